What follows belongs to an exercise in optimizing a design on an open flow for small area, a short achievable clock period and few clock cycles per item; a production flow would make more cautious choices. Where RTL was checked, it was by simulation tests only, not by an equivalence proof against the original. The runs stand in the order in which they began. Some may have run side by side, so a run need not build on the results above it, and the first need not be the original design. Some runs may be left out. An edit can pass the tests and still lose a function that they never use. For runs 2 to 5, 8 to 12, 18, 19, 21 and 24 to 27, only the layout was checked, not whether the RTL still works.

==> flow/design.v <==
module sec_sha256 (
    input  wire         clk,
    input  wire         rst,       
    input  wire         start,     
    input  wire         first,     
    input  wire [511:0] block,     
    output wire         ready,
    output wire [255:0] digest     
);
    localparam [2047:0] K_ALL = {
        32'h428a2f98, 32'h71374491, 32'hb5c0fbcf, 32'he9b5dba5,
        32'h3956c25b, 32'h59f111f1, 32'h923f82a4, 32'hab1c5ed5,
        32'hd807aa98, 32'h12835b01, 32'h243185be, 32'h550c7dc3,
        32'h72be5d74, 32'h80deb1fe, 32'h9bdc06a7, 32'hc19bf174,
        32'he49b69c1, 32'hefbe4786, 32'h0fc19dc6, 32'h240ca1cc,
        32'h2de92c6f, 32'h4a7484aa, 32'h5cb0a9dc, 32'h76f988da,
        32'h983e5152, 32'ha831c66d, 32'hb00327c8, 32'hbf597fc7,
        32'hc6e00bf3, 32'hd5a79147, 32'h06ca6351, 32'h14292967,
        32'h27b70a85, 32'h2e1b2138, 32'h4d2c6dfc, 32'h53380d13,
        32'h650a7354, 32'h766a0abb, 32'h81c2c92e, 32'h92722c85,
        32'ha2bfe8a1, 32'ha81a664b, 32'hc24b8b70, 32'hc76c51a3,
        32'hd192e819, 32'hd6990624, 32'hf40e3585, 32'h106aa070,
        32'h19a4c116, 32'h1e376c08, 32'h2748774c, 32'h34b0bcb5,
        32'h391c0cb3, 32'h4ed8aa4a, 32'h5b9cca4f, 32'h682e6ff3,
        32'h748f82ee, 32'h78a5636f, 32'h84c87814, 32'h8cc70208,
        32'h90befffa, 32'ha4506ceb, 32'hbef9a3f7, 32'hc67178f2
    };
    localparam [255:0] IV = {32'h6a09e667, 32'hbb67ae85, 32'h3c6ef372, 32'ha54ff53a,
                             32'h510e527f, 32'h9b05688c, 32'h1f83d9ab, 32'h5be0cd19};
    localparam S_IDLE  = 2'd0;
    localparam S_ROUND = 2'd1;
    localparam S_FINAL = 2'd2;
    reg [1:0] state;
    reg [5:0] round;
    assign ready = (state == S_IDLE);
    wire [31:0] k_now  = K_ALL[2047 - 32*round -: 32];
    always @(posedge clk) begin
        if (rst) begin
            state <= S_IDLE;
            round <= 6'd0;
        end else begin
            case (state)
                S_IDLE: begin
                    if (start) begin
                        state <= S_ROUND;
                        round <= 6'd0;
                    end
                end
                S_ROUND: begin
                    round <= round + 6'd1;
                    if (round == 6'd63)
                        state <= S_FINAL;
                end
                default: state <= S_IDLE;
            endcase
        end
    end
    reg [31:0] H [0:7];
    reg [31:0] a, b, c, d, e, f, g, h;
    reg [31:0] W [0:15];    
    wire [31:0] s1_e  = {e[5:0], e[31:6]} ^ {e[10:0], e[31:11]} ^ {e[24:0], e[31:25]};
    wire [31:0] ch    = (e & f) ^ (~e & g);
    wire [31:0] s0_a  = {a[1:0], a[31:2]} ^ {a[12:0], a[31:13]} ^ {a[21:0], a[31:22]};
    wire [31:0] maj   = (a & b) ^ (a & c) ^ (b & c);
    wire [31:0] t1    = h + s1_e + ch + k_now + W[0];
    wire [31:0] t2    = s0_a + maj;
    wire [31:0] w1    = W[1];
    wire [31:0] w14   = W[14];
    wire [31:0] ss0   = {w1[6:0], w1[31:7]} ^ {w1[17:0], w1[31:18]} ^ {3'b000, w1[31:3]};
    wire [31:0] ss1   = {w14[16:0], w14[31:17]} ^ {w14[18:0], w14[31:19]} ^ {10'b0, w14[31:10]};
    wire [31:0] w_new = ss1 + W[9] + ss0 + W[0];
    integer i;
    always @(posedge clk) begin
        case (state)
            S_IDLE: begin
                if (start) begin
                    for (i = 0; i < 16; i = i + 1)
                        W[i] <= block[511 - 32*i -: 32];
                    if (first) begin
                        for (i = 0; i < 8; i = i + 1)
                            H[i] <= IV[255 - 32*i -: 32];
                        {a, b, c, d, e, f, g, h} <= IV;
                    end else begin
                        {a, b, c, d, e, f, g, h} <= {H[0], H[1], H[2], H[3],
                                                     H[4], H[5], H[6], H[7]};
                    end
                end
            end
            S_ROUND: begin
                h <= g;
                g <= f;
                f <= e;
                e <= d + t1;
                d <= c;
                c <= b;
                b <= a;
                a <= t1 + t2;
                for (i = 0; i < 15; i = i + 1)
                    W[i] <= W[i+1];
                W[15] <= w_new;
            end
            S_FINAL: begin
                H[0] <= H[0] + a;
                H[1] <= H[1] + b;
                H[2] <= H[2] + c;
                H[3] <= H[3] + d;
                H[4] <= H[4] + e;
                H[5] <= H[5] + f;
                H[6] <= H[6] + g;
                H[7] <= H[7] + h;
            end
            default: ;
        endcase
    end
    assign digest = {H[0], H[1], H[2], H[3], H[4], H[5], H[6], H[7]};
endmodule
==> flow/run.sh <==
#!/bin/bash
# synth_recipe.tcl (not shown) runs the flow's synth.tcl, then flattens the netlist and writes it again
# the make line also repeats each setting of config.mk as NAME=value (left out here)
make -C /OpenROAD-flow-scripts/flow DESIGN_CONFIG=/design/flow/config.mk WORK_HOME=/design/flow/orfs CLKGATE_MAP_FILE= SYNTH_SCRIPT=/design/flow/synth_recipe.tcl finish
==> flow/config.mk <==
export PLATFORM = sky130hd
export DESIGN_NAME = sec_sha256
export DESIGN_NICKNAME = sec_sha256
export VERILOG_FILES = /design/flow/design.v
export SDC_FILE = /design/flow/constraint.sdc
export NUM_CORES = 4
export LEC_CHECK = 0
export CAP_MARGIN = 20
export CORE_MARGIN = 2
export CORE_UTILIZATION = 40
export SLEW_MARGIN = 20
==> flow/constraint.sdc <==
create_clock -name core_clock -period 11.0 [get_ports {clk}]
set_input_delay 2.2000 -clock core_clock [delete_from_list [all_inputs] [get_ports {clk}]]
set_output_delay 2.2000 -clock core_clock [all_outputs]
set_load 0.01 [all_outputs]
==> results of run 1 <==
==> flip-flops by register name, indices dropped and copies added (netlist names) <==
register	count
e	32
W	512
f	32
state	2
d	32
H	256
c	32
round	6
h	32
b	32
a	32
g	32
==> per-layer routing <==
metal / up-vias / share of wire (%) / global-route usage (%) / wire length [um]
met5: - / 0.088 / 0 / 262
met4: 38 / 5.7 / 16.14 / 16770
met3: 527 / 6.9 / 4.886 / 20470
met2: 2702 / 47 / 51.05 / 138300
met1: 30170 / 41 / 41.28 / 121000
li1: 28480 / - / - / -
==> cell usage after synthesis, drive strengths merged (25+ instances only) <==
library cell  instances  area share [%]
nand3               108            0.75
nor2b                56            0.49
and3                 25            0.22
clkbuf              389             2.0
nor3                191             1.3
a31oi                45            0.39
xnor2               407             5.0
xor2                159             1.9
edfxtp             1024              43
ha                  389             6.8
inv                 295             1.5
a21o                171             1.8
buf                  40            0.22
nand2              1969              10
fa                  195             5.4
o31ai                39            0.42
mux2i                31            0.43
o211ai               50            0.52
o21bai               45            0.47
o21a                 55            0.58
nor2                508             2.7
o21ai               531             3.7
nand2b               64            0.56
nand4                30            0.26
a211oi               73            0.76
a21oi               572             4.0
mux2                 28            0.44
==> area by class of cell <==
class / count / area, sq um
fillers: 17010 / 92490
multi-input cells: 6053 / 38140
flip-flops and latches: 1032 / 30910
repair buffers: 893 / 8812
clock buffers: 149 / 3112
well taps: 2355 / 2947
inverters: 297 / 1121
clock inverters: 61 / 676.9
diodes: 11 / 27.53
==> path summary, 6_finish.rpt <==
check | start | depth (start not counted) | endpoint
setup / recovery | round[1] | 38 | a[31]
hold / removal | W[3][2] | 2 | W[2][2]
setup reg to reg | round[1] | 38 | a[31]
hold reg to reg | W[3][2] | 2 | W[2][2]
==> kinds of logic after synthesis <==
kind of cell | synth area share, %
simple gates | 17.60
mux | 0.9989
fa+ha+maj | 12.58
compound gates | 14.88
xor+xnor | 6.982
flops | 43.14
buf+inv | 3.812
==> worst min-delay path, cell delays in order (launching register included) <==
cell and delay, ns:
edfxtp_1 0.32, nand2_1 0.05, nand2_1 0.05
==> per-stage QoR <==
stage	setup WS (ns)	hold WS, ns
2_1_floorplan	-3.351	0.4836
3_3_place_gp	1.036	0.4890
3_5_place_dp	0.8621	0.4934
4_1_cts	0.8223	0.4998
5_1_grt	0.1322	0.5244
6_report	0.6630	0.5051
==> out/metrics.yaml, run 1 <==
status:
  outcome: "timing/DRC/antenna clean"
cells_and_area:
  fin_area_sq_um: 85740
  area_growth_pct: 19.67
  final_common_cell: "nand2_1"
  stdcell_count: 10850
  final_cell_mix: "nand2_1 (1969), edfxtp_1 (1024), clkdlybuf4s50_1 (771), a21oi_1 (571), o21ai_0 (528)"
  final_core_util_pct: 48.11
  drive_gt1_share_pct: 4.290
  nNetsFinal: 9496
synth:
  synth_nets: 8911
  syn_area_sq_um: 71650
  async_flop_share_pct: 0
  synth_flop_cell: "edfxtp_1"
  synth_area_per_cell_sq_um: 9.173
  netlist-cell-type-count: 89
  yosysWarnings: 3
  ys_seq_elements: 1032
  synth-edff-count: 1024
  syn_inst: 7811
  synth_seq_area_share_pct: 43.14
floorplan:
  num_rows: 155
  initial_core_util_pct: 40.20
  die_y_um: 427.2
  fp.dieArea_sq_um: 182500
  dieWidth_um: 427.2
  core_region_area_sq_um: 178200
  io_pins: 773
setup_path:
  critPathBufInv: 7
  reg2reg_slack_ns: 0.66
  critPathKind: "reg2reg"
  cp_top_family: "compound AO/OA/AOI/OAI gates"
  worstSetupEndpointType: "register"
  required_ns: 11.61
  cp.arrival_ns: 10.94
  cp_max_fo: 24
  crit_path_start_kind: "register"
  crit_slowest_cell: "xor2_4"
  critPathMaxStageDelay_ns: 0.78
routing:
  viasPerCell: 5.706
  drt_iter0_markers: 6109
  drc: 0
  routed-via-count: 61920
  final_antenna_net_count: 0
  wl_per_cell_um: 27.35
  wl_um: 296800
  first_pass_iters: 6
grt:
  antenna_found_initial: 32
  grtUsageTotal_pct: 31.68
  overflow: 0
  grt_pass1_vias: 59270
  grt_pass1_wl_um: 419300
  grt_max_degree: 196
clock_tree:
  cts_setup_buffers: 0
  clk_latency_ns: 0.78
  cts-root-buf: "clkbuf_16"
  clk_pin_slew_ns: 0.07
  clk_path_buf_depth: 3
  h-tree-depth: 3
  cts_tree: "built"
  cts_inserted_buffers: 119
  ctsHoldBuffers: 0
  cts.sinks: 1032
  post_cts_resize_count: 0
placement:
  port_buffers: 772
  gp_congestion: 0.9941
  dpl.cell_count: 10630
  place_area_sq_um: 81920
  hpwl_um: 229100
timing:
  max_freq_ghz: 0.09674
  worst_pin_slew_ns: 1.134
  min_period_ns: 10.34
  finClkSkew_ns: 0.02749
  setup_viol: 0
  tns_ns: 0
  maxSlewHeadroom_pct: 24.39
  hold_viol: 0
  period_share_pct: 93.97
  rsz0062_at_grt: "no"
  slew_violations: 0
worst_hold_path:
  hp-class: "reg2reg"
flow_run:
  cap_violations: 0
Testbench counts, summed over its fixed seeds: cycles 25,806, blocks 391.
Power of run 1 is left out: the tool's default activity adds up to more than one toggle a clock period on the data nets, which glitch-free logic cannot reach.
==> inputs of run 2 (changes only) <==
==> flow/design.v (replaced) <==
module sec_sha256 (
    input  wire         clk,
    input  wire         rst,       
    input  wire         start,     
    input  wire         first,     
    input  wire [511:0] block,     
    output wire         ready,
    output wire [255:0] digest     
);
    localparam [255:0] IV = {32'h6a09e667, 32'hbb67ae85, 32'h3c6ef372, 32'ha54ff53a,
                             32'h510e527f, 32'h9b05688c, 32'h1f83d9ab, 32'h5be0cd19};
    function [31:0] k_next(input [5:0] t);
        case (t)
            6'd0:  k_next = 32'h71374491; 6'd1:  k_next = 32'hb5c0fbcf;
            6'd2:  k_next = 32'he9b5dba5; 6'd3:  k_next = 32'h3956c25b;
            6'd4:  k_next = 32'h59f111f1; 6'd5:  k_next = 32'h923f82a4;
            6'd6:  k_next = 32'hab1c5ed5; 6'd7:  k_next = 32'hd807aa98;
            6'd8:  k_next = 32'h12835b01; 6'd9:  k_next = 32'h243185be;
            6'd10: k_next = 32'h550c7dc3; 6'd11: k_next = 32'h72be5d74;
            6'd12: k_next = 32'h80deb1fe; 6'd13: k_next = 32'h9bdc06a7;
            6'd14: k_next = 32'hc19bf174; 6'd15: k_next = 32'he49b69c1;
            6'd16: k_next = 32'hefbe4786; 6'd17: k_next = 32'h0fc19dc6;
            6'd18: k_next = 32'h240ca1cc; 6'd19: k_next = 32'h2de92c6f;
            6'd20: k_next = 32'h4a7484aa; 6'd21: k_next = 32'h5cb0a9dc;
            6'd22: k_next = 32'h76f988da; 6'd23: k_next = 32'h983e5152;
            6'd24: k_next = 32'ha831c66d; 6'd25: k_next = 32'hb00327c8;
            6'd26: k_next = 32'hbf597fc7; 6'd27: k_next = 32'hc6e00bf3;
            6'd28: k_next = 32'hd5a79147; 6'd29: k_next = 32'h06ca6351;
            6'd30: k_next = 32'h14292967; 6'd31: k_next = 32'h27b70a85;
            6'd32: k_next = 32'h2e1b2138; 6'd33: k_next = 32'h4d2c6dfc;
            6'd34: k_next = 32'h53380d13; 6'd35: k_next = 32'h650a7354;
            6'd36: k_next = 32'h766a0abb; 6'd37: k_next = 32'h81c2c92e;
            6'd38: k_next = 32'h92722c85; 6'd39: k_next = 32'ha2bfe8a1;
            6'd40: k_next = 32'ha81a664b; 6'd41: k_next = 32'hc24b8b70;
            6'd42: k_next = 32'hc76c51a3; 6'd43: k_next = 32'hd192e819;
            6'd44: k_next = 32'hd6990624; 6'd45: k_next = 32'hf40e3585;
            6'd46: k_next = 32'h106aa070; 6'd47: k_next = 32'h19a4c116;
            6'd48: k_next = 32'h1e376c08; 6'd49: k_next = 32'h2748774c;
            6'd50: k_next = 32'h34b0bcb5; 6'd51: k_next = 32'h391c0cb3;
            6'd52: k_next = 32'h4ed8aa4a; 6'd53: k_next = 32'h5b9cca4f;
            6'd54: k_next = 32'h682e6ff3; 6'd55: k_next = 32'h748f82ee;
            6'd56: k_next = 32'h78a5636f; 6'd57: k_next = 32'h84c87814;
            6'd58: k_next = 32'h8cc70208; 6'd59: k_next = 32'h90befffa;
            6'd60: k_next = 32'ha4506ceb; 6'd61: k_next = 32'hbef9a3f7;
            6'd62: k_next = 32'hc67178f2; default: k_next = 32'h00000000;
        endcase
    endfunction
    localparam [31:0] K0 = 32'h428a2f98;
    reg       busy;
    reg [5:0] cnt;      
    assign ready = ~busy;
    wire last   = (cnt == 6'd63);
    wire round0 = busy & (cnt == 6'd0);
    always @(posedge clk) begin
        if (rst) begin
            busy <= 1'b0;
            cnt  <= 6'd0;
        end else if (busy) begin
            cnt <= cnt + 6'd1;
            if (last) busy <= 1'b0;
        end else begin
            cnt <= 6'd0;
            if (start) busy <= 1'b1;
        end
    end
    reg [31:0] H0, H1, H2, H3, H4, H5, H6, H7;
    reg [31:0] a, b, c, d, e, f, g, h;
    reg [31:0] W [0:15];    
    reg [31:0] p;           
    function [63:0] csa(input [31:0] x, input [31:0] y, input [31:0] z);
        csa = {((x & y) | (x & z) | (y & z)) << 1, x ^ y ^ z};
    endfunction
    wire [31:0] s1_e = {e[5:0], e[31:6]} ^ {e[10:0], e[31:11]} ^ {e[24:0], e[31:25]};
    wire [31:0] ch   = (e & f) ^ (~e & g);
    wire [31:0] s0_a = {a[1:0], a[31:2]} ^ {a[12:0], a[31:13]} ^ {a[21:0], a[31:22]};
    wire [31:0] maj  = (a & b) | (a & c) | (b & c);
    wire [31:0] xa = round0 ? h : (last ? H0 : 32'd0);
    wire [31:0] xe = round0 ? h : (last ? H4 : 32'd0);
    wire [63:0] ca1 = csa(s1_e, ch, p);
    wire [63:0] ca2 = csa(s0_a, maj, xa);
    wire [63:0] ca3 = csa(ca1[31:0], ca1[63:32], ca2[31:0]);
    wire [63:0] ca4 = csa(ca3[31:0], ca3[63:32], ca2[63:32]);
    wire [31:0] a_new = ca4[31:0] + ca4[63:32];
    wire [63:0] ce1 = csa(d, p, xe);
    wire [63:0] ce2 = csa(ce1[31:0], ce1[63:32], s1_e);
    wire [63:0] ce3 = csa(ce2[31:0], ce2[63:32], ch);
    wire [31:0] e_new = ce3[31:0] + ce3[63:32];
    wire [31:0] w1   = W[1];
    wire [31:0] w14  = W[14];
    wire [31:0] ss0  = {w1[6:0], w1[31:7]} ^ {w1[17:0], w1[31:18]} ^ {3'b000, w1[31:3]};
    wire [31:0] ss1  = {w14[16:0], w14[31:17]} ^ {w14[18:0], w14[31:19]} ^ {10'b0, w14[31:10]};
    wire [31:0] w_new = ss1 + W[9] + ss0 + W[0];
    wire [31:0] p_run  = g + k_next(cnt) + W[1];
    wire [31:0] p_init = K0 + block[511:480];
    wire        fin   = busy & (cnt[5:2] == 4'hf) & (cnt[1:0] != 2'd0);    
    wire [31:0] fa_a  = H3 + a;
    wire [31:0] fa_e  = H7 + e;
    integer i;
    always @(posedge clk) begin
        for (i = 0; i < 15; i = i + 1)
            W[i] <= busy ? W[i+1] : block[511 - 32*i -: 32];
        W[15] <= busy ? w_new : block[31:0];
        p <= busy ? p_run : p_init;
        if (busy) begin
            a <= a_new; b <= a; c <= b; d <= c;
            e <= e_new; f <= e; g <= f; h <= g;
        end else if (first) begin
            {a, b, c, d, e, f, g, h} <= IV;
        end else begin
            {a, b, c, d, e, f, g, h} <= {H0, H1, H2, H3, H4, H5, H6, H7};
        end
        if (!busy) begin
            if (start && first)
                {H0, H1, H2, H3, H4, H5, H6, H7} <= IV;
        end else begin
            if (fin) begin
                H1 <= fa_a; H2 <= H1; H3 <= H2;
                H5 <= fa_e; H6 <= H5; H7 <= H6;
            end
            if (last) begin
                H0 <= a_new;
                H4 <= e_new;
            end
        end
    end
    assign digest = {H0, H1, H2, H3, H4, H5, H6, H7};
endmodule
==> run 2 against run 1 <==
Net effect:
- die area fell by 19%
- critical path depth fell by 17
- synthesized cell count fell by 32%
- utilization rose by 1.7 points
- via count fell by 28%
- flip-flop and latch count rose by 63
- first-iteration DRC count fell by 24%
- routed wire length fell by 22%
- final cell count fell by 27%
- maximum frequency rose by 53%
- critical path type unchanged
==> out/metrics.yaml, run 2 <==
status:
  outcome: "timing/DRC/antenna clean"
clock_tree:
  clk_path_buf_depth: 3
  clk_pin_slew_ns: 0.06
  ctsHoldBuffers: 0
  cts.sinks: 1095
  cts_tree: "built"
  cts-root-buf: "clkbuf_16"
  cts_inserted_buffers: 119
  cts_setup_buffers: 0
  clk_latency_ns: 0.79
  post_cts_resize_count: 0
  h-tree-depth: 3
routing:
  drt_iter0_markers: 4632
  wl_um: 231200
  wl_per_cell_um: 29.09
  viasPerCell: 5.587
  first_pass_iters: 6
  drc: 0
  final_antenna_net_count: 0
  routed-via-count: 44410
placement:
  hpwl_um: 183200
  port_buffers: 772
  gp_congestion: 0.9969
synth:
  synth_most_common_cell: "dfxtp_1"
  synth_top_area_share_pct: 28.93
  synthTopCellsByArea: "dfxtp_1 (29%), edfxtp_1 (13%), fa_1 (11%), mux2_2 (9.7%), xnor2_1 (4.9%)"
  yosysWarnings: 2
  syn_area_sq_um: 58060
  synth_common_cells: "dfxtp_1 (839), mux2_2 (498), inv_1 (328)"
  synth_seq_area_share_pct: 42.17
  syn_inst: 5293
  synth_flop_cell: "dfxtp_1"
  synth-edff-count: 256
  synth_nets: 6327
  netlist-cell-type-count: 83
  ys_seq_elements: 1095
  async_flop_share_pct: 0
  yosys.area.top_type: "dfxtp_1"
  synth_area_per_cell_sq_um: 10.97
cells_and_area:
  fillCellCount: 13160
  regMostFlops: "W"
  largest_register_ffs: 512
  final_common_cell: "dfxtp_1"
  final_core_util_pct: 49.78
  drive_gt1_share_pct: 13.13
  nNetsFinal: 6961
  area_growth_pct: 23.32
  final_cell_mix: "dfxtp_1 (838), clkdlybuf4s50_1 (772), mux2_2 (498), inv_1 (328), xnor2_1 (321)"
timing:
  period_share_pct: 61.38
  worst_pin_slew_ns: 1.077
  slew_violations: 0
  setup_viol: 0
  min_period_ns: 6.751
  rsz0062_at_grt: "no"
  max_freq_ghz: 0.1481
  maxSlewHeadroom_pct: 28.21
  hold_viol: 0
  finClkSkew_ns: 0.08581
  tns_ns: 0
  whs_ns: 0.4432
worst_hold_path:
  min_path_cells: 1
  hp-class: "reg2reg"
floorplan:
  fp.dieArea_sq_um: 148200
  num_rows: 139
  io_pins: 773
  dieWidth_um: 385.0
  core_region_area_sq_um: 143800
  die_y_um: 385.0
  initial_core_util_pct: 40.37
grt:
  grt_pass1_vias: 44130
  grt_pass1_wl_um: 321300
  grtUsageTotal_pct: 30.35
  antenna_found_initial: 50
  grt_max_degree: 160
  overflow: 0
flow_run:
  cap_violations: 0
setup_path:
  crit_slowest_cell: "dfxtp_1"
  critPathMaxStageDelay_ns: 0.66
  worstSetupEndpointType: "register"
  crit_chain: "ha_1 -> inv_1 -> nor3_2 -> buf_4 -> a22oi_1 -> fa_1 -> inv_1 -> fa_1 -> inv_1 -> fa_1 -> inv_1 -> ha_1 -> fa_1 -> a21o_1 -> a221o_1 -> a2111oi_4 -> nor4_1 -> nor4b_1 -> o31ai_1 -> xnor2_1 -> nand2_1"
  required_ns: 11.48
  cp_max_fo: 28
  crit_path_start_kind: "register"
  r2r_cells: 21
  cp.arrival_ns: 7.23
  critPathKind: "reg2reg"
## run 2: cell type report
class                   count  area [sq um]  share of cell area, %
clock inverters            55         558.0                 0.7793
inverters                 330          1244                  1.737
diodes                     20         50.05                0.06990
multi-input cells        3560         31270                  43.67
flip-flops and latches   1095         24490                  34.20
repair buffers            821          8133                  11.36
clock buffers             165          3485                  4.866
well taps                1903          2381                  3.325
## run 2: kinds of logic after synthesis
| family | count (synthesis) | share of synthesized area, % |
|---|---|---|
| buffers and inverters | 638 | 4.146 |
| DFF | 1095 | 42.17 |
| and+or+nand+nor | 891 | 7.430 |
| muxes | 536 | 10.33 |
| xor gates and xnor gates | 426 | 6.426 |
| adders and majority gates | 546 | 15.67 |
| AOI/OAI and AO/OA | 1161 | 13.83 |
## run 2: final timing paths
kind / end / slack, ns / start
setup / recovery: H0[30] / 4.25 / cnt[0]
hold / removal: W[2][5] / 0.44 / W[3][5]
setup reg to reg: H0[30] / 4.25 / cnt[0]
hold reg to reg: W[2][5] / 0.44 / W[3][5]
## run 2: worst max-delay path: cells and delay by family, from the launching register on
kind | cells | cell delay, ns
compound gates | 5 | 1.38
xor+xnor | 1 | 0.15
fa+ha+maj | 6 | 2.70
buf+inv | 5 | 0.63
flops | 1 | 0.66
simple gates | 4 | 0.89
## run 2: through the flow
| stage | cells | area [sq um] | worst slack (ns) |
|---|---|---|---|
| 3_3_place_gp | 7709 | 67510 | 4.394 |
| 3_5_place_dp | 7709 | 67510 | 4.345 |
| 6_report | 7949 | 71600 | 4.249 |
| 5_1_grt | 7939 | 71580 | 3.930 |
| 4_1_cts | 7929 | 71550 | 4.310 |
| 2_1_floorplan | 5293 | 58070 | 1.911 |
## run 2: routing by layer
metal,share of wire (%),GRT usage [%],up-vias
met2,48,50.52,1980
met4,4.7,12.83,46
met5,0.12,0,-
met1,39,37.60,22070
li1,-,-,19850
met3,8.6,7.136,461
Power of run 2 is left out for the same reason.
==> inputs of run 3 (changes only) <==
--- a/flow/design.v
+++ b/flow/design.v
@@ -50,14 +50,24 @@
     reg [5:0] cnt;      
+    reg       round0;   
+    reg       last;     
+    reg       fin;      
     assign ready = ~busy;
-    wire last   = (cnt == 6'd63);
-    wire round0 = busy & (cnt == 6'd0);
     always @(posedge clk) begin
         if (rst) begin
-            busy <= 1'b0;
-            cnt  <= 6'd0;
+            busy   <= 1'b0;
+            cnt    <= 6'd0;
+            round0 <= 1'b0;
+            last   <= 1'b0;
+            fin    <= 1'b0;
         end else if (busy) begin
-            cnt <= cnt + 6'd1;
+            cnt    <= cnt + 6'd1;
+            round0 <= 1'b0;
+            last   <= (cnt == 6'd62);
+            fin    <= (cnt == 6'd60) | (cnt == 6'd61) | (cnt == 6'd62);
             if (last) busy <= 1'b0;
         end else begin
-            cnt <= 6'd0;
+            cnt    <= 6'd0;
+            round0 <= start;
+            last   <= 1'b0;
+            fin    <= 1'b0;
             if (start) busy <= 1'b1;
@@ -69,2 +79,19 @@
     reg [31:0] p;           
+    function [31:0] add32(input [31:0] u, input [31:0] v);
+        reg [31:0] g, p, G, P, G2, P2;
+        integer i, l, dd;
+        begin
+            g = u & v; p = u ^ v; G = g; P = p;
+            for (l = 0; l < 5; l = l + 1) begin
+                dd = 1 << l; G2 = G; P2 = P;
+                for (i = 0; i < 32; i = i + 1)
+                    if ((i / dd) % 2 == 1) begin
+                        G2[i] = G[i] | (P[i] & G[(i/dd)*dd - 1]);
+                        P2[i] = P[i] & P[(i/dd)*dd - 1];
+                    end
+                G = G2; P = P2;
+            end
+            add32 = p ^ {G[30:0], 1'b0};
+        end
+    endfunction
     function [63:0] csa(input [31:0] x, input [31:0] y, input [31:0] z);
@@ -82,3 +109,3 @@
     wire [63:0] ca4 = csa(ca3[31:0], ca3[63:32], ca2[63:32]);
-    wire [31:0] a_new = ca4[31:0] + ca4[63:32];
+    wire [31:0] a_new = add32(ca4[31:0], ca4[63:32]);
     wire [63:0] ce1 = csa(d, p, xe);
@@ -86,3 +113,3 @@
     wire [63:0] ce3 = csa(ce2[31:0], ce2[63:32], ch);
-    wire [31:0] e_new = ce3[31:0] + ce3[63:32];
+    wire [31:0] e_new = add32(ce3[31:0], ce3[63:32]);
     wire [31:0] w1   = W[1];
@@ -91,8 +118,10 @@
     wire [31:0] ss1  = {w14[16:0], w14[31:17]} ^ {w14[18:0], w14[31:19]} ^ {10'b0, w14[31:10]};
-    wire [31:0] w_new = ss1 + W[9] + ss0 + W[0];
-    wire [31:0] p_run  = g + k_next(cnt) + W[1];
+    wire [63:0] cw1   = csa(ss1, ss0, W[9]);
+    wire [63:0] cw2   = csa(cw1[31:0], cw1[63:32], W[0]);
+    wire [31:0] w_new = add32(cw2[31:0], cw2[63:32]);
+    wire [63:0] cp1    = csa(g, k_next(cnt), W[1]);
+    wire [31:0] p_run  = add32(cp1[31:0], cp1[63:32]);
     wire [31:0] p_init = K0 + block[511:480];
-    wire        fin   = busy & (cnt[5:2] == 4'hf) & (cnt[1:0] != 2'd0);    
-    wire [31:0] fa_a  = H3 + a;
-    wire [31:0] fa_e  = H7 + e;
+    wire [31:0] fa_a  = add32(H3, a);
+    wire [31:0] fa_e  = add32(H7, e);
     integer i;
==> run 3 against run 2 <==
Net effect:
- non-clock buffer count down 12
- clock-buffer cell count down 13
- final area down 2.4%
- sequential share of layout area up 0.91 points
- global-route usage down 1.5 points
- synthesized cell count down 7.0%
- setup slack better by 0.68 ns
- critical path depth down 3
- worst hold slack better by 0.0084 ns
- final cell count down 5.0%
- die area down 3.0%
- synthesized area down 3.1%
- critical path type unchanged
- largest cell class unchanged
==> out/metrics.yaml, run 3 <==
routing:
  final_antenna_net_count: 0
  drc: 0
  first_pass_iters: 8
  viasPerCell: 5.306
  wl_um: 211300
  wl_per_cell_um: 27.99
  routed-via-count: 40060
  drt_iter0_markers: 3649
synth:
  synth_nets: 5965
  yosys.area.top_type: "dfxtp_1"
  synth_common_cells: "dfxtp_1 (842), mux2_2 (506), xnor2_1 (363)"
  netlist-cell-type-count: 91
  synth_seq_area_share_pct: 43.60
  ys_seq_elements: 1098
  async_flop_share_pct: 0
  synthTopCellsByArea: "dfxtp_1 (30%), edfxtp_1 (14%), fa_1 (11%), mux2_2 (10%), xnor2_1 (5.6%)"
  synth-edff-count: 256
  syn_inst: 4920
  synth_top_area_share_pct: 29.95
  synth_flop_cell: "dfxtp_1"
  synth_area_per_cell_sq_um: 11.44
  yosysWarnings: 2
  synth_most_common_cell: "dfxtp_1"
  syn_area_sq_um: 56290
clock_tree:
  clk_latency_ns: 0.77
  ctsHoldBuffers: 0
  cts_inserted_buffers: 121
  cts_setup_buffers: 0
  cts.sinks: 1098
  cts_tree: "built"
  h-tree-depth: 3
  post_cts_resize_count: 0
  clk_path_buf_depth: 3
  cts-root-buf: "clkbuf_16"
  clk_pin_slew_ns: 0.06
status:
  outcome: "timing/DRC/antenna clean"
floorplan:
  dieWidth_um: 379.1
  initial_core_util_pct: 40.34
  io_pins: 773
  core_region_area_sq_um: 139500
  die_y_um: 379.1
  fp.dieArea_sq_um: 143700
  num_rows: 137
timing:
  rsz0062_at_grt: "no"
  setup_viol: 0
  tns_ns: 0
  slew_violations: 0
  finClkSkew_ns: 0.02782
  period_share_pct: 55.21
  worst_pin_slew_ns: 1.178
  min_period_ns: 6.073
  max_freq_ghz: 0.1647
  maxSlewHeadroom_pct: 21.46
  hold_viol: 0
setup_path:
  cp.arrival_ns: 6.54
  critPathMaxStageDelay_ns: 0.81
  worstSetupEndpointType: "register"
  crit_chain: "nor2b_4 -> buf_4 -> a22o_1 -> fa_1 -> fa_1 -> fa_1 -> ha_1 -> fa_1 -> a21o_1 -> a21oi_1 -> o21a_1 -> o21ai_1 -> a21oi_1 -> nor3_1 -> or3_1 -> a21o_1 -> xnor2_1 -> nand2_1"
  crit_path_start_kind: "register"
  crit_slowest_cell: "dfxtp_2"
  critPathKind: "reg2reg"
  cp_max_fo: 32
  cpMostUsedCell: "fa_1"
  required_ns: 11.47
  critPathBufInv: 1
  cp_top_family: "adder cells"
placement:
  port_buffers: 772
  gp_congestion: 0.9448
  hpwl_um: 168000
grt:
  grt_pass1_wl_um: 295500
  grt_pass1_vias: 40240
  antenna_found_initial: 30
  grt_max_degree: 160
  grtUsageTotal_pct: 28.85
  overflow: 0
cells_and_area:
  final_common_cell: "dfxtp_1"
  nNetsFinal: 6606
  area_growth_pct: 24.22
  largest_register_ffs: 512
  drive_gt1_share_pct: 13.96
  fillCellCount: 12600
  regMostFlops: "W"
  final_cell_mix: "dfxtp_1 (840), clkdlybuf4s50_1 (772), mux2_2 (506), xnor2_1 (363), inv_1 (344)"
worst_hold_path:
  hp-class: "reg2reg"
flow_run:
  cap_violations: 0
-- run 3: changes by cell type after synthesis, moves of 14 or more --
cell / before / now
a21oi_1: 264 / 183
nand2_1: 259 / 199
o21ai_0: 174 / 123
xnor2_1: 322 / 363
nor2_1: 212 / 173
a21o_1: 109 / 82
xor2_1: 104 / 78
a211oi_1: 43 / 19
o21ai_1: 5 / 24
nand3_1: 63 / 46
inv_1: 328 / 344
o22ai_1: 20 / 5
nor3_1: 52 / 38
-- run 3: cell type report --
type | count | area [sq um] | area share (%)
flip-flops and latches | 1098 | 24550 | 35.11
inverters | 347 | 1308 | 1.870
multi-input cells | 3184 | 29380 | 42.01
well taps | 1876 | 2347 | 3.357
repair buffers | 809 | 8055 | 11.52
clock buffers | 152 | 3354 | 4.798
diodes | 8 | 20.02 | 0.02863
clock inverters | 75 | 909.6 | 1.301
-- run 3: per-stage QoR --
step                std cells  worst slack [ns]  hold slack [ns]  instance area (sq um)  utilization (%)
floorplan                4920             4.073           0.4329                  56290                -
global placement         7314             4.922           0.4348                  65630            47.04
detailed placement       7314             4.925           0.4384                  65630            47.04
CTS                      7541             4.966           0.4415                  69900            50.10
global route             7545             4.534           0.4609                  69910            50.10
finish                   7549             4.927           0.4516                  69920            50.11
-- run 3: worst register-to-register path: stages (launching register included) --
cell and delay (ns):
dfxtp_2 0.81, nor2b_4 0.08, buf_4 0.28, a22o_1 0.31, fa_1 0.52, fa_1 0.45
fa_1 0.49, ha_1 0.22, fa_1 0.41, a21o_1 0.17, a21oi_1 0.22, o21a_1 0.18
o21ai_1 0.25, a21oi_1 0.37, nor3_1 0.16, or3_1 0.40, a21o_1 0.20, xnor2_1 0.17
nand2_1 0.08
-- run 3: cell families (layout without fill, tap and decap cells) --
kind of cell / Yosys count / count (layout) / synth area share (%)
AOI/OAI and AO/OA: 919 / 919 / 11.65
xor gates and xnor gates: 441 / 441 / 6.862
adders and majority gates: 567 / 567 / 16.73
buffers and inverters: 638 / 1383 / 4.259
DFF: 1098 / 1098 / 43.60
muxes: 533 / 533 / 10.60
other: 0 / 8 / 0
and+or+nand+nor: 724 / 724 / 6.295
-- run 3: worst paths after layout --
| check | startpoint | slack, ns | cells past startpoint | end |
|---|---|---|---|---|
| worst min register to register | W[8][31] | 0.45 | 1 | W[7][31] |
| worst min-delay path | W[8][31] | 0.45 | 1 | W[7][31] |
| worst max register to register | round0 | 4.93 | 18 | H0[29] |
| worst max-delay path | round0 | 4.93 | 18 | H0[29] |
-- run 3: routing by layer --
metal,part of all wire (%),vias to the layer above,GRT usage (%)
met3,6.5,337,5.491
met1,40,19750,36.41
met4,4.1,40,10.92
li1,-,18310,-
met2,49,1614,48.76
met5,0.12,-,0
Power of run 3 is left out for the same reason.
==> inputs of run 4 (changes only) <==
--- a/flow/design.v
+++ b/flow/design.v
@@ -109,3 +109,3 @@
     wire [63:0] ca4 = csa(ca3[31:0], ca3[63:32], ca2[63:32]);
-    wire [31:0] a_new = add32(ca4[31:0], ca4[63:32]);
+    wire [31:0] a_new = ca4[31:0] + ca4[63:32];
     wire [63:0] ce1 = csa(d, p, xe);
@@ -113,3 +113,3 @@
     wire [63:0] ce3 = csa(ce2[31:0], ce2[63:32], ch);
-    wire [31:0] e_new = add32(ce3[31:0], ce3[63:32]);
+    wire [31:0] e_new = ce3[31:0] + ce3[63:32];
     wire [31:0] w1   = W[1];
==> run 4 against run 3 <==
Net effect:
- synthesized area up 1.8%
- sequential share of layout area down 0.53 points
- critical path depth unchanged
- die area up 1.8%
- final cell count up 3.4%
- worst hold slack worse by 0.030 ns
- critical path type unchanged
- largest cell class unchanged
- highest routed layer unchanged
==> out/metrics.yaml, run 4 <==
setup_path:
  cpMostUsedCell: "fa_1"
  worstReg2RegEnd: "H0[29]"
  crit_path_start_kind: "register"
  crit_slowest_cell: "o311ai_0"
  crit_chain: "nor2b_4 -> buf_4 -> buf_4 -> a22oi_1 -> fa_1 -> fa_1 -> inv_1 -> fa_1 -> ha_1 -> o21ai_0 -> nor2_1 -> o311ai_0 -> a21oi_1 -> nor3_1 -> o21a_1 -> o21bai_1 -> o31ai_1 -> a21oi_1"
  critPathBufInv: 3
  cp.arrival_ns: 6.88
  cp_max_fo: 33
  rr_startpoint: "round0"
  reg2reg_slack_ns: 4.60
  cp_top_family: "compound AO/OA/AOI/OAI gates"
  required_ns: 11.49
  r2r_cells: 18
  critPathMaxStageDelay_ns: 0.66
  worstSetupEndpointType: "register"
  critPathKind: "reg2reg"
worst_hold_path:
  min_path_cells: 1
  hold_path_end: "W[12][12]"
  min_from: "W[13][12]"
  hp-class: "reg2reg"
synth:
  async_flop_share_pct: 0
  ys_seq_elements: 1098
  synth-edff-count: 256
  synth_common_cells: "dfxtp_1 (842), mux2_2 (500), xnor2_1 (342)"
  netlist-cell-type-count: 91
  syn_area_sq_um: 57330
  synth_nets: 6179
  synth_top_area_share_pct: 29.40
  synth_seq_area_share_pct: 42.81
  synth_flop_cell: "dfxtp_1"
  yosysWarnings: 2
  synth_most_common_cell: "dfxtp_1"
  synthTopCellsByArea: "dfxtp_1 (29%), edfxtp_1 (13%), fa_1 (10%), mux2_2 (9.8%), xnor2_1 (5.2%)"
  yosys.area.top_type: "dfxtp_1"
  synth_area_per_cell_sq_um: 11.14
  syn_inst: 5145
placement:
  place_area_sq_um: 66820
  hpwl_um: 176000
  gp_congestion: 0.9834
  pre_cts_ws_ns: 4.628
  port_buffers: 772
clock_tree:
  clk_latency_ns: 0.79
  cts_setup_buffers: 0
  clk_path_buf_depth: 3
  cts-root-buf: "clkbuf_16"
  cts_tree: "built"
  clk_pin_slew_ns: 0.06
  post_cts_resize_count: 0
  cts.sinks: 1098
  h-tree-depth: 3
  ctsHoldBuffers: 0
  cts_inserted_buffers: 119
timing:
  postLayoutSetupSlackWorst_ns: 4.605
  setup_viol: 0
  maxSlewHeadroom_pct: 26.15
  hold_viol: 0
  finClkSkew_ns: 0.05170
  rsz0062_at_grt: "no"
  max_freq_ghz: 0.1564
  min_period_ns: 6.395
  worst_pin_slew_ns: 1.108
  period_share_pct: 58.14
  slew_violations: 0
  tns_ns: 0
cells_and_area:
  final_common_cell: "dfxtp_1"
  regMostFlops: "W"
  area_growth_pct: 23.85
  final_cell_mix: "dfxtp_1 (840), clkdlybuf4s50_1 (772), mux2_2 (500), xnor2_1 (341), fa_1 (298)"
  drive_gt1_share_pct: 13.84
  final_core_util_pct: 50.02
  fin_area_sq_um: 71000
  largest_register_ffs: 512
  nNetsFinal: 6833
routing:
  routedLengthMet1_um: 91000
  final_antenna_net_count: 0
  viasPerCell: 5.455
  routed-via-count: 42590
  wl_met3_um: 15100
  drc: 0
  met2WireLength_um: 106500
  wl_um: 222600
  wl_per_cell_um: 28.51
  top_layer: "met5"
  first_pass_iters: 6
  drt_iter0_markers: 3479
floorplan:
  initial_core_util_pct: 40.39
  fp.dieArea_sq_um: 146400
  core_region_area_sq_um: 141900
  io_pins: 773
  dieWidth_um: 382.6
  die_y_um: 382.6
  num_rows: 138
grt:
  grtUsageTotal_pct: 29.72
  overflow: 0
  grt_pass1_vias: 42340
  antenna_found_initial: 35
  grt_pass1_wl_um: 312000
  grt_max_degree: 161
flow_run:
  cap_violations: 0
status:
  outcome: "timing/DRC/antenna clean"
run 4: cell types whose count changed in the layout (fill, tap and decap cells not counted), sizes merged, moves of 21 or more:
cell and change:
xnor2 -21, inv -49, o21ai +48, nand2 +57, fa -24, nor3 +25
run 4: per-stage QoR:
step,hold WS (ns),instances
after floorplan,0.4275,5145
after global placement,0.4365,7568
after detailed placement,0.4384,7568
after CTS,0.4210,7793
after global routing,0.4171,7800
final,0.4220,7807
run 4: how the worst max path moves through the flow:
stage | startpoint | end | slack, ns | depth (start not counted)
floorplan | first | H1[0] | 3.87 | 3
global placement | round0 | H0[29] | 4.66 | 18
CTS | round0 | H0[29] | 4.61 | 18
detailed placement | round0 | H0[29] | 4.63 | 18
finish | round0 | H0[29] | 4.60 | 18
global route | round0 | H0[29] | 4.22 | 18
run 4: final cells by class:
class	count	area (sq um)
sequential	1098	24550
antenna	14	35.03
inverter	296	1116
clock buffer	167	3410
clock inverter	58	728.2
tap	1890	2365
timing repair buffer	828	8173
fill	12950	70930
multi-input combinational	3456	30620
run 4: kinds of logic (layout without fill, tap and decap cells):
family | count (synthesis) | in the layout | share of synthesized area, %
other cells | 0 | 14 | 0
fa+ha+maj | 539 | 539 | 15.57
buf+inv | 591 | 1349 | 3.900
simple gates | 865 | 865 | 7.338
compound gates | 1074 | 1074 | 13.15
mux | 538 | 538 | 10.49
flops | 1098 | 1098 | 42.81
xor+xnor | 440 | 440 | 6.735
run 4: per-layer routing:
layer | vias to the layer above | track usage (%)
met3 | 392 | 5.690
met2 | 1714 | 49.59
met1 | 21060 | 37.91
li1 | 19370 | -
met4 | 46 | 11.53
met5 | - | 0
run 4: worst reg2reg max path, cell delays in order (launching register included):
cell and delay [ns]:
dfxtp_2 0.50, nor2b_4 0.49, buf_4 0.48, buf_4 0.35, a22oi_1 0.14, fa_1 0.51
fa_1 0.52, inv_1 0.06, fa_1 0.48, ha_1 0.33, o21ai_0 0.09, nor2_1 0.10
o311ai_0 0.66, a21oi_1 0.33, nor3_1 0.27, o21a_1 0.24, o21bai_1 0.14, o31ai_1 0.31
a21oi_1 0.11
Power of run 4 is left out for the same reason.
==> inputs of run 5 (changes only) <==
--- a/flow/design.v
+++ b/flow/design.v
@@ -109,3 +109,3 @@
     wire [63:0] ca4 = csa(ca3[31:0], ca3[63:32], ca2[63:32]);
-    wire [31:0] a_new = ca4[31:0] + ca4[63:32];
+    wire [31:0] a_new = add32(ca4[31:0], ca4[63:32]);
     wire [63:0] ce1 = csa(d, p, xe);
@@ -113,3 +113,3 @@
     wire [63:0] ce3 = csa(ce2[31:0], ce2[63:32], ch);
-    wire [31:0] e_new = ce3[31:0] + ce3[63:32];
+    wire [31:0] e_new = add32(ce3[31:0], ce3[63:32]);
     wire [31:0] w1   = W[1];
==> flow/flow/run.sh (new file) <==
#!/bin/bash
# Standard ORFS layout (standard.sh) with two changes to how it is made:
#  * port buffers use the small sky130_fd_sc_hd__buf_1 instead of the default pick;
#  * timing repair aims for extra setup slack beyond the clock period.
set -euo pipefail
export BUFFER_PORTS_ARGS="-buffer_cell sky130_fd_sc_hd__buf_1"
export SETUP_SLACK_MARGIN=6
bash standard.sh > standard_sh.log 2>&1
==> flow/standard.sh (new file) <==
#!/bin/bash
# synth_recipe.tcl (not shown) runs the flow's synth.tcl, then flattens the netlist and writes it again
# the make line also repeats each setting of config.mk as NAME=value (left out here)
make -C /OpenROAD-flow-scripts/flow DESIGN_CONFIG=/design/flow/config.mk WORK_HOME=/design/flow/orfs CLKGATE_MAP_FILE= SYNTH_SCRIPT=/design/flow/synth_recipe.tcl "${@:-finish}"
removed: flow/run.sh
==> run 5 against run 4 <==
Net effect:
- synthesized cell count decreased by 4.4%
- highest routed layer unchanged
- via count decreased by 5.4%
- synthesized area decreased by 1.8%
- final cell count decreased by 2.6%
- still clean
- maximum frequency increased by 22%
- die area decreased by 1.8%
==> out/metrics.yaml, run 5 <==
status:
  outcome: "timing/DRC/antenna clean"
setup_path:
  cp.arrival_ns: 5.73
  crit_chain: "nor2b_4 -> buf_12 -> buf_16 -> buf_12 -> a22oi_2 -> fa_1 -> inv_2 -> fa_1 -> fa_1 -> ha_4 -> nand4_1 -> or4_4 -> a21oi_4 -> o41a_1 -> a2111o_1 -> a21oi_2 -> xor2_1 -> nand2_1"
  critPathBufInv: 4
  cp_top_family: "adder cells"
  cp_max_fo: 6
  required_ns: 11.49
  r2r_cells: 18
  crit_slowest_cell: "or4_4"
  critPathMaxStageDelay_ns: 0.58
  critPathKind: "reg2reg"
  cpMostUsedCell: "fa_1"
  crit_path_start_kind: "register"
  cp_num_cells: 18
  worstSetupEndpointType: "register"
  reg2reg_slack_ns: 5.76
cells_and_area:
  fillCellCount: 12960
  regMostFlops: "W"
  nNetsFinal: 6662
  area_growth_pct: 17.98
  regArea_sq_um: 24610
  final_common_cell: "dfxtp_1"
  final_cell_mix: "dfxtp_1 (801), buf_1 (772), mux2_2 (506), xnor2_1 (341), inv_1 (338)"
  largest_register_ffs: 512
  fin_area_sq_um: 66410
  multi_input_area_sq_um: 30080
  drive_gt1_share_pct: 17.08
synth:
  syn_area_sq_um: 56290
  async_flop_share_pct: 0
  synth_common_cells: "dfxtp_1 (842), mux2_2 (506), xnor2_1 (363)"
  synthTopCellsByArea: "dfxtp_1 (30%), edfxtp_1 (14%), fa_1 (11%), mux2_2 (10%), xnor2_1 (5.6%)"
  synth_seq_area_share_pct: 43.60
  synth_top_area_share_pct: 29.95
  synth-edff-count: 256
  synth_nets: 5965
  yosys.area.top_type: "dfxtp_1"
  synth_area_per_cell_sq_um: 11.44
  yosysWarnings: 2
  netlist-cell-type-count: 91
  synth_flop_cell: "dfxtp_1"
  synth_most_common_cell: "dfxtp_1"
  syn_inst: 4920
  ys_seq_elements: 1098
timing:
  slew_violations: 0
  tns_ns: 0
  min_period_ns: 5.244
  maxSlewHeadroom_pct: 27.09
  setup_viol: 0
  worst_pin_slew_ns: 1.094
  rsz0062_at_grt: "yes"
  max_freq_ghz: 0.1907
  finClkSkew_ns: 0.07155
  period_share_pct: 47.67
  postLayoutSetupSlackWorst_ns: 5.756
  hold_viol: 0
clock_tree:
  clk_path_buf_depth: 3
  cts.sinks: 1098
  cts-root-buf: "clkbuf_16"
  cts_inserted_buffers: 117
  clk_pin_slew_ns: 0.06
  h-tree-depth: 3
  clk_latency_ns: 0.79
  cts_tree: "built"
floorplan:
  fp.dieArea_sq_um: 143700
  num_rows: 137
  core_region_area_sq_um: 139500
  dieWidth_um: 379.1
  die_y_um: 379.1
  initial_core_util_pct: 40.34
  io_pins: 773
grt:
  grt_pass1_vias: 40290
  grt_max_degree: 185
  grt_pass1_wl_um: 290200
  grtUsageTotal_pct: 28.25
  antenna_found_initial: 31
  overflow: 0
routing:
  drc: 0
  first_pass_iters: 5
  routed-via-count: 40300
  wl_um: 208300
  wl_per_cell_um: 27.38
  final_antenna_net_count: 0
  viasPerCell: 5.297
  drt_iter0_markers: 3138
flow_run:
  cap_violations: 0
worst_hold_path:
  hp-class: "reg2reg"
  min_path_cells: 1
placement:
  place_area_sq_um: 60810
  port_buffers: 772
  gp_congestion: 0.9729
  hpwl_um: 163400
  pre_cts_ws_ns: 4.751
run 5: cell types whose count changed in the layout (fill, tap and decap cells not counted), moves of 39 or more:
cell,delta
clkdlybuf4s50_1,-772
nand2_1,-55
buf_1,+772
inv_1,+47
o21ai_0,-67
dfxtp_1,-39
run 5: routing by layer:
layer  share of wire (%)  routed length, um  vias to the layer above  track usage (%)
li1                    -                  -                    18410                -
met1                  41              84860                    19950            35.84
met2                  48              99840                     1567            46.93
met3                 6.8              14270                      332            5.790
met4                 4.4               9099                       34            11.28
met5                0.10                214                        -                0
run 5: final timing paths:
| check | start | to |
|---|---|---|
| max reg2reg | last | H4[30] |
| min | W[8][11] | W[7][11] |
| min reg2reg | W[8][11] | W[7][11] |
| max | last | H4[30] |
run 5: cells by family after synthesis:
| group | Yosys count | synth area share (%) |
|---|---|---|
| xor gates and xnor gates | 441 | 6.862 |
| DFF | 1098 | 43.60 |
| muxes | 533 | 10.60 |
| and+or+nand+nor | 724 | 6.295 |
| buffers and inverters | 638 | 4.259 |
| AOI/OAI and AO/OA | 919 | 11.65 |
| adders and majority gates | 567 | 16.73 |
run 5: cell type report:
class,instances,share of cell area (%)
clock buffers,166,5.019
flip-flops and latches,1098,37.06
multi-input cells,3184,45.29
repair buffers,869,5.777
well taps,1876,3.535
inverters,347,1.969
diodes,10,0.03768
clock inverters,57,1.308
run 5: through the flow:
stage / hold slack [ns] / util (%) / std cells
global route: 0.4570 / 47.59 / 7602
detailed placement: 0.4384 / 43.58 / 7319
CTS: 0.4398 / 47.31 / 7581
floorplan: 0.4329 / - / 4920
global placement: 0.4346 / 43.58 / 7319
finish: 0.4230 / 47.59 / 7607
run 5: worst register-to-register path: stages, from the launching register on:
cell and delay (ns):
dfxtp_2 0.34, nor2b_4 0.26, buf_12 0.16, buf_16 0.13
buf_12 0.14, a22oi_2 0.07, fa_1 0.56, inv_2 0.04
fa_1 0.57, fa_1 0.48, ha_4 0.30, nand4_1 0.26
or4_4 0.59, a21oi_4 0.26, o41a_1 0.22, a2111o_1 0.23
a21oi_2 0.08, xor2_1 0.22, nand2_1 0.08
run 5: what timing repair did:
item,CTS,global route
pin swaps,69,58
setup buffers,34,16
hold buffers,0,0
endpoints found under the setup margin,88,59
cloned,5,0
gates resized for setup,128,58
Power of run 5 is left out for the same reason.
==> inputs of run 6 (changes only) <==
--- a/flow/design.v
+++ b/flow/design.v
@@ -11,38 +11,2 @@
                              32'h510e527f, 32'h9b05688c, 32'h1f83d9ab, 32'h5be0cd19};
-    function [31:0] k_next(input [5:0] t);
-        case (t)
-            6'd0:  k_next = 32'h71374491; 6'd1:  k_next = 32'hb5c0fbcf;
-            6'd2:  k_next = 32'he9b5dba5; 6'd3:  k_next = 32'h3956c25b;
-            6'd4:  k_next = 32'h59f111f1; 6'd5:  k_next = 32'h923f82a4;
-            6'd6:  k_next = 32'hab1c5ed5; 6'd7:  k_next = 32'hd807aa98;
-            6'd8:  k_next = 32'h12835b01; 6'd9:  k_next = 32'h243185be;
-            6'd10: k_next = 32'h550c7dc3; 6'd11: k_next = 32'h72be5d74;
-            6'd12: k_next = 32'h80deb1fe; 6'd13: k_next = 32'h9bdc06a7;
-            6'd14: k_next = 32'hc19bf174; 6'd15: k_next = 32'he49b69c1;
-            6'd16: k_next = 32'hefbe4786; 6'd17: k_next = 32'h0fc19dc6;
-            6'd18: k_next = 32'h240ca1cc; 6'd19: k_next = 32'h2de92c6f;
-            6'd20: k_next = 32'h4a7484aa; 6'd21: k_next = 32'h5cb0a9dc;
-            6'd22: k_next = 32'h76f988da; 6'd23: k_next = 32'h983e5152;
-            6'd24: k_next = 32'ha831c66d; 6'd25: k_next = 32'hb00327c8;
-            6'd26: k_next = 32'hbf597fc7; 6'd27: k_next = 32'hc6e00bf3;
-            6'd28: k_next = 32'hd5a79147; 6'd29: k_next = 32'h06ca6351;
-            6'd30: k_next = 32'h14292967; 6'd31: k_next = 32'h27b70a85;
-            6'd32: k_next = 32'h2e1b2138; 6'd33: k_next = 32'h4d2c6dfc;
-            6'd34: k_next = 32'h53380d13; 6'd35: k_next = 32'h650a7354;
-            6'd36: k_next = 32'h766a0abb; 6'd37: k_next = 32'h81c2c92e;
-            6'd38: k_next = 32'h92722c85; 6'd39: k_next = 32'ha2bfe8a1;
-            6'd40: k_next = 32'ha81a664b; 6'd41: k_next = 32'hc24b8b70;
-            6'd42: k_next = 32'hc76c51a3; 6'd43: k_next = 32'hd192e819;
-            6'd44: k_next = 32'hd6990624; 6'd45: k_next = 32'hf40e3585;
-            6'd46: k_next = 32'h106aa070; 6'd47: k_next = 32'h19a4c116;
-            6'd48: k_next = 32'h1e376c08; 6'd49: k_next = 32'h2748774c;
-            6'd50: k_next = 32'h34b0bcb5; 6'd51: k_next = 32'h391c0cb3;
-            6'd52: k_next = 32'h4ed8aa4a; 6'd53: k_next = 32'h5b9cca4f;
-            6'd54: k_next = 32'h682e6ff3; 6'd55: k_next = 32'h748f82ee;
-            6'd56: k_next = 32'h78a5636f; 6'd57: k_next = 32'h84c87814;
-            6'd58: k_next = 32'h8cc70208; 6'd59: k_next = 32'h90befffa;
-            6'd60: k_next = 32'ha4506ceb; 6'd61: k_next = 32'hbef9a3f7;
-            6'd62: k_next = 32'hc67178f2; default: k_next = 32'h00000000;
-        endcase
-    endfunction
     localparam [31:0] K0 = 32'h428a2f98;
@@ -103,4 +67,3 @@
     wire [31:0] maj  = (a & b) | (a & c) | (b & c);
-    wire [31:0] xa = round0 ? h : (last ? H0 : 32'd0);
-    wire [31:0] xe = round0 ? h : (last ? H4 : 32'd0);
+    reg [31:0] xa, xe;
     wire [63:0] ca1 = csa(s1_e, ch, p);
@@ -121,5 +84,76 @@
     wire [31:0] w_new = add32(cw2[31:0], cw2[63:32]);
-    wire [63:0] cp1    = csa(g, k_next(cnt), W[1]);
+    reg  [31:0] kn;
+    wire [5:0]  cnt_next = busy ? cnt + 6'd1 : 6'd0;
+    always @(posedge clk) begin
+        case (cnt_next)
+            6'd0: kn <= 32'h71374491;
+            6'd1: kn <= 32'hb5c0fbcf;
+            6'd2: kn <= 32'he9b5dba5;
+            6'd3: kn <= 32'h3956c25b;
+            6'd4: kn <= 32'h59f111f1;
+            6'd5: kn <= 32'h923f82a4;
+            6'd6: kn <= 32'hab1c5ed5;
+            6'd7: kn <= 32'hd807aa98;
+            6'd8: kn <= 32'h12835b01;
+            6'd9: kn <= 32'h243185be;
+            6'd10: kn <= 32'h550c7dc3;
+            6'd11: kn <= 32'h72be5d74;
+            6'd12: kn <= 32'h80deb1fe;
+            6'd13: kn <= 32'h9bdc06a7;
+            6'd14: kn <= 32'hc19bf174;
+            6'd15: kn <= 32'he49b69c1;
+            6'd16: kn <= 32'hefbe4786;
+            6'd17: kn <= 32'h0fc19dc6;
+            6'd18: kn <= 32'h240ca1cc;
+            6'd19: kn <= 32'h2de92c6f;
+            6'd20: kn <= 32'h4a7484aa;
+            6'd21: kn <= 32'h5cb0a9dc;
+            6'd22: kn <= 32'h76f988da;
+            6'd23: kn <= 32'h983e5152;
+            6'd24: kn <= 32'ha831c66d;
+            6'd25: kn <= 32'hb00327c8;
+            6'd26: kn <= 32'hbf597fc7;
+            6'd27: kn <= 32'hc6e00bf3;
+            6'd28: kn <= 32'hd5a79147;
+            6'd29: kn <= 32'h06ca6351;
+            6'd30: kn <= 32'h14292967;
+            6'd31: kn <= 32'h27b70a85;
+            6'd32: kn <= 32'h2e1b2138;
+            6'd33: kn <= 32'h4d2c6dfc;
+            6'd34: kn <= 32'h53380d13;
+            6'd35: kn <= 32'h650a7354;
+            6'd36: kn <= 32'h766a0abb;
+            6'd37: kn <= 32'h81c2c92e;
+            6'd38: kn <= 32'h92722c85;
+            6'd39: kn <= 32'ha2bfe8a1;
+            6'd40: kn <= 32'ha81a664b;
+            6'd41: kn <= 32'hc24b8b70;
+            6'd42: kn <= 32'hc76c51a3;
+            6'd43: kn <= 32'hd192e819;
+            6'd44: kn <= 32'hd6990624;
+            6'd45: kn <= 32'hf40e3585;
+            6'd46: kn <= 32'h106aa070;
+            6'd47: kn <= 32'h19a4c116;
+            6'd48: kn <= 32'h1e376c08;
+            6'd49: kn <= 32'h2748774c;
+            6'd50: kn <= 32'h34b0bcb5;
+            6'd51: kn <= 32'h391c0cb3;
+            6'd52: kn <= 32'h4ed8aa4a;
+            6'd53: kn <= 32'h5b9cca4f;
+            6'd54: kn <= 32'h682e6ff3;
+            6'd55: kn <= 32'h748f82ee;
+            6'd56: kn <= 32'h78a5636f;
+            6'd57: kn <= 32'h84c87814;
+            6'd58: kn <= 32'h8cc70208;
+            6'd59: kn <= 32'h90befffa;
+            6'd60: kn <= 32'ha4506ceb;
+            6'd61: kn <= 32'hbef9a3f7;
+            6'd62: kn <= 32'hc67178f2;
+            6'd63: kn <= 32'h00000000;
+        endcase
+    end
+    wire [63:0] cp1    = csa(g, kn, W[1]);
     wire [31:0] p_run  = add32(cp1[31:0], cp1[63:32]);
     wire [31:0] p_init = K0 + block[511:480];
+    wire [31:0] h_init = first ? IV[31:0] : H7;
     wire [31:0] fa_a  = add32(H3, a);
@@ -132,2 +166,12 @@
         p <= busy ? p_run : p_init;
+        if (!busy) begin
+            xa <= h_init;
+            xe <= h_init;
+        end else if (cnt == 6'd62) begin
+            xa <= H0;
+            xe <= H4;
+        end else begin
+            xa <= 32'd0;
+            xe <= 32'd0;
+        end
         if (busy) begin
--- a/flow/flow/run.sh
+++ b/flow/flow/run.sh
@@ -6,3 +6,3 @@
 export BUFFER_PORTS_ARGS="-buffer_cell sky130_fd_sc_hd__buf_1"
-export SETUP_SLACK_MARGIN=6
+export SETUP_SLACK_MARGIN=7
 bash standard.sh > standard_sh.log 2>&1
==> run 6 against run 5 <==
Net effect:
- final area grew 3.4%
- critical endpoint is now a[31]
- final cell count grew 1.8%
- synthesized cell count grew 1.2%
- still clean on timing, DRC and antenna
- highest routed layer unchanged
==> out/metrics.yaml, run 6 <==
cells_and_area:
  regMostFlops: "W"
  area_growth_pct: 21.22
  largest_register_ffs: 512
  drive_gt1_share_pct: 21.38
  nNetsFinal: 6780
  final_cell_mix: "buf_1 (771), dfxtp_1 (740), mux2_2 (488), inv_1 (311), fa_1 (309)"
  final_common_cell: "buf_1"
clock_tree:
  ctsHoldBuffers: 0
  clk_latency_ns: 0.78
  h-tree-depth: 3
  cts.sinks: 1129
  cts_inserted_buffers: 121
  cts-root-buf: "clkbuf_16"
  clk_pin_slew_ns: 0.06
  cts_tree: "built"
  clk_path_buf_depth: 3
routing:
  final_antenna_net_count: 0
  wl_um: 209400
  drc: 0
  routed-via-count: 41350
  viasPerCell: 5.338
  wl_per_cell_um: 27.02
  first_pass_iters: 6
  drt_iter0_markers: 3714
floorplan:
  dieWidth_um: 380.4
  die_y_um: 380.4
  fp.dieArea_sq_um: 144700
  initial_core_util_pct: 40.17
  num_rows: 138
  io_pins: 773
  core_region_area_sq_um: 141100
grt:
  grtUsageTotal_pct: 27.93
  antenna_found_initial: 38
  grt_pass1_wl_um: 291900
  grt_pass1_vias: 40810
  grt_max_degree: 190
  overflow: 0
timing:
  setup_viol: 0
  period_share_pct: 44.37
  hold_viol: 0
  maxSlewHeadroom_pct: 11.97
  max_freq_ghz: 0.2049
  min_period_ns: 4.880
  slew_violations: 0
  tns_ns: 0
  worst_pin_slew_ns: 1.321
  rsz0062_at_grt: "yes"
  finClkSkew_ns: 0.06542
synth:
  synth_mux_area_share_pct: 10.52
  synth_top_area_share_pct: 30.84
  synthTopCellsByArea: "dfxtp_1 (31%), edfxtp_1 (14%), fa_1 (11%), mux2_2 (9.9%), xnor2_1 (5.2%)"
  synth-adder-area-share_pct: 16.34
  yosys.area_share.xor_xnor_pct: 6.801
  ys_seq_elements: 1129
  synth_area_per_cell_sq_um: 11.38
  synth_common_cells: "dfxtp_1 (873), mux2_2 (496), xnor2_1 (336)"
  synth_comb_area_leader: "adder cells"
  synth_compound_area_share_pct: 10.97
  netlist-cell-type-count: 70
  synth-edff-count: 256
  synth_simple_gate_area_share_pct: 6.931
  syn_area_sq_um: 56660
  synth_flop_cell: "dfxtp_1"
  synth_nets: 6026
  syn_inst: 4981
  async_flop_share_pct: 0
  yosys.area.top_type: "dfxtp_1"
  synth_seq_area_share_pct: 44.41
  yosysWarnings: 2
  synth_most_common_cell: "dfxtp_1"
setup_path:
  crit_path_start_kind: "register"
  worstSetupEndpointType: "register"
  critPathKind: "reg2reg"
  required_ns: 11.66
  cp_max_fo: 4
  cp.arrival_ns: 5.54
status:
  outcome: "timing/DRC/antenna clean"
placement:
  hpwl_um: 160600
  port_buffers: 772
  gp_congestion: 0.9940
worst_hold_path:
  hp-class: "reg2reg"
flow_run:
  cap_violations: 0
run 6: logic make-up (layout without fill, tap and decap cells):
family,after synthesis,count (layout)
AO/OA/AOI/OAI,905,905
AND/OR/NAND/NOR,818,818
flip-flops,1129,1129
other,0,16
buffers and inverters,607,1467
multiplexers,530,530
adder cells (fa/ha/maj),552,552
XOR/XNOR,440,440
run 6: final cells by class:
cell class	count	area, sq um
clock buffers	164	3371
diodes	16	40.04
clock inverters	65	753.2
flip-flops and latches	1129	25520
well taps	1890	2365
inverters	318	1205
repair buffers	920	4160
multi-input cells	3245	31280
fillers	12950	72380
run 6: metal layers:
metal  GRT usage (%)  wire [um]
met1           38.62      90070
met2           43.21      94990
met3           6.741      17930
met4           8.385       6239
met5               0        126
run 6: worst paths after layout:
kind / startpoint / end / slack (ns) / cells after the start
max reg2reg: e[2] / a[31] / 6.12 / 17
min: W[5][9] / W[4][9] / 0.40 / 1
max: e[2] / a[31] / 6.12 / 17
min reg2reg: W[5][9] / W[4][9] / 0.40 / 1
run 6: metrics by stage:
| step | setup WS, ns | instances | area [sq um] | hold WS [ns] | util, % |
|---|---|---|---|---|---|
| 6_report | 6.120 | 7747 | 68690 | 0.4010 | 48.69 |
| 5_1_grt | 5.939 | 7739 | 68670 | 0.4112 | 48.68 |
| 4_1_cts | 6.161 | 7675 | 67240 | 0.4149 | 47.66 |
| 3_5_place_dp | 5.616 | 7393 | 61690 | 0.4384 | 43.73 |
| 3_3_place_gp | 5.651 | 7393 | 61690 | 0.4350 | 43.73 |
| 2_1_floorplan | 6.412 | 4981 | 57260 | 0.4323 | - |
run 6: what timing repair did:
action                                  CTS  global route
endpoints found under the setup margin  180           135
setup buffers                            53            56
pin swaps                                85           108
resized for setup                       285           188
run 6: critical path, stage by stage, from the launching register on:
cell     delay (ns)
dfxtp_4        0.43
mux2i_1        0.32
inv_1          0.14
o21ai_0        0.41
fa_1           0.53
fa_1           0.54
inv_1          0.06
fa_2           0.39
a21o_1         0.21
a21oi_4        0.19
o21ai_4        0.09
a21oi_4        0.24
o32ai_4        0.14
a221o_1        0.42
a21oi_2        0.22
mux2i_1        0.19
nand2_1        0.08
a21o_1         0.15
Testbench counts for the RTL of run 6, summed over its fixed seeds: cycles 25,415, blocks 391.
Power of run 6 is left out for the same reason.
==> inputs of run 7 (changes only) <==
--- a/flow/flow/run.sh
+++ b/flow/flow/run.sh
@@ -6,3 +6,3 @@
 export BUFFER_PORTS_ARGS="-buffer_cell sky130_fd_sc_hd__buf_1"
-export SETUP_SLACK_MARGIN=7
+export SETUP_SLACK_MARGIN=6
 bash standard.sh > standard_sh.log 2>&1
==> run 7 against run 6 <==
Net effect:
- still clean
- die area unchanged
- register-to-register slack worse by 0.06 ns
- critical path depth grew 1
- synthesized cell count did not move
- routed wire length up 1.1%
- final cell count fell by 1.2%
- setup slack worse by 0.061 ns
- largest cell class unchanged
==> out/metrics.yaml, run 7 <==
worst_hold_path:
  hold_path_end: "W[3][15]"
  hp-class: "reg2reg"
  min_path_cells: 1
  min_from: "W[4][15]"
synth:
  synth-edff-count: 256
  syn_inst: 4981
  yosys.area.top_type: "dfxtp_1"
  ys_seq_elements: 1129
  synth_nets: 6026
  synth_top_area_share_pct: 30.84
  yosysWarnings: 2
  synthTopCellsByArea: "dfxtp_1 (31%), edfxtp_1 (14%), fa_1 (11%), mux2_2 (9.9%), xnor2_1 (5.2%)"
  netlist-cell-type-count: 70
  synth_area_per_cell_sq_um: 11.38
  syn_area_sq_um: 56660
  synth_flop_cell: "dfxtp_1"
  synth_most_common_cell: "dfxtp_1"
  synth_seq_area_share_pct: 44.41
  synth_common_cells: "dfxtp_1 (873), mux2_2 (496), xnor2_1 (336)"
  async_flop_share_pct: 0
timing:
  slew_violations: 0
  finClkSkew_ns: 0.03586
  hold_viol: 0
  postLayoutSetupSlackWorst_ns: 6.059
  setup_viol: 0
  tns_ns: 0
  maxSlewHeadroom_pct: 25.65
  period_share_pct: 44.92
  max_freq_ghz: 0.2024
  worst_pin_slew_ns: 1.115
  min_period_ns: 4.941
  rsz0062_at_grt: "yes"
clock_tree:
  cts_inserted_buffers: 130
  h-tree-depth: 4
  clk_latency_ns: 0.77
  clk_path_buf_depth: 3
  cts.sinks: 1129
  cts-root-buf: "clkbuf_16"
  clk_pin_slew_ns: 0.06
  cts_tree: "built"
floorplan:
  die_y_um: 380.4
  fp.dieArea_sq_um: 144700
  num_rows: 138
  initial_core_util_pct: 40.17
  core_region_area_sq_um: 141100
  io_pins: 773
  dieWidth_um: 380.4
cells_and_area:
  stdcell_count: 7657
  largest_register_ffs: 512
  final_common_cell: "dfxtp_1"
  area_growth_pct: 17.34
  regMostFlops: "W"
  final_core_util_pct: 47.13
  final_cell_mix: "dfxtp_1 (800), buf_1 (772), mux2_2 (496), fa_1 (320), inv_1 (313)"
  drive_gt1_share_pct: 16.35
  nNetsFinal: 6698
routing:
  routed-via-count: 41050
  final_antenna_net_count: 0
  wl_per_cell_um: 27.64
  drt_iter0_markers: 3849
  viasPerCell: 5.361
  first_pass_iters: 6
  drc: 0
  wl_um: 211700
grt:
  overflow: 0
  grtUsageTotal_pct: 28.55
  grt_max_degree: 102
  grt_pass1_wl_um: 297000
  antenna_found_initial: 42
  grt_pass1_vias: 40420
setup_path:
  crit_chain: "xnor2_4 -> xnor2_4 -> fa_1 -> inv_2 -> fa_1 -> fa_1 -> inv_1 -> ha_2 -> fa_2 -> a21o_1 -> a21oi_4 -> o21ai_4 -> a21oi_4 -> o32ai_4 -> a221o_1 -> a21oi_2 -> xor2_1 -> nand2_1"
  critPathMaxStageDelay_ns: 0.49
  rr_startpoint: "a[15]"
  r2r_cells: 18
  critPathKind: "reg2reg"
  required_ns: 11.46
  worstReg2RegEnd: "H0[29]"
  cp.arrival_ns: 5.40
  cpMostUsedCell: "fa_1"
  crit_path_start_kind: "register"
  crit_slowest_cell: "fa_1"
  worstSetupEndpointType: "register"
  cp_max_fo: 3
  reg2reg_slack_ns: 6.06
flow_run:
  cap_violations: 0
placement:
  gp_congestion: 0.9720
  pre_cts_ws_ns: 4.709
  hpwl_um: 165200
  dpl.cell_count: 7395
  port_buffers: 772
status:
  outcome: "timing/DRC/antenna clean"
-- run 7: cell counts after synthesis --
No cell type changed its count.
-- run 7: logic make-up after synthesis --
kind of cell    count (synthesis)  share of synthesized area, %
simple gates                  818                         6.931
compound gates                905                         10.97
buf+inv                       607                         4.021
mux                           530                         10.52
flops                        1129                         44.41
xor+xnor                      440                         6.801
fa+ha+maj                     552                         16.34
-- run 7: layout make-up --
cell class,count,area [sq um]
antenna,12,30.03
clock buffer,182,3674
clock inverter,52,655.6
fill,13290,74580
inverter,318,1206
multi-input combinational,3245,29910
sequential,1129,25310
tap,1890,2365
timing repair buffer,829,3349
-- run 7: per-stage QoR --
stage / area, sq um / hold slack [ns]
6_report: 66490 / 0.4399
5_1_grt: 66470 / 0.4515
4_1_cts: 66060 / 0.4521
3_5_place_dp: 61220 / 0.4384
3_3_place_gp: 61220 / 0.4356
2_1_floorplan: 56670 / 0.4329
-- run 7: how the worst max path moves through the flow --
stage	start	end	cells past startpoint	slack (ns)
finish	a[15]	H0[29]	18	6.06
global route	e[13]	a[31]	19	5.88
CTS	e[15]	H0[29]	16	6.00
detailed placement	a[15]	H0[29]	18	4.71
global placement	a[15]	H0[31]	18	4.72
floorplan	a[4]	H0[31]	19	6.02
-- run 7: repair_timing --
| action | CTS | global route |
|---|---|---|
| setup buffers | 5 | 10 |
| gates cloned | 0 | 0 |
| resized for setup | 114 | 85 |
| hold buffers | 0 | 0 |
| pin swaps | 19 | 25 |
| setup endpoints to repair | 71 | 42 |
-- run 7: critical path: cells and delay by family, from the launching register on --
| kind | cells | cell delay (ns) |
|---|---|---|
| AOI/OAI and AO/OA | 7 | 1.54 |
| xor gates and xnor gates | 3 | 0.57 |
| adders and majority gates | 5 | 1.94 |
| buffers and inverters | 2 | 0.12 |
| DFF | 1 | 0.36 |
| and+or+nand+nor | 1 | 0.08 |
-- run 7: routing by layer --
layer | share of wire (%) | vias to the layer above | GRT usage, %
li1 | - | 18510 | -
met1 | 43 | 20670 | 39.16
met2 | 46 | 1538 | 45.08
met3 | 8.4 | 291 | 7.225
met4 | 2.5 | 50 | 6.805
met5 | 0.15 | - | 0
Power of run 7 is left out for the same reason.
==> inputs of run 8 (changes only) <==
==> flow/design.v (replaced) <==
module sec_sha256 (
    input  wire         clk,
    input  wire         rst,       
    input  wire         start,     
    input  wire         first,     
    input  wire [511:0] block,     
    output wire         ready,
    output wire [255:0] digest     
);
    localparam [255:0] IV = {32'h6a09e667, 32'hbb67ae85, 32'h3c6ef372, 32'ha54ff53a,
                             32'h510e527f, 32'h9b05688c, 32'h1f83d9ab, 32'h5be0cd19};
    localparam [31:0] K0 = 32'h428a2f98;
    reg       busy;
    reg [5:0] cnt;      
    reg       fin;      
    assign ready = ~busy;
    always @(posedge clk) begin
        if (rst) begin
            busy <= 1'b0;
            cnt  <= 6'd0;
            fin  <= 1'b0;
        end else if (busy) begin
            cnt <= cnt + 6'd1;
            fin <= (cnt == 6'd60) | (cnt == 6'd61) | (cnt == 6'd62);
            if (cnt == 6'd63) busy <= 1'b0;
        end else begin
            cnt <= 6'd0;
            fin <= 1'b0;
            if (start) busy <= 1'b1;
        end
    end
    reg  [31:0] kn;
    wire [5:0]  cnt_next = busy ? cnt + 6'd1 : 6'd0;
    always @(posedge clk) begin
        case (cnt_next)
            6'd0: kn <= 32'h71374491;
            6'd1: kn <= 32'hb5c0fbcf;
            6'd2: kn <= 32'he9b5dba5;
            6'd3: kn <= 32'h3956c25b;
            6'd4: kn <= 32'h59f111f1;
            6'd5: kn <= 32'h923f82a4;
            6'd6: kn <= 32'hab1c5ed5;
            6'd7: kn <= 32'hd807aa98;
            6'd8: kn <= 32'h12835b01;
            6'd9: kn <= 32'h243185be;
            6'd10: kn <= 32'h550c7dc3;
            6'd11: kn <= 32'h72be5d74;
            6'd12: kn <= 32'h80deb1fe;
            6'd13: kn <= 32'h9bdc06a7;
            6'd14: kn <= 32'hc19bf174;
            6'd15: kn <= 32'he49b69c1;
            6'd16: kn <= 32'hefbe4786;
            6'd17: kn <= 32'h0fc19dc6;
            6'd18: kn <= 32'h240ca1cc;
            6'd19: kn <= 32'h2de92c6f;
            6'd20: kn <= 32'h4a7484aa;
            6'd21: kn <= 32'h5cb0a9dc;
            6'd22: kn <= 32'h76f988da;
            6'd23: kn <= 32'h983e5152;
            6'd24: kn <= 32'ha831c66d;
            6'd25: kn <= 32'hb00327c8;
            6'd26: kn <= 32'hbf597fc7;
            6'd27: kn <= 32'hc6e00bf3;
            6'd28: kn <= 32'hd5a79147;
            6'd29: kn <= 32'h06ca6351;
            6'd30: kn <= 32'h14292967;
            6'd31: kn <= 32'h27b70a85;
            6'd32: kn <= 32'h2e1b2138;
            6'd33: kn <= 32'h4d2c6dfc;
            6'd34: kn <= 32'h53380d13;
            6'd35: kn <= 32'h650a7354;
            6'd36: kn <= 32'h766a0abb;
            6'd37: kn <= 32'h81c2c92e;
            6'd38: kn <= 32'h92722c85;
            6'd39: kn <= 32'ha2bfe8a1;
            6'd40: kn <= 32'ha81a664b;
            6'd41: kn <= 32'hc24b8b70;
            6'd42: kn <= 32'hc76c51a3;
            6'd43: kn <= 32'hd192e819;
            6'd44: kn <= 32'hd6990624;
            6'd45: kn <= 32'hf40e3585;
            6'd46: kn <= 32'h106aa070;
            6'd47: kn <= 32'h19a4c116;
            6'd48: kn <= 32'h1e376c08;
            6'd49: kn <= 32'h2748774c;
            6'd50: kn <= 32'h34b0bcb5;
            6'd51: kn <= 32'h391c0cb3;
            6'd52: kn <= 32'h4ed8aa4a;
            6'd53: kn <= 32'h5b9cca4f;
            6'd54: kn <= 32'h682e6ff3;
            6'd55: kn <= 32'h748f82ee;
            6'd56: kn <= 32'h78a5636f;
            6'd57: kn <= 32'h84c87814;
            6'd58: kn <= 32'h8cc70208;
            6'd59: kn <= 32'h90befffa;
            6'd60: kn <= 32'ha4506ceb;
            6'd61: kn <= 32'hbef9a3f7;
            6'd62: kn <= 32'hc67178f2;
            6'd63: kn <= 32'h00000000;
        endcase
    end
    function [31:0] add32(input [31:0] u, input [31:0] v);
        reg [31:0] g, p, G, P, G2, P2;
        integer i, l, dd;
        begin
            g = u & v; p = u ^ v; G = g; P = p;
            for (l = 0; l < 5; l = l + 1) begin
                dd = 1 << l; G2 = G; P2 = P;
                for (i = 0; i < 32; i = i + 1)
                    if ((i / dd) % 2 == 1) begin
                        G2[i] = G[i] | (P[i] & G[(i/dd)*dd - 1]);
                        P2[i] = P[i] & P[(i/dd)*dd - 1];
                    end
                G = G2; P = P2;
            end
            add32 = p ^ {G[30:0], 1'b0};
        end
    endfunction
    function [63:0] csa(input [31:0] x, input [31:0] y, input [31:0] z);
        csa = {((x & y) | (x & z) | (y & z)) << 1, x ^ y ^ z};
    endfunction
    reg [31:0] R0, R1, R2, R3, R4, R5, R6, R7;    
    reg [31:0] a, b, c, d, e, f, g;
    reg [31:0] W [0:15];    
    reg [31:0] ps, pc;      
    wire [31:0] sa = add32(R3, a);    
    wire [31:0] se = add32(R7, e);    
    wire [31:0] s1_e = {e[5:0], e[31:6]} ^ {e[10:0], e[31:11]} ^ {e[24:0], e[31:25]};
    wire [31:0] ch   = (e & f) ^ (~e & g);
    wire [31:0] s0_a = {a[1:0], a[31:2]} ^ {a[12:0], a[31:13]} ^ {a[21:0], a[31:22]};
    wire [31:0] maj  = (a & b) | (a & c) | (b & c);
    wire [63:0] cq  = csa(ps, pc, ch);
    wire [63:0] ca1 = csa(s0_a, s1_e, maj);
    wire [63:0] ca2 = csa(cq[31:0], cq[63:32], ca1[31:0]);
    wire [63:0] ca3 = csa(ca2[31:0], ca2[63:32], ca1[63:32]);
    wire [31:0] a_new = add32(ca3[31:0], ca3[63:32]);
    wire [63:0] ce1 = csa(cq[31:0], cq[63:32], d);
    wire [63:0] ce2 = csa(ce1[31:0], ce1[63:32], s1_e);
    wire [31:0] e_new = add32(ce2[31:0], ce2[63:32]);
    wire [31:0] w1   = W[1];
    wire [31:0] w14  = W[14];
    wire [31:0] ss0  = {w1[6:0], w1[31:7]} ^ {w1[17:0], w1[31:18]} ^ {3'b000, w1[31:3]};
    wire [31:0] ss1  = {w14[16:0], w14[31:17]} ^ {w14[18:0], w14[31:19]} ^ {10'b0, w14[31:10]};
    wire [63:0] cw1  = csa(ss1, ss0, W[9]);
    wire [63:0] cw2  = csa(cw1[31:0], cw1[63:32], W[0]);
    wire [31:0] w_new = add32(cw2[31:0], cw2[63:32]);
    wire [31:0] h_init = first ? IV[31:0] : R6;
    wire [63:0] p_run  = csa(g, kn, W[1]);
    wire [63:0] p_init = csa(h_init, K0, block[511:480]);
    wire        rot    = busy ? fin : (start & ~first);
    wire        ld_iv  = ~busy & start & first;
    integer i;
    always @(posedge clk) begin
        for (i = 0; i < 15; i = i + 1)
            W[i] <= busy ? W[i+1] : block[511 - 32*i -: 32];
        W[15] <= busy ? w_new : block[31:0];
        {pc, ps} <= busy ? p_run : p_init;
        if (busy) begin
            a <= a_new;
            e <= e_new;
        end else if (start) begin
            a <= first ? IV[255:224] : sa;
            e <= first ? IV[127:96]  : se;
        end
        if (busy) begin
            b <= a; c <= b; d <= c;
            f <= e; g <= f;
        end else if (first) begin
            b <= IV[223:192]; c <= IV[191:160]; d <= IV[159:128];
            f <= IV[95:64];   g <= IV[63:32];
        end else begin
            b <= R0; c <= R1; d <= R2;
            f <= R4; g <= R5;
        end
        if (ld_iv) begin
            {R0, R1, R2, R3} <= IV[255:128];
            {R4, R5, R6, R7} <= IV[127:0];
        end else if (rot) begin
            R0 <= sa; R1 <= R0; R2 <= R1; R3 <= R2;
            R4 <= se; R5 <= R4; R6 <= R5; R7 <= R6;
        end
    end
    assign digest = {sa, R0, R1, R2, se, R4, R5, R6};
endmodule
==> run 8 against run 7 <==
Net effect:
- still clean on timing, DRC and antenna
- routed wire length rose by 7.4%
- sequential share of layout area fell by 3.8 points
- flip-flop and latch count fell by 34
==> out/metrics.yaml, run 8 <==
status:
  outcome: "timing/DRC/antenna clean"
synth:
  async_flop_share_pct: 0
  synth_flop_cell: "dfxtp_1"
  netlist-cell-type-count: 77
  yosysWarnings: 2
  synth_seq_area_share_pct: 41.23
  synthTopCellsByArea: "dfxtp_1 (38%), mux2_2 (11%), fa_1 (11%), nand2_1 (6.0%), ha_1 (4.8%)"
  ys_seq_elements: 1095
  yosys.area.top_type: "dfxtp_1"
  syn_inst: 5536
  synth_top_area_share_pct: 37.72
  syn_area_sq_um: 54720
  synth-edff-count: 64
  synth_common_cells: "dfxtp_1 (1031), nand2_1 (874), mux2_2 (547)"
  synth_most_common_cell: "dfxtp_1"
  synth_area_per_cell_sq_um: 9.884
  synth_nets: 6555
clock_tree:
  cts_tree: "built"
  cts_inserted_buffers: 116
  ctsHoldBuffers: 0
  clk_latency_ns: 0.78
  clk_path_buf_depth: 3
  cts-root-buf: "clkbuf_16"
  h-tree-depth: 3
  clk_pin_slew_ns: 0.06
  cts.sinks: 1095
flow_run:
  cap_violations: 0
setup_path:
  crit_chain: "ha_2 -> inv_2 -> fa_2 -> nor2b_2 -> o31a_1 -> o211a_4 -> o2111a_2 -> o2111a_2 -> o21a_4 -> buf_4 -> buf_4 -> o311ai_4 -> buf_2"
  crit_slowest_cell: "edfxtp_1"
  required_ns: 8.80
  critPathMaxStageDelay_ns: 0.40
  critPathKind: "reg2out"
  worstSetupEndpointType: "primary output"
  crit_path_start_kind: "register"
  cp.arrival_ns: 3.82
  cp_max_fo: 4
routing:
  met2WireLength_um: 97200
  final_antenna_net_count: 0
  drt_iter0_markers: 5305
  drc: 0
  routed-via-count: 45360
  wl_per_cell_um: 27.76
  wl_met3_um: 23780
  top_layer: "met5"
  wl_um: 227400
  viasPerCell: 5.539
  first_pass_iters: 6
  routedLengthMet1_um: 99650
floorplan:
  die_y_um: 373.9
  dieWidth_um: 373.9
  io_pins: 773
  fp.dieArea_sq_um: 139800
  initial_core_util_pct: 40.34
  core_region_area_sq_um: 135600
  num_rows: 135
timing:
  max_freq_ghz: 0.1662
  tns_ns: 0
  maxSlewHeadroom_pct: 26.19
  hold_viol: 0
  worst_pin_slew_ns: 1.107
  rsz0062_at_grt: "yes"
  setup_viol: 0
  min_period_ns: 6.017
  slew_violations: 0
  period_share_pct: 54.70
  finClkSkew_ns: 0.07677
grt:
  overflow: 0
  grt_pass1_wl_um: 314500
  grt_pass1_vias: 42910
  grtUsageTotal_pct: 31.11
  grt_max_degree: 201
  antenna_found_initial: 30
placement:
  hpwl_um: 172500
  port_buffers: 772
  gp_congestion: 0.9990
  dpl.cell_count: 7789
cells_and_area:
  stdcell_count: 8190
  area_growth_pct: 20.49
  nNetsFinal: 7324
  final_core_util_pct: 48.61
  regMostFlops: "W"
  final_common_cell: "dfxtp_1"
  largest_register_ffs: 512
  final_cell_mix: "dfxtp_1 (1025), nand2_1 (867), buf_1 (721), mux2_2 (545), o21ai_0 (327)"
  drive_gt1_share_pct: 19.52
worst_hold_path:
  hp-class: "reg2reg"
-- run 8: cell families (layout without fill, tap and decap cells) --
family                     Yosys count  count (layout)  synth area share [%]
and+or+nand+nor                   1444            1444                 10.97
DFF                               1095            1095                 41.23
AOI/OAI and AO/OA                  995             995                 11.02
buffers and inverters              580            1442                 3.983
muxes                              551             551                 11.35
adders and majority gates          505             505                 15.59
xor gates and xnor gates           366             366                 5.858
other                                0              11                     0
-- run 8: layout make-up --
class	instances	area, sq um
clock buffer	175	3417
sequential	1095	22570
inverter	226	853.3
multi-input combinational	3861	31430
timing repair buffer	1005	4975
antenna	11	27.53
clock inverter	36	430.4
tap	1781	2228
fill	12650	69710
-- run 8: final timing paths --
path	start	end	slack (ns)	cells after the start
max	e[0]	digest[117]	4.98	13
min reg2reg	W[11][15]	W[10][15]	0.42	1
min	W[11][15]	W[10][15]	0.42	1
max reg2reg	e[31]	a[31]	5.31	17
-- run 8: layer usage --
metal	GRT usage, %	up-vias
met2	45.23	2347
met5	0	-
li1	-	20270
met1	44.93	22390
met4	8.823	24
met3	8.449	328
-- run 8: per-stage QoR --
step / worst slack (ns) / cell area [sq um] / hold WS, ns
2_1_floorplan: 6.031 / 54730 / 0.4196
4_1_cts: 5.034 / 64580 / 0.4104
3_3_place_gp: 5.013 / 59030 / 0.4338
5_1_grt: 4.929 / 65920 / 0.4185
6_report: 4.983 / 65930 / 0.4227
3_5_place_dp: 4.971 / 59030 / 0.4384
-- run 8: critical path, delay by kind of cell, from the launching register on --
family          cells  cell delay [ns]
compound gates      6             1.67
simple gates        1             0.05
flops               1             0.40
buf+inv             4             0.52
fa+ha+maj           2             0.40
-- run 8: timing repair --
action | in CTS | in global routing
pin swaps | 71 | 92
gates resized for setup | 215 | 179
setup buffers | 102 | 77
endpoints found under the setup margin | 108 | 102
Power of run 8 is left out for the same reason.
==> inputs of run 9 (changes only) <==
--- a/flow/design.v
+++ b/flow/design.v
@@ -13,3 +13,5 @@
     reg       busy;
+    reg       idle;     
     reg [5:0] cnt;      
+    reg       last;     
     reg       fin;      
@@ -19,12 +21,22 @@
             busy <= 1'b0;
+            idle <= 1'b1;
             cnt  <= 6'd0;
+            last <= 1'b0;
             fin  <= 1'b0;
         end else if (busy) begin
-            cnt <= cnt + 6'd1;
-            fin <= (cnt == 6'd60) | (cnt == 6'd61) | (cnt == 6'd62);
-            if (cnt == 6'd63) busy <= 1'b0;
+            cnt  <= cnt + 6'd1;
+            last <= (cnt == 6'd63) & ~last;
+            fin  <= ((cnt == 6'd60) | (cnt == 6'd61) | (cnt == 6'd62) | (cnt == 6'd63)) & ~last;
+            if (last) begin
+                busy <= 1'b0;
+                idle <= 1'b1;
+            end
         end else begin
-            cnt <= 6'd0;
-            fin <= 1'b0;
-            if (start) busy <= 1'b1;
+            cnt  <= 6'd0;
+            last <= 1'b0;
+            fin  <= 1'b0;
+            if (start) begin
+                busy <= 1'b1;
+                idle <= 1'b0;
+            end
         end
@@ -146,6 +158,5 @@
     wire [31:0] w_new = add32(cw2[31:0], cw2[63:32]);
-    wire [31:0] h_init = first ? IV[31:0] : R6;
+    wire [31:0] h_init = first ? IV[31:0] : R7;
     wire [63:0] p_run  = csa(g, kn, W[1]);
     wire [63:0] p_init = csa(h_init, K0, block[511:480]);
-    wire        rot    = busy ? fin : (start & ~first);
     wire        ld_iv  = ~busy & start & first;
@@ -154,22 +165,12 @@
         for (i = 0; i < 15; i = i + 1)
-            W[i] <= busy ? W[i+1] : block[511 - 32*i -: 32];
-        W[15] <= busy ? w_new : block[31:0];
-        {pc, ps} <= busy ? p_run : p_init;
-        if (busy) begin
-            a <= a_new;
-            e <= e_new;
-        end else if (start) begin
-            a <= first ? IV[255:224] : sa;
-            e <= first ? IV[127:96]  : se;
-        end
-        if (busy) begin
-            b <= a; c <= b; d <= c;
-            f <= e; g <= f;
-        end else if (first) begin
-            b <= IV[223:192]; c <= IV[191:160]; d <= IV[159:128];
-            f <= IV[95:64];   g <= IV[63:32];
-        end else begin
-            b <= R0; c <= R1; d <= R2;
-            f <= R4; g <= R5;
-        end
+            W[i] <= ({32{busy}} & W[i+1]) | ({32{idle}} & block[511 - 32*i -: 32]);
+        W[15] <= ({32{busy}} & w_new) | ({32{idle}} & block[31:0]);
+        {pc, ps} <= ({64{busy}} & p_run) | ({64{idle}} & p_init);
+        a <= ({32{busy}} & a_new) | ({32{idle}} & (first ? IV[255:224] : R0));
+        b <= ({32{busy}} & a)     | ({32{idle}} & (first ? IV[223:192] : R1));
+        c <= ({32{busy}} & b)     | ({32{idle}} & (first ? IV[191:160] : R2));
+        d <= ({32{busy}} & c)     | ({32{idle}} & (first ? IV[159:128] : R3));
+        e <= ({32{busy}} & e_new) | ({32{idle}} & (first ? IV[127:96]  : R4));
+        f <= ({32{busy}} & e)     | ({32{idle}} & (first ? IV[95:64]   : R5));
+        g <= ({32{busy}} & f)     | ({32{idle}} & (first ? IV[63:32]   : R6));
         if (ld_iv) begin
@@ -177,3 +178,3 @@
             {R4, R5, R6, R7} <= IV[127:0];
-        end else if (rot) begin
+        end else if (fin) begin
             R0 <= sa; R1 <= R0; R2 <= R1; R3 <= R2;
@@ -182,3 +183,3 @@
     end
-    assign digest = {sa, R0, R1, R2, se, R4, R5, R6};
+    assign digest = {R0, R1, R2, R3, R4, R5, R6, R7};
 endmodule
==> run 9 against run 8 <==
Net effect:
- routed wire length shrank 4.9%
- synthesized area shrank 2.8%
- highest routed layer unchanged
- worst hold slack better by 0.017 ns
- still clean
- critical path type is now reg2reg
- non-clock buffer count is 164 lower
==> out/metrics.yaml, run 9 <==
cells_and_area:
  final_core_util_pct: 47.28
  nNetsFinal: 6900
  drive_gt1_share_pct: 7.472
  fillCellCount: 12570
  regMostFlops: "W"
  area_growth_pct: 17.17
  fin_area_sq_um: 62310
  largest_register_ffs: 512
  final_common_cell: "dfxtp_1"
  final_cell_mix: "dfxtp_1 (1058), buf_1 (771), a22o_1 (578), nand2_1 (546), o21ai_0 (377)"
clock_tree:
  ctsHoldBuffers: 0
  h-tree-depth: 3
  clk_path_buf_depth: 3
  clk_latency_ns: 0.77
  cts_inserted_buffers: 120
  clk_pin_slew_ns: 0.06
  cts-root-buf: "clkbuf_16"
  cts_tree: "built"
  cts.sinks: 1097
synth:
  syn_area_sq_um: 53180
  async_flop_share_pct: 0
  synth_common_cells: "dfxtp_1 (1097), a22o_1 (578), nand2_1 (549)"
  synth-edff-count: 0
  synthTopCellsByArea: "dfxtp_1 (41%), fa_1 (11%), a22o_1 (9.5%), ha_1 (4.9%), mux2i_1 (4.0%)"
  ys_seq_elements: 1097
  synth_top_area_share_pct: 41.30
  netlist-cell-type-count: 83
  yosys.area.top_type: "dfxtp_1"
  yosysWarnings: 2
  syn_inst: 5300
  synth_most_common_cell: "dfxtp_1"
  synth_area_per_cell_sq_um: 10.03
  synth_nets: 6319
  synth_seq_area_share_pct: 41.30
  synth_flop_cell: "dfxtp_1"
setup_path:
  crit_path_start: "cnt[0]"
  cp_max_fo: 15
  required_ns: 11.54
  critPathKind: "reg2reg"
  crit_path_start_kind: "register"
  worstSetupEndpointType: "register"
  cp.arrival_ns: 5.58
  rr_startpoint: "cnt[0]"
placement:
  gp_congestion: 0.9865
  hpwl_um: 165800
  place_area_sq_um: 57300
  port_buffers: 772
timing:
  min_period_ns: 5.040
  maxSlewHeadroom_pct: 27.53
  rsz0062_at_grt: "yes"
  max_freq_ghz: 0.1984
  slew_violations: 0
  period_share_pct: 45.81
  setup_viol: 0
  tns_ns: 0
  finClkSkew_ns: 0.04556
  worst_pin_slew_ns: 1.087
  hold_viol: 0
floorplan:
  initial_core_util_pct: 40.35
  num_rows: 133
  fp.dieArea_sq_um: 135900
  core_region_area_sq_um: 131800
  dieWidth_um: 368.6
  die_y_um: 368.6
  io_pins: 773
routing:
  routed-via-count: 43000
  viasPerCell: 5.552
  drt_iter0_markers: 4262
  drc: 0
  final_antenna_net_count: 0
  first_pass_iters: 7
  wl_um: 216300
  wl_per_cell_um: 27.92
grt:
  antenna_found_initial: 20
  grt_max_degree: 239
  overflow: 0
  grt_pass1_vias: 42410
  grtUsageTotal_pct: 30.95
  grt_pass1_wl_um: 305500
worst_hold_path:
  min_from: "f[16]"
  hp-class: "reg2reg"
flow_run:
  cap_violations: 0
status:
  outcome: "timing/DRC/antenna clean"
run 9: final cells by class:
class,count,area [sq um],area share (%)
flip-flops and latches,1097,22050,35.39
clock buffers,169,3600,5.777
diodes,8,20.02,0.03213
repair buffers,841,3486,5.594
inverters,269,1018,1.634
well taps,1755,2196,3.524
clock inverters,54,749.5,1.203
multi-input cells,3552,29190,46.85
run 9: logic make-up (layout without fill, tap and decap cells):
| family | count (synthesis) | in the layout | share of synthesized area [%] |
|---|---|---|---|
| AND/OR/NAND/NOR | 1024 | 1024 | 8.174 |
| other | 0 | 8 | 0 |
| multiplexers | 247 | 247 | 4.748 |
| buffers and inverters | 651 | 1333 | 4.602 |
| flip-flops | 1097 | 1097 | 41.30 |
| AO/OA/AOI/OAI | 1427 | 1427 | 19.40 |
| XOR/XNOR | 350 | 350 | 5.764 |
| adder cells (fa/ha/maj) | 504 | 504 | 16.02 |
run 9: final timing paths:
check	to	slack [ns]	depth (start not counted)
max	kn[26]	5.96	11
min	g[16]	0.44	2
max reg2reg	kn[26]	5.96	11
min reg2reg	g[16]	0.44	2
run 9: layer usage:
layer	GRT usage [%]	wire length [um]	share of wire, %	vias up
li1	-	-	-	19620
met3	4.911	14320	6.6	386
met1	39.31	88170	41	21180
met2	51.31	102000	47	1805
met4	14.77	11710	5.4	4
met5	0	24	0.011	-
run 9: worst max-delay path: stages (launching register included):
cell and delay (ns):
dfxtp_1 0.32, inv_1 0.24, ha_1 0.81, nand2_1 0.29, buf_4 0.33, inv_1 0.54, ha_1 0.80, nand2_1 0.54
a32oi_1 0.36, o221ai_1 0.18, nand2_1 0.16, o21ai_0 0.23
run 9: stage by stage:
| step | hold WS (ns) | std cells | setup slack (ns) |
|---|---|---|---|
| global route | 0.4591 | 7745 | 5.918 |
| finish | 0.4394 | 7745 | 5.960 |
| floorplan | 0.4133 | 5300 | 6.036 |
| CTS | 0.4362 | 7719 | 5.958 |
| global placement | 0.4207 | 7494 | 4.965 |
| detailed placement | 0.4273 | 7494 | 4.941 |
run 9: repair_timing:
action                                 4_1_cts  5_1_grt
gates resized for setup                     58       58
endpoints found under the hold margin        0        0
setup endpoints to repair                   37       30
setup buffers                                2       18
pin swaps                                    4       13
Power of run 9 is not shown: the default activity estimate is doubtful for this run.
==> inputs of run 10 (changes only) <==
--- a/flow/design.v
+++ b/flow/design.v
@@ -43,72 +43,74 @@
     end
-    reg  [31:0] kn;
-    wire [5:0]  cnt_next = busy ? cnt + 6'd1 : 6'd0;
-    always @(posedge clk) begin
-        case (cnt_next)
-            6'd0: kn <= 32'h71374491;
-            6'd1: kn <= 32'hb5c0fbcf;
-            6'd2: kn <= 32'he9b5dba5;
-            6'd3: kn <= 32'h3956c25b;
-            6'd4: kn <= 32'h59f111f1;
-            6'd5: kn <= 32'h923f82a4;
-            6'd6: kn <= 32'hab1c5ed5;
-            6'd7: kn <= 32'hd807aa98;
-            6'd8: kn <= 32'h12835b01;
-            6'd9: kn <= 32'h243185be;
-            6'd10: kn <= 32'h550c7dc3;
-            6'd11: kn <= 32'h72be5d74;
-            6'd12: kn <= 32'h80deb1fe;
-            6'd13: kn <= 32'h9bdc06a7;
-            6'd14: kn <= 32'hc19bf174;
-            6'd15: kn <= 32'he49b69c1;
-            6'd16: kn <= 32'hefbe4786;
-            6'd17: kn <= 32'h0fc19dc6;
-            6'd18: kn <= 32'h240ca1cc;
-            6'd19: kn <= 32'h2de92c6f;
-            6'd20: kn <= 32'h4a7484aa;
-            6'd21: kn <= 32'h5cb0a9dc;
-            6'd22: kn <= 32'h76f988da;
-            6'd23: kn <= 32'h983e5152;
-            6'd24: kn <= 32'ha831c66d;
-            6'd25: kn <= 32'hb00327c8;
-            6'd26: kn <= 32'hbf597fc7;
-            6'd27: kn <= 32'hc6e00bf3;
-            6'd28: kn <= 32'hd5a79147;
-            6'd29: kn <= 32'h06ca6351;
-            6'd30: kn <= 32'h14292967;
-            6'd31: kn <= 32'h27b70a85;
-            6'd32: kn <= 32'h2e1b2138;
-            6'd33: kn <= 32'h4d2c6dfc;
-            6'd34: kn <= 32'h53380d13;
-            6'd35: kn <= 32'h650a7354;
-            6'd36: kn <= 32'h766a0abb;
-            6'd37: kn <= 32'h81c2c92e;
-            6'd38: kn <= 32'h92722c85;
-            6'd39: kn <= 32'ha2bfe8a1;
-            6'd40: kn <= 32'ha81a664b;
-            6'd41: kn <= 32'hc24b8b70;
-            6'd42: kn <= 32'hc76c51a3;
-            6'd43: kn <= 32'hd192e819;
-            6'd44: kn <= 32'hd6990624;
-            6'd45: kn <= 32'hf40e3585;
-            6'd46: kn <= 32'h106aa070;
-            6'd47: kn <= 32'h19a4c116;
-            6'd48: kn <= 32'h1e376c08;
-            6'd49: kn <= 32'h2748774c;
-            6'd50: kn <= 32'h34b0bcb5;
-            6'd51: kn <= 32'h391c0cb3;
-            6'd52: kn <= 32'h4ed8aa4a;
-            6'd53: kn <= 32'h5b9cca4f;
-            6'd54: kn <= 32'h682e6ff3;
-            6'd55: kn <= 32'h748f82ee;
-            6'd56: kn <= 32'h78a5636f;
-            6'd57: kn <= 32'h84c87814;
-            6'd58: kn <= 32'h8cc70208;
-            6'd59: kn <= 32'h90befffa;
-            6'd60: kn <= 32'ha4506ceb;
-            6'd61: kn <= 32'hbef9a3f7;
-            6'd62: kn <= 32'hc67178f2;
-            6'd63: kn <= 32'h00000000;
+    reg [31:0] kn;
+    reg [31:0] k2;
+    always @(*) begin
+        case (cnt)
+            6'd0: k2 = 32'hb5c0fbcf;
+            6'd1: k2 = 32'he9b5dba5;
+            6'd2: k2 = 32'h3956c25b;
+            6'd3: k2 = 32'h59f111f1;
+            6'd4: k2 = 32'h923f82a4;
+            6'd5: k2 = 32'hab1c5ed5;
+            6'd6: k2 = 32'hd807aa98;
+            6'd7: k2 = 32'h12835b01;
+            6'd8: k2 = 32'h243185be;
+            6'd9: k2 = 32'h550c7dc3;
+            6'd10: k2 = 32'h72be5d74;
+            6'd11: k2 = 32'h80deb1fe;
+            6'd12: k2 = 32'h9bdc06a7;
+            6'd13: k2 = 32'hc19bf174;
+            6'd14: k2 = 32'he49b69c1;
+            6'd15: k2 = 32'hefbe4786;
+            6'd16: k2 = 32'h0fc19dc6;
+            6'd17: k2 = 32'h240ca1cc;
+            6'd18: k2 = 32'h2de92c6f;
+            6'd19: k2 = 32'h4a7484aa;
+            6'd20: k2 = 32'h5cb0a9dc;
+            6'd21: k2 = 32'h76f988da;
+            6'd22: k2 = 32'h983e5152;
+            6'd23: k2 = 32'ha831c66d;
+            6'd24: k2 = 32'hb00327c8;
+            6'd25: k2 = 32'hbf597fc7;
+            6'd26: k2 = 32'hc6e00bf3;
+            6'd27: k2 = 32'hd5a79147;
+            6'd28: k2 = 32'h06ca6351;
+            6'd29: k2 = 32'h14292967;
+            6'd30: k2 = 32'h27b70a85;
+            6'd31: k2 = 32'h2e1b2138;
+            6'd32: k2 = 32'h4d2c6dfc;
+            6'd33: k2 = 32'h53380d13;
+            6'd34: k2 = 32'h650a7354;
+            6'd35: k2 = 32'h766a0abb;
+            6'd36: k2 = 32'h81c2c92e;
+            6'd37: k2 = 32'h92722c85;
+            6'd38: k2 = 32'ha2bfe8a1;
+            6'd39: k2 = 32'ha81a664b;
+            6'd40: k2 = 32'hc24b8b70;
+            6'd41: k2 = 32'hc76c51a3;
+            6'd42: k2 = 32'hd192e819;
+            6'd43: k2 = 32'hd6990624;
+            6'd44: k2 = 32'hf40e3585;
+            6'd45: k2 = 32'h106aa070;
+            6'd46: k2 = 32'h19a4c116;
+            6'd47: k2 = 32'h1e376c08;
+            6'd48: k2 = 32'h2748774c;
+            6'd49: k2 = 32'h34b0bcb5;
+            6'd50: k2 = 32'h391c0cb3;
+            6'd51: k2 = 32'h4ed8aa4a;
+            6'd52: k2 = 32'h5b9cca4f;
+            6'd53: k2 = 32'h682e6ff3;
+            6'd54: k2 = 32'h748f82ee;
+            6'd55: k2 = 32'h78a5636f;
+            6'd56: k2 = 32'h84c87814;
+            6'd57: k2 = 32'h8cc70208;
+            6'd58: k2 = 32'h90befffa;
+            6'd59: k2 = 32'ha4506ceb;
+            6'd60: k2 = 32'hbef9a3f7;
+            6'd61: k2 = 32'hc67178f2;
+            6'd62: k2 = 32'h00000000;
+            6'd63: k2 = 32'h00000000;
         endcase
     end
+    always @(posedge clk)
+        kn <= busy ? k2 : 32'h71374491;
     function [31:0] add32(input [31:0] u, input [31:0] v);
==> run 10 against run 9 <==
Net effect:
- still clean
- critical path depth up 8
- non-clock buffer count is 7 higher
- worst hold slack got worse by 0.012 ns
- via count is 0.45% lower
- final area decreased by 0.54%
- final cell count is 0.75% lower
- register-to-register slack improved by 0.03 ns
- first-iteration DRC count grew 1.3%
- sequential share of layout area grew 0.30 points
- synthesized cell count fell by 1.2%
- setup slack improved by 0.025 ns
==> out/metrics.yaml, run 10 <==
status:
  outcome: "timing/DRC/antenna clean"
floorplan:
  initial_core_util_pct: 40.29
  dieWidth_um: 367.9
  io_pins: 773
  core_region_area_sq_um: 131500
  fp.dieArea_sq_um: 135300
  die_y_um: 367.9
  num_rows: 133
timing:
  whs_ns: 0.4277
  rsz0062_at_grt: "yes"
  maxSlewHeadroom_pct: 19.67
  hold_viol: 0
  slew_violations: 0
  tns_ns: 0
  period_share_pct: 45.58
  max_freq_ghz: 0.1994
  finClkSkew_ns: 0.04967
  min_period_ns: 5.014
  setup_viol: 0
  worst_pin_slew_ns: 1.205
routing:
  final_antenna_net_count: 0
  viasPerCell: 5.569
  routed-via-count: 42810
  drt_iter0_markers: 4318
  first_pass_iters: 6
  wl_um: 216500
  drc: 0
  wl_per_cell_um: 28.17
placement:
  hpwl_um: 166300
  gp_congestion: 1.042
  port_buffers: 772
setup_path:
  required_ns: 11.60
  worstSetupEndpointType: "register"
  crit_path_start_kind: "register"
  critPathKind: "reg2reg"
  cp_max_fo: 6
  cp.arrival_ns: 5.62
synth:
  synth_seq_area_share_pct: 41.46
  yosysWarnings: 2
  synthTopCellsByArea: "dfxtp_1 (41%), fa_1 (11%), a22o_1 (9.6%), ha_1 (4.8%), mux2i_1 (4.3%)"
  synth-edff-count: 0
  async_flop_share_pct: 0
  synth_top_area_share_pct: 41.46
  netlist-cell-type-count: 78
  syn_area_sq_um: 52960
  synth_common_cells: "dfxtp_1 (1097), a22o_1 (582), nand2_1 (528)"
  synth_area_per_cell_sq_um: 10.11
  syn_inst: 5238
  synth_nets: 6254
  ys_seq_elements: 1097
  yosys.area.top_type: "dfxtp_1"
  synth_flop_cell: "dfxtp_1"
  synth_most_common_cell: "dfxtp_1"
clock_tree:
  cts_tree: "built"
  cts_inserted_buffers: 117
  clk_latency_ns: 0.78
  ctsHoldBuffers: 0
  clk_path_buf_depth: 3
  h-tree-depth: 3
  clk_pin_slew_ns: 0.07
  cts.sinks: 1097
  cts-root-buf: "clkbuf_16"
cells_and_area:
  area_growth_pct: 17.02
  final_cell_mix: "dfxtp_1 (1037), buf_1 (771), a22o_1 (582), nand2_1 (527), o21ai_0 (367)"
  drive_gt1_share_pct: 8.014
  multi_input_area_sq_um: 29090
  regArea_sq_um: 22120
  regMostFlops: "W"
  largest_register_ffs: 512
  fillCellCount: 12620
  final_core_util_pct: 47.14
  nNetsFinal: 6835
  final_common_cell: "dfxtp_1"
worst_hold_path:
  hp-class: "reg2reg"
grt:
  antenna_found_initial: 17
  grtUsageTotal_pct: 30.97
  grt_pass1_vias: 42180
  grt_pass1_wl_um: 304000
  overflow: 0
  grt_max_degree: 217
flow_run:
  cap_violations: 0
run 10: changes by cell type after synthesis, moves of 8 or more:
cell,change
a211oi_1,+10
a21oi_1,+14
a31oi_1,-9
buf_1,+11
mux2i_1,+13
nand2_1,-21
nand3_1,-19
nor2_1,-8
nor3_1,-8
o21ai_0,-9
xor2_1,+27
run 10: cell families (layout without fill, tap and decap cells):
kind of cell / Yosys count / after routing / synth area share [%]
compound gates: 1388 / 1388 / 18.84
xor+xnor: 379 / 379 / 6.267
fa+ha+maj: 501 / 501 / 16.01
buf+inv: 655 / 1332 / 4.644
flops: 1097 / 1097 / 41.46
mux: 267 / 267 / 5.268
other cells: 0 / 17 / 0
simple gates: 951 / 951 / 7.505
run 10: final cells by class:
| cell class | count | area share (%) |
|---|---|---|
| tap | 1755 | 3.543 |
| clock inverter | 55 | 1.084 |
| timing repair buffer | 848 | 5.703 |
| clock buffer | 160 | 5.340 |
| inverter | 269 | 1.633 |
| antenna | 17 | 0.06864 |
| sequential | 1097 | 35.69 |
| multi-input combinational | 3486 | 46.94 |
run 10: what timing repair did:
item / 4_1_cts / 5_1_grt
pin swaps: 8 / 22
setup buffers: 15 / 19
endpoints found under the setup margin: 32 / 22
resized for setup: 102 / 71
run 10: stage by stage:
step / area [sq um] / setup WS, ns / cells
after floorplan: 52970 / 6.049 / 5238
after global placement: 57020 / 5.346 / 7421
after detailed placement: 57020 / 5.230 / 7421
after CTS: 61480 / 6.016 / 7651
after global routing: 61960 / 5.897 / 7679
final: 61980 / 5.986 / 7687
run 10: critical path: stages (launching register included):
cell and delay, ns:
dfxtp_2 0.46, mux2_2 0.38, fa_1 0.59, fa_1 0.56, inv_1 0.05, fa_1 0.53
inv_1 0.05, ha_1 0.35, a21o_1 0.18, a31oi_1 0.15, o31a_1 0.29, buf_4 0.15
buf_4 0.12, inv_1 0.05, a21oi_1 0.23, o21ba_2 0.18, nor2b_1 0.05, nor2_1 0.10
xor2_1 0.26, o21ai_0 0.11
run 10: routing by layer:
layer	wire length, um	GRT usage, %	share of wire, %	up-vias
met4	11580	13.90	5.3	4
met1	84810	38.16	39	21150
met2	104100	52.37	48	1927
li1	-	-	-	19310
met3	15960	5.967	7.4	418
met5	27	0	0.012	-
run 10: final timing paths:
path              start     to  slack [ns]  depth (start not counted)
setup / recovery  e[11]  e[15]        5.99                         19
hold / removal     b[5]   c[5]        0.43                          2
setup reg to reg  e[11]  e[15]        5.99                         19
hold reg to reg    b[5]   c[5]        0.43                          2
Power of run 10 is not shown: the default activity estimate is doubtful for this run.
==> inputs of run 11 (changes only) <==
--- a/flow/config.mk
+++ b/flow/config.mk
@@ -10,2 +10,5 @@
 export CORE_UTILIZATION = 40
+export CTS_BUF_LIST = sky130_fd_sc_hd__clkbuf_16
+export CTS_CLUSTER_DIAMETER = 150
+export CTS_CLUSTER_SIZE = 24
 export SLEW_MARGIN = 20
==> run 11 against run 10 <==
Net effect:
- non-clock buffer count grew 15
- synthesized area is the same
- clock-buffer cell count shrank 108
- critical path depth is the same
- first-iteration DRC count grew 5.9%
- worst hold slack gained 0.0077 ns
- global-route usage shrank 0.26 points
- sequential share of layout area grew 1.5 points
- flip-flop and latch count is the same
- clock skew grew 0.0040 ns
- critical path type unchanged
- critical endpoint is now a[31]
- highest routed layer unchanged
==> out/metrics.yaml, run 11 <==
clock_tree:
  clk_pin_slew_ns: 0.12
  clk_path_buf_depth: 3
  cts-root-buf: "clkbuf_16"
  clk_latency_ns: 0.72
  cts_tree: "built"
  cts.sinks: 1097
  ctsHoldBuffers: 0
  h-tree-depth: 2
  cts_inserted_buffers: 52
synth:
  synth_top_area_share_pct: 41.46
  synthTopCellsByArea: "dfxtp_1 (41%), fa_1 (11%), a22o_1 (9.6%), ha_1 (4.8%), mux2i_1 (4.3%)"
  syn_inst: 5238
  synth_flop_cell: "dfxtp_1"
  synth_common_cells: "dfxtp_1 (1097), a22o_1 (582), nand2_1 (528)"
  async_flop_share_pct: 0
  syn_area_sq_um: 52960
  yosysWarnings: 2
  netlist-cell-type-count: 78
  synth_most_common_cell: "dfxtp_1"
  synth-edff-count: 0
  synth_nets: 6254
  synth_area_per_cell_sq_um: 10.11
  synth_seq_area_share_pct: 41.46
  ys_seq_elements: 1097
  yosys.area.top_type: "dfxtp_1"
timing:
  max_freq_ghz: 0.2008
  postLayoutSetupSlackWorst_ns: 6.019
  min_period_ns: 4.981
  rsz0062_at_grt: "yes"
  setup_viol: 0
  slew_violations: 0
  finClkSkew_ns: 0.05367
  period_share_pct: 45.28
  tns_ns: 0
  maxSlewHeadroom_pct: 16.48
  hold_viol: 0
  worst_pin_slew_ns: 1.253
setup_path:
  required_ns: 11.59
  cp_max_fo: 5
  cp.arrival_ns: 5.57
  worstSetupEndpointType: "register"
  critPathKind: "reg2reg"
  reg2reg_slack_ns: 6.02
  crit_path_start_kind: "register"
floorplan:
  core_region_area_sq_um: 131500
  dieWidth_um: 367.9
  io_pins: 773
  num_rows: 133
  die_y_um: 367.9
  initial_core_util_pct: 40.29
  fp.dieArea_sq_um: 135300
routing:
  wl_per_cell_um: 28.54
  routed-via-count: 42360
  drt_iter0_markers: 4571
  viasPerCell: 5.615
  first_pass_iters: 8
  final_antenna_net_count: 0
  wl_um: 215300
  drc: 0
placement:
  pre_cts_ws_ns: 5.230
  gp_congestion: 1.042
  place_area_sq_um: 57020
  hpwl_um: 166300
  port_buffers: 772
worst_hold_path:
  hp-class: "reg2reg"
cells_and_area:
  regArea_sq_um: 22120
  drive_gt1_share_pct: 6.130
  regMostFlops: "W"
  nNetsFinal: 6785
  multi_input_area_sq_um: 29080
  fillCellCount: 12820
  fin_area_sq_um: 59500
  final_cell_mix: "dfxtp_1 (1039), buf_1 (771), a22o_1 (582), nand2_1 (527), o21ai_0 (364)"
  final_common_cell: "dfxtp_1"
  area_growth_pct: 12.34
  largest_register_ffs: 512
grt:
  grt_pass1_wl_um: 301500
  overflow: 0
  grt_max_degree: 217
  antenna_found_initial: 17
  grtUsageTotal_pct: 30.71
  grt_pass1_vias: 41530
status:
  outcome: "timing/DRC/antenna clean"
flow_run:
  cap_violations: 0
run 11: worst paths after layout:
kind          from     to  cells past startpoint
max          e[13]  a[31]                     19
min          c[31]  d[31]                      2
max reg2reg  e[13]  a[31]                     19
min reg2reg  c[31]  d[31]                      2
run 11: through the flow:
step / hold slack, ns / util (%) / instances
after floorplan: 0.4133 / - / 5238
after global placement: 0.4247 / 43.37 / 7421
after detailed placement: 0.4298 / 43.37 / 7421
after CTS: 0.4455 / 44.81 / 7499
after global routing: 0.4626 / 45.25 / 7540
final: 0.4354 / 45.26 / 7543
run 11: layout make-up:
class | instances | share of cell area [%]
Multi-Input combinational cell | 3486 | 48.87
Timing Repair Buffer | 863 | 6.151
Clock inverter | 8 | 0.1661
Sequential cell | 1097 | 37.18
Antenna cell | 13 | 0.05468
Tap cell | 1755 | 3.691
Inverter | 269 | 1.701
Clock buffer | 52 | 2.187
run 11: cell families (layout without fill, tap and decap cells):
logic type / after synthesis / in the layout / synth area share, %
flops: 1097 / 1097 / 41.46
fa+ha+maj: 501 / 501 / 16.01
xor+xnor: 379 / 379 / 6.267
other cells: 0 / 13 / 0
simple gates: 951 / 951 / 7.505
mux: 267 / 267 / 5.268
buf+inv: 655 / 1192 / 4.644
compound gates: 1388 / 1388 / 18.84
run 11: critical path, stage by stage (launching register included):
cell and delay [ns]:
dfxtp_4 0.39, buf_4 0.15, xor2_2 0.18, xnor2_2 0.14, buf_4 0.16, fa_1 0.54, inv_1 0.05, fa_1 0.47
fa_1 0.47, ha_2 0.21, a211o_1 0.32, nor3_2 0.12, and4_4 0.31, nor4b_4 0.08, o21ai_2 0.25, a211oi_2 0.12
or3_4 0.37, o31a_1 0.26, xnor2_1 0.12, a22o_1 0.17
run 11: metal layers:
metal	routed length, um	track usage (%)	share of wire [%]	vias to the layer above
met5	26	0	0.012	-
met2	105100	52.56	49	1888
met1	84090	38.35	39	20980
met4	10490	13.17	4.9	4
li1	-	-	-	19120
met3	15560	4.637	7.2	363
run 11: timing repair:
item                       CTS  global route
gates resized for setup     96            86
setup endpoints to repair   33            27
setup buffers               18            31
pin swaps                    4            38
Power of run 11 is not shown: the default activity estimate is doubtful for this run.
==> inputs of run 12 (changes only) <==
--- a/flow/config.mk
+++ b/flow/config.mk
@@ -10,5 +10,5 @@
 export CORE_UTILIZATION = 40
-export CTS_BUF_LIST = sky130_fd_sc_hd__clkbuf_16
-export CTS_CLUSTER_DIAMETER = 150
-export CTS_CLUSTER_SIZE = 24
+export CTS_BUF_LIST = sky130_fd_sc_hd__clkbuf_8 sky130_fd_sc_hd__clkbuf_16
+export CTS_CLUSTER_DIAMETER = 120
+export CTS_CLUSTER_SIZE = 16
 export SLEW_MARGIN = 20
==> run 12 against run 11 <==
Net effect:
- final cell count rose by 0.44%
- maximum frequency rose by 0.31%
- utilization rose by 0.70 points
- clock skew fell by 0.014 ns
- setup slack improved by 0.015 ns
- critical path depth rose by 1
- register-to-register slack improved by 0.02 ns
- worst hold slack got worse by 0.0025 ns
- via count barely moved
- synthesized cell count did not move
- largest cell class unchanged
- highest routed layer unchanged
==> out/metrics.yaml, run 12 <==
routing:
  final_antenna_net_count: 0
  viasPerCell: 5.591
  drt_iter0_markers: 4422
  drc: 0
  first_pass_iters: 6
  routed-via-count: 42360
  wl_per_cell_um: 28.48
  wl_um: 215800
synth:
  syn_area_sq_um: 52960
  async_flop_share_pct: 0
  synth_most_common_cell: "dfxtp_1"
  syn_inst: 5238
  synth_seq_area_share_pct: 41.46
  synth_top_area_share_pct: 41.46
  netlist-cell-type-count: 78
  yosys.area.top_type: "dfxtp_1"
  synth_common_cells: "dfxtp_1 (1097), a22o_1 (582), nand2_1 (528)"
  synth_area_per_cell_sq_um: 10.11
  synth_flop_cell: "dfxtp_1"
  yosysWarnings: 2
  synth_nets: 6254
  synthTopCellsByArea: "dfxtp_1 (41%), fa_1 (11%), a22o_1 (9.6%), ha_1 (4.8%), mux2i_1 (4.3%)"
  synth-edff-count: 0
  ys_seq_elements: 1097
floorplan:
  dieWidth_um: 367.9
  initial_core_util_pct: 40.29
  io_pins: 773
  die_y_um: 367.9
  num_rows: 133
  core_region_area_sq_um: 131500
  fp.dieArea_sq_um: 135300
cells_and_area:
  regMostFlops: "W"
  final_cell_mix: "dfxtp_1 (1036), buf_1 (771), a22o_1 (582), nand2_1 (527), o21ai_0 (364)"
  nNetsFinal: 6807
  final_common_cell: "dfxtp_1"
  largest_register_ffs: 512
  area_growth_pct: 14.07
  fillCellCount: 12760
  stdcell_count: 7576
  drive_gt1_share_pct: 6.734
setup_path:
  crit_chain: "xnor2_2 -> xnor2_2 -> inv_1 -> fa_1 -> inv_1 -> fa_2 -> fa_1 -> ha_2 -> inv_2 -> fa_2 -> nor2b_2 -> o2111ai_2 -> and4_4 -> nor4b_4 -> o21ai_4 -> a211oi_2 -> or3_4 -> o31a_1 -> xnor2_1 -> a22o_1"
  crit_path_start_kind: "register"
  required_ns: 11.61
  crit_slowest_cell: "fa_1"
  reg2reg_slack_ns: 6.03
  cp.arrival_ns: 5.57
  cp_max_fo: 4
  critPathMaxStageDelay_ns: 0.54
  worstSetupEndpointType: "register"
  critPathKind: "reg2reg"
timing:
  maxSlewHeadroom_pct: 18.89
  finClkSkew_ns: 0.03957
  tns_ns: 0
  hold_viol: 0
  whs_ns: 0.4329
  worst_pin_slew_ns: 1.217
  setup_viol: 0
  period_share_pct: 45.14
  rsz0062_at_grt: "yes"
  slew_violations: 0
  min_period_ns: 4.965
  max_freq_ghz: 0.2014
clock_tree:
  cts.sinks: 1097
  clk_pin_slew_ns: 0.09
  cts-root-buf: "clkbuf_16"
  h-tree-depth: 3
  cts_tree: "built"
  clk_path_buf_depth: 3
  cts_inserted_buffers: 80
  ctsHoldBuffers: 0
  clk_latency_ns: 0.72
status:
  outcome: "timing/DRC/antenna clean"
grt:
  grt_pass1_vias: 41810
  grtUsageTotal_pct: 30.90
  grt_max_degree: 217
  overflow: 0
  antenna_found_initial: 18
  grt_pass1_wl_um: 303000
flow_run:
  cap_violations: 0
placement:
  port_buffers: 772
  hpwl_um: 166300
  gp_congestion: 1.042
  dpl.cell_count: 7421
worst_hold_path:
  hp-class: "reg2reg"
run 12: metal layers:
metal	vias to the layer above	GRT usage [%]	part of all wire (%)
met1	20910	37.94	39
met2	1862	52.36	48
met4	8	13.96	5.1
met3	409	5.953	7.6
met5	-	0	0.022
li1	19170	-	-
run 12: layout make-up:
| class | instances | area, sq um | share of cell area [%] |
|---|---|---|---|
| diodes | 15 | 37.54 | 0.06213 |
| clock buffers | 80 | 2002 | 3.314 |
| clock inverters | 17 | 246.5 | 0.4080 |
| inverters | 269 | 1012 | 1.675 |
| multi-input cells | 3486 | 29160 | 48.27 |
| flip-flops and latches | 1097 | 22130 | 36.63 |
| well taps | 1755 | 2196 | 3.635 |
| repair buffers | 857 | 3631 | 6.010 |
run 12: worst max-delay path: cells and delay by family (launching register included):
kind / cells / cell delay (ns)
and+or+nand+nor: 4 / 0.99
AOI/OAI and AO/OA: 5 / 0.86
adders and majority gates: 5 / 1.94
buffers and inverters: 3 / 0.20
DFF: 1 / 0.38
xor gates and xnor gates: 3 / 0.49
run 12: final timing paths:
| kind | from | endpoint | cells past startpoint |
|---|---|---|---|
| worst max-delay path | e[26] | a[31] | 20 |
| worst min-delay path | c[31] | d[31] | 2 |
| worst max register to register | e[26] | a[31] | 20 |
| worst min register to register | c[31] | d[31] | 2 |
run 12: kinds of logic after synthesis:
| family | after synthesis | share of synthesized area [%] |
|---|---|---|
| DFF | 1097 | 41.46 |
| adders and majority gates | 501 | 16.01 |
| buffers and inverters | 655 | 4.644 |
| muxes | 267 | 5.268 |
| and+or+nand+nor | 951 | 7.505 |
| xor gates and xnor gates | 379 | 6.267 |
| AOI/OAI and AO/OA | 1388 | 18.84 |
run 12: what timing repair did:
action / in CTS / in global routing
endpoints found under the setup margin: 32 / 24
setup buffers: 14 / 29
gates resized for setup: 94 / 103
pin swaps: 5 / 46
run 12: metrics by stage:
stage	instance area [sq um]	setup WS (ns)	util, %
2_1_floorplan	52970	6.049	-
3_3_place_gp	57020	5.346	43.37
3_5_place_dp	57020	5.230	43.37
4_1_cts	59730	5.965	45.44
5_1_grt	60400	5.859	45.95
6_report	60420	6.035	45.96
Power of run 12 is not shown: the default activity estimate is doubtful for this run.
==> inputs of run 13 (changes only) <==
--- a/flow/design.v
+++ b/flow/design.v
@@ -17,2 +17,3 @@
     reg       fin;      
+    reg       nfin;     
     assign ready = ~busy;
@@ -25,2 +26,3 @@
             fin  <= 1'b0;
+            nfin <= 1'b1;
         end else if (busy) begin
@@ -29,2 +31,3 @@
             fin  <= ((cnt == 6'd60) | (cnt == 6'd61) | (cnt == 6'd62) | (cnt == 6'd63)) & ~last;
+            nfin <= ~(((cnt == 6'd60) | (cnt == 6'd61) | (cnt == 6'd62) | (cnt == 6'd63)) & ~last);
             if (last) begin
@@ -37,2 +40,3 @@
             fin  <= 1'b0;
+            nfin <= 1'b1;
             if (start) begin
@@ -43,74 +47,36 @@
     end
-    reg [31:0] kn;
-    reg [31:0] k2;
-    always @(*) begin
-        case (cnt)
-            6'd0: k2 = 32'hb5c0fbcf;
-            6'd1: k2 = 32'he9b5dba5;
-            6'd2: k2 = 32'h3956c25b;
-            6'd3: k2 = 32'h59f111f1;
-            6'd4: k2 = 32'h923f82a4;
-            6'd5: k2 = 32'hab1c5ed5;
-            6'd6: k2 = 32'hd807aa98;
-            6'd7: k2 = 32'h12835b01;
-            6'd8: k2 = 32'h243185be;
-            6'd9: k2 = 32'h550c7dc3;
-            6'd10: k2 = 32'h72be5d74;
-            6'd11: k2 = 32'h80deb1fe;
-            6'd12: k2 = 32'h9bdc06a7;
-            6'd13: k2 = 32'hc19bf174;
-            6'd14: k2 = 32'he49b69c1;
-            6'd15: k2 = 32'hefbe4786;
-            6'd16: k2 = 32'h0fc19dc6;
-            6'd17: k2 = 32'h240ca1cc;
-            6'd18: k2 = 32'h2de92c6f;
-            6'd19: k2 = 32'h4a7484aa;
-            6'd20: k2 = 32'h5cb0a9dc;
-            6'd21: k2 = 32'h76f988da;
-            6'd22: k2 = 32'h983e5152;
-            6'd23: k2 = 32'ha831c66d;
-            6'd24: k2 = 32'hb00327c8;
-            6'd25: k2 = 32'hbf597fc7;
-            6'd26: k2 = 32'hc6e00bf3;
-            6'd27: k2 = 32'hd5a79147;
-            6'd28: k2 = 32'h06ca6351;
-            6'd29: k2 = 32'h14292967;
-            6'd30: k2 = 32'h27b70a85;
-            6'd31: k2 = 32'h2e1b2138;
-            6'd32: k2 = 32'h4d2c6dfc;
-            6'd33: k2 = 32'h53380d13;
-            6'd34: k2 = 32'h650a7354;
-            6'd35: k2 = 32'h766a0abb;
-            6'd36: k2 = 32'h81c2c92e;
-            6'd37: k2 = 32'h92722c85;
-            6'd38: k2 = 32'ha2bfe8a1;
-            6'd39: k2 = 32'ha81a664b;
-            6'd40: k2 = 32'hc24b8b70;
-            6'd41: k2 = 32'hc76c51a3;
-            6'd42: k2 = 32'hd192e819;
-            6'd43: k2 = 32'hd6990624;
-            6'd44: k2 = 32'hf40e3585;
-            6'd45: k2 = 32'h106aa070;
-            6'd46: k2 = 32'h19a4c116;
-            6'd47: k2 = 32'h1e376c08;
-            6'd48: k2 = 32'h2748774c;
-            6'd49: k2 = 32'h34b0bcb5;
-            6'd50: k2 = 32'h391c0cb3;
-            6'd51: k2 = 32'h4ed8aa4a;
-            6'd52: k2 = 32'h5b9cca4f;
-            6'd53: k2 = 32'h682e6ff3;
-            6'd54: k2 = 32'h748f82ee;
-            6'd55: k2 = 32'h78a5636f;
-            6'd56: k2 = 32'h84c87814;
-            6'd57: k2 = 32'h8cc70208;
-            6'd58: k2 = 32'h90befffa;
-            6'd59: k2 = 32'ha4506ceb;
-            6'd60: k2 = 32'hbef9a3f7;
-            6'd61: k2 = 32'hc67178f2;
-            6'd62: k2 = 32'h00000000;
-            6'd63: k2 = 32'h00000000;
-        endcase
-    end
-    always @(posedge clk)
-        kn <= busy ? k2 : 32'h71374491;
+    wire [63:0] oh = 64'd1 << cnt;
+    wire [31:0] kn;
+    assign kn[0] = oh[0] | oh[1] | oh[2] | oh[3] | oh[4] | oh[6] | oh[8] | oh[10] | oh[13] | oh[15] | oh[19] | oh[24] | oh[26] | oh[27] | oh[28] | oh[29] | oh[30] | oh[31] | oh[34] | oh[36] | oh[38] | oh[39] | oh[40] | oh[42] | oh[43] | oh[45] | oh[50] | oh[51] | oh[53] | oh[54] | oh[56] | oh[60] | oh[61];
+    assign kn[1] = oh[1] | oh[3] | oh[9] | oh[10] | oh[12] | oh[13] | oh[16] | oh[17] | oh[19] | oh[20] | oh[22] | oh[23] | oh[26] | oh[27] | oh[28] | oh[30] | oh[34] | oh[36] | oh[37] | oh[40] | oh[42] | oh[47] | oh[51] | oh[52] | oh[53] | oh[54] | oh[55] | oh[56] | oh[59] | oh[60] | oh[61] | oh[62];
+    assign kn[2] = oh[1] | oh[2] | oh[5] | oh[6] | oh[9] | oh[11] | oh[12] | oh[13] | oh[14] | oh[16] | oh[17] | oh[18] | oh[19] | oh[21] | oh[24] | oh[26] | oh[28] | oh[30] | oh[31] | oh[33] | oh[35] | oh[37] | oh[38] | oh[44] | oh[45] | oh[47] | oh[49] | oh[50] | oh[53] | oh[55] | oh[56] | oh[57] | oh[61];
+    assign kn[3] = oh[1] | oh[3] | oh[7] | oh[9] | oh[12] | oh[18] | oh[19] | oh[20] | oh[21] | oh[22] | oh[24] | oh[25] | oh[32] | oh[33] | oh[36] | oh[37] | oh[40] | oh[43] | oh[48] | oh[49] | oh[52] | oh[53] | oh[55] | oh[56] | oh[58] | oh[59] | oh[60];
+    assign kn[4] = oh[0] | oh[3] | oh[4] | oh[6] | oh[7] | oh[9] | oh[11] | oh[12] | oh[14] | oh[21] | oh[22] | oh[23] | oh[27] | oh[29] | oh[32] | oh[33] | oh[34] | oh[35] | oh[36] | oh[41] | oh[43] | oh[46] | oh[47] | oh[50] | oh[51] | oh[54] | oh[57] | oh[59] | oh[61] | oh[62];
+    assign kn[5] = oh[2] | oh[4] | oh[5] | oh[9] | oh[11] | oh[12] | oh[13] | oh[14] | oh[19] | oh[20] | oh[24] | oh[27] | oh[30] | oh[32] | oh[33] | oh[36] | oh[37] | oh[39] | oh[41] | oh[42] | oh[44] | oh[46] | oh[50] | oh[51] | oh[54] | oh[55] | oh[56] | oh[59] | oh[60] | oh[61] | oh[62];
+    assign kn[6] = oh[1] | oh[3] | oh[4] | oh[6] | oh[10] | oh[11] | oh[12] | oh[14] | oh[15] | oh[17] | oh[18] | oh[19] | oh[21] | oh[22] | oh[23] | oh[24] | oh[25] | oh[26] | oh[27] | oh[28] | oh[29] | oh[30] | oh[33] | oh[35] | oh[40] | oh[41] | oh[46] | oh[49] | oh[52] | oh[53] | oh[54] | oh[55] | oh[56] | oh[59] | oh[60] | oh[61] | oh[62];
+    assign kn[7] = oh[0] | oh[1] | oh[2] | oh[4] | oh[5] | oh[6] | oh[7] | oh[9] | oh[10] | oh[12] | oh[13] | oh[15] | oh[16] | oh[17] | oh[18] | oh[20] | oh[21] | oh[22] | oh[25] | oh[26] | oh[27] | oh[31] | oh[33] | oh[36] | oh[38] | oh[39] | oh[42] | oh[45] | oh[50] | oh[51] | oh[54] | oh[55] | oh[59] | oh[60] | oh[61] | oh[62];
+    assign kn[8] = oh[1] | oh[2] | oh[4] | oh[8] | oh[9] | oh[10] | oh[11] | oh[12] | oh[14] | oh[15] | oh[16] | oh[17] | oh[18] | oh[21] | oh[23] | oh[25] | oh[26] | oh[27] | oh[28] | oh[29] | oh[30] | oh[32] | oh[33] | oh[34] | oh[35] | oh[37] | oh[41] | oh[42] | oh[45] | oh[47] | oh[49] | oh[54] | oh[56] | oh[59] | oh[61];
+    assign kn[9] = oh[1] | oh[2] | oh[3] | oh[5] | oh[6] | oh[7] | oh[8] | oh[13] | oh[16] | oh[24] | oh[25] | oh[26] | oh[27] | oh[29] | oh[31] | oh[35] | oh[36] | oh[40] | oh[41] | oh[44] | oh[49] | oh[52] | oh[53] | oh[54] | oh[55] | oh[56] | oh[58] | oh[59] | oh[61];
+    assign kn[10] = oh[0] | oh[6] | oh[9] | oh[10] | oh[11] | oh[13] | oh[16] | oh[17] | oh[19] | oh[20] | oh[24] | oh[25] | oh[26] | oh[33] | oh[34] | oh[38] | oh[40] | oh[44] | oh[45] | oh[48] | oh[49] | oh[50] | oh[51] | oh[54] | oh[59] | oh[60];
+    assign kn[11] = oh[1] | oh[2] | oh[6] | oh[7] | oh[8] | oh[10] | oh[11] | oh[15] | oh[17] | oh[19] | oh[21] | oh[22] | oh[26] | oh[27] | oh[30] | oh[31] | oh[33] | oh[34] | oh[36] | oh[37] | oh[38] | oh[39] | oh[41] | oh[43] | oh[48] | oh[50] | oh[51] | oh[52] | oh[53] | oh[54] | oh[57] | oh[59] | oh[60] | oh[62];
+    assign kn[12] = oh[1] | oh[2] | oh[4] | oh[6] | oh[8] | oh[10] | oh[11] | oh[12] | oh[14] | oh[17] | oh[23] | oh[26] | oh[28] | oh[35] | oh[42] | oh[45] | oh[49] | oh[50] | oh[57] | oh[59] | oh[62];
+    assign kn[13] = oh[1] | oh[7] | oh[10] | oh[12] | oh[14] | oh[15] | oh[18] | oh[19] | oh[21] | oh[25] | oh[26] | oh[29] | oh[30] | oh[32] | oh[33] | oh[35] | oh[38] | oh[39] | oh[40] | oh[43] | oh[45] | oh[46] | oh[48] | oh[49] | oh[50] | oh[52] | oh[54] | oh[56] | oh[57] | oh[59] | oh[60] | oh[61] | oh[62];
+    assign kn[14] = oh[0] | oh[1] | oh[2] | oh[3] | oh[6] | oh[8] | oh[10] | oh[11] | oh[14] | oh[15] | oh[16] | oh[23] | oh[24] | oh[26] | oh[29] | oh[33] | oh[35] | oh[37] | oh[39] | oh[40] | oh[42] | oh[43] | oh[47] | oh[48] | oh[49] | oh[53] | oh[54] | oh[56] | oh[57] | oh[59] | oh[60] | oh[62];
+    assign kn[15] = oh[1] | oh[2] | oh[3] | oh[5] | oh[7] | oh[9] | oh[12] | oh[14] | oh[17] | oh[18] | oh[20] | oh[21] | oh[22] | oh[24] | oh[28] | oh[37] | oh[39] | oh[41] | oh[43] | oh[46] | oh[47] | oh[50] | oh[52] | oh[53] | oh[55] | oh[59] | oh[61];
+    assign kn[16] = oh[0] | oh[2] | oh[4] | oh[5] | oh[7] | oh[8] | oh[9] | oh[14] | oh[15] | oh[17] | oh[19] | oh[22] | oh[24] | oh[25] | oh[26] | oh[28] | oh[30] | oh[31] | oh[32] | oh[39] | oh[41] | oh[44] | oh[48] | oh[55] | oh[56] | oh[58] | oh[61] | oh[62];
+    assign kn[17] = oh[0] | oh[3] | oh[5] | oh[7] | oh[8] | oh[11] | oh[12] | oh[14] | oh[15] | oh[16] | oh[23] | oh[25] | oh[28] | oh[29] | oh[31] | oh[32] | oh[35] | oh[36] | oh[37] | oh[38] | oh[39] | oh[40] | oh[41] | oh[43] | oh[45] | oh[46] | oh[48] | oh[54] | oh[55] | oh[58] | oh[59];
+    assign kn[18] = oh[0] | oh[2] | oh[3] | oh[5] | oh[6] | oh[7] | oh[10] | oh[11] | oh[12] | oh[13] | oh[16] | oh[18] | oh[20] | oh[23] | oh[28] | oh[31] | oh[33] | oh[39] | oh[42] | oh[45] | oh[47] | oh[48] | oh[51] | oh[53] | oh[54] | oh[55] | oh[56] | oh[58] | oh[59];
+    assign kn[19] = oh[5] | oh[6] | oh[10] | oh[11] | oh[12] | oh[13] | oh[14] | oh[15] | oh[16] | oh[18] | oh[19] | oh[22] | oh[23] | oh[26] | oh[29] | oh[30] | oh[32] | oh[33] | oh[34] | oh[35] | oh[36] | oh[39] | oh[40] | oh[41] | oh[42] | oh[44] | oh[45] | oh[46] | oh[49] | oh[51] | oh[52] | oh[53] | oh[54] | oh[55] | oh[57] | oh[59] | oh[61];
+    assign kn[20] = oh[0] | oh[2] | oh[3] | oh[4] | oh[5] | oh[6] | oh[9] | oh[11] | oh[12] | oh[13] | oh[14] | oh[15] | oh[16] | oh[20] | oh[21] | oh[22] | oh[23] | oh[24] | oh[26] | oh[31] | oh[32] | oh[34] | oh[38] | oh[39] | oh[40] | oh[43] | oh[44] | oh[48] | oh[50] | oh[51] | oh[52] | oh[53] | oh[59] | oh[60] | oh[61] | oh[62];
+    assign kn[21] = oh[0] | oh[2] | oh[4] | oh[5] | oh[9] | oh[11] | oh[16] | oh[19] | oh[20] | oh[21] | oh[22] | oh[23] | oh[24] | oh[27] | oh[28] | oh[30] | oh[31] | oh[33] | oh[34] | oh[36] | oh[38] | oh[39] | oh[42] | oh[46] | oh[47] | oh[48] | oh[50] | oh[54] | oh[56] | oh[59] | oh[61] | oh[62];
+    assign kn[22] = oh[1] | oh[3] | oh[4] | oh[12] | oh[13] | oh[17] | oh[19] | oh[20] | oh[22] | oh[26] | oh[27] | oh[29] | oh[36] | oh[37] | oh[38] | oh[41] | oh[42] | oh[46] | oh[49] | oh[52] | oh[57] | oh[58] | oh[60] | oh[61] | oh[62];
+    assign kn[23] = oh[1] | oh[2] | oh[4] | oh[8] | oh[11] | oh[12] | oh[13] | oh[14] | oh[15] | oh[16] | oh[17] | oh[19] | oh[21] | oh[22] | oh[27] | oh[28] | oh[29] | oh[31] | oh[37] | oh[39] | oh[43] | oh[44] | oh[47] | oh[50] | oh[52] | oh[53] | oh[55] | oh[56] | oh[57] | oh[58] | oh[59] | oh[61];
+    assign kn[24] = oh[0] | oh[1] | oh[2] | oh[3] | oh[4] | oh[6] | oh[10] | oh[13] | oh[14] | oh[16] | oh[17] | oh[19] | oh[26] | oh[28] | oh[31] | oh[33] | oh[34] | oh[35] | oh[37] | oh[42] | oh[43] | oh[47] | oh[49] | oh[51] | oh[53];
+    assign kn[25] = oh[5] | oh[6] | oh[8] | oh[11] | oh[13] | oh[16] | oh[17] | oh[20] | oh[22] | oh[26] | oh[27] | oh[29] | oh[31] | oh[32] | oh[34] | oh[36] | oh[38] | oh[39] | oh[41] | oh[42] | oh[44] | oh[48] | oh[49] | oh[52] | oh[53] | oh[61] | oh[62];
+    assign kn[26] = oh[1] | oh[9] | oh[10] | oh[15] | oh[16] | oh[17] | oh[18] | oh[19] | oh[21] | oh[22] | oh[26] | oh[27] | oh[28] | oh[29] | oh[30] | oh[31] | oh[32] | oh[33] | oh[35] | oh[36] | oh[42] | oh[44] | oh[45] | oh[48] | oh[49] | oh[50] | oh[52] | oh[55] | oh[57] | oh[58] | oh[60] | oh[61] | oh[62];
+    assign kn[27] = oh[2] | oh[3] | oh[4] | oh[6] | oh[7] | oh[13] | oh[16] | oh[17] | oh[19] | oh[20] | oh[21] | oh[23] | oh[24] | oh[26] | oh[32] | oh[33] | oh[40] | oh[47] | oh[48] | oh[51] | oh[52] | oh[53] | oh[54] | oh[56] | oh[58] | oh[61];
+    assign kn[28] = oh[0] | oh[1] | oh[3] | oh[4] | oh[5] | oh[7] | oh[8] | oh[10] | oh[11] | oh[13] | oh[21] | oh[22] | oh[23] | oh[25] | oh[26] | oh[28] | oh[30] | oh[34] | oh[36] | oh[38] | oh[43] | oh[44] | oh[45] | oh[46] | oh[47] | oh[48] | oh[50] | oh[51] | oh[53] | oh[55] | oh[56] | oh[59] | oh[61];
+    assign kn[29] = oh[0] | oh[1] | oh[2] | oh[3] | oh[6] | oh[9] | oh[11] | oh[15] | oh[16] | oh[18] | oh[19] | oh[22] | oh[24] | oh[25] | oh[26] | oh[31] | oh[32] | oh[35] | oh[36] | oh[39] | oh[40] | oh[45] | oh[49] | oh[50] | oh[51] | oh[54] | oh[55] | oh[56] | oh[60] | oh[61];
+    assign kn[30] = oh[0] | oh[2] | oh[4] | oh[7] | oh[10] | oh[11] | oh[14] | oh[15] | oh[16] | oh[20] | oh[21] | oh[22] | oh[27] | oh[28] | oh[33] | oh[34] | oh[35] | oh[36] | oh[41] | oh[42] | oh[43] | oh[44] | oh[45] | oh[52] | oh[53] | oh[54] | oh[55] | oh[56] | oh[62];
+    assign kn[31] = oh[1] | oh[2] | oh[5] | oh[6] | oh[7] | oh[12] | oh[13] | oh[14] | oh[15] | oh[16] | oh[23] | oh[24] | oh[25] | oh[26] | oh[27] | oh[28] | oh[37] | oh[38] | oh[39] | oh[40] | oh[41] | oh[42] | oh[43] | oh[44] | oh[45] | oh[57] | oh[58] | oh[59] | oh[60] | oh[61] | oh[62];
     function [31:0] add32(input [31:0] u, input [31:0] v);
@@ -139,3 +105,2 @@
     reg [31:0] ps, pc;      
-    wire [31:0] sa = add32(R3, a);    
     wire [31:0] se = add32(R7, e);    
@@ -159,3 +124,5 @@
     wire [63:0] cw2  = csa(cw1[31:0], cw1[63:32], W[0]);
-    wire [31:0] w_new = add32(cw2[31:0], cw2[63:32]);
+    wire [31:0] w_new = add32(({32{nfin}} & cw2[31:0])  | ({32{fin}} & R3),
+                              ({32{nfin}} & cw2[63:32]) | ({32{fin}} & a));
+    wire [31:0] sa    = w_new;    
     wire [31:0] h_init = first ? IV[31:0] : R7;
--- a/flow/config.mk
+++ b/flow/config.mk
@@ -10,5 +10,5 @@
 export CORE_UTILIZATION = 40
-export CTS_BUF_LIST = sky130_fd_sc_hd__clkbuf_8 sky130_fd_sc_hd__clkbuf_16
-export CTS_CLUSTER_DIAMETER = 120
-export CTS_CLUSTER_SIZE = 16
+export CTS_BUF_LIST = sky130_fd_sc_hd__clkbuf_16
+export CTS_CLUSTER_DIAMETER = 150
+export CTS_CLUSTER_SIZE = 24
 export SLEW_MARGIN = 20
==> run 13 against run 12 <==
Net effect:
- utilization down 0.68 points
- global-route usage up 4.0 points
- final cell count fell by 0.34%
- die area decreased by 2.1%
- critical endpoint unchanged
- synthesized cell count rose by 0.65%
==> out/metrics.yaml, run 13 <==
status:
  outcome: "timing/DRC/antenna clean"
routing:
  wl_um: 241000
  wl_per_cell_um: 31.92
  first_pass_iters: 7
  drt_iter0_markers: 5615
  wl_met3_um: 21440
  final_antenna_net_count: 0
  met2WireLength_um: 104400
  drc: 0
  top_layer: "met5"
  viasPerCell: 5.824
  routed-via-count: 43970
  routedLengthMet1_um: 104700
timing:
  maxSlewHeadroom_pct: 23.71
  slew_violations: 0
  finClkSkew_ns: 0.04970
  period_share_pct: 45.45
  setup_viol: 0
  rsz0062_at_grt: "yes"
  whs_ns: 0.4506
  max_freq_ghz: 0.2000
  hold_viol: 0
  tns_ns: 0
  min_period_ns: 5.000
  worst_pin_slew_ns: 1.144
flow_run:
  cap_violations: 0
setup_path:
  crit_path_start_kind: "register"
  cp.arrival_ns: 5.59
  worstReg2RegEnd: "a[31]"
  cp_top_family: "adder cells"
  critPathKind: "reg2reg"
  critPathMaxStageDelay_ns: 0.60
  reg2reg_slack_ns: 6.00
  cp_max_fo: 5
  critPathBufInv: 3
  rr_startpoint: "e[26]"
  crit_chain: "buf_4 -> xnor2_1 -> xnor2_1 -> inv_1 -> fa_1 -> fa_1 -> fa_1 -> inv_1 -> ha_1 -> nand4_1 -> o41ai_4 -> a41oi_2 -> a21oi_2 -> a21oi_2 -> xnor2_1 -> a22o_1"
  required_ns: 11.59
  r2r_cells: 16
  crit_slowest_cell: "fa_1"
  worstSetupEndpointType: "register"
worst_hold_path:
  hp-class: "reg2reg"
  hold_path_end: "g[23]"
  min_from: "f[23]"
  min_path_cells: 2
floorplan:
  initial_core_util_pct: 40.18
  die_y_um: 364.0
  fp.dieArea_sq_um: 132500
  core_region_area_sq_um: 129000
  dieWidth_um: 364.0
  num_rows: 132
  io_pins: 773
cells_and_area:
  nNetsFinal: 6762
  largest_register_ffs: 512
  final_common_cell: "dfxtp_1"
  area_growth_pct: 12.68
  regMostFlops: "W"
  final_cell_mix: "dfxtp_1 (978), buf_1 (771), a22o_1 (615), nand2_1 (560), o21ai_0 (409)"
  fillCellCount: 12710
  drive_gt1_share_pct: 6.553
clock_tree:
  ctsHoldBuffers: 0
  cts-root-buf: "clkbuf_16"
  clk_pin_slew_ns: 0.11
  cts_inserted_buffers: 50
  cts.sinks: 1066
  cts_tree: "built"
  h-tree-depth: 2
  clk_path_buf_depth: 3
  clk_latency_ns: 0.71
synth:
  ys_seq_elements: 1066
  synth_nets: 6239
  syn_area_sq_um: 51830
  synth_most_common_cell: "dfxtp_1"
  netlist-cell-type-count: 74
  syn_inst: 5272
  synth_top_area_share_pct: 41.18
  synth_seq_area_share_pct: 41.18
  synthTopCellsByArea: "dfxtp_1 (41%), fa_1 (11%), a22o_1 (10%), xnor2_1 (4.5%), mux2i_1 (4.3%)"
  synth_common_cells: "dfxtp_1 (1066), a22o_1 (616), nand2_1 (561)"
  yosysWarnings: 2
  synth-edff-count: 0
  async_flop_share_pct: 0
  synth_area_per_cell_sq_um: 9.831
  yosys.area.top_type: "dfxtp_1"
  synth_flop_cell: "dfxtp_1"
placement:
  hpwl_um: 189200
  gp_congestion: 1.010
  port_buffers: 772
grt:
  antenna_found_initial: 26
  grt_pass1_wl_um: 325400
  grt_max_degree: 181
  grtUsageTotal_pct: 34.95
  grt_pass1_vias: 40910
  overflow: 0
run 13: cell count changes in the layout (fill, tap and decap cells not counted), moves of 19 or more:
| cell | previous run | this run |
|---|---|---|
| a22o_1 | 582 | 615 |
| buf_4 | 77 | 96 |
| clkbuf_16 | 80 | 50 |
| dfxtp_1 | 1036 | 978 |
| dfxtp_2 | 24 | 53 |
| ha_1 | 198 | 153 |
| mux2_2 | 31 | 0 |
| nand2_1 | 527 | 560 |
| o21ai_0 | 364 | 409 |
| o22ai_1 | 8 | 52 |
| xnor2_2 | 22 | 41 |
| xor2_1 | 125 | 87 |
run 13: worst max path at each step:
stage,startpoint,to,slack [ns],cells past startpoint
final,e[26],a[31],6.00,16
after detailed placement,e[27],a[31],4.67,19
after global routing,e[7],a[29],5.83,20
after global placement,e[27],a[29],4.80,19
after CTS,W[14][20],R0[17],6.00,17
after floorplan,e[27],a[31],6.04,20
run 13: routing by layer:
metal	GRT usage, %	vias to the layer above
li1	-	19260
met2	51.69	2321
met1	50.21	22010
met5	0	-
met4	13.08	14
met3	6.780	369
run 13: area by class of cell:
cell class	count	area [sq um]	share of cell area (%)
tap	1742	2180	3.732
clock buffer	50	1251	2.143
clock inverter	6	55.05	0.09427
antenna	9	22.52	0.03857
timing repair buffer	871	3667	6.280
multi-input combinational	3524	28620	49.01
sequential	1066	21540	36.88
inverter	282	1061	1.817
run 13: through the flow:
stage / cells / utilization, % / instance area [sq um] / setup WS, ns
finish: 7550 / 45.27 / 58400 / 6.000
CTS: 7507 / 44.60 / 57530 / 6.002
global route: 7542 / 45.26 / 58380 / 5.829
floorplan: 5272 / - / 51830 / 6.044
global placement: 7445 / 43.35 / 55920 / 4.795
detailed placement: 7446 / 43.36 / 55930 / 4.672
run 13: logic make-up after synthesis:
family	count (synthesis)	share of synthesized area [%]
flops	1066	41.18
fa+ha+maj	452	15.12
xor+xnor	355	5.999
compound gates	1482	20.27
mux	225	4.346
buf+inv	682	4.939
simple gates	1010	8.143
run 13: repair_timing:
item	in CTS	in global routing
hold endpoints to repair	0	0
endpoints found under the setup margin	46	51
pin swaps	7	46
gates resized for setup	75	162
setup buffers	5	34
run 13: worst min-delay path, delay by kind of cell (launching register included):
| kind | cells | cell delay [ns] |
|---|---|---|
| AND/OR/NAND/NOR | 2 | 0.10 |
| flip-flops | 1 | 0.32 |
Testbench counts for the RTL of run 13, summed over its fixed seeds: cycles 25,806, blocks 391.
Power of run 13 is not shown: the default activity estimate is doubtful for this run.
==> inputs of run 14 (changes only) <==
--- a/flow/config.mk
+++ b/flow/config.mk
@@ -12,3 +12,3 @@
 export CTS_CLUSTER_DIAMETER = 150
-export CTS_CLUSTER_SIZE = 24
+export CTS_CLUSTER_SIZE = 20
 export SLEW_MARGIN = 20
==> run 14 against run 13 <==
Net effect:
- still clean
- worst hold slack worse by 0.0069 ns
- sequential share of layout area down 0.21 points
- synthesized area is the same
- first-iteration DRC count is 2.6% higher
- clock-buffer cell count grew 10
- critical path depth rose by 2
- final cell count increased by 0.24%
==> out/metrics.yaml, run 14 <==
setup_path:
  crit_slowest_cell: "fa_1"
  cp.arrival_ns: 5.50
  crit_path_start_kind: "register"
  critPathKind: "reg2reg"
  cp_num_cells: 18
  crit_chain: "xnor2_1 -> xnor2_1 -> inv_1 -> fa_1 -> fa_1 -> fa_1 -> inv_1 -> ha_1 -> a21o_1 -> a21o_1 -> a21oi_1 -> o21a_1 -> o41ai_4 -> a41oi_2 -> nand2b_1 -> a21oi_2 -> xor2_1 -> o21ai_1"
  cp_max_fo: 6
  critPathMaxStageDelay_ns: 0.61
  critPathBufInv: 2
  worstSetupEndpointType: "register"
  cp_top_family: "adder cells"
  required_ns: 11.56
  cpMostUsedCell: "fa_1"
  r2r_cells: 18
grt:
  grt_pass1_vias: 40990
  antenna_found_initial: 27
  grt_max_degree: 181
  grtUsageTotal_pct: 34.99
  overflow: 0
  grt_pass1_wl_um: 325800
synth:
  netlist-cell-type-count: 74
  synth_comb_area_leader: "compound AO/OA/AOI/OAI gates"
  synth_most_common_cell: "dfxtp_1"
  ys_seq_elements: 1066
  syn_area_sq_um: 51830
  synth_seq_area_share_pct: 41.18
  synth_area_per_cell_sq_um: 9.831
  synth_common_cells: "dfxtp_1 (1066), a22o_1 (616), nand2_1 (561)"
  synth_flop_cell: "dfxtp_1"
  synth_simple_gate_area_share_pct: 8.143
  yosysWarnings: 2
  yosys.area_share.xor_xnor_pct: 5.999
  synth_top_area_share_pct: 41.18
  synth_nets: 6239
  syn_inst: 5272
  synth-adder-area-share_pct: 15.12
  synth_compound_area_share_pct: 20.27
  async_flop_share_pct: 0
  synthTopCellsByArea: "dfxtp_1 (41%), fa_1 (11%), a22o_1 (10%), xnor2_1 (4.5%), mux2i_1 (4.3%)"
  synth_mux_area_share_pct: 4.346
  yosys.area.top_type: "dfxtp_1"
  synth-edff-count: 0
flow_run:
  cap_violations: 0
routing:
  drc: 0
  final_antenna_net_count: 0
  wl_um: 240900
  viasPerCell: 5.814
  routed-via-count: 44000
  wl_per_cell_um: 31.84
  first_pass_iters: 8
  drt_iter0_markers: 5763
timing:
  finClkSkew_ns: 0.05639
  worst_pin_slew_ns: 1.167
  tns_ns: 0
  setup_viol: 0
  maxSlewHeadroom_pct: 22.23
  max_freq_ghz: 0.2024
  slew_violations: 0
  rsz0062_at_grt: "yes"
  min_period_ns: 4.942
  hold_viol: 0
  period_share_pct: 44.92
cells_and_area:
  final_cell_mix: "dfxtp_1 (980), buf_1 (771), a22o_1 (615), nand2_1 (560), o21ai_0 (409)"
  nNetsFinal: 6774
  drive_gt1_share_pct: 6.710
  final_common_cell: "dfxtp_1"
  fin_area_sq_um: 58710
  area_growth_pct: 13.28
  largest_register_ffs: 512
  regMostFlops: "W"
  final_core_util_pct: 45.52
worst_hold_path:
  hp-class: "reg2reg"
  min_path_cells: 2
clock_tree:
  h-tree-depth: 2
  ctsHoldBuffers: 0
  cts-root-buf: "clkbuf_16"
  cts_inserted_buffers: 59
  cts.sinks: 1066
  clk_path_buf_depth: 3
  cts_tree: "built"
  clk_pin_slew_ns: 0.09
  clk_latency_ns: 0.72
placement:
  port_buffers: 772
  place_area_sq_um: 55930
  gp_congestion: 1.010
  hpwl_um: 189200
floorplan:
  dieWidth_um: 364.0
  num_rows: 132
  die_y_um: 364.0
  core_region_area_sq_um: 129000
  fp.dieArea_sq_um: 132500
  io_pins: 773
  initial_core_util_pct: 40.18
status:
  outcome: "timing/DRC/antenna clean"
## run 14: cell types whose count changed in the layout (fill, tap and decap cells not counted), moves of 5 or more
cell / previous run / this run
clkbuf_16: 50 / 60
diode_2: 9 / 14
xnor2_1: 219 / 214
xnor2_2: 41 / 46
## run 14: worst register-to-register path: cells and delay by family, from the launching register on
kind,cells,cell delay [ns]
xor+xnor,3,0.77
compound gates,8,1.30
buf+inv,2,0.40
simple gates,1,0.13
fa+ha+maj,4,1.83
flops,1,0.39
## run 14: per-stage QoR
stage          instances  setup WS [ns]  hold WS [ns]
5_1_grt             7556          5.867        0.4658
3_3_place_gp        7445          4.795        0.4321
3_5_place_dp        7446          4.672        0.4372
4_1_cts             7516          5.970        0.4494
2_1_floorplan       5272          6.044        0.4187
6_report            7568          6.058        0.4436
## run 14: kinds of logic (layout without fill, tap and decap cells)
family / after synthesis / in the layout
adders and majority gates: 452 / 452
buffers and inverters: 682 / 1222
and+or+nand+nor: 1010 / 1010
other: 0 / 14
AOI/OAI and AO/OA: 1482 / 1482
xor gates and xnor gates: 355 / 355
DFF: 1066 / 1066
muxes: 225 / 225
## run 14: timing repair
action                                 in CTS  in global routing
gates cloned                                0                  0
pin swaps                                   8                 52
endpoints found under the hold margin       0                  0
setup buffers                               4                 38
gates resized for setup                    69                167
setup endpoints to repair                  47                 53
## run 14: layer usage
metal / vias up / track usage [%] / wire [um]
met5: - / 0 / 60
met4: 10 / 13.48 / 10660
met3: 371 / 6.854 / 21460
met2: 2319 / 51.57 / 103900
met1: 22000 / 50.26 / 104800
li1: 19300 / - / -
## run 14: final timing paths
check,from,end,slack (ns)
min,c[1],d[1],0.44
min reg2reg,c[1],d[1],0.44
max,e[9],a[29],6.06
max reg2reg,e[9],a[29],6.06
## run 14: layout make-up
type	instances	area (sq um)
fillers	12670	70280
multi-input cells	3524	28660
flip-flops and latches	1066	21530
repair buffers	874	3694
well taps	1742	2180
clock buffers	60	1501
inverters	282	1061
clock inverters	6	52.55
diodes	14	35.03
Power of run 14 is not shown: the default activity estimate is doubtful for this run.
==> inputs of run 15 (changes only) <==
--- a/flow/config.mk
+++ b/flow/config.mk
@@ -9,3 +9,3 @@
 export CORE_MARGIN = 2
-export CORE_UTILIZATION = 40
+export CORE_UTILIZATION = 55
 export CTS_BUF_LIST = sky130_fd_sc_hd__clkbuf_16
==> run 15 against run 14 <==
Net effect:
- still clean on timing, DRC and antenna
- critical path depth fell by 7
- final area fell by 1.9%
- utilization rose by 16 points
- global-route usage rose by 8.9 points
- clock-buffer cell count fell by 1
- synthesized area did not move
- flip-flop and latch count did not move
- critical endpoint is now ps[11]
- largest cell class unchanged
==> out/metrics.yaml, run 15 <==
status:
  outcome: "timing/DRC/antenna clean"
setup_path:
  cp.arrival_ns: 5.73
  crit_path_start_kind: "register"
  worstSetupEndpointType: "register"
  reg2reg_slack_ns: 5.91
  rr_startpoint: "cnt[2]"
  cp_max_fo: 39
  r2r_cells: 11
  required_ns: 11.64
  crit_chain: "buf_4 -> inv_1 -> ha_1 -> buf_4 -> nand2_1 -> o21ai_0 -> o22ai_1 -> o221ai_1 -> nor4_1 -> fa_1 -> o22ai_1"
  crit_slowest_cell: "nor4_1"
  critPathKind: "reg2reg"
  worstReg2RegEnd: "ps[11]"
  critPathMaxStageDelay_ns: 0.84
cells_and_area:
  fillCellCount: 8200
  regMostFlops: "W"
  area_growth_pct: 11.09
  nNetsFinal: 6750
  largest_register_ffs: 512
  final_core_util_pct: 61.69
  drive_gt1_share_pct: 5.305
  final_cell_mix: "dfxtp_1 (998), buf_1 (771), a22o_1 (616), nand2_1 (559), o21ai_0 (410)"
  regArea_sq_um: 21470
  multi_input_area_sq_um: 28360
  final_common_cell: "dfxtp_1"
  stdcell_count: 7052
synth:
  synth_flop_cell: "dfxtp_1"
  yosys.area.top_type: "dfxtp_1"
  synth_common_cells: "dfxtp_1 (1066), a22o_1 (616), nand2_1 (561)"
  synth-edff-count: 0
  synth_nets: 6239
  synth_most_common_cell: "dfxtp_1"
  synth_top_area_share_pct: 41.18
  synthTopCellsByArea: "dfxtp_1 (41%), fa_1 (11%), a22o_1 (10%), xnor2_1 (4.5%), mux2i_1 (4.3%)"
  ys_seq_elements: 1066
  yosysWarnings: 2
  netlist-cell-type-count: 74
  syn_inst: 5272
  syn_area_sq_um: 51830
  synth_area_per_cell_sq_um: 9.831
  synth_seq_area_share_pct: 41.18
  async_flop_share_pct: 0
grt:
  grtUsageTotal_pct: 43.87
  grt_max_degree: 228
  grt_pass1_vias: 41130
  antenna_found_initial: 17
  overflow: 0
  grt_pass1_wl_um: 305400
timing:
  tns_ns: 0
  postLayoutSetupSlackWorst_ns: 5.906
  slew_violations: 0
  setup_viol: 0
  max_freq_ghz: 0.1963
  hold_viol: 0
  maxSlewHeadroom_pct: 26.39
  finClkSkew_ns: 0.05266
  min_period_ns: 5.094
  rsz0062_at_grt: "yes"
  worst_pin_slew_ns: 1.104
  period_share_pct: 46.31
floorplan:
  initial_core_util_pct: 55.53
  num_rows: 112
  core_region_area_sq_um: 93330
  die_y_um: 311.0
  fp.dieArea_sq_um: 96700
  io_pins: 773
  dieWidth_um: 311.0
routing:
  viasPerCell: 6.301
  wl_per_cell_um: 31.30
  drc: 0
  routed-via-count: 44440
  final_antenna_net_count: 0
  drt_iter0_markers: 6793
  wl_um: 220700
  first_pass_iters: 6
clock_tree:
  clk_path_buf_depth: 3
  cts_tree: "built"
  clk_pin_slew_ns: 0.11
  ctsHoldBuffers: 0
  cts.sinks: 1066
  clk_latency_ns: 0.73
  h-tree-depth: 2
  cts_inserted_buffers: 59
  cts-root-buf: "clkbuf_16"
flow_run:
  cap_violations: 0
placement:
  hpwl_um: 172500
  pre_cts_ws_ns: 4.875
  port_buffers: 772
  dpl.cell_count: 6956
  gp_congestion: 1.086
worst_hold_path:
  min_path_cells: 2
  hp-class: "reg2reg"
  hold_path_end: "d[29]"
  min_from: "c[29]"
-- run 15: worst max-delay path, delay by kind of cell (launching register included) --
kind                     cells  cell delay (ns)
AO/OA/AOI/OAI                4             1.23
adder cells (fa/ha/maj)      2             0.92
AND/OR/NAND/NOR              2             1.38
flip-flops                   1             0.32
buffers and inverters        3             1.18
-- run 15: final cells by class --
cell class / instances / area share [%]
Timing Repair Buffer: 850 / 6.157
Antenna cell: 11 / 0.04781
Tap cell: 1254 / 2.725
Clock buffer: 59 / 2.564
Clock inverter: 6 / 0.1021
Inverter: 282 / 1.843
Multi-Input combinational cell: 3524 / 49.27
Sequential cell: 1066 / 37.30
-- run 15: routing by layer --
| metal | GRT usage [%] | part of all wire, % |
|---|---|---|
| met5 | 0 | 0.098 |
| met4 | 20.29 | 5.5 |
| met3 | 12.03 | 12 |
| met2 | 63.35 | 42 |
| met1 | 61.04 | 40 |
-- run 15: metrics by stage --
step / hold WS [ns] / instance area [sq um]
after floorplan: 0.4187 / 51830
after global placement: 0.4282 / 55310
after detailed placement: 0.4307 / 55310
after CTS: 0.4483 / 57160
after global routing: 0.4576 / 57560
final: 0.4464 / 57580
-- run 15: worst max path at each step --
stage	from	endpoint	slack, ns	cells after the start
floorplan	e[27]	a[31]	6.04	20
global placement	e[27]	a[31]	4.95	19
global route	e[0]	a[31]	5.89	18
detailed placement	e[27]	a[29]	4.88	19
finish	cnt[2]	ps[11]	5.91	11
CTS	e[21]	a[29]	5.95	17
-- run 15: what timing repair did --
item / CTS / global route
gates resized for setup: 75 / 83
pin swaps: 5 / 23
setup endpoints to repair: 55 / 46
setup buffers: 5 / 15
-- run 15: kinds of logic (layout without fill, tap and decap cells) --
kind of cell / Yosys count / in the layout / synth area share, %
AO/OA/AOI/OAI: 1482 / 1482 / 20.27
other: 0 / 11 / 0
XOR/XNOR: 355 / 355 / 5.999
AND/OR/NAND/NOR: 1010 / 1010 / 8.143
flip-flops: 1066 / 1066 / 41.18
adder cells (fa/ha/maj): 452 / 452 / 15.12
multiplexers: 225 / 225 / 4.346
buffers and inverters: 682 / 1197 / 4.939
Power of run 15 is not shown: the default activity estimate is doubtful for this run.
==> inputs of run 16 (changes only) <==
--- a/flow/flow/run.sh
+++ b/flow/flow/run.sh
@@ -6,3 +6,3 @@
 export BUFFER_PORTS_ARGS="-buffer_cell sky130_fd_sc_hd__buf_1"
-export SETUP_SLACK_MARGIN=6
+export SETUP_SLACK_MARGIN=6.4
 bash standard.sh > standard_sh.log 2>&1
--- a/flow/config.mk
+++ b/flow/config.mk
@@ -9,3 +9,3 @@
 export CORE_MARGIN = 2
-export CORE_UTILIZATION = 55
+export CORE_UTILIZATION = 40
 export CTS_BUF_LIST = sky130_fd_sc_hd__clkbuf_16
==> run 16 against run 15 <==
Net effect:
- still clean on timing, DRC and antenna
- worst hold slack worse by 0.0022 ns
- flip-flop and latch count is the same
- final cell count rose by 8.4%
- highest routed layer unchanged
==> out/metrics.yaml, run 16 <==
status:
  outcome: "timing/DRC/antenna clean"
setup_path:
  worstSetupEndpointType: "register"
  r2r_cells: 21
  cp.arrival_ns: 5.47
  reg2reg_slack_ns: 6.10
  cp_max_fo: 3
  crit_path_start_kind: "register"
  required_ns: 11.57
  critPathKind: "reg2reg"
grt:
  antenna_found_initial: 28
  grt_max_degree: 227
  grt_pass1_wl_um: 327000
  grtUsageTotal_pct: 34.96
  grt_pass1_vias: 41610
  overflow: 0
worst_hold_path:
  hp-class: "reg2reg"
  min_path_cells: 1
clock_tree:
  clk_pin_slew_ns: 0.10
  cts_tree: "built"
  cts-root-buf: "clkbuf_16"
  clk_path_buf_depth: 3
  cts_inserted_buffers: 59
  cts.sinks: 1066
  h-tree-depth: 2
  clk_latency_ns: 0.72
synth:
  synth_common_cells: "dfxtp_1 (1066), a22o_1 (616), nand2_1 (561)"
  ys_seq_elements: 1066
  synth_nets: 6239
  synth_top_area_share_pct: 41.18
  async_flop_share_pct: 0
  yosys.area.top_type: "dfxtp_1"
  synth_most_common_cell: "dfxtp_1"
  syn_inst: 5272
  yosysWarnings: 2
  synth_flop_cell: "dfxtp_1"
  synth_seq_area_share_pct: 41.18
  netlist-cell-type-count: 74
  synthTopCellsByArea: "dfxtp_1 (41%), fa_1 (11%), a22o_1 (10%), xnor2_1 (4.5%), mux2i_1 (4.3%)"
  syn_area_sq_um: 51830
  synth_area_per_cell_sq_um: 9.831
  synth-edff-count: 0
floorplan:
  die_y_um: 364.0
  num_rows: 132
  initial_core_util_pct: 40.18
  io_pins: 773
  core_region_area_sq_um: 129000
  dieWidth_um: 364.0
  fp.dieArea_sq_um: 132500
routing:
  wl_per_cell_um: 31.67
  drc: 0
  drt_iter0_markers: 5885
  final_antenna_net_count: 0
  viasPerCell: 5.808
  wl_um: 242100
  routed-via-count: 44390
  first_pass_iters: 8
timing:
  min_period_ns: 4.900
  setup_viol: 0
  tns_ns: 0
  slew_violations: 0
  worst_pin_slew_ns: 1.150
  rsz0062_at_grt: "yes"
  period_share_pct: 44.55
  finClkSkew_ns: 0.03001
  hold_viol: 0
  maxSlewHeadroom_pct: 22.50
  max_freq_ghz: 0.2041
placement:
  gp_congestion: 1.044
  hpwl_um: 188800
  place_area_sq_um: 55960
  port_buffers: 772
cells_and_area:
  fin_area_sq_um: 60350
  final_cell_mix: "dfxtp_1 (958), buf_1 (771), a22o_1 (616), nand2_1 (556), o21ai_0 (391)"
  drive_gt1_share_pct: 10.44
  largest_register_ffs: 512
  final_common_cell: "dfxtp_1"
  nNetsFinal: 6850
  area_growth_pct: 16.45
  regMostFlops: "W"
flow_run:
  cap_violations: 0
[run 16: cell counts after synthesis]
No cell type changed its count.
[run 16: area by class of cell]
| class | count | area [sq um] |
|---|---|---|
| Inverter | 282 | 1061 |
| Tap cell | 1742 | 2180 |
| Sequential cell | 1066 | 21620 |
| Multi-Input combinational cell | 3524 | 29550 |
| Antenna cell | 12 | 30.03 |
| Clock inverter | 8 | 105.1 |
| Clock buffer | 59 | 1476 |
| Timing Repair Buffer | 950 | 4335 |
| Fill cell | 12410 | 68640 |
[run 16: critical path: stages, from the launching register on]
cell and delay (ns):
dfxtp_4 0.38, xnor2_4 0.22, xnor2_4 0.17, inv_2 0.06, fa_1 0.50, fa_1 0.44
fa_1 0.54, inv_2 0.05, ha_4 0.15, fa_2 0.35, a211oi_2 0.29, o211a_1 0.28
nor3_2 0.07, a211oi_2 0.14, buf_4 0.19, o41ai_4 0.11, buf_4 0.16, and2_4 0.13
o21a_1 0.21, nor2_2 0.10, xor2_1 0.15, o21ai_1 0.07
[run 16: timing repair]
| action | 4_1_cts | 5_1_grt |
|---|---|---|
| gates resized for setup | 257 | 188 |
| hold buffers | 0 | 0 |
| setup endpoints to repair | 91 | 74 |
| pin swaps | 89 | 147 |
| setup buffers | 53 | 69 |
[run 16: stage by stage]
stage	util (%)	hold WS, ns	setup slack [ns]	std cells
after detailed placement	43.39	0.4313	5.304	7442
after CTS	45.71	0.4397	6.158	7562
final	46.79	0.4443	6.100	7643
after global routing	46.77	0.4545	5.986	7635
after global placement	43.34	0.4310	5.417	7440
after floorplan	-	0.4187	6.344	5272
[run 16: logic make-up (layout without fill, tap and decap cells)]
family / count (synthesis) / count (layout) / synth area share [%]
xor+xnor: 355 / 355 / 5.999
other cells: 0 / 12 / 0
mux: 225 / 225 / 4.346
simple gates: 1010 / 1010 / 8.143
buf+inv: 682 / 1299 / 4.939
fa+ha+maj: 452 / 452 / 15.12
flops: 1066 / 1066 / 41.18
compound gates: 1482 / 1482 / 20.27
[run 16: path summary, 6_finish.rpt]
kind / from / endpoint
hold / removal: W[13][10] / W[12][10]
hold reg to reg: W[13][10] / W[12][10]
setup reg to reg: e[27] / a[26]
setup / recovery: e[27] / a[26]
[run 16: layer usage]
layer	vias to the layer above	wire length (um)	track usage [%]
li1	19440	-	-
met4	28	13590	15.91
met2	2439	102400	50.49
met1	21970	102000	49.60
met5	-	207	0
met3	526	23860	7.741
Power of run 16 is not shown: the default activity estimate is doubtful for this run.
==> inputs of run 17 (changes only) <==
--- a/flow/flow/run.sh
+++ b/flow/flow/run.sh
@@ -6,3 +6,3 @@
 export BUFFER_PORTS_ARGS="-buffer_cell sky130_fd_sc_hd__buf_1"
-export SETUP_SLACK_MARGIN=6.4
+export SETUP_SLACK_MARGIN=6
 bash standard.sh > standard_sh.log 2>&1
--- a/flow/config.mk
+++ b/flow/config.mk
@@ -9,3 +9,3 @@
 export CORE_MARGIN = 2
-export CORE_UTILIZATION = 40
+export CORE_UTILIZATION = 33
 export CTS_BUF_LIST = sky130_fd_sc_hd__clkbuf_16
==> run 17 against run 16 <==
Net effect:
- synthesized area is the same
- synthesized cell count unchanged
- final area shrank 2.0%
- register-to-register slack got worse by 0.15 ns
- highest routed layer unchanged
==> out/metrics.yaml, run 17 <==
status:
  outcome: "timing/DRC/antenna clean"
timing:
  hold_viol: 0
  min_period_ns: 5.047
  whs_ns: 0.4434
  rsz0062_at_grt: "yes"
  max_freq_ghz: 0.1981
  finClkSkew_ns: 0.04967
  worst_pin_slew_ns: 1.235
  slew_violations: 0
  setup_viol: 0
  tns_ns: 0
  period_share_pct: 45.88
  maxSlewHeadroom_pct: 17.70
clock_tree:
  clk_latency_ns: 0.73
  clk_path_buf_depth: 3
  cts-root-buf: "clkbuf_16"
  cts_tree: "built"
  cts.sinks: 1066
  cts_inserted_buffers: 59
  h-tree-depth: 2
  clk_pin_slew_ns: 0.10
  ctsHoldBuffers: 0
synth:
  syn_area_sq_um: 51830
  syn_inst: 5272
  synth_nets: 6239
  yosysWarnings: 2
  ys_seq_elements: 1066
  synthTopCellsByArea: "dfxtp_1 (41%), fa_1 (11%), a22o_1 (10%), xnor2_1 (4.5%), mux2i_1 (4.3%)"
  synth_area_per_cell_sq_um: 9.831
  synth_most_common_cell: "dfxtp_1"
  netlist-cell-type-count: 74
  synth_top_area_share_pct: 41.18
  yosys.area.top_type: "dfxtp_1"
  synth_flop_cell: "dfxtp_1"
  synth_common_cells: "dfxtp_1 (1066), a22o_1 (616), nand2_1 (561)"
  synth_seq_area_share_pct: 41.18
  async_flop_share_pct: 0
  synth-edff-count: 0
routing:
  wl_um: 252700
  wl_per_cell_um: 32.10
  first_pass_iters: 7
  final_antenna_net_count: 0
  routed-via-count: 43820
  drt_iter0_markers: 5440
  viasPerCell: 5.567
  drc: 0
setup_path:
  worstReg2RegEnd: "a[29]"
  reg2reg_slack_ns: 5.95
  r2r_cells: 20
  rr_startpoint: "e[7]"
  crit_path_start: "e[7]"
  worstSetupEndpointType: "register"
  critPathKind: "reg2reg"
  cp_max_fo: 7
  crit_path_start_kind: "register"
  required_ns: 11.55
  cp.arrival_ns: 5.60
cells_and_area:
  drive_gt1_share_pct: 6.859
  regMostFlops: "W"
  largest_register_ffs: 512
  final_core_util_pct: 37.90
  stdcell_count: 7872
  nNetsFinal: 6766
  fillCellCount: 15830
  area_growth_pct: 14.09
  final_common_cell: "dfxtp_1"
  final_cell_mix: "dfxtp_1 (976), buf_1 (771), a22o_1 (616), nand2_1 (560), o21ai_0 (404)"
floorplan:
  io_pins: 773
  core_region_area_sq_um: 156000
  initial_core_util_pct: 33.22
  num_rows: 145
  dieWidth_um: 400.3
  die_y_um: 400.3
  fp.dieArea_sq_um: 160200
grt:
  overflow: 0
  antenna_found_initial: 35
  grtUsageTotal_pct: 30.14
  grt_max_degree: 215
  grt_pass1_vias: 41630
  grt_pass1_wl_um: 341300
worst_hold_path:
  min_path_cells: 1
  hp-class: "reg2reg"
  hold_path_end: "W[7][0]"
  min_from: "W[8][0]"
placement:
  port_buffers: 772
  dpl.cell_count: 7759
  hpwl_um: 199700
  gp_congestion: 1.034
flow_run:
  cap_violations: 0
## run 17: cell counts after synthesis
No cell type changed its count.
## run 17: worst max-delay path by stage
stage / endpoint / slack (ns) / cells past startpoint
floorplan: a[31] / 6.04 / 20
global placement: a[29] / 4.63 / 19
detailed placement: a[29] / 4.70 / 19
CTS: a[29] / 5.97 / 20
global route: a[29] / 5.75 / 20
finish: a[29] / 5.95 / 20
## run 17: final cells by class
type                            count  area, sq um  area share (%)
Clock buffer                       60         1501           2.539
Timing Repair Buffer              866         3685           6.232
Clock inverter                      5        46.29         0.07829
Antenna cell                       11        27.53         0.04655
Tap cell                         2058         2575           4.355
Multi-Input combinational cell   3524        28700           48.53
Sequential cell                  1066        21540           36.43
Inverter                          282         1061           1.794
## run 17: stage by stage
| step | cell area [sq um] | setup WS (ns) |
|---|---|---|
| 4_1_cts | 58320 | 5.966 |
| 3_5_place_dp | 56340 | 4.695 |
| 3_3_place_gp | 56330 | 4.629 |
| 5_1_grt | 59120 | 5.750 |
| 2_1_floorplan | 51830 | 6.044 |
| 6_report | 59130 | 5.953 |
## run 17: cells by family after synthesis
| logic type | Yosys count | share of synthesized area (%) |
|---|---|---|
| buf+inv | 682 | 4.939 |
| compound gates | 1482 | 20.27 |
| xor+xnor | 355 | 5.999 |
| fa+ha+maj | 452 | 15.12 |
| flops | 1066 | 41.18 |
| simple gates | 1010 | 8.143 |
| mux | 225 | 4.346 |
## run 17: routing by layer
layer	vias to the layer above	global-route usage, %	routed length (um)
li1	19280	-	-
met1	21850	41.69	108200
met2	2283	46.12	111300
met3	394	5.593	20690
met4	14	12.34	12310
met5	-	0	100
## run 17: critical path, stage by stage, from the launching register on
cell and delay [ns]:
dfxtp_4 0.40, xnor2_2 0.16, xnor2_2 0.28, inv_2 0.07, fa_1 0.53, inv_1 0.05, fa_1 0.49, fa_1 0.44
ha_2 0.19, fa_2 0.39, a211oi_4 0.28, o211a_1 0.26, nor3_2 0.06, a211oi_2 0.19, buf_4 0.19, o41ai_4 0.11
a41oi_2 0.25, nand2b_1 0.13, a21oi_2 0.17, xor2_1 0.17, o21ai_1 0.08
## run 17: repair_timing
| action | CTS | global route |
|---|---|---|
| cloned | 0 | 0 |
| endpoints found under the hold margin | 0 | 0 |
| resized for setup | 113 | 146 |
| setup endpoints to repair | 66 | 50 |
| setup buffers | 4 | 33 |
| pin swaps | 8 | 61 |
Power of run 17 is not shown: the default activity estimate is doubtful for this run.
==> inputs of run 18 (changes only) <==
--- a/flow/design.v
+++ b/flow/design.v
@@ -130,3 +130,6 @@
     wire [63:0] p_init = csa(h_init, K0, block[511:480]);
-    wire        ld_iv  = ~busy & start & first;
+    wire        ld_iv  = idle & start & first;    
+    wire        hold   = ~fin & ~ld_iv;            
+    wire        ld_r   = idle & ~first;            
+    wire        ld_c   = idle & first;             
     integer i;
@@ -137,16 +140,17 @@
         {pc, ps} <= ({64{busy}} & p_run) | ({64{idle}} & p_init);
-        a <= ({32{busy}} & a_new) | ({32{idle}} & (first ? IV[255:224] : R0));
-        b <= ({32{busy}} & a)     | ({32{idle}} & (first ? IV[223:192] : R1));
-        c <= ({32{busy}} & b)     | ({32{idle}} & (first ? IV[191:160] : R2));
-        d <= ({32{busy}} & c)     | ({32{idle}} & (first ? IV[159:128] : R3));
-        e <= ({32{busy}} & e_new) | ({32{idle}} & (first ? IV[127:96]  : R4));
-        f <= ({32{busy}} & e)     | ({32{idle}} & (first ? IV[95:64]   : R5));
-        g <= ({32{busy}} & f)     | ({32{idle}} & (first ? IV[63:32]   : R6));
-        if (ld_iv) begin
-            {R0, R1, R2, R3} <= IV[255:128];
-            {R4, R5, R6, R7} <= IV[127:0];
-        end else if (fin) begin
-            R0 <= sa; R1 <= R0; R2 <= R1; R3 <= R2;
-            R4 <= se; R5 <= R4; R6 <= R5; R7 <= R6;
-        end
+        a <= ({32{busy}} & a_new) | ({32{ld_r}} & R0) | ({32{ld_c}} & IV[255:224]);
+        b <= ({32{busy}} & a)     | ({32{ld_r}} & R1) | ({32{ld_c}} & IV[223:192]);
+        c <= ({32{busy}} & b)     | ({32{ld_r}} & R2) | ({32{ld_c}} & IV[191:160]);
+        d <= ({32{busy}} & c)     | ({32{ld_r}} & R3) | ({32{ld_c}} & IV[159:128]);
+        e <= ({32{busy}} & e_new) | ({32{ld_r}} & R4) | ({32{ld_c}} & IV[127:96]);
+        f <= ({32{busy}} & e)     | ({32{ld_r}} & R5) | ({32{ld_c}} & IV[95:64]);
+        g <= ({32{busy}} & f)     | ({32{ld_r}} & R6) | ({32{ld_c}} & IV[63:32]);
+        R0 <= ({32{fin}} & sa) | ({32{hold}} & R0) | ({32{ld_iv}} & IV[255:224]);
+        R1 <= ({32{fin}} & R0) | ({32{hold}} & R1) | ({32{ld_iv}} & IV[223:192]);
+        R2 <= ({32{fin}} & R1) | ({32{hold}} & R2) | ({32{ld_iv}} & IV[191:160]);
+        R3 <= ({32{fin}} & R2) | ({32{hold}} & R3) | ({32{ld_iv}} & IV[159:128]);
+        R4 <= ({32{fin}} & se) | ({32{hold}} & R4) | ({32{ld_iv}} & IV[127:96]);
+        R5 <= ({32{fin}} & R4) | ({32{hold}} & R5) | ({32{ld_iv}} & IV[95:64]);
+        R6 <= ({32{fin}} & R5) | ({32{hold}} & R6) | ({32{ld_iv}} & IV[63:32]);
+        R7 <= ({32{fin}} & R6) | ({32{hold}} & R7) | ({32{ld_iv}} & IV[31:0]);
     end
--- a/flow/config.mk
+++ b/flow/config.mk
@@ -9,3 +9,3 @@
 export CORE_MARGIN = 2
-export CORE_UTILIZATION = 33
+export CORE_UTILIZATION = 40
 export CTS_BUF_LIST = sky130_fd_sc_hd__clkbuf_16
==> run 18 against run 17 <==
Net effect:
- register-to-register slack better by 0.11 ns
- final area decreased by 1.9%
- via count up 1.7%
- maximum frequency grew 2.2%
- synthesized area decreased by 0.10%
- flip-flop and latch count unchanged
- final cell count shrank 3.4%
- global-route usage increased by 4.2 points
- first-iteration DRC count up 10%
- die area decreased by 17%
- worst hold slack improved by 0.0097 ns
==> out/metrics.yaml, run 18 <==
synth:
  yosys.area.top_type: "dfxtp_1"
  synthTopCellsByArea: "dfxtp_1 (41%), fa_1 (11%), a22o_1 (11%), nand2_1 (5.3%), o21ai_0 (5.0%)"
  synth-edff-count: 0
  syn_inst: 5344
  synth_top_area_share_pct: 41.22
  synth_flop_cell: "dfxtp_1"
  yosysWarnings: 2
  async_flop_share_pct: 0
  synth_seq_area_share_pct: 41.22
  synth_nets: 6311
  synth_most_common_cell: "dfxtp_1"
  netlist-cell-type-count: 85
  synth_common_cells: "dfxtp_1 (1066), nand2_1 (734), a22o_1 (639)"
  ys_seq_elements: 1066
  synth_area_per_cell_sq_um: 9.688
  syn_area_sq_um: 51770
clock_tree:
  cts_tree: "built"
  ctsHoldBuffers: 0
  h-tree-depth: 2
  clk_pin_slew_ns: 0.09
  cts-root-buf: "clkbuf_16"
  cts_inserted_buffers: 59
  clk_path_buf_depth: 3
  cts.sinks: 1066
  clk_latency_ns: 0.73
timing:
  setup_viol: 0
  tns_ns: 0
  maxSlewHeadroom_pct: 21.08
  max_freq_ghz: 0.2025
  slew_violations: 0
  min_period_ns: 4.937
  period_share_pct: 44.88
  worst_pin_slew_ns: 1.167
  whs_ns: 0.4530
  rsz0062_at_grt: "yes"
  finClkSkew_ns: 0.04157
  postLayoutSetupSlackWorst_ns: 6.063
  hold_viol: 0
setup_path:
  cp_top_family: "compound AO/OA/AOI/OAI gates"
  rr_startpoint: "W[1][18]"
  worstReg2RegEnd: "W[15][30]"
  r2r_cells: 16
  critPathMaxStageDelay_ns: 0.52
  critPathKind: "reg2reg"
  reg2reg_slack_ns: 6.06
  crit_slowest_cell: "fa_1"
  cp.arrival_ns: 5.56
  critPathBufInv: 0
  crit_path_start_kind: "register"
  required_ns: 11.62
  cp_num_cells: 16
  worstSetupEndpointType: "register"
  cp_max_fo: 7
  crit_chain: "xnor2_2 -> xnor2_1 -> fa_1 -> ha_1 -> a22o_1 -> ha_1 -> fa_1 -> a211oi_2 -> o21a_1 -> o31ai_1 -> a211o_2 -> a22oi_2 -> nand2_1 -> a311oi_1 -> xnor2_1 -> a22o_1"
status:
  outcome: "timing/DRC/antenna clean"
cells_and_area:
  regMostFlops: "W"
  final_cell_mix: "dfxtp_1 (1007), buf_1 (771), nand2_1 (734), a22o_1 (639), o21ai_0 (502)"
  nNetsFinal: 6809
  largest_register_ffs: 512
  final_core_util_pct: 44.98
  final_common_cell: "dfxtp_1"
  drive_gt1_share_pct: 5.130
  fillCellCount: 12660
  area_growth_pct: 12.06
routing:
  drt_iter0_markers: 5999
  routed-via-count: 44580
  wl_um: 236500
  wl_per_cell_um: 31.11
  drc: 0
  first_pass_iters: 6
  viasPerCell: 5.863
  final_antenna_net_count: 0
placement:
  hpwl_um: 185400
  pre_cts_ws_ns: 5.221
  gp_congestion: 1.021
  port_buffers: 772
worst_hold_path:
  hold_path_end: "W[5][26]"
  min_path_cells: 1
  hp-class: "reg2reg"
  min_from: "W[6][26]"
floorplan:
  core_region_area_sq_um: 129000
  dieWidth_um: 363.8
  num_rows: 132
  fp.dieArea_sq_um: 132300
  io_pins: 773
  die_y_um: 363.8
  initial_core_util_pct: 40.14
grt:
  grt_pass1_vias: 41430
  grtUsageTotal_pct: 34.30
  overflow: 0
  grt_max_degree: 229
  grt_pass1_wl_um: 321700
  antenna_found_initial: 27
flow_run:
  cap_violations: 0
[run 18: changes by cell type after synthesis, sizes merged, moves of 9 or more]
cell and delta:
a21o +11, xor2 -9, inv -11, a22o +23, a21oi -19, nand2 +173
o21ai +86, mux2i -111, nor3 +12, nand3 +13, buf +10, nor2 -121
xnor2 +12
[run 18: worst max-delay path by stage]
stage | end | startpoint | slack (ns)
final | W[15][30] | W[1][18] | 6.06
after global routing | a[26] | e[12] | 5.92
after CTS | a[31] | e[27] | 5.95
after detailed placement | a[31] | e[13] | 5.22
after global placement | a[31] | e[13] | 5.23
after floorplan | a[15] | e[13] | 6.23
[run 18: logic make-up after synthesis]
family	synth area share (%)
and+or+nand+nor	8.579
adders and majority gates	15.14
buffers and inverters	5.003
muxes	2.248
AOI/OAI and AO/OA	21.76
DFF	41.22
xor gates and xnor gates	6.056
[run 18: layout make-up]
cell class / count / area [sq um] / share of cell area (%)
Multi-Input combinational cell: 3594 / 28240 / 48.67
Sequential cell: 1066 / 21460 / 36.99
Timing Repair Buffer: 848 / 3510 / 6.049
Tap cell: 1742 / 2180 / 3.757
Clock buffer: 59 / 1476 / 2.545
Inverter: 273 / 1031 / 1.777
Clock inverter: 8 / 86.33 / 0.1488
Antenna cell: 14 / 35.03 / 0.06039
[run 18: metal layers]
| layer | vias up | share of wire, % | GRT usage (%) | wire, um |
|---|---|---|---|---|
| li1 | 19470 | - | - | - |
| met1 | 22040 | 41 | 46.50 | 96890 |
| met2 | 2547 | 44 | 52.43 | 104800 |
| met3 | 500 | 9.4 | 7.153 | 22340 |
| met4 | 20 | 5.2 | 15.65 | 12370 |
| met5 | - | 0.058 | 0 | 138 |
[run 18: worst reg2reg max path, delay by kind of cell, from the launching register on]
family                   cells  cell delay [ns]
XOR/XNOR                     3             0.67
flip-flops                   1             0.39
AO/OA/AOI/OAI                8             2.05
AND/OR/NAND/NOR              1             0.14
adder cells (fa/ha/maj)      4             1.61
[run 18: timing repair]
| item | 4_1_cts | 5_1_grt |
|---|---|---|
| setup buffers | 2 | 15 |
| setup endpoints to repair | 35 | 49 |
| gates cloned | 0 | 0 |
| gates resized for setup | 41 | 96 |
| pin swaps | 7 | 30 |
[run 18: through the flow]
step	area, sq um	instances
4_1_cts	57540	7575
3_5_place_dp	55830	7506
2_1_floorplan	51770	5344
5_1_grt	57990	7595
6_report	58020	7604
3_3_place_gp	55830	7506
Power of run 18 is not shown: the default activity estimate is doubtful for this run.
==> inputs of run 19 (changes only) <==
--- a/flow/design.v
+++ b/flow/design.v
@@ -111,3 +111,5 @@
     wire [63:0] cq  = csa(ps, pc, ch);
-    wire [63:0] ca1 = csa(s0_a, s1_e, maj);
+    wire [63:0] ca1 = {((s0_a & s1_e) | (s0_a & maj) | (s1_e & maj)) << 1,
+                       {a[1:0], a[31:2]} ^ {a[12:0], a[31:13]} ^ {a[21:0], a[31:22]} ^
+                       {e[5:0], e[31:6]} ^ {e[10:0], e[31:11]} ^ {e[24:0], e[31:25]} ^ maj};
     wire [63:0] ca2 = csa(cq[31:0], cq[63:32], ca1[31:0]);
==> run 19 against run 18 <==
Net effect:
- still clean
- flip-flop and latch count is the same
- maximum frequency decreased by 1.9%
- setup slack got worse by 0.097 ns
- highest routed layer unchanged
==> out/metrics.yaml, run 19 <==
status:
  outcome: "timing/DRC/antenna clean"
floorplan:
  die_y_um: 364.5
  dieWidth_um: 364.5
  fp.dieArea_sq_um: 132900
  num_rows: 132
  core_region_area_sq_um: 129300
  io_pins: 773
  initial_core_util_pct: 40.20
setup_path:
  r2r_cells: 11
  critPathKind: "reg2reg"
  worstReg2RegEnd: "ps[28]"
  required_ns: 11.56
  cp.arrival_ns: 5.59
  reg2reg_slack_ns: 5.97
  crit_path_start_kind: "register"
  rr_startpoint: "cnt[2]"
  cp_max_fo: 39
  worstSetupEndpointType: "register"
grt:
  grt_pass1_wl_um: 324600
  overflow: 0
  grt_max_degree: 251
  grtUsageTotal_pct: 34.55
  antenna_found_initial: 20
  grt_pass1_vias: 41990
synth:
  synth-edff-count: 0
  synth_top_area_share_pct: 41.05
  synth_comb_area_leader: "compound AO/OA/AOI/OAI gates"
  synth_simple_gate_area_share_pct: 9.586
  syn_area_sq_um: 51990
  yosys.area_share.xor_xnor_pct: 6.958
  netlist-cell-type-count: 69
  ys_seq_elements: 1066
  syn_inst: 5452
  synth_area_per_cell_sq_um: 9.535
  synth_mux_area_share_pct: 2.214
  synth_most_common_cell: "dfxtp_1"
  synth_compound_area_share_pct: 20.89
  synth_seq_area_share_pct: 41.05
  synth_flop_cell: "dfxtp_1"
  synth_nets: 6388
  synth-adder-area-share_pct: 14.50
  synth_common_cells: "dfxtp_1 (1066), nand2_1 (796), a22o_1 (619)"
  synthTopCellsByArea: "dfxtp_1 (41%), a22o_1 (10%), fa_1 (10%), nand2_1 (5.7%), xnor2_1 (5.5%)"
  async_flop_share_pct: 0
  yosysWarnings: 2
  yosys.area.top_type: "dfxtp_1"
clock_tree:
  cts-root-buf: "clkbuf_16"
  cts_inserted_buffers: 59
  cts_tree: "built"
  clk_path_buf_depth: 3
  clk_latency_ns: 0.72
  clk_pin_slew_ns: 0.09
  h-tree-depth: 2
  cts.sinks: 1066
cells_and_area:
  nNetsFinal: 6883
  area_growth_pct: 11.64
  fin_area_sq_um: 58040
  drive_gt1_share_pct: 4.350
  fillCellCount: 12860
  largest_register_ffs: 512
  final_common_cell: "dfxtp_1"
  final_cell_mix: "dfxtp_1 (1007), nand2_1 (796), buf_1 (771), a22o_1 (619), o21ai_0 (464)"
  stdcell_count: 7704
  regMostFlops: "W"
worst_hold_path:
  hold_path_end: "g[26]"
  hp-class: "reg2reg"
  min_from: "f[26]"
  min_path_cells: 2
timing:
  max_freq_ghz: 0.1986
  slew_violations: 0
  period_share_pct: 45.77
  maxSlewHeadroom_pct: 14.32
  tns_ns: 0
  worst_pin_slew_ns: 1.285
  whs_ns: 0.4509
  finClkSkew_ns: 0.02578
  setup_viol: 0
  min_period_ns: 5.035
  rsz0062_at_grt: "yes"
  hold_viol: 0
flow_run:
  cap_violations: 0
routing:
  wl_um: 239600
  final_antenna_net_count: 0
  drc: 0
  viasPerCell: 5.814
  routed-via-count: 44790
  wl_per_cell_um: 31.10
  first_pass_iters: 6
  drt_iter0_markers: 5465
placement:
  port_buffers: 772
  dpl.cell_count: 7620
  hpwl_um: 188600
  place_area_sq_um: 56070
  gp_congestion: 0.9954
-- run 19: worst max-delay path by stage --
| stage | start | endpoint | slack [ns] |
|---|---|---|---|
| after floorplan | e[1] | e[27] | 6.35 |
| after global placement | e[1] | e[30] | 5.63 |
| after detailed placement | e[1] | e[30] | 5.58 |
| after CTS | W[14][14] | W[15][31] | 6.01 |
| after global routing | W[14][22] | R0[31] | 5.95 |
| final | cnt[2] | ps[28] | 5.97 |
-- run 19: logic make-up (layout without fill, tap and decap cells) --
logic type | count (synthesis) | in the layout
compound gates | 1541 | 1541
xor+xnor | 413 | 413
fa+ha+maj | 453 | 453
buf+inv | 665 | 1167
flops | 1066 | 1066
mux | 115 | 115
other cells | 0 | 8
simple gates | 1199 | 1199
-- run 19: cell type report --
class                   count  area (sq um)  area share [%]
well taps                1742          2180           3.755
diodes                      8         20.02         0.03449
repair buffers            839          3446           5.937
multi-input cells        3721         28410           48.94
flip-flops and latches   1066         21450           36.96
inverters                 260         978.4           1.686
clock buffers              59          1476           2.544
clock inverters             9         80.08          0.1380
-- run 19: repair_timing --
item | in CTS | in global routing
pin swaps | 3 | 10
hold buffers | 0 | 0
gates cloned | 0 | 0
endpoints found under the setup margin | 34 | 56
resized for setup | 29 | 88
setup buffers | 2 | 6
-- run 19: critical path: stages (launching register included) --
cell and delay, ns:
dfxtp_2 0.32, buf_4 0.42, inv_1 0.44, nand2_1 0.47
nor2_1 0.23, nor2_1 0.44, a21oi_1 0.16, a311oi_1 0.35
nand4_1 0.14, nor3_1 0.86, fa_1 0.57, o21ai_0 0.46
-- run 19: per-stage QoR --
step / worst slack [ns] / utilization (%)
after floorplan: 6.345 / -
after global placement: 5.634 / 43.35
after detailed placement: 5.584 / 43.36
after CTS: 6.006 / 44.64
after global routing: 5.951 / 44.87
final: 5.965 / 44.88
-- run 19: per-layer routing --
layer  GRT usage [%]  wire length [um]  part of all wire [%]
met1           46.60             99190                    41
met2           52.89            106400                    44
met3           7.541             21970                   9.2
met4           15.66             11970                   5.0
met5               0                71                 0.030
Power of run 19 is not shown: the default activity estimate is doubtful for this run.
==> inputs of run 20 (changes only) <==
==> flow/design.v (replaced) <==
module sec_sha256 (
    input  wire         clk,
    input  wire         rst,       
    input  wire         start,     
    input  wire         first,     
    input  wire [511:0] block,     
    output wire         ready,
    output wire [255:0] digest     
);
    localparam [255:0] IV = {32'h6a09e667, 32'hbb67ae85, 32'h3c6ef372, 32'ha54ff53a,
                             32'h510e527f, 32'h9b05688c, 32'h1f83d9ab, 32'h5be0cd19};
    localparam [31:0] K0 = 32'h428a2f98;
    reg       busy;
    reg       idle;     
    reg [5:0] cnt;      
    reg       last;     
    reg       fin;      
    reg       nfin;     
    assign ready = ~busy;
    always @(posedge clk) begin
        if (rst) begin
            busy <= 1'b0;
            idle <= 1'b1;
            cnt  <= 6'd0;
            last <= 1'b0;
            fin  <= 1'b0;
            nfin <= 1'b1;
        end else if (busy) begin
            cnt  <= cnt + 6'd1;
            last <= (cnt == 6'd63) & ~last;
            fin  <= ((cnt == 6'd60) | (cnt == 6'd61) | (cnt == 6'd62) | (cnt == 6'd63)) & ~last;
            nfin <= ~(((cnt == 6'd60) | (cnt == 6'd61) | (cnt == 6'd62) | (cnt == 6'd63)) & ~last);
            if (last) begin
                busy <= 1'b0;
                idle <= 1'b1;
            end
        end else begin
            cnt  <= 6'd0;
            last <= 1'b0;
            fin  <= 1'b0;
            nfin <= 1'b1;
            if (start) begin
                busy <= 1'b1;
                idle <= 1'b0;
            end
        end
    end
    wire [63:0] oh = 64'd1 << cnt;
    wire [31:0] k2;
    assign k2[0] = oh[0] | oh[1] | oh[2] | oh[3] | oh[5] | oh[7] | oh[9] | oh[12] | oh[14] | oh[18] | oh[23] | oh[25] | oh[26] | oh[27] | oh[28] | oh[29] | oh[30] | oh[33] | oh[35] | oh[37] | oh[38] | oh[39] | oh[41] | oh[42] | oh[44] | oh[49] | oh[50] | oh[52] | oh[53] | oh[55] | oh[59] | oh[60];
    assign k2[1] = oh[0] | oh[2] | oh[8] | oh[9] | oh[11] | oh[12] | oh[15] | oh[16] | oh[18] | oh[19] | oh[21] | oh[22] | oh[25] | oh[26] | oh[27] | oh[29] | oh[33] | oh[35] | oh[36] | oh[39] | oh[41] | oh[46] | oh[50] | oh[51] | oh[52] | oh[53] | oh[54] | oh[55] | oh[58] | oh[59] | oh[60] | oh[61];
    assign k2[2] = oh[0] | oh[1] | oh[4] | oh[5] | oh[8] | oh[10] | oh[11] | oh[12] | oh[13] | oh[15] | oh[16] | oh[17] | oh[18] | oh[20] | oh[23] | oh[25] | oh[27] | oh[29] | oh[30] | oh[32] | oh[34] | oh[36] | oh[37] | oh[43] | oh[44] | oh[46] | oh[48] | oh[49] | oh[52] | oh[54] | oh[55] | oh[56] | oh[60];
    assign k2[3] = oh[0] | oh[2] | oh[6] | oh[8] | oh[11] | oh[17] | oh[18] | oh[19] | oh[20] | oh[21] | oh[23] | oh[24] | oh[31] | oh[32] | oh[35] | oh[36] | oh[39] | oh[42] | oh[47] | oh[48] | oh[51] | oh[52] | oh[54] | oh[55] | oh[57] | oh[58] | oh[59];
    assign k2[4] = oh[2] | oh[3] | oh[5] | oh[6] | oh[8] | oh[10] | oh[11] | oh[13] | oh[20] | oh[21] | oh[22] | oh[26] | oh[28] | oh[31] | oh[32] | oh[33] | oh[34] | oh[35] | oh[40] | oh[42] | oh[45] | oh[46] | oh[49] | oh[50] | oh[53] | oh[56] | oh[58] | oh[60] | oh[61];
    assign k2[5] = oh[1] | oh[3] | oh[4] | oh[8] | oh[10] | oh[11] | oh[12] | oh[13] | oh[18] | oh[19] | oh[23] | oh[26] | oh[29] | oh[31] | oh[32] | oh[35] | oh[36] | oh[38] | oh[40] | oh[41] | oh[43] | oh[45] | oh[49] | oh[50] | oh[53] | oh[54] | oh[55] | oh[58] | oh[59] | oh[60] | oh[61];
    assign k2[6] = oh[0] | oh[2] | oh[3] | oh[5] | oh[9] | oh[10] | oh[11] | oh[13] | oh[14] | oh[16] | oh[17] | oh[18] | oh[20] | oh[21] | oh[22] | oh[23] | oh[24] | oh[25] | oh[26] | oh[27] | oh[28] | oh[29] | oh[32] | oh[34] | oh[39] | oh[40] | oh[45] | oh[48] | oh[51] | oh[52] | oh[53] | oh[54] | oh[55] | oh[58] | oh[59] | oh[60] | oh[61];
    assign k2[7] = oh[0] | oh[1] | oh[3] | oh[4] | oh[5] | oh[6] | oh[8] | oh[9] | oh[11] | oh[12] | oh[14] | oh[15] | oh[16] | oh[17] | oh[19] | oh[20] | oh[21] | oh[24] | oh[25] | oh[26] | oh[30] | oh[32] | oh[35] | oh[37] | oh[38] | oh[41] | oh[44] | oh[49] | oh[50] | oh[53] | oh[54] | oh[58] | oh[59] | oh[60] | oh[61];
    assign k2[8] = oh[0] | oh[1] | oh[3] | oh[7] | oh[8] | oh[9] | oh[10] | oh[11] | oh[13] | oh[14] | oh[15] | oh[16] | oh[17] | oh[20] | oh[22] | oh[24] | oh[25] | oh[26] | oh[27] | oh[28] | oh[29] | oh[31] | oh[32] | oh[33] | oh[34] | oh[36] | oh[40] | oh[41] | oh[44] | oh[46] | oh[48] | oh[53] | oh[55] | oh[58] | oh[60];
    assign k2[9] = oh[0] | oh[1] | oh[2] | oh[4] | oh[5] | oh[6] | oh[7] | oh[12] | oh[15] | oh[23] | oh[24] | oh[25] | oh[26] | oh[28] | oh[30] | oh[34] | oh[35] | oh[39] | oh[40] | oh[43] | oh[48] | oh[51] | oh[52] | oh[53] | oh[54] | oh[55] | oh[57] | oh[58] | oh[60];
    assign k2[10] = oh[5] | oh[8] | oh[9] | oh[10] | oh[12] | oh[15] | oh[16] | oh[18] | oh[19] | oh[23] | oh[24] | oh[25] | oh[32] | oh[33] | oh[37] | oh[39] | oh[43] | oh[44] | oh[47] | oh[48] | oh[49] | oh[50] | oh[53] | oh[58] | oh[59];
    assign k2[11] = oh[0] | oh[1] | oh[5] | oh[6] | oh[7] | oh[9] | oh[10] | oh[14] | oh[16] | oh[18] | oh[20] | oh[21] | oh[25] | oh[26] | oh[29] | oh[30] | oh[32] | oh[33] | oh[35] | oh[36] | oh[37] | oh[38] | oh[40] | oh[42] | oh[47] | oh[49] | oh[50] | oh[51] | oh[52] | oh[53] | oh[56] | oh[58] | oh[59] | oh[61];
    assign k2[12] = oh[0] | oh[1] | oh[3] | oh[5] | oh[7] | oh[9] | oh[10] | oh[11] | oh[13] | oh[16] | oh[22] | oh[25] | oh[27] | oh[34] | oh[41] | oh[44] | oh[48] | oh[49] | oh[56] | oh[58] | oh[61];
    assign k2[13] = oh[0] | oh[6] | oh[9] | oh[11] | oh[13] | oh[14] | oh[17] | oh[18] | oh[20] | oh[24] | oh[25] | oh[28] | oh[29] | oh[31] | oh[32] | oh[34] | oh[37] | oh[38] | oh[39] | oh[42] | oh[44] | oh[45] | oh[47] | oh[48] | oh[49] | oh[51] | oh[53] | oh[55] | oh[56] | oh[58] | oh[59] | oh[60] | oh[61];
    assign k2[14] = oh[0] | oh[1] | oh[2] | oh[5] | oh[7] | oh[9] | oh[10] | oh[13] | oh[14] | oh[15] | oh[22] | oh[23] | oh[25] | oh[28] | oh[32] | oh[34] | oh[36] | oh[38] | oh[39] | oh[41] | oh[42] | oh[46] | oh[47] | oh[48] | oh[52] | oh[53] | oh[55] | oh[56] | oh[58] | oh[59] | oh[61];
    assign k2[15] = oh[0] | oh[1] | oh[2] | oh[4] | oh[6] | oh[8] | oh[11] | oh[13] | oh[16] | oh[17] | oh[19] | oh[20] | oh[21] | oh[23] | oh[27] | oh[36] | oh[38] | oh[40] | oh[42] | oh[45] | oh[46] | oh[49] | oh[51] | oh[52] | oh[54] | oh[58] | oh[60];
    assign k2[16] = oh[1] | oh[3] | oh[4] | oh[6] | oh[7] | oh[8] | oh[13] | oh[14] | oh[16] | oh[18] | oh[21] | oh[23] | oh[24] | oh[25] | oh[27] | oh[29] | oh[30] | oh[31] | oh[38] | oh[40] | oh[43] | oh[47] | oh[54] | oh[55] | oh[57] | oh[60] | oh[61];
    assign k2[17] = oh[2] | oh[4] | oh[6] | oh[7] | oh[10] | oh[11] | oh[13] | oh[14] | oh[15] | oh[22] | oh[24] | oh[27] | oh[28] | oh[30] | oh[31] | oh[34] | oh[35] | oh[36] | oh[37] | oh[38] | oh[39] | oh[40] | oh[42] | oh[44] | oh[45] | oh[47] | oh[53] | oh[54] | oh[57] | oh[58];
    assign k2[18] = oh[1] | oh[2] | oh[4] | oh[5] | oh[6] | oh[9] | oh[10] | oh[11] | oh[12] | oh[15] | oh[17] | oh[19] | oh[22] | oh[27] | oh[30] | oh[32] | oh[38] | oh[41] | oh[44] | oh[46] | oh[47] | oh[50] | oh[52] | oh[53] | oh[54] | oh[55] | oh[57] | oh[58];
    assign k2[19] = oh[4] | oh[5] | oh[9] | oh[10] | oh[11] | oh[12] | oh[13] | oh[14] | oh[15] | oh[17] | oh[18] | oh[21] | oh[22] | oh[25] | oh[28] | oh[29] | oh[31] | oh[32] | oh[33] | oh[34] | oh[35] | oh[38] | oh[39] | oh[40] | oh[41] | oh[43] | oh[44] | oh[45] | oh[48] | oh[50] | oh[51] | oh[52] | oh[53] | oh[54] | oh[56] | oh[58] | oh[60];
    assign k2[20] = oh[1] | oh[2] | oh[3] | oh[4] | oh[5] | oh[8] | oh[10] | oh[11] | oh[12] | oh[13] | oh[14] | oh[15] | oh[19] | oh[20] | oh[21] | oh[22] | oh[23] | oh[25] | oh[30] | oh[31] | oh[33] | oh[37] | oh[38] | oh[39] | oh[42] | oh[43] | oh[47] | oh[49] | oh[50] | oh[51] | oh[52] | oh[58] | oh[59] | oh[60] | oh[61];
    assign k2[21] = oh[1] | oh[3] | oh[4] | oh[8] | oh[10] | oh[15] | oh[18] | oh[19] | oh[20] | oh[21] | oh[22] | oh[23] | oh[26] | oh[27] | oh[29] | oh[30] | oh[32] | oh[33] | oh[35] | oh[37] | oh[38] | oh[41] | oh[45] | oh[46] | oh[47] | oh[49] | oh[53] | oh[55] | oh[58] | oh[60] | oh[61];
    assign k2[22] = oh[0] | oh[2] | oh[3] | oh[11] | oh[12] | oh[16] | oh[18] | oh[19] | oh[21] | oh[25] | oh[26] | oh[28] | oh[35] | oh[36] | oh[37] | oh[40] | oh[41] | oh[45] | oh[48] | oh[51] | oh[56] | oh[57] | oh[59] | oh[60] | oh[61];
    assign k2[23] = oh[0] | oh[1] | oh[3] | oh[7] | oh[10] | oh[11] | oh[12] | oh[13] | oh[14] | oh[15] | oh[16] | oh[18] | oh[20] | oh[21] | oh[26] | oh[27] | oh[28] | oh[30] | oh[36] | oh[38] | oh[42] | oh[43] | oh[46] | oh[49] | oh[51] | oh[52] | oh[54] | oh[55] | oh[56] | oh[57] | oh[58] | oh[60];
    assign k2[24] = oh[0] | oh[1] | oh[2] | oh[3] | oh[5] | oh[9] | oh[12] | oh[13] | oh[15] | oh[16] | oh[18] | oh[25] | oh[27] | oh[30] | oh[32] | oh[33] | oh[34] | oh[36] | oh[41] | oh[42] | oh[46] | oh[48] | oh[50] | oh[52];
    assign k2[25] = oh[4] | oh[5] | oh[7] | oh[10] | oh[12] | oh[15] | oh[16] | oh[19] | oh[21] | oh[25] | oh[26] | oh[28] | oh[30] | oh[31] | oh[33] | oh[35] | oh[37] | oh[38] | oh[40] | oh[41] | oh[43] | oh[47] | oh[48] | oh[51] | oh[52] | oh[60] | oh[61];
    assign k2[26] = oh[0] | oh[8] | oh[9] | oh[14] | oh[15] | oh[16] | oh[17] | oh[18] | oh[20] | oh[21] | oh[25] | oh[26] | oh[27] | oh[28] | oh[29] | oh[30] | oh[31] | oh[32] | oh[34] | oh[35] | oh[41] | oh[43] | oh[44] | oh[47] | oh[48] | oh[49] | oh[51] | oh[54] | oh[56] | oh[57] | oh[59] | oh[60] | oh[61];
    assign k2[27] = oh[1] | oh[2] | oh[3] | oh[5] | oh[6] | oh[12] | oh[15] | oh[16] | oh[18] | oh[19] | oh[20] | oh[22] | oh[23] | oh[25] | oh[31] | oh[32] | oh[39] | oh[46] | oh[47] | oh[50] | oh[51] | oh[52] | oh[53] | oh[55] | oh[57] | oh[60];
    assign k2[28] = oh[0] | oh[2] | oh[3] | oh[4] | oh[6] | oh[7] | oh[9] | oh[10] | oh[12] | oh[20] | oh[21] | oh[22] | oh[24] | oh[25] | oh[27] | oh[29] | oh[33] | oh[35] | oh[37] | oh[42] | oh[43] | oh[44] | oh[45] | oh[46] | oh[47] | oh[49] | oh[50] | oh[52] | oh[54] | oh[55] | oh[58] | oh[60];
    assign k2[29] = oh[0] | oh[1] | oh[2] | oh[5] | oh[8] | oh[10] | oh[14] | oh[15] | oh[17] | oh[18] | oh[21] | oh[23] | oh[24] | oh[25] | oh[30] | oh[31] | oh[34] | oh[35] | oh[38] | oh[39] | oh[44] | oh[48] | oh[49] | oh[50] | oh[53] | oh[54] | oh[55] | oh[59] | oh[60];
    assign k2[30] = oh[1] | oh[3] | oh[6] | oh[9] | oh[10] | oh[13] | oh[14] | oh[15] | oh[19] | oh[20] | oh[21] | oh[26] | oh[27] | oh[32] | oh[33] | oh[34] | oh[35] | oh[40] | oh[41] | oh[42] | oh[43] | oh[44] | oh[51] | oh[52] | oh[53] | oh[54] | oh[55] | oh[61];
    assign k2[31] = oh[0] | oh[1] | oh[4] | oh[5] | oh[6] | oh[11] | oh[12] | oh[13] | oh[14] | oh[15] | oh[22] | oh[23] | oh[24] | oh[25] | oh[26] | oh[27] | oh[36] | oh[37] | oh[38] | oh[39] | oh[40] | oh[41] | oh[42] | oh[43] | oh[44] | oh[56] | oh[57] | oh[58] | oh[59] | oh[60] | oh[61];
    reg [31:0] kn;
    always @(posedge clk)
        kn <= busy ? k2 : 32'h71374491;
    function [31:0] add32(input [31:0] u, input [31:0] v);
        reg [31:0] g, p, G, P, G2, P2;
        integer i, l, dd;
        begin
            g = u & v; p = u ^ v; G = g; P = p;
            for (l = 0; l < 5; l = l + 1) begin
                dd = 1 << l; G2 = G; P2 = P;
                for (i = 0; i < 32; i = i + 1)
                    if ((i / dd) % 2 == 1) begin
                        G2[i] = G[i] | (P[i] & G[(i/dd)*dd - 1]);
                        P2[i] = P[i] & P[(i/dd)*dd - 1];
                    end
                G = G2; P = P2;
            end
            add32 = p ^ {G[30:0], 1'b0};
        end
    endfunction
    function [63:0] csa(input [31:0] x, input [31:0] y, input [31:0] z);
        csa = {((x & y) | (x & z) | (y & z)) << 1, x ^ y ^ z};
    endfunction
    reg [31:0] R0, R1, R2, R3, R4, R5, R6, R7;    
    reg [31:0] a, b, c, d, e, f, g;
    reg [31:0] W [0:15];    
    reg [31:0] p;           
    wire [31:0] se = add32(R7, e);    
    wire [31:0] s1_e = {e[5:0], e[31:6]} ^ {e[10:0], e[31:11]} ^ {e[24:0], e[31:25]};
    wire [31:0] ch   = (e & f) ^ (~e & g);
    wire [31:0] s0_a = {a[1:0], a[31:2]} ^ {a[12:0], a[31:13]} ^ {a[21:0], a[31:22]};
    wire [31:0] maj  = (a & b) | (a & c) | (b & c);
    wire [63:0] ca1 = csa(p, ch, maj);
    wire [63:0] ca2 = csa(ca1[31:0], ca1[63:32], s0_a);
    wire [63:0] ca3 = csa(ca2[31:0], ca2[63:32], s1_e);
    wire [31:0] a_new = add32(ca3[31:0], ca3[63:32]);
    wire [63:0] ce1 = csa(d, p, ch);
    wire [63:0] ce2 = csa(ce1[31:0], ce1[63:32], s1_e);
    wire [31:0] e_new = add32(ce2[31:0], ce2[63:32]);
    wire [31:0] w1   = W[1];
    wire [31:0] w14  = W[14];
    wire [31:0] ss0  = {w1[6:0], w1[31:7]} ^ {w1[17:0], w1[31:18]} ^ {3'b000, w1[31:3]};
    wire [31:0] ss1  = {w14[16:0], w14[31:17]} ^ {w14[18:0], w14[31:19]} ^ {10'b0, w14[31:10]};
    wire [63:0] cw1  = csa(ss1, ss0, W[9]);
    wire [63:0] cw2  = csa(cw1[31:0], cw1[63:32], W[0]);
    wire [31:0] w_new = add32(({32{nfin}} & cw2[31:0])  | ({32{fin}} & R3),
                              ({32{nfin}} & cw2[63:32]) | ({32{fin}} & a));
    wire [31:0] sa    = w_new;    
    wire [31:0] h_init = first ? IV[31:0] : R7;
    wire [63:0] p_run  = csa(g, kn, W[1]);
    wire [63:0] p_init = csa(h_init, K0, block[511:480]);
    wire [31:0] p_next = add32(({32{busy}} & p_run[31:0])  | ({32{idle}} & p_init[31:0]),
                               ({32{busy}} & p_run[63:32]) | ({32{idle}} & p_init[63:32]));
    wire        ld_iv  = idle & start & first;    
    wire        hold   = ~fin & ~ld_iv;            
    wire        ld_r   = idle & ~first;            
    wire        ld_c   = idle & first;             
    integer i;
    always @(posedge clk) begin
        for (i = 0; i < 15; i = i + 1)
            W[i] <= ({32{busy}} & W[i+1]) | ({32{idle}} & block[511 - 32*i -: 32]);
        W[15] <= ({32{busy}} & w_new) | ({32{idle}} & block[31:0]);
        p <= p_next;
        a <= ({32{busy}} & a_new) | ({32{ld_r}} & R0) | ({32{ld_c}} & IV[255:224]);
        b <= ({32{busy}} & a)     | ({32{ld_r}} & R1) | ({32{ld_c}} & IV[223:192]);
        c <= ({32{busy}} & b)     | ({32{ld_r}} & R2) | ({32{ld_c}} & IV[191:160]);
        d <= ({32{busy}} & c)     | ({32{ld_r}} & R3) | ({32{ld_c}} & IV[159:128]);
        e <= ({32{busy}} & e_new) | ({32{ld_r}} & R4) | ({32{ld_c}} & IV[127:96]);
        f <= ({32{busy}} & e)     | ({32{ld_r}} & R5) | ({32{ld_c}} & IV[95:64]);
        g <= ({32{busy}} & f)     | ({32{ld_r}} & R6) | ({32{ld_c}} & IV[63:32]);
        R0 <= ({32{fin}} & sa) | ({32{hold}} & R0) | ({32{ld_iv}} & IV[255:224]);
        R1 <= ({32{fin}} & R0) | ({32{hold}} & R1) | ({32{ld_iv}} & IV[223:192]);
        R2 <= ({32{fin}} & R1) | ({32{hold}} & R2) | ({32{ld_iv}} & IV[191:160]);
        R3 <= ({32{fin}} & R2) | ({32{hold}} & R3) | ({32{ld_iv}} & IV[159:128]);
        R4 <= ({32{fin}} & se) | ({32{hold}} & R4) | ({32{ld_iv}} & IV[127:96]);
        R5 <= ({32{fin}} & R4) | ({32{hold}} & R5) | ({32{ld_iv}} & IV[95:64]);
        R6 <= ({32{fin}} & R5) | ({32{hold}} & R6) | ({32{ld_iv}} & IV[63:32]);
        R7 <= ({32{fin}} & R6) | ({32{hold}} & R7) | ({32{ld_iv}} & IV[31:0]);
    end
    assign digest = {R0, R1, R2, R3, R4, R5, R6, R7};
endmodule
==> run 20 against run 19 <==
Net effect:
- still clean
- sequential share of layout area fell by 0.89 points
- critical path depth rose by 3
- synthesized area rose by 2.0%
- worst hold slack got worse by 0.0067 ns
- routed wire length rose by 6.7%
- clock skew rose by 0.034 ns
- clock-buffer cell count rose by 2
- setup slack improved by 0.064 ns
- critical path type unchanged
- critical endpoint is now W[15][26]
- highest routed layer unchanged
==> out/metrics.yaml, run 20 <==
synth:
  synth_nets: 6499
  ys_seq_elements: 1067
  synth_common_cells: "dfxtp_1 (1067), nand2_1 (710), a22o_1 (675)"
  synth-edff-count: 0
  syn_inst: 5526
  netlist-cell-type-count: 87
  synth_top_area_share_pct: 40.29
  synth_most_common_cell: "dfxtp_1"
  syn_area_sq_um: 53010
  async_flop_share_pct: 0
  synth_area_per_cell_sq_um: 9.593
  yosys.area.top_type: "dfxtp_1"
  synthTopCellsByArea: "dfxtp_1 (40%), a22o_1 (11%), fa_1 (10%), nand2_1 (5.0%), ha_1 (4.5%)"
  synth_seq_area_share_pct: 40.29
  synth_flop_cell: "dfxtp_1"
  yosysWarnings: 2
routing:
  wl_um: 255700
  routed-via-count: 46310
  wl_per_cell_um: 32.82
  drc: 0
  drt_iter0_markers: 6022
  first_pass_iters: 6
  viasPerCell: 5.945
  final_antenna_net_count: 0
cells_and_area:
  fillCellCount: 12990
  regMostFlops: "W"
  final_cell_mix: "dfxtp_1 (1022), buf_1 (771), nand2_1 (709), a22o_1 (675), o21ai_0 (450)"
  nNetsFinal: 6995
  drive_gt1_share_pct: 4.977
  largest_register_ffs: 512
  area_growth_pct: 12.08
  stdcell_count: 7791
  fin_area_sq_um: 59420
  final_common_cell: "dfxtp_1"
setup_path:
  worstSetupEndpointType: "register"
  cp_max_fo: 4
  critPathBufInv: 0
  critPathKind: "reg2reg"
  cp_top_family: "compound AO/OA/AOI/OAI gates"
  crit_slowest_cell: "dfxtp_1"
  cp.arrival_ns: 5.65
  crit_chain: "xnor2_1 -> xnor2_1 -> fa_1 -> fa_1 -> a22o_1 -> ha_1 -> o21ai_0 -> o21ai_1 -> and4_1 -> o21ai_4 -> o21ai_0 -> a31oi_1 -> xnor2_2 -> a22o_1"
  required_ns: 11.68
  crit_path_start_kind: "register"
  critPathMaxStageDelay_ns: 0.60
grt:
  grt_pass1_wl_um: 347200
  overflow: 0
  grtUsageTotal_pct: 36.27
  antenna_found_initial: 32
  grt_pass1_vias: 43020
  grt_max_degree: 194
timing:
  postLayoutSetupSlackWorst_ns: 6.030
  tns_ns: 0
  hold_viol: 0
  maxSlewHeadroom_pct: 23.80
  max_freq_ghz: 0.2012
  worst_pin_slew_ns: 1.135
  period_share_pct: 45.19
  finClkSkew_ns: 0.05933
  min_period_ns: 4.970
  setup_viol: 0
  slew_violations: 0
  rsz0062_at_grt: "yes"
placement:
  pre_cts_ws_ns: 5.020
  port_buffers: 772
  gp_congestion: 1.033
  hpwl_um: 204100
  place_area_sq_um: 57260
  dpl.cell_count: 7714
floorplan:
  io_pins: 773
  die_y_um: 368.0
  num_rows: 133
  initial_core_util_pct: 40.32
  dieWidth_um: 368.0
  core_region_area_sq_um: 131500
  fp.dieArea_sq_um: 135500
clock_tree:
  h-tree-depth: 2
  cts.sinks: 1067
  cts_inserted_buffers: 60
  clk_latency_ns: 0.75
  cts_tree: "built"
  cts-root-buf: "clkbuf_16"
  clk_pin_slew_ns: 0.10
  cts_setup_buffers: 0
  clk_path_buf_depth: 3
flow_run:
  cap_violations: 0
worst_hold_path:
  hp-class: "reg2reg"
status:
  outcome: "timing/DRC/antenna clean"
run 20: cell count changes in the layout (fill, tap and decap cells not counted), sizes merged, moves of 31 or more:
cell	change
ha	+31
nand2	-86
a21oi	+35
inv	+69
maj3	-31
xnor2	-54
a22o	+55
o22ai	-45
run 20: worst reg2reg max path: stages (launching register included):
cell	delay [ns]
dfxtp_1	0.60
xnor2_1	0.15
xnor2_1	0.45
fa_1	0.57
fa_1	0.47
a22o_1	0.23
ha_1	0.28
o21ai_0	0.11
o21ai_1	0.24
and4_1	0.34
o21ai_4	0.13
o21ai_0	0.42
a31oi_1	0.21
xnor2_2	0.47
a22o_1	0.25
run 20: area by class of cell:
| class | instances | area, sq um | area share, % |
|---|---|---|---|
| Inverter | 332 | 1246 | 2.097 |
| Timing Repair Buffer | 848 | 3543 | 5.964 |
| Clock inverter | 7 | 130.1 | 0.2190 |
| Clock buffer | 61 | 1526 | 2.569 |
| Antenna cell | 8 | 20.02 | 0.03369 |
| Sequential cell | 1067 | 21430 | 36.07 |
| Tap cell | 1755 | 2196 | 3.696 |
| Multi-Input combinational cell | 3713 | 29320 | 49.35 |
run 20: final timing paths:
| kind | from | endpoint | slack (ns) | cells past startpoint |
|---|---|---|---|---|
| worst min-delay path | W[11][11] | W[10][11] | 0.44 | 1 |
| worst max-delay path | W[14][21] | W[15][26] | 6.03 | 14 |
| worst min register to register | W[11][11] | W[10][11] | 0.44 | 1 |
| worst max register to register | W[14][21] | W[15][26] | 6.03 | 14 |
run 20: repair_timing:
action,4_1_cts,5_1_grt
hold endpoints to repair,0,0
gates resized for setup,38,79
hold buffers,0,0
setup endpoints to repair,58,54
cloned,0,1
pin swaps,0,2
run 20: metrics by stage:
stage | hold slack [ns] | utilization [%]
2_1_floorplan | 0.4186 | -
3_3_place_gp | 0.4340 | 43.55
3_5_place_dp | 0.4392 | 43.56
4_1_cts | 0.4484 | 44.92
5_1_grt | 0.4613 | 45.18
6_report | 0.4442 | 45.20
run 20: cells by family (layout without fill, tap and decap cells):
family	count (synthesis)	after routing	synth area share (%)
AOI/OAI and AO/OA	1646	1646	22.22
and+or+nand+nor	1115	1115	9.002
DFF	1067	1067	40.29
buffers and inverters	746	1248	5.355
adders and majority gates	459	459	14.59
xor gates and xnor gates	350	350	5.835
muxes	143	143	2.705
other	0	8	0
run 20: per-layer routing:
layer | up-vias | GRT usage, % | share of wire [%]
met5 | - | 0 | 0.047
met4 | 20 | 12.71 | 4.1
met3 | 416 | 6.601 | 9.2
met2 | 2441 | 55.35 | 44
met1 | 23240 | 51.28 | 43
li1 | 20200 | - | -
Testbench counts for the RTL of run 20, summed over its fixed seeds: cycles 25,806, blocks 391.
Power of run 20 is not shown: the default activity estimate is doubtful for this run.
==> inputs of run 21 (changes only) <==
--- a/flow/design.v
+++ b/flow/design.v
@@ -17,3 +17,2 @@
     reg       fin;      
-    reg       nfin;     
     assign ready = ~busy;
@@ -26,3 +25,2 @@
             fin  <= 1'b0;
-            nfin <= 1'b1;
         end else if (busy) begin
@@ -31,3 +29,2 @@
             fin  <= ((cnt == 6'd60) | (cnt == 6'd61) | (cnt == 6'd62) | (cnt == 6'd63)) & ~last;
-            nfin <= ~(((cnt == 6'd60) | (cnt == 6'd61) | (cnt == 6'd62) | (cnt == 6'd63)) & ~last);
             if (last) begin
@@ -40,3 +37,2 @@
             fin  <= 1'b0;
-            nfin <= 1'b1;
             if (start) begin
@@ -108,2 +104,3 @@
     reg [31:0] p;           
+    wire [31:0] sa = add32(R3, a);    
     wire [31:0] se = add32(R7, e);    
@@ -126,5 +123,3 @@
     wire [63:0] cw2  = csa(cw1[31:0], cw1[63:32], W[0]);
-    wire [31:0] w_new = add32(({32{nfin}} & cw2[31:0])  | ({32{fin}} & R3),
-                              ({32{nfin}} & cw2[63:32]) | ({32{fin}} & a));
-    wire [31:0] sa    = w_new;    
+    wire [31:0] w_new = add32(cw2[31:0], cw2[63:32]);
     wire [31:0] h_init = first ? IV[31:0] : R7;
--- a/flow/flow/run.sh
+++ b/flow/flow/run.sh
@@ -6,3 +6,3 @@
 export BUFFER_PORTS_ARGS="-buffer_cell sky130_fd_sc_hd__buf_1"
-export SETUP_SLACK_MARGIN=6
+export SETUP_SLACK_MARGIN=6.5
 bash standard.sh > standard_sh.log 2>&1
==> run 21 against run 20 <==
Net effect:
- highest routed layer is now met4
- first-iteration DRC count shrank 28%
- via count shrank 3.8%
- synthesized area is essentially flat
- setup slack gained 0.32 ns
- die area is essentially flat
- non-clock buffer count grew 80
- worst hold slack gained 0.0037 ns
==> out/metrics.yaml, run 21 <==
timing:
  max_freq_ghz: 0.2151
  slew_violations: 0
  rsz0062_at_grt: "yes"
  tns_ns: 0
  hold_viol: 0
  min_period_ns: 4.648
  period_share_pct: 42.26
  finClkSkew_ns: 0.04941
  worst_pin_slew_ns: 1.103
  postLayoutSetupSlackWorst_ns: 6.352
  whs_ns: 0.4479
  setup_viol: 0
  maxSlewHeadroom_pct: 25.71
setup_path:
  required_ns: 11.59
  crit_slowest_cell: "a2111oi_4"
  worstSetupEndpointType: "register"
  cp_max_fo: 6
  cp_top_family: "compound AO/OA/AOI/OAI gates"
  crit_path_start_kind: "input pin"
  critPathBufInv: 3
  crit_chain: "clkbuf_16 -> buf_16 -> nand2b_4 -> ha_4 -> o21ai_2 -> ha_1 -> a21o_1 -> a21o_1 -> a221oi_4 -> buf_6 -> a2111oi_4 -> o21a_4 -> a2111oi_4 -> o31ai_2 -> a21oi_2 -> xnor2_1"
  cp.arrival_ns: 5.23
  critPathKind: "in2reg"
  critPathMaxStageDelay_ns: 0.39
cells_and_area:
  nNetsFinal: 7130
  regMostFlops: "W"
  stdcell_count: 7894
  multi_input_area_sq_um: 29890
  final_cell_mix: "dfxtp_1 (996), buf_1 (771), nand2_1 (716), a22o_1 (597), o21ai_0 (454)"
  final_common_cell: "dfxtp_1"
  drive_gt1_share_pct: 7.488
  area_growth_pct: 14.82
  fillCellCount: 12810
  regArea_sq_um: 21510
  largest_register_ffs: 512
routing:
  drc: 0
  drt_iter0_markers: 4335
  routed-via-count: 44540
  final_antenna_net_count: 0
  wl_um: 229400
  wl_per_cell_um: 29.06
  first_pass_iters: 8
  viasPerCell: 5.642
synth:
  synth_flop_cell: "dfxtp_1"
  syn_area_sq_um: 52980
  syn_inst: 5525
  yosys.area.top_type: "dfxtp_1"
  synth_common_cells: "dfxtp_1 (1066), nand2_1 (717), a22o_1 (597)"
  synth_seq_area_share_pct: 40.28
  async_flop_share_pct: 0
  synth_area_per_cell_sq_um: 9.589
  synthTopCellsByArea: "dfxtp_1 (40%), fa_1 (10%), a22o_1 (9.9%), ha_1 (5.2%), xnor2_1 (5.1%)"
  ys_seq_elements: 1066
  synth-edff-count: 0
  yosysWarnings: 2
  netlist-cell-type-count: 77
  synth_most_common_cell: "dfxtp_1"
  synth_nets: 6532
  synth_top_area_share_pct: 40.28
placement:
  hpwl_um: 176800
  pre_cts_ws_ns: 4.823
  gp_congestion: 1.041
  port_buffers: 772
  dpl.cell_count: 7736
status:
  outcome: "timing/DRC/antenna clean"
floorplan:
  fp.dieArea_sq_um: 135400
  num_rows: 133
  dieWidth_um: 367.9
  die_y_um: 367.9
  io_pins: 773
  core_region_area_sq_um: 131500
  initial_core_util_pct: 40.30
grt:
  overflow: 0
  grtUsageTotal_pct: 32.57
  grt_pass1_wl_um: 318600
  antenna_found_initial: 9
  grt_pass1_vias: 43240
  grt_max_degree: 214
clock_tree:
  clk_latency_ns: 0.73
  h-tree-depth: 2
  cts-root-buf: "clkbuf_16"
  cts.sinks: 1066
  clk_path_buf_depth: 3
  cts_tree: "built"
  clk_pin_slew_ns: 0.09
  cts_inserted_buffers: 59
flow_run:
  cap_violations: 0
worst_hold_path:
  hp-class: "reg2reg"
==> run 21: timing repair <==
item | in CTS | in global routing
setup buffers | 23 | 52
pin swaps | 31 | 74
endpoints found under the setup margin | 97 | 162
gates resized for setup | 167 | 122
hold buffers | 0 | 0
gates cloned | 4 | 2
==> run 21: final timing paths <==
| kind | start | end | slack [ns] | depth (start not counted) |
|---|---|---|---|---|
| worst max-delay path | first | p[31] | 6.35 | 16 |
| worst min-delay path | f[27] | g[27] | 0.45 | 2 |
| worst max register to register | b[26] | a[31] | 6.55 | 12 |
| worst min register to register | f[27] | g[27] | 0.45 | 2 |
==> run 21: worst reg2reg max path: stages, from the launching register on <==
cell	delay (ns)
dfxtp_1	0.33
o21ai_0	0.83
fa_1	0.61
fa_1	0.55
inv_1	0.06
fa_1	0.49
ha_1	0.36
a21oi_1	0.29
nand2b_1	0.20
a31oi_2	0.11
a21o_1	0.20
xor2_1	0.14
a22o_1	0.18
==> run 21: cell families (layout without fill, tap and decap cells) <==
group,after synthesis,in the layout,synth area share (%)
DFF,1066,1066,40.28
muxes,145,145,2.742
AOI/OAI and AO/OA,1578,1578,20.84
adders and majority gates,493,493,15.46
other,0,9,0
xor gates and xnor gates,403,403,6.662
buffers and inverters,730,1335,5.182
and+or+nand+nor,1110,1110,8.838
==> run 21: routing by layer <==
metal  wire length (um)  vias up  track usage, %
met5                  0        -               0
met4              16190        0           18.72
met3              15230      465           4.618
met2             108200     1893           54.53
met1              89720    21970           40.04
li1                   -    20220               -
==> run 21: layout make-up <==
type	instances	share of cell area (%)
diodes	9	0.03702
well taps	1755	3.610
repair buffers	928	7.166
inverters	339	2.092
clock inverters	8	0.1316
clock buffers	60	2.468
flip-flops and latches	1066	35.36
multi-input cells	3729	49.14
==> run 21: through the flow <==
stage / util [%] / area (sq um)
5_1_grt: 46.26 / 60820
3_3_place_gp: 43.64 / 57370
3_5_place_dp: 43.64 / 57370
2_1_floorplan: - / 53150
4_1_cts: 45.51 / 59830
6_report: 46.27 / 60830
Power of run 21 is not shown: the default activity estimate is doubtful for this run.
==> inputs of run 22 (changes only) <==
--- a/flow/design.v
+++ b/flow/design.v
@@ -17,2 +17,3 @@
     reg       fin;      
+    reg       nfin;     
     assign ready = ~busy;
@@ -25,2 +26,3 @@
             fin  <= 1'b0;
+            nfin <= 1'b1;
         end else if (busy) begin
@@ -29,2 +31,3 @@
             fin  <= ((cnt == 6'd60) | (cnt == 6'd61) | (cnt == 6'd62) | (cnt == 6'd63)) & ~last;
+            nfin <= ~(((cnt == 6'd60) | (cnt == 6'd61) | (cnt == 6'd62) | (cnt == 6'd63)) & ~last);
             if (last) begin
@@ -37,2 +40,3 @@
             fin  <= 1'b0;
+            nfin <= 1'b1;
             if (start) begin
@@ -104,3 +108,2 @@
     reg [31:0] p;           
-    wire [31:0] sa = add32(R3, a);    
     wire [31:0] se = add32(R7, e);    
@@ -123,3 +126,5 @@
     wire [63:0] cw2  = csa(cw1[31:0], cw1[63:32], W[0]);
-    wire [31:0] w_new = add32(cw2[31:0], cw2[63:32]);
+    wire [31:0] w_new = add32(({32{nfin}} & cw2[31:0])  | ({32{fin}} & R3),
+                              ({32{nfin}} & cw2[63:32]) | ({32{fin}} & a));
+    wire [31:0] sa    = w_new;    
     wire [31:0] h_init = first ? IV[31:0] : R7;
--- a/flow/flow/run.sh
+++ b/flow/flow/run.sh
@@ -6,3 +6,3 @@
 export BUFFER_PORTS_ARGS="-buffer_cell sky130_fd_sc_hd__buf_1"
-export SETUP_SLACK_MARGIN=6.5
+export SETUP_SLACK_MARGIN=6.8
 bash standard.sh > standard_sh.log 2>&1
==> run 22 against run 21 <==
Net effect:
- via count increased by 5.8%
- die area about the same
- critical path depth decreased by 1
- final area increased by 4.1%
- register-to-register slack got worse by 0.04 ns
- maximum frequency increased by 3.5%
- synthesized cell count about the same
- sequential share of layout area decreased by 0.98 points
- clock-buffer cell count unchanged
- largest cell class unchanged
==> out/metrics.yaml, run 22 <==
cells_and_area:
  largest_register_ffs: 512
  drive_gt1_share_pct: 13.01
  fin_area_sq_um: 63350
  regMostFlops: "W"
  nNetsFinal: 7136
  final_core_util_pct: 48.19
  final_common_cell: "dfxtp_1"
  fillCellCount: 12630
  area_growth_pct: 19.50
  final_cell_mix: "dfxtp_1 (930), buf_1 (766), nand2_1 (705), a22o_1 (672), o21ai_0 (403)"
status:
  outcome: "timing/DRC/antenna clean"
grt:
  grt_pass1_wl_um: 350700
  grt_max_degree: 214
  grt-busiest-layer: "met2"
  grtUsageTotal_pct: 36.77
  grt_pass1_vias: 44180
  use_met2_pct: 55.66
  antenna_found_initial: 25
  grtUsageMet1_pct: 51.09
  overflow: 0
  grtUsageMet3_pct: 7.521
timing:
  maxSlewHeadroom_pct: 18.62
  period_share_pct: 40.82
  worst_pin_slew_ns: 1.208
  max_freq_ghz: 0.2227
  min_period_ns: 4.491
  tns_ns: 0
  slew_violations: 0
  setup_viol: 0
  rsz0062_at_grt: "yes"
  hold_viol: 0
  finClkSkew_ns: 0.07600
clock_tree:
  clk_latency_ns: 0.77
  cts_inserted_buffers: 60
  clk_pin_slew_ns: 0.09
  h-tree-depth: 2
  ctsHoldBuffers: 0
  cts-root-buf: "clkbuf_16"
  cts_tree: "built"
  cts.sinks: 1067
  clk_path_buf_depth: 3
floorplan:
  num_rows: 133
  io_pins: 773
  die_y_um: 368.0
  dieWidth_um: 368.0
  fp.dieArea_sq_um: 135500
  initial_core_util_pct: 40.32
  core_region_area_sq_um: 131500
synth:
  syn_area_sq_um: 53010
  async_flop_share_pct: 0
  synth-adder-area-share_pct: 14.59
  synth_mux_area_share_pct: 2.705
  synth_seq_area_share_pct: 40.29
  ys_seq_elements: 1067
  synth_comb_area_leader: "compound AO/OA/AOI/OAI gates"
  yosysWarnings: 2
  synthTopCellsByArea: "dfxtp_1 (40%), a22o_1 (11%), fa_1 (10%), nand2_1 (5.0%), ha_1 (4.5%)"
  yosys.area.top_type: "dfxtp_1"
  yosys.area_share.xor_xnor_pct: 5.835
  syn_inst: 5526
  synth_common_cells: "dfxtp_1 (1067), nand2_1 (710), a22o_1 (675)"
  synth_area_per_cell_sq_um: 9.593
  synth_flop_cell: "dfxtp_1"
  synth_simple_gate_area_share_pct: 9.002
  synth-edff-count: 0
  netlist-cell-type-count: 87
  synth_top_area_share_pct: 40.29
  synth_nets: 6499
  synth_most_common_cell: "dfxtp_1"
  synth_compound_area_share_pct: 22.22
setup_path:
  cpMostUsedCell: "fa_1"
  crit_chain: "mux2i_4 -> fa_1 -> fa_1 -> inv_1 -> fa_1 -> ha_4 -> and4_4 -> and2_4 -> o31a_1 -> buf_4 -> nor2_4 -> o221ai_4 -> and3_4 -> o31a_1 -> o31ai_1"
  critPathKind: "reg2reg"
  cp_top_family: "adder cells"
  worstReg2RegEnd: "a[30]"
  cp_max_fo: 5
  critPathMaxStageDelay_ns: 0.52
  worstSetupEndpointType: "register"
  cp.arrival_ns: 5.15
  rr_startpoint: "e[11]"
  crit_path_start: "e[11]"
  reg2reg_slack_ns: 6.51
  crit_path_start_kind: "register"
  r2r_cells: 15
  crit_slowest_cell: "fa_1"
  required_ns: 11.66
  critPathBufInv: 2
worst_hold_path:
  hp-class: "reg2reg"
  hold_path_end: "W[7][28]"
  min_path_cells: 1
  min_from: "W[8][28]"
routing:
  first_pass_iters: 6
  wl_per_cell_um: 32.83
  final_antenna_net_count: 0
  drt_iter0_markers: 6018
  drc: 0
  viasPerCell: 5.940
  wl_um: 260400
  routed-via-count: 47120
placement:
  gp_congestion: 1.015
  port_buffers: 772
  hpwl_um: 204000
  place_area_sq_um: 57380
flow_run:
  cap_violations: 0
[run 22: changes by cell type after synthesis, moves of 24 or more]
cell / change
a22o_1: +78
xnor2_1: -37
ha_1: -30
o21ai_0: -29
buf_1: -26
a21o_1: -24
clkbuf_1: +41
[run 22: per-layer routing]
metal  vias to the layer above  part of all wire [%]
met2                      2578                    44
met3                       487                   9.5
li1                      20470                     -
met4                        14                   5.1
met5                         -                 0.039
met1                     23570                    42
[run 22: worst max path at each step]
stage / to / slack (ns) / depth (start not counted)
after detailed placement: p[31] / 5.23 / 13
after floorplan: p[29] / 6.05 / 15
after global placement: p[30] / 5.28 / 13
after global routing: a[26] / 6.44 / 15
after CTS: a[22] / 6.56 / 15
final: a[30] / 6.51 / 15
[run 22: worst register-to-register path: stages (launching register included)]
cell	delay [ns]
dfxtp_4	0.39
mux2i_4	0.39
fa_1	0.48
fa_1	0.51
inv_1	0.05
fa_1	0.52
ha_4	0.21
and4_4	0.20
and2_4	0.14
o31a_1	0.37
buf_4	0.18
nor2_4	0.18
o221ai_4	0.16
and3_4	0.22
o31a_1	0.24
o31ai_1	0.23
[run 22: kinds of logic (layout without fill, tap and decap cells)]
kind of cell,count (synthesis),count (layout)
simple gates,1115,1115
fa+ha+maj,459,459
xor+xnor,350,350
flops,1067,1067
mux,143,143
buf+inv,746,1390
other cells,0,7
compound gates,1646,1646
[run 22: per-stage QoR]
stage,instances,worst slack (ns),hold WS [ns]
after floorplan,5526,6.055,0.4186
after global placement,7706,5.283,0.4338
after detailed placement,7707,5.232,0.4387
after CTS,7847,6.563,0.4435
after global routing,7927,6.441,0.4500
final,7932,6.509,0.4376
[run 22: repair_timing]
| action | CTS | global route |
|---|---|---|
| pin swaps | 114 | 157 |
| endpoints found under the setup margin | 125 | 95 |
| endpoints found under the hold margin | 0 | 0 |
| gates resized for setup | 492 | 211 |
| gates cloned | 4 | 0 |
| setup buffers | 67 | 76 |
[run 22: cell type report]
class	instances	area [sq um]	area share, %
clock buffers	60	1501	2.370
flip-flops and latches	1067	21780	34.38
repair buffers	989	4871	7.689
inverters	332	1249	1.971
multi-input cells	3713	31560	49.82
well taps	1755	2196	3.466
diodes	7	17.52	0.02765
clock inverters	9	176.4	0.2785
Testbench counts for the RTL of run 22, summed over its fixed seeds: cycles 25,806, blocks 391.
Power of run 22 is not shown: the default activity estimate is doubtful for this run.
==> inputs of run 23 (changes only) <==
--- a/flow/flow/run.sh
+++ b/flow/flow/run.sh
@@ -6,3 +6,3 @@
 export BUFFER_PORTS_ARGS="-buffer_cell sky130_fd_sc_hd__buf_1"
-export SETUP_SLACK_MARGIN=6.8
+export SETUP_SLACK_MARGIN=6.5
 bash standard.sh > standard_sh.log 2>&1
==> run 23 against run 22 <==
Net effect:
- sequential share of layout area grew 0.74 points
- still clean on timing, DRC and antenna
- routed wire length shrank 3.3%
- critical path depth grew 1
- maximum frequency shrank 0.56%
- highest routed layer unchanged
- via count shrank 1.8%
- first-iteration DRC count shrank 6.7%
- global-route usage shrank 1.3 points
- final cell count shrank 0.71%
- clock skew shrank 0.050 ns
==> out/metrics.yaml, run 23 <==
routing:
  final_antenna_net_count: 0
  wl_per_cell_um: 31.97
  routed-via-count: 46270
  first_pass_iters: 5
  drc: 0
  wl_um: 251800
  drt_iter0_markers: 5612
  viasPerCell: 5.875
setup_path:
  worstSetupEndpointType: "register"
  cpMostUsedCell: "xnor2_2"
  crit_slowest_cell: "xnor2_2"
  cp_max_fo: 4
  crit_chain: "buf_4 -> xnor2_2 -> xnor2_2 -> fa_1 -> fa_1 -> a22o_1 -> ha_1 -> o21ai_2 -> o21ai_2 -> and4_4 -> o21ai_4 -> buf_6 -> o21ai_4 -> a21oi_1 -> xnor2_2 -> a22o_1"
  reg2reg_slack_ns: 6.48
  critPathBufInv: 2
  critPathMaxStageDelay_ns: 0.52
  crit_path_start_kind: "register"
  cp.arrival_ns: 5.18
  cp_top_family: "adder cells"
  critPathKind: "reg2reg"
  required_ns: 11.67
worst_hold_path:
  hp-class: "reg2reg"
placement:
  port_buffers: 772
  hpwl_um: 195900
  gp_congestion: 1.033
timing:
  finClkSkew_ns: 0.02582
  period_share_pct: 41.05
  slew_violations: 0
  min_period_ns: 4.516
  worst_pin_slew_ns: 1.229
  rsz0062_at_grt: "yes"
  max_freq_ghz: 0.2215
  hold_viol: 0
  maxSlewHeadroom_pct: 15.96
  setup_viol: 0
  tns_ns: 0
clock_tree:
  cts-root-buf: "clkbuf_16"
  cts_inserted_buffers: 61
  h-tree-depth: 2
  cts.sinks: 1067
  cts_tree: "built"
  clk_pin_slew_ns: 0.10
  clk_path_buf_depth: 3
  clk_latency_ns: 0.74
  ctsHoldBuffers: 0
status:
  outcome: "timing/DRC/antenna clean"
grt:
  grt_pass1_wl_um: 340000
  grt_pass1_vias: 43150
  antenna_found_initial: 35
  overflow: 0
  grt_max_degree: 205
  grtUsageTotal_pct: 35.50
synth:
  synth_common_cells: "dfxtp_1 (1067), nand2_1 (710), a22o_1 (675)"
  synth_nets: 6499
  async_flop_share_pct: 0
  yosysWarnings: 2
  syn_area_sq_um: 53010
  ys_seq_elements: 1067
  synth_flop_cell: "dfxtp_1"
  synth-edff-count: 0
  synth_top_area_share_pct: 40.29
  synth_area_per_cell_sq_um: 9.593
  synth_seq_area_share_pct: 40.29
  netlist-cell-type-count: 87
  yosys.area.top_type: "dfxtp_1"
  synthTopCellsByArea: "dfxtp_1 (40%), a22o_1 (11%), fa_1 (10%), nand2_1 (5.0%), ha_1 (4.5%)"
  syn_inst: 5526
  synth_most_common_cell: "dfxtp_1"
floorplan:
  fp.dieArea_sq_um: 135500
  core_region_area_sq_um: 131500
  dieWidth_um: 368.0
  io_pins: 773
  initial_core_util_pct: 40.32
  num_rows: 133
  die_y_um: 368.0
cells_and_area:
  largest_register_ffs: 512
  final_common_cell: "dfxtp_1"
  regMostFlops: "W"
  area_growth_pct: 16.47
  nNetsFinal: 7073
  drive_gt1_share_pct: 9.907
  final_cell_mix: "dfxtp_1 (942), buf_1 (771), nand2_1 (709), a22o_1 (675), o21ai_0 (411)"
flow_run:
  cap_violations: 0
## run 23: repair_timing
action	in CTS	in global routing
cloned	5	1
gates resized for setup	320	169
endpoints found under the setup margin	110	72
setup buffers	28	54
pin swaps	50	88
## run 23: path summary, 6_finish.rpt
kind,startpoint,end,cells after the start
max,W[14][19],W[15][20],16
min,W[5][2],W[4][2],1
max reg2reg,W[14][19],W[15][20],16
min reg2reg,W[5][2],W[4][2],1
## run 23: worst reg2reg max path: stages, from the launching register on
cell,delay (ns)
dfxtp_4,0.39
buf_4,0.16
xnor2_2,0.14
xnor2_2,0.33
fa_1,0.51
fa_1,0.42
a22o_1,0.23
ha_1,0.36
o21ai_2,0.10
o21ai_2,0.19
and4_4,0.28
o21ai_4,0.11
buf_6,0.15
o21ai_4,0.20
a21oi_1,0.13
xnor2_2,0.52
a22o_1,0.23
## run 23: logic make-up (layout without fill, tap and decap cells)
kind of cell	count (synthesis)	after routing	share of synthesized area, %
other	0	14	0
AND/OR/NAND/NOR	1115	1116	9.002
flip-flops	1067	1067	40.29
adder cells (fa/ha/maj)	459	459	14.59
multiplexers	143	143	2.705
AO/OA/AOI/OAI	1646	1646	22.22
XOR/XNOR	350	350	5.835
buffers and inverters	746	1326	5.355
## run 23: cell type report
type	instances	area, sq um
Tap cell	1755	2196
Timing Repair Buffer	924	4305
Antenna cell	14	35.03
Inverter	332	1246
Clock buffer	62	1551
Multi-Input combinational cell	3714	30600
Sequential cell	1067	21680
Fill cell	12750	69720
Clock inverter	8	128.9
## run 23: through the flow
| step | util [%] | setup WS (ns) | instances | instance area (sq um) | hold slack (ns) |
|---|---|---|---|---|---|
| CTS | 45.96 | 6.456 | 7807 | 60420 | 0.4447 |
| detailed placement | 43.53 | 4.964 | 7704 | 57230 | 0.4388 |
| global placement | 43.53 | 5.035 | 7704 | 57230 | 0.4323 |
| finish | 46.96 | 6.484 | 7876 | 61740 | 0.4408 |
| global route | 46.95 | 6.375 | 7867 | 61720 | 0.4567 |
| floorplan | - | 6.055 | 5526 | 53200 | 0.4186 |
## run 23: per-layer routing
layer | track usage [%] | part of all wire [%] | up-vias
li1 | - | - | 20340
met1 | 48.72 | 42 | 23150
met2 | 53.75 | 44 | 2299
met3 | 9.175 | 9.8 | 452
met4 | 12.81 | 4.3 | 28
met5 | 0 | 0.079 | -
Power of run 23 is not shown: the default activity estimate is doubtful for this run.
==> inputs of run 24 (changes only) <==
--- a/flow/design.v
+++ b/flow/design.v
@@ -83,3 +83,3 @@
     always @(posedge clk)
-        kn <= busy ? k2 : 32'h71374491;
+        kn <= (busy & ~last & ~rst) ? k2 : ((idle & start & ~rst) ? 32'h71374491 : K0);
     function [31:0] add32(input [31:0] u, input [31:0] v);
@@ -130,6 +130,6 @@
     wire [31:0] h_init = first ? IV[31:0] : R7;
-    wire [63:0] p_run  = csa(g, kn, W[1]);
-    wire [63:0] p_init = csa(h_init, K0, block[511:480]);
-    wire [31:0] p_next = add32(({32{busy}} & p_run[31:0])  | ({32{idle}} & p_init[31:0]),
-                               ({32{busy}} & p_run[63:32]) | ({32{idle}} & p_init[63:32]));
+    wire [31:0] p_h    = ({32{busy}} & g)    | ({32{idle}} & h_init);
+    wire [31:0] p_w    = ({32{busy}} & W[1]) | ({32{idle}} & block[511:480]);
+    wire [63:0] p_cs   = csa(p_h, kn, p_w);
+    wire [31:0] p_next = add32(p_cs[31:0], p_cs[63:32]);
     wire        ld_iv  = idle & start & first;    
==> run 24 against run 23 <==
Net effect:
- die area down 0.98%
- synthesized cell count shrank 0.18%
- worst hold slack gained 0.0039 ns
- largest cell class unchanged
- first-iteration DRC count fell by 6.9%
- still clean on timing, DRC and antenna
==> out/metrics.yaml, run 24 <==
synth:
  synthTopCellsByArea: "dfxtp_1 (41%), a22o_1 (10%), fa_1 (10%), nand2_1 (4.8%), xnor2_1 (4.8%)"
  syn_inst: 5516
  synth_flop_cell: "dfxtp_1"
  synth_area_per_cell_sq_um: 9.515
  synth_common_cells: "dfxtp_1 (1067), nand2_1 (674), a22o_1 (626)"
  async_flop_share_pct: 0
  synth_seq_area_share_pct: 40.70
  synth_nets: 6458
  yosysWarnings: 2
  yosys.area.top_type: "dfxtp_1"
  synth-edff-count: 0
  syn_area_sq_um: 52490
  synth_most_common_cell: "dfxtp_1"
  netlist-cell-type-count: 78
  synth_top_area_share_pct: 40.70
  ys_seq_elements: 1067
clock_tree:
  clk_path_buf_depth: 3
  clk_pin_slew_ns: 0.10
  ctsHoldBuffers: 0
  cts-root-buf: "clkbuf_16"
  cts_inserted_buffers: 59
  h-tree-depth: 2
  clk_latency_ns: 0.74
  cts.sinks: 1067
  cts_tree: "built"
cells_and_area:
  nNetsFinal: 7083
  largest_register_ffs: 512
  final_cell_mix: "dfxtp_1 (959), buf_1 (771), nand2_1 (670), a22o_1 (626), inv_1 (437)"
  regMostFlops: "W"
  drive_gt1_share_pct: 10.58
  area_growth_pct: 18.13
  fin_area_sq_um: 62000
  final_common_cell: "dfxtp_1"
placement:
  port_buffers: 772
  hpwl_um: 183300
  gp_congestion: 1.017
  place_area_sq_um: 57000
setup_path:
  crit_chain: "a21o_1 -> o21ai_4 -> fa_1 -> fa_1 -> inv_1 -> fa_1 -> ha_4 -> and4_4 -> nor4bb_4 -> a32oi_4 -> a21oi_4 -> a221o_1 -> a211o_1 -> a211o_1 -> xnor2_1 -> a22o_1"
  critPathMaxStageDelay_ns: 0.56
  critPathKind: "reg2reg"
  required_ns: 11.60
  cpMostUsedCell: "fa_1"
  crit_path_start_kind: "register"
  worstSetupEndpointType: "register"
  cp.arrival_ns: 5.50
  crit_slowest_cell: "fa_1"
  cp_max_fo: 4
  crit_path_start: "c[17]"
  rr_startpoint: "c[17]"
grt:
  antenna_found_initial: 30
  grt_max_degree: 174
  grt_pass1_wl_um: 327900
  grt_pass1_vias: 42840
  overflow: 0
  grtUsageTotal_pct: 34.06
timing:
  maxSlewHeadroom_pct: 17.35
  tns_ns: 0
  worst_pin_slew_ns: 1.240
  finClkSkew_ns: 0.03889
  period_share_pct: 44.54
  min_period_ns: 4.899
  slew_violations: 0
  hold_viol: 0
  rsz0062_at_grt: "yes"
  max_freq_ghz: 0.2041
  setup_viol: 0
routing:
  drc: 0
  final_antenna_net_count: 0
  routed-via-count: 45420
  viasPerCell: 5.748
  drt_iter0_markers: 5223
  first_pass_iters: 6
  wl_per_cell_um: 30.28
  wl_um: 239200
status:
  outcome: "timing/DRC/antenna clean"
worst_hold_path:
  min_from: "W[5][24]"
  hp-class: "reg2reg"
flow_run:
  cap_violations: 0
floorplan:
  dieWidth_um: 366.2
  die_y_um: 366.2
  core_region_area_sq_um: 129800
  initial_core_util_pct: 40.43
  io_pins: 773
  num_rows: 132
  fp.dieArea_sq_um: 134100
[run 24: changes by cell type after synthesis, moves of 13 or more]
cell     change
inv_1      +111
o21ai_0     -71
a22o_1      -49
a22oi_1     +49
nand2_1     -36
ha_1        -31
a21oi_1     +25
o21ai_1     +24
xor2_1      +19
xnor2_1     +17
or2_2       -16
o31ai_1     -13
or3_1       -13
[run 24: final timing paths]
| path | depth (start not counted) | endpoint | slack (ns) |
|---|---|---|---|
| max | 16 | a[31] | 6.10 |
| min | 1 | W[4][24] | 0.44 |
| max reg2reg | 16 | a[31] | 6.10 |
| min reg2reg | 1 | W[4][24] | 0.44 |
[run 24: cell type report]
cell class / count / area (sq um)
fillers: 12610 / 67810
clock buffers: 59 / 1476
inverters: 442 / 1659
multi-input cells: 3598 / 30050
diodes: 13 / 32.53
flip-flops and latches: 1067 / 21630
clock inverters: 7 / 88.84
well taps: 1742 / 2180
repair buffers: 973 / 4877
[run 24: repair_timing]
item | in CTS | in global routing
setup buffers | 66 | 50
gates cloned | 7 | 3
endpoints found under the setup margin | 161 | 132
gates resized for setup | 325 | 160
pin swaps | 75 | 118
[run 24: kinds of logic after synthesis]
family / Yosys count / synth area share [%]
adder cells (fa/ha/maj): 428 / 14.00
multiplexers: 145 / 2.770
XOR/XNOR: 384 / 6.408
flip-flops: 1067 / 40.70
AO/OA/AOI/OAI: 1611 / 21.80
buffers and inverters: 851 / 6.088
AND/OR/NAND/NOR: 1030 / 8.236
[run 24: per-layer routing]
metal	wire length [um]	share of wire [%]	global-route usage (%)	vias to the layer above
met1	102300	43	47.46	22910
met2	106800	45	52.36	2051
li1	-	-	-	20120
met4	9331	3.9	11.44	10
met3	20670	8.6	7.122	321
met5	166	0.069	0	-
[run 24: through the flow]
| stage | instances | hold slack (ns) | setup slack, ns | utilization [%] |
|---|---|---|---|---|
| 2_1_floorplan | 5516 | 0.4186 | 5.798 | - |
| 3_3_place_gp | 7696 | 0.4302 | 4.566 | 43.91 |
| 3_5_place_dp | 7696 | 0.4393 | 4.460 | 43.91 |
| 4_1_cts | 7835 | 0.4477 | 6.166 | 46.79 |
| 5_1_grt | 7899 | 0.4603 | 6.022 | 47.76 |
| 6_report | 7901 | 0.4446 | 6.101 | 47.76 |
[run 24: worst max-delay path: cells and delay by family, from the launching register on]
kind,cells,cell delay (ns)
AOI/OAI and AO/OA,8,2.03
adders and majority gates,4,1.84
and+or+nand+nor,2,0.38
DFF,1,0.35
xor gates and xnor gates,1,0.13
buffers and inverters,1,0.05
Power of run 24 is not shown: the default activity estimate is doubtful for this run.
==> inputs of run 25 (changes only) <==
--- a/flow/flow/run.sh
+++ b/flow/flow/run.sh
@@ -6,3 +6,3 @@
 export BUFFER_PORTS_ARGS="-buffer_cell sky130_fd_sc_hd__buf_1"
-export SETUP_SLACK_MARGIN=6.5
+export SETUP_SLACK_MARGIN=6.3
 bash standard.sh > standard_sh.log 2>&1
==> run 25 against run 24 <==
Net effect:
- critical path depth up 2
- critical endpoint is now a[28]
- via count down 0.49%
- die area unchanged
- non-clock buffer count down 37
==> out/metrics.yaml, run 25 <==
status:
  outcome: "timing/DRC/antenna clean"
setup_path:
  crit_chain: "buf_4 -> xor2_1 -> xnor2_2 -> fa_1 -> inv_1 -> fa_1 -> ha_1 -> o21ai_1 -> nand2b_1 -> a32oi_4 -> a21oi_4 -> a221o_1 -> a211o_1 -> buf_4 -> buf_6 -> buf_6 -> xnor2_4 -> o21ai_1"
  required_ns: 11.57
  critPathMaxStageDelay_ns: 0.50
  cp_max_fo: 5
  crit_slowest_cell: "fa_1"
  crit_path_start_kind: "register"
  cp.arrival_ns: 5.45
  worstSetupEndpointType: "register"
  critPathKind: "reg2reg"
synth:
  ys_seq_elements: 1067
  syn_area_sq_um: 52490
  synth_area_per_cell_sq_um: 9.515
  synth_common_cells: "dfxtp_1 (1067), nand2_1 (674), a22o_1 (626)"
  synth_nets: 6458
  async_flop_share_pct: 0
  synth_most_common_cell: "dfxtp_1"
  synth_seq_area_share_pct: 40.70
  synthTopCellsByArea: "dfxtp_1 (41%), a22o_1 (10%), fa_1 (10%), nand2_1 (4.8%), xnor2_1 (4.8%)"
  synth_top_area_share_pct: 40.70
  yosysWarnings: 2
  syn_inst: 5516
  yosys.area.top_type: "dfxtp_1"
  synth_flop_cell: "dfxtp_1"
  netlist-cell-type-count: 78
  synth-edff-count: 0
clock_tree:
  ctsHoldBuffers: 0
  cts_inserted_buffers: 59
  clk_latency_ns: 0.72
  clk_pin_slew_ns: 0.10
  cts.sinks: 1067
  clk_path_buf_depth: 3
  h-tree-depth: 2
  cts-root-buf: "clkbuf_16"
  cts_tree: "built"
floorplan:
  dieWidth_um: 366.2
  io_pins: 773
  initial_core_util_pct: 40.43
  num_rows: 132
  die_y_um: 366.2
  fp.dieArea_sq_um: 134100
  core_region_area_sq_um: 129800
cells_and_area:
  regMostFlops: "W"
  multi_input_area_sq_um: 29650
  final_cell_mix: "dfxtp_1 (965), buf_1 (771), nand2_1 (672), a22o_1 (625), inv_1 (438)"
  area_growth_pct: 16.43
  final_common_cell: "dfxtp_1"
  nNetsFinal: 7046
  fillCellCount: 12640
  largest_register_ffs: 512
  drive_gt1_share_pct: 9.344
  regArea_sq_um: 21610
grt:
  grt_pass1_wl_um: 329500
  grtUsageTotal_pct: 34.35
  antenna_found_initial: 24
  grt_max_degree: 187
  overflow: 0
  grt_pass1_vias: 42920
worst_hold_path:
  hp-class: "reg2reg"
routing:
  wl_per_cell_um: 30.48
  drt_iter0_markers: 5444
  wl_um: 239700
  final_antenna_net_count: 0
  routed-via-count: 45190
  first_pass_iters: 5
  drc: 0
  viasPerCell: 5.747
timing:
  worst_pin_slew_ns: 1.350
  tns_ns: 0
  hold_viol: 0
  min_period_ns: 4.883
  slew_violations: 0
  finClkSkew_ns: 0.03176
  setup_viol: 0
  max_freq_ghz: 0.2048
  period_share_pct: 44.39
  maxSlewHeadroom_pct: 9.344
  rsz0062_at_grt: "yes"
placement:
  port_buffers: 772
  hpwl_um: 185600
  gp_congestion: 1.010
flow_run:
  cap_violations: 0
run 25: area by class of cell:
class	instances	area share (%)
Sequential cell	1067	35.36
Inverter	442	2.715
Tap cell	1742	3.567
Clock inverter	7	0.08395
Timing Repair Buffer	936	7.215
Multi-Input combinational cell	3598	48.52
Antenna cell	11	0.04504
Clock buffer	61	2.498
run 25: what timing repair did:
action,4_1_cts,5_1_grt
cloned,6,0
setup buffers,61,17
hold endpoints to repair,0,0
pin swaps,90,71
gates resized for setup,290,136
setup endpoints to repair,101,67
run 25: cells by family after synthesis:
logic type | share of synthesized area, %
mux | 2.770
buf+inv | 6.088
fa+ha+maj | 14.00
compound gates | 21.80
flops | 40.70
xor+xnor | 6.408
simple gates | 8.236
run 25: worst paths after layout:
path	startpoint	slack, ns	end	depth (start not counted)
worst max-delay path	a[7]	6.12	a[28]	18
worst min-delay path	W[10][16]	0.45	W[9][16]	1
worst max register to register	a[7]	6.12	a[28]	18
worst min register to register	W[10][16]	0.45	W[9][16]	1
run 25: critical path, delay by kind of cell (launching register included):
family          cells  cell delay (ns)
compound gates      6             1.48
xor+xnor            3             0.82
fa+ha+maj           3             1.23
buf+inv             5             0.65
flops               1             0.35
simple gates        1             0.18
run 25: through the flow:
step | instances | instance area [sq um] | hold slack, ns | worst slack (ns) | util (%)
floorplan | 5516 | 52720 | 0.4186 | 5.798 | -
global placement | 7699 | 56830 | 0.4351 | 4.663 | 43.78
detailed placement | 7701 | 56850 | 0.4332 | 4.654 | 43.80
CTS | 7836 | 60330 | 0.4497 | 6.206 | 46.47
global route | 7860 | 61100 | 0.4607 | 6.052 | 47.07
finish | 7864 | 61110 | 0.4512 | 6.117 | 47.07
run 25: metal layers:
metal | vias up | track usage, % | share of wire [%]
li1 | 20070 | - | -
met5 | - | 0 | 0.046
met3 | 321 | 7.180 | 8.8
met2 | 2043 | 51.97 | 44
met4 | 16 | 10.93 | 3.6
met1 | 22740 | 48.78 | 44
Power of run 25 is not shown: the default activity estimate is doubtful for this run.
==> inputs of run 26 (changes only) <==
--- a/flow/design.v
+++ b/flow/design.v
@@ -17,3 +17,2 @@
     reg       fin;      
-    reg       nfin;     
     assign ready = ~busy;
@@ -26,3 +25,2 @@
             fin  <= 1'b0;
-            nfin <= 1'b1;
         end else if (busy) begin
@@ -31,3 +29,2 @@
             fin  <= ((cnt == 6'd60) | (cnt == 6'd61) | (cnt == 6'd62) | (cnt == 6'd63)) & ~last;
-            nfin <= ~(((cnt == 6'd60) | (cnt == 6'd61) | (cnt == 6'd62) | (cnt == 6'd63)) & ~last);
             if (last) begin
@@ -40,3 +37,2 @@
             fin  <= 1'b0;
-            nfin <= 1'b1;
             if (start) begin
@@ -108,2 +104,3 @@
     reg [31:0] p;           
+    wire [31:0] sa = add32(R3, a);    
     wire [31:0] se = add32(R7, e);    
@@ -126,5 +123,3 @@
     wire [63:0] cw2  = csa(cw1[31:0], cw1[63:32], W[0]);
-    wire [31:0] w_new = add32(({32{nfin}} & cw2[31:0])  | ({32{fin}} & R3),
-                              ({32{nfin}} & cw2[63:32]) | ({32{fin}} & a));
-    wire [31:0] sa    = w_new;    
+    wire [31:0] w_new = add32(cw2[31:0], cw2[63:32]);
     wire [31:0] h_init = first ? IV[31:0] : R7;
--- a/flow/flow/run.sh
+++ b/flow/flow/run.sh
@@ -6,3 +6,3 @@
 export BUFFER_PORTS_ARGS="-buffer_cell sky130_fd_sc_hd__buf_1"
-export SETUP_SLACK_MARGIN=6.3
+export SETUP_SLACK_MARGIN=6.5
 bash standard.sh > standard_sh.log 2>&1
==> run 26 against run 25 <==
Net effect:
- first-iteration DRC count down 9.4%
- utilization decreased by 0.61 points
- still clean on timing, DRC and antenna
- highest routed layer unchanged
- non-clock buffer count fell by 37
- synthesized cell count shrank 0.22%
- final area down 1.3%
- sequential share of layout area is 0.36 points higher
- worst hold slack worse by 0.047 ns
- synthesized area hardly changed
- register-to-register slack improved by 0.28 ns
- maximum frequency up 0.65%
==> out/metrics.yaml, run 26 <==
clock_tree:
  cts_inserted_buffers: 59
  clk_latency_ns: 0.75
  h-tree-depth: 2
  cts_tree: "built"
  cts-root-buf: "clkbuf_16"
  cts.sinks: 1066
  ctsHoldBuffers: 0
  clk_path_buf_depth: 3
  clk_pin_slew_ns: 0.10
routing:
  routed-via-count: 44650
  drc: 0
  drt_iter0_markers: 4932
  wl_per_cell_um: 28.97
  wl_um: 227500
  final_antenna_net_count: 0
  first_pass_iters: 6
  viasPerCell: 5.687
cells_and_area:
  regMostFlops: "W"
  area_growth_pct: 15.03
  final_cell_mix: "dfxtp_1 (978), buf_1 (768), nand2_1 (674), a22o_1 (535), inv_1 (440)"
  fillCellCount: 12670
  largest_register_ffs: 512
  fin_area_sq_um: 60320
  drive_gt1_share_pct: 7.193
  final_core_util_pct: 46.47
  final_common_cell: "dfxtp_1"
  nNetsFinal: 7058
setup_path:
  crit_chain: "clkbuf_16 -> bufbuf_16 -> buf_4 -> o21a_1 -> a21oi_1 -> fa_1 -> inv_1 -> ha_1 -> nand4_1 -> nor2_2 -> o211ai_1 -> buf_4 -> a311oi_4 -> a41oi_2 -> a21oi_2 -> nor2_1 -> xor2_1"
  worstReg2RegEnd: "p[30]"
  crit_slowest_cell: "fa_1"
  critPathMaxStageDelay_ns: 0.45
  critPathKind: "in2reg"
  r2r_cells: 12
  cpMostUsedCell: "buf_4"
  reg2reg_slack_ns: 6.40
  crit_path_start_kind: "input pin"
  rr_startpoint: "busy"
  cp.arrival_ns: 5.42
  required_ns: 11.56
  critPathBufInv: 5
  cp_max_fo: 5
  worstSetupEndpointType: "register"
  cp_top_family: "compound AO/OA/AOI/OAI gates"
timing:
  maxSlewHeadroom_pct: 26.11
  setup_viol: 0
  max_freq_ghz: 0.2061
  slew_violations: 0
  tns_ns: 0
  min_period_ns: 4.852
  hold_viol: 0
  rsz0062_at_grt: "yes"
  finClkSkew_ns: 0.09075
  period_share_pct: 44.11
  worst_pin_slew_ns: 1.093
grt:
  grt_pass1_wl_um: 318000
  grtUsageMet1_pct: 44.52
  use_met2_pct: 51.69
  antenna_found_initial: 34
  grtUsageTotal_pct: 32.61
  grt-busiest-layer: "met2"
  grt_pass1_vias: 42810
  grtUsageMet3_pct: 6.720
  grt_max_degree: 217
  overflow: 0
worst_hold_path:
  hp-class: "reg2reg"
  min_from: "W[15][25]"
  hold_path_end: "W[14][25]"
  min_path_cells: 1
floorplan:
  core_region_area_sq_um: 129800
  die_y_um: 366.1
  io_pins: 773
  fp.dieArea_sq_um: 134000
  dieWidth_um: 366.1
  initial_core_util_pct: 40.39
  num_rows: 132
synth:
  synth_flop_cell: "dfxtp_1"
  yosysWarnings: 2
  ys_seq_elements: 1066
  synth_area_per_cell_sq_um: 9.527
  synth_nets: 6480
  synthTopCellsByArea: "dfxtp_1 (41%), fa_1 (10%), a22o_1 (8.9%), xnor2_1 (4.8%), nand2_1 (4.8%)"
  synth_common_cells: "dfxtp_1 (1066), nand2_1 (676), a22o_1 (535)"
  synth_top_area_share_pct: 40.70
  syn_inst: 5504
  netlist-cell-type-count: 73
  yosys.area.top_type: "dfxtp_1"
  async_flop_share_pct: 0
  synth_seq_area_share_pct: 40.70
  synth-edff-count: 0
  synth_most_common_cell: "dfxtp_1"
  syn_area_sq_um: 52440
placement:
  gp_congestion: 1.004
  place_area_sq_um: 56730
  hpwl_um: 173000
  port_buffers: 772
status:
  outcome: "timing/DRC/antenna clean"
flow_run:
  cap_violations: 0
## run 26: cell types whose count changed after synthesis, moves of 23 or more
cell	change
a22o_1	-91
a21o_1	+23
o21ai_0	+84
ha_1	+30
clkbuf_1	-25
o21ai_1	-37
## run 26: kinds of logic after synthesis
kind of cell             Yosys count  share of synthesized area, %
AO/OA/AOI/OAI                   1580                         20.98
adder cells (fa/ha/maj)          462                         14.88
multiplexers                     143                         2.734
buffers and inverters            824                         5.898
flip-flops                      1066                         40.70
AND/OR/NAND/NOR                 1040                         8.313
XOR/XNOR                         389                         6.497
## run 26: worst max-delay path by stage
stage | start | end | slack, ns | cells after the start
2_1_floorplan | first | p[31] | 5.80 | 16
3_3_place_gp | first | p[31] | 4.22 | 16
3_5_place_dp | first | p[31] | 4.19 | 16
4_1_cts | first | p[31] | 6.28 | 17
5_1_grt | first | p[31] | 6.05 | 17
6_report | first | p[31] | 6.15 | 17
## run 26: stage by stage
| step | setup slack [ns] | cells | hold WS, ns |
|---|---|---|---|
| 4_1_cts | 6.281 | 7797 | 0.4121 |
| 3_3_place_gp | 4.222 | 7695 | 0.4264 |
| 5_1_grt | 6.054 | 7844 | 0.4166 |
| 3_5_place_dp | 4.188 | 7695 | 0.4354 |
| 2_1_floorplan | 5.801 | 5504 | 0.4186 |
| 6_report | 6.148 | 7852 | 0.4044 |
## run 26: layer usage
metal  routed length (um)  share of wire [%]
met1                96160                 42
met2               103000                 45
met3                20550                9.0
met4                 7725                3.4
met5                   54              0.024
## run 26: worst reg2reg max path: stages, from the launching register on
cell and delay (ns):
dfxtp_4 0.66, buf_4 0.74, buf_4 0.95, a21oi_1 0.26
fa_1 0.55, inv_1 0.04, ha_1 0.22, nor3_1 0.35
a311oi_4 0.08, a41oi_2 0.25, nand2b_1 0.14, a211oi_2 0.22
nor2_1 0.06
## run 26: cell type report
cell class                 instances  area [sq um]  area share, %
antenna                           21         52.55        0.08712
clock buffer                      59          1476          2.448
clock inverter                     9         133.9         0.2219
inverter                         442          1659          2.751
multi-input combinational       3614         28960          48.02
sequential                      1066         21540          35.72
tap                             1742          2180          3.613
timing repair buffer             899          4310          7.146
## run 26: what timing repair did
action,4_1_cts,5_1_grt
setup buffers,24,33
pin swaps,23,47
cloned,10,1
gates resized for setup,159,164
endpoints found under the setup margin,84,57
Power of run 26 is not shown: the default activity estimate is doubtful for this run.
==> inputs of run 27 (changes only) <==
--- a/flow/flow/run.sh
+++ b/flow/flow/run.sh
@@ -6,3 +6,3 @@
 export BUFFER_PORTS_ARGS="-buffer_cell sky130_fd_sc_hd__buf_1"
-export SETUP_SLACK_MARGIN=6.5
+export SETUP_SLACK_MARGIN=6.8
 bash standard.sh > standard_sh.log 2>&1
==> run 27 against run 26 <==
Net effect:
- still clean on timing, DRC and antenna
- final area is 1.8% higher
- routed wire length shrank 0.28%
- worst hold slack better by 0.047 ns
- first-iteration DRC count shrank 3.4%
- clock skew up 0.014 ns
- flip-flop and latch count unchanged
- sequential share of layout area is 0.49 points lower
- global-route usage is 0.19 points lower
- setup slack gained 0.065 ns
- critical endpoint unchanged
- highest routed layer unchanged
==> out/metrics.yaml, run 27 <==
setup_path:
  cp_max_fo: 20
  cp.arrival_ns: 5.38
  critPathMaxStageDelay_ns: 0.53
  cp_top_family: "compound AO/OA/AOI/OAI gates"
  worstSetupEndpointType: "register"
  critPathKind: "in2reg"
  rr_startpoint: "idle"
  crit_chain: "clkbuf_16 -> nor2b_4 -> buf_4 -> buf_12 -> a22oi_1 -> fa_1 -> inv_1 -> ha_1 -> nand4_1 -> nor2_2 -> o211ai_1 -> buf_4 -> a311oi_4 -> a41oi_2 -> a21oi_2 -> nor2_1 -> xor2_1"
  worstReg2RegEnd: "p[31]"
  required_ns: 11.59
  r2r_cells: 15
  cpMostUsedCell: "buf_4"
  reg2reg_slack_ns: 6.47
  critPathBufInv: 5
  crit_slowest_cell: "fa_1"
  crit_path_start_kind: "input pin"
synth:
  synth_seq_area_share_pct: 40.70
  synthTopCellsByArea: "dfxtp_1 (41%), fa_1 (10%), a22o_1 (8.9%), xnor2_1 (4.8%), nand2_1 (4.8%)"
  synth_most_common_cell: "dfxtp_1"
  synth-edff-count: 0
  syn_area_sq_um: 52440
  synth_area_per_cell_sq_um: 9.527
  async_flop_share_pct: 0
  yosysWarnings: 2
  synth_nets: 6480
  ys_seq_elements: 1066
  netlist-cell-type-count: 73
  synth_top_area_share_pct: 40.70
  yosys.area.top_type: "dfxtp_1"
  syn_inst: 5504
  synth_flop_cell: "dfxtp_1"
  synth_common_cells: "dfxtp_1 (1066), nand2_1 (676), a22o_1 (535)"
worst_hold_path:
  hold_path_end: "W[2][15]"
  min_from: "W[3][15]"
  min_path_cells: 1
  hp-class: "reg2reg"
routing:
  final_antenna_net_count: 0
  wl_um: 226900
  drc: 0
  drt_iter0_markers: 4765
  first_pass_iters: 8
  wl_per_cell_um: 28.74
  routed-via-count: 44950
  viasPerCell: 5.694
placement:
  hpwl_um: 172400
  pre_cts_ws_ns: 4.300
  gp_congestion: 0.9867
  port_buffers: 772
floorplan:
  initial_core_util_pct: 40.39
  die_y_um: 366.1
  dieWidth_um: 366.1
  num_rows: 132
  core_region_area_sq_um: 129800
  fp.dieArea_sq_um: 134000
  io_pins: 773
timing:
  maxSlewHeadroom_pct: 27.56
  setup_viol: 0
  tns_ns: 0
  slew_violations: 0
  hold_viol: 0
  max_freq_ghz: 0.2089
  finClkSkew_ns: 0.1043
  min_period_ns: 4.787
  worst_pin_slew_ns: 1.084
  postLayoutSetupSlackWorst_ns: 6.213
  rsz0062_at_grt: "yes"
  period_share_pct: 43.52
cells_and_area:
  regMostFlops: "W"
  area_growth_pct: 17.08
  nNetsFinal: 7101
  drive_gt1_share_pct: 9.561
  final_cell_mix: "dfxtp_1 (964), buf_1 (767), nand2_1 (673), a22o_1 (535), inv_1 (433)"
  largest_register_ffs: 512
  fillCellCount: 12680
  final_common_cell: "dfxtp_1"
  final_core_util_pct: 47.29
clock_tree:
  cts_inserted_buffers: 59
  clk_pin_slew_ns: 0.09
  cts_tree: "built"
  clk_latency_ns: 0.78
  cts.sinks: 1066
  clk_path_buf_depth: 3
  h-tree-depth: 2
  cts-root-buf: "clkbuf_16"
grt:
  grt_pass1_wl_um: 316600
  grtUsageTotal_pct: 32.42
  grt_max_degree: 188
  overflow: 0
  grt_pass1_vias: 43080
  antenna_found_initial: 35
status:
  outcome: "timing/DRC/antenna clean"
flow_run:
  cap_violations: 0
## run 27: final cells by class
| cell class | count | area, sq um | area share (%) |
|---|---|---|---|
| Inverter | 442 | 1659 | 2.702 |
| Sequential cell | 1066 | 21630 | 35.23 |
| Clock buffer | 59 | 1476 | 2.405 |
| Antenna cell | 24 | 60.06 | 0.09783 |
| Clock inverter | 6 | 113.9 | 0.1855 |
| Timing Repair Buffer | 942 | 4569 | 7.443 |
| Multi-Input combinational cell | 3614 | 29710 | 48.39 |
| Tap cell | 1742 | 2180 | 3.550 |
## run 27: per-stage QoR
stage,hold WS (ns),cell area [sq um],std cells
2_1_floorplan,0.4186,52780,5504
3_3_place_gp,0.4271,56800,7692
3_5_place_dp,0.4364,56810,7692
4_1_cts,0.4542,60260,7834
5_1_grt,0.4670,61380,7891
6_report,0.4510,61390,7895
## run 27: layer usage
metal | share of wire [%] | up-vias | routed length, um | global-route usage [%]
li1 | - | 20130 | - | -
met1 | 42 | 22450 | 96120 | 44.09
met2 | 46 | 2056 | 104000 | 51.40
met3 | 8.6 | 311 | 19540 | 6.691
met4 | 3.2 | 8 | 7162 | 10.48
met5 | 0.026 | - | 58 | 0
## run 27: worst max path at each step
stage                     start    end  slack, ns  cells past startpoint
final                     first  p[31]       6.21                     17
after global routing      first  p[31]       6.13                     17
after CTS                 first  p[31]       6.24                     17
after detailed placement  first  p[31]       4.30                     16
after global placement    first  p[31]       4.34                     16
after floorplan           first  p[31]       5.80                     16
## run 27: timing repair
action                     4_1_cts  5_1_grt
hold buffers                     0        0
setup endpoints to repair      151       64
gates resized for setup        312      162
cloned                           8        0
pin swaps                       74       95
setup buffers                   69       37
## run 27: cell families (layout without fill, tap and decap cells)
| family | after synthesis | in the layout | synth area share (%) |
|---|---|---|---|
| muxes | 143 | 143 | 2.734 |
| xor gates and xnor gates | 389 | 389 | 6.497 |
| other | 0 | 24 | 0 |
| DFF | 1066 | 1066 | 40.70 |
| AOI/OAI and AO/OA | 1580 | 1580 | 20.98 |
| adders and majority gates | 462 | 462 | 14.88 |
| and+or+nand+nor | 1040 | 1040 | 8.313 |
| buffers and inverters | 824 | 1449 | 5.898 |
Power of run 27 is not shown: the default activity estimate is doubtful for this run.
==> inputs of run 28 (changes only) <==
--- a/flow/design.v
+++ b/flow/design.v
@@ -17,2 +17,3 @@
     reg       fin;      
+    reg       nfin;     
     assign ready = ~busy;
@@ -25,2 +26,3 @@
             fin  <= 1'b0;
+            nfin <= 1'b1;
         end else if (busy) begin
@@ -29,2 +31,3 @@
             fin  <= ((cnt == 6'd60) | (cnt == 6'd61) | (cnt == 6'd62) | (cnt == 6'd63)) & ~last;
+            nfin <= ~(((cnt == 6'd60) | (cnt == 6'd61) | (cnt == 6'd62) | (cnt == 6'd63)) & ~last);
             if (last) begin
@@ -37,2 +40,3 @@
             fin  <= 1'b0;
+            nfin <= 1'b1;
             if (start) begin
@@ -79,3 +83,3 @@
     always @(posedge clk)
-        kn <= (busy & ~last & ~rst) ? k2 : ((idle & start & ~rst) ? 32'h71374491 : K0);
+        kn <= busy ? k2 : 32'h71374491;
     function [31:0] add32(input [31:0] u, input [31:0] v);
@@ -104,3 +108,2 @@
     reg [31:0] p;           
-    wire [31:0] sa = add32(R3, a);    
     wire [31:0] se = add32(R7, e);    
@@ -123,8 +126,10 @@
     wire [63:0] cw2  = csa(cw1[31:0], cw1[63:32], W[0]);
-    wire [31:0] w_new = add32(cw2[31:0], cw2[63:32]);
+    wire [31:0] w_new = add32(({32{nfin}} & cw2[31:0])  | ({32{fin}} & R3),
+                              ({32{nfin}} & cw2[63:32]) | ({32{fin}} & a));
+    wire [31:0] sa    = w_new;    
     wire [31:0] h_init = first ? IV[31:0] : R7;
-    wire [31:0] p_h    = ({32{busy}} & g)    | ({32{idle}} & h_init);
-    wire [31:0] p_w    = ({32{busy}} & W[1]) | ({32{idle}} & block[511:480]);
-    wire [63:0] p_cs   = csa(p_h, kn, p_w);
-    wire [31:0] p_next = add32(p_cs[31:0], p_cs[63:32]);
+    wire [63:0] p_run  = csa(g, kn, W[1]);
+    wire [63:0] p_init = csa(h_init, K0, block[511:480]);
+    wire [31:0] p_next = add32(({32{busy}} & p_run[31:0])  | ({32{idle}} & p_init[31:0]),
+                               ({32{busy}} & p_run[63:32]) | ({32{idle}} & p_init[63:32]));
     wire        ld_iv  = idle & start & first;    
--- a/flow/flow/run.sh
+++ b/flow/flow/run.sh
@@ -6,3 +6,3 @@
 export BUFFER_PORTS_ARGS="-buffer_cell sky130_fd_sc_hd__buf_1"
-export SETUP_SLACK_MARGIN=6.8
+export SETUP_SLACK_MARGIN=6.65
 bash standard.sh > standard_sh.log 2>&1
==> run 28 against run 27 <==
Net effect:
- still clean
- sequential share of layout area is 0.17 points lower
- final cell count decreased by 0.15%
- flip-flop and latch count rose by 1
- via count rose by 3.9%
- highest routed layer unchanged
==> out/metrics.yaml, run 28 <==
cells_and_area:
  regArea_sq_um: 21730
  regMostFlops: "W"
  final_core_util_pct: 47.15
  drive_gt1_share_pct: 10.76
  nNetsFinal: 7089
  largest_register_ffs: 512
  final_common_cell: "dfxtp_1"
  multi_input_area_sq_um: 30720
  final_cell_mix: "dfxtp_1 (934), buf_1 (767), nand2_1 (708), a22o_1 (675), o21ai_0 (403)"
  area_growth_pct: 16.93
  fillCellCount: 12760
clock_tree:
  ctsHoldBuffers: 0
  cts_tree: "built"
  h-tree-depth: 2
  cts.sinks: 1067
  cts_inserted_buffers: 60
  clk_pin_slew_ns: 0.11
  clk_path_buf_depth: 3
  clk_latency_ns: 0.74
  cts-root-buf: "clkbuf_16"
placement:
  hpwl_um: 201700
  port_buffers: 772
  gp_congestion: 1.049
floorplan:
  core_region_area_sq_um: 131500
  num_rows: 133
  dieWidth_um: 368.0
  io_pins: 773
  initial_core_util_pct: 40.32
  die_y_um: 368.0
  fp.dieArea_sq_um: 135500
setup_path:
  reg2reg_slack_ns: 6.46
  critPathKind: "reg2reg"
  cp_max_fo: 4
  r2r_cells: 16
  required_ns: 11.68
  critPathBufInv: 3
  crit_path_start_kind: "register"
  crit_chain: "mux2i_4 -> fa_1 -> fa_1 -> inv_2 -> fa_1 -> ha_4 -> and4_4 -> and2_4 -> buf_6 -> o31ai_4 -> buf_4 -> a21oi_4 -> or2_4 -> fa_2 -> nand2_1 -> nand2_1"
  worstSetupEndpointType: "register"
  cp_top_family: "adder cells"
  cp.arrival_ns: 5.22
  critPathMaxStageDelay_ns: 0.57
  crit_slowest_cell: "fa_2"
  cpMostUsedCell: "fa_1"
  worstReg2RegEnd: "a[16]"
  rr_startpoint: "e[9]"
grt:
  grtUsageTotal_pct: 36.49
  grt_pass1_wl_um: 348700
  grtUsageMet3_pct: 6.625
  grt_pass1_vias: 43220
  grt_max_degree: 206
  use_met2_pct: 55.48
  grt-busiest-layer: "met2"
  grtUsageMet1_pct: 51.49
  overflow: 0
  antenna_found_initial: 28
synth:
  synth_seq_area_share_pct: 40.29
  synth_common_cells: "dfxtp_1 (1067), nand2_1 (710), a22o_1 (675)"
  ys_seq_elements: 1067
  async_flop_share_pct: 0
  synth-edff-count: 0
  synth_most_common_cell: "dfxtp_1"
  yosysWarnings: 2
  synth_nets: 6499
  synth_top_area_share_pct: 40.29
  synth_flop_cell: "dfxtp_1"
  netlist-cell-type-count: 87
  syn_area_sq_um: 53010
  yosys.area.top_type: "dfxtp_1"
  syn_inst: 5526
  synthTopCellsByArea: "dfxtp_1 (40%), a22o_1 (11%), fa_1 (10%), nand2_1 (5.0%), ha_1 (4.5%)"
  synth_area_per_cell_sq_um: 9.593
worst_hold_path:
  hp-class: "reg2reg"
  min_path_cells: 1
  hold_path_end: "busy"
  min_from: "last"
flow_run:
  cap_violations: 0
routing:
  drt_iter0_markers: 5951
  final_antenna_net_count: 0
  drc: 0
  wl_per_cell_um: 32.76
  first_pass_iters: 6
  wl_um: 258200
  routed-via-count: 46690
  viasPerCell: 5.922
timing:
  rsz0062_at_grt: "yes"
  maxSlewHeadroom_pct: 19.99
  hold_viol: 0
  max_freq_ghz: 0.2201
  worst_pin_slew_ns: 1.192
  tns_ns: 0
  setup_viol: 0
  slew_violations: 0
  period_share_pct: 41.31
  min_period_ns: 4.544
  finClkSkew_ns: 0.04673
status:
  outcome: "timing/DRC/antenna clean"
run 28: layout make-up:
type                       count  share of cell area [%]
antenna                        5                 0.02018
timing repair buffer         942                   7.218
multi-input combinational   3713                   49.55
clock buffer                  61                   2.463
sequential                  1067                   35.05
tap                         1755                   3.542
clock inverter                 8                  0.1433
inverter                     332                   2.010
run 28: logic make-up after synthesis:
family / share of synthesized area (%)
XOR/XNOR: 5.835
multiplexers: 2.705
AO/OA/AOI/OAI: 22.22
adder cells (fa/ha/maj): 14.59
buffers and inverters: 5.355
flip-flops: 40.29
AND/OR/NAND/NOR: 9.002
run 28: worst max-delay path by stage:
| stage | start | endpoint | slack, ns | cells past startpoint |
|---|---|---|---|---|
| floorplan | first | p[29] | 6.05 | 15 |
| global placement | first | p[30] | 4.89 | 14 |
| detailed placement | first | p[30] | 4.87 | 14 |
| CTS | e[11] | a[26] | 6.51 | 14 |
| global route | e[9] | a[16] | 6.39 | 16 |
| finish | e[9] | a[16] | 6.46 | 16 |
run 28: metrics by stage:
| stage | instances | instance area (sq um) | hold slack [ns] | worst slack, ns |
|---|---|---|---|---|
| floorplan | 5526 | 53250 | 0.4186 | 6.055 |
| global placement | 7705 | 57260 | 0.4337 | 4.888 |
| detailed placement | 7705 | 57260 | 0.4395 | 4.868 |
| CTS | 7831 | 60730 | 0.4156 | 6.512 |
| global route | 7881 | 61980 | 0.4358 | 6.393 |
| finish | 7883 | 61990 | 0.4219 | 6.456 |
run 28: layer usage:
metal / vias to the layer above / part of all wire [%]
met5: - / 0.034
met1: 23360 / 42
met4: 14 / 4.4
met3: 437 / 9.4
li1: 20360 / -
met2: 2513 / 44
run 28: repair_timing:
action,in CTS,in global routing
setup buffers,52,46
pin swaps,78,103
gates resized for setup,382,177
cloned,5,1
setup endpoints to repair,122,82
run 28: worst reg2reg max path, delay by kind of cell, from the launching register on:
| kind | cells | cell delay, ns |
|---|---|---|
| fa+ha+maj | 5 | 2.37 |
| simple gates | 5 | 0.72 |
| flops | 1 | 0.39 |
| compound gates | 2 | 0.35 |
| buf+inv | 3 | 0.34 |
| mux | 1 | 0.31 |
Testbench counts for the RTL of run 28, summed over its fixed seeds: cycles 25,806, blocks 391.
Power of run 28 is not shown: the default activity estimate is doubtful for this run.
==> inputs of run 29 (changes only) <==
--- a/flow/flow/run.sh
+++ b/flow/flow/run.sh
@@ -6,3 +6,3 @@
 export BUFFER_PORTS_ARGS="-buffer_cell sky130_fd_sc_hd__buf_1"
-export SETUP_SLACK_MARGIN=6.65
+export SETUP_SLACK_MARGIN=6.5
 bash standard.sh > standard_sh.log 2>&1
--- a/flow/config.mk
+++ b/flow/config.mk
@@ -9,3 +9,3 @@
 export CORE_MARGIN = 2
-export CORE_UTILIZATION = 40
+export CORE_UTILIZATION = 45
 export CTS_BUF_LIST = sky130_fd_sc_hd__clkbuf_16
==> run 29 against run 28 <==
Net effect:
- setup slack got worse by 0.024 ns
- die area fell by 11%
- synthesized cell count did not move
- still clean on timing, DRC and antenna
- critical path type unchanged
- clock skew fell by 0.0059 ns
- utilization rose by 5.1 points
- synthesized area did not move
- sequential share of layout area rose by 0.58 points
- final cell count fell by 3.5%
- critical path depth did not move
- largest cell class unchanged
==> out/metrics.yaml, run 29 <==
status:
  outcome: "timing/DRC/antenna clean"
synth:
  async_flop_share_pct: 0
  synth_area_per_cell_sq_um: 9.593
  synth_common_cells: "dfxtp_1 (1067), nand2_1 (710), a22o_1 (675)"
  syn_inst: 5526
  synth_top_area_share_pct: 40.29
  ys_seq_elements: 1067
  yosys.area.top_type: "dfxtp_1"
  netlist-cell-type-count: 87
  synth_seq_area_share_pct: 40.29
  synth_flop_cell: "dfxtp_1"
  synthTopCellsByArea: "dfxtp_1 (40%), a22o_1 (11%), fa_1 (10%), nand2_1 (5.0%), ha_1 (4.5%)"
  syn_area_sq_um: 53010
  synth_nets: 6499
  yosysWarnings: 2
  synth-edff-count: 0
  synth_most_common_cell: "dfxtp_1"
setup_path:
  worstSetupEndpointType: "register"
  required_ns: 11.65
  crit_chain: "mux2i_4 -> fa_1 -> fa_1 -> inv_2 -> fa_1 -> ha_4 -> and4_4 -> and2_4 -> o31a_1 -> nor2_4 -> o221ai_4 -> buf_12 -> buf_6 -> and3_4 -> o31a_1 -> o31ai_2"
  crit_path_start_kind: "register"
  cpMostUsedCell: "fa_1"
  cp.arrival_ns: 5.22
  cp_max_fo: 5
  crit_slowest_cell: "fa_1"
  critPathKind: "reg2reg"
  critPathMaxStageDelay_ns: 0.57
flow_run:
  cap_violations: 0
timing:
  rsz0062_at_grt: "yes"
  min_period_ns: 4.567
  worst_pin_slew_ns: 1.219
  max_freq_ghz: 0.2189
  slew_violations: 0
  finClkSkew_ns: 0.04079
  tns_ns: 0
  maxSlewHeadroom_pct: 16.63
  hold_viol: 0
  period_share_pct: 41.52
  setup_viol: 0
clock_tree:
  ctsHoldBuffers: 0
  clk_pin_slew_ns: 0.09
  cts_tree: "built"
  cts_inserted_buffers: 60
  cts-root-buf: "clkbuf_16"
  clk_path_buf_depth: 3
  h-tree-depth: 2
  cts.sinks: 1067
  clk_latency_ns: 0.75
grt:
  grt_max_degree: 223
  overflow: 0
  grtUsageTotal_pct: 39.89
  grt_pass1_vias: 43210
  grt_pass1_wl_um: 339900
  antenna_found_initial: 17
floorplan:
  fp.dieArea_sq_um: 120600
  io_pins: 773
  core_region_area_sq_um: 116500
  num_rows: 125
  initial_core_util_pct: 45.50
  die_y_um: 347.2
  dieWidth_um: 347.2
routing:
  viasPerCell: 6.118
  wl_per_cell_um: 33.06
  wl_um: 251600
  drc: 0
  final_antenna_net_count: 0
  routed-via-count: 46560
  drt_iter0_markers: 5603
  first_pass_iters: 6
placement:
  hpwl_um: 197600
  port_buffers: 772
  gp_congestion: 1.063
cells_and_area:
  final_common_cell: "dfxtp_1"
  fillCellCount: 10910
  largest_register_ffs: 512
  regMostFlops: "W"
  nNetsFinal: 7046
  drive_gt1_share_pct: 9.673
  final_cell_mix: "dfxtp_1 (938), buf_1 (767), nand2_1 (709), a22o_1 (674), o21ai_0 (424)"
  area_growth_pct: 14.95
worst_hold_path:
  hp-class: "reg2reg"
## run 29: metrics by stage
stage	hold slack, ns	utilization, %	setup slack (ns)	area, sq um	instances
global route	0.4515	52.29	6.339	60920	7605
detailed placement	0.4383	48.85	5.151	56920	7474
floorplan	0.4186	-	6.055	53200	5526
global placement	0.4327	48.85	5.201	56920	7474
finish	0.4392	52.30	6.433	60940	7610
CTS	0.4317	51.40	6.420	59890	7571
## run 29: area by class of cell
cell class	count	area, sq um	share of cell area [%]
multi-input combinational	3713	30440	49.96
clock buffer	60	1501	2.464
antenna	7	17.52	0.02875
tap	1524	1907	3.129
timing repair buffer	899	3990	6.548
sequential	1067	21710	35.63
clock inverter	8	122.6	0.2012
inverter	332	1246	2.045
## run 29: cells by family after synthesis
kind of cell	count (synthesis)	share of synthesized area [%]
AOI/OAI and AO/OA	1646	22.22
adders and majority gates	459	14.59
buffers and inverters	746	5.355
xor gates and xnor gates	350	5.835
DFF	1067	40.29
muxes	143	2.705
and+or+nand+nor	1115	9.002
## run 29: what timing repair did
action,CTS,global route
setup buffers,29,30
pin swaps,41,70
cloned,0,2
endpoints found under the setup margin,158,86
gates resized for setup,316,169
## run 29: critical path: cells and delay by family (launching register included)
| kind | cells | cell delay [ns] |
|---|---|---|
| fa+ha+maj | 4 | 1.84 |
| compound gates | 4 | 0.94 |
| simple gates | 4 | 0.70 |
| flops | 1 | 0.38 |
| buf+inv | 3 | 0.31 |
| mux | 1 | 0.30 |
## run 29: worst paths after layout
check	endpoint	slack [ns]	cells after the start	from
hold reg to reg	W[7][11]	0.44	1	W[8][11]
hold / removal	W[7][11]	0.44	1	W[8][11]
setup reg to reg	a[30]	6.43	16	e[10]
setup / recovery	a[30]	6.43	16	e[10]
## run 29: metal layers
layer	GRT usage [%]	routed length, um
met5	0.7603	183
met3	10.08	26870
met1	55.36	104700
met2	59.32	108400
met4	15.51	11510
Power of run 29 is not shown: the default activity estimate is doubtful for this run.

[static timing again, ports no longer ideal]
Ports are ideal in the flow. The routed layouts listed here were re-timed in OpenROAD.
Step 1 assumes that a clkbuf_16 drives the clock port and a buf_2 every other input.
Step 2, shift: input delay + t, output delay - t, t = (earliest + latest rising clock arrival at the registers) / 2. This alone moves slack from input paths to output paths.
Three values: ideal, step 1, step 2; two values: the first two.
run | t (ns) | setup WS [ns] | worst setup path after step 2 | latest minus earliest clock arrival (ns)
run 1 | 0.861 | 0.663 / 0.663 / 0.663 | register to register | 0.029 / 0.029
run 2 | 0.827 | 4.249 / 4.249 / 4.249 | register to register | 0.087 / 0.086
run 3 | 0.835 | 4.927 / 4.927 / 4.846 | input to register | 0.033 / 0.034
run 4 | 0.845 | 4.605 / 4.605 / 4.605 | register to register | 0.053 / 0.053
run 5 | 0.836 | 5.756 / 5.756 / 5.526 | input to register | 0.087 / 0.087
run 6 | 0.828 | 6.120 / 6.120 / 6.120 | register to register | 0.069 / 0.069
run 7 | 0.837 | 6.059 / 6.059 / 5.613 | input to register | 0.037 / 0.038
run 8 | 0.829 | 4.983 / 4.904 / 5.313 | register to register | 0.084 / 0.084
run 9 | 0.826 | 5.960 / 5.960 / 5.723 | input to register | 0.045 / 0.046
run 10 | 0.836 | 5.986 / 5.986 / 5.986 | register to register | 0.051 / 0.051
run 11 | 0.774 | 6.019 / 6.019 / 6.019 | register to register | 0.058 / 0.058
run 12 | 0.791 | 6.035 / 6.035 / 6.035 | register to register | 0.043 / 0.043
run 13 | 0.766 | 6.000 / 6.000 / 5.959 | input to register | 0.051 / 0.051
run 14 | 0.774 | 6.058 / 6.058 / 5.960 | input to register | 0.058 / 0.058
run 15 | 0.776 | 5.906 / 5.906 / 5.906 | register to register | 0.058 / 0.058
run 16 | 0.784 | 6.100 / 6.100 / 6.100 | register to register | 0.031 / 0.032
run 17 | 0.793 | 5.953 / 5.953 / 5.648 | input to register | 0.052 / 0.051
run 18 | 0.797 | 6.063 / 6.063 / 5.728 | input to register | 0.042 / 0.042
run 19 | 0.792 | 5.965 / 5.965 / 5.562 | input to register | 0.030 / 0.030
run 20 | 0.808 | 6.030 / 6.030 / 5.422 | input to register | 0.061 / 0.061
run 21 | 0.786 | 6.352 / 6.342 / 5.555 | input to register | 0.058 / 0.059
run 22 | 0.810 | 6.509 / 6.509 / 5.749 | input to register | 0.076 / 0.077
run 23 | 0.803 | 6.484 / 6.389 / 5.586 | input to register | 0.029 / 0.029
run 24 | 0.797 | 6.101 / 6.101 / 5.396 | input to register | 0.041 / 0.042
run 25 | 0.792 | 6.117 / 6.086 / 5.295 | input to register | 0.033 / 0.033
run 26 | 0.781 | 6.148 / 6.009 / 5.227 | input to register | 0.099 / 0.099
run 27 | 0.801 | 6.213 / 6.039 / 5.237 | input to register | 0.107 / 0.107
run 28 | 0.804 | 6.456 / 6.456 / 5.753 | input to register | 0.047 / 0.048
run 29 | 0.814 | 6.433 / 6.381 / 5.567 | input to register | 0.050 / 0.051
After both steps setup and hold are still met in every run listed. The setup slack of run 27, which loses most, moves by -0.174 ns with the drivers and by -0.976 ns with both steps.
